What follows belongs to an exercise in optimizing a design on an open flow for small area, a short achievable clock period and few clock cycles per item; a production flow would make more cautious choices.
Only simulation tests tie the RTL to the original design; equivalence was not proved.
The runs stand in the order in which they began. Some may have run side by side, so a run need not build on the results above it, and the first need not be the original design.
The series may have gaps, and a smaller design here may also do less where the tests do not look.

$ cat design/flow/config.mk
export PLATFORM = sky130hd
export DESIGN_NAME = pi_ctrl
export DESIGN_NICKNAME = pi_ctrl
export VERILOG_FILES = /design/flow/design.v
export SDC_FILE = /design/flow/constraint.sdc
export NUM_CORES = 4
export LEC_CHECK = 0
export ABC_AREA = 1
export ABC_CLOCK_PERIOD_IN_PS = 10000
export CAP_MARGIN = 20
export CORE_MARGIN = 2
export CORE_UTILIZATION = 50
export SETUP_SLACK_MARGIN = 2
export SLEW_MARGIN = 20
$ cat design/flow/constraint.sdc
create_clock -name core_clock -period 44.0 [get_ports {clk}]
set_input_delay 8.8000 -clock core_clock [delete_from_list [all_inputs] [get_ports {clk}]]
set_output_delay 8.8000 -clock core_clock [all_outputs]
set_load 0.01 [all_outputs]
$ cat design/flow/design.v
module pi_ctrl (
    input  wire        clk,
    input  wire        rst,           
    input  wire        in_valid,
    output wire        in_ready,
    input  wire [31:0] ref_in,
    input  wire [31:0] fb_in,
    input  wire [31:0] trk_in,
    input  wire [31:0] trken_in,
    input  wire [31:0] lo_in,
    input  wire [31:0] hi_in,
    input  wire [4:0]  conn,          
    input  wire [31:0] kp,            
    input  wire [31:0] kit,           
    input  wire [31:0] lo_p,          
    input  wire [31:0] hi_p,          
    input  wire [4:0]  trk_bit,       
    input  wire        flag_clr,      
    output reg         out_valid,
    output reg  [31:0] y,
    output reg  [31:0] flg,
    output reg         sat
);
    localparam signed [63:0] S64_MAX = 64'sh7FFF_FFFF_FFFF_FFFF;
    localparam signed [63:0] S64_MIN = -64'sh7FFF_FFFF_FFFF_FFFF - 64'sd1;
    reg        rdy_q;
    reg        v1;
    reg [31:0] ref1, fb1, trk1, trken1, loi1, hii1, lop1, hip1, kp1, kit1;
    reg [4:0]  conn1, tbit1;
    reg        fclr1;
    assign in_ready = rdy_q;
    wire fire = in_valid && rdy_q;
    wire kp_same = v1 && (kp == kp1);
    always @(posedge clk) begin
        if (rst) begin
            rdy_q <= 1'b1;
            v1    <= 1'b0;
        end else begin
            rdy_q <= !(fire && !kp_same);
            if (rdy_q) v1 <= in_valid;
        end
        if (rdy_q) begin
            ref1   <= ref_in;
            fb1    <= fb_in;
            trk1   <= trk_in;
            trken1 <= trken_in;
            loi1   <= lo_in;
            hii1   <= hi_in;
            lop1   <= lo_p;
            hip1   <= hi_p;
            kp1    <= kp;
            kit1   <= kit;
            conn1  <= conn;
            tbit1  <= trk_bit;
            fclr1  <= flag_clr;
        end
    end
    wire adjph = v1 && !rdy_q;        
    wire norm  = v1 && rdy_q;         
    reg signed [31:0] kp2;            
    reg signed [31:0] e2;             
    wire signed [31:0] ref_s = ref1;
    wire signed [31:0] fb_s  = conn1[0] ? fb1  : 32'd0;
    wire signed [31:0] trk_s = conn1[1] ? trk1 : 32'd0;
    wire               tracking = conn1[2] && trken1[tbit1];
    wire signed [32:0] e_full = {ref_s[31], ref_s} - {fb_s[31], fb_s};
    wire signed [31:0] e = (e_full[32] != e_full[31]) ?
                           (e_full[32] ? 32'sh8000_0000 : 32'sh7FFF_FFFF) : e_full[31:0];
    wire signed [31:0] lo_ps = lop1;
    wire signed [31:0] hi_ps = hip1;
    wire signed [31:0] lo_is = loi1;
    wire signed [31:0] hi_is = hii1;
    wire signed [31:0] lo = (conn1[3] && lo_is > lo_ps) ? lo_is : lo_ps;
    wire signed [31:0] hi = (conn1[4] && hi_is < hi_ps) ? hi_is : hi_ps;
    wire signed [31:0] t_lo = (trk_s < lo) ? lo : trk_s;
    wire signed [31:0] t    = (t_lo > hi) ? hi : t_lo;
    wire signed [32:0] dkp = {kp2[31], kp2} - {kp1[31], kp1};
    wire        [32:0] ma  = adjph ? dkp : {kp1[31], kp1};
    wire        [31:0] my  = adjph ? e2 : e;
    wire        [64:0] pa;            
    wire        [63:0] pb;            
    pi_mul u_mul (.x0(ma), .x1(kit1), .y(my), .p0(pa), .p1(pb));
    reg        op_adj2, op_norm2;
    reg [64:0] pa2;
    reg [63:0] pb2;
    reg [31:0] lo2, hi2, t2;
    reg        trk2, limt2, fclr2, lohi2;
    always @(posedge clk) begin
        if (rst) begin
            op_adj2  <= 1'b0;
            op_norm2 <= 1'b0;
            kp2      <= 32'd0;
            e2       <= 32'd0;
        end else begin
            op_adj2  <= adjph;
            op_norm2 <= norm;
            if (norm) begin
                kp2 <= kp1;
                e2  <= e;
            end
        end
        pa2   <= pa;
        pb2   <= pb;
        lo2   <= lo;
        hi2   <= hi;
        t2    <= t;
        trk2  <= tracking;
        limt2 <= (t != trk_s);
        fclr2 <= fclr1;
        lohi2 <= lo > hi;
    end
    reg signed [63:0] i_q;            
    reg               lim_order_q;    
    wire signed [63:0] kpe  = pa2[63:0];
    wire signed [63:0] kite = pb2;
    wire signed [31:0] lo_c = lo2;
    wire signed [31:0] hi_c = hi2;
    wire signed [65:0] i_adj_full = {{2{i_q[63]}}, i_q} + {pa2[64], pa2};
    wire               adj_ovf = (i_adj_full[65:63] != 3'b000) && (i_adj_full[65:63] != 3'b111);
    wire signed [63:0] i_adj = !adj_ovf ? i_adj_full[63:0] :
                               (i_adj_full[65] ? S64_MIN : S64_MAX);
    wire signed [64:0] acc_full = {kpe[63], kpe} + {i_q[63], i_q};
    wire               acc_sat  = (acc_full[64] != acc_full[63]);
    wire signed [63:0] acc = !acc_sat ? acc_full[63:0] :
                             (acc_full[64] ? S64_MIN : S64_MAX);
    wire signed [64:0] acc_rnd = {acc[63], acc} + 65'sd8388608 - {64'd0, acc[63]};
    wire signed [40:0] q       = acc_rnd[64:24];
    wire               q_hi    = q > 41'sd2147483647;
    wire               q_lo    = q < -41'sd2147483648;
    wire signed [31:0] v = q_hi ? 32'sh7FFF_FFFF : q_lo ? 32'sh8000_0000 : q[31:0];
    wire signed [31:0] v_lo = (v < lo_c) ? lo_c : v;
    wire signed [31:0] y_n  = (v_lo > hi_c) ? hi_c : v_lo;
    wire               limited_n = (y_n != v);
    wire               d_pos = (kite > 64'sd0);
    wire               d_neg = kite[63];
    wire               hold  = (v > hi_c && d_pos) || (v < lo_c && d_neg);
    wire signed [64:0] i_sum_full = {i_q[63], i_q} + {kite[63], kite};
    wire signed [63:0] i_sum = (i_sum_full[64] != i_sum_full[63]) ?
                               (i_sum_full[64] ? S64_MIN : S64_MAX) : i_sum_full[63:0];
    wire signed [63:0] i_int = hold ? i_q : i_sum;
    wire signed [63:0] lo_acc = {{8{lo_c[31]}}, lo_c, 24'd0};
    wire signed [63:0] hi_acc = {{8{hi_c[31]}}, hi_c, 24'd0};
    wire signed [63:0] i_int_lo = (i_int < lo_acc) ? lo_acc : i_int;
    wire signed [63:0] i_n      = (i_int_lo > hi_acc) ? hi_acc : i_int_lo;
    wire signed [31:0] t_c = t2;
    wire signed [63:0] i_t = {{8{t_c[31]}}, t_c, 24'd0} - kpe;
    wire lim_sticky = (lim_order_q && !fclr2) || lohi2;
    wire limited    = trk2 ? limt2 : limited_n;
    always @(posedge clk) begin
        if (rst) begin
            i_q         <= 64'd0;
            lim_order_q <= 1'b0;
            out_valid   <= 1'b0;
        end else begin
            out_valid <= op_norm2;
            if (op_adj2)
                i_q <= i_adj;
            else if (op_norm2)
                i_q <= trk2 ? i_t : i_n;
            if (op_norm2)
                lim_order_q <= lim_sticky;
        end
        y   <= trk2 ? t_c : y_n;
        flg <= {16'd0, 7'd0, lim_sticky, 6'd0, trk2, limited};
        sat <= trk2 ? limt2 : (limited_n || acc_sat || q_hi || q_lo);
    end
endmodule
module pi_mul (
    input  wire [32:0] x0,
    input  wire [31:0] x1,
    input  wire [31:0] y,
    output wire [64:0] p0,
    output wire [63:0] p1
);
    wire [32:0] yy = {y, 1'b0};
    wire [15:0] b_one, b_two, b_neg;
    genvar g;
    generate for (g = 0; g < 16; g = g + 1) begin : enc
        assign b_one[g] = yy[2*g+1] ^ yy[2*g];
        assign b_two[g] = (yy[2*g+2] & ~yy[2*g+1] & ~yy[2*g]) | (~yy[2*g+2] & yy[2*g+1] & yy[2*g]);
        assign b_neg[g] = yy[2*g+2];
    end endgenerate
    wire [34:0] xe0 = {x0[32], x0, 1'b0};
    wire [33:0] pp0_0;
    generate for (g = 0; g < 34; g = g + 1) begin : gsel0_0
        assign pp0_0[g] = ((b_one[0] & xe0[g+1]) | (b_two[0] & xe0[g])) ^ b_neg[0];
    end endgenerate
    wire [33:0] pp0_1;
    generate for (g = 0; g < 34; g = g + 1) begin : gsel0_1
        assign pp0_1[g] = ((b_one[1] & xe0[g+1]) | (b_two[1] & xe0[g])) ^ b_neg[1];
    end endgenerate
    wire [33:0] pp0_2;
    generate for (g = 0; g < 34; g = g + 1) begin : gsel0_2
        assign pp0_2[g] = ((b_one[2] & xe0[g+1]) | (b_two[2] & xe0[g])) ^ b_neg[2];
    end endgenerate
    wire [33:0] pp0_3;
    generate for (g = 0; g < 34; g = g + 1) begin : gsel0_3
        assign pp0_3[g] = ((b_one[3] & xe0[g+1]) | (b_two[3] & xe0[g])) ^ b_neg[3];
    end endgenerate
    wire [33:0] pp0_4;
    generate for (g = 0; g < 34; g = g + 1) begin : gsel0_4
        assign pp0_4[g] = ((b_one[4] & xe0[g+1]) | (b_two[4] & xe0[g])) ^ b_neg[4];
    end endgenerate
    wire [33:0] pp0_5;
    generate for (g = 0; g < 34; g = g + 1) begin : gsel0_5
        assign pp0_5[g] = ((b_one[5] & xe0[g+1]) | (b_two[5] & xe0[g])) ^ b_neg[5];
    end endgenerate
    wire [33:0] pp0_6;
    generate for (g = 0; g < 34; g = g + 1) begin : gsel0_6
        assign pp0_6[g] = ((b_one[6] & xe0[g+1]) | (b_two[6] & xe0[g])) ^ b_neg[6];
    end endgenerate
    wire [33:0] pp0_7;
    generate for (g = 0; g < 34; g = g + 1) begin : gsel0_7
        assign pp0_7[g] = ((b_one[7] & xe0[g+1]) | (b_two[7] & xe0[g])) ^ b_neg[7];
    end endgenerate
    wire [33:0] pp0_8;
    generate for (g = 0; g < 34; g = g + 1) begin : gsel0_8
        assign pp0_8[g] = ((b_one[8] & xe0[g+1]) | (b_two[8] & xe0[g])) ^ b_neg[8];
    end endgenerate
    wire [33:0] pp0_9;
    generate for (g = 0; g < 34; g = g + 1) begin : gsel0_9
        assign pp0_9[g] = ((b_one[9] & xe0[g+1]) | (b_two[9] & xe0[g])) ^ b_neg[9];
    end endgenerate
    wire [33:0] pp0_10;
    generate for (g = 0; g < 34; g = g + 1) begin : gsel0_10
        assign pp0_10[g] = ((b_one[10] & xe0[g+1]) | (b_two[10] & xe0[g])) ^ b_neg[10];
    end endgenerate
    wire [33:0] pp0_11;
    generate for (g = 0; g < 34; g = g + 1) begin : gsel0_11
        assign pp0_11[g] = ((b_one[11] & xe0[g+1]) | (b_two[11] & xe0[g])) ^ b_neg[11];
    end endgenerate
    wire [33:0] pp0_12;
    generate for (g = 0; g < 34; g = g + 1) begin : gsel0_12
        assign pp0_12[g] = ((b_one[12] & xe0[g+1]) | (b_two[12] & xe0[g])) ^ b_neg[12];
    end endgenerate
    wire [33:0] pp0_13;
    generate for (g = 0; g < 34; g = g + 1) begin : gsel0_13
        assign pp0_13[g] = ((b_one[13] & xe0[g+1]) | (b_two[13] & xe0[g])) ^ b_neg[13];
    end endgenerate
    wire [33:0] pp0_14;
    generate for (g = 0; g < 34; g = g + 1) begin : gsel0_14
        assign pp0_14[g] = ((b_one[14] & xe0[g+1]) | (b_two[14] & xe0[g])) ^ b_neg[14];
    end endgenerate
    wire [33:0] pp0_15;
    generate for (g = 0; g < 34; g = g + 1) begin : gsel0_15
        assign pp0_15[g] = ((b_one[15] & xe0[g+1]) | (b_two[15] & xe0[g])) ^ b_neg[15];
    end endgenerate
    wire fs0_1 = pp0_0[24] ^ pp0_1[22];
    wire fc0_2 = pp0_0[24] & pp0_1[22];
    wire fs0_3 = pp0_0[25] ^ pp0_1[23];
    wire fc0_4 = pp0_0[25] & pp0_1[23];
    wire fs0_5 = pp0_0[26] ^ pp0_1[24] ^ pp0_2[22];
    wire fc0_6 = (pp0_0[26] & pp0_1[24]) | (pp0_0[26] & pp0_2[22]) | (pp0_1[24] & pp0_2[22]);
    wire fs0_7 = pp0_3[20] ^ pp0_4[18];
    wire fc0_8 = pp0_3[20] & pp0_4[18];
    wire fs0_9 = pp0_0[27] ^ pp0_1[25] ^ pp0_2[23];
    wire fc0_10 = (pp0_0[27] & pp0_1[25]) | (pp0_0[27] & pp0_2[23]) | (pp0_1[25] & pp0_2[23]);
    wire fs0_11 = pp0_3[21] ^ pp0_4[19];
    wire fc0_12 = pp0_3[21] & pp0_4[19];
    wire fs0_13 = pp0_0[28] ^ pp0_1[26] ^ pp0_2[24];
    wire fc0_14 = (pp0_0[28] & pp0_1[26]) | (pp0_0[28] & pp0_2[24]) | (pp0_1[26] & pp0_2[24]);
    wire fs0_15 = pp0_3[22] ^ pp0_4[20] ^ pp0_5[18];
    wire fc0_16 = (pp0_3[22] & pp0_4[20]) | (pp0_3[22] & pp0_5[18]) | (pp0_4[20] & pp0_5[18]);
    wire fs0_17 = pp0_6[16] ^ pp0_7[14];
    wire fc0_18 = pp0_6[16] & pp0_7[14];
    wire fs0_19 = pp0_0[29] ^ pp0_1[27] ^ pp0_2[25];
    wire fc0_20 = (pp0_0[29] & pp0_1[27]) | (pp0_0[29] & pp0_2[25]) | (pp0_1[27] & pp0_2[25]);
    wire fs0_21 = pp0_3[23] ^ pp0_4[21] ^ pp0_5[19];
    wire fc0_22 = (pp0_3[23] & pp0_4[21]) | (pp0_3[23] & pp0_5[19]) | (pp0_4[21] & pp0_5[19]);
    wire fs0_23 = pp0_6[17] ^ pp0_7[15];
    wire fc0_24 = pp0_6[17] & pp0_7[15];
    wire fs0_25 = pp0_0[30] ^ pp0_1[28] ^ pp0_2[26];
    wire fc0_26 = (pp0_0[30] & pp0_1[28]) | (pp0_0[30] & pp0_2[26]) | (pp0_1[28] & pp0_2[26]);
    wire fs0_27 = pp0_3[24] ^ pp0_4[22] ^ pp0_5[20];
    wire fc0_28 = (pp0_3[24] & pp0_4[22]) | (pp0_3[24] & pp0_5[20]) | (pp0_4[22] & pp0_5[20]);
    wire fs0_29 = pp0_6[18] ^ pp0_7[16] ^ pp0_8[14];
    wire fc0_30 = (pp0_6[18] & pp0_7[16]) | (pp0_6[18] & pp0_8[14]) | (pp0_7[16] & pp0_8[14]);
    wire fs0_31 = pp0_9[12] ^ pp0_10[10];
    wire fc0_32 = pp0_9[12] & pp0_10[10];
    wire fs0_33 = pp0_0[31] ^ pp0_1[29] ^ pp0_2[27];
    wire fc0_34 = (pp0_0[31] & pp0_1[29]) | (pp0_0[31] & pp0_2[27]) | (pp0_1[29] & pp0_2[27]);
    wire fs0_35 = pp0_3[25] ^ pp0_4[23] ^ pp0_5[21];
    wire fc0_36 = (pp0_3[25] & pp0_4[23]) | (pp0_3[25] & pp0_5[21]) | (pp0_4[23] & pp0_5[21]);
    wire fs0_37 = pp0_6[19] ^ pp0_7[17] ^ pp0_8[15];
    wire fc0_38 = (pp0_6[19] & pp0_7[17]) | (pp0_6[19] & pp0_8[15]) | (pp0_7[17] & pp0_8[15]);
    wire fs0_39 = pp0_9[13] ^ pp0_10[11];
    wire fc0_40 = pp0_9[13] & pp0_10[11];
    wire fs0_41 = pp0_0[32] ^ pp0_1[30] ^ pp0_2[28];
    wire fc0_42 = (pp0_0[32] & pp0_1[30]) | (pp0_0[32] & pp0_2[28]) | (pp0_1[30] & pp0_2[28]);
    wire fs0_43 = pp0_3[26] ^ pp0_4[24] ^ pp0_5[22];
    wire fc0_44 = (pp0_3[26] & pp0_4[24]) | (pp0_3[26] & pp0_5[22]) | (pp0_4[24] & pp0_5[22]);
    wire fs0_45 = pp0_6[20] ^ pp0_7[18] ^ pp0_8[16];
    wire fc0_46 = (pp0_6[20] & pp0_7[18]) | (pp0_6[20] & pp0_8[16]) | (pp0_7[18] & pp0_8[16]);
    wire fs0_47 = pp0_9[14] ^ pp0_10[12];
    wire fc0_48 = pp0_9[14] & pp0_10[12];
    wire fs0_49 = ~pp0_0[33] ^ pp0_1[31] ^ pp0_2[29];
    wire fc0_50 = (~pp0_0[33] & pp0_1[31]) | (~pp0_0[33] & pp0_2[29]) | (pp0_1[31] & pp0_2[29]);
    wire fs0_51 = pp0_3[27] ^ pp0_4[25] ^ pp0_5[23];
    wire fc0_52 = (pp0_3[27] & pp0_4[25]) | (pp0_3[27] & pp0_5[23]) | (pp0_4[25] & pp0_5[23]);
    wire fs0_53 = pp0_6[21] ^ pp0_7[19] ^ pp0_8[17];
    wire fc0_54 = (pp0_6[21] & pp0_7[19]) | (pp0_6[21] & pp0_8[17]) | (pp0_7[19] & pp0_8[17]);
    wire fs0_55 = pp0_9[15] ^ pp0_10[13] ^ pp0_11[11];
    wire fc0_56 = (pp0_9[15] & pp0_10[13]) | (pp0_9[15] & pp0_11[11]) | (pp0_10[13] & pp0_11[11]);
    wire fs0_57 = pp0_1[32] ^ pp0_2[30] ^ pp0_3[28];
    wire fc0_58 = (pp0_1[32] & pp0_2[30]) | (pp0_1[32] & pp0_3[28]) | (pp0_2[30] & pp0_3[28]);
    wire fs0_59 = pp0_4[26] ^ pp0_5[24] ^ pp0_6[22];
    wire fc0_60 = (pp0_4[26] & pp0_5[24]) | (pp0_4[26] & pp0_6[22]) | (pp0_5[24] & pp0_6[22]);
    wire fs0_61 = pp0_7[20] ^ pp0_8[18] ^ pp0_9[16];
    wire fc0_62 = (pp0_7[20] & pp0_8[18]) | (pp0_7[20] & pp0_9[16]) | (pp0_8[18] & pp0_9[16]);
    wire fs0_63 = pp0_10[14] ^ pp0_11[12];
    wire fc0_64 = pp0_10[14] & pp0_11[12];
    wire fs0_65 = ~pp0_1[33] ^ pp0_2[31] ^ pp0_3[29];
    wire fc0_66 = (~pp0_1[33] & pp0_2[31]) | (~pp0_1[33] & pp0_3[29]) | (pp0_2[31] & pp0_3[29]);
    wire fs0_67 = pp0_4[27] ^ pp0_5[25] ^ pp0_6[23];
    wire fc0_68 = (pp0_4[27] & pp0_5[25]) | (pp0_4[27] & pp0_6[23]) | (pp0_5[25] & pp0_6[23]);
    wire fs0_69 = pp0_7[21] ^ pp0_8[19] ^ pp0_9[17];
    wire fc0_70 = (pp0_7[21] & pp0_8[19]) | (pp0_7[21] & pp0_9[17]) | (pp0_8[19] & pp0_9[17]);
    wire fs0_71 = pp0_2[32] ^ pp0_3[30] ^ pp0_4[28];
    wire fc0_72 = (pp0_2[32] & pp0_3[30]) | (pp0_2[32] & pp0_4[28]) | (pp0_3[30] & pp0_4[28]);
    wire fs0_73 = pp0_5[26] ^ pp0_6[24] ^ pp0_7[22];
    wire fc0_74 = (pp0_5[26] & pp0_6[24]) | (pp0_5[26] & pp0_7[22]) | (pp0_6[24] & pp0_7[22]);
    wire fs0_75 = pp0_8[20] ^ pp0_9[18];
    wire fc0_76 = pp0_8[20] & pp0_9[18];
    wire fs0_77 = ~pp0_2[33] ^ pp0_3[31] ^ pp0_4[29];
    wire fc0_78 = (~pp0_2[33] & pp0_3[31]) | (~pp0_2[33] & pp0_4[29]) | (pp0_3[31] & pp0_4[29]);
    wire fs0_79 = pp0_5[27] ^ pp0_6[25] ^ pp0_7[23];
    wire fc0_80 = (pp0_5[27] & pp0_6[25]) | (pp0_5[27] & pp0_7[23]) | (pp0_6[25] & pp0_7[23]);
    wire fs0_81 = pp0_3[32] ^ pp0_4[30] ^ pp0_5[28];
    wire fc0_82 = (pp0_3[32] & pp0_4[30]) | (pp0_3[32] & pp0_5[28]) | (pp0_4[30] & pp0_5[28]);
    wire fs0_83 = pp0_6[26] ^ pp0_7[24];
    wire fc0_84 = pp0_6[26] & pp0_7[24];
    wire fs0_85 = ~pp0_3[33] ^ pp0_4[31] ^ pp0_5[29];
    wire fc0_86 = (~pp0_3[33] & pp0_4[31]) | (~pp0_3[33] & pp0_5[29]) | (pp0_4[31] & pp0_5[29]);
    wire fs0_87 = pp0_4[32] ^ pp0_5[30];
    wire fc0_88 = pp0_4[32] & pp0_5[30];
    wire fs0_89 = pp0_0[16] ^ pp0_1[14];
    wire fc0_90 = pp0_0[16] & pp0_1[14];
    wire fs0_91 = pp0_0[17] ^ pp0_1[15];
    wire fc0_92 = pp0_0[17] & pp0_1[15];
    wire fs0_93 = pp0_0[18] ^ pp0_1[16] ^ pp0_2[14];
    wire fc0_94 = (pp0_0[18] & pp0_1[16]) | (pp0_0[18] & pp0_2[14]) | (pp0_1[16] & pp0_2[14]);
    wire fs0_95 = pp0_3[12] ^ pp0_4[10];
    wire fc0_96 = pp0_3[12] & pp0_4[10];
    wire fs0_97 = pp0_0[19] ^ pp0_1[17] ^ pp0_2[15];
    wire fc0_98 = (pp0_0[19] & pp0_1[17]) | (pp0_0[19] & pp0_2[15]) | (pp0_1[17] & pp0_2[15]);
    wire fs0_99 = pp0_3[13] ^ pp0_4[11];
    wire fc0_100 = pp0_3[13] & pp0_4[11];
    wire fs0_101 = pp0_0[20] ^ pp0_1[18] ^ pp0_2[16];
    wire fc0_102 = (pp0_0[20] & pp0_1[18]) | (pp0_0[20] & pp0_2[16]) | (pp0_1[18] & pp0_2[16]);
    wire fs0_103 = pp0_3[14] ^ pp0_4[12] ^ pp0_5[10];
    wire fc0_104 = (pp0_3[14] & pp0_4[12]) | (pp0_3[14] & pp0_5[10]) | (pp0_4[12] & pp0_5[10]);
    wire fs0_105 = pp0_6[8] ^ pp0_7[6];
    wire fc0_106 = pp0_6[8] & pp0_7[6];
    wire fs0_107 = pp0_0[21] ^ pp0_1[19] ^ pp0_2[17];
    wire fc0_108 = (pp0_0[21] & pp0_1[19]) | (pp0_0[21] & pp0_2[17]) | (pp0_1[19] & pp0_2[17]);
    wire fs0_109 = pp0_3[15] ^ pp0_4[13] ^ pp0_5[11];
    wire fc0_110 = (pp0_3[15] & pp0_4[13]) | (pp0_3[15] & pp0_5[11]) | (pp0_4[13] & pp0_5[11]);
    wire fs0_111 = pp0_6[9] ^ pp0_7[7];
    wire fc0_112 = pp0_6[9] & pp0_7[7];
    wire fs0_113 = pp0_0[22] ^ pp0_1[20] ^ pp0_2[18];
    wire fc0_114 = (pp0_0[22] & pp0_1[20]) | (pp0_0[22] & pp0_2[18]) | (pp0_1[20] & pp0_2[18]);
    wire fs0_115 = pp0_3[16] ^ pp0_4[14] ^ pp0_5[12];
    wire fc0_116 = (pp0_3[16] & pp0_4[14]) | (pp0_3[16] & pp0_5[12]) | (pp0_4[14] & pp0_5[12]);
    wire fs0_117 = pp0_6[10] ^ pp0_7[8] ^ pp0_8[6];
    wire fc0_118 = (pp0_6[10] & pp0_7[8]) | (pp0_6[10] & pp0_8[6]) | (pp0_7[8] & pp0_8[6]);
    wire fs0_119 = pp0_9[4] ^ pp0_10[2];
    wire fc0_120 = pp0_9[4] & pp0_10[2];
    wire fs0_121 = pp0_0[23] ^ pp0_1[21] ^ pp0_2[19];
    wire fc0_122 = (pp0_0[23] & pp0_1[21]) | (pp0_0[23] & pp0_2[19]) | (pp0_1[21] & pp0_2[19]);
    wire fs0_123 = pp0_3[17] ^ pp0_4[15] ^ pp0_5[13];
    wire fc0_124 = (pp0_3[17] & pp0_4[15]) | (pp0_3[17] & pp0_5[13]) | (pp0_4[15] & pp0_5[13]);
    wire fs0_125 = pp0_6[11] ^ pp0_7[9] ^ pp0_8[7];
    wire fc0_126 = (pp0_6[11] & pp0_7[9]) | (pp0_6[11] & pp0_8[7]) | (pp0_7[9] & pp0_8[7]);
    wire fs0_127 = pp0_9[5] ^ pp0_10[3];
    wire fc0_128 = pp0_9[5] & pp0_10[3];
    wire fs0_129 = pp0_2[20] ^ pp0_3[18] ^ pp0_4[16];
    wire fc0_130 = (pp0_2[20] & pp0_3[18]) | (pp0_2[20] & pp0_4[16]) | (pp0_3[18] & pp0_4[16]);
    wire fs0_131 = pp0_5[14] ^ pp0_6[12] ^ pp0_7[10];
    wire fc0_132 = (pp0_5[14] & pp0_6[12]) | (pp0_5[14] & pp0_7[10]) | (pp0_6[12] & pp0_7[10]);
    wire fs0_133 = pp0_8[8] ^ pp0_9[6] ^ pp0_10[4];
    wire fc0_134 = (pp0_8[8] & pp0_9[6]) | (pp0_8[8] & pp0_10[4]) | (pp0_9[6] & pp0_10[4]);
    wire fs0_135 = pp0_11[2] ^ pp0_12[0] ^ b_neg[12];
    wire fc0_136 = (pp0_11[2] & pp0_12[0]) | (pp0_11[2] & b_neg[12]) | (pp0_12[0] & b_neg[12]);
    wire fs0_137 = pp0_2[21] ^ pp0_3[19] ^ pp0_4[17];
    wire fc0_138 = (pp0_2[21] & pp0_3[19]) | (pp0_2[21] & pp0_4[17]) | (pp0_3[19] & pp0_4[17]);
    wire fs0_139 = pp0_5[15] ^ pp0_6[13] ^ pp0_7[11];
    wire fc0_140 = (pp0_5[15] & pp0_6[13]) | (pp0_5[15] & pp0_7[11]) | (pp0_6[13] & pp0_7[11]);
    wire fs0_141 = pp0_8[9] ^ pp0_9[7] ^ pp0_10[5];
    wire fc0_142 = (pp0_8[9] & pp0_9[7]) | (pp0_8[9] & pp0_10[5]) | (pp0_9[7] & pp0_10[5]);
    wire fs0_143 = pp0_11[3] ^ pp0_12[1] ^ fc0_2;
    wire fc0_144 = (pp0_11[3] & pp0_12[1]) | (pp0_11[3] & fc0_2) | (pp0_12[1] & fc0_2);
    wire fs0_145 = pp0_5[16] ^ pp0_6[14] ^ pp0_7[12];
    wire fc0_146 = (pp0_5[16] & pp0_6[14]) | (pp0_5[16] & pp0_7[12]) | (pp0_6[14] & pp0_7[12]);
    wire fs0_147 = pp0_8[10] ^ pp0_9[8] ^ pp0_10[6];
    wire fc0_148 = (pp0_8[10] & pp0_9[8]) | (pp0_8[10] & pp0_10[6]) | (pp0_9[8] & pp0_10[6]);
    wire fs0_149 = pp0_11[4] ^ pp0_12[2] ^ pp0_13[0];
    wire fc0_150 = (pp0_11[4] & pp0_12[2]) | (pp0_11[4] & pp0_13[0]) | (pp0_12[2] & pp0_13[0]);
    wire fs0_151 = b_neg[13] ^ fc0_4 ^ fs0_5;
    wire fc0_152 = (b_neg[13] & fc0_4) | (b_neg[13] & fs0_5) | (fc0_4 & fs0_5);
    wire fs0_153 = pp0_5[17] ^ pp0_6[15] ^ pp0_7[13];
    wire fc0_154 = (pp0_5[17] & pp0_6[15]) | (pp0_5[17] & pp0_7[13]) | (pp0_6[15] & pp0_7[13]);
    wire fs0_155 = pp0_8[11] ^ pp0_9[9] ^ pp0_10[7];
    wire fc0_156 = (pp0_8[11] & pp0_9[9]) | (pp0_8[11] & pp0_10[7]) | (pp0_9[9] & pp0_10[7]);
    wire fs0_157 = pp0_11[5] ^ pp0_12[3] ^ pp0_13[1];
    wire fc0_158 = (pp0_11[5] & pp0_12[3]) | (pp0_11[5] & pp0_13[1]) | (pp0_12[3] & pp0_13[1]);
    wire fs0_159 = fc0_6 ^ fc0_8 ^ fs0_9;
    wire fc0_160 = (fc0_6 & fc0_8) | (fc0_6 & fs0_9) | (fc0_8 & fs0_9);
    wire fs0_161 = pp0_8[12] ^ pp0_9[10] ^ pp0_10[8];
    wire fc0_162 = (pp0_8[12] & pp0_9[10]) | (pp0_8[12] & pp0_10[8]) | (pp0_9[10] & pp0_10[8]);
    wire fs0_163 = pp0_11[6] ^ pp0_12[4] ^ pp0_13[2];
    wire fc0_164 = (pp0_11[6] & pp0_12[4]) | (pp0_11[6] & pp0_13[2]) | (pp0_12[4] & pp0_13[2]);
    wire fs0_165 = pp0_14[0] ^ b_neg[14] ^ fc0_10;
    wire fc0_166 = (pp0_14[0] & b_neg[14]) | (pp0_14[0] & fc0_10) | (b_neg[14] & fc0_10);
    wire fs0_167 = fc0_12 ^ fs0_13 ^ fs0_15;
    wire fc0_168 = (fc0_12 & fs0_13) | (fc0_12 & fs0_15) | (fs0_13 & fs0_15);
    wire fs0_169 = pp0_8[13] ^ pp0_9[11] ^ pp0_10[9];
    wire fc0_170 = (pp0_8[13] & pp0_9[11]) | (pp0_8[13] & pp0_10[9]) | (pp0_9[11] & pp0_10[9]);
    wire fs0_171 = pp0_11[7] ^ pp0_12[5] ^ pp0_13[3];
    wire fc0_172 = (pp0_11[7] & pp0_12[5]) | (pp0_11[7] & pp0_13[3]) | (pp0_12[5] & pp0_13[3]);
    wire fs0_173 = pp0_14[1] ^ fc0_14 ^ fc0_16;
    wire fc0_174 = (pp0_14[1] & fc0_14) | (pp0_14[1] & fc0_16) | (fc0_14 & fc0_16);
    wire fs0_175 = fc0_18 ^ fs0_19 ^ fs0_21;
    wire fc0_176 = (fc0_18 & fs0_19) | (fc0_18 & fs0_21) | (fs0_19 & fs0_21);
    wire fs0_177 = pp0_11[8] ^ pp0_12[6] ^ pp0_13[4];
    wire fc0_178 = (pp0_11[8] & pp0_12[6]) | (pp0_11[8] & pp0_13[4]) | (pp0_12[6] & pp0_13[4]);
    wire fs0_179 = pp0_14[2] ^ pp0_15[0] ^ b_neg[15];
    wire fc0_180 = (pp0_14[2] & pp0_15[0]) | (pp0_14[2] & b_neg[15]) | (pp0_15[0] & b_neg[15]);
    wire fs0_181 = fc0_20 ^ fc0_22 ^ fc0_24;
    wire fc0_182 = (fc0_20 & fc0_22) | (fc0_20 & fc0_24) | (fc0_22 & fc0_24);
    wire fs0_183 = fs0_25 ^ fs0_27 ^ fs0_29;
    wire fc0_184 = (fs0_25 & fs0_27) | (fs0_25 & fs0_29) | (fs0_27 & fs0_29);
    wire fs0_185 = pp0_11[9] ^ pp0_12[7] ^ pp0_13[5];
    wire fc0_186 = (pp0_11[9] & pp0_12[7]) | (pp0_11[9] & pp0_13[5]) | (pp0_12[7] & pp0_13[5]);
    wire fs0_187 = pp0_14[3] ^ pp0_15[1] ^ fc0_26;
    wire fc0_188 = (pp0_14[3] & pp0_15[1]) | (pp0_14[3] & fc0_26) | (pp0_15[1] & fc0_26);
    wire fs0_189 = fc0_28 ^ fc0_30 ^ fc0_32;
    wire fc0_190 = (fc0_28 & fc0_30) | (fc0_28 & fc0_32) | (fc0_30 & fc0_32);
    wire fs0_191 = fs0_33 ^ fs0_35 ^ fs0_37;
    wire fc0_192 = (fs0_33 & fs0_35) | (fs0_33 & fs0_37) | (fs0_35 & fs0_37);
    wire fs0_193 = pp0_11[10] ^ pp0_12[8] ^ pp0_13[6];
    wire fc0_194 = (pp0_11[10] & pp0_12[8]) | (pp0_11[10] & pp0_13[6]) | (pp0_12[8] & pp0_13[6]);
    wire fs0_195 = pp0_14[4] ^ pp0_15[2] ^ fc0_34;
    wire fc0_196 = (pp0_14[4] & pp0_15[2]) | (pp0_14[4] & fc0_34) | (pp0_15[2] & fc0_34);
    wire fs0_197 = fc0_36 ^ fc0_38 ^ fc0_40;
    wire fc0_198 = (fc0_36 & fc0_38) | (fc0_36 & fc0_40) | (fc0_38 & fc0_40);
    wire fs0_199 = fs0_41 ^ fs0_43 ^ fs0_45;
    wire fc0_200 = (fs0_41 & fs0_43) | (fs0_41 & fs0_45) | (fs0_43 & fs0_45);
    wire fs0_201 = pp0_12[9] ^ pp0_13[7] ^ pp0_14[5];
    wire fc0_202 = (pp0_12[9] & pp0_13[7]) | (pp0_12[9] & pp0_14[5]) | (pp0_13[7] & pp0_14[5]);
    wire fs0_203 = pp0_15[3] ^ 1'b1 ^ fc0_42;
    wire fc0_204 = (pp0_15[3] & 1'b1) | (pp0_15[3] & fc0_42) | (1'b1 & fc0_42);
    wire fs0_205 = fc0_44 ^ fc0_46 ^ fc0_48;
    wire fc0_206 = (fc0_44 & fc0_46) | (fc0_44 & fc0_48) | (fc0_46 & fc0_48);
    wire fs0_207 = fs0_49 ^ fs0_51 ^ fs0_53;
    wire fc0_208 = (fs0_49 & fs0_51) | (fs0_49 & fs0_53) | (fs0_51 & fs0_53);
    wire fs0_209 = pp0_12[10] ^ pp0_13[8] ^ pp0_14[6];
    wire fc0_210 = (pp0_12[10] & pp0_13[8]) | (pp0_12[10] & pp0_14[6]) | (pp0_13[8] & pp0_14[6]);
    wire fs0_211 = pp0_15[4] ^ 1'b1 ^ fc0_50;
    wire fc0_212 = (pp0_15[4] & 1'b1) | (pp0_15[4] & fc0_50) | (1'b1 & fc0_50);
    wire fs0_213 = fc0_52 ^ fc0_54 ^ fc0_56;
    wire fc0_214 = (fc0_52 & fc0_54) | (fc0_52 & fc0_56) | (fc0_54 & fc0_56);
    wire fs0_215 = fs0_57 ^ fs0_59 ^ fs0_61;
    wire fc0_216 = (fs0_57 & fs0_59) | (fs0_57 & fs0_61) | (fs0_59 & fs0_61);
    wire fs0_217 = pp0_10[15] ^ pp0_11[13] ^ pp0_12[11];
    wire fc0_218 = (pp0_10[15] & pp0_11[13]) | (pp0_10[15] & pp0_12[11]) | (pp0_11[13] & pp0_12[11]);
    wire fs0_219 = pp0_13[9] ^ pp0_14[7] ^ pp0_15[5];
    wire fc0_220 = (pp0_13[9] & pp0_14[7]) | (pp0_13[9] & pp0_15[5]) | (pp0_14[7] & pp0_15[5]);
    wire fs0_221 = fc0_58 ^ fc0_60 ^ fc0_62;
    wire fc0_222 = (fc0_58 & fc0_60) | (fc0_58 & fc0_62) | (fc0_60 & fc0_62);
    wire fs0_223 = fc0_64 ^ fs0_65 ^ fs0_67;
    wire fc0_224 = (fc0_64 & fs0_65) | (fc0_64 & fs0_67) | (fs0_65 & fs0_67);
    wire fs0_225 = pp0_10[16] ^ pp0_11[14] ^ pp0_12[12];
    wire fc0_226 = (pp0_10[16] & pp0_11[14]) | (pp0_10[16] & pp0_12[12]) | (pp0_11[14] & pp0_12[12]);
    wire fs0_227 = pp0_13[10] ^ pp0_14[8] ^ pp0_15[6];
    wire fc0_228 = (pp0_13[10] & pp0_14[8]) | (pp0_13[10] & pp0_15[6]) | (pp0_14[8] & pp0_15[6]);
    wire fs0_229 = 1'b1 ^ fc0_66 ^ fc0_68;
    wire fc0_230 = (1'b1 & fc0_66) | (1'b1 & fc0_68) | (fc0_66 & fc0_68);
    wire fs0_231 = fc0_70 ^ fs0_71 ^ fs0_73;
    wire fc0_232 = (fc0_70 & fs0_71) | (fc0_70 & fs0_73) | (fs0_71 & fs0_73);
    wire fs0_233 = pp0_8[21] ^ pp0_9[19] ^ pp0_10[17];
    wire fc0_234 = (pp0_8[21] & pp0_9[19]) | (pp0_8[21] & pp0_10[17]) | (pp0_9[19] & pp0_10[17]);
    wire fs0_235 = pp0_11[15] ^ pp0_12[13] ^ pp0_13[11];
    wire fc0_236 = (pp0_11[15] & pp0_12[13]) | (pp0_11[15] & pp0_13[11]) | (pp0_12[13] & pp0_13[11]);
    wire fs0_237 = pp0_14[9] ^ pp0_15[7] ^ fc0_72;
    wire fc0_238 = (pp0_14[9] & pp0_15[7]) | (pp0_14[9] & fc0_72) | (pp0_15[7] & fc0_72);
    wire fs0_239 = fc0_74 ^ fc0_76 ^ fs0_77;
    wire fc0_240 = (fc0_74 & fc0_76) | (fc0_74 & fs0_77) | (fc0_76 & fs0_77);
    wire fs0_241 = pp0_8[22] ^ pp0_9[20] ^ pp0_10[18];
    wire fc0_242 = (pp0_8[22] & pp0_9[20]) | (pp0_8[22] & pp0_10[18]) | (pp0_9[20] & pp0_10[18]);
    wire fs0_243 = pp0_11[16] ^ pp0_12[14] ^ pp0_13[12];
    wire fc0_244 = (pp0_11[16] & pp0_12[14]) | (pp0_11[16] & pp0_13[12]) | (pp0_12[14] & pp0_13[12]);
    wire fs0_245 = pp0_14[10] ^ pp0_15[8] ^ 1'b1;
    wire fc0_246 = (pp0_14[10] & pp0_15[8]) | (pp0_14[10] & 1'b1) | (pp0_15[8] & 1'b1);
    wire fs0_247 = fc0_78 ^ fc0_80 ^ fs0_81;
    wire fc0_248 = (fc0_78 & fc0_80) | (fc0_78 & fs0_81) | (fc0_80 & fs0_81);
    wire fs0_249 = pp0_6[27] ^ pp0_7[25] ^ pp0_8[23];
    wire fc0_250 = (pp0_6[27] & pp0_7[25]) | (pp0_6[27] & pp0_8[23]) | (pp0_7[25] & pp0_8[23]);
    wire fs0_251 = pp0_9[21] ^ pp0_10[19] ^ pp0_11[17];
    wire fc0_252 = (pp0_9[21] & pp0_10[19]) | (pp0_9[21] & pp0_11[17]) | (pp0_10[19] & pp0_11[17]);
    wire fs0_253 = pp0_12[15] ^ pp0_13[13] ^ pp0_14[11];
    wire fc0_254 = (pp0_12[15] & pp0_13[13]) | (pp0_12[15] & pp0_14[11]) | (pp0_13[13] & pp0_14[11]);
    wire fs0_255 = pp0_15[9] ^ fc0_82 ^ fc0_84;
    wire fc0_256 = (pp0_15[9] & fc0_82) | (pp0_15[9] & fc0_84) | (fc0_82 & fc0_84);
    wire fs0_257 = pp0_6[28] ^ pp0_7[26] ^ pp0_8[24];
    wire fc0_258 = (pp0_6[28] & pp0_7[26]) | (pp0_6[28] & pp0_8[24]) | (pp0_7[26] & pp0_8[24]);
    wire fs0_259 = pp0_9[22] ^ pp0_10[20] ^ pp0_11[18];
    wire fc0_260 = (pp0_9[22] & pp0_10[20]) | (pp0_9[22] & pp0_11[18]) | (pp0_10[20] & pp0_11[18]);
    wire fs0_261 = pp0_12[16] ^ pp0_13[14] ^ pp0_14[12];
    wire fc0_262 = (pp0_12[16] & pp0_13[14]) | (pp0_12[16] & pp0_14[12]) | (pp0_13[14] & pp0_14[12]);
    wire fs0_263 = pp0_15[10] ^ 1'b1 ^ fc0_86;
    wire fc0_264 = (pp0_15[10] & 1'b1) | (pp0_15[10] & fc0_86) | (1'b1 & fc0_86);
    wire fs0_265 = ~pp0_4[33] ^ pp0_5[31] ^ pp0_6[29];
    wire fc0_266 = (~pp0_4[33] & pp0_5[31]) | (~pp0_4[33] & pp0_6[29]) | (pp0_5[31] & pp0_6[29]);
    wire fs0_267 = pp0_7[27] ^ pp0_8[25] ^ pp0_9[23];
    wire fc0_268 = (pp0_7[27] & pp0_8[25]) | (pp0_7[27] & pp0_9[23]) | (pp0_8[25] & pp0_9[23]);
    wire fs0_269 = pp0_10[21] ^ pp0_11[19] ^ pp0_12[17];
    wire fc0_270 = (pp0_10[21] & pp0_11[19]) | (pp0_10[21] & pp0_12[17]) | (pp0_11[19] & pp0_12[17]);
    wire fs0_271 = pp0_13[15] ^ pp0_14[13] ^ pp0_15[11];
    wire fc0_272 = (pp0_13[15] & pp0_14[13]) | (pp0_13[15] & pp0_15[11]) | (pp0_14[13] & pp0_15[11]);
    wire fs0_273 = pp0_5[32] ^ pp0_6[30] ^ pp0_7[28];
    wire fc0_274 = (pp0_5[32] & pp0_6[30]) | (pp0_5[32] & pp0_7[28]) | (pp0_6[30] & pp0_7[28]);
    wire fs0_275 = pp0_8[26] ^ pp0_9[24] ^ pp0_10[22];
    wire fc0_276 = (pp0_8[26] & pp0_9[24]) | (pp0_8[26] & pp0_10[22]) | (pp0_9[24] & pp0_10[22]);
    wire fs0_277 = pp0_11[20] ^ pp0_12[18] ^ pp0_13[16];
    wire fc0_278 = (pp0_11[20] & pp0_12[18]) | (pp0_11[20] & pp0_13[16]) | (pp0_12[18] & pp0_13[16]);
    wire fs0_279 = pp0_14[14] ^ pp0_15[12];
    wire fc0_280 = pp0_14[14] & pp0_15[12];
    wire fs0_281 = ~pp0_5[33] ^ pp0_6[31] ^ pp0_7[29];
    wire fc0_282 = (~pp0_5[33] & pp0_6[31]) | (~pp0_5[33] & pp0_7[29]) | (pp0_6[31] & pp0_7[29]);
    wire fs0_283 = pp0_8[27] ^ pp0_9[25] ^ pp0_10[23];
    wire fc0_284 = (pp0_8[27] & pp0_9[25]) | (pp0_8[27] & pp0_10[23]) | (pp0_9[25] & pp0_10[23]);
    wire fs0_285 = pp0_11[21] ^ pp0_12[19] ^ pp0_13[17];
    wire fc0_286 = (pp0_11[21] & pp0_12[19]) | (pp0_11[21] & pp0_13[17]) | (pp0_12[19] & pp0_13[17]);
    wire fs0_287 = pp0_6[32] ^ pp0_7[30] ^ pp0_8[28];
    wire fc0_288 = (pp0_6[32] & pp0_7[30]) | (pp0_6[32] & pp0_8[28]) | (pp0_7[30] & pp0_8[28]);
    wire fs0_289 = pp0_9[26] ^ pp0_10[24] ^ pp0_11[22];
    wire fc0_290 = (pp0_9[26] & pp0_10[24]) | (pp0_9[26] & pp0_11[22]) | (pp0_10[24] & pp0_11[22]);
    wire fs0_291 = pp0_12[20] ^ pp0_13[18];
    wire fc0_292 = pp0_12[20] & pp0_13[18];
    wire fs0_293 = ~pp0_6[33] ^ pp0_7[31] ^ pp0_8[29];
    wire fc0_294 = (~pp0_6[33] & pp0_7[31]) | (~pp0_6[33] & pp0_8[29]) | (pp0_7[31] & pp0_8[29]);
    wire fs0_295 = pp0_9[27] ^ pp0_10[25] ^ pp0_11[23];
    wire fc0_296 = (pp0_9[27] & pp0_10[25]) | (pp0_9[27] & pp0_11[23]) | (pp0_10[25] & pp0_11[23]);
    wire fs0_297 = pp0_7[32] ^ pp0_8[30] ^ pp0_9[28];
    wire fc0_298 = (pp0_7[32] & pp0_8[30]) | (pp0_7[32] & pp0_9[28]) | (pp0_8[30] & pp0_9[28]);
    wire fs0_299 = pp0_10[26] ^ pp0_11[24];
    wire fc0_300 = pp0_10[26] & pp0_11[24];
    wire fs0_301 = ~pp0_7[33] ^ pp0_8[31] ^ pp0_9[29];
    wire fc0_302 = (~pp0_7[33] & pp0_8[31]) | (~pp0_7[33] & pp0_9[29]) | (pp0_8[31] & pp0_9[29]);
    wire fs0_303 = pp0_8[32] ^ pp0_9[30];
    wire fc0_304 = pp0_8[32] & pp0_9[30];
    wire fs0_305 = pp0_0[10] ^ pp0_1[8];
    wire fc0_306 = pp0_0[10] & pp0_1[8];
    wire fs0_307 = pp0_0[11] ^ pp0_1[9];
    wire fc0_308 = pp0_0[11] & pp0_1[9];
    wire fs0_309 = pp0_0[12] ^ pp0_1[10] ^ pp0_2[8];
    wire fc0_310 = (pp0_0[12] & pp0_1[10]) | (pp0_0[12] & pp0_2[8]) | (pp0_1[10] & pp0_2[8]);
    wire fs0_311 = pp0_3[6] ^ pp0_4[4];
    wire fc0_312 = pp0_3[6] & pp0_4[4];
    wire fs0_313 = pp0_0[13] ^ pp0_1[11] ^ pp0_2[9];
    wire fc0_314 = (pp0_0[13] & pp0_1[11]) | (pp0_0[13] & pp0_2[9]) | (pp0_1[11] & pp0_2[9]);
    wire fs0_315 = pp0_3[7] ^ pp0_4[5];
    wire fc0_316 = pp0_3[7] & pp0_4[5];
    wire fs0_317 = pp0_0[14] ^ pp0_1[12] ^ pp0_2[10];
    wire fc0_318 = (pp0_0[14] & pp0_1[12]) | (pp0_0[14] & pp0_2[10]) | (pp0_1[12] & pp0_2[10]);
    wire fs0_319 = pp0_3[8] ^ pp0_4[6] ^ pp0_5[4];
    wire fc0_320 = (pp0_3[8] & pp0_4[6]) | (pp0_3[8] & pp0_5[4]) | (pp0_4[6] & pp0_5[4]);
    wire fs0_321 = pp0_6[2] ^ pp0_7[0];
    wire fc0_322 = pp0_6[2] & pp0_7[0];
    wire fs0_323 = pp0_0[15] ^ pp0_1[13] ^ pp0_2[11];
    wire fc0_324 = (pp0_0[15] & pp0_1[13]) | (pp0_0[15] & pp0_2[11]) | (pp0_1[13] & pp0_2[11]);
    wire fs0_325 = pp0_3[9] ^ pp0_4[7] ^ pp0_5[5];
    wire fc0_326 = (pp0_3[9] & pp0_4[7]) | (pp0_3[9] & pp0_5[5]) | (pp0_4[7] & pp0_5[5]);
    wire fs0_327 = pp0_6[3] ^ pp0_7[1];
    wire fc0_328 = pp0_6[3] & pp0_7[1];
    wire fs0_329 = pp0_2[12] ^ pp0_3[10] ^ pp0_4[8];
    wire fc0_330 = (pp0_2[12] & pp0_3[10]) | (pp0_2[12] & pp0_4[8]) | (pp0_3[10] & pp0_4[8]);
    wire fs0_331 = pp0_5[6] ^ pp0_6[4] ^ pp0_7[2];
    wire fc0_332 = (pp0_5[6] & pp0_6[4]) | (pp0_5[6] & pp0_7[2]) | (pp0_6[4] & pp0_7[2]);
    wire fs0_333 = pp0_8[0] ^ b_neg[8] ^ fs0_89;
    wire fc0_334 = (pp0_8[0] & b_neg[8]) | (pp0_8[0] & fs0_89) | (b_neg[8] & fs0_89);
    wire fs0_335 = pp0_2[13] ^ pp0_3[11] ^ pp0_4[9];
    wire fc0_336 = (pp0_2[13] & pp0_3[11]) | (pp0_2[13] & pp0_4[9]) | (pp0_3[11] & pp0_4[9]);
    wire fs0_337 = pp0_5[7] ^ pp0_6[5] ^ pp0_7[3];
    wire fc0_338 = (pp0_5[7] & pp0_6[5]) | (pp0_5[7] & pp0_7[3]) | (pp0_6[5] & pp0_7[3]);
    wire fs0_339 = pp0_8[1] ^ fc0_90 ^ fs0_91;
    wire fc0_340 = (pp0_8[1] & fc0_90) | (pp0_8[1] & fs0_91) | (fc0_90 & fs0_91);
    wire fs0_341 = pp0_5[8] ^ pp0_6[6] ^ pp0_7[4];
    wire fc0_342 = (pp0_5[8] & pp0_6[6]) | (pp0_5[8] & pp0_7[4]) | (pp0_6[6] & pp0_7[4]);
    wire fs0_343 = pp0_8[2] ^ pp0_9[0] ^ b_neg[9];
    wire fc0_344 = (pp0_8[2] & pp0_9[0]) | (pp0_8[2] & b_neg[9]) | (pp0_9[0] & b_neg[9]);
    wire fs0_345 = fc0_92 ^ fs0_93 ^ fs0_95;
    wire fc0_346 = (fc0_92 & fs0_93) | (fc0_92 & fs0_95) | (fs0_93 & fs0_95);
    wire fs0_347 = pp0_5[9] ^ pp0_6[7] ^ pp0_7[5];
    wire fc0_348 = (pp0_5[9] & pp0_6[7]) | (pp0_5[9] & pp0_7[5]) | (pp0_6[7] & pp0_7[5]);
    wire fs0_349 = pp0_8[3] ^ pp0_9[1] ^ fc0_94;
    wire fc0_350 = (pp0_8[3] & pp0_9[1]) | (pp0_8[3] & fc0_94) | (pp0_9[1] & fc0_94);
    wire fs0_351 = fc0_96 ^ fs0_97 ^ fs0_99;
    wire fc0_352 = (fc0_96 & fs0_97) | (fc0_96 & fs0_99) | (fs0_97 & fs0_99);
    wire fs0_353 = pp0_8[4] ^ pp0_9[2] ^ pp0_10[0];
    wire fc0_354 = (pp0_8[4] & pp0_9[2]) | (pp0_8[4] & pp0_10[0]) | (pp0_9[2] & pp0_10[0]);
    wire fs0_355 = b_neg[10] ^ fc0_98 ^ fc0_100;
    wire fc0_356 = (b_neg[10] & fc0_98) | (b_neg[10] & fc0_100) | (fc0_98 & fc0_100);
    wire fs0_357 = fs0_101 ^ fs0_103 ^ fs0_105;
    wire fc0_358 = (fs0_101 & fs0_103) | (fs0_101 & fs0_105) | (fs0_103 & fs0_105);
    wire fs0_359 = pp0_8[5] ^ pp0_9[3] ^ pp0_10[1];
    wire fc0_360 = (pp0_8[5] & pp0_9[3]) | (pp0_8[5] & pp0_10[1]) | (pp0_9[3] & pp0_10[1]);
    wire fs0_361 = fc0_102 ^ fc0_104 ^ fc0_106;
    wire fc0_362 = (fc0_102 & fc0_104) | (fc0_102 & fc0_106) | (fc0_104 & fc0_106);
    wire fs0_363 = fs0_107 ^ fs0_109 ^ fs0_111;
    wire fc0_364 = (fs0_107 & fs0_109) | (fs0_107 & fs0_111) | (fs0_109 & fs0_111);
    wire fs0_365 = pp0_11[0] ^ b_neg[11] ^ fc0_108;
    wire fc0_366 = (pp0_11[0] & b_neg[11]) | (pp0_11[0] & fc0_108) | (b_neg[11] & fc0_108);
    wire fs0_367 = fc0_110 ^ fc0_112 ^ fs0_113;
    wire fc0_368 = (fc0_110 & fc0_112) | (fc0_110 & fs0_113) | (fc0_112 & fs0_113);
    wire fs0_369 = fs0_115 ^ fs0_117 ^ fs0_119;
    wire fc0_370 = (fs0_115 & fs0_117) | (fs0_115 & fs0_119) | (fs0_117 & fs0_119);
    wire fs0_371 = pp0_11[1] ^ fc0_114 ^ fc0_116;
    wire fc0_372 = (pp0_11[1] & fc0_114) | (pp0_11[1] & fc0_116) | (fc0_114 & fc0_116);
    wire fs0_373 = fc0_118 ^ fc0_120 ^ fs0_121;
    wire fc0_374 = (fc0_118 & fc0_120) | (fc0_118 & fs0_121) | (fc0_120 & fs0_121);
    wire fs0_375 = fs0_123 ^ fs0_125 ^ fs0_127;
    wire fc0_376 = (fs0_123 & fs0_125) | (fs0_123 & fs0_127) | (fs0_125 & fs0_127);
    wire fs0_377 = fs0_1 ^ fc0_122 ^ fc0_124;
    wire fc0_378 = (fs0_1 & fc0_122) | (fs0_1 & fc0_124) | (fc0_122 & fc0_124);
    wire fs0_379 = fc0_126 ^ fc0_128 ^ fs0_129;
    wire fc0_380 = (fc0_126 & fc0_128) | (fc0_126 & fs0_129) | (fc0_128 & fs0_129);
    wire fs0_381 = fs0_131 ^ fs0_133 ^ fs0_135;
    wire fc0_382 = (fs0_131 & fs0_133) | (fs0_131 & fs0_135) | (fs0_133 & fs0_135);
    wire fs0_383 = fs0_3 ^ fc0_130 ^ fc0_132;
    wire fc0_384 = (fs0_3 & fc0_130) | (fs0_3 & fc0_132) | (fc0_130 & fc0_132);
    wire fs0_385 = fc0_134 ^ fc0_136 ^ fs0_137;
    wire fc0_386 = (fc0_134 & fc0_136) | (fc0_134 & fs0_137) | (fc0_136 & fs0_137);
    wire fs0_387 = fs0_139 ^ fs0_141 ^ fs0_143;
    wire fc0_388 = (fs0_139 & fs0_141) | (fs0_139 & fs0_143) | (fs0_141 & fs0_143);
    wire fs0_389 = fs0_7 ^ fc0_138 ^ fc0_140;
    wire fc0_390 = (fs0_7 & fc0_138) | (fs0_7 & fc0_140) | (fc0_138 & fc0_140);
    wire fs0_391 = fc0_142 ^ fc0_144 ^ fs0_145;
    wire fc0_392 = (fc0_142 & fc0_144) | (fc0_142 & fs0_145) | (fc0_144 & fs0_145);
    wire fs0_393 = fs0_147 ^ fs0_149 ^ fs0_151;
    wire fc0_394 = (fs0_147 & fs0_149) | (fs0_147 & fs0_151) | (fs0_149 & fs0_151);
    wire fs0_395 = fs0_11 ^ fc0_146 ^ fc0_148;
    wire fc0_396 = (fs0_11 & fc0_146) | (fs0_11 & fc0_148) | (fc0_146 & fc0_148);
    wire fs0_397 = fc0_150 ^ fc0_152 ^ fs0_153;
    wire fc0_398 = (fc0_150 & fc0_152) | (fc0_150 & fs0_153) | (fc0_152 & fs0_153);
    wire fs0_399 = fs0_155 ^ fs0_157 ^ fs0_159;
    wire fc0_400 = (fs0_155 & fs0_157) | (fs0_155 & fs0_159) | (fs0_157 & fs0_159);
    wire fs0_401 = fs0_17 ^ fc0_154 ^ fc0_156;
    wire fc0_402 = (fs0_17 & fc0_154) | (fs0_17 & fc0_156) | (fc0_154 & fc0_156);
    wire fs0_403 = fc0_158 ^ fc0_160 ^ fs0_161;
    wire fc0_404 = (fc0_158 & fc0_160) | (fc0_158 & fs0_161) | (fc0_160 & fs0_161);
    wire fs0_405 = fs0_163 ^ fs0_165 ^ fs0_167;
    wire fc0_406 = (fs0_163 & fs0_165) | (fs0_163 & fs0_167) | (fs0_165 & fs0_167);
    wire fs0_407 = fs0_23 ^ fc0_162 ^ fc0_164;
    wire fc0_408 = (fs0_23 & fc0_162) | (fs0_23 & fc0_164) | (fc0_162 & fc0_164);
    wire fs0_409 = fc0_166 ^ fc0_168 ^ fs0_169;
    wire fc0_410 = (fc0_166 & fc0_168) | (fc0_166 & fs0_169) | (fc0_168 & fs0_169);
    wire fs0_411 = fs0_171 ^ fs0_173 ^ fs0_175;
    wire fc0_412 = (fs0_171 & fs0_173) | (fs0_171 & fs0_175) | (fs0_173 & fs0_175);
    wire fs0_413 = fs0_31 ^ fc0_170 ^ fc0_172;
    wire fc0_414 = (fs0_31 & fc0_170) | (fs0_31 & fc0_172) | (fc0_170 & fc0_172);
    wire fs0_415 = fc0_174 ^ fc0_176 ^ fs0_177;
    wire fc0_416 = (fc0_174 & fc0_176) | (fc0_174 & fs0_177) | (fc0_176 & fs0_177);
    wire fs0_417 = fs0_179 ^ fs0_181 ^ fs0_183;
    wire fc0_418 = (fs0_179 & fs0_181) | (fs0_179 & fs0_183) | (fs0_181 & fs0_183);
    wire fs0_419 = fs0_39 ^ fc0_178 ^ fc0_180;
    wire fc0_420 = (fs0_39 & fc0_178) | (fs0_39 & fc0_180) | (fc0_178 & fc0_180);
    wire fs0_421 = fc0_182 ^ fc0_184 ^ fs0_185;
    wire fc0_422 = (fc0_182 & fc0_184) | (fc0_182 & fs0_185) | (fc0_184 & fs0_185);
    wire fs0_423 = fs0_187 ^ fs0_189 ^ fs0_191;
    wire fc0_424 = (fs0_187 & fs0_189) | (fs0_187 & fs0_191) | (fs0_189 & fs0_191);
    wire fs0_425 = fs0_47 ^ fc0_186 ^ fc0_188;
    wire fc0_426 = (fs0_47 & fc0_186) | (fs0_47 & fc0_188) | (fc0_186 & fc0_188);
    wire fs0_427 = fc0_190 ^ fc0_192 ^ fs0_193;
    wire fc0_428 = (fc0_190 & fc0_192) | (fc0_190 & fs0_193) | (fc0_192 & fs0_193);
    wire fs0_429 = fs0_195 ^ fs0_197 ^ fs0_199;
    wire fc0_430 = (fs0_195 & fs0_197) | (fs0_195 & fs0_199) | (fs0_197 & fs0_199);
    wire fs0_431 = fs0_55 ^ fc0_194 ^ fc0_196;
    wire fc0_432 = (fs0_55 & fc0_194) | (fs0_55 & fc0_196) | (fc0_194 & fc0_196);
    wire fs0_433 = fc0_198 ^ fc0_200 ^ fs0_201;
    wire fc0_434 = (fc0_198 & fc0_200) | (fc0_198 & fs0_201) | (fc0_200 & fs0_201);
    wire fs0_435 = fs0_203 ^ fs0_205 ^ fs0_207;
    wire fc0_436 = (fs0_203 & fs0_205) | (fs0_203 & fs0_207) | (fs0_205 & fs0_207);
    wire fs0_437 = fs0_63 ^ fc0_202 ^ fc0_204;
    wire fc0_438 = (fs0_63 & fc0_202) | (fs0_63 & fc0_204) | (fc0_202 & fc0_204);
    wire fs0_439 = fc0_206 ^ fc0_208 ^ fs0_209;
    wire fc0_440 = (fc0_206 & fc0_208) | (fc0_206 & fs0_209) | (fc0_208 & fs0_209);
    wire fs0_441 = fs0_211 ^ fs0_213 ^ fs0_215;
    wire fc0_442 = (fs0_211 & fs0_213) | (fs0_211 & fs0_215) | (fs0_213 & fs0_215);
    wire fs0_443 = fs0_69 ^ fc0_210 ^ fc0_212;
    wire fc0_444 = (fs0_69 & fc0_210) | (fs0_69 & fc0_212) | (fc0_210 & fc0_212);
    wire fs0_445 = fc0_214 ^ fc0_216 ^ fs0_217;
    wire fc0_446 = (fc0_214 & fc0_216) | (fc0_214 & fs0_217) | (fc0_216 & fs0_217);
    wire fs0_447 = fs0_219 ^ fs0_221 ^ fs0_223;
    wire fc0_448 = (fs0_219 & fs0_221) | (fs0_219 & fs0_223) | (fs0_221 & fs0_223);
    wire fs0_449 = fs0_75 ^ fc0_218 ^ fc0_220;
    wire fc0_450 = (fs0_75 & fc0_218) | (fs0_75 & fc0_220) | (fc0_218 & fc0_220);
    wire fs0_451 = fc0_222 ^ fc0_224 ^ fs0_225;
    wire fc0_452 = (fc0_222 & fc0_224) | (fc0_222 & fs0_225) | (fc0_224 & fs0_225);
    wire fs0_453 = fs0_227 ^ fs0_229 ^ fs0_231;
    wire fc0_454 = (fs0_227 & fs0_229) | (fs0_227 & fs0_231) | (fs0_229 & fs0_231);
    wire fs0_455 = fs0_79 ^ fc0_226 ^ fc0_228;
    wire fc0_456 = (fs0_79 & fc0_226) | (fs0_79 & fc0_228) | (fc0_226 & fc0_228);
    wire fs0_457 = fc0_230 ^ fc0_232 ^ fs0_233;
    wire fc0_458 = (fc0_230 & fc0_232) | (fc0_230 & fs0_233) | (fc0_232 & fs0_233);
    wire fs0_459 = fs0_235 ^ fs0_237 ^ fs0_239;
    wire fc0_460 = (fs0_235 & fs0_237) | (fs0_235 & fs0_239) | (fs0_237 & fs0_239);
    wire fs0_461 = fs0_83 ^ fc0_234 ^ fc0_236;
    wire fc0_462 = (fs0_83 & fc0_234) | (fs0_83 & fc0_236) | (fc0_234 & fc0_236);
    wire fs0_463 = fc0_238 ^ fc0_240 ^ fs0_241;
    wire fc0_464 = (fc0_238 & fc0_240) | (fc0_238 & fs0_241) | (fc0_240 & fs0_241);
    wire fs0_465 = fs0_243 ^ fs0_245 ^ fs0_247;
    wire fc0_466 = (fs0_243 & fs0_245) | (fs0_243 & fs0_247) | (fs0_245 & fs0_247);
    wire fs0_467 = fs0_85 ^ fc0_242 ^ fc0_244;
    wire fc0_468 = (fs0_85 & fc0_242) | (fs0_85 & fc0_244) | (fc0_242 & fc0_244);
    wire fs0_469 = fc0_246 ^ fc0_248 ^ fs0_249;
    wire fc0_470 = (fc0_246 & fc0_248) | (fc0_246 & fs0_249) | (fc0_248 & fs0_249);
    wire fs0_471 = fs0_251 ^ fs0_253 ^ fs0_255;
    wire fc0_472 = (fs0_251 & fs0_253) | (fs0_251 & fs0_255) | (fs0_253 & fs0_255);
    wire fs0_473 = fs0_87 ^ fc0_250 ^ fc0_252;
    wire fc0_474 = (fs0_87 & fc0_250) | (fs0_87 & fc0_252) | (fc0_250 & fc0_252);
    wire fs0_475 = fc0_254 ^ fc0_256 ^ fs0_257;
    wire fc0_476 = (fc0_254 & fc0_256) | (fc0_254 & fs0_257) | (fc0_256 & fs0_257);
    wire fs0_477 = fs0_259 ^ fs0_261 ^ fs0_263;
    wire fc0_478 = (fs0_259 & fs0_261) | (fs0_259 & fs0_263) | (fs0_261 & fs0_263);
    wire fs0_479 = fc0_88 ^ fc0_258 ^ fc0_260;
    wire fc0_480 = (fc0_88 & fc0_258) | (fc0_88 & fc0_260) | (fc0_258 & fc0_260);
    wire fs0_481 = fc0_262 ^ fc0_264 ^ fs0_265;
    wire fc0_482 = (fc0_262 & fc0_264) | (fc0_262 & fs0_265) | (fc0_264 & fs0_265);
    wire fs0_483 = fs0_267 ^ fs0_269 ^ fs0_271;
    wire fc0_484 = (fs0_267 & fs0_269) | (fs0_267 & fs0_271) | (fs0_269 & fs0_271);
    wire fs0_485 = 1'b1 ^ fc0_266 ^ fc0_268;
    wire fc0_486 = (1'b1 & fc0_266) | (1'b1 & fc0_268) | (fc0_266 & fc0_268);
    wire fs0_487 = fc0_270 ^ fc0_272 ^ fs0_273;
    wire fc0_488 = (fc0_270 & fc0_272) | (fc0_270 & fs0_273) | (fc0_272 & fs0_273);
    wire fs0_489 = fs0_275 ^ fs0_277 ^ fs0_279;
    wire fc0_490 = (fs0_275 & fs0_277) | (fs0_275 & fs0_279) | (fs0_277 & fs0_279);
    wire fs0_491 = pp0_14[15] ^ pp0_15[13] ^ fc0_274;
    wire fc0_492 = (pp0_14[15] & pp0_15[13]) | (pp0_14[15] & fc0_274) | (pp0_15[13] & fc0_274);
    wire fs0_493 = fc0_276 ^ fc0_278 ^ fc0_280;
    wire fc0_494 = (fc0_276 & fc0_278) | (fc0_276 & fc0_280) | (fc0_278 & fc0_280);
    wire fs0_495 = fs0_281 ^ fs0_283 ^ fs0_285;
    wire fc0_496 = (fs0_281 & fs0_283) | (fs0_281 & fs0_285) | (fs0_283 & fs0_285);
    wire fs0_497 = pp0_14[16] ^ pp0_15[14] ^ 1'b1;
    wire fc0_498 = (pp0_14[16] & pp0_15[14]) | (pp0_14[16] & 1'b1) | (pp0_15[14] & 1'b1);
    wire fs0_499 = fc0_282 ^ fc0_284 ^ fc0_286;
    wire fc0_500 = (fc0_282 & fc0_284) | (fc0_282 & fc0_286) | (fc0_284 & fc0_286);
    wire fs0_501 = fs0_287 ^ fs0_289 ^ fs0_291;
    wire fc0_502 = (fs0_287 & fs0_289) | (fs0_287 & fs0_291) | (fs0_289 & fs0_291);
    wire fs0_503 = pp0_12[21] ^ pp0_13[19] ^ pp0_14[17];
    wire fc0_504 = (pp0_12[21] & pp0_13[19]) | (pp0_12[21] & pp0_14[17]) | (pp0_13[19] & pp0_14[17]);
    wire fs0_505 = pp0_15[15] ^ fc0_288 ^ fc0_290;
    wire fc0_506 = (pp0_15[15] & fc0_288) | (pp0_15[15] & fc0_290) | (fc0_288 & fc0_290);
    wire fs0_507 = fc0_292 ^ fs0_293 ^ fs0_295;
    wire fc0_508 = (fc0_292 & fs0_293) | (fc0_292 & fs0_295) | (fs0_293 & fs0_295);
    wire fs0_509 = pp0_12[22] ^ pp0_13[20] ^ pp0_14[18];
    wire fc0_510 = (pp0_12[22] & pp0_13[20]) | (pp0_12[22] & pp0_14[18]) | (pp0_13[20] & pp0_14[18]);
    wire fs0_511 = pp0_15[16] ^ 1'b1 ^ fc0_294;
    wire fc0_512 = (pp0_15[16] & 1'b1) | (pp0_15[16] & fc0_294) | (1'b1 & fc0_294);
    wire fs0_513 = fc0_296 ^ fs0_297 ^ fs0_299;
    wire fc0_514 = (fc0_296 & fs0_297) | (fc0_296 & fs0_299) | (fs0_297 & fs0_299);
    wire fs0_515 = pp0_10[27] ^ pp0_11[25] ^ pp0_12[23];
    wire fc0_516 = (pp0_10[27] & pp0_11[25]) | (pp0_10[27] & pp0_12[23]) | (pp0_11[25] & pp0_12[23]);
    wire fs0_517 = pp0_13[21] ^ pp0_14[19] ^ pp0_15[17];
    wire fc0_518 = (pp0_13[21] & pp0_14[19]) | (pp0_13[21] & pp0_15[17]) | (pp0_14[19] & pp0_15[17]);
    wire fs0_519 = fc0_298 ^ fc0_300 ^ fs0_301;
    wire fc0_520 = (fc0_298 & fc0_300) | (fc0_298 & fs0_301) | (fc0_300 & fs0_301);
    wire fs0_521 = pp0_10[28] ^ pp0_11[26] ^ pp0_12[24];
    wire fc0_522 = (pp0_10[28] & pp0_11[26]) | (pp0_10[28] & pp0_12[24]) | (pp0_11[26] & pp0_12[24]);
    wire fs0_523 = pp0_13[22] ^ pp0_14[20] ^ pp0_15[18];
    wire fc0_524 = (pp0_13[22] & pp0_14[20]) | (pp0_13[22] & pp0_15[18]) | (pp0_14[20] & pp0_15[18]);
    wire fs0_525 = 1'b1 ^ fc0_302 ^ fs0_303;
    wire fc0_526 = (1'b1 & fc0_302) | (1'b1 & fs0_303) | (fc0_302 & fs0_303);
    wire fs0_527 = ~pp0_8[33] ^ pp0_9[31] ^ pp0_10[29];
    wire fc0_528 = (~pp0_8[33] & pp0_9[31]) | (~pp0_8[33] & pp0_10[29]) | (pp0_9[31] & pp0_10[29]);
    wire fs0_529 = pp0_11[27] ^ pp0_12[25] ^ pp0_13[23];
    wire fc0_530 = (pp0_11[27] & pp0_12[25]) | (pp0_11[27] & pp0_13[23]) | (pp0_12[25] & pp0_13[23]);
    wire fs0_531 = pp0_14[21] ^ pp0_15[19] ^ fc0_304;
    wire fc0_532 = (pp0_14[21] & pp0_15[19]) | (pp0_14[21] & fc0_304) | (pp0_15[19] & fc0_304);
    wire fs0_533 = pp0_9[32] ^ pp0_10[30] ^ pp0_11[28];
    wire fc0_534 = (pp0_9[32] & pp0_10[30]) | (pp0_9[32] & pp0_11[28]) | (pp0_10[30] & pp0_11[28]);
    wire fs0_535 = pp0_12[26] ^ pp0_13[24] ^ pp0_14[22];
    wire fc0_536 = (pp0_12[26] & pp0_13[24]) | (pp0_12[26] & pp0_14[22]) | (pp0_13[24] & pp0_14[22]);
    wire fs0_537 = pp0_15[20] ^ 1'b1;
    wire fc0_538 = pp0_15[20] & 1'b1;
    wire fs0_539 = ~pp0_9[33] ^ pp0_10[31] ^ pp0_11[29];
    wire fc0_540 = (~pp0_9[33] & pp0_10[31]) | (~pp0_9[33] & pp0_11[29]) | (pp0_10[31] & pp0_11[29]);
    wire fs0_541 = pp0_12[27] ^ pp0_13[25] ^ pp0_14[23];
    wire fc0_542 = (pp0_12[27] & pp0_13[25]) | (pp0_12[27] & pp0_14[23]) | (pp0_13[25] & pp0_14[23]);
    wire fs0_543 = pp0_10[32] ^ pp0_11[30] ^ pp0_12[28];
    wire fc0_544 = (pp0_10[32] & pp0_11[30]) | (pp0_10[32] & pp0_12[28]) | (pp0_11[30] & pp0_12[28]);
    wire fs0_545 = pp0_13[26] ^ pp0_14[24];
    wire fc0_546 = pp0_13[26] & pp0_14[24];
    wire fs0_547 = ~pp0_10[33] ^ pp0_11[31] ^ pp0_12[29];
    wire fc0_548 = (~pp0_10[33] & pp0_11[31]) | (~pp0_10[33] & pp0_12[29]) | (pp0_11[31] & pp0_12[29]);
    wire fs0_549 = pp0_11[32] ^ pp0_12[30];
    wire fc0_550 = pp0_11[32] & pp0_12[30];
    wire fs0_551 = pp0_0[6] ^ pp0_1[4];
    wire fc0_552 = pp0_0[6] & pp0_1[4];
    wire fs0_553 = pp0_0[7] ^ pp0_1[5];
    wire fc0_554 = pp0_0[7] & pp0_1[5];
    wire fs0_555 = pp0_0[8] ^ pp0_1[6] ^ pp0_2[4];
    wire fc0_556 = (pp0_0[8] & pp0_1[6]) | (pp0_0[8] & pp0_2[4]) | (pp0_1[6] & pp0_2[4]);
    wire fs0_557 = pp0_3[2] ^ pp0_4[0];
    wire fc0_558 = pp0_3[2] & pp0_4[0];
    wire fs0_559 = pp0_0[9] ^ pp0_1[7] ^ pp0_2[5];
    wire fc0_560 = (pp0_0[9] & pp0_1[7]) | (pp0_0[9] & pp0_2[5]) | (pp0_1[7] & pp0_2[5]);
    wire fs0_561 = pp0_3[3] ^ pp0_4[1];
    wire fc0_562 = pp0_3[3] & pp0_4[1];
    wire fs0_563 = pp0_2[6] ^ pp0_3[4] ^ pp0_4[2];
    wire fc0_564 = (pp0_2[6] & pp0_3[4]) | (pp0_2[6] & pp0_4[2]) | (pp0_3[4] & pp0_4[2]);
    wire fs0_565 = pp0_5[0] ^ b_neg[5] ^ fs0_305;
    wire fc0_566 = (pp0_5[0] & b_neg[5]) | (pp0_5[0] & fs0_305) | (b_neg[5] & fs0_305);
    wire fs0_567 = pp0_2[7] ^ pp0_3[5] ^ pp0_4[3];
    wire fc0_568 = (pp0_2[7] & pp0_3[5]) | (pp0_2[7] & pp0_4[3]) | (pp0_3[5] & pp0_4[3]);
    wire fs0_569 = pp0_5[1] ^ fc0_306 ^ fs0_307;
    wire fc0_570 = (pp0_5[1] & fc0_306) | (pp0_5[1] & fs0_307) | (fc0_306 & fs0_307);
    wire fs0_571 = pp0_5[2] ^ pp0_6[0] ^ b_neg[6];
    wire fc0_572 = (pp0_5[2] & pp0_6[0]) | (pp0_5[2] & b_neg[6]) | (pp0_6[0] & b_neg[6]);
    wire fs0_573 = fc0_308 ^ fs0_309 ^ fs0_311;
    wire fc0_574 = (fc0_308 & fs0_309) | (fc0_308 & fs0_311) | (fs0_309 & fs0_311);
    wire fs0_575 = pp0_5[3] ^ pp0_6[1] ^ fc0_310;
    wire fc0_576 = (pp0_5[3] & pp0_6[1]) | (pp0_5[3] & fc0_310) | (pp0_6[1] & fc0_310);
    wire fs0_577 = fc0_312 ^ fs0_313 ^ fs0_315;
    wire fc0_578 = (fc0_312 & fs0_313) | (fc0_312 & fs0_315) | (fs0_313 & fs0_315);
    wire fs0_579 = b_neg[7] ^ fc0_314 ^ fc0_316;
    wire fc0_580 = (b_neg[7] & fc0_314) | (b_neg[7] & fc0_316) | (fc0_314 & fc0_316);
    wire fs0_581 = fs0_317 ^ fs0_319 ^ fs0_321;
    wire fc0_582 = (fs0_317 & fs0_319) | (fs0_317 & fs0_321) | (fs0_319 & fs0_321);
    wire fs0_583 = fc0_318 ^ fc0_320 ^ fc0_322;
    wire fc0_584 = (fc0_318 & fc0_320) | (fc0_318 & fc0_322) | (fc0_320 & fc0_322);
    wire fs0_585 = fs0_323 ^ fs0_325 ^ fs0_327;
    wire fc0_586 = (fs0_323 & fs0_325) | (fs0_323 & fs0_327) | (fs0_325 & fs0_327);
    wire fs0_587 = fc0_324 ^ fc0_326 ^ fc0_328;
    wire fc0_588 = (fc0_324 & fc0_326) | (fc0_324 & fc0_328) | (fc0_326 & fc0_328);
    wire fs0_589 = fs0_329 ^ fs0_331 ^ fs0_333;
    wire fc0_590 = (fs0_329 & fs0_331) | (fs0_329 & fs0_333) | (fs0_331 & fs0_333);
    wire fs0_591 = fc0_330 ^ fc0_332 ^ fc0_334;
    wire fc0_592 = (fc0_330 & fc0_332) | (fc0_330 & fc0_334) | (fc0_332 & fc0_334);
    wire fs0_593 = fs0_335 ^ fs0_337 ^ fs0_339;
    wire fc0_594 = (fs0_335 & fs0_337) | (fs0_335 & fs0_339) | (fs0_337 & fs0_339);
    wire fs0_595 = fc0_336 ^ fc0_338 ^ fc0_340;
    wire fc0_596 = (fc0_336 & fc0_338) | (fc0_336 & fc0_340) | (fc0_338 & fc0_340);
    wire fs0_597 = fs0_341 ^ fs0_343 ^ fs0_345;
    wire fc0_598 = (fs0_341 & fs0_343) | (fs0_341 & fs0_345) | (fs0_343 & fs0_345);
    wire fs0_599 = fc0_342 ^ fc0_344 ^ fc0_346;
    wire fc0_600 = (fc0_342 & fc0_344) | (fc0_342 & fc0_346) | (fc0_344 & fc0_346);
    wire fs0_601 = fs0_347 ^ fs0_349 ^ fs0_351;
    wire fc0_602 = (fs0_347 & fs0_349) | (fs0_347 & fs0_351) | (fs0_349 & fs0_351);
    wire fs0_603 = fc0_348 ^ fc0_350 ^ fc0_352;
    wire fc0_604 = (fc0_348 & fc0_350) | (fc0_348 & fc0_352) | (fc0_350 & fc0_352);
    wire fs0_605 = fs0_353 ^ fs0_355 ^ fs0_357;
    wire fc0_606 = (fs0_353 & fs0_355) | (fs0_353 & fs0_357) | (fs0_355 & fs0_357);
    wire fs0_607 = fc0_354 ^ fc0_356 ^ fc0_358;
    wire fc0_608 = (fc0_354 & fc0_356) | (fc0_354 & fc0_358) | (fc0_356 & fc0_358);
    wire fs0_609 = fs0_359 ^ fs0_361 ^ fs0_363;
    wire fc0_610 = (fs0_359 & fs0_361) | (fs0_359 & fs0_363) | (fs0_361 & fs0_363);
    wire fs0_611 = fc0_360 ^ fc0_362 ^ fc0_364;
    wire fc0_612 = (fc0_360 & fc0_362) | (fc0_360 & fc0_364) | (fc0_362 & fc0_364);
    wire fs0_613 = fs0_365 ^ fs0_367 ^ fs0_369;
    wire fc0_614 = (fs0_365 & fs0_367) | (fs0_365 & fs0_369) | (fs0_367 & fs0_369);
    wire fs0_615 = fc0_366 ^ fc0_368 ^ fc0_370;
    wire fc0_616 = (fc0_366 & fc0_368) | (fc0_366 & fc0_370) | (fc0_368 & fc0_370);
    wire fs0_617 = fs0_371 ^ fs0_373 ^ fs0_375;
    wire fc0_618 = (fs0_371 & fs0_373) | (fs0_371 & fs0_375) | (fs0_373 & fs0_375);
    wire fs0_619 = fc0_372 ^ fc0_374 ^ fc0_376;
    wire fc0_620 = (fc0_372 & fc0_374) | (fc0_372 & fc0_376) | (fc0_374 & fc0_376);
    wire fs0_621 = fs0_377 ^ fs0_379 ^ fs0_381;
    wire fc0_622 = (fs0_377 & fs0_379) | (fs0_377 & fs0_381) | (fs0_379 & fs0_381);
    wire fs0_623 = fc0_378 ^ fc0_380 ^ fc0_382;
    wire fc0_624 = (fc0_378 & fc0_380) | (fc0_378 & fc0_382) | (fc0_380 & fc0_382);
    wire fs0_625 = fs0_383 ^ fs0_385 ^ fs0_387;
    wire fc0_626 = (fs0_383 & fs0_385) | (fs0_383 & fs0_387) | (fs0_385 & fs0_387);
    wire fs0_627 = fc0_384 ^ fc0_386 ^ fc0_388;
    wire fc0_628 = (fc0_384 & fc0_386) | (fc0_384 & fc0_388) | (fc0_386 & fc0_388);
    wire fs0_629 = fs0_389 ^ fs0_391 ^ fs0_393;
    wire fc0_630 = (fs0_389 & fs0_391) | (fs0_389 & fs0_393) | (fs0_391 & fs0_393);
    wire fs0_631 = fc0_390 ^ fc0_392 ^ fc0_394;
    wire fc0_632 = (fc0_390 & fc0_392) | (fc0_390 & fc0_394) | (fc0_392 & fc0_394);
    wire fs0_633 = fs0_395 ^ fs0_397 ^ fs0_399;
    wire fc0_634 = (fs0_395 & fs0_397) | (fs0_395 & fs0_399) | (fs0_397 & fs0_399);
    wire fs0_635 = fc0_396 ^ fc0_398 ^ fc0_400;
    wire fc0_636 = (fc0_396 & fc0_398) | (fc0_396 & fc0_400) | (fc0_398 & fc0_400);
    wire fs0_637 = fs0_401 ^ fs0_403 ^ fs0_405;
    wire fc0_638 = (fs0_401 & fs0_403) | (fs0_401 & fs0_405) | (fs0_403 & fs0_405);
    wire fs0_639 = fc0_402 ^ fc0_404 ^ fc0_406;
    wire fc0_640 = (fc0_402 & fc0_404) | (fc0_402 & fc0_406) | (fc0_404 & fc0_406);
    wire fs0_641 = fs0_407 ^ fs0_409 ^ fs0_411;
    wire fc0_642 = (fs0_407 & fs0_409) | (fs0_407 & fs0_411) | (fs0_409 & fs0_411);
    wire fs0_643 = fc0_408 ^ fc0_410 ^ fc0_412;
    wire fc0_644 = (fc0_408 & fc0_410) | (fc0_408 & fc0_412) | (fc0_410 & fc0_412);
    wire fs0_645 = fs0_413 ^ fs0_415 ^ fs0_417;
    wire fc0_646 = (fs0_413 & fs0_415) | (fs0_413 & fs0_417) | (fs0_415 & fs0_417);
    wire fs0_647 = fc0_414 ^ fc0_416 ^ fc0_418;
    wire fc0_648 = (fc0_414 & fc0_416) | (fc0_414 & fc0_418) | (fc0_416 & fc0_418);
    wire fs0_649 = fs0_419 ^ fs0_421 ^ fs0_423;
    wire fc0_650 = (fs0_419 & fs0_421) | (fs0_419 & fs0_423) | (fs0_421 & fs0_423);
    wire fs0_651 = fc0_420 ^ fc0_422 ^ fc0_424;
    wire fc0_652 = (fc0_420 & fc0_422) | (fc0_420 & fc0_424) | (fc0_422 & fc0_424);
    wire fs0_653 = fs0_425 ^ fs0_427 ^ fs0_429;
    wire fc0_654 = (fs0_425 & fs0_427) | (fs0_425 & fs0_429) | (fs0_427 & fs0_429);
    wire fs0_655 = fc0_426 ^ fc0_428 ^ fc0_430;
    wire fc0_656 = (fc0_426 & fc0_428) | (fc0_426 & fc0_430) | (fc0_428 & fc0_430);
    wire fs0_657 = fs0_431 ^ fs0_433 ^ fs0_435;
    wire fc0_658 = (fs0_431 & fs0_433) | (fs0_431 & fs0_435) | (fs0_433 & fs0_435);
    wire fs0_659 = fc0_432 ^ fc0_434 ^ fc0_436;
    wire fc0_660 = (fc0_432 & fc0_434) | (fc0_432 & fc0_436) | (fc0_434 & fc0_436);
    wire fs0_661 = fs0_437 ^ fs0_439 ^ fs0_441;
    wire fc0_662 = (fs0_437 & fs0_439) | (fs0_437 & fs0_441) | (fs0_439 & fs0_441);
    wire fs0_663 = fc0_438 ^ fc0_440 ^ fc0_442;
    wire fc0_664 = (fc0_438 & fc0_440) | (fc0_438 & fc0_442) | (fc0_440 & fc0_442);
    wire fs0_665 = fs0_443 ^ fs0_445 ^ fs0_447;
    wire fc0_666 = (fs0_443 & fs0_445) | (fs0_443 & fs0_447) | (fs0_445 & fs0_447);
    wire fs0_667 = fc0_444 ^ fc0_446 ^ fc0_448;
    wire fc0_668 = (fc0_444 & fc0_446) | (fc0_444 & fc0_448) | (fc0_446 & fc0_448);
    wire fs0_669 = fs0_449 ^ fs0_451 ^ fs0_453;
    wire fc0_670 = (fs0_449 & fs0_451) | (fs0_449 & fs0_453) | (fs0_451 & fs0_453);
    wire fs0_671 = fc0_450 ^ fc0_452 ^ fc0_454;
    wire fc0_672 = (fc0_450 & fc0_452) | (fc0_450 & fc0_454) | (fc0_452 & fc0_454);
    wire fs0_673 = fs0_455 ^ fs0_457 ^ fs0_459;
    wire fc0_674 = (fs0_455 & fs0_457) | (fs0_455 & fs0_459) | (fs0_457 & fs0_459);
    wire fs0_675 = fc0_456 ^ fc0_458 ^ fc0_460;
    wire fc0_676 = (fc0_456 & fc0_458) | (fc0_456 & fc0_460) | (fc0_458 & fc0_460);
    wire fs0_677 = fs0_461 ^ fs0_463 ^ fs0_465;
    wire fc0_678 = (fs0_461 & fs0_463) | (fs0_461 & fs0_465) | (fs0_463 & fs0_465);
    wire fs0_679 = fc0_462 ^ fc0_464 ^ fc0_466;
    wire fc0_680 = (fc0_462 & fc0_464) | (fc0_462 & fc0_466) | (fc0_464 & fc0_466);
    wire fs0_681 = fs0_467 ^ fs0_469 ^ fs0_471;
    wire fc0_682 = (fs0_467 & fs0_469) | (fs0_467 & fs0_471) | (fs0_469 & fs0_471);
    wire fs0_683 = fc0_468 ^ fc0_470 ^ fc0_472;
    wire fc0_684 = (fc0_468 & fc0_470) | (fc0_468 & fc0_472) | (fc0_470 & fc0_472);
    wire fs0_685 = fs0_473 ^ fs0_475 ^ fs0_477;
    wire fc0_686 = (fs0_473 & fs0_475) | (fs0_473 & fs0_477) | (fs0_475 & fs0_477);
    wire fs0_687 = fc0_474 ^ fc0_476 ^ fc0_478;
    wire fc0_688 = (fc0_474 & fc0_476) | (fc0_474 & fc0_478) | (fc0_476 & fc0_478);
    wire fs0_689 = fs0_479 ^ fs0_481 ^ fs0_483;
    wire fc0_690 = (fs0_479 & fs0_481) | (fs0_479 & fs0_483) | (fs0_481 & fs0_483);
    wire fs0_691 = fc0_480 ^ fc0_482 ^ fc0_484;
    wire fc0_692 = (fc0_480 & fc0_482) | (fc0_480 & fc0_484) | (fc0_482 & fc0_484);
    wire fs0_693 = fs0_485 ^ fs0_487 ^ fs0_489;
    wire fc0_694 = (fs0_485 & fs0_487) | (fs0_485 & fs0_489) | (fs0_487 & fs0_489);
    wire fs0_695 = fc0_486 ^ fc0_488 ^ fc0_490;
    wire fc0_696 = (fc0_486 & fc0_488) | (fc0_486 & fc0_490) | (fc0_488 & fc0_490);
    wire fs0_697 = fs0_491 ^ fs0_493 ^ fs0_495;
    wire fc0_698 = (fs0_491 & fs0_493) | (fs0_491 & fs0_495) | (fs0_493 & fs0_495);
    wire fs0_699 = fc0_492 ^ fc0_494 ^ fc0_496;
    wire fc0_700 = (fc0_492 & fc0_494) | (fc0_492 & fc0_496) | (fc0_494 & fc0_496);
    wire fs0_701 = fs0_497 ^ fs0_499 ^ fs0_501;
    wire fc0_702 = (fs0_497 & fs0_499) | (fs0_497 & fs0_501) | (fs0_499 & fs0_501);
    wire fs0_703 = fc0_498 ^ fc0_500 ^ fc0_502;
    wire fc0_704 = (fc0_498 & fc0_500) | (fc0_498 & fc0_502) | (fc0_500 & fc0_502);
    wire fs0_705 = fs0_503 ^ fs0_505 ^ fs0_507;
    wire fc0_706 = (fs0_503 & fs0_505) | (fs0_503 & fs0_507) | (fs0_505 & fs0_507);
    wire fs0_707 = fc0_504 ^ fc0_506 ^ fc0_508;
    wire fc0_708 = (fc0_504 & fc0_506) | (fc0_504 & fc0_508) | (fc0_506 & fc0_508);
    wire fs0_709 = fs0_509 ^ fs0_511 ^ fs0_513;
    wire fc0_710 = (fs0_509 & fs0_511) | (fs0_509 & fs0_513) | (fs0_511 & fs0_513);
    wire fs0_711 = fc0_510 ^ fc0_512 ^ fc0_514;
    wire fc0_712 = (fc0_510 & fc0_512) | (fc0_510 & fc0_514) | (fc0_512 & fc0_514);
    wire fs0_713 = fs0_515 ^ fs0_517 ^ fs0_519;
    wire fc0_714 = (fs0_515 & fs0_517) | (fs0_515 & fs0_519) | (fs0_517 & fs0_519);
    wire fs0_715 = fc0_516 ^ fc0_518 ^ fc0_520;
    wire fc0_716 = (fc0_516 & fc0_518) | (fc0_516 & fc0_520) | (fc0_518 & fc0_520);
    wire fs0_717 = fs0_521 ^ fs0_523 ^ fs0_525;
    wire fc0_718 = (fs0_521 & fs0_523) | (fs0_521 & fs0_525) | (fs0_523 & fs0_525);
    wire fs0_719 = fc0_522 ^ fc0_524 ^ fc0_526;
    wire fc0_720 = (fc0_522 & fc0_524) | (fc0_522 & fc0_526) | (fc0_524 & fc0_526);
    wire fs0_721 = fs0_527 ^ fs0_529 ^ fs0_531;
    wire fc0_722 = (fs0_527 & fs0_529) | (fs0_527 & fs0_531) | (fs0_529 & fs0_531);
    wire fs0_723 = fc0_528 ^ fc0_530 ^ fc0_532;
    wire fc0_724 = (fc0_528 & fc0_530) | (fc0_528 & fc0_532) | (fc0_530 & fc0_532);
    wire fs0_725 = fs0_533 ^ fs0_535 ^ fs0_537;
    wire fc0_726 = (fs0_533 & fs0_535) | (fs0_533 & fs0_537) | (fs0_535 & fs0_537);
    wire fs0_727 = pp0_15[21] ^ fc0_534 ^ fc0_536;
    wire fc0_728 = (pp0_15[21] & fc0_534) | (pp0_15[21] & fc0_536) | (fc0_534 & fc0_536);
    wire fs0_729 = fc0_538 ^ fs0_539 ^ fs0_541;
    wire fc0_730 = (fc0_538 & fs0_539) | (fc0_538 & fs0_541) | (fs0_539 & fs0_541);
    wire fs0_731 = pp0_15[22] ^ 1'b1 ^ fc0_540;
    wire fc0_732 = (pp0_15[22] & 1'b1) | (pp0_15[22] & fc0_540) | (1'b1 & fc0_540);
    wire fs0_733 = fc0_542 ^ fs0_543 ^ fs0_545;
    wire fc0_734 = (fc0_542 & fs0_543) | (fc0_542 & fs0_545) | (fs0_543 & fs0_545);
    wire fs0_735 = pp0_13[27] ^ pp0_14[25] ^ pp0_15[23];
    wire fc0_736 = (pp0_13[27] & pp0_14[25]) | (pp0_13[27] & pp0_15[23]) | (pp0_14[25] & pp0_15[23]);
    wire fs0_737 = fc0_544 ^ fc0_546 ^ fs0_547;
    wire fc0_738 = (fc0_544 & fc0_546) | (fc0_544 & fs0_547) | (fc0_546 & fs0_547);
    wire fs0_739 = pp0_13[28] ^ pp0_14[26] ^ pp0_15[24];
    wire fc0_740 = (pp0_13[28] & pp0_14[26]) | (pp0_13[28] & pp0_15[24]) | (pp0_14[26] & pp0_15[24]);
    wire fs0_741 = 1'b1 ^ fc0_548 ^ fs0_549;
    wire fc0_742 = (1'b1 & fc0_548) | (1'b1 & fs0_549) | (fc0_548 & fs0_549);
    wire fs0_743 = ~pp0_11[33] ^ pp0_12[31] ^ pp0_13[29];
    wire fc0_744 = (~pp0_11[33] & pp0_12[31]) | (~pp0_11[33] & pp0_13[29]) | (pp0_12[31] & pp0_13[29]);
    wire fs0_745 = pp0_14[27] ^ pp0_15[25] ^ fc0_550;
    wire fc0_746 = (pp0_14[27] & pp0_15[25]) | (pp0_14[27] & fc0_550) | (pp0_15[25] & fc0_550);
    wire fs0_747 = pp0_12[32] ^ pp0_13[30] ^ pp0_14[28];
    wire fc0_748 = (pp0_12[32] & pp0_13[30]) | (pp0_12[32] & pp0_14[28]) | (pp0_13[30] & pp0_14[28]);
    wire fs0_749 = pp0_15[26] ^ 1'b1;
    wire fc0_750 = pp0_15[26] & 1'b1;
    wire fs0_751 = ~pp0_12[33] ^ pp0_13[31] ^ pp0_14[29];
    wire fc0_752 = (~pp0_12[33] & pp0_13[31]) | (~pp0_12[33] & pp0_14[29]) | (pp0_13[31] & pp0_14[29]);
    wire fs0_753 = pp0_13[32] ^ pp0_14[30];
    wire fc0_754 = pp0_13[32] & pp0_14[30];
    wire fs0_755 = pp0_0[4] ^ pp0_1[2];
    wire fc0_756 = pp0_0[4] & pp0_1[2];
    wire fs0_757 = pp0_0[5] ^ pp0_1[3];
    wire fc0_758 = pp0_0[5] & pp0_1[3];
    wire fs0_759 = pp0_2[2] ^ pp0_3[0] ^ b_neg[3];
    wire fc0_760 = (pp0_2[2] & pp0_3[0]) | (pp0_2[2] & b_neg[3]) | (pp0_3[0] & b_neg[3]);
    wire fs0_761 = pp0_2[3] ^ pp0_3[1] ^ fc0_552;
    wire fc0_762 = (pp0_2[3] & pp0_3[1]) | (pp0_2[3] & fc0_552) | (pp0_3[1] & fc0_552);
    wire fs0_763 = b_neg[4] ^ fc0_554 ^ fs0_555;
    wire fc0_764 = (b_neg[4] & fc0_554) | (b_neg[4] & fs0_555) | (fc0_554 & fs0_555);
    wire fs0_765 = fc0_556 ^ fc0_558 ^ fs0_559;
    wire fc0_766 = (fc0_556 & fc0_558) | (fc0_556 & fs0_559) | (fc0_558 & fs0_559);
    wire fs0_767 = fc0_560 ^ fc0_562 ^ fs0_563;
    wire fc0_768 = (fc0_560 & fc0_562) | (fc0_560 & fs0_563) | (fc0_562 & fs0_563);
    wire fs0_769 = fc0_564 ^ fc0_566 ^ fs0_567;
    wire fc0_770 = (fc0_564 & fc0_566) | (fc0_564 & fs0_567) | (fc0_566 & fs0_567);
    wire fs0_771 = fc0_568 ^ fc0_570 ^ fs0_571;
    wire fc0_772 = (fc0_568 & fc0_570) | (fc0_568 & fs0_571) | (fc0_570 & fs0_571);
    wire fs0_773 = fc0_572 ^ fc0_574 ^ fs0_575;
    wire fc0_774 = (fc0_572 & fc0_574) | (fc0_572 & fs0_575) | (fc0_574 & fs0_575);
    wire fs0_775 = fc0_576 ^ fc0_578 ^ fs0_579;
    wire fc0_776 = (fc0_576 & fc0_578) | (fc0_576 & fs0_579) | (fc0_578 & fs0_579);
    wire fs0_777 = fc0_580 ^ fc0_582 ^ fs0_583;
    wire fc0_778 = (fc0_580 & fc0_582) | (fc0_580 & fs0_583) | (fc0_582 & fs0_583);
    wire fs0_779 = fc0_584 ^ fc0_586 ^ fs0_587;
    wire fc0_780 = (fc0_584 & fc0_586) | (fc0_584 & fs0_587) | (fc0_586 & fs0_587);
    wire fs0_781 = fc0_588 ^ fc0_590 ^ fs0_591;
    wire fc0_782 = (fc0_588 & fc0_590) | (fc0_588 & fs0_591) | (fc0_590 & fs0_591);
    wire fs0_783 = fc0_592 ^ fc0_594 ^ fs0_595;
    wire fc0_784 = (fc0_592 & fc0_594) | (fc0_592 & fs0_595) | (fc0_594 & fs0_595);
    wire fs0_785 = fc0_596 ^ fc0_598 ^ fs0_599;
    wire fc0_786 = (fc0_596 & fc0_598) | (fc0_596 & fs0_599) | (fc0_598 & fs0_599);
    wire fs0_787 = fc0_600 ^ fc0_602 ^ fs0_603;
    wire fc0_788 = (fc0_600 & fc0_602) | (fc0_600 & fs0_603) | (fc0_602 & fs0_603);
    wire fs0_789 = fc0_604 ^ fc0_606 ^ fs0_607;
    wire fc0_790 = (fc0_604 & fc0_606) | (fc0_604 & fs0_607) | (fc0_606 & fs0_607);
    wire fs0_791 = fc0_608 ^ fc0_610 ^ fs0_611;
    wire fc0_792 = (fc0_608 & fc0_610) | (fc0_608 & fs0_611) | (fc0_610 & fs0_611);
    wire fs0_793 = fc0_612 ^ fc0_614 ^ fs0_615;
    wire fc0_794 = (fc0_612 & fc0_614) | (fc0_612 & fs0_615) | (fc0_614 & fs0_615);
    wire fs0_795 = fc0_616 ^ fc0_618 ^ fs0_619;
    wire fc0_796 = (fc0_616 & fc0_618) | (fc0_616 & fs0_619) | (fc0_618 & fs0_619);
    wire fs0_797 = fc0_620 ^ fc0_622 ^ fs0_623;
    wire fc0_798 = (fc0_620 & fc0_622) | (fc0_620 & fs0_623) | (fc0_622 & fs0_623);
    wire fs0_799 = fc0_624 ^ fc0_626 ^ fs0_627;
    wire fc0_800 = (fc0_624 & fc0_626) | (fc0_624 & fs0_627) | (fc0_626 & fs0_627);
    wire fs0_801 = fc0_628 ^ fc0_630 ^ fs0_631;
    wire fc0_802 = (fc0_628 & fc0_630) | (fc0_628 & fs0_631) | (fc0_630 & fs0_631);
    wire fs0_803 = fc0_632 ^ fc0_634 ^ fs0_635;
    wire fc0_804 = (fc0_632 & fc0_634) | (fc0_632 & fs0_635) | (fc0_634 & fs0_635);
    wire fs0_805 = fc0_636 ^ fc0_638 ^ fs0_639;
    wire fc0_806 = (fc0_636 & fc0_638) | (fc0_636 & fs0_639) | (fc0_638 & fs0_639);
    wire fs0_807 = fc0_640 ^ fc0_642 ^ fs0_643;
    wire fc0_808 = (fc0_640 & fc0_642) | (fc0_640 & fs0_643) | (fc0_642 & fs0_643);
    wire fs0_809 = fc0_644 ^ fc0_646 ^ fs0_647;
    wire fc0_810 = (fc0_644 & fc0_646) | (fc0_644 & fs0_647) | (fc0_646 & fs0_647);
    wire fs0_811 = fc0_648 ^ fc0_650 ^ fs0_651;
    wire fc0_812 = (fc0_648 & fc0_650) | (fc0_648 & fs0_651) | (fc0_650 & fs0_651);
    wire fs0_813 = fc0_652 ^ fc0_654 ^ fs0_655;
    wire fc0_814 = (fc0_652 & fc0_654) | (fc0_652 & fs0_655) | (fc0_654 & fs0_655);
    wire fs0_815 = fc0_656 ^ fc0_658 ^ fs0_659;
    wire fc0_816 = (fc0_656 & fc0_658) | (fc0_656 & fs0_659) | (fc0_658 & fs0_659);
    wire fs0_817 = fc0_660 ^ fc0_662 ^ fs0_663;
    wire fc0_818 = (fc0_660 & fc0_662) | (fc0_660 & fs0_663) | (fc0_662 & fs0_663);
    wire fs0_819 = fc0_664 ^ fc0_666 ^ fs0_667;
    wire fc0_820 = (fc0_664 & fc0_666) | (fc0_664 & fs0_667) | (fc0_666 & fs0_667);
    wire fs0_821 = fc0_668 ^ fc0_670 ^ fs0_671;
    wire fc0_822 = (fc0_668 & fc0_670) | (fc0_668 & fs0_671) | (fc0_670 & fs0_671);
    wire fs0_823 = fc0_672 ^ fc0_674 ^ fs0_675;
    wire fc0_824 = (fc0_672 & fc0_674) | (fc0_672 & fs0_675) | (fc0_674 & fs0_675);
    wire fs0_825 = fc0_676 ^ fc0_678 ^ fs0_679;
    wire fc0_826 = (fc0_676 & fc0_678) | (fc0_676 & fs0_679) | (fc0_678 & fs0_679);
    wire fs0_827 = fc0_680 ^ fc0_682 ^ fs0_683;
    wire fc0_828 = (fc0_680 & fc0_682) | (fc0_680 & fs0_683) | (fc0_682 & fs0_683);
    wire fs0_829 = fc0_684 ^ fc0_686 ^ fs0_687;
    wire fc0_830 = (fc0_684 & fc0_686) | (fc0_684 & fs0_687) | (fc0_686 & fs0_687);
    wire fs0_831 = fc0_688 ^ fc0_690 ^ fs0_691;
    wire fc0_832 = (fc0_688 & fc0_690) | (fc0_688 & fs0_691) | (fc0_690 & fs0_691);
    wire fs0_833 = fc0_692 ^ fc0_694 ^ fs0_695;
    wire fc0_834 = (fc0_692 & fc0_694) | (fc0_692 & fs0_695) | (fc0_694 & fs0_695);
    wire fs0_835 = fc0_696 ^ fc0_698 ^ fs0_699;
    wire fc0_836 = (fc0_696 & fc0_698) | (fc0_696 & fs0_699) | (fc0_698 & fs0_699);
    wire fs0_837 = fc0_700 ^ fc0_702 ^ fs0_703;
    wire fc0_838 = (fc0_700 & fc0_702) | (fc0_700 & fs0_703) | (fc0_702 & fs0_703);
    wire fs0_839 = fc0_704 ^ fc0_706 ^ fs0_707;
    wire fc0_840 = (fc0_704 & fc0_706) | (fc0_704 & fs0_707) | (fc0_706 & fs0_707);
    wire fs0_841 = fc0_708 ^ fc0_710 ^ fs0_711;
    wire fc0_842 = (fc0_708 & fc0_710) | (fc0_708 & fs0_711) | (fc0_710 & fs0_711);
    wire fs0_843 = fc0_712 ^ fc0_714 ^ fs0_715;
    wire fc0_844 = (fc0_712 & fc0_714) | (fc0_712 & fs0_715) | (fc0_714 & fs0_715);
    wire fs0_845 = fc0_716 ^ fc0_718 ^ fs0_719;
    wire fc0_846 = (fc0_716 & fc0_718) | (fc0_716 & fs0_719) | (fc0_718 & fs0_719);
    wire fs0_847 = fc0_720 ^ fc0_722 ^ fs0_723;
    wire fc0_848 = (fc0_720 & fc0_722) | (fc0_720 & fs0_723) | (fc0_722 & fs0_723);
    wire fs0_849 = fc0_724 ^ fc0_726 ^ fs0_727;
    wire fc0_850 = (fc0_724 & fc0_726) | (fc0_724 & fs0_727) | (fc0_726 & fs0_727);
    wire fs0_851 = fc0_728 ^ fc0_730 ^ fs0_731;
    wire fc0_852 = (fc0_728 & fc0_730) | (fc0_728 & fs0_731) | (fc0_730 & fs0_731);
    wire fs0_853 = fc0_732 ^ fc0_734 ^ fs0_735;
    wire fc0_854 = (fc0_732 & fc0_734) | (fc0_732 & fs0_735) | (fc0_734 & fs0_735);
    wire fs0_855 = fc0_736 ^ fc0_738 ^ fs0_739;
    wire fc0_856 = (fc0_736 & fc0_738) | (fc0_736 & fs0_739) | (fc0_738 & fs0_739);
    wire fs0_857 = fc0_740 ^ fc0_742 ^ fs0_743;
    wire fc0_858 = (fc0_740 & fc0_742) | (fc0_740 & fs0_743) | (fc0_742 & fs0_743);
    wire fs0_859 = fc0_744 ^ fc0_746 ^ fs0_747;
    wire fc0_860 = (fc0_744 & fc0_746) | (fc0_744 & fs0_747) | (fc0_746 & fs0_747);
    wire fs0_861 = pp0_15[27] ^ fc0_748 ^ fc0_750;
    wire fc0_862 = (pp0_15[27] & fc0_748) | (pp0_15[27] & fc0_750) | (fc0_748 & fc0_750);
    wire fs0_863 = pp0_15[28] ^ 1'b1 ^ fc0_752;
    wire fc0_864 = (pp0_15[28] & 1'b1) | (pp0_15[28] & fc0_752) | (1'b1 & fc0_752);
    wire fs0_865 = ~pp0_13[33] ^ pp0_14[31] ^ pp0_15[29];
    wire fc0_866 = (~pp0_13[33] & pp0_14[31]) | (~pp0_13[33] & pp0_15[29]) | (pp0_14[31] & pp0_15[29]);
    wire fs0_867 = pp0_14[32] ^ pp0_15[30];
    wire fc0_868 = pp0_14[32] & pp0_15[30];
    wire fs0_869 = pp0_0[2] ^ pp0_1[0];
    wire fc0_870 = pp0_0[2] & pp0_1[0];
    wire fs0_871 = pp0_0[3] ^ pp0_1[1];
    wire fc0_872 = pp0_0[3] & pp0_1[1];
    wire fs0_873 = pp0_2[0] ^ b_neg[2] ^ fs0_755;
    wire fc0_874 = (pp0_2[0] & b_neg[2]) | (pp0_2[0] & fs0_755) | (b_neg[2] & fs0_755);
    wire fs0_875 = pp0_2[1] ^ fc0_756 ^ fs0_757;
    wire fc0_876 = (pp0_2[1] & fc0_756) | (pp0_2[1] & fs0_757) | (fc0_756 & fs0_757);
    wire fs0_877 = fs0_551 ^ fc0_758 ^ fs0_759;
    wire fc0_878 = (fs0_551 & fc0_758) | (fs0_551 & fs0_759) | (fc0_758 & fs0_759);
    wire fs0_879 = fs0_553 ^ fc0_760 ^ fs0_761;
    wire fc0_880 = (fs0_553 & fc0_760) | (fs0_553 & fs0_761) | (fc0_760 & fs0_761);
    wire fs0_881 = fs0_557 ^ fc0_762 ^ fs0_763;
    wire fc0_882 = (fs0_557 & fc0_762) | (fs0_557 & fs0_763) | (fc0_762 & fs0_763);
    wire fs0_883 = fs0_561 ^ fc0_764 ^ fs0_765;
    wire fc0_884 = (fs0_561 & fc0_764) | (fs0_561 & fs0_765) | (fc0_764 & fs0_765);
    wire fs0_885 = fs0_565 ^ fc0_766 ^ fs0_767;
    wire fc0_886 = (fs0_565 & fc0_766) | (fs0_565 & fs0_767) | (fc0_766 & fs0_767);
    wire fs0_887 = fs0_569 ^ fc0_768 ^ fs0_769;
    wire fc0_888 = (fs0_569 & fc0_768) | (fs0_569 & fs0_769) | (fc0_768 & fs0_769);
    wire fs0_889 = fs0_573 ^ fc0_770 ^ fs0_771;
    wire fc0_890 = (fs0_573 & fc0_770) | (fs0_573 & fs0_771) | (fc0_770 & fs0_771);
    wire fs0_891 = fs0_577 ^ fc0_772 ^ fs0_773;
    wire fc0_892 = (fs0_577 & fc0_772) | (fs0_577 & fs0_773) | (fc0_772 & fs0_773);
    wire fs0_893 = fs0_581 ^ fc0_774 ^ fs0_775;
    wire fc0_894 = (fs0_581 & fc0_774) | (fs0_581 & fs0_775) | (fc0_774 & fs0_775);
    wire fs0_895 = fs0_585 ^ fc0_776 ^ fs0_777;
    wire fc0_896 = (fs0_585 & fc0_776) | (fs0_585 & fs0_777) | (fc0_776 & fs0_777);
    wire fs0_897 = fs0_589 ^ fc0_778 ^ fs0_779;
    wire fc0_898 = (fs0_589 & fc0_778) | (fs0_589 & fs0_779) | (fc0_778 & fs0_779);
    wire fs0_899 = fs0_593 ^ fc0_780 ^ fs0_781;
    wire fc0_900 = (fs0_593 & fc0_780) | (fs0_593 & fs0_781) | (fc0_780 & fs0_781);
    wire fs0_901 = fs0_597 ^ fc0_782 ^ fs0_783;
    wire fc0_902 = (fs0_597 & fc0_782) | (fs0_597 & fs0_783) | (fc0_782 & fs0_783);
    wire fs0_903 = fs0_601 ^ fc0_784 ^ fs0_785;
    wire fc0_904 = (fs0_601 & fc0_784) | (fs0_601 & fs0_785) | (fc0_784 & fs0_785);
    wire fs0_905 = fs0_605 ^ fc0_786 ^ fs0_787;
    wire fc0_906 = (fs0_605 & fc0_786) | (fs0_605 & fs0_787) | (fc0_786 & fs0_787);
    wire fs0_907 = fs0_609 ^ fc0_788 ^ fs0_789;
    wire fc0_908 = (fs0_609 & fc0_788) | (fs0_609 & fs0_789) | (fc0_788 & fs0_789);
    wire fs0_909 = fs0_613 ^ fc0_790 ^ fs0_791;
    wire fc0_910 = (fs0_613 & fc0_790) | (fs0_613 & fs0_791) | (fc0_790 & fs0_791);
    wire fs0_911 = fs0_617 ^ fc0_792 ^ fs0_793;
    wire fc0_912 = (fs0_617 & fc0_792) | (fs0_617 & fs0_793) | (fc0_792 & fs0_793);
    wire fs0_913 = fs0_621 ^ fc0_794 ^ fs0_795;
    wire fc0_914 = (fs0_621 & fc0_794) | (fs0_621 & fs0_795) | (fc0_794 & fs0_795);
    wire fs0_915 = fs0_625 ^ fc0_796 ^ fs0_797;
    wire fc0_916 = (fs0_625 & fc0_796) | (fs0_625 & fs0_797) | (fc0_796 & fs0_797);
    wire fs0_917 = fs0_629 ^ fc0_798 ^ fs0_799;
    wire fc0_918 = (fs0_629 & fc0_798) | (fs0_629 & fs0_799) | (fc0_798 & fs0_799);
    wire fs0_919 = fs0_633 ^ fc0_800 ^ fs0_801;
    wire fc0_920 = (fs0_633 & fc0_800) | (fs0_633 & fs0_801) | (fc0_800 & fs0_801);
    wire fs0_921 = fs0_637 ^ fc0_802 ^ fs0_803;
    wire fc0_922 = (fs0_637 & fc0_802) | (fs0_637 & fs0_803) | (fc0_802 & fs0_803);
    wire fs0_923 = fs0_641 ^ fc0_804 ^ fs0_805;
    wire fc0_924 = (fs0_641 & fc0_804) | (fs0_641 & fs0_805) | (fc0_804 & fs0_805);
    wire fs0_925 = fs0_645 ^ fc0_806 ^ fs0_807;
    wire fc0_926 = (fs0_645 & fc0_806) | (fs0_645 & fs0_807) | (fc0_806 & fs0_807);
    wire fs0_927 = fs0_649 ^ fc0_808 ^ fs0_809;
    wire fc0_928 = (fs0_649 & fc0_808) | (fs0_649 & fs0_809) | (fc0_808 & fs0_809);
    wire fs0_929 = fs0_653 ^ fc0_810 ^ fs0_811;
    wire fc0_930 = (fs0_653 & fc0_810) | (fs0_653 & fs0_811) | (fc0_810 & fs0_811);
    wire fs0_931 = fs0_657 ^ fc0_812 ^ fs0_813;
    wire fc0_932 = (fs0_657 & fc0_812) | (fs0_657 & fs0_813) | (fc0_812 & fs0_813);
    wire fs0_933 = fs0_661 ^ fc0_814 ^ fs0_815;
    wire fc0_934 = (fs0_661 & fc0_814) | (fs0_661 & fs0_815) | (fc0_814 & fs0_815);
    wire fs0_935 = fs0_665 ^ fc0_816 ^ fs0_817;
    wire fc0_936 = (fs0_665 & fc0_816) | (fs0_665 & fs0_817) | (fc0_816 & fs0_817);
    wire fs0_937 = fs0_669 ^ fc0_818 ^ fs0_819;
    wire fc0_938 = (fs0_669 & fc0_818) | (fs0_669 & fs0_819) | (fc0_818 & fs0_819);
    wire fs0_939 = fs0_673 ^ fc0_820 ^ fs0_821;
    wire fc0_940 = (fs0_673 & fc0_820) | (fs0_673 & fs0_821) | (fc0_820 & fs0_821);
    wire fs0_941 = fs0_677 ^ fc0_822 ^ fs0_823;
    wire fc0_942 = (fs0_677 & fc0_822) | (fs0_677 & fs0_823) | (fc0_822 & fs0_823);
    wire fs0_943 = fs0_681 ^ fc0_824 ^ fs0_825;
    wire fc0_944 = (fs0_681 & fc0_824) | (fs0_681 & fs0_825) | (fc0_824 & fs0_825);
    wire fs0_945 = fs0_685 ^ fc0_826 ^ fs0_827;
    wire fc0_946 = (fs0_685 & fc0_826) | (fs0_685 & fs0_827) | (fc0_826 & fs0_827);
    wire fs0_947 = fs0_689 ^ fc0_828 ^ fs0_829;
    wire fc0_948 = (fs0_689 & fc0_828) | (fs0_689 & fs0_829) | (fc0_828 & fs0_829);
    wire fs0_949 = fs0_693 ^ fc0_830 ^ fs0_831;
    wire fc0_950 = (fs0_693 & fc0_830) | (fs0_693 & fs0_831) | (fc0_830 & fs0_831);
    wire fs0_951 = fs0_697 ^ fc0_832 ^ fs0_833;
    wire fc0_952 = (fs0_697 & fc0_832) | (fs0_697 & fs0_833) | (fc0_832 & fs0_833);
    wire fs0_953 = fs0_701 ^ fc0_834 ^ fs0_835;
    wire fc0_954 = (fs0_701 & fc0_834) | (fs0_701 & fs0_835) | (fc0_834 & fs0_835);
    wire fs0_955 = fs0_705 ^ fc0_836 ^ fs0_837;
    wire fc0_956 = (fs0_705 & fc0_836) | (fs0_705 & fs0_837) | (fc0_836 & fs0_837);
    wire fs0_957 = fs0_709 ^ fc0_838 ^ fs0_839;
    wire fc0_958 = (fs0_709 & fc0_838) | (fs0_709 & fs0_839) | (fc0_838 & fs0_839);
    wire fs0_959 = fs0_713 ^ fc0_840 ^ fs0_841;
    wire fc0_960 = (fs0_713 & fc0_840) | (fs0_713 & fs0_841) | (fc0_840 & fs0_841);
    wire fs0_961 = fs0_717 ^ fc0_842 ^ fs0_843;
    wire fc0_962 = (fs0_717 & fc0_842) | (fs0_717 & fs0_843) | (fc0_842 & fs0_843);
    wire fs0_963 = fs0_721 ^ fc0_844 ^ fs0_845;
    wire fc0_964 = (fs0_721 & fc0_844) | (fs0_721 & fs0_845) | (fc0_844 & fs0_845);
    wire fs0_965 = fs0_725 ^ fc0_846 ^ fs0_847;
    wire fc0_966 = (fs0_725 & fc0_846) | (fs0_725 & fs0_847) | (fc0_846 & fs0_847);
    wire fs0_967 = fs0_729 ^ fc0_848 ^ fs0_849;
    wire fc0_968 = (fs0_729 & fc0_848) | (fs0_729 & fs0_849) | (fc0_848 & fs0_849);
    wire fs0_969 = fs0_733 ^ fc0_850 ^ fs0_851;
    wire fc0_970 = (fs0_733 & fc0_850) | (fs0_733 & fs0_851) | (fc0_850 & fs0_851);
    wire fs0_971 = fs0_737 ^ fc0_852 ^ fs0_853;
    wire fc0_972 = (fs0_737 & fc0_852) | (fs0_737 & fs0_853) | (fc0_852 & fs0_853);
    wire fs0_973 = fs0_741 ^ fc0_854 ^ fs0_855;
    wire fc0_974 = (fs0_741 & fc0_854) | (fs0_741 & fs0_855) | (fc0_854 & fs0_855);
    wire fs0_975 = fs0_745 ^ fc0_856 ^ fs0_857;
    wire fc0_976 = (fs0_745 & fc0_856) | (fs0_745 & fs0_857) | (fc0_856 & fs0_857);
    wire fs0_977 = fs0_749 ^ fc0_858 ^ fs0_859;
    wire fc0_978 = (fs0_749 & fc0_858) | (fs0_749 & fs0_859) | (fc0_858 & fs0_859);
    wire fs0_979 = fs0_751 ^ fc0_860 ^ fs0_861;
    wire fc0_980 = (fs0_751 & fc0_860) | (fs0_751 & fs0_861) | (fc0_860 & fs0_861);
    wire fs0_981 = fs0_753 ^ fc0_862 ^ fs0_863;
    wire fc0_982 = (fs0_753 & fc0_862) | (fs0_753 & fs0_863) | (fc0_862 & fs0_863);
    wire fs0_983 = fc0_754 ^ fc0_864 ^ fs0_865;
    wire fc0_984 = (fc0_754 & fc0_864) | (fc0_754 & fs0_865) | (fc0_864 & fs0_865);
    wire fs0_985 = 1'b1 ^ fc0_866 ^ fs0_867;
    wire fc0_986 = (1'b1 & fc0_866) | (1'b1 & fs0_867) | (fc0_866 & fs0_867);
    wire fs0_987 = ~pp0_14[33] ^ pp0_15[31] ^ fc0_868;
    wire fc0_988 = (~pp0_14[33] & pp0_15[31]) | (~pp0_14[33] & fc0_868) | (pp0_15[31] & fc0_868);
    wire fs0_989 = pp0_15[32] ^ 1'b1;
    wire fc0_990 = pp0_15[32] & 1'b1;
    wire [64:0] ra0 = {1'b1, ~pp0_15[33], fc0_988, fc0_986, fc0_984, fc0_982, fc0_980, fc0_978, fc0_976, fc0_974, fc0_972, fc0_970, fc0_968, fc0_966, fc0_964, fc0_962, fc0_960, fc0_958, fc0_956, fc0_954, fc0_952, fc0_950, fc0_948, fc0_946, fc0_944, fc0_942, fc0_940, fc0_938, fc0_936, fc0_934, fc0_932, fc0_930, fc0_928, fc0_926, fc0_924, fc0_922, fc0_920, fc0_918, fc0_916, fc0_914, fc0_912, fc0_910, fc0_908, fc0_906, fc0_904, fc0_902, fc0_900, fc0_898, fc0_896, fc0_894, fc0_892, fc0_890, fc0_888, fc0_886, fc0_884, fc0_882, fc0_880, fc0_878, fc0_876, fc0_874, fc0_872, fc0_870, b_neg[1], pp0_0[1], pp0_0[0]};
    wire [64:0] rb0 = {1'b0, fc0_990, fs0_989, fs0_987, fs0_985, fs0_983, fs0_981, fs0_979, fs0_977, fs0_975, fs0_973, fs0_971, fs0_969, fs0_967, fs0_965, fs0_963, fs0_961, fs0_959, fs0_957, fs0_955, fs0_953, fs0_951, fs0_949, fs0_947, fs0_945, fs0_943, fs0_941, fs0_939, fs0_937, fs0_935, fs0_933, fs0_931, fs0_929, fs0_927, fs0_925, fs0_923, fs0_921, fs0_919, fs0_917, fs0_915, fs0_913, fs0_911, fs0_909, fs0_907, fs0_905, fs0_903, fs0_901, fs0_899, fs0_897, fs0_895, fs0_893, fs0_891, fs0_889, fs0_887, fs0_885, fs0_883, fs0_881, fs0_879, fs0_877, fs0_875, fs0_873, fs0_871, fs0_869, 1'b0, b_neg[0]};
    assign p0 = ra0 + rb0;
    wire [33:0] xe1 = {x1[31], x1, 1'b0};
    wire [32:0] pp1_0;
    generate for (g = 0; g < 33; g = g + 1) begin : gsel1_0
        assign pp1_0[g] = ((b_one[0] & xe1[g+1]) | (b_two[0] & xe1[g])) ^ b_neg[0];
    end endgenerate
    wire [32:0] pp1_1;
    generate for (g = 0; g < 33; g = g + 1) begin : gsel1_1
        assign pp1_1[g] = ((b_one[1] & xe1[g+1]) | (b_two[1] & xe1[g])) ^ b_neg[1];
    end endgenerate
    wire [32:0] pp1_2;
    generate for (g = 0; g < 33; g = g + 1) begin : gsel1_2
        assign pp1_2[g] = ((b_one[2] & xe1[g+1]) | (b_two[2] & xe1[g])) ^ b_neg[2];
    end endgenerate
    wire [32:0] pp1_3;
    generate for (g = 0; g < 33; g = g + 1) begin : gsel1_3
        assign pp1_3[g] = ((b_one[3] & xe1[g+1]) | (b_two[3] & xe1[g])) ^ b_neg[3];
    end endgenerate
    wire [32:0] pp1_4;
    generate for (g = 0; g < 33; g = g + 1) begin : gsel1_4
        assign pp1_4[g] = ((b_one[4] & xe1[g+1]) | (b_two[4] & xe1[g])) ^ b_neg[4];
    end endgenerate
    wire [32:0] pp1_5;
    generate for (g = 0; g < 33; g = g + 1) begin : gsel1_5
        assign pp1_5[g] = ((b_one[5] & xe1[g+1]) | (b_two[5] & xe1[g])) ^ b_neg[5];
    end endgenerate
    wire [32:0] pp1_6;
    generate for (g = 0; g < 33; g = g + 1) begin : gsel1_6
        assign pp1_6[g] = ((b_one[6] & xe1[g+1]) | (b_two[6] & xe1[g])) ^ b_neg[6];
    end endgenerate
    wire [32:0] pp1_7;
    generate for (g = 0; g < 33; g = g + 1) begin : gsel1_7
        assign pp1_7[g] = ((b_one[7] & xe1[g+1]) | (b_two[7] & xe1[g])) ^ b_neg[7];
    end endgenerate
    wire [32:0] pp1_8;
    generate for (g = 0; g < 33; g = g + 1) begin : gsel1_8
        assign pp1_8[g] = ((b_one[8] & xe1[g+1]) | (b_two[8] & xe1[g])) ^ b_neg[8];
    end endgenerate
    wire [32:0] pp1_9;
    generate for (g = 0; g < 33; g = g + 1) begin : gsel1_9
        assign pp1_9[g] = ((b_one[9] & xe1[g+1]) | (b_two[9] & xe1[g])) ^ b_neg[9];
    end endgenerate
    wire [32:0] pp1_10;
    generate for (g = 0; g < 33; g = g + 1) begin : gsel1_10
        assign pp1_10[g] = ((b_one[10] & xe1[g+1]) | (b_two[10] & xe1[g])) ^ b_neg[10];
    end endgenerate
    wire [32:0] pp1_11;
    generate for (g = 0; g < 33; g = g + 1) begin : gsel1_11
        assign pp1_11[g] = ((b_one[11] & xe1[g+1]) | (b_two[11] & xe1[g])) ^ b_neg[11];
    end endgenerate
    wire [32:0] pp1_12;
    generate for (g = 0; g < 33; g = g + 1) begin : gsel1_12
        assign pp1_12[g] = ((b_one[12] & xe1[g+1]) | (b_two[12] & xe1[g])) ^ b_neg[12];
    end endgenerate
    wire [32:0] pp1_13;
    generate for (g = 0; g < 33; g = g + 1) begin : gsel1_13
        assign pp1_13[g] = ((b_one[13] & xe1[g+1]) | (b_two[13] & xe1[g])) ^ b_neg[13];
    end endgenerate
    wire [32:0] pp1_14;
    generate for (g = 0; g < 33; g = g + 1) begin : gsel1_14
        assign pp1_14[g] = ((b_one[14] & xe1[g+1]) | (b_two[14] & xe1[g])) ^ b_neg[14];
    end endgenerate
    wire [32:0] pp1_15;
    generate for (g = 0; g < 33; g = g + 1) begin : gsel1_15
        assign pp1_15[g] = ((b_one[15] & xe1[g+1]) | (b_two[15] & xe1[g])) ^ b_neg[15];
    end endgenerate
    wire fs1_991 = pp1_0[24] ^ pp1_1[22];
    wire fc1_992 = pp1_0[24] & pp1_1[22];
    wire fs1_993 = pp1_0[25] ^ pp1_1[23];
    wire fc1_994 = pp1_0[25] & pp1_1[23];
    wire fs1_995 = pp1_0[26] ^ pp1_1[24] ^ pp1_2[22];
    wire fc1_996 = (pp1_0[26] & pp1_1[24]) | (pp1_0[26] & pp1_2[22]) | (pp1_1[24] & pp1_2[22]);
    wire fs1_997 = pp1_3[20] ^ pp1_4[18];
    wire fc1_998 = pp1_3[20] & pp1_4[18];
    wire fs1_999 = pp1_0[27] ^ pp1_1[25] ^ pp1_2[23];
    wire fc1_1000 = (pp1_0[27] & pp1_1[25]) | (pp1_0[27] & pp1_2[23]) | (pp1_1[25] & pp1_2[23]);
    wire fs1_1001 = pp1_3[21] ^ pp1_4[19];
    wire fc1_1002 = pp1_3[21] & pp1_4[19];
    wire fs1_1003 = pp1_0[28] ^ pp1_1[26] ^ pp1_2[24];
    wire fc1_1004 = (pp1_0[28] & pp1_1[26]) | (pp1_0[28] & pp1_2[24]) | (pp1_1[26] & pp1_2[24]);
    wire fs1_1005 = pp1_3[22] ^ pp1_4[20] ^ pp1_5[18];
    wire fc1_1006 = (pp1_3[22] & pp1_4[20]) | (pp1_3[22] & pp1_5[18]) | (pp1_4[20] & pp1_5[18]);
    wire fs1_1007 = pp1_6[16] ^ pp1_7[14];
    wire fc1_1008 = pp1_6[16] & pp1_7[14];
    wire fs1_1009 = pp1_0[29] ^ pp1_1[27] ^ pp1_2[25];
    wire fc1_1010 = (pp1_0[29] & pp1_1[27]) | (pp1_0[29] & pp1_2[25]) | (pp1_1[27] & pp1_2[25]);
    wire fs1_1011 = pp1_3[23] ^ pp1_4[21] ^ pp1_5[19];
    wire fc1_1012 = (pp1_3[23] & pp1_4[21]) | (pp1_3[23] & pp1_5[19]) | (pp1_4[21] & pp1_5[19]);
    wire fs1_1013 = pp1_6[17] ^ pp1_7[15];
    wire fc1_1014 = pp1_6[17] & pp1_7[15];
    wire fs1_1015 = pp1_0[30] ^ pp1_1[28] ^ pp1_2[26];
    wire fc1_1016 = (pp1_0[30] & pp1_1[28]) | (pp1_0[30] & pp1_2[26]) | (pp1_1[28] & pp1_2[26]);
    wire fs1_1017 = pp1_3[24] ^ pp1_4[22] ^ pp1_5[20];
    wire fc1_1018 = (pp1_3[24] & pp1_4[22]) | (pp1_3[24] & pp1_5[20]) | (pp1_4[22] & pp1_5[20]);
    wire fs1_1019 = pp1_6[18] ^ pp1_7[16] ^ pp1_8[14];
    wire fc1_1020 = (pp1_6[18] & pp1_7[16]) | (pp1_6[18] & pp1_8[14]) | (pp1_7[16] & pp1_8[14]);
    wire fs1_1021 = pp1_9[12] ^ pp1_10[10];
    wire fc1_1022 = pp1_9[12] & pp1_10[10];
    wire fs1_1023 = pp1_0[31] ^ pp1_1[29] ^ pp1_2[27];
    wire fc1_1024 = (pp1_0[31] & pp1_1[29]) | (pp1_0[31] & pp1_2[27]) | (pp1_1[29] & pp1_2[27]);
    wire fs1_1025 = pp1_3[25] ^ pp1_4[23] ^ pp1_5[21];
    wire fc1_1026 = (pp1_3[25] & pp1_4[23]) | (pp1_3[25] & pp1_5[21]) | (pp1_4[23] & pp1_5[21]);
    wire fs1_1027 = pp1_6[19] ^ pp1_7[17] ^ pp1_8[15];
    wire fc1_1028 = (pp1_6[19] & pp1_7[17]) | (pp1_6[19] & pp1_8[15]) | (pp1_7[17] & pp1_8[15]);
    wire fs1_1029 = pp1_9[13] ^ pp1_10[11];
    wire fc1_1030 = pp1_9[13] & pp1_10[11];
    wire fs1_1031 = ~pp1_0[32] ^ pp1_1[30] ^ pp1_2[28];
    wire fc1_1032 = (~pp1_0[32] & pp1_1[30]) | (~pp1_0[32] & pp1_2[28]) | (pp1_1[30] & pp1_2[28]);
    wire fs1_1033 = pp1_3[26] ^ pp1_4[24] ^ pp1_5[22];
    wire fc1_1034 = (pp1_3[26] & pp1_4[24]) | (pp1_3[26] & pp1_5[22]) | (pp1_4[24] & pp1_5[22]);
    wire fs1_1035 = pp1_6[20] ^ pp1_7[18] ^ pp1_8[16];
    wire fc1_1036 = (pp1_6[20] & pp1_7[18]) | (pp1_6[20] & pp1_8[16]) | (pp1_7[18] & pp1_8[16]);
    wire fs1_1037 = pp1_9[14] ^ pp1_10[12] ^ pp1_11[10];
    wire fc1_1038 = (pp1_9[14] & pp1_10[12]) | (pp1_9[14] & pp1_11[10]) | (pp1_10[12] & pp1_11[10]);
    wire fs1_1039 = pp1_1[31] ^ pp1_2[29] ^ pp1_3[27];
    wire fc1_1040 = (pp1_1[31] & pp1_2[29]) | (pp1_1[31] & pp1_3[27]) | (pp1_2[29] & pp1_3[27]);
    wire fs1_1041 = pp1_4[25] ^ pp1_5[23] ^ pp1_6[21];
    wire fc1_1042 = (pp1_4[25] & pp1_5[23]) | (pp1_4[25] & pp1_6[21]) | (pp1_5[23] & pp1_6[21]);
    wire fs1_1043 = pp1_7[19] ^ pp1_8[17] ^ pp1_9[15];
    wire fc1_1044 = (pp1_7[19] & pp1_8[17]) | (pp1_7[19] & pp1_9[15]) | (pp1_8[17] & pp1_9[15]);
    wire fs1_1045 = pp1_10[13] ^ pp1_11[11];
    wire fc1_1046 = pp1_10[13] & pp1_11[11];
    wire fs1_1047 = ~pp1_1[32] ^ pp1_2[30] ^ pp1_3[28];
    wire fc1_1048 = (~pp1_1[32] & pp1_2[30]) | (~pp1_1[32] & pp1_3[28]) | (pp1_2[30] & pp1_3[28]);
    wire fs1_1049 = pp1_4[26] ^ pp1_5[24] ^ pp1_6[22];
    wire fc1_1050 = (pp1_4[26] & pp1_5[24]) | (pp1_4[26] & pp1_6[22]) | (pp1_5[24] & pp1_6[22]);
    wire fs1_1051 = pp1_7[20] ^ pp1_8[18] ^ pp1_9[16];
    wire fc1_1052 = (pp1_7[20] & pp1_8[18]) | (pp1_7[20] & pp1_9[16]) | (pp1_8[18] & pp1_9[16]);
    wire fs1_1053 = pp1_2[31] ^ pp1_3[29] ^ pp1_4[27];
    wire fc1_1054 = (pp1_2[31] & pp1_3[29]) | (pp1_2[31] & pp1_4[27]) | (pp1_3[29] & pp1_4[27]);
    wire fs1_1055 = pp1_5[25] ^ pp1_6[23] ^ pp1_7[21];
    wire fc1_1056 = (pp1_5[25] & pp1_6[23]) | (pp1_5[25] & pp1_7[21]) | (pp1_6[23] & pp1_7[21]);
    wire fs1_1057 = pp1_8[19] ^ pp1_9[17];
    wire fc1_1058 = pp1_8[19] & pp1_9[17];
    wire fs1_1059 = ~pp1_2[32] ^ pp1_3[30] ^ pp1_4[28];
    wire fc1_1060 = (~pp1_2[32] & pp1_3[30]) | (~pp1_2[32] & pp1_4[28]) | (pp1_3[30] & pp1_4[28]);
    wire fs1_1061 = pp1_5[26] ^ pp1_6[24] ^ pp1_7[22];
    wire fc1_1062 = (pp1_5[26] & pp1_6[24]) | (pp1_5[26] & pp1_7[22]) | (pp1_6[24] & pp1_7[22]);
    wire fs1_1063 = pp1_3[31] ^ pp1_4[29] ^ pp1_5[27];
    wire fc1_1064 = (pp1_3[31] & pp1_4[29]) | (pp1_3[31] & pp1_5[27]) | (pp1_4[29] & pp1_5[27]);
    wire fs1_1065 = pp1_6[25] ^ pp1_7[23];
    wire fc1_1066 = pp1_6[25] & pp1_7[23];
    wire fs1_1067 = ~pp1_3[32] ^ pp1_4[30] ^ pp1_5[28];
    wire fc1_1068 = (~pp1_3[32] & pp1_4[30]) | (~pp1_3[32] & pp1_5[28]) | (pp1_4[30] & pp1_5[28]);
    wire fs1_1069 = pp1_4[31] ^ pp1_5[29];
    wire fc1_1070 = pp1_4[31] & pp1_5[29];
    wire fs1_1071 = pp1_0[16] ^ pp1_1[14];
    wire fc1_1072 = pp1_0[16] & pp1_1[14];
    wire fs1_1073 = pp1_0[17] ^ pp1_1[15];
    wire fc1_1074 = pp1_0[17] & pp1_1[15];
    wire fs1_1075 = pp1_0[18] ^ pp1_1[16] ^ pp1_2[14];
    wire fc1_1076 = (pp1_0[18] & pp1_1[16]) | (pp1_0[18] & pp1_2[14]) | (pp1_1[16] & pp1_2[14]);
    wire fs1_1077 = pp1_3[12] ^ pp1_4[10];
    wire fc1_1078 = pp1_3[12] & pp1_4[10];
    wire fs1_1079 = pp1_0[19] ^ pp1_1[17] ^ pp1_2[15];
    wire fc1_1080 = (pp1_0[19] & pp1_1[17]) | (pp1_0[19] & pp1_2[15]) | (pp1_1[17] & pp1_2[15]);
    wire fs1_1081 = pp1_3[13] ^ pp1_4[11];
    wire fc1_1082 = pp1_3[13] & pp1_4[11];
    wire fs1_1083 = pp1_0[20] ^ pp1_1[18] ^ pp1_2[16];
    wire fc1_1084 = (pp1_0[20] & pp1_1[18]) | (pp1_0[20] & pp1_2[16]) | (pp1_1[18] & pp1_2[16]);
    wire fs1_1085 = pp1_3[14] ^ pp1_4[12] ^ pp1_5[10];
    wire fc1_1086 = (pp1_3[14] & pp1_4[12]) | (pp1_3[14] & pp1_5[10]) | (pp1_4[12] & pp1_5[10]);
    wire fs1_1087 = pp1_6[8] ^ pp1_7[6];
    wire fc1_1088 = pp1_6[8] & pp1_7[6];
    wire fs1_1089 = pp1_0[21] ^ pp1_1[19] ^ pp1_2[17];
    wire fc1_1090 = (pp1_0[21] & pp1_1[19]) | (pp1_0[21] & pp1_2[17]) | (pp1_1[19] & pp1_2[17]);
    wire fs1_1091 = pp1_3[15] ^ pp1_4[13] ^ pp1_5[11];
    wire fc1_1092 = (pp1_3[15] & pp1_4[13]) | (pp1_3[15] & pp1_5[11]) | (pp1_4[13] & pp1_5[11]);
    wire fs1_1093 = pp1_6[9] ^ pp1_7[7];
    wire fc1_1094 = pp1_6[9] & pp1_7[7];
    wire fs1_1095 = pp1_0[22] ^ pp1_1[20] ^ pp1_2[18];
    wire fc1_1096 = (pp1_0[22] & pp1_1[20]) | (pp1_0[22] & pp1_2[18]) | (pp1_1[20] & pp1_2[18]);
    wire fs1_1097 = pp1_3[16] ^ pp1_4[14] ^ pp1_5[12];
    wire fc1_1098 = (pp1_3[16] & pp1_4[14]) | (pp1_3[16] & pp1_5[12]) | (pp1_4[14] & pp1_5[12]);
    wire fs1_1099 = pp1_6[10] ^ pp1_7[8] ^ pp1_8[6];
    wire fc1_1100 = (pp1_6[10] & pp1_7[8]) | (pp1_6[10] & pp1_8[6]) | (pp1_7[8] & pp1_8[6]);
    wire fs1_1101 = pp1_9[4] ^ pp1_10[2];
    wire fc1_1102 = pp1_9[4] & pp1_10[2];
    wire fs1_1103 = pp1_0[23] ^ pp1_1[21] ^ pp1_2[19];
    wire fc1_1104 = (pp1_0[23] & pp1_1[21]) | (pp1_0[23] & pp1_2[19]) | (pp1_1[21] & pp1_2[19]);
    wire fs1_1105 = pp1_3[17] ^ pp1_4[15] ^ pp1_5[13];
    wire fc1_1106 = (pp1_3[17] & pp1_4[15]) | (pp1_3[17] & pp1_5[13]) | (pp1_4[15] & pp1_5[13]);
    wire fs1_1107 = pp1_6[11] ^ pp1_7[9] ^ pp1_8[7];
    wire fc1_1108 = (pp1_6[11] & pp1_7[9]) | (pp1_6[11] & pp1_8[7]) | (pp1_7[9] & pp1_8[7]);
    wire fs1_1109 = pp1_9[5] ^ pp1_10[3];
    wire fc1_1110 = pp1_9[5] & pp1_10[3];
    wire fs1_1111 = pp1_2[20] ^ pp1_3[18] ^ pp1_4[16];
    wire fc1_1112 = (pp1_2[20] & pp1_3[18]) | (pp1_2[20] & pp1_4[16]) | (pp1_3[18] & pp1_4[16]);
    wire fs1_1113 = pp1_5[14] ^ pp1_6[12] ^ pp1_7[10];
    wire fc1_1114 = (pp1_5[14] & pp1_6[12]) | (pp1_5[14] & pp1_7[10]) | (pp1_6[12] & pp1_7[10]);
    wire fs1_1115 = pp1_8[8] ^ pp1_9[6] ^ pp1_10[4];
    wire fc1_1116 = (pp1_8[8] & pp1_9[6]) | (pp1_8[8] & pp1_10[4]) | (pp1_9[6] & pp1_10[4]);
    wire fs1_1117 = pp1_11[2] ^ pp1_12[0] ^ b_neg[12];
    wire fc1_1118 = (pp1_11[2] & pp1_12[0]) | (pp1_11[2] & b_neg[12]) | (pp1_12[0] & b_neg[12]);
    wire fs1_1119 = pp1_2[21] ^ pp1_3[19] ^ pp1_4[17];
    wire fc1_1120 = (pp1_2[21] & pp1_3[19]) | (pp1_2[21] & pp1_4[17]) | (pp1_3[19] & pp1_4[17]);
    wire fs1_1121 = pp1_5[15] ^ pp1_6[13] ^ pp1_7[11];
    wire fc1_1122 = (pp1_5[15] & pp1_6[13]) | (pp1_5[15] & pp1_7[11]) | (pp1_6[13] & pp1_7[11]);
    wire fs1_1123 = pp1_8[9] ^ pp1_9[7] ^ pp1_10[5];
    wire fc1_1124 = (pp1_8[9] & pp1_9[7]) | (pp1_8[9] & pp1_10[5]) | (pp1_9[7] & pp1_10[5]);
    wire fs1_1125 = pp1_11[3] ^ pp1_12[1] ^ fc1_992;
    wire fc1_1126 = (pp1_11[3] & pp1_12[1]) | (pp1_11[3] & fc1_992) | (pp1_12[1] & fc1_992);
    wire fs1_1127 = pp1_5[16] ^ pp1_6[14] ^ pp1_7[12];
    wire fc1_1128 = (pp1_5[16] & pp1_6[14]) | (pp1_5[16] & pp1_7[12]) | (pp1_6[14] & pp1_7[12]);
    wire fs1_1129 = pp1_8[10] ^ pp1_9[8] ^ pp1_10[6];
    wire fc1_1130 = (pp1_8[10] & pp1_9[8]) | (pp1_8[10] & pp1_10[6]) | (pp1_9[8] & pp1_10[6]);
    wire fs1_1131 = pp1_11[4] ^ pp1_12[2] ^ pp1_13[0];
    wire fc1_1132 = (pp1_11[4] & pp1_12[2]) | (pp1_11[4] & pp1_13[0]) | (pp1_12[2] & pp1_13[0]);
    wire fs1_1133 = b_neg[13] ^ fc1_994 ^ fs1_995;
    wire fc1_1134 = (b_neg[13] & fc1_994) | (b_neg[13] & fs1_995) | (fc1_994 & fs1_995);
    wire fs1_1135 = pp1_5[17] ^ pp1_6[15] ^ pp1_7[13];
    wire fc1_1136 = (pp1_5[17] & pp1_6[15]) | (pp1_5[17] & pp1_7[13]) | (pp1_6[15] & pp1_7[13]);
    wire fs1_1137 = pp1_8[11] ^ pp1_9[9] ^ pp1_10[7];
    wire fc1_1138 = (pp1_8[11] & pp1_9[9]) | (pp1_8[11] & pp1_10[7]) | (pp1_9[9] & pp1_10[7]);
    wire fs1_1139 = pp1_11[5] ^ pp1_12[3] ^ pp1_13[1];
    wire fc1_1140 = (pp1_11[5] & pp1_12[3]) | (pp1_11[5] & pp1_13[1]) | (pp1_12[3] & pp1_13[1]);
    wire fs1_1141 = fc1_996 ^ fc1_998 ^ fs1_999;
    wire fc1_1142 = (fc1_996 & fc1_998) | (fc1_996 & fs1_999) | (fc1_998 & fs1_999);
    wire fs1_1143 = pp1_8[12] ^ pp1_9[10] ^ pp1_10[8];
    wire fc1_1144 = (pp1_8[12] & pp1_9[10]) | (pp1_8[12] & pp1_10[8]) | (pp1_9[10] & pp1_10[8]);
    wire fs1_1145 = pp1_11[6] ^ pp1_12[4] ^ pp1_13[2];
    wire fc1_1146 = (pp1_11[6] & pp1_12[4]) | (pp1_11[6] & pp1_13[2]) | (pp1_12[4] & pp1_13[2]);
    wire fs1_1147 = pp1_14[0] ^ b_neg[14] ^ fc1_1000;
    wire fc1_1148 = (pp1_14[0] & b_neg[14]) | (pp1_14[0] & fc1_1000) | (b_neg[14] & fc1_1000);
    wire fs1_1149 = fc1_1002 ^ fs1_1003 ^ fs1_1005;
    wire fc1_1150 = (fc1_1002 & fs1_1003) | (fc1_1002 & fs1_1005) | (fs1_1003 & fs1_1005);
    wire fs1_1151 = pp1_8[13] ^ pp1_9[11] ^ pp1_10[9];
    wire fc1_1152 = (pp1_8[13] & pp1_9[11]) | (pp1_8[13] & pp1_10[9]) | (pp1_9[11] & pp1_10[9]);
    wire fs1_1153 = pp1_11[7] ^ pp1_12[5] ^ pp1_13[3];
    wire fc1_1154 = (pp1_11[7] & pp1_12[5]) | (pp1_11[7] & pp1_13[3]) | (pp1_12[5] & pp1_13[3]);
    wire fs1_1155 = pp1_14[1] ^ fc1_1004 ^ fc1_1006;
    wire fc1_1156 = (pp1_14[1] & fc1_1004) | (pp1_14[1] & fc1_1006) | (fc1_1004 & fc1_1006);
    wire fs1_1157 = fc1_1008 ^ fs1_1009 ^ fs1_1011;
    wire fc1_1158 = (fc1_1008 & fs1_1009) | (fc1_1008 & fs1_1011) | (fs1_1009 & fs1_1011);
    wire fs1_1159 = pp1_11[8] ^ pp1_12[6] ^ pp1_13[4];
    wire fc1_1160 = (pp1_11[8] & pp1_12[6]) | (pp1_11[8] & pp1_13[4]) | (pp1_12[6] & pp1_13[4]);
    wire fs1_1161 = pp1_14[2] ^ pp1_15[0] ^ b_neg[15];
    wire fc1_1162 = (pp1_14[2] & pp1_15[0]) | (pp1_14[2] & b_neg[15]) | (pp1_15[0] & b_neg[15]);
    wire fs1_1163 = fc1_1010 ^ fc1_1012 ^ fc1_1014;
    wire fc1_1164 = (fc1_1010 & fc1_1012) | (fc1_1010 & fc1_1014) | (fc1_1012 & fc1_1014);
    wire fs1_1165 = fs1_1015 ^ fs1_1017 ^ fs1_1019;
    wire fc1_1166 = (fs1_1015 & fs1_1017) | (fs1_1015 & fs1_1019) | (fs1_1017 & fs1_1019);
    wire fs1_1167 = pp1_11[9] ^ pp1_12[7] ^ pp1_13[5];
    wire fc1_1168 = (pp1_11[9] & pp1_12[7]) | (pp1_11[9] & pp1_13[5]) | (pp1_12[7] & pp1_13[5]);
    wire fs1_1169 = pp1_14[3] ^ pp1_15[1] ^ fc1_1016;
    wire fc1_1170 = (pp1_14[3] & pp1_15[1]) | (pp1_14[3] & fc1_1016) | (pp1_15[1] & fc1_1016);
    wire fs1_1171 = fc1_1018 ^ fc1_1020 ^ fc1_1022;
    wire fc1_1172 = (fc1_1018 & fc1_1020) | (fc1_1018 & fc1_1022) | (fc1_1020 & fc1_1022);
    wire fs1_1173 = fs1_1023 ^ fs1_1025 ^ fs1_1027;
    wire fc1_1174 = (fs1_1023 & fs1_1025) | (fs1_1023 & fs1_1027) | (fs1_1025 & fs1_1027);
    wire fs1_1175 = pp1_12[8] ^ pp1_13[6] ^ pp1_14[4];
    wire fc1_1176 = (pp1_12[8] & pp1_13[6]) | (pp1_12[8] & pp1_14[4]) | (pp1_13[6] & pp1_14[4]);
    wire fs1_1177 = pp1_15[2] ^ 1'b1 ^ fc1_1024;
    wire fc1_1178 = (pp1_15[2] & 1'b1) | (pp1_15[2] & fc1_1024) | (1'b1 & fc1_1024);
    wire fs1_1179 = fc1_1026 ^ fc1_1028 ^ fc1_1030;
    wire fc1_1180 = (fc1_1026 & fc1_1028) | (fc1_1026 & fc1_1030) | (fc1_1028 & fc1_1030);
    wire fs1_1181 = fs1_1031 ^ fs1_1033 ^ fs1_1035;
    wire fc1_1182 = (fs1_1031 & fs1_1033) | (fs1_1031 & fs1_1035) | (fs1_1033 & fs1_1035);
    wire fs1_1183 = pp1_12[9] ^ pp1_13[7] ^ pp1_14[5];
    wire fc1_1184 = (pp1_12[9] & pp1_13[7]) | (pp1_12[9] & pp1_14[5]) | (pp1_13[7] & pp1_14[5]);
    wire fs1_1185 = pp1_15[3] ^ 1'b1 ^ fc1_1032;
    wire fc1_1186 = (pp1_15[3] & 1'b1) | (pp1_15[3] & fc1_1032) | (1'b1 & fc1_1032);
    wire fs1_1187 = fc1_1034 ^ fc1_1036 ^ fc1_1038;
    wire fc1_1188 = (fc1_1034 & fc1_1036) | (fc1_1034 & fc1_1038) | (fc1_1036 & fc1_1038);
    wire fs1_1189 = fs1_1039 ^ fs1_1041 ^ fs1_1043;
    wire fc1_1190 = (fs1_1039 & fs1_1041) | (fs1_1039 & fs1_1043) | (fs1_1041 & fs1_1043);
    wire fs1_1191 = pp1_10[14] ^ pp1_11[12] ^ pp1_12[10];
    wire fc1_1192 = (pp1_10[14] & pp1_11[12]) | (pp1_10[14] & pp1_12[10]) | (pp1_11[12] & pp1_12[10]);
    wire fs1_1193 = pp1_13[8] ^ pp1_14[6] ^ pp1_15[4];
    wire fc1_1194 = (pp1_13[8] & pp1_14[6]) | (pp1_13[8] & pp1_15[4]) | (pp1_14[6] & pp1_15[4]);
    wire fs1_1195 = fc1_1040 ^ fc1_1042 ^ fc1_1044;
    wire fc1_1196 = (fc1_1040 & fc1_1042) | (fc1_1040 & fc1_1044) | (fc1_1042 & fc1_1044);
    wire fs1_1197 = fc1_1046 ^ fs1_1047 ^ fs1_1049;
    wire fc1_1198 = (fc1_1046 & fs1_1047) | (fc1_1046 & fs1_1049) | (fs1_1047 & fs1_1049);
    wire fs1_1199 = pp1_10[15] ^ pp1_11[13] ^ pp1_12[11];
    wire fc1_1200 = (pp1_10[15] & pp1_11[13]) | (pp1_10[15] & pp1_12[11]) | (pp1_11[13] & pp1_12[11]);
    wire fs1_1201 = pp1_13[9] ^ pp1_14[7] ^ pp1_15[5];
    wire fc1_1202 = (pp1_13[9] & pp1_14[7]) | (pp1_13[9] & pp1_15[5]) | (pp1_14[7] & pp1_15[5]);
    wire fs1_1203 = 1'b1 ^ fc1_1048 ^ fc1_1050;
    wire fc1_1204 = (1'b1 & fc1_1048) | (1'b1 & fc1_1050) | (fc1_1048 & fc1_1050);
    wire fs1_1205 = fc1_1052 ^ fs1_1053 ^ fs1_1055;
    wire fc1_1206 = (fc1_1052 & fs1_1053) | (fc1_1052 & fs1_1055) | (fs1_1053 & fs1_1055);
    wire fs1_1207 = pp1_8[20] ^ pp1_9[18] ^ pp1_10[16];
    wire fc1_1208 = (pp1_8[20] & pp1_9[18]) | (pp1_8[20] & pp1_10[16]) | (pp1_9[18] & pp1_10[16]);
    wire fs1_1209 = pp1_11[14] ^ pp1_12[12] ^ pp1_13[10];
    wire fc1_1210 = (pp1_11[14] & pp1_12[12]) | (pp1_11[14] & pp1_13[10]) | (pp1_12[12] & pp1_13[10]);
    wire fs1_1211 = pp1_14[8] ^ pp1_15[6] ^ fc1_1054;
    wire fc1_1212 = (pp1_14[8] & pp1_15[6]) | (pp1_14[8] & fc1_1054) | (pp1_15[6] & fc1_1054);
    wire fs1_1213 = fc1_1056 ^ fc1_1058 ^ fs1_1059;
    wire fc1_1214 = (fc1_1056 & fc1_1058) | (fc1_1056 & fs1_1059) | (fc1_1058 & fs1_1059);
    wire fs1_1215 = pp1_8[21] ^ pp1_9[19] ^ pp1_10[17];
    wire fc1_1216 = (pp1_8[21] & pp1_9[19]) | (pp1_8[21] & pp1_10[17]) | (pp1_9[19] & pp1_10[17]);
    wire fs1_1217 = pp1_11[15] ^ pp1_12[13] ^ pp1_13[11];
    wire fc1_1218 = (pp1_11[15] & pp1_12[13]) | (pp1_11[15] & pp1_13[11]) | (pp1_12[13] & pp1_13[11]);
    wire fs1_1219 = pp1_14[9] ^ pp1_15[7] ^ 1'b1;
    wire fc1_1220 = (pp1_14[9] & pp1_15[7]) | (pp1_14[9] & 1'b1) | (pp1_15[7] & 1'b1);
    wire fs1_1221 = fc1_1060 ^ fc1_1062 ^ fs1_1063;
    wire fc1_1222 = (fc1_1060 & fc1_1062) | (fc1_1060 & fs1_1063) | (fc1_1062 & fs1_1063);
    wire fs1_1223 = pp1_6[26] ^ pp1_7[24] ^ pp1_8[22];
    wire fc1_1224 = (pp1_6[26] & pp1_7[24]) | (pp1_6[26] & pp1_8[22]) | (pp1_7[24] & pp1_8[22]);
    wire fs1_1225 = pp1_9[20] ^ pp1_10[18] ^ pp1_11[16];
    wire fc1_1226 = (pp1_9[20] & pp1_10[18]) | (pp1_9[20] & pp1_11[16]) | (pp1_10[18] & pp1_11[16]);
    wire fs1_1227 = pp1_12[14] ^ pp1_13[12] ^ pp1_14[10];
    wire fc1_1228 = (pp1_12[14] & pp1_13[12]) | (pp1_12[14] & pp1_14[10]) | (pp1_13[12] & pp1_14[10]);
    wire fs1_1229 = pp1_15[8] ^ fc1_1064 ^ fc1_1066;
    wire fc1_1230 = (pp1_15[8] & fc1_1064) | (pp1_15[8] & fc1_1066) | (fc1_1064 & fc1_1066);
    wire fs1_1231 = pp1_6[27] ^ pp1_7[25] ^ pp1_8[23];
    wire fc1_1232 = (pp1_6[27] & pp1_7[25]) | (pp1_6[27] & pp1_8[23]) | (pp1_7[25] & pp1_8[23]);
    wire fs1_1233 = pp1_9[21] ^ pp1_10[19] ^ pp1_11[17];
    wire fc1_1234 = (pp1_9[21] & pp1_10[19]) | (pp1_9[21] & pp1_11[17]) | (pp1_10[19] & pp1_11[17]);
    wire fs1_1235 = pp1_12[15] ^ pp1_13[13] ^ pp1_14[11];
    wire fc1_1236 = (pp1_12[15] & pp1_13[13]) | (pp1_12[15] & pp1_14[11]) | (pp1_13[13] & pp1_14[11]);
    wire fs1_1237 = pp1_15[9] ^ 1'b1 ^ fc1_1068;
    wire fc1_1238 = (pp1_15[9] & 1'b1) | (pp1_15[9] & fc1_1068) | (1'b1 & fc1_1068);
    wire fs1_1239 = ~pp1_4[32] ^ pp1_5[30] ^ pp1_6[28];
    wire fc1_1240 = (~pp1_4[32] & pp1_5[30]) | (~pp1_4[32] & pp1_6[28]) | (pp1_5[30] & pp1_6[28]);
    wire fs1_1241 = pp1_7[26] ^ pp1_8[24] ^ pp1_9[22];
    wire fc1_1242 = (pp1_7[26] & pp1_8[24]) | (pp1_7[26] & pp1_9[22]) | (pp1_8[24] & pp1_9[22]);
    wire fs1_1243 = pp1_10[20] ^ pp1_11[18] ^ pp1_12[16];
    wire fc1_1244 = (pp1_10[20] & pp1_11[18]) | (pp1_10[20] & pp1_12[16]) | (pp1_11[18] & pp1_12[16]);
    wire fs1_1245 = pp1_13[14] ^ pp1_14[12] ^ pp1_15[10];
    wire fc1_1246 = (pp1_13[14] & pp1_14[12]) | (pp1_13[14] & pp1_15[10]) | (pp1_14[12] & pp1_15[10]);
    wire fs1_1247 = pp1_5[31] ^ pp1_6[29] ^ pp1_7[27];
    wire fc1_1248 = (pp1_5[31] & pp1_6[29]) | (pp1_5[31] & pp1_7[27]) | (pp1_6[29] & pp1_7[27]);
    wire fs1_1249 = pp1_8[25] ^ pp1_9[23] ^ pp1_10[21];
    wire fc1_1250 = (pp1_8[25] & pp1_9[23]) | (pp1_8[25] & pp1_10[21]) | (pp1_9[23] & pp1_10[21]);
    wire fs1_1251 = pp1_11[19] ^ pp1_12[17] ^ pp1_13[15];
    wire fc1_1252 = (pp1_11[19] & pp1_12[17]) | (pp1_11[19] & pp1_13[15]) | (pp1_12[17] & pp1_13[15]);
    wire fs1_1253 = pp1_14[13] ^ pp1_15[11];
    wire fc1_1254 = pp1_14[13] & pp1_15[11];
    wire fs1_1255 = ~pp1_5[32] ^ pp1_6[30] ^ pp1_7[28];
    wire fc1_1256 = (~pp1_5[32] & pp1_6[30]) | (~pp1_5[32] & pp1_7[28]) | (pp1_6[30] & pp1_7[28]);
    wire fs1_1257 = pp1_8[26] ^ pp1_9[24] ^ pp1_10[22];
    wire fc1_1258 = (pp1_8[26] & pp1_9[24]) | (pp1_8[26] & pp1_10[22]) | (pp1_9[24] & pp1_10[22]);
    wire fs1_1259 = pp1_11[20] ^ pp1_12[18] ^ pp1_13[16];
    wire fc1_1260 = (pp1_11[20] & pp1_12[18]) | (pp1_11[20] & pp1_13[16]) | (pp1_12[18] & pp1_13[16]);
    wire fs1_1261 = pp1_6[31] ^ pp1_7[29] ^ pp1_8[27];
    wire fc1_1262 = (pp1_6[31] & pp1_7[29]) | (pp1_6[31] & pp1_8[27]) | (pp1_7[29] & pp1_8[27]);
    wire fs1_1263 = pp1_9[25] ^ pp1_10[23] ^ pp1_11[21];
    wire fc1_1264 = (pp1_9[25] & pp1_10[23]) | (pp1_9[25] & pp1_11[21]) | (pp1_10[23] & pp1_11[21]);
    wire fs1_1265 = pp1_12[19] ^ pp1_13[17];
    wire fc1_1266 = pp1_12[19] & pp1_13[17];
    wire fs1_1267 = ~pp1_6[32] ^ pp1_7[30] ^ pp1_8[28];
    wire fc1_1268 = (~pp1_6[32] & pp1_7[30]) | (~pp1_6[32] & pp1_8[28]) | (pp1_7[30] & pp1_8[28]);
    wire fs1_1269 = pp1_9[26] ^ pp1_10[24] ^ pp1_11[22];
    wire fc1_1270 = (pp1_9[26] & pp1_10[24]) | (pp1_9[26] & pp1_11[22]) | (pp1_10[24] & pp1_11[22]);
    wire fs1_1271 = pp1_7[31] ^ pp1_8[29] ^ pp1_9[27];
    wire fc1_1272 = (pp1_7[31] & pp1_8[29]) | (pp1_7[31] & pp1_9[27]) | (pp1_8[29] & pp1_9[27]);
    wire fs1_1273 = pp1_10[25] ^ pp1_11[23];
    wire fc1_1274 = pp1_10[25] & pp1_11[23];
    wire fs1_1275 = ~pp1_7[32] ^ pp1_8[30] ^ pp1_9[28];
    wire fc1_1276 = (~pp1_7[32] & pp1_8[30]) | (~pp1_7[32] & pp1_9[28]) | (pp1_8[30] & pp1_9[28]);
    wire fs1_1277 = pp1_8[31] ^ pp1_9[29];
    wire fc1_1278 = pp1_8[31] & pp1_9[29];
    wire fs1_1279 = pp1_0[10] ^ pp1_1[8];
    wire fc1_1280 = pp1_0[10] & pp1_1[8];
    wire fs1_1281 = pp1_0[11] ^ pp1_1[9];
    wire fc1_1282 = pp1_0[11] & pp1_1[9];
    wire fs1_1283 = pp1_0[12] ^ pp1_1[10] ^ pp1_2[8];
    wire fc1_1284 = (pp1_0[12] & pp1_1[10]) | (pp1_0[12] & pp1_2[8]) | (pp1_1[10] & pp1_2[8]);
    wire fs1_1285 = pp1_3[6] ^ pp1_4[4];
    wire fc1_1286 = pp1_3[6] & pp1_4[4];
    wire fs1_1287 = pp1_0[13] ^ pp1_1[11] ^ pp1_2[9];
    wire fc1_1288 = (pp1_0[13] & pp1_1[11]) | (pp1_0[13] & pp1_2[9]) | (pp1_1[11] & pp1_2[9]);
    wire fs1_1289 = pp1_3[7] ^ pp1_4[5];
    wire fc1_1290 = pp1_3[7] & pp1_4[5];
    wire fs1_1291 = pp1_0[14] ^ pp1_1[12] ^ pp1_2[10];
    wire fc1_1292 = (pp1_0[14] & pp1_1[12]) | (pp1_0[14] & pp1_2[10]) | (pp1_1[12] & pp1_2[10]);
    wire fs1_1293 = pp1_3[8] ^ pp1_4[6] ^ pp1_5[4];
    wire fc1_1294 = (pp1_3[8] & pp1_4[6]) | (pp1_3[8] & pp1_5[4]) | (pp1_4[6] & pp1_5[4]);
    wire fs1_1295 = pp1_6[2] ^ pp1_7[0];
    wire fc1_1296 = pp1_6[2] & pp1_7[0];
    wire fs1_1297 = pp1_0[15] ^ pp1_1[13] ^ pp1_2[11];
    wire fc1_1298 = (pp1_0[15] & pp1_1[13]) | (pp1_0[15] & pp1_2[11]) | (pp1_1[13] & pp1_2[11]);
    wire fs1_1299 = pp1_3[9] ^ pp1_4[7] ^ pp1_5[5];
    wire fc1_1300 = (pp1_3[9] & pp1_4[7]) | (pp1_3[9] & pp1_5[5]) | (pp1_4[7] & pp1_5[5]);
    wire fs1_1301 = pp1_6[3] ^ pp1_7[1];
    wire fc1_1302 = pp1_6[3] & pp1_7[1];
    wire fs1_1303 = pp1_2[12] ^ pp1_3[10] ^ pp1_4[8];
    wire fc1_1304 = (pp1_2[12] & pp1_3[10]) | (pp1_2[12] & pp1_4[8]) | (pp1_3[10] & pp1_4[8]);
    wire fs1_1305 = pp1_5[6] ^ pp1_6[4] ^ pp1_7[2];
    wire fc1_1306 = (pp1_5[6] & pp1_6[4]) | (pp1_5[6] & pp1_7[2]) | (pp1_6[4] & pp1_7[2]);
    wire fs1_1307 = pp1_8[0] ^ b_neg[8] ^ fs1_1071;
    wire fc1_1308 = (pp1_8[0] & b_neg[8]) | (pp1_8[0] & fs1_1071) | (b_neg[8] & fs1_1071);
    wire fs1_1309 = pp1_2[13] ^ pp1_3[11] ^ pp1_4[9];
    wire fc1_1310 = (pp1_2[13] & pp1_3[11]) | (pp1_2[13] & pp1_4[9]) | (pp1_3[11] & pp1_4[9]);
    wire fs1_1311 = pp1_5[7] ^ pp1_6[5] ^ pp1_7[3];
    wire fc1_1312 = (pp1_5[7] & pp1_6[5]) | (pp1_5[7] & pp1_7[3]) | (pp1_6[5] & pp1_7[3]);
    wire fs1_1313 = pp1_8[1] ^ fc1_1072 ^ fs1_1073;
    wire fc1_1314 = (pp1_8[1] & fc1_1072) | (pp1_8[1] & fs1_1073) | (fc1_1072 & fs1_1073);
    wire fs1_1315 = pp1_5[8] ^ pp1_6[6] ^ pp1_7[4];
    wire fc1_1316 = (pp1_5[8] & pp1_6[6]) | (pp1_5[8] & pp1_7[4]) | (pp1_6[6] & pp1_7[4]);
    wire fs1_1317 = pp1_8[2] ^ pp1_9[0] ^ b_neg[9];
    wire fc1_1318 = (pp1_8[2] & pp1_9[0]) | (pp1_8[2] & b_neg[9]) | (pp1_9[0] & b_neg[9]);
    wire fs1_1319 = fc1_1074 ^ fs1_1075 ^ fs1_1077;
    wire fc1_1320 = (fc1_1074 & fs1_1075) | (fc1_1074 & fs1_1077) | (fs1_1075 & fs1_1077);
    wire fs1_1321 = pp1_5[9] ^ pp1_6[7] ^ pp1_7[5];
    wire fc1_1322 = (pp1_5[9] & pp1_6[7]) | (pp1_5[9] & pp1_7[5]) | (pp1_6[7] & pp1_7[5]);
    wire fs1_1323 = pp1_8[3] ^ pp1_9[1] ^ fc1_1076;
    wire fc1_1324 = (pp1_8[3] & pp1_9[1]) | (pp1_8[3] & fc1_1076) | (pp1_9[1] & fc1_1076);
    wire fs1_1325 = fc1_1078 ^ fs1_1079 ^ fs1_1081;
    wire fc1_1326 = (fc1_1078 & fs1_1079) | (fc1_1078 & fs1_1081) | (fs1_1079 & fs1_1081);
    wire fs1_1327 = pp1_8[4] ^ pp1_9[2] ^ pp1_10[0];
    wire fc1_1328 = (pp1_8[4] & pp1_9[2]) | (pp1_8[4] & pp1_10[0]) | (pp1_9[2] & pp1_10[0]);
    wire fs1_1329 = b_neg[10] ^ fc1_1080 ^ fc1_1082;
    wire fc1_1330 = (b_neg[10] & fc1_1080) | (b_neg[10] & fc1_1082) | (fc1_1080 & fc1_1082);
    wire fs1_1331 = fs1_1083 ^ fs1_1085 ^ fs1_1087;
    wire fc1_1332 = (fs1_1083 & fs1_1085) | (fs1_1083 & fs1_1087) | (fs1_1085 & fs1_1087);
    wire fs1_1333 = pp1_8[5] ^ pp1_9[3] ^ pp1_10[1];
    wire fc1_1334 = (pp1_8[5] & pp1_9[3]) | (pp1_8[5] & pp1_10[1]) | (pp1_9[3] & pp1_10[1]);
    wire fs1_1335 = fc1_1084 ^ fc1_1086 ^ fc1_1088;
    wire fc1_1336 = (fc1_1084 & fc1_1086) | (fc1_1084 & fc1_1088) | (fc1_1086 & fc1_1088);
    wire fs1_1337 = fs1_1089 ^ fs1_1091 ^ fs1_1093;
    wire fc1_1338 = (fs1_1089 & fs1_1091) | (fs1_1089 & fs1_1093) | (fs1_1091 & fs1_1093);
    wire fs1_1339 = pp1_11[0] ^ b_neg[11] ^ fc1_1090;
    wire fc1_1340 = (pp1_11[0] & b_neg[11]) | (pp1_11[0] & fc1_1090) | (b_neg[11] & fc1_1090);
    wire fs1_1341 = fc1_1092 ^ fc1_1094 ^ fs1_1095;
    wire fc1_1342 = (fc1_1092 & fc1_1094) | (fc1_1092 & fs1_1095) | (fc1_1094 & fs1_1095);
    wire fs1_1343 = fs1_1097 ^ fs1_1099 ^ fs1_1101;
    wire fc1_1344 = (fs1_1097 & fs1_1099) | (fs1_1097 & fs1_1101) | (fs1_1099 & fs1_1101);
    wire fs1_1345 = pp1_11[1] ^ fc1_1096 ^ fc1_1098;
    wire fc1_1346 = (pp1_11[1] & fc1_1096) | (pp1_11[1] & fc1_1098) | (fc1_1096 & fc1_1098);
    wire fs1_1347 = fc1_1100 ^ fc1_1102 ^ fs1_1103;
    wire fc1_1348 = (fc1_1100 & fc1_1102) | (fc1_1100 & fs1_1103) | (fc1_1102 & fs1_1103);
    wire fs1_1349 = fs1_1105 ^ fs1_1107 ^ fs1_1109;
    wire fc1_1350 = (fs1_1105 & fs1_1107) | (fs1_1105 & fs1_1109) | (fs1_1107 & fs1_1109);
    wire fs1_1351 = fs1_991 ^ fc1_1104 ^ fc1_1106;
    wire fc1_1352 = (fs1_991 & fc1_1104) | (fs1_991 & fc1_1106) | (fc1_1104 & fc1_1106);
    wire fs1_1353 = fc1_1108 ^ fc1_1110 ^ fs1_1111;
    wire fc1_1354 = (fc1_1108 & fc1_1110) | (fc1_1108 & fs1_1111) | (fc1_1110 & fs1_1111);
    wire fs1_1355 = fs1_1113 ^ fs1_1115 ^ fs1_1117;
    wire fc1_1356 = (fs1_1113 & fs1_1115) | (fs1_1113 & fs1_1117) | (fs1_1115 & fs1_1117);
    wire fs1_1357 = fs1_993 ^ fc1_1112 ^ fc1_1114;
    wire fc1_1358 = (fs1_993 & fc1_1112) | (fs1_993 & fc1_1114) | (fc1_1112 & fc1_1114);
    wire fs1_1359 = fc1_1116 ^ fc1_1118 ^ fs1_1119;
    wire fc1_1360 = (fc1_1116 & fc1_1118) | (fc1_1116 & fs1_1119) | (fc1_1118 & fs1_1119);
    wire fs1_1361 = fs1_1121 ^ fs1_1123 ^ fs1_1125;
    wire fc1_1362 = (fs1_1121 & fs1_1123) | (fs1_1121 & fs1_1125) | (fs1_1123 & fs1_1125);
    wire fs1_1363 = fs1_997 ^ fc1_1120 ^ fc1_1122;
    wire fc1_1364 = (fs1_997 & fc1_1120) | (fs1_997 & fc1_1122) | (fc1_1120 & fc1_1122);
    wire fs1_1365 = fc1_1124 ^ fc1_1126 ^ fs1_1127;
    wire fc1_1366 = (fc1_1124 & fc1_1126) | (fc1_1124 & fs1_1127) | (fc1_1126 & fs1_1127);
    wire fs1_1367 = fs1_1129 ^ fs1_1131 ^ fs1_1133;
    wire fc1_1368 = (fs1_1129 & fs1_1131) | (fs1_1129 & fs1_1133) | (fs1_1131 & fs1_1133);
    wire fs1_1369 = fs1_1001 ^ fc1_1128 ^ fc1_1130;
    wire fc1_1370 = (fs1_1001 & fc1_1128) | (fs1_1001 & fc1_1130) | (fc1_1128 & fc1_1130);
    wire fs1_1371 = fc1_1132 ^ fc1_1134 ^ fs1_1135;
    wire fc1_1372 = (fc1_1132 & fc1_1134) | (fc1_1132 & fs1_1135) | (fc1_1134 & fs1_1135);
    wire fs1_1373 = fs1_1137 ^ fs1_1139 ^ fs1_1141;
    wire fc1_1374 = (fs1_1137 & fs1_1139) | (fs1_1137 & fs1_1141) | (fs1_1139 & fs1_1141);
    wire fs1_1375 = fs1_1007 ^ fc1_1136 ^ fc1_1138;
    wire fc1_1376 = (fs1_1007 & fc1_1136) | (fs1_1007 & fc1_1138) | (fc1_1136 & fc1_1138);
    wire fs1_1377 = fc1_1140 ^ fc1_1142 ^ fs1_1143;
    wire fc1_1378 = (fc1_1140 & fc1_1142) | (fc1_1140 & fs1_1143) | (fc1_1142 & fs1_1143);
    wire fs1_1379 = fs1_1145 ^ fs1_1147 ^ fs1_1149;
    wire fc1_1380 = (fs1_1145 & fs1_1147) | (fs1_1145 & fs1_1149) | (fs1_1147 & fs1_1149);
    wire fs1_1381 = fs1_1013 ^ fc1_1144 ^ fc1_1146;
    wire fc1_1382 = (fs1_1013 & fc1_1144) | (fs1_1013 & fc1_1146) | (fc1_1144 & fc1_1146);
    wire fs1_1383 = fc1_1148 ^ fc1_1150 ^ fs1_1151;
    wire fc1_1384 = (fc1_1148 & fc1_1150) | (fc1_1148 & fs1_1151) | (fc1_1150 & fs1_1151);
    wire fs1_1385 = fs1_1153 ^ fs1_1155 ^ fs1_1157;
    wire fc1_1386 = (fs1_1153 & fs1_1155) | (fs1_1153 & fs1_1157) | (fs1_1155 & fs1_1157);
    wire fs1_1387 = fs1_1021 ^ fc1_1152 ^ fc1_1154;
    wire fc1_1388 = (fs1_1021 & fc1_1152) | (fs1_1021 & fc1_1154) | (fc1_1152 & fc1_1154);
    wire fs1_1389 = fc1_1156 ^ fc1_1158 ^ fs1_1159;
    wire fc1_1390 = (fc1_1156 & fc1_1158) | (fc1_1156 & fs1_1159) | (fc1_1158 & fs1_1159);
    wire fs1_1391 = fs1_1161 ^ fs1_1163 ^ fs1_1165;
    wire fc1_1392 = (fs1_1161 & fs1_1163) | (fs1_1161 & fs1_1165) | (fs1_1163 & fs1_1165);
    wire fs1_1393 = fs1_1029 ^ fc1_1160 ^ fc1_1162;
    wire fc1_1394 = (fs1_1029 & fc1_1160) | (fs1_1029 & fc1_1162) | (fc1_1160 & fc1_1162);
    wire fs1_1395 = fc1_1164 ^ fc1_1166 ^ fs1_1167;
    wire fc1_1396 = (fc1_1164 & fc1_1166) | (fc1_1164 & fs1_1167) | (fc1_1166 & fs1_1167);
    wire fs1_1397 = fs1_1169 ^ fs1_1171 ^ fs1_1173;
    wire fc1_1398 = (fs1_1169 & fs1_1171) | (fs1_1169 & fs1_1173) | (fs1_1171 & fs1_1173);
    wire fs1_1399 = fs1_1037 ^ fc1_1168 ^ fc1_1170;
    wire fc1_1400 = (fs1_1037 & fc1_1168) | (fs1_1037 & fc1_1170) | (fc1_1168 & fc1_1170);
    wire fs1_1401 = fc1_1172 ^ fc1_1174 ^ fs1_1175;
    wire fc1_1402 = (fc1_1172 & fc1_1174) | (fc1_1172 & fs1_1175) | (fc1_1174 & fs1_1175);
    wire fs1_1403 = fs1_1177 ^ fs1_1179 ^ fs1_1181;
    wire fc1_1404 = (fs1_1177 & fs1_1179) | (fs1_1177 & fs1_1181) | (fs1_1179 & fs1_1181);
    wire fs1_1405 = fs1_1045 ^ fc1_1176 ^ fc1_1178;
    wire fc1_1406 = (fs1_1045 & fc1_1176) | (fs1_1045 & fc1_1178) | (fc1_1176 & fc1_1178);
    wire fs1_1407 = fc1_1180 ^ fc1_1182 ^ fs1_1183;
    wire fc1_1408 = (fc1_1180 & fc1_1182) | (fc1_1180 & fs1_1183) | (fc1_1182 & fs1_1183);
    wire fs1_1409 = fs1_1185 ^ fs1_1187 ^ fs1_1189;
    wire fc1_1410 = (fs1_1185 & fs1_1187) | (fs1_1185 & fs1_1189) | (fs1_1187 & fs1_1189);
    wire fs1_1411 = fs1_1051 ^ fc1_1184 ^ fc1_1186;
    wire fc1_1412 = (fs1_1051 & fc1_1184) | (fs1_1051 & fc1_1186) | (fc1_1184 & fc1_1186);
    wire fs1_1413 = fc1_1188 ^ fc1_1190 ^ fs1_1191;
    wire fc1_1414 = (fc1_1188 & fc1_1190) | (fc1_1188 & fs1_1191) | (fc1_1190 & fs1_1191);
    wire fs1_1415 = fs1_1193 ^ fs1_1195 ^ fs1_1197;
    wire fc1_1416 = (fs1_1193 & fs1_1195) | (fs1_1193 & fs1_1197) | (fs1_1195 & fs1_1197);
    wire fs1_1417 = fs1_1057 ^ fc1_1192 ^ fc1_1194;
    wire fc1_1418 = (fs1_1057 & fc1_1192) | (fs1_1057 & fc1_1194) | (fc1_1192 & fc1_1194);
    wire fs1_1419 = fc1_1196 ^ fc1_1198 ^ fs1_1199;
    wire fc1_1420 = (fc1_1196 & fc1_1198) | (fc1_1196 & fs1_1199) | (fc1_1198 & fs1_1199);
    wire fs1_1421 = fs1_1201 ^ fs1_1203 ^ fs1_1205;
    wire fc1_1422 = (fs1_1201 & fs1_1203) | (fs1_1201 & fs1_1205) | (fs1_1203 & fs1_1205);
    wire fs1_1423 = fs1_1061 ^ fc1_1200 ^ fc1_1202;
    wire fc1_1424 = (fs1_1061 & fc1_1200) | (fs1_1061 & fc1_1202) | (fc1_1200 & fc1_1202);
    wire fs1_1425 = fc1_1204 ^ fc1_1206 ^ fs1_1207;
    wire fc1_1426 = (fc1_1204 & fc1_1206) | (fc1_1204 & fs1_1207) | (fc1_1206 & fs1_1207);
    wire fs1_1427 = fs1_1209 ^ fs1_1211 ^ fs1_1213;
    wire fc1_1428 = (fs1_1209 & fs1_1211) | (fs1_1209 & fs1_1213) | (fs1_1211 & fs1_1213);
    wire fs1_1429 = fs1_1065 ^ fc1_1208 ^ fc1_1210;
    wire fc1_1430 = (fs1_1065 & fc1_1208) | (fs1_1065 & fc1_1210) | (fc1_1208 & fc1_1210);
    wire fs1_1431 = fc1_1212 ^ fc1_1214 ^ fs1_1215;
    wire fc1_1432 = (fc1_1212 & fc1_1214) | (fc1_1212 & fs1_1215) | (fc1_1214 & fs1_1215);
    wire fs1_1433 = fs1_1217 ^ fs1_1219 ^ fs1_1221;
    wire fc1_1434 = (fs1_1217 & fs1_1219) | (fs1_1217 & fs1_1221) | (fs1_1219 & fs1_1221);
    wire fs1_1435 = fs1_1067 ^ fc1_1216 ^ fc1_1218;
    wire fc1_1436 = (fs1_1067 & fc1_1216) | (fs1_1067 & fc1_1218) | (fc1_1216 & fc1_1218);
    wire fs1_1437 = fc1_1220 ^ fc1_1222 ^ fs1_1223;
    wire fc1_1438 = (fc1_1220 & fc1_1222) | (fc1_1220 & fs1_1223) | (fc1_1222 & fs1_1223);
    wire fs1_1439 = fs1_1225 ^ fs1_1227 ^ fs1_1229;
    wire fc1_1440 = (fs1_1225 & fs1_1227) | (fs1_1225 & fs1_1229) | (fs1_1227 & fs1_1229);
    wire fs1_1441 = fs1_1069 ^ fc1_1224 ^ fc1_1226;
    wire fc1_1442 = (fs1_1069 & fc1_1224) | (fs1_1069 & fc1_1226) | (fc1_1224 & fc1_1226);
    wire fs1_1443 = fc1_1228 ^ fc1_1230 ^ fs1_1231;
    wire fc1_1444 = (fc1_1228 & fc1_1230) | (fc1_1228 & fs1_1231) | (fc1_1230 & fs1_1231);
    wire fs1_1445 = fs1_1233 ^ fs1_1235 ^ fs1_1237;
    wire fc1_1446 = (fs1_1233 & fs1_1235) | (fs1_1233 & fs1_1237) | (fs1_1235 & fs1_1237);
    wire fs1_1447 = fc1_1070 ^ fc1_1232 ^ fc1_1234;
    wire fc1_1448 = (fc1_1070 & fc1_1232) | (fc1_1070 & fc1_1234) | (fc1_1232 & fc1_1234);
    wire fs1_1449 = fc1_1236 ^ fc1_1238 ^ fs1_1239;
    wire fc1_1450 = (fc1_1236 & fc1_1238) | (fc1_1236 & fs1_1239) | (fc1_1238 & fs1_1239);
    wire fs1_1451 = fs1_1241 ^ fs1_1243 ^ fs1_1245;
    wire fc1_1452 = (fs1_1241 & fs1_1243) | (fs1_1241 & fs1_1245) | (fs1_1243 & fs1_1245);
    wire fs1_1453 = 1'b1 ^ fc1_1240 ^ fc1_1242;
    wire fc1_1454 = (1'b1 & fc1_1240) | (1'b1 & fc1_1242) | (fc1_1240 & fc1_1242);
    wire fs1_1455 = fc1_1244 ^ fc1_1246 ^ fs1_1247;
    wire fc1_1456 = (fc1_1244 & fc1_1246) | (fc1_1244 & fs1_1247) | (fc1_1246 & fs1_1247);
    wire fs1_1457 = fs1_1249 ^ fs1_1251 ^ fs1_1253;
    wire fc1_1458 = (fs1_1249 & fs1_1251) | (fs1_1249 & fs1_1253) | (fs1_1251 & fs1_1253);
    wire fs1_1459 = pp1_14[14] ^ pp1_15[12] ^ fc1_1248;
    wire fc1_1460 = (pp1_14[14] & pp1_15[12]) | (pp1_14[14] & fc1_1248) | (pp1_15[12] & fc1_1248);
    wire fs1_1461 = fc1_1250 ^ fc1_1252 ^ fc1_1254;
    wire fc1_1462 = (fc1_1250 & fc1_1252) | (fc1_1250 & fc1_1254) | (fc1_1252 & fc1_1254);
    wire fs1_1463 = fs1_1255 ^ fs1_1257 ^ fs1_1259;
    wire fc1_1464 = (fs1_1255 & fs1_1257) | (fs1_1255 & fs1_1259) | (fs1_1257 & fs1_1259);
    wire fs1_1465 = pp1_14[15] ^ pp1_15[13] ^ 1'b1;
    wire fc1_1466 = (pp1_14[15] & pp1_15[13]) | (pp1_14[15] & 1'b1) | (pp1_15[13] & 1'b1);
    wire fs1_1467 = fc1_1256 ^ fc1_1258 ^ fc1_1260;
    wire fc1_1468 = (fc1_1256 & fc1_1258) | (fc1_1256 & fc1_1260) | (fc1_1258 & fc1_1260);
    wire fs1_1469 = fs1_1261 ^ fs1_1263 ^ fs1_1265;
    wire fc1_1470 = (fs1_1261 & fs1_1263) | (fs1_1261 & fs1_1265) | (fs1_1263 & fs1_1265);
    wire fs1_1471 = pp1_12[20] ^ pp1_13[18] ^ pp1_14[16];
    wire fc1_1472 = (pp1_12[20] & pp1_13[18]) | (pp1_12[20] & pp1_14[16]) | (pp1_13[18] & pp1_14[16]);
    wire fs1_1473 = pp1_15[14] ^ fc1_1262 ^ fc1_1264;
    wire fc1_1474 = (pp1_15[14] & fc1_1262) | (pp1_15[14] & fc1_1264) | (fc1_1262 & fc1_1264);
    wire fs1_1475 = fc1_1266 ^ fs1_1267 ^ fs1_1269;
    wire fc1_1476 = (fc1_1266 & fs1_1267) | (fc1_1266 & fs1_1269) | (fs1_1267 & fs1_1269);
    wire fs1_1477 = pp1_12[21] ^ pp1_13[19] ^ pp1_14[17];
    wire fc1_1478 = (pp1_12[21] & pp1_13[19]) | (pp1_12[21] & pp1_14[17]) | (pp1_13[19] & pp1_14[17]);
    wire fs1_1479 = pp1_15[15] ^ 1'b1 ^ fc1_1268;
    wire fc1_1480 = (pp1_15[15] & 1'b1) | (pp1_15[15] & fc1_1268) | (1'b1 & fc1_1268);
    wire fs1_1481 = fc1_1270 ^ fs1_1271 ^ fs1_1273;
    wire fc1_1482 = (fc1_1270 & fs1_1271) | (fc1_1270 & fs1_1273) | (fs1_1271 & fs1_1273);
    wire fs1_1483 = pp1_10[26] ^ pp1_11[24] ^ pp1_12[22];
    wire fc1_1484 = (pp1_10[26] & pp1_11[24]) | (pp1_10[26] & pp1_12[22]) | (pp1_11[24] & pp1_12[22]);
    wire fs1_1485 = pp1_13[20] ^ pp1_14[18] ^ pp1_15[16];
    wire fc1_1486 = (pp1_13[20] & pp1_14[18]) | (pp1_13[20] & pp1_15[16]) | (pp1_14[18] & pp1_15[16]);
    wire fs1_1487 = fc1_1272 ^ fc1_1274 ^ fs1_1275;
    wire fc1_1488 = (fc1_1272 & fc1_1274) | (fc1_1272 & fs1_1275) | (fc1_1274 & fs1_1275);
    wire fs1_1489 = pp1_10[27] ^ pp1_11[25] ^ pp1_12[23];
    wire fc1_1490 = (pp1_10[27] & pp1_11[25]) | (pp1_10[27] & pp1_12[23]) | (pp1_11[25] & pp1_12[23]);
    wire fs1_1491 = pp1_13[21] ^ pp1_14[19] ^ pp1_15[17];
    wire fc1_1492 = (pp1_13[21] & pp1_14[19]) | (pp1_13[21] & pp1_15[17]) | (pp1_14[19] & pp1_15[17]);
    wire fs1_1493 = 1'b1 ^ fc1_1276 ^ fs1_1277;
    wire fc1_1494 = (1'b1 & fc1_1276) | (1'b1 & fs1_1277) | (fc1_1276 & fs1_1277);
    wire fs1_1495 = ~pp1_8[32] ^ pp1_9[30] ^ pp1_10[28];
    wire fc1_1496 = (~pp1_8[32] & pp1_9[30]) | (~pp1_8[32] & pp1_10[28]) | (pp1_9[30] & pp1_10[28]);
    wire fs1_1497 = pp1_11[26] ^ pp1_12[24] ^ pp1_13[22];
    wire fc1_1498 = (pp1_11[26] & pp1_12[24]) | (pp1_11[26] & pp1_13[22]) | (pp1_12[24] & pp1_13[22]);
    wire fs1_1499 = pp1_14[20] ^ pp1_15[18] ^ fc1_1278;
    wire fc1_1500 = (pp1_14[20] & pp1_15[18]) | (pp1_14[20] & fc1_1278) | (pp1_15[18] & fc1_1278);
    wire fs1_1501 = pp1_9[31] ^ pp1_10[29] ^ pp1_11[27];
    wire fc1_1502 = (pp1_9[31] & pp1_10[29]) | (pp1_9[31] & pp1_11[27]) | (pp1_10[29] & pp1_11[27]);
    wire fs1_1503 = pp1_12[25] ^ pp1_13[23] ^ pp1_14[21];
    wire fc1_1504 = (pp1_12[25] & pp1_13[23]) | (pp1_12[25] & pp1_14[21]) | (pp1_13[23] & pp1_14[21]);
    wire fs1_1505 = pp1_15[19] ^ 1'b1;
    wire fc1_1506 = pp1_15[19] & 1'b1;
    wire fs1_1507 = ~pp1_9[32] ^ pp1_10[30] ^ pp1_11[28];
    wire fc1_1508 = (~pp1_9[32] & pp1_10[30]) | (~pp1_9[32] & pp1_11[28]) | (pp1_10[30] & pp1_11[28]);
    wire fs1_1509 = pp1_12[26] ^ pp1_13[24] ^ pp1_14[22];
    wire fc1_1510 = (pp1_12[26] & pp1_13[24]) | (pp1_12[26] & pp1_14[22]) | (pp1_13[24] & pp1_14[22]);
    wire fs1_1511 = pp1_10[31] ^ pp1_11[29] ^ pp1_12[27];
    wire fc1_1512 = (pp1_10[31] & pp1_11[29]) | (pp1_10[31] & pp1_12[27]) | (pp1_11[29] & pp1_12[27]);
    wire fs1_1513 = pp1_13[25] ^ pp1_14[23];
    wire fc1_1514 = pp1_13[25] & pp1_14[23];
    wire fs1_1515 = ~pp1_10[32] ^ pp1_11[30] ^ pp1_12[28];
    wire fc1_1516 = (~pp1_10[32] & pp1_11[30]) | (~pp1_10[32] & pp1_12[28]) | (pp1_11[30] & pp1_12[28]);
    wire fs1_1517 = pp1_11[31] ^ pp1_12[29];
    wire fc1_1518 = pp1_11[31] & pp1_12[29];
    wire fs1_1519 = pp1_0[6] ^ pp1_1[4];
    wire fc1_1520 = pp1_0[6] & pp1_1[4];
    wire fs1_1521 = pp1_0[7] ^ pp1_1[5];
    wire fc1_1522 = pp1_0[7] & pp1_1[5];
    wire fs1_1523 = pp1_0[8] ^ pp1_1[6] ^ pp1_2[4];
    wire fc1_1524 = (pp1_0[8] & pp1_1[6]) | (pp1_0[8] & pp1_2[4]) | (pp1_1[6] & pp1_2[4]);
    wire fs1_1525 = pp1_3[2] ^ pp1_4[0];
    wire fc1_1526 = pp1_3[2] & pp1_4[0];
    wire fs1_1527 = pp1_0[9] ^ pp1_1[7] ^ pp1_2[5];
    wire fc1_1528 = (pp1_0[9] & pp1_1[7]) | (pp1_0[9] & pp1_2[5]) | (pp1_1[7] & pp1_2[5]);
    wire fs1_1529 = pp1_3[3] ^ pp1_4[1];
    wire fc1_1530 = pp1_3[3] & pp1_4[1];
    wire fs1_1531 = pp1_2[6] ^ pp1_3[4] ^ pp1_4[2];
    wire fc1_1532 = (pp1_2[6] & pp1_3[4]) | (pp1_2[6] & pp1_4[2]) | (pp1_3[4] & pp1_4[2]);
    wire fs1_1533 = pp1_5[0] ^ b_neg[5] ^ fs1_1279;
    wire fc1_1534 = (pp1_5[0] & b_neg[5]) | (pp1_5[0] & fs1_1279) | (b_neg[5] & fs1_1279);
    wire fs1_1535 = pp1_2[7] ^ pp1_3[5] ^ pp1_4[3];
    wire fc1_1536 = (pp1_2[7] & pp1_3[5]) | (pp1_2[7] & pp1_4[3]) | (pp1_3[5] & pp1_4[3]);
    wire fs1_1537 = pp1_5[1] ^ fc1_1280 ^ fs1_1281;
    wire fc1_1538 = (pp1_5[1] & fc1_1280) | (pp1_5[1] & fs1_1281) | (fc1_1280 & fs1_1281);
    wire fs1_1539 = pp1_5[2] ^ pp1_6[0] ^ b_neg[6];
    wire fc1_1540 = (pp1_5[2] & pp1_6[0]) | (pp1_5[2] & b_neg[6]) | (pp1_6[0] & b_neg[6]);
    wire fs1_1541 = fc1_1282 ^ fs1_1283 ^ fs1_1285;
    wire fc1_1542 = (fc1_1282 & fs1_1283) | (fc1_1282 & fs1_1285) | (fs1_1283 & fs1_1285);
    wire fs1_1543 = pp1_5[3] ^ pp1_6[1] ^ fc1_1284;
    wire fc1_1544 = (pp1_5[3] & pp1_6[1]) | (pp1_5[3] & fc1_1284) | (pp1_6[1] & fc1_1284);
    wire fs1_1545 = fc1_1286 ^ fs1_1287 ^ fs1_1289;
    wire fc1_1546 = (fc1_1286 & fs1_1287) | (fc1_1286 & fs1_1289) | (fs1_1287 & fs1_1289);
    wire fs1_1547 = b_neg[7] ^ fc1_1288 ^ fc1_1290;
    wire fc1_1548 = (b_neg[7] & fc1_1288) | (b_neg[7] & fc1_1290) | (fc1_1288 & fc1_1290);
    wire fs1_1549 = fs1_1291 ^ fs1_1293 ^ fs1_1295;
    wire fc1_1550 = (fs1_1291 & fs1_1293) | (fs1_1291 & fs1_1295) | (fs1_1293 & fs1_1295);
    wire fs1_1551 = fc1_1292 ^ fc1_1294 ^ fc1_1296;
    wire fc1_1552 = (fc1_1292 & fc1_1294) | (fc1_1292 & fc1_1296) | (fc1_1294 & fc1_1296);
    wire fs1_1553 = fs1_1297 ^ fs1_1299 ^ fs1_1301;
    wire fc1_1554 = (fs1_1297 & fs1_1299) | (fs1_1297 & fs1_1301) | (fs1_1299 & fs1_1301);
    wire fs1_1555 = fc1_1298 ^ fc1_1300 ^ fc1_1302;
    wire fc1_1556 = (fc1_1298 & fc1_1300) | (fc1_1298 & fc1_1302) | (fc1_1300 & fc1_1302);
    wire fs1_1557 = fs1_1303 ^ fs1_1305 ^ fs1_1307;
    wire fc1_1558 = (fs1_1303 & fs1_1305) | (fs1_1303 & fs1_1307) | (fs1_1305 & fs1_1307);
    wire fs1_1559 = fc1_1304 ^ fc1_1306 ^ fc1_1308;
    wire fc1_1560 = (fc1_1304 & fc1_1306) | (fc1_1304 & fc1_1308) | (fc1_1306 & fc1_1308);
    wire fs1_1561 = fs1_1309 ^ fs1_1311 ^ fs1_1313;
    wire fc1_1562 = (fs1_1309 & fs1_1311) | (fs1_1309 & fs1_1313) | (fs1_1311 & fs1_1313);
    wire fs1_1563 = fc1_1310 ^ fc1_1312 ^ fc1_1314;
    wire fc1_1564 = (fc1_1310 & fc1_1312) | (fc1_1310 & fc1_1314) | (fc1_1312 & fc1_1314);
    wire fs1_1565 = fs1_1315 ^ fs1_1317 ^ fs1_1319;
    wire fc1_1566 = (fs1_1315 & fs1_1317) | (fs1_1315 & fs1_1319) | (fs1_1317 & fs1_1319);
    wire fs1_1567 = fc1_1316 ^ fc1_1318 ^ fc1_1320;
    wire fc1_1568 = (fc1_1316 & fc1_1318) | (fc1_1316 & fc1_1320) | (fc1_1318 & fc1_1320);
    wire fs1_1569 = fs1_1321 ^ fs1_1323 ^ fs1_1325;
    wire fc1_1570 = (fs1_1321 & fs1_1323) | (fs1_1321 & fs1_1325) | (fs1_1323 & fs1_1325);
    wire fs1_1571 = fc1_1322 ^ fc1_1324 ^ fc1_1326;
    wire fc1_1572 = (fc1_1322 & fc1_1324) | (fc1_1322 & fc1_1326) | (fc1_1324 & fc1_1326);
    wire fs1_1573 = fs1_1327 ^ fs1_1329 ^ fs1_1331;
    wire fc1_1574 = (fs1_1327 & fs1_1329) | (fs1_1327 & fs1_1331) | (fs1_1329 & fs1_1331);
    wire fs1_1575 = fc1_1328 ^ fc1_1330 ^ fc1_1332;
    wire fc1_1576 = (fc1_1328 & fc1_1330) | (fc1_1328 & fc1_1332) | (fc1_1330 & fc1_1332);
    wire fs1_1577 = fs1_1333 ^ fs1_1335 ^ fs1_1337;
    wire fc1_1578 = (fs1_1333 & fs1_1335) | (fs1_1333 & fs1_1337) | (fs1_1335 & fs1_1337);
    wire fs1_1579 = fc1_1334 ^ fc1_1336 ^ fc1_1338;
    wire fc1_1580 = (fc1_1334 & fc1_1336) | (fc1_1334 & fc1_1338) | (fc1_1336 & fc1_1338);
    wire fs1_1581 = fs1_1339 ^ fs1_1341 ^ fs1_1343;
    wire fc1_1582 = (fs1_1339 & fs1_1341) | (fs1_1339 & fs1_1343) | (fs1_1341 & fs1_1343);
    wire fs1_1583 = fc1_1340 ^ fc1_1342 ^ fc1_1344;
    wire fc1_1584 = (fc1_1340 & fc1_1342) | (fc1_1340 & fc1_1344) | (fc1_1342 & fc1_1344);
    wire fs1_1585 = fs1_1345 ^ fs1_1347 ^ fs1_1349;
    wire fc1_1586 = (fs1_1345 & fs1_1347) | (fs1_1345 & fs1_1349) | (fs1_1347 & fs1_1349);
    wire fs1_1587 = fc1_1346 ^ fc1_1348 ^ fc1_1350;
    wire fc1_1588 = (fc1_1346 & fc1_1348) | (fc1_1346 & fc1_1350) | (fc1_1348 & fc1_1350);
    wire fs1_1589 = fs1_1351 ^ fs1_1353 ^ fs1_1355;
    wire fc1_1590 = (fs1_1351 & fs1_1353) | (fs1_1351 & fs1_1355) | (fs1_1353 & fs1_1355);
    wire fs1_1591 = fc1_1352 ^ fc1_1354 ^ fc1_1356;
    wire fc1_1592 = (fc1_1352 & fc1_1354) | (fc1_1352 & fc1_1356) | (fc1_1354 & fc1_1356);
    wire fs1_1593 = fs1_1357 ^ fs1_1359 ^ fs1_1361;
    wire fc1_1594 = (fs1_1357 & fs1_1359) | (fs1_1357 & fs1_1361) | (fs1_1359 & fs1_1361);
    wire fs1_1595 = fc1_1358 ^ fc1_1360 ^ fc1_1362;
    wire fc1_1596 = (fc1_1358 & fc1_1360) | (fc1_1358 & fc1_1362) | (fc1_1360 & fc1_1362);
    wire fs1_1597 = fs1_1363 ^ fs1_1365 ^ fs1_1367;
    wire fc1_1598 = (fs1_1363 & fs1_1365) | (fs1_1363 & fs1_1367) | (fs1_1365 & fs1_1367);
    wire fs1_1599 = fc1_1364 ^ fc1_1366 ^ fc1_1368;
    wire fc1_1600 = (fc1_1364 & fc1_1366) | (fc1_1364 & fc1_1368) | (fc1_1366 & fc1_1368);
    wire fs1_1601 = fs1_1369 ^ fs1_1371 ^ fs1_1373;
    wire fc1_1602 = (fs1_1369 & fs1_1371) | (fs1_1369 & fs1_1373) | (fs1_1371 & fs1_1373);
    wire fs1_1603 = fc1_1370 ^ fc1_1372 ^ fc1_1374;
    wire fc1_1604 = (fc1_1370 & fc1_1372) | (fc1_1370 & fc1_1374) | (fc1_1372 & fc1_1374);
    wire fs1_1605 = fs1_1375 ^ fs1_1377 ^ fs1_1379;
    wire fc1_1606 = (fs1_1375 & fs1_1377) | (fs1_1375 & fs1_1379) | (fs1_1377 & fs1_1379);
    wire fs1_1607 = fc1_1376 ^ fc1_1378 ^ fc1_1380;
    wire fc1_1608 = (fc1_1376 & fc1_1378) | (fc1_1376 & fc1_1380) | (fc1_1378 & fc1_1380);
    wire fs1_1609 = fs1_1381 ^ fs1_1383 ^ fs1_1385;
    wire fc1_1610 = (fs1_1381 & fs1_1383) | (fs1_1381 & fs1_1385) | (fs1_1383 & fs1_1385);
    wire fs1_1611 = fc1_1382 ^ fc1_1384 ^ fc1_1386;
    wire fc1_1612 = (fc1_1382 & fc1_1384) | (fc1_1382 & fc1_1386) | (fc1_1384 & fc1_1386);
    wire fs1_1613 = fs1_1387 ^ fs1_1389 ^ fs1_1391;
    wire fc1_1614 = (fs1_1387 & fs1_1389) | (fs1_1387 & fs1_1391) | (fs1_1389 & fs1_1391);
    wire fs1_1615 = fc1_1388 ^ fc1_1390 ^ fc1_1392;
    wire fc1_1616 = (fc1_1388 & fc1_1390) | (fc1_1388 & fc1_1392) | (fc1_1390 & fc1_1392);
    wire fs1_1617 = fs1_1393 ^ fs1_1395 ^ fs1_1397;
    wire fc1_1618 = (fs1_1393 & fs1_1395) | (fs1_1393 & fs1_1397) | (fs1_1395 & fs1_1397);
    wire fs1_1619 = fc1_1394 ^ fc1_1396 ^ fc1_1398;
    wire fc1_1620 = (fc1_1394 & fc1_1396) | (fc1_1394 & fc1_1398) | (fc1_1396 & fc1_1398);
    wire fs1_1621 = fs1_1399 ^ fs1_1401 ^ fs1_1403;
    wire fc1_1622 = (fs1_1399 & fs1_1401) | (fs1_1399 & fs1_1403) | (fs1_1401 & fs1_1403);
    wire fs1_1623 = fc1_1400 ^ fc1_1402 ^ fc1_1404;
    wire fc1_1624 = (fc1_1400 & fc1_1402) | (fc1_1400 & fc1_1404) | (fc1_1402 & fc1_1404);
    wire fs1_1625 = fs1_1405 ^ fs1_1407 ^ fs1_1409;
    wire fc1_1626 = (fs1_1405 & fs1_1407) | (fs1_1405 & fs1_1409) | (fs1_1407 & fs1_1409);
    wire fs1_1627 = fc1_1406 ^ fc1_1408 ^ fc1_1410;
    wire fc1_1628 = (fc1_1406 & fc1_1408) | (fc1_1406 & fc1_1410) | (fc1_1408 & fc1_1410);
    wire fs1_1629 = fs1_1411 ^ fs1_1413 ^ fs1_1415;
    wire fc1_1630 = (fs1_1411 & fs1_1413) | (fs1_1411 & fs1_1415) | (fs1_1413 & fs1_1415);
    wire fs1_1631 = fc1_1412 ^ fc1_1414 ^ fc1_1416;
    wire fc1_1632 = (fc1_1412 & fc1_1414) | (fc1_1412 & fc1_1416) | (fc1_1414 & fc1_1416);
    wire fs1_1633 = fs1_1417 ^ fs1_1419 ^ fs1_1421;
    wire fc1_1634 = (fs1_1417 & fs1_1419) | (fs1_1417 & fs1_1421) | (fs1_1419 & fs1_1421);
    wire fs1_1635 = fc1_1418 ^ fc1_1420 ^ fc1_1422;
    wire fc1_1636 = (fc1_1418 & fc1_1420) | (fc1_1418 & fc1_1422) | (fc1_1420 & fc1_1422);
    wire fs1_1637 = fs1_1423 ^ fs1_1425 ^ fs1_1427;
    wire fc1_1638 = (fs1_1423 & fs1_1425) | (fs1_1423 & fs1_1427) | (fs1_1425 & fs1_1427);
    wire fs1_1639 = fc1_1424 ^ fc1_1426 ^ fc1_1428;
    wire fc1_1640 = (fc1_1424 & fc1_1426) | (fc1_1424 & fc1_1428) | (fc1_1426 & fc1_1428);
    wire fs1_1641 = fs1_1429 ^ fs1_1431 ^ fs1_1433;
    wire fc1_1642 = (fs1_1429 & fs1_1431) | (fs1_1429 & fs1_1433) | (fs1_1431 & fs1_1433);
    wire fs1_1643 = fc1_1430 ^ fc1_1432 ^ fc1_1434;
    wire fc1_1644 = (fc1_1430 & fc1_1432) | (fc1_1430 & fc1_1434) | (fc1_1432 & fc1_1434);
    wire fs1_1645 = fs1_1435 ^ fs1_1437 ^ fs1_1439;
    wire fc1_1646 = (fs1_1435 & fs1_1437) | (fs1_1435 & fs1_1439) | (fs1_1437 & fs1_1439);
    wire fs1_1647 = fc1_1436 ^ fc1_1438 ^ fc1_1440;
    wire fc1_1648 = (fc1_1436 & fc1_1438) | (fc1_1436 & fc1_1440) | (fc1_1438 & fc1_1440);
    wire fs1_1649 = fs1_1441 ^ fs1_1443 ^ fs1_1445;
    wire fc1_1650 = (fs1_1441 & fs1_1443) | (fs1_1441 & fs1_1445) | (fs1_1443 & fs1_1445);
    wire fs1_1651 = fc1_1442 ^ fc1_1444 ^ fc1_1446;
    wire fc1_1652 = (fc1_1442 & fc1_1444) | (fc1_1442 & fc1_1446) | (fc1_1444 & fc1_1446);
    wire fs1_1653 = fs1_1447 ^ fs1_1449 ^ fs1_1451;
    wire fc1_1654 = (fs1_1447 & fs1_1449) | (fs1_1447 & fs1_1451) | (fs1_1449 & fs1_1451);
    wire fs1_1655 = fc1_1448 ^ fc1_1450 ^ fc1_1452;
    wire fc1_1656 = (fc1_1448 & fc1_1450) | (fc1_1448 & fc1_1452) | (fc1_1450 & fc1_1452);
    wire fs1_1657 = fs1_1453 ^ fs1_1455 ^ fs1_1457;
    wire fc1_1658 = (fs1_1453 & fs1_1455) | (fs1_1453 & fs1_1457) | (fs1_1455 & fs1_1457);
    wire fs1_1659 = fc1_1454 ^ fc1_1456 ^ fc1_1458;
    wire fc1_1660 = (fc1_1454 & fc1_1456) | (fc1_1454 & fc1_1458) | (fc1_1456 & fc1_1458);
    wire fs1_1661 = fs1_1459 ^ fs1_1461 ^ fs1_1463;
    wire fc1_1662 = (fs1_1459 & fs1_1461) | (fs1_1459 & fs1_1463) | (fs1_1461 & fs1_1463);
    wire fs1_1663 = fc1_1460 ^ fc1_1462 ^ fc1_1464;
    wire fc1_1664 = (fc1_1460 & fc1_1462) | (fc1_1460 & fc1_1464) | (fc1_1462 & fc1_1464);
    wire fs1_1665 = fs1_1465 ^ fs1_1467 ^ fs1_1469;
    wire fc1_1666 = (fs1_1465 & fs1_1467) | (fs1_1465 & fs1_1469) | (fs1_1467 & fs1_1469);
    wire fs1_1667 = fc1_1466 ^ fc1_1468 ^ fc1_1470;
    wire fc1_1668 = (fc1_1466 & fc1_1468) | (fc1_1466 & fc1_1470) | (fc1_1468 & fc1_1470);
    wire fs1_1669 = fs1_1471 ^ fs1_1473 ^ fs1_1475;
    wire fc1_1670 = (fs1_1471 & fs1_1473) | (fs1_1471 & fs1_1475) | (fs1_1473 & fs1_1475);
    wire fs1_1671 = fc1_1472 ^ fc1_1474 ^ fc1_1476;
    wire fc1_1672 = (fc1_1472 & fc1_1474) | (fc1_1472 & fc1_1476) | (fc1_1474 & fc1_1476);
    wire fs1_1673 = fs1_1477 ^ fs1_1479 ^ fs1_1481;
    wire fc1_1674 = (fs1_1477 & fs1_1479) | (fs1_1477 & fs1_1481) | (fs1_1479 & fs1_1481);
    wire fs1_1675 = fc1_1478 ^ fc1_1480 ^ fc1_1482;
    wire fc1_1676 = (fc1_1478 & fc1_1480) | (fc1_1478 & fc1_1482) | (fc1_1480 & fc1_1482);
    wire fs1_1677 = fs1_1483 ^ fs1_1485 ^ fs1_1487;
    wire fc1_1678 = (fs1_1483 & fs1_1485) | (fs1_1483 & fs1_1487) | (fs1_1485 & fs1_1487);
    wire fs1_1679 = fc1_1484 ^ fc1_1486 ^ fc1_1488;
    wire fc1_1680 = (fc1_1484 & fc1_1486) | (fc1_1484 & fc1_1488) | (fc1_1486 & fc1_1488);
    wire fs1_1681 = fs1_1489 ^ fs1_1491 ^ fs1_1493;
    wire fc1_1682 = (fs1_1489 & fs1_1491) | (fs1_1489 & fs1_1493) | (fs1_1491 & fs1_1493);
    wire fs1_1683 = fc1_1490 ^ fc1_1492 ^ fc1_1494;
    wire fc1_1684 = (fc1_1490 & fc1_1492) | (fc1_1490 & fc1_1494) | (fc1_1492 & fc1_1494);
    wire fs1_1685 = fs1_1495 ^ fs1_1497 ^ fs1_1499;
    wire fc1_1686 = (fs1_1495 & fs1_1497) | (fs1_1495 & fs1_1499) | (fs1_1497 & fs1_1499);
    wire fs1_1687 = fc1_1496 ^ fc1_1498 ^ fc1_1500;
    wire fc1_1688 = (fc1_1496 & fc1_1498) | (fc1_1496 & fc1_1500) | (fc1_1498 & fc1_1500);
    wire fs1_1689 = fs1_1501 ^ fs1_1503 ^ fs1_1505;
    wire fc1_1690 = (fs1_1501 & fs1_1503) | (fs1_1501 & fs1_1505) | (fs1_1503 & fs1_1505);
    wire fs1_1691 = pp1_15[20] ^ fc1_1502 ^ fc1_1504;
    wire fc1_1692 = (pp1_15[20] & fc1_1502) | (pp1_15[20] & fc1_1504) | (fc1_1502 & fc1_1504);
    wire fs1_1693 = fc1_1506 ^ fs1_1507 ^ fs1_1509;
    wire fc1_1694 = (fc1_1506 & fs1_1507) | (fc1_1506 & fs1_1509) | (fs1_1507 & fs1_1509);
    wire fs1_1695 = pp1_15[21] ^ 1'b1 ^ fc1_1508;
    wire fc1_1696 = (pp1_15[21] & 1'b1) | (pp1_15[21] & fc1_1508) | (1'b1 & fc1_1508);
    wire fs1_1697 = fc1_1510 ^ fs1_1511 ^ fs1_1513;
    wire fc1_1698 = (fc1_1510 & fs1_1511) | (fc1_1510 & fs1_1513) | (fs1_1511 & fs1_1513);
    wire fs1_1699 = pp1_13[26] ^ pp1_14[24] ^ pp1_15[22];
    wire fc1_1700 = (pp1_13[26] & pp1_14[24]) | (pp1_13[26] & pp1_15[22]) | (pp1_14[24] & pp1_15[22]);
    wire fs1_1701 = fc1_1512 ^ fc1_1514 ^ fs1_1515;
    wire fc1_1702 = (fc1_1512 & fc1_1514) | (fc1_1512 & fs1_1515) | (fc1_1514 & fs1_1515);
    wire fs1_1703 = pp1_13[27] ^ pp1_14[25] ^ pp1_15[23];
    wire fc1_1704 = (pp1_13[27] & pp1_14[25]) | (pp1_13[27] & pp1_15[23]) | (pp1_14[25] & pp1_15[23]);
    wire fs1_1705 = 1'b1 ^ fc1_1516 ^ fs1_1517;
    wire fc1_1706 = (1'b1 & fc1_1516) | (1'b1 & fs1_1517) | (fc1_1516 & fs1_1517);
    wire fs1_1707 = ~pp1_11[32] ^ pp1_12[30] ^ pp1_13[28];
    wire fc1_1708 = (~pp1_11[32] & pp1_12[30]) | (~pp1_11[32] & pp1_13[28]) | (pp1_12[30] & pp1_13[28]);
    wire fs1_1709 = pp1_14[26] ^ pp1_15[24] ^ fc1_1518;
    wire fc1_1710 = (pp1_14[26] & pp1_15[24]) | (pp1_14[26] & fc1_1518) | (pp1_15[24] & fc1_1518);
    wire fs1_1711 = pp1_12[31] ^ pp1_13[29] ^ pp1_14[27];
    wire fc1_1712 = (pp1_12[31] & pp1_13[29]) | (pp1_12[31] & pp1_14[27]) | (pp1_13[29] & pp1_14[27]);
    wire fs1_1713 = pp1_15[25] ^ 1'b1;
    wire fc1_1714 = pp1_15[25] & 1'b1;
    wire fs1_1715 = ~pp1_12[32] ^ pp1_13[30] ^ pp1_14[28];
    wire fc1_1716 = (~pp1_12[32] & pp1_13[30]) | (~pp1_12[32] & pp1_14[28]) | (pp1_13[30] & pp1_14[28]);
    wire fs1_1717 = pp1_13[31] ^ pp1_14[29];
    wire fc1_1718 = pp1_13[31] & pp1_14[29];
    wire fs1_1719 = pp1_0[4] ^ pp1_1[2];
    wire fc1_1720 = pp1_0[4] & pp1_1[2];
    wire fs1_1721 = pp1_0[5] ^ pp1_1[3];
    wire fc1_1722 = pp1_0[5] & pp1_1[3];
    wire fs1_1723 = pp1_2[2] ^ pp1_3[0] ^ b_neg[3];
    wire fc1_1724 = (pp1_2[2] & pp1_3[0]) | (pp1_2[2] & b_neg[3]) | (pp1_3[0] & b_neg[3]);
    wire fs1_1725 = pp1_2[3] ^ pp1_3[1] ^ fc1_1520;
    wire fc1_1726 = (pp1_2[3] & pp1_3[1]) | (pp1_2[3] & fc1_1520) | (pp1_3[1] & fc1_1520);
    wire fs1_1727 = b_neg[4] ^ fc1_1522 ^ fs1_1523;
    wire fc1_1728 = (b_neg[4] & fc1_1522) | (b_neg[4] & fs1_1523) | (fc1_1522 & fs1_1523);
    wire fs1_1729 = fc1_1524 ^ fc1_1526 ^ fs1_1527;
    wire fc1_1730 = (fc1_1524 & fc1_1526) | (fc1_1524 & fs1_1527) | (fc1_1526 & fs1_1527);
    wire fs1_1731 = fc1_1528 ^ fc1_1530 ^ fs1_1531;
    wire fc1_1732 = (fc1_1528 & fc1_1530) | (fc1_1528 & fs1_1531) | (fc1_1530 & fs1_1531);
    wire fs1_1733 = fc1_1532 ^ fc1_1534 ^ fs1_1535;
    wire fc1_1734 = (fc1_1532 & fc1_1534) | (fc1_1532 & fs1_1535) | (fc1_1534 & fs1_1535);
    wire fs1_1735 = fc1_1536 ^ fc1_1538 ^ fs1_1539;
    wire fc1_1736 = (fc1_1536 & fc1_1538) | (fc1_1536 & fs1_1539) | (fc1_1538 & fs1_1539);
    wire fs1_1737 = fc1_1540 ^ fc1_1542 ^ fs1_1543;
    wire fc1_1738 = (fc1_1540 & fc1_1542) | (fc1_1540 & fs1_1543) | (fc1_1542 & fs1_1543);
    wire fs1_1739 = fc1_1544 ^ fc1_1546 ^ fs1_1547;
    wire fc1_1740 = (fc1_1544 & fc1_1546) | (fc1_1544 & fs1_1547) | (fc1_1546 & fs1_1547);
    wire fs1_1741 = fc1_1548 ^ fc1_1550 ^ fs1_1551;
    wire fc1_1742 = (fc1_1548 & fc1_1550) | (fc1_1548 & fs1_1551) | (fc1_1550 & fs1_1551);
    wire fs1_1743 = fc1_1552 ^ fc1_1554 ^ fs1_1555;
    wire fc1_1744 = (fc1_1552 & fc1_1554) | (fc1_1552 & fs1_1555) | (fc1_1554 & fs1_1555);
    wire fs1_1745 = fc1_1556 ^ fc1_1558 ^ fs1_1559;
    wire fc1_1746 = (fc1_1556 & fc1_1558) | (fc1_1556 & fs1_1559) | (fc1_1558 & fs1_1559);
    wire fs1_1747 = fc1_1560 ^ fc1_1562 ^ fs1_1563;
    wire fc1_1748 = (fc1_1560 & fc1_1562) | (fc1_1560 & fs1_1563) | (fc1_1562 & fs1_1563);
    wire fs1_1749 = fc1_1564 ^ fc1_1566 ^ fs1_1567;
    wire fc1_1750 = (fc1_1564 & fc1_1566) | (fc1_1564 & fs1_1567) | (fc1_1566 & fs1_1567);
    wire fs1_1751 = fc1_1568 ^ fc1_1570 ^ fs1_1571;
    wire fc1_1752 = (fc1_1568 & fc1_1570) | (fc1_1568 & fs1_1571) | (fc1_1570 & fs1_1571);
    wire fs1_1753 = fc1_1572 ^ fc1_1574 ^ fs1_1575;
    wire fc1_1754 = (fc1_1572 & fc1_1574) | (fc1_1572 & fs1_1575) | (fc1_1574 & fs1_1575);
    wire fs1_1755 = fc1_1576 ^ fc1_1578 ^ fs1_1579;
    wire fc1_1756 = (fc1_1576 & fc1_1578) | (fc1_1576 & fs1_1579) | (fc1_1578 & fs1_1579);
    wire fs1_1757 = fc1_1580 ^ fc1_1582 ^ fs1_1583;
    wire fc1_1758 = (fc1_1580 & fc1_1582) | (fc1_1580 & fs1_1583) | (fc1_1582 & fs1_1583);
    wire fs1_1759 = fc1_1584 ^ fc1_1586 ^ fs1_1587;
    wire fc1_1760 = (fc1_1584 & fc1_1586) | (fc1_1584 & fs1_1587) | (fc1_1586 & fs1_1587);
    wire fs1_1761 = fc1_1588 ^ fc1_1590 ^ fs1_1591;
    wire fc1_1762 = (fc1_1588 & fc1_1590) | (fc1_1588 & fs1_1591) | (fc1_1590 & fs1_1591);
    wire fs1_1763 = fc1_1592 ^ fc1_1594 ^ fs1_1595;
    wire fc1_1764 = (fc1_1592 & fc1_1594) | (fc1_1592 & fs1_1595) | (fc1_1594 & fs1_1595);
    wire fs1_1765 = fc1_1596 ^ fc1_1598 ^ fs1_1599;
    wire fc1_1766 = (fc1_1596 & fc1_1598) | (fc1_1596 & fs1_1599) | (fc1_1598 & fs1_1599);
    wire fs1_1767 = fc1_1600 ^ fc1_1602 ^ fs1_1603;
    wire fc1_1768 = (fc1_1600 & fc1_1602) | (fc1_1600 & fs1_1603) | (fc1_1602 & fs1_1603);
    wire fs1_1769 = fc1_1604 ^ fc1_1606 ^ fs1_1607;
    wire fc1_1770 = (fc1_1604 & fc1_1606) | (fc1_1604 & fs1_1607) | (fc1_1606 & fs1_1607);
    wire fs1_1771 = fc1_1608 ^ fc1_1610 ^ fs1_1611;
    wire fc1_1772 = (fc1_1608 & fc1_1610) | (fc1_1608 & fs1_1611) | (fc1_1610 & fs1_1611);
    wire fs1_1773 = fc1_1612 ^ fc1_1614 ^ fs1_1615;
    wire fc1_1774 = (fc1_1612 & fc1_1614) | (fc1_1612 & fs1_1615) | (fc1_1614 & fs1_1615);
    wire fs1_1775 = fc1_1616 ^ fc1_1618 ^ fs1_1619;
    wire fc1_1776 = (fc1_1616 & fc1_1618) | (fc1_1616 & fs1_1619) | (fc1_1618 & fs1_1619);
    wire fs1_1777 = fc1_1620 ^ fc1_1622 ^ fs1_1623;
    wire fc1_1778 = (fc1_1620 & fc1_1622) | (fc1_1620 & fs1_1623) | (fc1_1622 & fs1_1623);
    wire fs1_1779 = fc1_1624 ^ fc1_1626 ^ fs1_1627;
    wire fc1_1780 = (fc1_1624 & fc1_1626) | (fc1_1624 & fs1_1627) | (fc1_1626 & fs1_1627);
    wire fs1_1781 = fc1_1628 ^ fc1_1630 ^ fs1_1631;
    wire fc1_1782 = (fc1_1628 & fc1_1630) | (fc1_1628 & fs1_1631) | (fc1_1630 & fs1_1631);
    wire fs1_1783 = fc1_1632 ^ fc1_1634 ^ fs1_1635;
    wire fc1_1784 = (fc1_1632 & fc1_1634) | (fc1_1632 & fs1_1635) | (fc1_1634 & fs1_1635);
    wire fs1_1785 = fc1_1636 ^ fc1_1638 ^ fs1_1639;
    wire fc1_1786 = (fc1_1636 & fc1_1638) | (fc1_1636 & fs1_1639) | (fc1_1638 & fs1_1639);
    wire fs1_1787 = fc1_1640 ^ fc1_1642 ^ fs1_1643;
    wire fc1_1788 = (fc1_1640 & fc1_1642) | (fc1_1640 & fs1_1643) | (fc1_1642 & fs1_1643);
    wire fs1_1789 = fc1_1644 ^ fc1_1646 ^ fs1_1647;
    wire fc1_1790 = (fc1_1644 & fc1_1646) | (fc1_1644 & fs1_1647) | (fc1_1646 & fs1_1647);
    wire fs1_1791 = fc1_1648 ^ fc1_1650 ^ fs1_1651;
    wire fc1_1792 = (fc1_1648 & fc1_1650) | (fc1_1648 & fs1_1651) | (fc1_1650 & fs1_1651);
    wire fs1_1793 = fc1_1652 ^ fc1_1654 ^ fs1_1655;
    wire fc1_1794 = (fc1_1652 & fc1_1654) | (fc1_1652 & fs1_1655) | (fc1_1654 & fs1_1655);
    wire fs1_1795 = fc1_1656 ^ fc1_1658 ^ fs1_1659;
    wire fc1_1796 = (fc1_1656 & fc1_1658) | (fc1_1656 & fs1_1659) | (fc1_1658 & fs1_1659);
    wire fs1_1797 = fc1_1660 ^ fc1_1662 ^ fs1_1663;
    wire fc1_1798 = (fc1_1660 & fc1_1662) | (fc1_1660 & fs1_1663) | (fc1_1662 & fs1_1663);
    wire fs1_1799 = fc1_1664 ^ fc1_1666 ^ fs1_1667;
    wire fc1_1800 = (fc1_1664 & fc1_1666) | (fc1_1664 & fs1_1667) | (fc1_1666 & fs1_1667);
    wire fs1_1801 = fc1_1668 ^ fc1_1670 ^ fs1_1671;
    wire fc1_1802 = (fc1_1668 & fc1_1670) | (fc1_1668 & fs1_1671) | (fc1_1670 & fs1_1671);
    wire fs1_1803 = fc1_1672 ^ fc1_1674 ^ fs1_1675;
    wire fc1_1804 = (fc1_1672 & fc1_1674) | (fc1_1672 & fs1_1675) | (fc1_1674 & fs1_1675);
    wire fs1_1805 = fc1_1676 ^ fc1_1678 ^ fs1_1679;
    wire fc1_1806 = (fc1_1676 & fc1_1678) | (fc1_1676 & fs1_1679) | (fc1_1678 & fs1_1679);
    wire fs1_1807 = fc1_1680 ^ fc1_1682 ^ fs1_1683;
    wire fc1_1808 = (fc1_1680 & fc1_1682) | (fc1_1680 & fs1_1683) | (fc1_1682 & fs1_1683);
    wire fs1_1809 = fc1_1684 ^ fc1_1686 ^ fs1_1687;
    wire fc1_1810 = (fc1_1684 & fc1_1686) | (fc1_1684 & fs1_1687) | (fc1_1686 & fs1_1687);
    wire fs1_1811 = fc1_1688 ^ fc1_1690 ^ fs1_1691;
    wire fc1_1812 = (fc1_1688 & fc1_1690) | (fc1_1688 & fs1_1691) | (fc1_1690 & fs1_1691);
    wire fs1_1813 = fc1_1692 ^ fc1_1694 ^ fs1_1695;
    wire fc1_1814 = (fc1_1692 & fc1_1694) | (fc1_1692 & fs1_1695) | (fc1_1694 & fs1_1695);
    wire fs1_1815 = fc1_1696 ^ fc1_1698 ^ fs1_1699;
    wire fc1_1816 = (fc1_1696 & fc1_1698) | (fc1_1696 & fs1_1699) | (fc1_1698 & fs1_1699);
    wire fs1_1817 = fc1_1700 ^ fc1_1702 ^ fs1_1703;
    wire fc1_1818 = (fc1_1700 & fc1_1702) | (fc1_1700 & fs1_1703) | (fc1_1702 & fs1_1703);
    wire fs1_1819 = fc1_1704 ^ fc1_1706 ^ fs1_1707;
    wire fc1_1820 = (fc1_1704 & fc1_1706) | (fc1_1704 & fs1_1707) | (fc1_1706 & fs1_1707);
    wire fs1_1821 = fc1_1708 ^ fc1_1710 ^ fs1_1711;
    wire fc1_1822 = (fc1_1708 & fc1_1710) | (fc1_1708 & fs1_1711) | (fc1_1710 & fs1_1711);
    wire fs1_1823 = pp1_15[26] ^ fc1_1712 ^ fc1_1714;
    wire fc1_1824 = (pp1_15[26] & fc1_1712) | (pp1_15[26] & fc1_1714) | (fc1_1712 & fc1_1714);
    wire fs1_1825 = pp1_15[27] ^ 1'b1 ^ fc1_1716;
    wire fc1_1826 = (pp1_15[27] & 1'b1) | (pp1_15[27] & fc1_1716) | (1'b1 & fc1_1716);
    wire fs1_1827 = ~pp1_13[32] ^ pp1_14[30] ^ pp1_15[28];
    wire fc1_1828 = (~pp1_13[32] & pp1_14[30]) | (~pp1_13[32] & pp1_15[28]) | (pp1_14[30] & pp1_15[28]);
    wire fs1_1829 = pp1_14[31] ^ pp1_15[29];
    wire fc1_1830 = pp1_14[31] & pp1_15[29];
    wire fs1_1831 = pp1_0[2] ^ pp1_1[0];
    wire fc1_1832 = pp1_0[2] & pp1_1[0];
    wire fs1_1833 = pp1_0[3] ^ pp1_1[1];
    wire fc1_1834 = pp1_0[3] & pp1_1[1];
    wire fs1_1835 = pp1_2[0] ^ b_neg[2] ^ fs1_1719;
    wire fc1_1836 = (pp1_2[0] & b_neg[2]) | (pp1_2[0] & fs1_1719) | (b_neg[2] & fs1_1719);
    wire fs1_1837 = pp1_2[1] ^ fc1_1720 ^ fs1_1721;
    wire fc1_1838 = (pp1_2[1] & fc1_1720) | (pp1_2[1] & fs1_1721) | (fc1_1720 & fs1_1721);
    wire fs1_1839 = fs1_1519 ^ fc1_1722 ^ fs1_1723;
    wire fc1_1840 = (fs1_1519 & fc1_1722) | (fs1_1519 & fs1_1723) | (fc1_1722 & fs1_1723);
    wire fs1_1841 = fs1_1521 ^ fc1_1724 ^ fs1_1725;
    wire fc1_1842 = (fs1_1521 & fc1_1724) | (fs1_1521 & fs1_1725) | (fc1_1724 & fs1_1725);
    wire fs1_1843 = fs1_1525 ^ fc1_1726 ^ fs1_1727;
    wire fc1_1844 = (fs1_1525 & fc1_1726) | (fs1_1525 & fs1_1727) | (fc1_1726 & fs1_1727);
    wire fs1_1845 = fs1_1529 ^ fc1_1728 ^ fs1_1729;
    wire fc1_1846 = (fs1_1529 & fc1_1728) | (fs1_1529 & fs1_1729) | (fc1_1728 & fs1_1729);
    wire fs1_1847 = fs1_1533 ^ fc1_1730 ^ fs1_1731;
    wire fc1_1848 = (fs1_1533 & fc1_1730) | (fs1_1533 & fs1_1731) | (fc1_1730 & fs1_1731);
    wire fs1_1849 = fs1_1537 ^ fc1_1732 ^ fs1_1733;
    wire fc1_1850 = (fs1_1537 & fc1_1732) | (fs1_1537 & fs1_1733) | (fc1_1732 & fs1_1733);
    wire fs1_1851 = fs1_1541 ^ fc1_1734 ^ fs1_1735;
    wire fc1_1852 = (fs1_1541 & fc1_1734) | (fs1_1541 & fs1_1735) | (fc1_1734 & fs1_1735);
    wire fs1_1853 = fs1_1545 ^ fc1_1736 ^ fs1_1737;
    wire fc1_1854 = (fs1_1545 & fc1_1736) | (fs1_1545 & fs1_1737) | (fc1_1736 & fs1_1737);
    wire fs1_1855 = fs1_1549 ^ fc1_1738 ^ fs1_1739;
    wire fc1_1856 = (fs1_1549 & fc1_1738) | (fs1_1549 & fs1_1739) | (fc1_1738 & fs1_1739);
    wire fs1_1857 = fs1_1553 ^ fc1_1740 ^ fs1_1741;
    wire fc1_1858 = (fs1_1553 & fc1_1740) | (fs1_1553 & fs1_1741) | (fc1_1740 & fs1_1741);
    wire fs1_1859 = fs1_1557 ^ fc1_1742 ^ fs1_1743;
    wire fc1_1860 = (fs1_1557 & fc1_1742) | (fs1_1557 & fs1_1743) | (fc1_1742 & fs1_1743);
    wire fs1_1861 = fs1_1561 ^ fc1_1744 ^ fs1_1745;
    wire fc1_1862 = (fs1_1561 & fc1_1744) | (fs1_1561 & fs1_1745) | (fc1_1744 & fs1_1745);
    wire fs1_1863 = fs1_1565 ^ fc1_1746 ^ fs1_1747;
    wire fc1_1864 = (fs1_1565 & fc1_1746) | (fs1_1565 & fs1_1747) | (fc1_1746 & fs1_1747);
    wire fs1_1865 = fs1_1569 ^ fc1_1748 ^ fs1_1749;
    wire fc1_1866 = (fs1_1569 & fc1_1748) | (fs1_1569 & fs1_1749) | (fc1_1748 & fs1_1749);
    wire fs1_1867 = fs1_1573 ^ fc1_1750 ^ fs1_1751;
    wire fc1_1868 = (fs1_1573 & fc1_1750) | (fs1_1573 & fs1_1751) | (fc1_1750 & fs1_1751);
    wire fs1_1869 = fs1_1577 ^ fc1_1752 ^ fs1_1753;
    wire fc1_1870 = (fs1_1577 & fc1_1752) | (fs1_1577 & fs1_1753) | (fc1_1752 & fs1_1753);
    wire fs1_1871 = fs1_1581 ^ fc1_1754 ^ fs1_1755;
    wire fc1_1872 = (fs1_1581 & fc1_1754) | (fs1_1581 & fs1_1755) | (fc1_1754 & fs1_1755);
    wire fs1_1873 = fs1_1585 ^ fc1_1756 ^ fs1_1757;
    wire fc1_1874 = (fs1_1585 & fc1_1756) | (fs1_1585 & fs1_1757) | (fc1_1756 & fs1_1757);
    wire fs1_1875 = fs1_1589 ^ fc1_1758 ^ fs1_1759;
    wire fc1_1876 = (fs1_1589 & fc1_1758) | (fs1_1589 & fs1_1759) | (fc1_1758 & fs1_1759);
    wire fs1_1877 = fs1_1593 ^ fc1_1760 ^ fs1_1761;
    wire fc1_1878 = (fs1_1593 & fc1_1760) | (fs1_1593 & fs1_1761) | (fc1_1760 & fs1_1761);
    wire fs1_1879 = fs1_1597 ^ fc1_1762 ^ fs1_1763;
    wire fc1_1880 = (fs1_1597 & fc1_1762) | (fs1_1597 & fs1_1763) | (fc1_1762 & fs1_1763);
    wire fs1_1881 = fs1_1601 ^ fc1_1764 ^ fs1_1765;
    wire fc1_1882 = (fs1_1601 & fc1_1764) | (fs1_1601 & fs1_1765) | (fc1_1764 & fs1_1765);
    wire fs1_1883 = fs1_1605 ^ fc1_1766 ^ fs1_1767;
    wire fc1_1884 = (fs1_1605 & fc1_1766) | (fs1_1605 & fs1_1767) | (fc1_1766 & fs1_1767);
    wire fs1_1885 = fs1_1609 ^ fc1_1768 ^ fs1_1769;
    wire fc1_1886 = (fs1_1609 & fc1_1768) | (fs1_1609 & fs1_1769) | (fc1_1768 & fs1_1769);
    wire fs1_1887 = fs1_1613 ^ fc1_1770 ^ fs1_1771;
    wire fc1_1888 = (fs1_1613 & fc1_1770) | (fs1_1613 & fs1_1771) | (fc1_1770 & fs1_1771);
    wire fs1_1889 = fs1_1617 ^ fc1_1772 ^ fs1_1773;
    wire fc1_1890 = (fs1_1617 & fc1_1772) | (fs1_1617 & fs1_1773) | (fc1_1772 & fs1_1773);
    wire fs1_1891 = fs1_1621 ^ fc1_1774 ^ fs1_1775;
    wire fc1_1892 = (fs1_1621 & fc1_1774) | (fs1_1621 & fs1_1775) | (fc1_1774 & fs1_1775);
    wire fs1_1893 = fs1_1625 ^ fc1_1776 ^ fs1_1777;
    wire fc1_1894 = (fs1_1625 & fc1_1776) | (fs1_1625 & fs1_1777) | (fc1_1776 & fs1_1777);
    wire fs1_1895 = fs1_1629 ^ fc1_1778 ^ fs1_1779;
    wire fc1_1896 = (fs1_1629 & fc1_1778) | (fs1_1629 & fs1_1779) | (fc1_1778 & fs1_1779);
    wire fs1_1897 = fs1_1633 ^ fc1_1780 ^ fs1_1781;
    wire fc1_1898 = (fs1_1633 & fc1_1780) | (fs1_1633 & fs1_1781) | (fc1_1780 & fs1_1781);
    wire fs1_1899 = fs1_1637 ^ fc1_1782 ^ fs1_1783;
    wire fc1_1900 = (fs1_1637 & fc1_1782) | (fs1_1637 & fs1_1783) | (fc1_1782 & fs1_1783);
    wire fs1_1901 = fs1_1641 ^ fc1_1784 ^ fs1_1785;
    wire fc1_1902 = (fs1_1641 & fc1_1784) | (fs1_1641 & fs1_1785) | (fc1_1784 & fs1_1785);
    wire fs1_1903 = fs1_1645 ^ fc1_1786 ^ fs1_1787;
    wire fc1_1904 = (fs1_1645 & fc1_1786) | (fs1_1645 & fs1_1787) | (fc1_1786 & fs1_1787);
    wire fs1_1905 = fs1_1649 ^ fc1_1788 ^ fs1_1789;
    wire fc1_1906 = (fs1_1649 & fc1_1788) | (fs1_1649 & fs1_1789) | (fc1_1788 & fs1_1789);
    wire fs1_1907 = fs1_1653 ^ fc1_1790 ^ fs1_1791;
    wire fc1_1908 = (fs1_1653 & fc1_1790) | (fs1_1653 & fs1_1791) | (fc1_1790 & fs1_1791);
    wire fs1_1909 = fs1_1657 ^ fc1_1792 ^ fs1_1793;
    wire fc1_1910 = (fs1_1657 & fc1_1792) | (fs1_1657 & fs1_1793) | (fc1_1792 & fs1_1793);
    wire fs1_1911 = fs1_1661 ^ fc1_1794 ^ fs1_1795;
    wire fc1_1912 = (fs1_1661 & fc1_1794) | (fs1_1661 & fs1_1795) | (fc1_1794 & fs1_1795);
    wire fs1_1913 = fs1_1665 ^ fc1_1796 ^ fs1_1797;
    wire fc1_1914 = (fs1_1665 & fc1_1796) | (fs1_1665 & fs1_1797) | (fc1_1796 & fs1_1797);
    wire fs1_1915 = fs1_1669 ^ fc1_1798 ^ fs1_1799;
    wire fc1_1916 = (fs1_1669 & fc1_1798) | (fs1_1669 & fs1_1799) | (fc1_1798 & fs1_1799);
    wire fs1_1917 = fs1_1673 ^ fc1_1800 ^ fs1_1801;
    wire fc1_1918 = (fs1_1673 & fc1_1800) | (fs1_1673 & fs1_1801) | (fc1_1800 & fs1_1801);
    wire fs1_1919 = fs1_1677 ^ fc1_1802 ^ fs1_1803;
    wire fc1_1920 = (fs1_1677 & fc1_1802) | (fs1_1677 & fs1_1803) | (fc1_1802 & fs1_1803);
    wire fs1_1921 = fs1_1681 ^ fc1_1804 ^ fs1_1805;
    wire fc1_1922 = (fs1_1681 & fc1_1804) | (fs1_1681 & fs1_1805) | (fc1_1804 & fs1_1805);
    wire fs1_1923 = fs1_1685 ^ fc1_1806 ^ fs1_1807;
    wire fc1_1924 = (fs1_1685 & fc1_1806) | (fs1_1685 & fs1_1807) | (fc1_1806 & fs1_1807);
    wire fs1_1925 = fs1_1689 ^ fc1_1808 ^ fs1_1809;
    wire fc1_1926 = (fs1_1689 & fc1_1808) | (fs1_1689 & fs1_1809) | (fc1_1808 & fs1_1809);
    wire fs1_1927 = fs1_1693 ^ fc1_1810 ^ fs1_1811;
    wire fc1_1928 = (fs1_1693 & fc1_1810) | (fs1_1693 & fs1_1811) | (fc1_1810 & fs1_1811);
    wire fs1_1929 = fs1_1697 ^ fc1_1812 ^ fs1_1813;
    wire fc1_1930 = (fs1_1697 & fc1_1812) | (fs1_1697 & fs1_1813) | (fc1_1812 & fs1_1813);
    wire fs1_1931 = fs1_1701 ^ fc1_1814 ^ fs1_1815;
    wire fc1_1932 = (fs1_1701 & fc1_1814) | (fs1_1701 & fs1_1815) | (fc1_1814 & fs1_1815);
    wire fs1_1933 = fs1_1705 ^ fc1_1816 ^ fs1_1817;
    wire fc1_1934 = (fs1_1705 & fc1_1816) | (fs1_1705 & fs1_1817) | (fc1_1816 & fs1_1817);
    wire fs1_1935 = fs1_1709 ^ fc1_1818 ^ fs1_1819;
    wire fc1_1936 = (fs1_1709 & fc1_1818) | (fs1_1709 & fs1_1819) | (fc1_1818 & fs1_1819);
    wire fs1_1937 = fs1_1713 ^ fc1_1820 ^ fs1_1821;
    wire fc1_1938 = (fs1_1713 & fc1_1820) | (fs1_1713 & fs1_1821) | (fc1_1820 & fs1_1821);
    wire fs1_1939 = fs1_1715 ^ fc1_1822 ^ fs1_1823;
    wire fc1_1940 = (fs1_1715 & fc1_1822) | (fs1_1715 & fs1_1823) | (fc1_1822 & fs1_1823);
    wire fs1_1941 = fs1_1717 ^ fc1_1824 ^ fs1_1825;
    wire fc1_1942 = (fs1_1717 & fc1_1824) | (fs1_1717 & fs1_1825) | (fc1_1824 & fs1_1825);
    wire fs1_1943 = fc1_1718 ^ fc1_1826 ^ fs1_1827;
    wire fc1_1944 = (fc1_1718 & fc1_1826) | (fc1_1718 & fs1_1827) | (fc1_1826 & fs1_1827);
    wire fs1_1945 = 1'b1 ^ fc1_1828 ^ fs1_1829;
    wire fc1_1946 = (1'b1 & fc1_1828) | (1'b1 & fs1_1829) | (fc1_1828 & fs1_1829);
    wire fs1_1947 = ~pp1_14[32] ^ pp1_15[30] ^ fc1_1830;
    wire fc1_1948 = (~pp1_14[32] & pp1_15[30]) | (~pp1_14[32] & fc1_1830) | (pp1_15[30] & fc1_1830);
    wire fs1_1949 = pp1_15[31] ^ 1'b1;
    wire fc1_1950 = pp1_15[31] & 1'b1;
    wire [63:0] ra1 = {1'b1, ~pp1_15[32], fc1_1948, fc1_1946, fc1_1944, fc1_1942, fc1_1940, fc1_1938, fc1_1936, fc1_1934, fc1_1932, fc1_1930, fc1_1928, fc1_1926, fc1_1924, fc1_1922, fc1_1920, fc1_1918, fc1_1916, fc1_1914, fc1_1912, fc1_1910, fc1_1908, fc1_1906, fc1_1904, fc1_1902, fc1_1900, fc1_1898, fc1_1896, fc1_1894, fc1_1892, fc1_1890, fc1_1888, fc1_1886, fc1_1884, fc1_1882, fc1_1880, fc1_1878, fc1_1876, fc1_1874, fc1_1872, fc1_1870, fc1_1868, fc1_1866, fc1_1864, fc1_1862, fc1_1860, fc1_1858, fc1_1856, fc1_1854, fc1_1852, fc1_1850, fc1_1848, fc1_1846, fc1_1844, fc1_1842, fc1_1840, fc1_1838, fc1_1836, fc1_1834, fc1_1832, b_neg[1], pp1_0[1], pp1_0[0]};
    wire [63:0] rb1 = {1'b0, fc1_1950, fs1_1949, fs1_1947, fs1_1945, fs1_1943, fs1_1941, fs1_1939, fs1_1937, fs1_1935, fs1_1933, fs1_1931, fs1_1929, fs1_1927, fs1_1925, fs1_1923, fs1_1921, fs1_1919, fs1_1917, fs1_1915, fs1_1913, fs1_1911, fs1_1909, fs1_1907, fs1_1905, fs1_1903, fs1_1901, fs1_1899, fs1_1897, fs1_1895, fs1_1893, fs1_1891, fs1_1889, fs1_1887, fs1_1885, fs1_1883, fs1_1881, fs1_1879, fs1_1877, fs1_1875, fs1_1873, fs1_1871, fs1_1869, fs1_1867, fs1_1865, fs1_1863, fs1_1861, fs1_1859, fs1_1857, fs1_1855, fs1_1853, fs1_1851, fs1_1849, fs1_1847, fs1_1845, fs1_1843, fs1_1841, fs1_1839, fs1_1837, fs1_1835, fs1_1833, fs1_1831, 1'b0, b_neg[0]};
    assign p1 = ra1 + rb1;
endmodule
$ cat design/flow/run.sh
#!/bin/bash
# synth_recipe.tcl (not shown) runs the flow's synth.tcl, then flattens the netlist and writes it again
# the make line also repeats each setting of config.mk as NAME=value (left out here)
make -C /OpenROAD-flow-scripts/flow DESIGN_CONFIG=/design/flow/config.mk WORK_HOME=/design/flow/orfs CLKGATE_MAP_FILE= SYNTH_SCRIPT=/design/flow/synth_recipe.tcl finish
==> results of run 1 <==
cell usage after synthesis (all sizes together) (72+ instances only):
cell    instances  area (um^2)
edfxtp        331         9940
xor2         1201        10520
o21ai         902         4567
a21oi         928         4671
ha            871        10900
nand4          94        594.3
inv          1953         7331
clkbuf        561         2180
o22ai        1007         6300
buf           183        918.4
nand2        1804         6868
xnor2         213         1866
dfxtp         399         7988
fa            842        16860
a31oi          72        450.4
nand3         237         1219
nor2          558         2102
stage by stage:
step / utilization [%] / setup slack (ns)
CTS: 54.90 / 23.85
detailed placement: 53.41 / 23.93
global placement: 53.41 / 23.94
floorplan: - / 26.55
global route: 54.92 / 21.70
finish: 54.93 / 23.32
worst max-delay path, delay by kind of cell, from the launching register on:
| kind | cells | cell delay (ns) |
|---|---|---|
| AO/OA/AOI/OAI | 29 | 6.44 |
| buffers and inverters | 12 | 3.24 |
| adder cells (fa/ha/maj) | 6 | 2.17 |
| AND/OR/NAND/NOR | 45 | 8.05 |
| XOR/XNOR | 1 | 0.20 |
| flip-flops | 1 | 0.34 |
cells in the final DEF, fill, tap and decap left out, drive strengths merged, types with 15 or more instances in the layout:
cell type,n
a211oi,37
a21boi,30
a21o,19
a21oi,928
a22o,16
a31oi,72
buf,235
clkbuf,103
clkdlybuf4s50,370
clkinv,33
conb,29
dfxtp,399
diode,21
edfxtp,331
fa,842
ha,871
inv,1960
mux2i,15
nand2,1804
nand3,237
nand4,94
nor2,558
nor3,59
nor4,54
o211ai,35
o21a,37
o21ai,902
o21bai,42
o221ai,24
o22ai,1007
o31ai,19
or2,39
xnor2,213
xor2,1201
path summary, 6_finish.rpt:
path                            start                    to  slack (ns)  depth (start not counted)
hold reg to reg       fclr1$_DFFE_PP_         fclr2$_DFF_P_        0.35                          0
hold / removal        fclr1$_DFFE_PP_         fclr2$_DFF_P_        0.35                          0
setup / recovery  i_q[2]$_SDFFE_PP0P_  i_q[10]$_SDFFE_PP0P_       23.32                         93
setup reg to reg  i_q[2]$_SDFFE_PP0P_  i_q[10]$_SDFFE_PP0P_       23.32                         93
routing by layer:
layer | wire (um) | vias to the layer above | track usage, %
met2 | 187300 | 6262 | 64.77
met4 | 35420 | 26 | 27.29
li1 | - | 42070 | -
met3 | 48260 | 1906 | 11.15
met5 | 177 | - | 0.1657
met1 | 157900 | 45160 | 50.09
kinds of logic (layout without fill, tap and decap cells):
group / count (synthesis) / after routing
compound gates: 3226 / 3226
xor+xnor: 1414 / 1414
fa+ha+maj: 1713 / 1713
buf+inv: 2705 / 2720
flops: 730 / 730
mux: 16 / 16
other cells: 1 / 50
simple gates: 2864 / 2864
final cells by class:
| cell class | instances | area [um^2] |
|---|---|---|
| Sequential cell | 730 | 17930 |
| Fill cell | 18610 | 88790 |
| Antenna cell | 21 | 52.55 |
| Timing Repair Buffer | 605 | 5522 |
| Inverter | 1960 | 7361 |
| Clock inverter | 52 | 638.1 |
| Clock buffer | 103 | 2297 |
| Tap cell | 2640 | 3303 |
| Multi-Input combinational cell | 9262 | 71110 |
==> reports/results.ini, run 1 <==
[global_routing]
grt_pass1_wl_um = 624800
globalRouteOverflowTotal = 0
grt_use_total_pct = 41.41
antenna_found_initial = 36
grt_max_degree = 92
grt_pass1_vias = 95020

[clock_network]
path_clk_slew_ns = 0.06
cts_max_level = 3
clock-sinks = 730
cts_tree = done
clk_latency_ns = 0.80
clock_path_buffers = 3
ctsResizeCount = 0
cts_setup_buffers = 0
hold_buffers = 0
cts_root_buf = clkbuf_16
cts_made_buffers = 84

[placed_design]
hpwl_um = 318000
place_area_um2 = 105200
numPlacedInstances = 15200
place_congestion = 1.027
numPortBuffers = 371

[synthesis]
synthSimpleGateAreaFrac_pct = 11.94
synth_compound_area_share_pct = 18.70
synth_edf_count = 331
ys.flop_type = dfxtp_1
yosys.area_share.xor_xnor_pct = 12.50
ys_seq_elements = 730
synth_mux_area_share_pct = 0.1630
synth_comb_area_leader = adder cells
ys_types = 82
seq_area_frac_synth_pct = 18.10
yosys_warnings = 1
synthAdderAreaFrac_pct = 28.02
syn_area_um2 = 99040
syn-instance-count = 12670
async_flop_share_pct = 0
syn_area_per_cell_um2 = 7.817

[finish]
drive_gt1_share_pct = 4.696
fin_cells = 15370
final_area_um2 = 108200
largestRegisters = pa2 x65, i_q x64, pb2 x64
largest_reg_flops = 65
nets = 14690
area_delta_synth_final_pct = 9.273
largest-register = pa2

[worst_hold_path]
min_path_type = flop to flop

[drt]
wl_per_cell_um = 27.90
drt.antenna.violating_nets = 0
routed_wl_um = 429000
drc = 0
dr.first_iter.drc_count = 10980
firstDrtPassIters = 9
vias_per_cell = 6.207
num_vias = 95420

[critical_path]
required_ns = 44.68
cp_common_cell = nand2_1
worstSetupEndpointType = flop
arrival_ns = 21.35
cp-start-kind = flop
crit_path_top_delay_cell = nand3_2
crit_fanout = 91
slowest_delay_ns = 0.65
setup.worst_path.class = flop to flop

[timing]
setup_viol = 0
fmax_mhz = 48.36
tightest_slew_ns = 1.258
hold_viol = 0
setup_tns_ns = 0
fin_crit_ns = 20.68
maxSlewViolCount = 0
fin_worst_skew_ns = 0.08784
final.period_utilization_pct = 47.00
rsz0062_at_grt = no
slew_headroom_pct = 15.53
holdWs_ns = 0.3490

[floorplanning]
ioPinCount = 401
fp.dieH_um = 449.1
fp.dieW_um = 449.1
row_count = 163
start_util_pct = 50.27
design.core.area_um2 = 197000
dieArea_um2 = 201700

[flow_run]
cap_violations = 0

[outcome]
status = complete, no violations

Testbench counts, summed over its fixed seeds: cycles 16,539, execs 16,000.
Power of run 1 is not shown: default switching activity piles up to over one toggle a cycle in this logic, so the estimate is an artifact.
--- run 2: outline of the changes from run 1 ---
design/flow/design.v: 2269 -> 2313 lines; modules unchanged: 0
  pi_ctrl: edited, 167 -> 211 lines
  pi_mul: edited, 2102 -> 2102 lines, shown in part
==> module pi_ctrl as of run 2 <==
module pi_ctrl (
    input  wire        clk,
    input  wire        rst,           
    input  wire        in_valid,
    output wire        in_ready,
    input  wire [31:0] ref_in,
    input  wire [31:0] fb_in,
    input  wire [31:0] trk_in,
    input  wire [31:0] trken_in,
    input  wire [31:0] lo_in,
    input  wire [31:0] hi_in,
    input  wire [4:0]  conn,          
    input  wire [31:0] kp,            
    input  wire [31:0] kit,           
    input  wire [31:0] lo_p,          
    input  wire [31:0] hi_p,          
    input  wire [4:0]  trk_bit,       
    input  wire        flag_clr,      
    output reg         out_valid,
    output reg  [31:0] y,
    output reg  [31:0] flg,
    output reg         sat
);
    localparam signed [63:0] S64_MAX = 64'sh7FFF_FFFF_FFFF_FFFF;
    localparam signed [63:0] S64_MIN = -64'sh7FFF_FFFF_FFFF_FFFF - 64'sd1;
    reg        rdy_q;                 
    reg        rdy_o;                 
    reg        adjq;                  
    reg        v1;
    reg [31:0] ref1, fb1, trk1, trken1, loi1, hii1, lop1, hip1, kp1, kit1;
    reg [4:0]  conn1, tbit1;
    reg        fclr1;
    assign in_ready = rdy_o;
    wire kp_same = v1 && (kp == kp1);
    always @(posedge clk) begin
        if (rst) begin
            rdy_q <= 1'b1;
            rdy_o <= 1'b1;
            adjq  <= 1'b0;
            v1    <= 1'b0;
        end else begin
            rdy_q <= !(in_valid && rdy_q && !kp_same);
            rdy_o <= !(in_valid && rdy_o && !kp_same);
            adjq  <= in_valid && !adjq && !kp_same;
            if (rdy_q) v1 <= in_valid;
        end
        if (rdy_q) begin
            ref1   <= ref_in;
            fb1    <= fb_in;
            trk1   <= trk_in;
            trken1 <= trken_in;
            loi1   <= lo_in;
            hii1   <= hi_in;
            lop1   <= lo_p;
            hip1   <= hi_p;
            kp1    <= kp;
            kit1   <= kit;
            conn1  <= conn;
            tbit1  <= trk_bit;
            fclr1  <= flag_clr;
        end
    end
    wire adjA  = adjq;                
    wire normA = v1 && !adjq;         
    reg signed [31:0] kpu;            
    reg signed [31:0] eprev;          
    wire signed [31:0] ref_s = ref1;
    wire signed [31:0] fb_s  = conn1[0] ? fb1  : 32'd0;
    wire signed [31:0] trk_s = conn1[1] ? trk1 : 32'd0;
    wire               tracking = conn1[2] && trken1[tbit1];
    wire signed [32:0] e_full = {ref_s[31], ref_s} - {fb_s[31], fb_s};
    wire signed [31:0] e = (e_full[32] != e_full[31]) ?
                           (e_full[32] ? 32'sh8000_0000 : 32'sh7FFF_FFFF) : e_full[31:0];
    wire signed [31:0] lo_ps = lop1;
    wire signed [31:0] hi_ps = hip1;
    wire signed [31:0] lo_is = loi1;
    wire signed [31:0] hi_is = hii1;
    wire signed [31:0] lo = (conn1[3] && lo_is > lo_ps) ? lo_is : lo_ps;
    wire signed [31:0] hi = (conn1[4] && hi_is < hi_ps) ? hi_is : hi_ps;
    wire signed [32:0] dkp = {kpu[31], kpu} - {kp1[31], kp1};
    wire kit_nz = |kit1;
    wire e_nz   = |e;
    wire dpos_a = kit_nz && e_nz && (kit1[31] == e[31]);
    wire dneg_a = kit_nz && e_nz && (kit1[31] != e[31]);
    reg        adjb, normb;
    reg [31:0] kpb, yb;
    reg [32:0] xb;
    reg [31:0] lob, hib, trkb;
    reg        trackb, fclrb, dposb, dnegb;
    always @(posedge clk) begin
        if (rst) begin
            adjb  <= 1'b0;
            normb <= 1'b0;
            kpu   <= 32'd0;
            eprev <= 32'd0;
        end else begin
            adjb  <= adjA;
            normb <= normA;
            if (normA) begin
                kpu   <= kp1;
                eprev <= e;
            end
        end
        kpb    <= kp1;
        xb     <= adjA ? dkp : {kit1[31], kit1};
        yb     <= adjA ? eprev : e;
        lob    <= lo;
        hib    <= hi;
        trkb   <= trk_s;
        trackb <= tracking;
        fclrb  <= fclr1;
        dposb  <= dpos_a;
        dnegb  <= dneg_a;
    end
    wire [63:0] pa;                   
    wire [64:0] pb;                   
    pi_mul u_mul (.x0(kpb), .x1(xb), .y(yb), .p0(pa), .p1(pb));
    wire signed [31:0] lo_m  = lob;
    wire signed [31:0] hi_m  = hib;
    wire signed [31:0] trk_m = trkb;
    wire signed [31:0] t_lo  = (trk_m < lo_m) ? lo_m : trk_m;
    wire signed [31:0] t     = (t_lo > hi_m) ? hi_m : t_lo;
    reg        adj2, norm2;
    reg [63:0] kpe2;
    reg [64:0] kd2;
    reg [31:0] lo2, hi2, t2;
    reg        trk2, limt2, fclr2, lohi2, dpos2, dneg2;
    always @(posedge clk) begin
        if (rst) begin
            adj2  <= 1'b0;
            norm2 <= 1'b0;
        end else begin
            adj2  <= adjb;
            norm2 <= normb;
        end
        kpe2  <= pa;
        kd2   <= pb;
        lo2   <= lob;
        hi2   <= hib;
        t2    <= t;
        trk2  <= trackb;
        limt2 <= (t != trk_m);
        fclr2 <= fclrb;
        lohi2 <= lo_m > hi_m;
        dpos2 <= dposb;
        dneg2 <= dnegb;
    end
    reg signed [63:0] i_q;            
    reg               lim_order_q;    
    wire signed [63:0] kpe  = kpe2;
    wire signed [64:0] kd   = kd2;
    wire signed [31:0] lo_c = lo2;
    wire signed [31:0] hi_c = hi2;
    wire signed [64:0] acc = {kpe[63], kpe} + {i_q[63], i_q};
    wire               s_neg  = acc[64];
    wire               rnd_up = acc[23] && (!s_neg || (|acc[22:0]));
    wire signed [40:0] q      = acc[64:24] + {40'd0, rnd_up};
    wire               q_hi   = !q[40] && (|q[39:31]);
    wire               q_lo   = q[40] && !(&q[39:31]);
    wire signed [31:0] v = q_hi ? 32'sh7FFF_FFFF : q_lo ? 32'sh8000_0000 : q[31:0];
    wire signed [64:0] k_hi = {{9{hi_c[31]}}, hi_c, 1'b1, 22'd0, hi_c[31]};
    wire               lo_le0 = lo_c[31] || !(|lo_c);
    wire signed [31:0] lo_m1 = lo_c - 32'sd1;
    wire signed [64:0] k_lo = {{9{lo_m1[31]}}, lo_m1, 1'b1, 22'd0, lo_le0};
    wire               v_gt_hi = (acc >= k_hi) && (hi_c != 32'sh7FFF_FFFF);
    wire               v_lt_lo = (acc <  k_lo) && (lo_c != 32'sh8000_0000);
    wire signed [31:0] y_n = v_lt_lo ? (lohi2 ? hi_c : lo_c) : (v_gt_hi ? hi_c : v);
    wire               limited_n = (y_n != v);
    wire               hold  = (v_gt_hi && dpos2) || (v_lt_lo && dneg2);
    wire signed [65:0] sum   = {{2{i_q[63]}}, i_q} + {kd[64], kd};
    wire               sum_ovf = (sum[65:63] != 3'b000) && (sum[65:63] != 3'b111);
    wire signed [63:0] i_sum = !sum_ovf ? sum[63:0] : (sum[65] ? S64_MIN : S64_MAX);
    wire signed [41:0] lo42    = {{10{lo_c[31]}}, lo_c};
    wire signed [41:0] hi42    = {{10{hi_c[31]}}, hi_c};
    wire signed [41:0] i_top   = {{2{i_q[63]}}, i_q[63:24]};
    wire               i_lo_l  = i_top < lo42;
    wire               i_hi_g  = (i_top > hi42) ||
                                 ((i_top == hi42) && (|i_q[23:0]));
    wire signed [41:0] s_top   = sum[65:24];
    wire               s_lo_l  = s_top < lo42;
    wire               s_hi_g  = (s_top > hi42) ||
                                 ((s_top == hi42) && (|sum[23:0]));
    wire               x_lo_l  = hold ? i_lo_l : s_lo_l;
    wire               x_hi_g  = hold ? i_hi_g : s_hi_g;
    wire signed [63:0] lo_acc  = {{8{lo_c[31]}}, lo_c, 24'd0};
    wire signed [63:0] hi_acc  = {{8{hi_c[31]}}, hi_c, 24'd0};
    wire signed [63:0] i_n = x_lo_l ? (lohi2 ? hi_acc : lo_acc) :
                             x_hi_g ? hi_acc : (hold ? i_q : i_sum);
    wire signed [31:0] t_c = t2;
    wire signed [63:0] i_t = {{8{t_c[31]}}, t_c, 24'd0} - kpe;
    wire lim_sticky = (lim_order_q && !fclr2) || lohi2;
    wire limited    = trk2 ? limt2 : limited_n;
    always @(posedge clk) begin
        if (rst) begin
            i_q         <= 64'd0;
            lim_order_q <= 1'b0;
            out_valid   <= 1'b0;
        end else begin
            out_valid <= norm2;
            if (adj2)
                i_q <= i_sum;
            else if (norm2)
                i_q <= trk2 ? i_t : i_n;
            if (norm2)
                lim_order_q <= lim_sticky;
        end
        y   <= trk2 ? t_c : y_n;
        flg <= {16'd0, 7'd0, lim_sticky, 6'd0, trk2, limited};
        sat <= trk2 ? limt2 : (limited_n || q_hi || q_lo);
    end
endmodule
==> module pi_mul, changes in run 2, first 46 of 3850 lines <==
@@ -1,7 +1,7 @@
 module pi_mul (
-    input  wire [32:0] x0,
-    input  wire [31:0] x1,
+    input  wire [31:0] x0,
+    input  wire [32:0] x1,
     input  wire [31:0] y,
-    output wire [64:0] p0,
-    output wire [63:0] p1
+    output wire [63:0] p0,
+    output wire [64:0] p1
 );
@@ -15,65 +15,65 @@
     end endgenerate
-    wire [34:0] xe0 = {x0[32], x0, 1'b0};
-    wire [33:0] pp0_0;
-    generate for (g = 0; g < 34; g = g + 1) begin : gsel0_0
+    wire [33:0] xe0 = {x0[31], x0, 1'b0};
+    wire [32:0] pp0_0;
+    generate for (g = 0; g < 33; g = g + 1) begin : gsel0_0
         assign pp0_0[g] = ((b_one[0] & xe0[g+1]) | (b_two[0] & xe0[g])) ^ b_neg[0];
     end endgenerate
-    wire [33:0] pp0_1;
-    generate for (g = 0; g < 34; g = g + 1) begin : gsel0_1
+    wire [32:0] pp0_1;
+    generate for (g = 0; g < 33; g = g + 1) begin : gsel0_1
         assign pp0_1[g] = ((b_one[1] & xe0[g+1]) | (b_two[1] & xe0[g])) ^ b_neg[1];
     end endgenerate
-    wire [33:0] pp0_2;
-    generate for (g = 0; g < 34; g = g + 1) begin : gsel0_2
+    wire [32:0] pp0_2;
+    generate for (g = 0; g < 33; g = g + 1) begin : gsel0_2
         assign pp0_2[g] = ((b_one[2] & xe0[g+1]) | (b_two[2] & xe0[g])) ^ b_neg[2];
     end endgenerate
-    wire [33:0] pp0_3;
-    generate for (g = 0; g < 34; g = g + 1) begin : gsel0_3
+    wire [32:0] pp0_3;
+    generate for (g = 0; g < 33; g = g + 1) begin : gsel0_3
         assign pp0_3[g] = ((b_one[3] & xe0[g+1]) | (b_two[3] & xe0[g])) ^ b_neg[3];
     end endgenerate
-    wire [33:0] pp0_4;
-    generate for (g = 0; g < 34; g = g + 1) begin : gsel0_4
+    wire [32:0] pp0_4;
+    generate for (g = 0; g < 33; g = g + 1) begin : gsel0_4
         assign pp0_4[g] = ((b_one[4] & xe0[g+1]) | (b_two[4] & xe0[g])) ^ b_neg[4];
     end endgenerate
==> reports/results.ini, run 2 <==
[outcome]
status = complete, no violations

[placed_design]
numPortBuffers = 371
hpwl_um = 362100
place_area_um2 = 113400
place_congestion = 1.082
numPlacedInstances = 16620

[global_routing]
grt_pass1_wl_um = 689900
grt_pass1_vias = 103300
grt_use_total_pct = 42.99
grt_max_degree = 74
globalRouteOverflowTotal = 0
antenna_found_initial = 36

[clock_network]
ctsResizeCount = 0
cts_setup_buffers = 0
cts_made_buffers = 105
path_clk_slew_ns = 0.06
clock_path_buffers = 3
clock-sinks = 933
hold_buffers = 0
cts_tree = done
clk_latency_ns = 0.81
cts_root_buf = clkbuf_16
cts_max_level = 3

[finish]
mostFrequentLayoutCell = nand2_1
fin_cells = 16840
largestRegisters = kd2 x65, i_q x64, kpe2 x64
area_delta_synth_final_pct = 9.492
nFillCells = 20190
largest-register = kd2
final_area_um2 = 117200
nets = 15960
layout_common_cells = nand2_1 (2,293), inv_1 (2,192), xor2_1 (1,287)
drive_gt1_share_pct = 4.508
largest_reg_flops = 65

[synthesis]
ys_types = 67
syn_area_per_cell_um2 = 7.698
ys_top_cells_by_area = fa_1 (16%), dfxtp_1 (11%), xor2_1 (11%)
synth.most_common_cell = nand2_1
ys.flop_type = dfxtp_1
syn_area_um2 = 107100
synth_edf_count = 331
synthDominantCellAreaShare_pct = 15.74
seq_area_frac_synth_pct = 20.54
async_flop_share_pct = 0
syn-instance-count = 13910
synth_area_leader_cell = fa_1
ys_seq_elements = 933
synthTopCellsByCount = nand2_1 (2,305), inv_1 (2,202), xor2_1 (1,287), o22ai_1 (1,025), a21oi_1 (880)
yosys_warnings = 1

[worst_hold_path]
min_path_type = flop to flop
hold_path_end = dpos2$_DFF_P_
hold_depth = 0
min_from = dposb$_DFF_P_

[critical_path]
reg2reg_depth = 28
cp_num_buf_inv = 1
worstSetupEndpointType = output pin
arrival_ns = 1.68
setup.worst_path.class = flop to output pin
r2r_slack_ns = 34.55
timing.rr.start = yb[5]$_DFF_P_
slowest_delay_ns = 0.61
crit_fanout = 1
required_ns = 35.20
crit_family = buffers and inverters
cp-start-kind = flop
crit_path_top_delay_cell = clkdlybuf4s50_1
r2r_end = kpe2[59]$_DFF_P_
path_cells = clkdlybuf4s50_1

[drt]
wl_met3_um = 56790
drt.antenna.violating_nets = 0
firstDrtPassIters = 11
drc = 0
highest_layer = met5
num_vias = 104500
vias_per_cell = 6.206
wl_per_cell_um = 28.55
dr_wl_met2_um = 206300
routed_wl_um = 480800
dr.first_iter.drc_count = 12800
wl_met1_um = 174800

[timing]
setup_tns_ns = 0
final.period_utilization_pct = 23.82
fmax_mhz = 95.43
fin_worst_skew_ns = 0.05804
slew_headroom_pct = 18.77
maxSlewViolCount = 0
fin_crit_ns = 10.48
tightest_slew_ns = 1.217
rsz0062_at_grt = no
setup_viol = 0
hold_viol = 0

[floorplanning]
design.core.area_um2 = 212500
ioPinCount = 401
row_count = 169
start_util_pct = 50.38
fp.dieW_um = 466.7
fp.dieH_um = 466.7
dieArea_um2 = 217900

[flow_run]
cap_violations = 0

[run 2: changes by cell type after synthesis, moves of 43 or more]
cell / before / now
xor2_1: 1201 / 1287
dfxtp_1: 399 / 602
o21ai_0: 801 / 671
o21ai_1: 89 / 27
nor2_1: 555 / 767
xnor2_1: 213 / 137
a31oi_1: 72 / 115
nand2_1: 1781 / 2305
inv_1: 1925 / 2202
nand3_1: 232 / 322
[run 2: metrics by stage]
stage	setup slack, ns	utilization (%)	hold WS, ns
3_3_place_gp	33.17	53.35	0.3130
6_report	33.52	55.16	0.3266
3_5_place_dp	33.18	53.35	0.3121
2_1_floorplan	33.86	-	0.3096
4_1_cts	33.48	55.14	0.3260
5_1_grt	33.48	55.15	0.3279
[run 2: worst max-delay path by stage]
stage | from | depth (start not counted) | slack, ns | to
floorplan | rst | 5 | 33.86 | rdy_q$_SDFF_PP1_
global placement | kp[29] | 7 | 33.17 | adjq$_SDFF_PP0_
detailed placement | kp[29] | 7 | 33.18 | adjq$_SDFF_PP0_
CTS | out_valid$_SDFF_PP0_ | 1 | 33.48 | out_valid
global route | out_valid$_SDFF_PP0_ | 1 | 33.48 | out_valid
finish | out_valid$_SDFF_PP0_ | 1 | 33.52 | out_valid
[run 2: per-layer routing]
metal	global-route usage (%)	vias to the layer above
met5	0.5270	-
met1	51.10	49670
li1	-	45620
met3	13.29	2143
met4	30.52	28
met2	65.89	7067
[run 2: final cells by class]
cell class / count / area (um^2) / area share (%)
clock inverter: 62 / 862.1 / 0.7354
antenna: 24 / 60.06 / 0.05123
tap: 2821 / 3530 / 3.011
multi-input combinational: 10000 / 73960 / 63.09
timing repair buffer: 589 / 5345 / 4.560
inverter: 2272 / 8534 / 7.280
clock buffer: 137 / 2935 / 2.504
sequential: 933 / 22000 / 18.77
[run 2: kinds of logic (layout without fill, tap and decap cells)]
logic type               Yosys count  count (layout)  share of synthesized area (%)
multiplexers                       9               9                        0.08414
adder cells (fa/ha/maj)         1719            1719                          25.99
buffers and inverters           2999            3060                          10.71
other                              1              53                       0.003502
XOR/XNOR                        1424            1424                          11.65
flip-flops                       933             933                          20.54
AO/OA/AOI/OAI                   3018            3018                          16.26
AND/OR/NAND/NOR                 3805            3805                          14.76
Testbench counts for the RTL of run 2, summed over its fixed seeds: cycles 16,547, execs 16,000.
Power of run 2 is left out for the same reason.
==> inputs of run 3 (changes only) <==
--- a/design/flow/design.v
+++ b/design/flow/design.v
@@ -70,3 +70,5 @@
     wire               tracking = conn1[2] && trken1[tbit1];
-    wire signed [32:0] e_full = {ref_s[31], ref_s} - {fb_s[31], fb_s};
+    wire signed [32:0] e_full;
+    wire               e_co;
+    bk_add33 u_esub (.a({ref_s[31], ref_s}), .b(~{fb_s[31], fb_s}), .cin(1'b1), .s(e_full), .cout(e_co));
     wire signed [31:0] e = (e_full[32] != e_full[31]) ?
@@ -79,3 +81,5 @@
     wire signed [31:0] hi = (conn1[4] && hi_is < hi_ps) ? hi_is : hi_ps;
-    wire signed [32:0] dkp = {kpu[31], kpu} - {kp1[31], kp1};
+    wire signed [32:0] dkp;
+    wire               dkp_co;
+    bk_add33 u_dkp (.a({kpu[31], kpu}), .b(~{kp1[31], kp1}), .cin(1'b1), .s(dkp), .cout(dkp_co));
     wire kit_nz = |kit1;
@@ -156,3 +160,5 @@
     wire               rnd_up = acc[23] && (!s_neg || (|acc[22:0]));
-    wire signed [40:0] q      = acc[64:24] + {40'd0, rnd_up};
+    wire signed [40:0] q;
+    wire               q_co;
+    bk_add41 u_rnd (.a(acc[64:24]), .b(41'd0), .cin(rnd_up), .s(q), .cout(q_co));
     wire               q_hi   = !q[40] && (|q[39:31]);
@@ -162,3 +168,5 @@
     wire               lo_le0 = lo_c[31] || !(|lo_c);
-    wire signed [31:0] lo_m1 = lo_c - 32'sd1;
+    wire signed [31:0] lo_m1;
+    wire               lo_m1_co;
+    bk_add32 u_lom1 (.a(lo_c), .b(32'hFFFF_FFFF), .cin(1'b0), .s(lo_m1), .cout(lo_m1_co));
     wire signed [64:0] k_lo = {{9{lo_m1[31]}}, lo_m1, 1'b1, 22'd0, lo_le0};
@@ -189,3 +197,5 @@
     wire signed [31:0] t_c = t2;
-    wire signed [63:0] i_t = {{8{t_c[31]}}, t_c, 24'd0} - kpe;
+    wire signed [63:0] i_t;
+    wire               i_t_co;
+    bk_add64 u_it (.a({{8{t_c[31]}}, t_c, 24'd0}), .b(~kpe), .cin(1'b1), .s(i_t), .cout(i_t_co));
     wire lim_sticky = (lim_order_q && !fclr2) || lohi2;
@@ -1253,3 +1263,4 @@
     wire [63:0] rb0 = {1'b0, fc0_960, fs0_959, fs0_957, fs0_955, fs0_953, fs0_951, fs0_949, fs0_947, fs0_945, fs0_943, fs0_941, fs0_939, fs0_937, fs0_935, fs0_933, fs0_931, fs0_929, fs0_927, fs0_925, fs0_923, fs0_921, fs0_919, fs0_917, fs0_915, fs0_913, fs0_911, fs0_909, fs0_907, fs0_905, fs0_903, fs0_901, fs0_899, fs0_897, fs0_895, fs0_893, fs0_891, fs0_889, fs0_887, fs0_885, fs0_883, fs0_881, fs0_879, fs0_877, fs0_875, fs0_873, fs0_871, fs0_869, fs0_867, fs0_865, fs0_863, fs0_861, fs0_859, fs0_857, fs0_855, fs0_853, fs0_851, fs0_849, fs0_847, fs0_845, fs0_843, fs0_841, 1'b0, b_neg[0]};
-    assign p0 = ra0 + rb0;
+    wire co0;
+    bk_add64 u_cpa0 (.a(ra0), .b(rb0), .cin(1'b0), .s(p0), .cout(co0));
     wire [34:0] xe1 = {x1[32], x1, 1'b0};
@@ -2311,3 +2322,677 @@
     wire [64:0] rb1 = {1'b0, fc1_1950, fs1_1949, fs1_1947, fs1_1945, fs1_1943, fs1_1941, fs1_1939, fs1_1937, fs1_1935, fs1_1933, fs1_1931, fs1_1929, fs1_1927, fs1_1925, fs1_1923, fs1_1921, fs1_1919, fs1_1917, fs1_1915, fs1_1913, fs1_1911, fs1_1909, fs1_1907, fs1_1905, fs1_1903, fs1_1901, fs1_1899, fs1_1897, fs1_1895, fs1_1893, fs1_1891, fs1_1889, fs1_1887, fs1_1885, fs1_1883, fs1_1881, fs1_1879, fs1_1877, fs1_1875, fs1_1873, fs1_1871, fs1_1869, fs1_1867, fs1_1865, fs1_1863, fs1_1861, fs1_1859, fs1_1857, fs1_1855, fs1_1853, fs1_1851, fs1_1849, fs1_1847, fs1_1845, fs1_1843, fs1_1841, fs1_1839, fs1_1837, fs1_1835, fs1_1833, fs1_1831, fs1_1829, 1'b0, b_neg[0]};
-    assign p1 = ra1 + rb1;
+    wire co1;
+    bk_add65 u_cpa1 (.a(ra1), .b(rb1), .cin(1'b0), .s(p1), .cout(co1));
+endmodule
+module bk_add32 (input wire [31:0] a, input wire [31:0] b, input wire cin,
+    output wire [31:0] s, output wire cout);
+    wire [31:0] p0 = a ^ b;
+    wire [31:0] g0 = a & b;
+    wire gc0 = g0[0] | (p0[0] & cin);
+    wire gn1 = g0[1] | (p0[1] & gc0);
+    wire gn2 = g0[3] | (p0[3] & g0[2]);
+    wire pn2 = p0[3] & p0[2];
+    wire gn3 = g0[5] | (p0[5] & g0[4]);
+    wire pn3 = p0[5] & p0[4];
+    wire gn4 = g0[7] | (p0[7] & g0[6]);
+    wire pn4 = p0[7] & p0[6];
+    wire gn5 = g0[9] | (p0[9] & g0[8]);
+    wire pn5 = p0[9] & p0[8];
+    wire gn6 = g0[11] | (p0[11] & g0[10]);
+    wire pn6 = p0[11] & p0[10];
+    wire gn7 = g0[13] | (p0[13] & g0[12]);
+    wire pn7 = p0[13] & p0[12];
+    wire gn8 = g0[15] | (p0[15] & g0[14]);
+    wire pn8 = p0[15] & p0[14];
+    wire gn9 = g0[17] | (p0[17] & g0[16]);
+    wire pn9 = p0[17] & p0[16];
+    wire gn10 = g0[19] | (p0[19] & g0[18]);
+    wire pn10 = p0[19] & p0[18];
+    wire gn11 = g0[21] | (p0[21] & g0[20]);
+    wire pn11 = p0[21] & p0[20];
+    wire gn12 = g0[23] | (p0[23] & g0[22]);
+    wire pn12 = p0[23] & p0[22];
+    wire gn13 = g0[25] | (p0[25] & g0[24]);
+    wire pn13 = p0[25] & p0[24];
+    wire gn14 = g0[27] | (p0[27] & g0[26]);
+    wire pn14 = p0[27] & p0[26];
+    wire gn15 = g0[29] | (p0[29] & g0[28]);
+    wire pn15 = p0[29] & p0[28];
+    wire gn16 = g0[31] | (p0[31] & g0[30]);
+    wire pn16 = p0[31] & p0[30];
+    wire gn17 = gn2 | (pn2 & gn1);
+    wire gn18 = gn4 | (pn4 & gn3);
+    wire pn18 = pn4 & pn3;
+    wire gn19 = gn6 | (pn6 & gn5);
+    wire pn19 = pn6 & pn5;
+    wire gn20 = gn8 | (pn8 & gn7);
+    wire pn20 = pn8 & pn7;
+    wire gn21 = gn10 | (pn10 & gn9);
+    wire pn21 = pn10 & pn9;
+    wire gn22 = gn12 | (pn12 & gn11);
+    wire pn22 = pn12 & pn11;
+    wire gn23 = gn14 | (pn14 & gn13);
+    wire pn23 = pn14 & pn13;
+    wire gn24 = gn16 | (pn16 & gn15);
+    wire pn24 = pn16 & pn15;
+    wire gn25 = gn18 | (pn18 & gn17);
+    wire gn26 = gn20 | (pn20 & gn19);
+    wire pn26 = pn20 & pn19;
+    wire gn27 = gn22 | (pn22 & gn21);
+    wire pn27 = pn22 & pn21;
+    wire gn28 = gn24 | (pn24 & gn23);
+    wire pn28 = pn24 & pn23;
+    wire gn29 = gn26 | (pn26 & gn25);
+    wire gn30 = gn28 | (pn28 & gn27);
+    wire pn30 = pn28 & pn27;
+    wire gn31 = gn30 | (pn30 & gn29);
+    wire gn32 = gn27 | (pn27 & gn29);
+    wire gn33 = gn19 | (pn19 & gn25);
+    wire gn34 = gn21 | (pn21 & gn29);
+    wire gn35 = gn23 | (pn23 & gn32);
+    wire gn36 = gn3 | (pn3 & gn17);
+    wire gn37 = gn5 | (pn5 & gn25);
+    wire gn38 = gn7 | (pn7 & gn33);
+    wire gn39 = gn9 | (pn9 & gn29);
+    wire gn40 = gn11 | (pn11 & gn34);
+    wire gn41 = gn13 | (pn13 & gn32);
+    wire gn42 = gn15 | (pn15 & gn35);
+    wire gn43 = g0[2] | (p0[2] & gn1);
+    wire gn44 = g0[4] | (p0[4] & gn17);
+    wire gn45 = g0[6] | (p0[6] & gn36);
+    wire gn46 = g0[8] | (p0[8] & gn25);
+    wire gn47 = g0[10] | (p0[10] & gn37);
+    wire gn48 = g0[12] | (p0[12] & gn33);
+    wire gn49 = g0[14] | (p0[14] & gn38);
+    wire gn50 = g0[16] | (p0[16] & gn29);
+    wire gn51 = g0[18] | (p0[18] & gn39);
+    wire gn52 = g0[20] | (p0[20] & gn34);
+    wire gn53 = g0[22] | (p0[22] & gn40);
+    wire gn54 = g0[24] | (p0[24] & gn32);
+    wire gn55 = g0[26] | (p0[26] & gn41);
+    wire gn56 = g0[28] | (p0[28] & gn35);
+    wire gn57 = g0[30] | (p0[30] & gn42);
+    wire [31:0] cc = {gn57, gn42, gn56, gn35, gn55, gn41, gn54, gn32, gn53, gn40, gn52, gn34, gn51, gn39, gn50, gn29, gn49, gn38, gn48, gn33, gn47, gn37, gn46, gn25, gn45, gn36, gn44, gn17, gn43, gn1, gc0, cin};
+    assign s = p0 ^ cc;
+    assign cout = gn31;
+endmodule
+module bk_add33 (input wire [32:0] a, input wire [32:0] b, input wire cin,
+    output wire [32:0] s, output wire cout);
+    wire [32:0] p0 = a ^ b;
+    wire [32:0] g0 = a & b;
+    wire gc0 = g0[0] | (p0[0] & cin);
+    wire gn1 = g0[1] | (p0[1] & gc0);
+    wire gn2 = g0[3] | (p0[3] & g0[2]);
+    wire pn2 = p0[3] & p0[2];
+    wire gn3 = g0[5] | (p0[5] & g0[4]);
+    wire pn3 = p0[5] & p0[4];
+    wire gn4 = g0[7] | (p0[7] & g0[6]);
+    wire pn4 = p0[7] & p0[6];
+    wire gn5 = g0[9] | (p0[9] & g0[8]);
+    wire pn5 = p0[9] & p0[8];
+    wire gn6 = g0[11] | (p0[11] & g0[10]);
+    wire pn6 = p0[11] & p0[10];
+    wire gn7 = g0[13] | (p0[13] & g0[12]);
+    wire pn7 = p0[13] & p0[12];
+    wire gn8 = g0[15] | (p0[15] & g0[14]);
+    wire pn8 = p0[15] & p0[14];
+    wire gn9 = g0[17] | (p0[17] & g0[16]);
+    wire pn9 = p0[17] & p0[16];
+    wire gn10 = g0[19] | (p0[19] & g0[18]);
+    wire pn10 = p0[19] & p0[18];
+    wire gn11 = g0[21] | (p0[21] & g0[20]);
+    wire pn11 = p0[21] & p0[20];
+    wire gn12 = g0[23] | (p0[23] & g0[22]);
+    wire pn12 = p0[23] & p0[22];
+    wire gn13 = g0[25] | (p0[25] & g0[24]);
+    wire pn13 = p0[25] & p0[24];
+    wire gn14 = g0[27] | (p0[27] & g0[26]);
+    wire pn14 = p0[27] & p0[26];
+    wire gn15 = g0[29] | (p0[29] & g0[28]);
+    wire pn15 = p0[29] & p0[28];
+    wire gn16 = g0[31] | (p0[31] & g0[30]);
+    wire pn16 = p0[31] & p0[30];
+    wire gn17 = gn2 | (pn2 & gn1);
+    wire gn18 = gn4 | (pn4 & gn3);
+    wire pn18 = pn4 & pn3;
+    wire gn19 = gn6 | (pn6 & gn5);
+    wire pn19 = pn6 & pn5;
+    wire gn20 = gn8 | (pn8 & gn7);
+    wire pn20 = pn8 & pn7;
+    wire gn21 = gn10 | (pn10 & gn9);
+    wire pn21 = pn10 & pn9;
+    wire gn22 = gn12 | (pn12 & gn11);
+    wire pn22 = pn12 & pn11;
+    wire gn23 = gn14 | (pn14 & gn13);
+    wire pn23 = pn14 & pn13;
+    wire gn24 = gn16 | (pn16 & gn15);
+    wire pn24 = pn16 & pn15;
+    wire gn25 = gn18 | (pn18 & gn17);
+    wire gn26 = gn20 | (pn20 & gn19);
+    wire pn26 = pn20 & pn19;
+    wire gn27 = gn22 | (pn22 & gn21);
+    wire pn27 = pn22 & pn21;
+    wire gn28 = gn24 | (pn24 & gn23);
+    wire pn28 = pn24 & pn23;
+    wire gn29 = gn26 | (pn26 & gn25);
+    wire gn30 = gn28 | (pn28 & gn27);
+    wire pn30 = pn28 & pn27;
+    wire gn31 = gn30 | (pn30 & gn29);
+    wire gn32 = gn27 | (pn27 & gn29);
+    wire gn33 = gn19 | (pn19 & gn25);
+    wire gn34 = gn21 | (pn21 & gn29);
+    wire gn35 = gn23 | (pn23 & gn32);
+    wire gn36 = gn3 | (pn3 & gn17);
+    wire gn37 = gn5 | (pn5 & gn25);
+    wire gn38 = gn7 | (pn7 & gn33);
+    wire gn39 = gn9 | (pn9 & gn29);
+    wire gn40 = gn11 | (pn11 & gn34);
+    wire gn41 = gn13 | (pn13 & gn32);
+    wire gn42 = gn15 | (pn15 & gn35);
+    wire gn43 = g0[2] | (p0[2] & gn1);
+    wire gn44 = g0[4] | (p0[4] & gn17);
+    wire gn45 = g0[6] | (p0[6] & gn36);
+    wire gn46 = g0[8] | (p0[8] & gn25);
+    wire gn47 = g0[10] | (p0[10] & gn37);
+    wire gn48 = g0[12] | (p0[12] & gn33);
+    wire gn49 = g0[14] | (p0[14] & gn38);
+    wire gn50 = g0[16] | (p0[16] & gn29);
+    wire gn51 = g0[18] | (p0[18] & gn39);
+    wire gn52 = g0[20] | (p0[20] & gn34);
+    wire gn53 = g0[22] | (p0[22] & gn40);
+    wire gn54 = g0[24] | (p0[24] & gn32);
+    wire gn55 = g0[26] | (p0[26] & gn41);
+    wire gn56 = g0[28] | (p0[28] & gn35);
+    wire gn57 = g0[30] | (p0[30] & gn42);
+    wire gn58 = g0[32] | (p0[32] & gn31);
+    wire [32:0] cc = {gn31, gn57, gn42, gn56, gn35, gn55, gn41, gn54, gn32, gn53, gn40, gn52, gn34, gn51, gn39, gn50, gn29, gn49, gn38, gn48, gn33, gn47, gn37, gn46, gn25, gn45, gn36, gn44, gn17, gn43, gn1, gc0, cin};
+    assign s = p0 ^ cc;
+    assign cout = gn58;
+endmodule
+module bk_add41 (input wire [40:0] a, input wire [40:0] b, input wire cin,
+    output wire [40:0] s, output wire cout);
+    wire [40:0] p0 = a ^ b;
+    wire [40:0] g0 = a & b;
+    wire gc0 = g0[0] | (p0[0] & cin);
+    wire gn1 = g0[1] | (p0[1] & gc0);
+    wire gn2 = g0[3] | (p0[3] & g0[2]);
+    wire pn2 = p0[3] & p0[2];
+    wire gn3 = g0[5] | (p0[5] & g0[4]);
+    wire pn3 = p0[5] & p0[4];
+    wire gn4 = g0[7] | (p0[7] & g0[6]);
+    wire pn4 = p0[7] & p0[6];
+    wire gn5 = g0[9] | (p0[9] & g0[8]);
+    wire pn5 = p0[9] & p0[8];
+    wire gn6 = g0[11] | (p0[11] & g0[10]);
+    wire pn6 = p0[11] & p0[10];
+    wire gn7 = g0[13] | (p0[13] & g0[12]);
+    wire pn7 = p0[13] & p0[12];
+    wire gn8 = g0[15] | (p0[15] & g0[14]);
+    wire pn8 = p0[15] & p0[14];
+    wire gn9 = g0[17] | (p0[17] & g0[16]);
+    wire pn9 = p0[17] & p0[16];
+    wire gn10 = g0[19] | (p0[19] & g0[18]);
+    wire pn10 = p0[19] & p0[18];
+    wire gn11 = g0[21] | (p0[21] & g0[20]);
+    wire pn11 = p0[21] & p0[20];
+    wire gn12 = g0[23] | (p0[23] & g0[22]);
+    wire pn12 = p0[23] & p0[22];
+    wire gn13 = g0[25] | (p0[25] & g0[24]);
+    wire pn13 = p0[25] & p0[24];
+    wire gn14 = g0[27] | (p0[27] & g0[26]);
+    wire pn14 = p0[27] & p0[26];
+    wire gn15 = g0[29] | (p0[29] & g0[28]);
+    wire pn15 = p0[29] & p0[28];
+    wire gn16 = g0[31] | (p0[31] & g0[30]);
+    wire pn16 = p0[31] & p0[30];
+    wire gn17 = g0[33] | (p0[33] & g0[32]);
+    wire pn17 = p0[33] & p0[32];
+    wire gn18 = g0[35] | (p0[35] & g0[34]);
+    wire pn18 = p0[35] & p0[34];
+    wire gn19 = g0[37] | (p0[37] & g0[36]);
+    wire pn19 = p0[37] & p0[36];
+    wire gn20 = g0[39] | (p0[39] & g0[38]);
+    wire pn20 = p0[39] & p0[38];
+    wire gn21 = gn2 | (pn2 & gn1);
+    wire gn22 = gn4 | (pn4 & gn3);
+    wire pn22 = pn4 & pn3;
+    wire gn23 = gn6 | (pn6 & gn5);
+    wire pn23 = pn6 & pn5;
+    wire gn24 = gn8 | (pn8 & gn7);
+    wire pn24 = pn8 & pn7;
+    wire gn25 = gn10 | (pn10 & gn9);
+    wire pn25 = pn10 & pn9;
+    wire gn26 = gn12 | (pn12 & gn11);
+    wire pn26 = pn12 & pn11;
+    wire gn27 = gn14 | (pn14 & gn13);
+    wire pn27 = pn14 & pn13;
+    wire gn28 = gn16 | (pn16 & gn15);
+    wire pn28 = pn16 & pn15;
+    wire gn29 = gn18 | (pn18 & gn17);
+    wire pn29 = pn18 & pn17;
+    wire gn30 = gn20 | (pn20 & gn19);
+    wire pn30 = pn20 & pn19;
+    wire gn31 = gn22 | (pn22 & gn21);
+    wire gn32 = gn24 | (pn24 & gn23);
+    wire pn32 = pn24 & pn23;
+    wire gn33 = gn26 | (pn26 & gn25);
+    wire pn33 = pn26 & pn25;
+    wire gn34 = gn28 | (pn28 & gn27);
+    wire pn34 = pn28 & pn27;
+    wire gn35 = gn30 | (pn30 & gn29);
+    wire pn35 = pn30 & pn29;
+    wire gn36 = gn32 | (pn32 & gn31);
+    wire gn37 = gn34 | (pn34 & gn33);
+    wire pn37 = pn34 & pn33;
+    wire gn38 = gn37 | (pn37 & gn36);
+    wire gn39 = gn33 | (pn33 & gn36);
+    wire gn40 = gn35 | (pn35 & gn38);
+    wire gn41 = gn23 | (pn23 & gn31);
+    wire gn42 = gn25 | (pn25 & gn36);
+    wire gn43 = gn27 | (pn27 & gn39);
+    wire gn44 = gn29 | (pn29 & gn38);
+    wire gn45 = gn3 | (pn3 & gn21);
+    wire gn46 = gn5 | (pn5 & gn31);
+    wire gn47 = gn7 | (pn7 & gn41);
+    wire gn48 = gn9 | (pn9 & gn36);
+    wire gn49 = gn11 | (pn11 & gn42);
+    wire gn50 = gn13 | (pn13 & gn39);
+    wire gn51 = gn15 | (pn15 & gn43);
+    wire gn52 = gn17 | (pn17 & gn38);
+    wire gn53 = gn19 | (pn19 & gn44);
+    wire gn54 = g0[2] | (p0[2] & gn1);
+    wire gn55 = g0[4] | (p0[4] & gn21);
+    wire gn56 = g0[6] | (p0[6] & gn45);
+    wire gn57 = g0[8] | (p0[8] & gn31);
+    wire gn58 = g0[10] | (p0[10] & gn46);
+    wire gn59 = g0[12] | (p0[12] & gn41);
+    wire gn60 = g0[14] | (p0[14] & gn47);
+    wire gn61 = g0[16] | (p0[16] & gn36);
+    wire gn62 = g0[18] | (p0[18] & gn48);
+    wire gn63 = g0[20] | (p0[20] & gn42);
+    wire gn64 = g0[22] | (p0[22] & gn49);
+    wire gn65 = g0[24] | (p0[24] & gn39);
+    wire gn66 = g0[26] | (p0[26] & gn50);
+    wire gn67 = g0[28] | (p0[28] & gn43);
+    wire gn68 = g0[30] | (p0[30] & gn51);
+    wire gn69 = g0[32] | (p0[32] & gn38);
+    wire gn70 = g0[34] | (p0[34] & gn52);
+    wire gn71 = g0[36] | (p0[36] & gn44);
+    wire gn72 = g0[38] | (p0[38] & gn53);
+    wire gn73 = g0[40] | (p0[40] & gn40);
+    wire [40:0] cc = {gn40, gn72, gn53, gn71, gn44, gn70, gn52, gn69, gn38, gn68, gn51, gn67, gn43, gn66, gn50, gn65, gn39, gn64, gn49, gn63, gn42, gn62, gn48, gn61, gn36, gn60, gn47, gn59, gn41, gn58, gn46, gn57, gn31, gn56, gn45, gn55, gn21, gn54, gn1, gc0, cin};
+    assign s = p0 ^ cc;
+    assign cout = gn73;
+endmodule
+module bk_add64 (input wire [63:0] a, input wire [63:0] b, input wire cin,
+    output wire [63:0] s, output wire cout);
+    wire [63:0] p0 = a ^ b;
+    wire [63:0] g0 = a & b;
+    wire gc0 = g0[0] | (p0[0] & cin);
+    wire gn1 = g0[1] | (p0[1] & gc0);
+    wire gn2 = g0[3] | (p0[3] & g0[2]);
+    wire pn2 = p0[3] & p0[2];
+    wire gn3 = g0[5] | (p0[5] & g0[4]);
+    wire pn3 = p0[5] & p0[4];
+    wire gn4 = g0[7] | (p0[7] & g0[6]);
+    wire pn4 = p0[7] & p0[6];
+    wire gn5 = g0[9] | (p0[9] & g0[8]);
+    wire pn5 = p0[9] & p0[8];
+    wire gn6 = g0[11] | (p0[11] & g0[10]);
+    wire pn6 = p0[11] & p0[10];
+    wire gn7 = g0[13] | (p0[13] & g0[12]);
+    wire pn7 = p0[13] & p0[12];
+    wire gn8 = g0[15] | (p0[15] & g0[14]);
+    wire pn8 = p0[15] & p0[14];
+    wire gn9 = g0[17] | (p0[17] & g0[16]);
+    wire pn9 = p0[17] & p0[16];
+    wire gn10 = g0[19] | (p0[19] & g0[18]);
+    wire pn10 = p0[19] & p0[18];
+    wire gn11 = g0[21] | (p0[21] & g0[20]);
+    wire pn11 = p0[21] & p0[20];
+    wire gn12 = g0[23] | (p0[23] & g0[22]);
+    wire pn12 = p0[23] & p0[22];
+    wire gn13 = g0[25] | (p0[25] & g0[24]);
+    wire pn13 = p0[25] & p0[24];
+    wire gn14 = g0[27] | (p0[27] & g0[26]);
+    wire pn14 = p0[27] & p0[26];
+    wire gn15 = g0[29] | (p0[29] & g0[28]);
+    wire pn15 = p0[29] & p0[28];
+    wire gn16 = g0[31] | (p0[31] & g0[30]);
+    wire pn16 = p0[31] & p0[30];
+    wire gn17 = g0[33] | (p0[33] & g0[32]);
+    wire pn17 = p0[33] & p0[32];
+    wire gn18 = g0[35] | (p0[35] & g0[34]);
+    wire pn18 = p0[35] & p0[34];
+    wire gn19 = g0[37] | (p0[37] & g0[36]);
+    wire pn19 = p0[37] & p0[36];
+    wire gn20 = g0[39] | (p0[39] & g0[38]);
+    wire pn20 = p0[39] & p0[38];
+    wire gn21 = g0[41] | (p0[41] & g0[40]);
+    wire pn21 = p0[41] & p0[40];
+    wire gn22 = g0[43] | (p0[43] & g0[42]);
+    wire pn22 = p0[43] & p0[42];
+    wire gn23 = g0[45] | (p0[45] & g0[44]);
+    wire pn23 = p0[45] & p0[44];
+    wire gn24 = g0[47] | (p0[47] & g0[46]);
+    wire pn24 = p0[47] & p0[46];
+    wire gn25 = g0[49] | (p0[49] & g0[48]);
+    wire pn25 = p0[49] & p0[48];
+    wire gn26 = g0[51] | (p0[51] & g0[50]);
+    wire pn26 = p0[51] & p0[50];
+    wire gn27 = g0[53] | (p0[53] & g0[52]);
+    wire pn27 = p0[53] & p0[52];
+    wire gn28 = g0[55] | (p0[55] & g0[54]);
+    wire pn28 = p0[55] & p0[54];
+    wire gn29 = g0[57] | (p0[57] & g0[56]);
+    wire pn29 = p0[57] & p0[56];
+    wire gn30 = g0[59] | (p0[59] & g0[58]);
+    wire pn30 = p0[59] & p0[58];
+    wire gn31 = g0[61] | (p0[61] & g0[60]);
+    wire pn31 = p0[61] & p0[60];
+    wire gn32 = g0[63] | (p0[63] & g0[62]);
+    wire pn32 = p0[63] & p0[62];
+    wire gn33 = gn2 | (pn2 & gn1);
+    wire gn34 = gn4 | (pn4 & gn3);
+    wire pn34 = pn4 & pn3;
+    wire gn35 = gn6 | (pn6 & gn5);
+    wire pn35 = pn6 & pn5;
+    wire gn36 = gn8 | (pn8 & gn7);
+    wire pn36 = pn8 & pn7;
+    wire gn37 = gn10 | (pn10 & gn9);
+    wire pn37 = pn10 & pn9;
+    wire gn38 = gn12 | (pn12 & gn11);
+    wire pn38 = pn12 & pn11;
+    wire gn39 = gn14 | (pn14 & gn13);
+    wire pn39 = pn14 & pn13;
+    wire gn40 = gn16 | (pn16 & gn15);
+    wire pn40 = pn16 & pn15;
+    wire gn41 = gn18 | (pn18 & gn17);
+    wire pn41 = pn18 & pn17;
+    wire gn42 = gn20 | (pn20 & gn19);
+    wire pn42 = pn20 & pn19;
+    wire gn43 = gn22 | (pn22 & gn21);
+    wire pn43 = pn22 & pn21;
+    wire gn44 = gn24 | (pn24 & gn23);
+    wire pn44 = pn24 & pn23;
+    wire gn45 = gn26 | (pn26 & gn25);
+    wire pn45 = pn26 & pn25;
+    wire gn46 = gn28 | (pn28 & gn27);
+    wire pn46 = pn28 & pn27;
+    wire gn47 = gn30 | (pn30 & gn29);
+    wire pn47 = pn30 & pn29;
+    wire gn48 = gn32 | (pn32 & gn31);
+    wire pn48 = pn32 & pn31;
+    wire gn49 = gn34 | (pn34 & gn33);
+    wire gn50 = gn36 | (pn36 & gn35);
+    wire pn50 = pn36 & pn35;
+    wire gn51 = gn38 | (pn38 & gn37);
+    wire pn51 = pn38 & pn37;
+    wire gn52 = gn40 | (pn40 & gn39);
+    wire pn52 = pn40 & pn39;
+    wire gn53 = gn42 | (pn42 & gn41);
+    wire pn53 = pn42 & pn41;
+    wire gn54 = gn44 | (pn44 & gn43);
+    wire pn54 = pn44 & pn43;
+    wire gn55 = gn46 | (pn46 & gn45);
+    wire pn55 = pn46 & pn45;
+    wire gn56 = gn48 | (pn48 & gn47);
+    wire pn56 = pn48 & pn47;
+    wire gn57 = gn50 | (pn50 & gn49);
+    wire gn58 = gn52 | (pn52 & gn51);
+    wire pn58 = pn52 & pn51;
+    wire gn59 = gn54 | (pn54 & gn53);
+    wire pn59 = pn54 & pn53;
+    wire gn60 = gn56 | (pn56 & gn55);
+    wire pn60 = pn56 & pn55;
+    wire gn61 = gn58 | (pn58 & gn57);
+    wire gn62 = gn60 | (pn60 & gn59);
+    wire pn62 = pn60 & pn59;
+    wire gn63 = gn62 | (pn62 & gn61);
+    wire gn64 = gn59 | (pn59 & gn61);
+    wire gn65 = gn51 | (pn51 & gn57);
+    wire gn66 = gn53 | (pn53 & gn61);
+    wire gn67 = gn55 | (pn55 & gn64);
+    wire gn68 = gn35 | (pn35 & gn49);
+    wire gn69 = gn37 | (pn37 & gn57);
+    wire gn70 = gn39 | (pn39 & gn65);
+    wire gn71 = gn41 | (pn41 & gn61);
+    wire gn72 = gn43 | (pn43 & gn66);
+    wire gn73 = gn45 | (pn45 & gn64);
+    wire gn74 = gn47 | (pn47 & gn67);
+    wire gn75 = gn3 | (pn3 & gn33);
+    wire gn76 = gn5 | (pn5 & gn49);
+    wire gn77 = gn7 | (pn7 & gn68);
+    wire gn78 = gn9 | (pn9 & gn57);
+    wire gn79 = gn11 | (pn11 & gn69);
+    wire gn80 = gn13 | (pn13 & gn65);
+    wire gn81 = gn15 | (pn15 & gn70);
+    wire gn82 = gn17 | (pn17 & gn61);
+    wire gn83 = gn19 | (pn19 & gn71);
+    wire gn84 = gn21 | (pn21 & gn66);
+    wire gn85 = gn23 | (pn23 & gn72);
+    wire gn86 = gn25 | (pn25 & gn64);
+    wire gn87 = gn27 | (pn27 & gn73);
+    wire gn88 = gn29 | (pn29 & gn67);
+    wire gn89 = gn31 | (pn31 & gn74);
+    wire gn90 = g0[2] | (p0[2] & gn1);
+    wire gn91 = g0[4] | (p0[4] & gn33);
+    wire gn92 = g0[6] | (p0[6] & gn75);
+    wire gn93 = g0[8] | (p0[8] & gn49);
+    wire gn94 = g0[10] | (p0[10] & gn76);
+    wire gn95 = g0[12] | (p0[12] & gn68);
+    wire gn96 = g0[14] | (p0[14] & gn77);
+    wire gn97 = g0[16] | (p0[16] & gn57);
+    wire gn98 = g0[18] | (p0[18] & gn78);
+    wire gn99 = g0[20] | (p0[20] & gn69);
+    wire gn100 = g0[22] | (p0[22] & gn79);
+    wire gn101 = g0[24] | (p0[24] & gn65);
+    wire gn102 = g0[26] | (p0[26] & gn80);
+    wire gn103 = g0[28] | (p0[28] & gn70);
+    wire gn104 = g0[30] | (p0[30] & gn81);
+    wire gn105 = g0[32] | (p0[32] & gn61);
+    wire gn106 = g0[34] | (p0[34] & gn82);
+    wire gn107 = g0[36] | (p0[36] & gn71);
+    wire gn108 = g0[38] | (p0[38] & gn83);
+    wire gn109 = g0[40] | (p0[40] & gn66);
+    wire gn110 = g0[42] | (p0[42] & gn84);
+    wire gn111 = g0[44] | (p0[44] & gn72);
+    wire gn112 = g0[46] | (p0[46] & gn85);
+    wire gn113 = g0[48] | (p0[48] & gn64);
+    wire gn114 = g0[50] | (p0[50] & gn86);
+    wire gn115 = g0[52] | (p0[52] & gn73);
+    wire gn116 = g0[54] | (p0[54] & gn87);
+    wire gn117 = g0[56] | (p0[56] & gn67);
+    wire gn118 = g0[58] | (p0[58] & gn88);
+    wire gn119 = g0[60] | (p0[60] & gn74);
+    wire gn120 = g0[62] | (p0[62] & gn89);
+    wire [63:0] cc = {gn120, gn89, gn119, gn74, gn118, gn88, gn117, gn67, gn116, gn87, gn115, gn73, gn114, gn86, gn113, gn64, gn112, gn85, gn111, gn72, gn110, gn84, gn109, gn66, gn108, gn83, gn107, gn71, gn106, gn82, gn105, gn61, gn104, gn81, gn103, gn70, gn102, gn80, gn101, gn65, gn100, gn79, gn99, gn69, gn98, gn78, gn97, gn57, gn96, gn77, gn95, gn68, gn94, gn76, gn93, gn49, gn92, gn75, gn91, gn33, gn90, gn1, gc0, cin};
+    assign s = p0 ^ cc;
+    assign cout = gn63;
+endmodule
+module bk_add65 (input wire [64:0] a, input wire [64:0] b, input wire cin,
+    output wire [64:0] s, output wire cout);
+    wire [64:0] p0 = a ^ b;
+    wire [64:0] g0 = a & b;
+    wire gc0 = g0[0] | (p0[0] & cin);
+    wire gn1 = g0[1] | (p0[1] & gc0);
+    wire gn2 = g0[3] | (p0[3] & g0[2]);
+    wire pn2 = p0[3] & p0[2];
+    wire gn3 = g0[5] | (p0[5] & g0[4]);
+    wire pn3 = p0[5] & p0[4];
+    wire gn4 = g0[7] | (p0[7] & g0[6]);
+    wire pn4 = p0[7] & p0[6];
+    wire gn5 = g0[9] | (p0[9] & g0[8]);
+    wire pn5 = p0[9] & p0[8];
+    wire gn6 = g0[11] | (p0[11] & g0[10]);
+    wire pn6 = p0[11] & p0[10];
+    wire gn7 = g0[13] | (p0[13] & g0[12]);
+    wire pn7 = p0[13] & p0[12];
+    wire gn8 = g0[15] | (p0[15] & g0[14]);
+    wire pn8 = p0[15] & p0[14];
+    wire gn9 = g0[17] | (p0[17] & g0[16]);
+    wire pn9 = p0[17] & p0[16];
+    wire gn10 = g0[19] | (p0[19] & g0[18]);
+    wire pn10 = p0[19] & p0[18];
+    wire gn11 = g0[21] | (p0[21] & g0[20]);
+    wire pn11 = p0[21] & p0[20];
+    wire gn12 = g0[23] | (p0[23] & g0[22]);
+    wire pn12 = p0[23] & p0[22];
+    wire gn13 = g0[25] | (p0[25] & g0[24]);
+    wire pn13 = p0[25] & p0[24];
+    wire gn14 = g0[27] | (p0[27] & g0[26]);
+    wire pn14 = p0[27] & p0[26];
+    wire gn15 = g0[29] | (p0[29] & g0[28]);
+    wire pn15 = p0[29] & p0[28];
+    wire gn16 = g0[31] | (p0[31] & g0[30]);
+    wire pn16 = p0[31] & p0[30];
+    wire gn17 = g0[33] | (p0[33] & g0[32]);
+    wire pn17 = p0[33] & p0[32];
+    wire gn18 = g0[35] | (p0[35] & g0[34]);
+    wire pn18 = p0[35] & p0[34];
+    wire gn19 = g0[37] | (p0[37] & g0[36]);
+    wire pn19 = p0[37] & p0[36];
+    wire gn20 = g0[39] | (p0[39] & g0[38]);
+    wire pn20 = p0[39] & p0[38];
+    wire gn21 = g0[41] | (p0[41] & g0[40]);
+    wire pn21 = p0[41] & p0[40];
+    wire gn22 = g0[43] | (p0[43] & g0[42]);
+    wire pn22 = p0[43] & p0[42];
+    wire gn23 = g0[45] | (p0[45] & g0[44]);
+    wire pn23 = p0[45] & p0[44];
+    wire gn24 = g0[47] | (p0[47] & g0[46]);
+    wire pn24 = p0[47] & p0[46];
+    wire gn25 = g0[49] | (p0[49] & g0[48]);
+    wire pn25 = p0[49] & p0[48];
+    wire gn26 = g0[51] | (p0[51] & g0[50]);
+    wire pn26 = p0[51] & p0[50];
+    wire gn27 = g0[53] | (p0[53] & g0[52]);
+    wire pn27 = p0[53] & p0[52];
+    wire gn28 = g0[55] | (p0[55] & g0[54]);
+    wire pn28 = p0[55] & p0[54];
+    wire gn29 = g0[57] | (p0[57] & g0[56]);
+    wire pn29 = p0[57] & p0[56];
+    wire gn30 = g0[59] | (p0[59] & g0[58]);
+    wire pn30 = p0[59] & p0[58];
+    wire gn31 = g0[61] | (p0[61] & g0[60]);
+    wire pn31 = p0[61] & p0[60];
+    wire gn32 = g0[63] | (p0[63] & g0[62]);
+    wire pn32 = p0[63] & p0[62];
+    wire gn33 = gn2 | (pn2 & gn1);
+    wire gn34 = gn4 | (pn4 & gn3);
+    wire pn34 = pn4 & pn3;
+    wire gn35 = gn6 | (pn6 & gn5);
+    wire pn35 = pn6 & pn5;
+    wire gn36 = gn8 | (pn8 & gn7);
+    wire pn36 = pn8 & pn7;
+    wire gn37 = gn10 | (pn10 & gn9);
+    wire pn37 = pn10 & pn9;
+    wire gn38 = gn12 | (pn12 & gn11);
+    wire pn38 = pn12 & pn11;
+    wire gn39 = gn14 | (pn14 & gn13);
+    wire pn39 = pn14 & pn13;
+    wire gn40 = gn16 | (pn16 & gn15);
+    wire pn40 = pn16 & pn15;
+    wire gn41 = gn18 | (pn18 & gn17);
+    wire pn41 = pn18 & pn17;
+    wire gn42 = gn20 | (pn20 & gn19);
+    wire pn42 = pn20 & pn19;
+    wire gn43 = gn22 | (pn22 & gn21);
+    wire pn43 = pn22 & pn21;
+    wire gn44 = gn24 | (pn24 & gn23);
+    wire pn44 = pn24 & pn23;
+    wire gn45 = gn26 | (pn26 & gn25);
+    wire pn45 = pn26 & pn25;
+    wire gn46 = gn28 | (pn28 & gn27);
+    wire pn46 = pn28 & pn27;
+    wire gn47 = gn30 | (pn30 & gn29);
+    wire pn47 = pn30 & pn29;
+    wire gn48 = gn32 | (pn32 & gn31);
+    wire pn48 = pn32 & pn31;
+    wire gn49 = gn34 | (pn34 & gn33);
+    wire gn50 = gn36 | (pn36 & gn35);
+    wire pn50 = pn36 & pn35;
+    wire gn51 = gn38 | (pn38 & gn37);
+    wire pn51 = pn38 & pn37;
+    wire gn52 = gn40 | (pn40 & gn39);
+    wire pn52 = pn40 & pn39;
+    wire gn53 = gn42 | (pn42 & gn41);
+    wire pn53 = pn42 & pn41;
+    wire gn54 = gn44 | (pn44 & gn43);
+    wire pn54 = pn44 & pn43;
+    wire gn55 = gn46 | (pn46 & gn45);
+    wire pn55 = pn46 & pn45;
+    wire gn56 = gn48 | (pn48 & gn47);
+    wire pn56 = pn48 & pn47;
+    wire gn57 = gn50 | (pn50 & gn49);
+    wire gn58 = gn52 | (pn52 & gn51);
+    wire pn58 = pn52 & pn51;
+    wire gn59 = gn54 | (pn54 & gn53);
+    wire pn59 = pn54 & pn53;
+    wire gn60 = gn56 | (pn56 & gn55);
+    wire pn60 = pn56 & pn55;
+    wire gn61 = gn58 | (pn58 & gn57);
+    wire gn62 = gn60 | (pn60 & gn59);
+    wire pn62 = pn60 & pn59;
+    wire gn63 = gn62 | (pn62 & gn61);
+    wire gn64 = gn59 | (pn59 & gn61);
+    wire gn65 = gn51 | (pn51 & gn57);
+    wire gn66 = gn53 | (pn53 & gn61);
+    wire gn67 = gn55 | (pn55 & gn64);
+    wire gn68 = gn35 | (pn35 & gn49);
+    wire gn69 = gn37 | (pn37 & gn57);
+    wire gn70 = gn39 | (pn39 & gn65);
+    wire gn71 = gn41 | (pn41 & gn61);
+    wire gn72 = gn43 | (pn43 & gn66);
+    wire gn73 = gn45 | (pn45 & gn64);
+    wire gn74 = gn47 | (pn47 & gn67);
+    wire gn75 = gn3 | (pn3 & gn33);
+    wire gn76 = gn5 | (pn5 & gn49);
+    wire gn77 = gn7 | (pn7 & gn68);
+    wire gn78 = gn9 | (pn9 & gn57);
+    wire gn79 = gn11 | (pn11 & gn69);
+    wire gn80 = gn13 | (pn13 & gn65);
+    wire gn81 = gn15 | (pn15 & gn70);
+    wire gn82 = gn17 | (pn17 & gn61);
+    wire gn83 = gn19 | (pn19 & gn71);
+    wire gn84 = gn21 | (pn21 & gn66);
+    wire gn85 = gn23 | (pn23 & gn72);
+    wire gn86 = gn25 | (pn25 & gn64);
+    wire gn87 = gn27 | (pn27 & gn73);
+    wire gn88 = gn29 | (pn29 & gn67);
+    wire gn89 = gn31 | (pn31 & gn74);
+    wire gn90 = g0[2] | (p0[2] & gn1);
+    wire gn91 = g0[4] | (p0[4] & gn33);
+    wire gn92 = g0[6] | (p0[6] & gn75);
+    wire gn93 = g0[8] | (p0[8] & gn49);
+    wire gn94 = g0[10] | (p0[10] & gn76);
+    wire gn95 = g0[12] | (p0[12] & gn68);
+    wire gn96 = g0[14] | (p0[14] & gn77);
+    wire gn97 = g0[16] | (p0[16] & gn57);
+    wire gn98 = g0[18] | (p0[18] & gn78);
+    wire gn99 = g0[20] | (p0[20] & gn69);
+    wire gn100 = g0[22] | (p0[22] & gn79);
+    wire gn101 = g0[24] | (p0[24] & gn65);
+    wire gn102 = g0[26] | (p0[26] & gn80);
+    wire gn103 = g0[28] | (p0[28] & gn70);
+    wire gn104 = g0[30] | (p0[30] & gn81);
+    wire gn105 = g0[32] | (p0[32] & gn61);
+    wire gn106 = g0[34] | (p0[34] & gn82);
+    wire gn107 = g0[36] | (p0[36] & gn71);
+    wire gn108 = g0[38] | (p0[38] & gn83);
+    wire gn109 = g0[40] | (p0[40] & gn66);
+    wire gn110 = g0[42] | (p0[42] & gn84);
+    wire gn111 = g0[44] | (p0[44] & gn72);
+    wire gn112 = g0[46] | (p0[46] & gn85);
+    wire gn113 = g0[48] | (p0[48] & gn64);
+    wire gn114 = g0[50] | (p0[50] & gn86);
+    wire gn115 = g0[52] | (p0[52] & gn73);
+    wire gn116 = g0[54] | (p0[54] & gn87);
+    wire gn117 = g0[56] | (p0[56] & gn67);
+    wire gn118 = g0[58] | (p0[58] & gn88);
+    wire gn119 = g0[60] | (p0[60] & gn74);
+    wire gn120 = g0[62] | (p0[62] & gn89);
+    wire gn121 = g0[64] | (p0[64] & gn63);
+    wire [64:0] cc = {gn63, gn120, gn89, gn119, gn74, gn118, gn88, gn117, gn67, gn116, gn87, gn115, gn73, gn114, gn86, gn113, gn64, gn112, gn85, gn111, gn72, gn110, gn84, gn109, gn66, gn108, gn83, gn107, gn71, gn106, gn82, gn105, gn61, gn104, gn81, gn103, gn70, gn102, gn80, gn101, gn65, gn100, gn79, gn99, gn69, gn98, gn78, gn97, gn57, gn96, gn77, gn95, gn68, gn94, gn76, gn93, gn49, gn92, gn75, gn91, gn33, gn90, gn1, gc0, cin};
+    assign s = p0 ^ cc;
+    assign cout = gn121;
 endmodule
==> reports/results.ini, run 3 <==
[outcome]
status = complete, no violations

[floorplanning]
design.core.area_um2 = 207500
start_util_pct = 50.42
fp.dieH_um = 461.4
dieArea_um2 = 212900
ioPinCount = 401
row_count = 167
fp.dieW_um = 461.4

[critical_path]
setup.worst_path.class = primary input to flop
crit_family = buffers and inverters
crit_path_top_delay_cell = buf_4
cp_num_buf_inv = 4
crit_fanout = 58
cp-start-kind = primary input
required_ns = 44.69
slowest_delay_ns = 0.74
path_cells = buf_2 -> buf_4 -> inv_2 -> buf_4 -> o21ai_0 -> o21bai_1 -> a21oi_1
arrival_ns = 11.25
cp_common_cell = buf_4
worstSetupEndpointType = flop

[global_routing]
grt_use_total_pct = 42.59
grt_max_degree = 83
grt_pass1_wl_um = 660200
antenna_found_initial = 27
globalRouteOverflowTotal = 0
grt_pass1_vias = 97760

[timing]
slew_headroom_pct = 23.56
tightest_slew_ns = 1.147
setup_tns_ns = 0
setup_viol = 0
hold_viol = 0
final.period_utilization_pct = 24.00
fin_worst_skew_ns = 0.08528
rsz0062_at_grt = no
holdWs_ns = 0.3269
maxSlewViolCount = 0
setup_ws_ns = 33.44
fin_crit_ns = 10.56
fmax_mhz = 94.71

[clock_network]
clk_latency_ns = 0.82
cts_tree = done
path_clk_slew_ns = 0.06
hold_buffers = 0
cts_setup_buffers = 0
clock_path_buffers = 3
cts_root_buf = clkbuf_16
ctsResizeCount = 0
clock-sinks = 933
cts_made_buffers = 105
cts_max_level = 3

[placed_design]
place_congestion = 1.039
numPlacedInstances = 15820
hpwl_um = 347100
numPortBuffers = 371
dp_slack_ns = 32.78

[finish]
largestRegisters = kd2 x65, i_q x64, kpe2 x64
drive_gt1_share_pct = 4.158
largest-register = kd2
area_delta_synth_final_pct = 9.656
nFillCells = 19430
nets = 15340
ff_latch_area_um2 = 22020
mostFrequentLayoutCell = nand2_1
layout_common_cells = nand2_1 (2,232), inv_1 (2,180), xor2_1 (1,120)
largest_reg_flops = 65
fin_cells = 16030
multiInputGateArea_um2 = 71660

[synthesis]
synth_comb_area_leader = adder cells
ys.flop_type = dfxtp_1
synthSimpleGateAreaFrac_pct = 14.14
ys_seq_elements = 933
syn_area_per_cell_um2 = 7.965
ys_types = 66
synth_area_leader_cell = fa_1
syn_area_um2 = 104600
synthDominantCellAreaShare_pct = 18.26
synth.most_common_cell = nand2_1
yosys.area_share.xor_xnor_pct = 10.36
async_flop_share_pct = 0
syn-instance-count = 13140
seq_area_frac_synth_pct = 21.02
synth_mux_area_share_pct = 0.1148
ys_top_cells_by_area = fa_1 (18%), dfxtp_1 (12%), ha_1 (11%)
yosys_warnings = 1
synth_compound_area_share_pct = 14.32
synthTopCellsByCount = nand2_1 (2,245), inv_1 (2,201), xor2_1 (1,120), o22ai_1 (958), fa_1 (954)
synthAdderAreaFrac_pct = 29.22
synth_edf_count = 331

[drt]
vias_per_cell = 6.145
routed_wl_um = 461000
wl_per_cell_um = 28.76
num_vias = 98510
drt.antenna.violating_nets = 0
drc = 0
dr.first_iter.drc_count = 11820
firstDrtPassIters = 14

[worst_hold_path]
min_path_type = flop to flop

[flow_run]
cap_violations = 0

-- run 3: cell count changes in the layout (fill, tap and decap cells not counted), moves of 51 or more --
cell / previous run / this run
a21oi_1: 880 / 620
a31oi_1: 115 / 64
fa_1: 842 / 954
nand2_1: 2293 / 2232
nand3_1: 322 / 404
nor2_1: 766 / 575
o21ai_0: 670 / 536
o22ai_1: 1025 / 958
xor2_1: 1287 / 1120
-- run 3: cell families after synthesis --
kind of cell    count (synthesis)
xor+xnor                     1236
mux                            12
buf+inv                      2963
compound gates               2549
fa+ha+maj                    1871
flops                         933
other cells                     1
simple gates                 3570
-- run 3: final cells by class --
type,instances,share of cell area [%]
diodes,15,0.03272
repair buffers,602,4.744
flip-flops and latches,933,19.19
clock buffers,139,2.546
clock inverters,58,0.6838
well taps,2788,3.041
multi-input cells,9267,62.46
inverters,2228,7.298
-- run 3: worst reg2reg max path: cells and delay by family (launching register included) --
kind                       cells  cell delay [ns]
AOI/OAI and AO/OA             11             3.53
and+or+nand+nor                3             0.30
DFF                            1             0.31
buffers and inverters          8             2.25
xor gates and xnor gates       1             0.20
adders and majority gates      7             3.26
-- run 3: layer usage --
metal	vias to the layer above	GRT usage (%)	wire (um)	part of all wire, %
met5	-	0.2755	148	0.032
met4	14	29.48	40250	8.7
met3	2094	14.84	59900	13
met2	6796	64.10	194700	42
met1	46790	50.90	166000	36
li1	42820	-	-	-
-- run 3: metrics by stage --
step,utilization [%],cell area (um^2)
5_1_grt,55.28,114700
6_report,55.29,114700
4_1_cts,55.27,114700
3_5_place_dp,53.49,111000
2_1_floorplan,-,104700
3_3_place_gp,53.48,111000
-- run 3: worst paths after layout --
kind | startpoint | end | slack (ns) | cells past startpoint
worst max-delay path | rst | i_q[30]$_SDFFE_PP0P_ | 33.44 | 7
worst min-delay path | dnegb$_DFF_P_ | dneg2$_DFF_P_ | 0.33 | 0
worst max register to register | yb[5]$_DFF_P_ | kpe2[62]$_DFF_P_ | 33.98 | 30
worst min register to register | dnegb$_DFF_P_ | dneg2$_DFF_P_ | 0.33 | 0
Testbench counts for the RTL of run 3, summed over its fixed seeds: cycles 16,547, execs 16,000.
Power of run 3 is left out for the same reason.
==> inputs of run 4 (changes only) <==
--- a/design/flow/design.v
+++ b/design/flow/design.v
@@ -157,3 +157,8 @@
     wire signed [31:0] hi_c = hi2;
-    wire signed [64:0] acc = {kpe[63], kpe} + {i_q[63], i_q};
+    wire signed [31:0] t_c = t2;
+    wire        [64:0] acc_a = trk2 ? {{9{t_c[31]}}, t_c, 24'd0} : {i_q[63], i_q};
+    wire        [64:0] acc_b = trk2 ? ~{kpe[63], kpe} : {kpe[63], kpe};
+    wire signed [64:0] acc;
+    wire               acc_co;
+    bk_add65 u_acc (.a(acc_a), .b(acc_b), .cin(trk2), .s(acc), .cout(acc_co));
     wire               s_neg  = acc[64];
@@ -177,3 +182,5 @@
     wire               hold  = (v_gt_hi && dpos2) || (v_lt_lo && dneg2);
-    wire signed [65:0] sum   = {{2{i_q[63]}}, i_q} + {kd[64], kd};
+    wire signed [65:0] sum;
+    wire               sum_co;
+    bk_add66 u_sum (.a({{2{i_q[63]}}, i_q}), .b({kd[64], kd}), .cin(1'b0), .s(sum), .cout(sum_co));
     wire               sum_ovf = (sum[65:63] != 3'b000) && (sum[65:63] != 3'b111);
@@ -196,6 +203,3 @@
                              x_hi_g ? hi_acc : (hold ? i_q : i_sum);
-    wire signed [31:0] t_c = t2;
-    wire signed [63:0] i_t;
-    wire               i_t_co;
-    bk_add64 u_it (.a({{8{t_c[31]}}, t_c, 24'd0}), .b(~kpe), .cin(1'b1), .s(i_t), .cout(i_t_co));
+    wire signed [63:0] i_t = acc[63:0];
     wire lim_sticky = (lim_order_q && !fclr2) || lohi2;
@@ -2998 +3002,191 @@
 endmodule
+module bk_add66 (input wire [65:0] a, input wire [65:0] b, input wire cin,
+    output wire [65:0] s, output wire cout);
+    wire [65:0] p0 = a ^ b;
+    wire [65:0] g0 = a & b;
+    wire gc0 = g0[0] | (p0[0] & cin);
+    wire gn1 = g0[1] | (p0[1] & gc0);
+    wire gn2 = g0[3] | (p0[3] & g0[2]);
+    wire pn2 = p0[3] & p0[2];
+    wire gn3 = g0[5] | (p0[5] & g0[4]);
+    wire pn3 = p0[5] & p0[4];
+    wire gn4 = g0[7] | (p0[7] & g0[6]);
+    wire pn4 = p0[7] & p0[6];
+    wire gn5 = g0[9] | (p0[9] & g0[8]);
+    wire pn5 = p0[9] & p0[8];
+    wire gn6 = g0[11] | (p0[11] & g0[10]);
+    wire pn6 = p0[11] & p0[10];
+    wire gn7 = g0[13] | (p0[13] & g0[12]);
+    wire pn7 = p0[13] & p0[12];
+    wire gn8 = g0[15] | (p0[15] & g0[14]);
+    wire pn8 = p0[15] & p0[14];
+    wire gn9 = g0[17] | (p0[17] & g0[16]);
+    wire pn9 = p0[17] & p0[16];
+    wire gn10 = g0[19] | (p0[19] & g0[18]);
+    wire pn10 = p0[19] & p0[18];
+    wire gn11 = g0[21] | (p0[21] & g0[20]);
+    wire pn11 = p0[21] & p0[20];
+    wire gn12 = g0[23] | (p0[23] & g0[22]);
+    wire pn12 = p0[23] & p0[22];
+    wire gn13 = g0[25] | (p0[25] & g0[24]);
+    wire pn13 = p0[25] & p0[24];
+    wire gn14 = g0[27] | (p0[27] & g0[26]);
+    wire pn14 = p0[27] & p0[26];
+    wire gn15 = g0[29] | (p0[29] & g0[28]);
+    wire pn15 = p0[29] & p0[28];
+    wire gn16 = g0[31] | (p0[31] & g0[30]);
+    wire pn16 = p0[31] & p0[30];
+    wire gn17 = g0[33] | (p0[33] & g0[32]);
+    wire pn17 = p0[33] & p0[32];
+    wire gn18 = g0[35] | (p0[35] & g0[34]);
+    wire pn18 = p0[35] & p0[34];
+    wire gn19 = g0[37] | (p0[37] & g0[36]);
+    wire pn19 = p0[37] & p0[36];
+    wire gn20 = g0[39] | (p0[39] & g0[38]);
+    wire pn20 = p0[39] & p0[38];
+    wire gn21 = g0[41] | (p0[41] & g0[40]);
+    wire pn21 = p0[41] & p0[40];
+    wire gn22 = g0[43] | (p0[43] & g0[42]);
+    wire pn22 = p0[43] & p0[42];
+    wire gn23 = g0[45] | (p0[45] & g0[44]);
+    wire pn23 = p0[45] & p0[44];
+    wire gn24 = g0[47] | (p0[47] & g0[46]);
+    wire pn24 = p0[47] & p0[46];
+    wire gn25 = g0[49] | (p0[49] & g0[48]);
+    wire pn25 = p0[49] & p0[48];
+    wire gn26 = g0[51] | (p0[51] & g0[50]);
+    wire pn26 = p0[51] & p0[50];
+    wire gn27 = g0[53] | (p0[53] & g0[52]);
+    wire pn27 = p0[53] & p0[52];
+    wire gn28 = g0[55] | (p0[55] & g0[54]);
+    wire pn28 = p0[55] & p0[54];
+    wire gn29 = g0[57] | (p0[57] & g0[56]);
+    wire pn29 = p0[57] & p0[56];
+    wire gn30 = g0[59] | (p0[59] & g0[58]);
+    wire pn30 = p0[59] & p0[58];
+    wire gn31 = g0[61] | (p0[61] & g0[60]);
+    wire pn31 = p0[61] & p0[60];
+    wire gn32 = g0[63] | (p0[63] & g0[62]);
+    wire pn32 = p0[63] & p0[62];
+    wire gn33 = g0[65] | (p0[65] & g0[64]);
+    wire pn33 = p0[65] & p0[64];
+    wire gn34 = gn2 | (pn2 & gn1);
+    wire gn35 = gn4 | (pn4 & gn3);
+    wire pn35 = pn4 & pn3;
+    wire gn36 = gn6 | (pn6 & gn5);
+    wire pn36 = pn6 & pn5;
+    wire gn37 = gn8 | (pn8 & gn7);
+    wire pn37 = pn8 & pn7;
+    wire gn38 = gn10 | (pn10 & gn9);
+    wire pn38 = pn10 & pn9;
+    wire gn39 = gn12 | (pn12 & gn11);
+    wire pn39 = pn12 & pn11;
+    wire gn40 = gn14 | (pn14 & gn13);
+    wire pn40 = pn14 & pn13;
+    wire gn41 = gn16 | (pn16 & gn15);
+    wire pn41 = pn16 & pn15;
+    wire gn42 = gn18 | (pn18 & gn17);
+    wire pn42 = pn18 & pn17;
+    wire gn43 = gn20 | (pn20 & gn19);
+    wire pn43 = pn20 & pn19;
+    wire gn44 = gn22 | (pn22 & gn21);
+    wire pn44 = pn22 & pn21;
+    wire gn45 = gn24 | (pn24 & gn23);
+    wire pn45 = pn24 & pn23;
+    wire gn46 = gn26 | (pn26 & gn25);
+    wire pn46 = pn26 & pn25;
+    wire gn47 = gn28 | (pn28 & gn27);
+    wire pn47 = pn28 & pn27;
+    wire gn48 = gn30 | (pn30 & gn29);
+    wire pn48 = pn30 & pn29;
+    wire gn49 = gn32 | (pn32 & gn31);
+    wire pn49 = pn32 & pn31;
+    wire gn50 = gn35 | (pn35 & gn34);
+    wire gn51 = gn37 | (pn37 & gn36);
+    wire pn51 = pn37 & pn36;
+    wire gn52 = gn39 | (pn39 & gn38);
+    wire pn52 = pn39 & pn38;
+    wire gn53 = gn41 | (pn41 & gn40);
+    wire pn53 = pn41 & pn40;
+    wire gn54 = gn43 | (pn43 & gn42);
+    wire pn54 = pn43 & pn42;
+    wire gn55 = gn45 | (pn45 & gn44);
+    wire pn55 = pn45 & pn44;
+    wire gn56 = gn47 | (pn47 & gn46);
+    wire pn56 = pn47 & pn46;
+    wire gn57 = gn49 | (pn49 & gn48);
+    wire pn57 = pn49 & pn48;
+    wire gn58 = gn51 | (pn51 & gn50);
+    wire gn59 = gn53 | (pn53 & gn52);
+    wire pn59 = pn53 & pn52;
+    wire gn60 = gn55 | (pn55 & gn54);
+    wire pn60 = pn55 & pn54;
+    wire gn61 = gn57 | (pn57 & gn56);
+    wire pn61 = pn57 & pn56;
+    wire gn62 = gn59 | (pn59 & gn58);
+    wire gn63 = gn61 | (pn61 & gn60);
+    wire pn63 = pn61 & pn60;
+    wire gn64 = gn63 | (pn63 & gn62);
+    wire gn65 = gn60 | (pn60 & gn62);
+    wire gn66 = gn52 | (pn52 & gn58);
+    wire gn67 = gn54 | (pn54 & gn62);
+    wire gn68 = gn56 | (pn56 & gn65);
+    wire gn69 = gn36 | (pn36 & gn50);
+    wire gn70 = gn38 | (pn38 & gn58);
+    wire gn71 = gn40 | (pn40 & gn66);
+    wire gn72 = gn42 | (pn42 & gn62);
+    wire gn73 = gn44 | (pn44 & gn67);
+    wire gn74 = gn46 | (pn46 & gn65);
+    wire gn75 = gn48 | (pn48 & gn68);
+    wire gn76 = gn3 | (pn3 & gn34);
+    wire gn77 = gn5 | (pn5 & gn50);
+    wire gn78 = gn7 | (pn7 & gn69);
+    wire gn79 = gn9 | (pn9 & gn58);
+    wire gn80 = gn11 | (pn11 & gn70);
+    wire gn81 = gn13 | (pn13 & gn66);
+    wire gn82 = gn15 | (pn15 & gn71);
+    wire gn83 = gn17 | (pn17 & gn62);
+    wire gn84 = gn19 | (pn19 & gn72);
+    wire gn85 = gn21 | (pn21 & gn67);
+    wire gn86 = gn23 | (pn23 & gn73);
+    wire gn87 = gn25 | (pn25 & gn65);
+    wire gn88 = gn27 | (pn27 & gn74);
+    wire gn89 = gn29 | (pn29 & gn68);
+    wire gn90 = gn31 | (pn31 & gn75);
+    wire gn91 = gn33 | (pn33 & gn64);
+    wire gn92 = g0[2] | (p0[2] & gn1);
+    wire gn93 = g0[4] | (p0[4] & gn34);
+    wire gn94 = g0[6] | (p0[6] & gn76);
+    wire gn95 = g0[8] | (p0[8] & gn50);
+    wire gn96 = g0[10] | (p0[10] & gn77);
+    wire gn97 = g0[12] | (p0[12] & gn69);
+    wire gn98 = g0[14] | (p0[14] & gn78);
+    wire gn99 = g0[16] | (p0[16] & gn58);
+    wire gn100 = g0[18] | (p0[18] & gn79);
+    wire gn101 = g0[20] | (p0[20] & gn70);
+    wire gn102 = g0[22] | (p0[22] & gn80);
+    wire gn103 = g0[24] | (p0[24] & gn66);
+    wire gn104 = g0[26] | (p0[26] & gn81);
+    wire gn105 = g0[28] | (p0[28] & gn71);
+    wire gn106 = g0[30] | (p0[30] & gn82);
+    wire gn107 = g0[32] | (p0[32] & gn62);
+    wire gn108 = g0[34] | (p0[34] & gn83);
+    wire gn109 = g0[36] | (p0[36] & gn72);
+    wire gn110 = g0[38] | (p0[38] & gn84);
+    wire gn111 = g0[40] | (p0[40] & gn67);
+    wire gn112 = g0[42] | (p0[42] & gn85);
+    wire gn113 = g0[44] | (p0[44] & gn73);
+    wire gn114 = g0[46] | (p0[46] & gn86);
+    wire gn115 = g0[48] | (p0[48] & gn65);
+    wire gn116 = g0[50] | (p0[50] & gn87);
+    wire gn117 = g0[52] | (p0[52] & gn74);
+    wire gn118 = g0[54] | (p0[54] & gn88);
+    wire gn119 = g0[56] | (p0[56] & gn68);
+    wire gn120 = g0[58] | (p0[58] & gn89);
+    wire gn121 = g0[60] | (p0[60] & gn75);
+    wire gn122 = g0[62] | (p0[62] & gn90);
+    wire gn123 = g0[64] | (p0[64] & gn64);
+    wire [65:0] cc = {gn123, gn64, gn122, gn90, gn121, gn75, gn120, gn89, gn119, gn68, gn118, gn88, gn117, gn74, gn116, gn87, gn115, gn65, gn114, gn86, gn113, gn73, gn112, gn85, gn111, gn67, gn110, gn84, gn109, gn72, gn108, gn83, gn107, gn62, gn106, gn82, gn105, gn71, gn104, gn81, gn103, gn66, gn102, gn80, gn101, gn70, gn100, gn79, gn99, gn58, gn98, gn78, gn97, gn69, gn96, gn77, gn95, gn50, gn94, gn76, gn93, gn34, gn92, gn1, gc0, cin};
+    assign s = p0 ^ cc;
+    assign cout = gn91;
+endmodule
==> reports/results.ini, run 4 <==
[floorplanning]
dieArea_um2 = 202600
ioPinCount = 401
fp.dieW_um = 450.2
fp.dieH_um = 450.2
row_count = 163
start_util_pct = 50.36
design.core.area_um2 = 197600

[clock_network]
cts_made_buffers = 104
hold_buffers = 0
path_clk_slew_ns = 0.06
clock-sinks = 933
cts_tree = done
ctsResizeCount = 0
clk_latency_ns = 0.77
cts_max_level = 3
clock_path_buffers = 3
cts_setup_buffers = 0
cts_root_buf = clkbuf_16

[placed_design]
place_congestion = 1.047
numPortBuffers = 371
hpwl_um = 305900

[finish]
mostFrequentLayoutCell = inv_1
multiInputGateArea_um2 = 67690
drive_gt1_share_pct = 4.406
largest_reg_flops = 65
nets = 14070
largestRegisters = kd2 x65, i_q x64, kpe2 x64
nFillCells = 18250
largest-register = kd2
layout_common_cells = inv_1 (1,888), nand2_1 (1,742), xor2_1 (1,154)
area_delta_synth_final_pct = 9.662
ff_latch_area_um2 = 22020

[drt]
num_vias = 88710
drt.antenna.violating_nets = 0
wl_per_cell_um = 27.87
routed_wl_um = 407200
firstDrtPassIters = 7
vias_per_cell = 6.071
dr.first_iter.drc_count = 10860
drc = 0

[global_routing]
grt_use_total_pct = 39.37
grt_pass1_vias = 87650
grt_pass1_wl_um = 589800
antenna_found_initial = 35
globalRouteOverflowTotal = 0
grt_max_degree = 80

[flow_run]
cap_violations = 0

[synthesis]
seq_area_frac_synth_pct = 22.10
async_flop_share_pct = 0
syn_area_um2 = 99530
synth_edf_count = 331
synthTopCellsByCount = inv_1 (1,898), nand2_1 (1,754), xor2_1 (1,154), fa_1 (997), o22ai_1 (958)
synth_compound_area_share_pct = 13.86
ys_seq_elements = 933
syn_area_per_cell_um2 = 8.350
yosys.area_share.xor_xnor_pct = 11.09
yosys_warnings = 1
syn-instance-count = 11920
ys_types = 65
ys_top_cells_by_area = fa_1 (20%), dfxtp_1 (12%), ha_1 (11%)
synthDominantCellAreaShare_pct = 20.05
synthAdderAreaFrac_pct = 30.90
synth.most_common_cell = inv_1
synthSimpleGateAreaFrac_pct = 11.74
synth_area_leader_cell = fa_1
synth_mux_area_share_pct = 0.06034
synth_comb_area_leader = adder cells
ys.flop_type = dfxtp_1

[worst_hold_path]
min_path_type = flop to flop
min_from = dposb$_DFF_P_
hold_depth = 0
hold_path_end = dpos2$_DFF_P_

[critical_path]
cp_common_cell = nand2_1
worstSetupEndpointType = flop
arrival_ns = 12.56
cp-start-kind = flop
setup.worst_path.class = flop to flop
required_ns = 44.66
slowest_delay_ns = 0.74
r2r_slack_ns = 32.10
reg2reg_depth = 48
timing.rr.start = trk2$_DFF_P_
r2r_end = i_q[62]$_SDFFE_PP0P_
crit_path_top_delay_cell = buf_4
crit_fanout = 53

[timing]
fin_crit_ns = 11.90
fin_worst_skew_ns = 0.03355
setup_tns_ns = 0
rsz0062_at_grt = no
final.period_utilization_pct = 27.05
maxSlewViolCount = 0
holdWs_ns = 0.3164
setup_viol = 0
tightest_slew_ns = 1.247
fmax_mhz = 84.01
slew_headroom_pct = 16.48
hold_viol = 0

[outcome]
status = complete, no violations

run 4: changes by cell type after synthesis, sizes merged, moves of 31 or more:
cell    change
clkbuf     +31
xor2       +33
nand2     -495
a21oi      -44
inv       -305
fa         +43
ha         -54
nand3      -92
o21ai      -81
nor2       -61
run 4: logic make-up after synthesis:
family	count (synthesis)
DFF	933
AOI/OAI and AO/OA	2349
other	1
muxes	6
xor gates and xnor gates	1258
buffers and inverters	2668
and+or+nand+nor	2844
adders and majority gates	1860
run 4: how the worst max path moves through the flow:
stage	startpoint	end	depth (start not counted)
final	trk2$_DFF_P_	i_q[62]$_SDFFE_PP0P_	48
after global routing	trk2$_DFF_P_	i_q[19]$_SDFFE_PP0P_	51
after CTS	trk2$_DFF_P_	i_q[62]$_SDFFE_PP0P_	48
after floorplan	rst	rdy_q$_SDFF_PP1_	5
after detailed placement	trk2$_DFF_P_	i_q[62]$_SDFFE_PP0P_	48
after global placement	trk2$_DFF_P_	i_q[17]$_SDFFE_PP0P_	51
run 4: area by class of cell:
class	count	share of cell area [%]
Clock buffer	146	2.861
Inverter	1920	6.610
Multi-Input combinational cell	8346	62.02
Timing Repair Buffer	567	4.788
Clock inverter	48	0.4952
Tap cell	2640	3.026
Antenna cell	11	0.02522
Sequential cell	933	20.17
run 4: worst max-delay path: cells and delay by family, from the launching register on:
| family | cells | cell delay [ns] |
|---|---|---|
| compound gates | 5 | 1.36 |
| xor+xnor | 1 | 0.26 |
| fa+ha+maj | 3 | 0.94 |
| buf+inv | 11 | 3.60 |
| flops | 1 | 0.68 |
| simple gates | 28 | 4.68 |
run 4: per-layer routing:
metal,global-route usage [%],vias to the layer above,share of wire (%)
met3,13.17,1500,13
met1,49.58,42570,38
li1,-,38800,-
met2,58.35,5813,42
met4,23.93,28,7.5
met5,0,-,0.042
run 4: through the flow:
stage	instance area (um^2)	cells	setup WS [ns]	util, %
floorplan	99630	11950	33.80	-
global placement	105400	14400	32.49	53.32
detailed placement	105400	14400	32.37	53.33
CTS	109100	14600	32.36	55.18
global route	109100	14600	31.39	55.22
finish	109100	14610	32.10	55.23
Testbench counts for the RTL of run 4, summed over its fixed seeds: cycles 16,547, execs 16,000.
Power of run 4 is left out for the same reason.
==> inputs of run 5 (changes only) <==
--- a/design/flow/design.v
+++ b/design/flow/design.v
@@ -25,2 +25,4 @@
     localparam signed [63:0] S64_MIN = -64'sh7FFF_FFFF_FFFF_FFFF - 64'sd1;
+    reg        rst_q;
+    always @(posedge clk) rst_q <= rst;
     reg        rdy_q;                 
@@ -97,4 +99,2 @@
             normb <= 1'b0;
-            kpu   <= 32'd0;
-            eprev <= 32'd0;
         end else begin
@@ -102,6 +102,9 @@
             normb <= normA;
-            if (normA) begin
-                kpu   <= kp1;
-                eprev <= e;
-            end
+        end
+        if (rst_q) begin
+            kpu   <= 32'd0;
+            eprev <= 32'd0;
+        end else if (normA) begin
+            kpu   <= kp1;
+            eprev <= e;
         end
@@ -157,8 +160,3 @@
     wire signed [31:0] hi_c = hi2;
-    wire signed [31:0] t_c = t2;
-    wire        [64:0] acc_a = trk2 ? {{9{t_c[31]}}, t_c, 24'd0} : {i_q[63], i_q};
-    wire        [64:0] acc_b = trk2 ? ~{kpe[63], kpe} : {kpe[63], kpe};
-    wire signed [64:0] acc;
-    wire               acc_co;
-    bk_add65 u_acc (.a(acc_a), .b(acc_b), .cin(trk2), .s(acc), .cout(acc_co));
+    wire signed [64:0] acc = {kpe[63], kpe} + {i_q[63], i_q};
     wire               s_neg  = acc[64];
@@ -182,5 +180,3 @@
     wire               hold  = (v_gt_hi && dpos2) || (v_lt_lo && dneg2);
-    wire signed [65:0] sum;
-    wire               sum_co;
-    bk_add66 u_sum (.a({{2{i_q[63]}}, i_q}), .b({kd[64], kd}), .cin(1'b0), .s(sum), .cout(sum_co));
+    wire signed [65:0] sum   = {{2{i_q[63]}}, i_q} + {kd[64], kd};
     wire               sum_ovf = (sum[65:63] != 3'b000) && (sum[65:63] != 3'b111);
@@ -203,3 +199,6 @@
                              x_hi_g ? hi_acc : (hold ? i_q : i_sum);
-    wire signed [63:0] i_t = acc[63:0];
+    wire signed [31:0] t_c = t2;
+    wire signed [63:0] i_t;
+    wire               i_t_co;
+    bk_add64 u_it (.a({{8{t_c[31]}}, t_c, 24'd0}), .b(~kpe), .cin(1'b1), .s(i_t), .cout(i_t_co));
     wire lim_sticky = (lim_order_q && !fclr2) || lohi2;
@@ -207,8 +206,10 @@
     always @(posedge clk) begin
-        if (rst) begin
+        if (rst)
+            out_valid <= 1'b0;
+        else
+            out_valid <= norm2;
+        if (rst_q) begin
             i_q         <= 64'd0;
             lim_order_q <= 1'b0;
-            out_valid   <= 1'b0;
         end else begin
-            out_valid <= norm2;
             if (adj2)
@@ -3002,191 +3003 @@
 endmodule
-module bk_add66 (input wire [65:0] a, input wire [65:0] b, input wire cin,
-    output wire [65:0] s, output wire cout);
-    wire [65:0] p0 = a ^ b;
-    wire [65:0] g0 = a & b;
-    wire gc0 = g0[0] | (p0[0] & cin);
-    wire gn1 = g0[1] | (p0[1] & gc0);
-    wire gn2 = g0[3] | (p0[3] & g0[2]);
-    wire pn2 = p0[3] & p0[2];
-    wire gn3 = g0[5] | (p0[5] & g0[4]);
-    wire pn3 = p0[5] & p0[4];
-    wire gn4 = g0[7] | (p0[7] & g0[6]);
-    wire pn4 = p0[7] & p0[6];
-    wire gn5 = g0[9] | (p0[9] & g0[8]);
-    wire pn5 = p0[9] & p0[8];
-    wire gn6 = g0[11] | (p0[11] & g0[10]);
-    wire pn6 = p0[11] & p0[10];
-    wire gn7 = g0[13] | (p0[13] & g0[12]);
-    wire pn7 = p0[13] & p0[12];
-    wire gn8 = g0[15] | (p0[15] & g0[14]);
-    wire pn8 = p0[15] & p0[14];
-    wire gn9 = g0[17] | (p0[17] & g0[16]);
-    wire pn9 = p0[17] & p0[16];
-    wire gn10 = g0[19] | (p0[19] & g0[18]);
-    wire pn10 = p0[19] & p0[18];
-    wire gn11 = g0[21] | (p0[21] & g0[20]);
-    wire pn11 = p0[21] & p0[20];
-    wire gn12 = g0[23] | (p0[23] & g0[22]);
-    wire pn12 = p0[23] & p0[22];
-    wire gn13 = g0[25] | (p0[25] & g0[24]);
-    wire pn13 = p0[25] & p0[24];
-    wire gn14 = g0[27] | (p0[27] & g0[26]);
-    wire pn14 = p0[27] & p0[26];
-    wire gn15 = g0[29] | (p0[29] & g0[28]);
-    wire pn15 = p0[29] & p0[28];
-    wire gn16 = g0[31] | (p0[31] & g0[30]);
-    wire pn16 = p0[31] & p0[30];
-    wire gn17 = g0[33] | (p0[33] & g0[32]);
-    wire pn17 = p0[33] & p0[32];
-    wire gn18 = g0[35] | (p0[35] & g0[34]);
-    wire pn18 = p0[35] & p0[34];
-    wire gn19 = g0[37] | (p0[37] & g0[36]);
-    wire pn19 = p0[37] & p0[36];
-    wire gn20 = g0[39] | (p0[39] & g0[38]);
-    wire pn20 = p0[39] & p0[38];
-    wire gn21 = g0[41] | (p0[41] & g0[40]);
-    wire pn21 = p0[41] & p0[40];
-    wire gn22 = g0[43] | (p0[43] & g0[42]);
-    wire pn22 = p0[43] & p0[42];
-    wire gn23 = g0[45] | (p0[45] & g0[44]);
-    wire pn23 = p0[45] & p0[44];
-    wire gn24 = g0[47] | (p0[47] & g0[46]);
-    wire pn24 = p0[47] & p0[46];
-    wire gn25 = g0[49] | (p0[49] & g0[48]);
-    wire pn25 = p0[49] & p0[48];
-    wire gn26 = g0[51] | (p0[51] & g0[50]);
-    wire pn26 = p0[51] & p0[50];
-    wire gn27 = g0[53] | (p0[53] & g0[52]);
-    wire pn27 = p0[53] & p0[52];
-    wire gn28 = g0[55] | (p0[55] & g0[54]);
-    wire pn28 = p0[55] & p0[54];
-    wire gn29 = g0[57] | (p0[57] & g0[56]);
-    wire pn29 = p0[57] & p0[56];
-    wire gn30 = g0[59] | (p0[59] & g0[58]);
-    wire pn30 = p0[59] & p0[58];
-    wire gn31 = g0[61] | (p0[61] & g0[60]);
-    wire pn31 = p0[61] & p0[60];
-    wire gn32 = g0[63] | (p0[63] & g0[62]);
-    wire pn32 = p0[63] & p0[62];
-    wire gn33 = g0[65] | (p0[65] & g0[64]);
-    wire pn33 = p0[65] & p0[64];
-    wire gn34 = gn2 | (pn2 & gn1);
-    wire gn35 = gn4 | (pn4 & gn3);
-    wire pn35 = pn4 & pn3;
-    wire gn36 = gn6 | (pn6 & gn5);
-    wire pn36 = pn6 & pn5;
-    wire gn37 = gn8 | (pn8 & gn7);
-    wire pn37 = pn8 & pn7;
-    wire gn38 = gn10 | (pn10 & gn9);
-    wire pn38 = pn10 & pn9;
-    wire gn39 = gn12 | (pn12 & gn11);
-    wire pn39 = pn12 & pn11;
-    wire gn40 = gn14 | (pn14 & gn13);
-    wire pn40 = pn14 & pn13;
-    wire gn41 = gn16 | (pn16 & gn15);
-    wire pn41 = pn16 & pn15;
-    wire gn42 = gn18 | (pn18 & gn17);
-    wire pn42 = pn18 & pn17;
-    wire gn43 = gn20 | (pn20 & gn19);
-    wire pn43 = pn20 & pn19;
-    wire gn44 = gn22 | (pn22 & gn21);
-    wire pn44 = pn22 & pn21;
-    wire gn45 = gn24 | (pn24 & gn23);
-    wire pn45 = pn24 & pn23;
-    wire gn46 = gn26 | (pn26 & gn25);
-    wire pn46 = pn26 & pn25;
-    wire gn47 = gn28 | (pn28 & gn27);
-    wire pn47 = pn28 & pn27;
-    wire gn48 = gn30 | (pn30 & gn29);
-    wire pn48 = pn30 & pn29;
-    wire gn49 = gn32 | (pn32 & gn31);
-    wire pn49 = pn32 & pn31;
-    wire gn50 = gn35 | (pn35 & gn34);
-    wire gn51 = gn37 | (pn37 & gn36);
-    wire pn51 = pn37 & pn36;
-    wire gn52 = gn39 | (pn39 & gn38);
-    wire pn52 = pn39 & pn38;
-    wire gn53 = gn41 | (pn41 & gn40);
-    wire pn53 = pn41 & pn40;
-    wire gn54 = gn43 | (pn43 & gn42);
-    wire pn54 = pn43 & pn42;
-    wire gn55 = gn45 | (pn45 & gn44);
-    wire pn55 = pn45 & pn44;
-    wire gn56 = gn47 | (pn47 & gn46);
-    wire pn56 = pn47 & pn46;
-    wire gn57 = gn49 | (pn49 & gn48);
-    wire pn57 = pn49 & pn48;
-    wire gn58 = gn51 | (pn51 & gn50);
-    wire gn59 = gn53 | (pn53 & gn52);
-    wire pn59 = pn53 & pn52;
-    wire gn60 = gn55 | (pn55 & gn54);
-    wire pn60 = pn55 & pn54;
-    wire gn61 = gn57 | (pn57 & gn56);
-    wire pn61 = pn57 & pn56;
-    wire gn62 = gn59 | (pn59 & gn58);
-    wire gn63 = gn61 | (pn61 & gn60);
-    wire pn63 = pn61 & pn60;
-    wire gn64 = gn63 | (pn63 & gn62);
-    wire gn65 = gn60 | (pn60 & gn62);
-    wire gn66 = gn52 | (pn52 & gn58);
-    wire gn67 = gn54 | (pn54 & gn62);
-    wire gn68 = gn56 | (pn56 & gn65);
-    wire gn69 = gn36 | (pn36 & gn50);
-    wire gn70 = gn38 | (pn38 & gn58);
-    wire gn71 = gn40 | (pn40 & gn66);
-    wire gn72 = gn42 | (pn42 & gn62);
-    wire gn73 = gn44 | (pn44 & gn67);
-    wire gn74 = gn46 | (pn46 & gn65);
-    wire gn75 = gn48 | (pn48 & gn68);
-    wire gn76 = gn3 | (pn3 & gn34);
-    wire gn77 = gn5 | (pn5 & gn50);
-    wire gn78 = gn7 | (pn7 & gn69);
-    wire gn79 = gn9 | (pn9 & gn58);
-    wire gn80 = gn11 | (pn11 & gn70);
-    wire gn81 = gn13 | (pn13 & gn66);
-    wire gn82 = gn15 | (pn15 & gn71);
-    wire gn83 = gn17 | (pn17 & gn62);
-    wire gn84 = gn19 | (pn19 & gn72);
-    wire gn85 = gn21 | (pn21 & gn67);
-    wire gn86 = gn23 | (pn23 & gn73);
-    wire gn87 = gn25 | (pn25 & gn65);
-    wire gn88 = gn27 | (pn27 & gn74);
-    wire gn89 = gn29 | (pn29 & gn68);
-    wire gn90 = gn31 | (pn31 & gn75);
-    wire gn91 = gn33 | (pn33 & gn64);
-    wire gn92 = g0[2] | (p0[2] & gn1);
-    wire gn93 = g0[4] | (p0[4] & gn34);
-    wire gn94 = g0[6] | (p0[6] & gn76);
-    wire gn95 = g0[8] | (p0[8] & gn50);
-    wire gn96 = g0[10] | (p0[10] & gn77);
-    wire gn97 = g0[12] | (p0[12] & gn69);
-    wire gn98 = g0[14] | (p0[14] & gn78);
-    wire gn99 = g0[16] | (p0[16] & gn58);
-    wire gn100 = g0[18] | (p0[18] & gn79);
-    wire gn101 = g0[20] | (p0[20] & gn70);
-    wire gn102 = g0[22] | (p0[22] & gn80);
-    wire gn103 = g0[24] | (p0[24] & gn66);
-    wire gn104 = g0[26] | (p0[26] & gn81);
-    wire gn105 = g0[28] | (p0[28] & gn71);
-    wire gn106 = g0[30] | (p0[30] & gn82);
-    wire gn107 = g0[32] | (p0[32] & gn62);
-    wire gn108 = g0[34] | (p0[34] & gn83);
-    wire gn109 = g0[36] | (p0[36] & gn72);
-    wire gn110 = g0[38] | (p0[38] & gn84);
-    wire gn111 = g0[40] | (p0[40] & gn67);
-    wire gn112 = g0[42] | (p0[42] & gn85);
-    wire gn113 = g0[44] | (p0[44] & gn73);
-    wire gn114 = g0[46] | (p0[46] & gn86);
-    wire gn115 = g0[48] | (p0[48] & gn65);
-    wire gn116 = g0[50] | (p0[50] & gn87);
-    wire gn117 = g0[52] | (p0[52] & gn74);
-    wire gn118 = g0[54] | (p0[54] & gn88);
-    wire gn119 = g0[56] | (p0[56] & gn68);
-    wire gn120 = g0[58] | (p0[58] & gn89);
-    wire gn121 = g0[60] | (p0[60] & gn75);
-    wire gn122 = g0[62] | (p0[62] & gn90);
-    wire gn123 = g0[64] | (p0[64] & gn64);
-    wire [65:0] cc = {gn123, gn64, gn122, gn90, gn121, gn75, gn120, gn89, gn119, gn68, gn118, gn88, gn117, gn74, gn116, gn87, gn115, gn65, gn114, gn86, gn113, gn73, gn112, gn85, gn111, gn67, gn110, gn84, gn109, gn72, gn108, gn83, gn107, gn62, gn106, gn82, gn105, gn71, gn104, gn81, gn103, gn66, gn102, gn80, gn101, gn70, gn100, gn79, gn99, gn58, gn98, gn78, gn97, gn69, gn96, gn77, gn95, gn50, gn94, gn76, gn93, gn34, gn92, gn1, gc0, cin};
-    assign s = p0 ^ cc;
-    assign cout = gn91;
-endmodule
==> design/flow/flow/run.sh (new file) <==
#!/bin/bash
# The standard layout, with plain buffers (buf_2) on the ports instead of
# the delay buffers buffer_ports would otherwise pick.
set -euo pipefail
export BUFFER_PORTS_ARGS="-buffer_cell sky130_fd_sc_hd__buf_2"
bash standard.sh > standard_flow.log 2>&1
==> design/flow/standard.sh (new file) <==
#!/bin/bash
# synth_recipe.tcl (not shown) runs the flow's synth.tcl, then flattens the netlist and writes it again
# the make line also repeats each setting of config.mk as NAME=value (left out here)
make -C /OpenROAD-flow-scripts/flow DESIGN_CONFIG=/design/flow/config.mk WORK_HOME=/design/flow/orfs CLKGATE_MAP_FILE= SYNTH_SCRIPT=/design/flow/synth_recipe.tcl "${@:-finish}"
removed: design/flow/run.sh
==> reports/results.ini, run 5 <==
[outcome]
status = complete, no violations

[timing]
tightest_slew_ns = 1.167
fin_worst_skew_ns = 0.07962
fmax_mhz = 98.81
maxSlewViolCount = 0
slew_headroom_pct = 20.16
hold_viol = 0
final.period_utilization_pct = 23.00
setup_tns_ns = 0
fin_crit_ns = 10.12
rsz0062_at_grt = no
setup_viol = 0

[floorplanning]
start_util_pct = 50.25
dieArea_um2 = 211600
ioPinCount = 401
row_count = 167
fp.dieW_um = 460.0
design.core.area_um2 = 206900
fp.dieH_um = 460.0

[critical_path]
cp_num_buf_inv = 1
worstSetupEndpointType = output pin
reg2reg_depth = 33
r2r_slack_ns = 34.36
slowest_delay_ns = 0.35
crit_path_top_delay_cell = dfxtp_1
cp.depth = 1
required_ns = 35.20
path_cells = buf_2
crit_fanout = 1
cp-start-kind = flop
setup.worst_path.class = flop to output pin
arrival_ns = 1.32
crit_family = flip-flops

[synthesis]
ys.flop_type = dfxtp_1
synth.most_common_cell = inv_1
syn-instance-count = 12910
seq_area_frac_synth_pct = 21.18
syn_area_um2 = 103900
synth_area_leader_cell = fa_1
yosys_warnings = 1
ys_seq_elements = 934
ys_top_cells_by_area = fa_1 (18%), dfxtp_1 (12%), ha_1 (11%)
synthDominantCellAreaShare_pct = 18.37
syn_area_per_cell_um2 = 8.051
ys_types = 66
async_flop_share_pct = 0
synthTopCellsByCount = inv_1 (2,117), nand2_1 (2,082), xor2_1 (1,132), o22ai_1 (955), fa_1 (954)
synth_edf_count = 331

[clock_network]
clk_latency_ns = 0.83
cts_made_buffers = 105
cts_setup_buffers = 0
cts_max_level = 3
clock_path_buffers = 3
cts_tree = done
hold_buffers = 0
ctsResizeCount = 0
clock-sinks = 934
path_clk_slew_ns = 0.07
cts_root_buf = clkbuf_16

[global_routing]
grt_pass1_vias = 94730
grt_use_total_pct = 41.23
grt_max_degree = 82
globalRouteOverflowTotal = 0
grt_pass1_wl_um = 638500
antenna_found_initial = 18

[finish]
ff_latch_area_um2 = 22040
mostFrequentLayoutCell = inv_1
nFillCells = 19580
post-route-util_pct = 54.07
final_area_um2 = 111900
largest_reg_flops = 65
nets = 15100
largest-register = kd2
largestRegisters = kd2 x65, i_q x64, kpe2 x64
area_delta_synth_final_pct = 7.607
multiInputGateArea_um2 = 71290
drive_gt1_share_pct = 6.914
layout_common_cells = inv_1 (2,096), nand2_1 (2,069), xor2_1 (1,131)

[drt]
drt.antenna.violating_nets = 0
firstDrtPassIters = 10
dr.first_iter.drc_count = 10650
drc = 0
num_vias = 95520
wl_per_cell_um = 28.27
routed_wl_um = 443800
vias_per_cell = 6.084

[placed_design]
hpwl_um = 338300
place_congestion = 1.053
place_area_um2 = 108200
numPortBuffers = 371

[worst_hold_path]
hold_depth = 0
min_path_type = flop to flop

[flow_run]
cap_violations = 0

run 5: final timing paths:
| path | start | end |
|---|---|---|
| min | trackb$_DFF_P_ | trk2$_DFF_P_ |
| min reg2reg | trackb$_DFF_P_ | trk2$_DFF_P_ |
| max | y[20]$_DFF_P_ | y[20] |
| max reg2reg | yb[7]$_DFF_P_ | kpe2[62]$_DFF_P_ |
run 5: layer usage:
layer  vias up  share of wire, %  track usage [%]
li1      42210                 -                -
met1     45700                37            49.69
met2      5917                43            62.36
met3      1669                12            14.48
met4        22               7.8            26.58
met5         -             0.068           0.5052
run 5: cells by family (layout without fill, tap and decap cells):
| kind of cell | count (synthesis) | count (layout) | share of synthesized area, % |
|---|---|---|---|
| AO/OA/AOI/OAI | 2628 | 2628 | 14.85 |
| XOR/XNOR | 1258 | 1258 | 10.60 |
| adder cells (fa/ha/maj) | 1871 | 1871 | 29.41 |
| buffers and inverters | 2870 | 2918 | 10.59 |
| flip-flops | 934 | 934 | 21.18 |
| multiplexers | 11 | 11 | 0.1059 |
| other | 1 | 38 | 0.003608 |
| AND/OR/NAND/NOR | 3339 | 3339 | 13.26 |
run 5: final cells by class:
type / instances / area share (%)
timing repair buffer: 580 / 3.063
sequential: 934 / 19.70
clock inverter: 64 / 0.7013
tap: 2704 / 3.025
antenna: 9 / 0.02013
clock buffer: 135 / 2.568
multi-input combinational: 9136 / 63.74
inverter: 2139 / 7.181
run 5: per-stage QoR:
step	hold WS, ns	std cells	setup slack, ns
5_1_grt	0.3288	15690	33.84
2_1_floorplan	0.3096	12940	33.93
3_3_place_gp	0.3138	15490	32.92
6_report	0.3278	15700	33.88
3_5_place_dp	0.3128	15490	33.09
4_1_cts	0.3272	15690	33.83
Testbench counts for the RTL of run 5, summed over its fixed seeds: cycles 16,547, execs 16,000.
Power of run 5 is left out for the same reason.
==> inputs of run 6 (changes only) <==
==> design/flow/run.sh (new file) <==
#!/bin/bash
# synth_recipe.tcl (not shown) runs the flow's synth.tcl, then flattens the netlist and writes it again
# the make line also repeats each setting of config.mk as NAME=value (left out here)
make -C /OpenROAD-flow-scripts/flow DESIGN_CONFIG=/design/flow/config.mk WORK_HOME=/design/flow/orfs CLKGATE_MAP_FILE= SYNTH_SCRIPT=/design/flow/synth_recipe.tcl finish
removed: design/flow/flow/run.sh
removed: design/flow/standard.sh
==> reports/results.ini, run 6 <==
[critical_path]
r2r_slack_ns = 34.23
cp_num_buf_inv = 1
slowest_delay_ns = 0.54
arrival_ns = 1.72
worstSetupEndpointType = output pin
timing.rr.start = yb[11]$_DFF_P_
setup.worst_path.class = flop to output pin
crit_family = buffers and inverters
crit_path_top_delay_cell = clkdlybuf4s50_1
crit_fanout = 1
path_cells = clkdlybuf4s50_1
crit_path_start = y[18]$_DFF_P_
cp-start-kind = flop
required_ns = 35.20

[finish]
ff_latch_area_um2 = 22040
fin_cells = 15690
largest-register = kd2
largest_reg_flops = 65
drive_gt1_share_pct = 4.030
nFillCells = 19280
area_delta_synth_final_pct = 9.259
nets = 15090
layout_common_cells = inv_1 (2,088), nand2_1 (2,070), xor2_1 (1,131)
mostFrequentLayoutCell = inv_1
multiInputGateArea_um2 = 71290
largestRegisters = kd2 x65, i_q x64, kpe2 x64

[synthesis]
synthTopCellsByCount = inv_1 (2,117), nand2_1 (2,082), xor2_1 (1,132), o22ai_1 (955), fa_1 (954)
ys_seq_elements = 934
ys_top_cells_by_area = fa_1 (18%), dfxtp_1 (12%), ha_1 (11%)
async_flop_share_pct = 0
syn_area_per_cell_um2 = 8.051
seq_area_frac_synth_pct = 21.18
synth_edf_count = 331
syn-instance-count = 12910
yosys_warnings = 1
synth_area_leader_cell = fa_1
synthDominantCellAreaShare_pct = 18.37
ys.flop_type = dfxtp_1
synth.most_common_cell = inv_1
syn_area_um2 = 103900
ys_types = 66

[drt]
num_vias = 96270
dr.first_iter.drc_count = 11120
wl_per_cell_um = 28.54
dr_wl_met2_um = 190600
highest_layer = met5
drt.antenna.violating_nets = 0
firstDrtPassIters = 7
wl_met3_um = 57010
routed_wl_um = 447700
wl_met1_um = 165000
drc = 0
vias_per_cell = 6.137

[floorplanning]
dieArea_um2 = 211600
row_count = 167
fp.dieW_um = 460.0
design.core.area_um2 = 206900
ioPinCount = 401
fp.dieH_um = 460.0
start_util_pct = 50.25

[clock_network]
clock-sinks = 934
cts_max_level = 3
cts_made_buffers = 104
cts_tree = done
clock_path_buffers = 3
ctsResizeCount = 0
cts_root_buf = clkbuf_16
hold_buffers = 0
path_clk_slew_ns = 0.07
clk_latency_ns = 0.83
cts_setup_buffers = 0

[timing]
maxSlewViolCount = 0
fin_worst_skew_ns = 0.1016
setup_ws_ns = 33.48
hold_viol = 0
tightest_slew_ns = 1.221
final.period_utilization_pct = 23.90
setup_viol = 0
rsz0062_at_grt = no
slew_headroom_pct = 18.58
setup_tns_ns = 0
fmax_mhz = 95.10
fin_crit_ns = 10.52

[global_routing]
globalRouteOverflowTotal = 0
grt_pass1_wl_um = 642200
grt_use_total_pct = 41.59
grt_pass1_vias = 94860
antenna_found_initial = 22
grt_max_degree = 82

[placed_design]
place_congestion = 1.032
numPlacedInstances = 15480
dp_slack_ns = 32.70
numPortBuffers = 371
hpwl_um = 338100

[worst_hold_path]
min_path_type = flop to flop
min_from = dposb$_DFF_P_

[outcome]
status = complete, no violations

[flow_run]
cap_violations = 0

## run 6: cell counts after synthesis
No cell type changed its count.
## run 6: worst paths after layout
kind / end / depth (start not counted)
worst min register to register: dpos2$_DFF_P_ / 0
worst min-delay path: dpos2$_DFF_P_ / 0
worst max-delay path: y[18] / 1
worst max register to register: kd2[64]$_DFF_P_ / 25
## run 6: kinds of logic (layout without fill, tap and decap cells)
| logic type | after synthesis | in the layout | synth area share (%) |
|---|---|---|---|
| other | 1 | 36 | 0.003608 |
| buffers and inverters | 2870 | 2907 | 10.59 |
| XOR/XNOR | 1258 | 1258 | 10.60 |
| AND/OR/NAND/NOR | 3339 | 3339 | 13.26 |
| multiplexers | 11 | 11 | 0.1059 |
| AO/OA/AOI/OAI | 2628 | 2628 | 14.85 |
| adder cells (fa/ha/maj) | 1871 | 1871 | 29.41 |
| flip-flops | 934 | 934 | 21.18 |
## run 6: layer usage
| metal | GRT usage, % | up-vias |
|---|---|---|
| met2 | 63.03 | 6239 |
| met4 | 26.24 | 24 |
| met5 | 0.5281 | - |
| met1 | 50.48 | 46030 |
| li1 | - | 42190 |
| met3 | 14.24 | 1793 |
## run 6: final cells by class
cell class	count	area share (%)
Multi-Input combinational cell	9136	62.77
Sequential cell	934	19.41
Inverter	2139	7.074
Timing Repair Buffer	570	4.592
Tap cell	2704	2.979
Clock buffer	127	2.457
Clock inverter	71	0.7029
Antenna cell	7	0.01542
## run 6: through the flow
stage | util (%) | hold slack [ns] | area (um^2)
floorplan | - | 0.3096 | 104100
global placement | 53.15 | 0.3150 | 109900
detailed placement | 53.16 | 0.3128 | 110000
CTS | 54.89 | 0.3194 | 113600
global route | 54.90 | 0.3407 | 113600
finish | 54.90 | 0.3241 | 113600
Power of run 6 is left out for the same reason.
==> inputs of run 7 (changes only) <==
--- a/design/flow/design.v
+++ b/design/flow/design.v
@@ -31,5 +31,6 @@
     reg        v1;
-    reg [31:0] ref1, fb1, trk1, trken1, loi1, hii1, lop1, hip1, kp1, kit1;
-    reg [4:0]  conn1, tbit1;
+    reg [31:0] ref1, fb1, trk1, loi1, hii1, lop1, hip1, kp1, kit1;
+    reg [4:0]  conn1;
     reg        fclr1;
+    reg        track1;                
     assign in_ready = rdy_o;
@@ -52,3 +53,3 @@
             trk1   <= trk_in;
-            trken1 <= trken_in;
+            track1 <= conn[2] && trken_in[trk_bit];
             loi1   <= lo_in;
@@ -60,3 +61,2 @@
             conn1  <= conn;
-            tbit1  <= trk_bit;
             fclr1  <= flag_clr;
@@ -66,4 +66,2 @@
     wire normA = v1 && !adjq;         
-    reg signed [31:0] kpu;            
-    reg signed [31:0] eprev;          
     wire signed [31:0] ref_s = ref1;
@@ -71,3 +69,3 @@
     wire signed [31:0] trk_s = conn1[1] ? trk1 : 32'd0;
-    wire               tracking = conn1[2] && trken1[tbit1];
+    wire               tracking = track1;
     wire signed [32:0] e_full;
@@ -85,3 +83,3 @@
     wire               dkp_co;
-    bk_add33 u_dkp (.a({kpu[31], kpu}), .b(~{kp1[31], kp1}), .cin(1'b1), .s(dkp), .cout(dkp_co));
+    bk_add33 u_dkp (.a({kpb[31], kpb}), .b(~{kp1[31], kp1}), .cin(1'b1), .s(dkp), .cout(dkp_co));
     wire kit_nz = |kit1;
@@ -104,11 +102,9 @@
         if (rst_q) begin
-            kpu   <= 32'd0;
-            eprev <= 32'd0;
+            kpb <= 32'd0;
+            yb  <= 32'd0;
         end else if (normA) begin
-            kpu   <= kp1;
-            eprev <= e;
+            kpb <= kp1;
+            yb  <= e;
         end
-        kpb    <= kp1;
         xb     <= adjA ? dkp : {kit1[31], kit1};
-        yb     <= adjA ? eprev : e;
         lob    <= lo;
==> design/flow/flow/run.sh (new file) <==
#!/bin/bash
# The standard layout, with plain buffers (buf_2) on the ports instead of
# the delay buffers buffer_ports would otherwise pick.
set -euo pipefail
export BUFFER_PORTS_ARGS="-buffer_cell sky130_fd_sc_hd__buf_2"
bash standard.sh > standard_flow.log 2>&1
==> design/flow/standard.sh (new file) <==
#!/bin/bash
# synth_recipe.tcl (not shown) runs the flow's synth.tcl, then flattens the netlist and writes it again
# the make line also repeats each setting of config.mk as NAME=value (left out here)
make -C /OpenROAD-flow-scripts/flow DESIGN_CONFIG=/design/flow/config.mk WORK_HOME=/design/flow/orfs CLKGATE_MAP_FILE= SYNTH_SCRIPT=/design/flow/synth_recipe.tcl "${@:-finish}"
removed: design/flow/run.sh
==> reports/results.ini, run 7 <==
[clock_network]
clock-sinks = 833
cts_setup_buffers = 0
cts_root_buf = clkbuf_16
cts_max_level = 3
cts_made_buffers = 97
path_clk_slew_ns = 0.07
cts_tree = done
clk_latency_ns = 0.80
clock_path_buffers = 3
ctsResizeCount = 0
hold_buffers = 0

[timing]
maxSlewViolCount = 0
final.period_utilization_pct = 22.81
setup_viol = 0
hold_viol = 0
slew_headroom_pct = 18.88
fin_crit_ns = 10.03
setup_tns_ns = 0
tightest_slew_ns = 1.207
rsz0062_at_grt = no
fin_worst_skew_ns = 0.09458
fmax_mhz = 99.65

[floorplanning]
start_util_pct = 50.31
fp.dieH_um = 455.0
row_count = 165
dieArea_um2 = 207000
design.core.area_um2 = 202100
fp.dieW_um = 455.0
ioPinCount = 401

[synthesis]
synthTopCellsByCount = nand2_1 (2,159), inv_1 (2,116), xor2_1 (1,153), o22ai_1 (1,015), fa_1 (954)
ys.flop_type = dfxtp_1
synth_edf_count = 294
seq_area_frac_synth_pct = 19.29
ys_types = 73
ys_seq_elements = 833
syn-instance-count = 12840
synth_area_leader_cell = fa_1
yosys_warnings = 1
synth.most_common_cell = nand2_1
syn_area_per_cell_um2 = 7.921
synthDominantCellAreaShare_pct = 18.78
ys_top_cells_by_area = fa_1 (19%), ha_1 (11%), dfxtp_1 (11%)
async_flop_share_pct = 0
syn_area_um2 = 101700

[global_routing]
grt_pass1_wl_um = 632600
grt_pass1_vias = 94830
grt_use_total_pct = 41.60
top_usage_layer = met2
use_met3_pct = 12.02
met2_usage_pct = 62.91
globalRouteOverflowTotal = 0
grt_max_degree = 104
global_route.usage.met1_pct = 52.32
antenna_found_initial = 31

[critical_path]
r2r_slack_ns = 34.03
path_cells = buf_2
reg2reg_depth = 28
worstSetupEndpointType = output pin
crit_family = flip-flops
timing.rr.start = yb[19]$_SDFFE_PP0P_
r2r_end = kd2[63]$_DFF_P_
arrival_ns = 1.23
cp-start-kind = flop
crit_fanout = 1
required_ns = 35.20
slowest_delay_ns = 0.33
setup.worst_path.class = flop to output pin
cp_num_buf_inv = 1
crit_path_top_delay_cell = dfxtp_1

[drt]
routed_wl_um = 439800
num_vias = 95780
firstDrtPassIters = 9
dr.first_iter.drc_count = 10890
drc = 0
vias_per_cell = 6.147
drt.antenna.violating_nets = 0
wl_per_cell_um = 28.23

[worst_hold_path]
hold_depth = 0
min_path_type = flop to flop
hold_path_end = dneg2$_DFF_P_
min_from = dnegb$_DFF_P_

[finish]
nets = 15020
largest_reg_flops = 65
area_delta_synth_final_pct = 7.499
layout_common_cells = nand2_1 (2,147), inv_1 (2,096), xor2_1 (1,153)
largestRegisters = kd2 x65, i_q x64, kpe2 x64
largest-register = kd2
drive_gt1_share_pct = 7.182
post-route-util_pct = 54.08
mostFrequentLayoutCell = nand2_1

[outcome]
status = complete, no violations

[flow_run]
cap_violations = 0

[placed_design]
numPortBuffers = 371
place_congestion = 1.047
hpwl_um = 329400

run 7: cell types whose count changed after synthesis, moves of 44 or more:
cell      delta
buf_1       +44
nand2_1     +77
clkbuf_1    -51
dfxtp_1     -64
o22ai_1     +60
o21ai_0    -131
run 7: worst max-delay path by stage:
stage	startpoint	endpoint	cells past startpoint
3_3_place_gp	trk_bit[0]	track1$_DFFE_PP_	7
6_report	sat$_DFF_P_	sat	1
5_1_grt	yb[7]$_SDFFE_PP0P_	kd2[63]$_DFF_P_	31
4_1_cts	rdy_o$_SDFF_PP1_	in_ready	1
3_5_place_dp	trk_bit[0]	track1$_DFFE_PP_	7
2_1_floorplan	trk_bit[0]	track1$_DFFE_PP_	7
run 7: stage by stage:
step	setup slack [ns]	hold WS (ns)	cells	cell area (um^2)
global placement	33.52	0.3134	15380	105800
CTS	33.91	0.3272	15570	109300
floorplan	33.80	0.3096	12860	101800
detailed placement	33.62	0.3146	15380	105800
finish	33.97	0.3219	15580	109300
global route	33.69	0.3304	15570	109300
run 7: final cells by class:
class	instances	area, um^2
inverters	2144	8050
clock inverters	67	869.6
diodes	16	40.04
repair buffers	572	3369
flip-flops and latches	833	19640
well taps	2672	3343
fillers	19150	92810
multi-input cells	9163	71440
clock buffers	114	2552
run 7: cells by family (layout without fill, tap and decap cells):
family	after synthesis	count (layout)	share of synthesized area, %
simple gates	3451	3451	14.08
buf+inv	2868	2897	10.80
compound gates	2528	2528	14.67
fa+ha+maj	1872	1872	30.08
xor+xnor	1273	1273	10.97
flops	833	833	19.29
mux	10	10	0.09845
other cells	1	45	0.003688
run 7: metal layers:
| metal | vias up | share of wire (%) |
|---|---|---|
| met5 | - | 0.052 |
| met4 | 27 | 7.7 |
| met3 | 1766 | 12 |
| met2 | 6302 | 42 |
| met1 | 45860 | 38 |
| li1 | 41830 | - |
run 7: worst reg2reg max path, delay by kind of cell, from the launching register on:
kind / cells / cell delay [ns]
flops: 1 / 0.76
xor+xnor: 2 / 0.36
buf+inv: 8 / 2.46
fa+ha+maj: 7 / 3.25
compound gates: 6 / 2.05
simple gates: 5 / 0.90
Testbench counts for the RTL of run 7, summed over its fixed seeds: cycles 16,547, execs 16,000.
Power of run 7 is left out for the same reason.
==> inputs of run 8 (changes only) <==
--- a/design/flow/config.mk
+++ b/design/flow/config.mk
@@ -11,3 +11,3 @@
 export CORE_MARGIN = 2
-export CORE_UTILIZATION = 50
+export CORE_UTILIZATION = 60
 export SETUP_SLACK_MARGIN = 2
==> reports/results.ini, run 8 <==
[finish]
largest-register = kd2
mostFrequentLayoutCell = nand2_1
final_area_um2 = 108600
nets = 15030
area_delta_synth_final_pct = 6.819
multiInputGateArea_um2 = 71420
largestRegisters = kd2 x65, i_q x64, kpe2 x64
ff_latch_area_um2 = 19640
nFillCells = 14240
layout_common_cells = nand2_1 (2,147), inv_1 (2,101), xor2_1 (1,153)
drive_gt1_share_pct = 7.095
largest_reg_flops = 65

[timing]
hold_viol = 0
setup_ws_ns = 33.85
setup_tns_ns = 0
fin_crit_ns = 10.15
fmax_mhz = 98.55
slew_headroom_pct = 15.86
rsz0062_at_grt = no
fin_worst_skew_ns = 0.09715
setup_viol = 0
maxSlewViolCount = 0
tightest_slew_ns = 1.253
final.period_utilization_pct = 23.06

[critical_path]
setup.worst_path.class = flop to flop
crit_end = kd2[63]$_DFF_P_
crit_fanout = 32
required_ns = 44.60
reg2reg_depth = 30
cp-start-kind = flop
r2r_end = kd2[63]$_DFF_P_
timing.rr.start = yb[15]$_SDFFE_PP0P_
r2r_slack_ns = 33.85
arrival_ns = 10.74
slowest_delay_ns = 0.72
cp_common_cell = fa_1
crit_path_top_delay_cell = inv_2
crit_path_start = yb[15]$_SDFFE_PP0P_
worstSetupEndpointType = flop

[floorplanning]
dieArea_um2 = 172800
fp.dieW_um = 415.7
ioPinCount = 401
design.core.area_um2 = 168900
start_util_pct = 60.20
row_count = 151
fp.dieH_um = 415.7

[synthesis]
synth_comb_area_leader = adder cells
synthDominantCellAreaShare_pct = 18.78
synth_edf_count = 294
syn_area_per_cell_um2 = 7.921
syn-instance-count = 12840
synthTopCellsByCount = nand2_1 (2,159), inv_1 (2,116), xor2_1 (1,153), o22ai_1 (1,015), fa_1 (954)
synthAdderAreaFrac_pct = 30.08
ys_seq_elements = 833
ys_top_cells_by_area = fa_1 (19%), ha_1 (11%), dfxtp_1 (11%)
synth.most_common_cell = nand2_1
synth_mux_area_share_pct = 0.09844
ys.flop_type = dfxtp_1
yosys.area_share.xor_xnor_pct = 10.97
synth_area_leader_cell = fa_1
async_flop_share_pct = 0
synth_compound_area_share_pct = 14.67
synthSimpleGateAreaFrac_pct = 14.08
seq_area_frac_synth_pct = 19.29
yosys_warnings = 1
ys_types = 73
syn_area_um2 = 101700

[global_routing]
globalRouteOverflowTotal = 0
grt_max_degree = 110
grt_use_total_pct = 48.03
antenna_found_initial = 47
grt_pass1_wl_um = 618900
grt_pass1_vias = 99030

[outcome]
status = complete, no violations

[clock_network]
cts_max_level = 3
cts_made_buffers = 89
path_clk_slew_ns = 0.06
clock_path_buffers = 3
hold_buffers = 0
cts_root_buf = clkbuf_16
cts_setup_buffers = 0
clock-sinks = 833
cts_tree = done
clk_latency_ns = 0.78
ctsResizeCount = 0

[drt]
drt.antenna.violating_nets = 0
routed_wl_um = 425300
firstDrtPassIters = 14
drc = 0
vias_per_cell = 6.546
dr.first_iter.drc_count = 14150
num_vias = 99200
wl_per_cell_um = 28.07

[placed_design]
place_congestion = 1.082
place_area_um2 = 105400
hpwl_um = 314400
dp_slack_ns = 33.61
numPortBuffers = 371

[flow_run]
cap_violations = 0

[worst_hold_path]
min_from = hib[23]$_DFF_P_
min_path_type = flop to flop

[run 8: cells by family (layout without fill, tap and decap cells)]
logic type / after synthesis / after routing
AOI/OAI and AO/OA: 2528 / 2528
DFF: 833 / 833
buffers and inverters: 2868 / 2901
other: 1 / 68
adders and majority gates: 1872 / 1872
and+or+nand+nor: 3451 / 3451
muxes: 10 / 10
xor gates and xnor gates: 1273 / 1273
[run 8: how the worst min path moves through the flow]
stage                      end  slack, ns  cells past startpoint
2_1_floorplan    dneg2$_DFF_P_       0.31                      0
3_3_place_gp      trk2$_DFF_P_       0.31                      0
3_5_place_dp     fclr2$_DFF_P_       0.32                      0
4_1_cts          dneg2$_DFF_P_       0.31                      0
5_1_grt          dpos2$_DFF_P_       0.33                      0
6_report       hi2[23]$_DFF_P_       0.32                      0
[run 8: cell type report]
type / count / area share, %
antenna: 39 / 0.08986
clock buffer: 119 / 2.339
clock inverter: 48 / 0.5207
inverter: 2144 / 7.412
multi-input combinational: 9163 / 65.76
sequential: 833 / 18.08
tap: 2218 / 2.555
timing repair buffer: 590 / 3.242
[run 8: stage by stage]
| stage | instances | util, % | hold WS [ns] |
|---|---|---|---|
| 6_report | 15150 | 64.30 | 0.3235 |
| 5_1_grt | 15130 | 64.27 | 0.3283 |
| 4_1_cts | 15110 | 64.23 | 0.3128 |
| 3_5_place_dp | 14950 | 62.39 | 0.3164 |
| 3_3_place_gp | 14950 | 62.39 | 0.3115 |
| 2_1_floorplan | 12860 | - | 0.3096 |
[run 8: layer usage]
| layer | up-vias | track usage (%) | wire (um) |
|---|---|---|---|
| met5 | - | 1.139 | 414 |
| met4 | 30 | 38.30 | 44360 |
| met3 | 2990 | 18.96 | 61640 |
| met2 | 8095 | 71.07 | 176300 |
| met1 | 46180 | 55.15 | 142600 |
| li1 | 41910 | - | - |
[run 8: critical path: cells and delay by family (launching register included)]
family          cells  cell delay [ns]
compound gates      6             1.72
xor+xnor            2             0.34
fa+ha+maj           8             3.66
buf+inv             8             2.98
flops               1             0.31
simple gates        6             0.92
Power of run 8 is left out for the same reason.
==> inputs of run 9 (changes only) <==
--- a/design/flow/design.v
+++ b/design/flow/design.v
@@ -88,4 +88,13 @@
     wire dneg_a = kit_nz && e_nz && (kit1[31] != e[31]);
+    wire [32:0] ey = {e, 1'b0};
+    wire [15:0] e_one, e_two, e_neg;
+    genvar gi;
+    generate for (gi = 0; gi < 16; gi = gi + 1) begin : g_enc
+        assign e_one[gi] = ey[2*gi+1] ^ ey[2*gi];
+        assign e_two[gi] = (ey[2*gi+2] & ~ey[2*gi+1] & ~ey[2*gi]) | (~ey[2*gi+2] & ey[2*gi+1] & ey[2*gi]);
+        assign e_neg[gi] = ey[2*gi+2];
+    end endgenerate
     reg        adjb, normb;
-    reg [31:0] kpb, yb;
+    reg [31:0] kpb;
+    reg [15:0] y1b, y2b, ynb;
     reg [32:0] xb;
@@ -103,6 +112,10 @@
             kpb <= 32'd0;
-            yb  <= 32'd0;
+            y1b <= 16'd0;
+            y2b <= 16'd0;
+            ynb <= 16'd0;
         end else if (normA) begin
             kpb <= kp1;
-            yb  <= e;
+            y1b <= e_one;
+            y2b <= e_two;
+            ynb <= e_neg;
         end
@@ -119,3 +132,3 @@
     wire [64:0] pb;                   
-    pi_mul u_mul (.x0(kpb), .x1(xb), .y(yb), .p0(pa), .p1(pb));
+    pi_mul u_mul (.x0(kpb), .x1(xb), .b_one(y1b), .b_two(y2b), .b_neg(ynb), .p0(pa), .p1(pb));
     wire signed [31:0] lo_m  = lob;
@@ -225,3 +238,5 @@
     input  wire [32:0] x1,
-    input  wire [31:0] y,
+    input  wire [15:0] b_one,
+    input  wire [15:0] b_two,
+    input  wire [15:0] b_neg,
     output wire [63:0] p0,
@@ -229,10 +244,3 @@
 );
-    wire [32:0] yy = {y, 1'b0};
-    wire [15:0] b_one, b_two, b_neg;
     genvar g;
-    generate for (g = 0; g < 16; g = g + 1) begin : enc
-        assign b_one[g] = yy[2*g+1] ^ yy[2*g];
-        assign b_two[g] = (yy[2*g+2] & ~yy[2*g+1] & ~yy[2*g]) | (~yy[2*g+2] & yy[2*g+1] & yy[2*g]);
-        assign b_neg[g] = yy[2*g+2];
-    end endgenerate
     wire [33:0] xe0 = {x0[31], x0, 1'b0};
--- a/design/flow/config.mk
+++ b/design/flow/config.mk
@@ -11,3 +11,3 @@
 export CORE_MARGIN = 2
-export CORE_UTILIZATION = 60
+export CORE_UTILIZATION = 50
 export SETUP_SLACK_MARGIN = 2
==> reports/results.ini, run 9 <==
[outcome]
status = complete, no violations

[floorplanning]
design.core.area_um2 = 202300
fp.dieH_um = 455.2
fp.dieW_um = 455.2
start_util_pct = 50.31
dieArea_um2 = 207200
ioPinCount = 401
row_count = 165

[synthesis]
yosys_warnings = 1
synth.most_common_cell = inv_1
syn_area_per_cell_um2 = 8.075
synthTopCellsByCount = inv_1 (2,067), nand2_1 (1,886), xor2_1 (1,222), o22ai_1 (1,012), fa_1 (954)
synthDominantCellAreaShare_pct = 18.76
async_flop_share_pct = 0
ys.flop_type = dfxtp_1
synth_edf_count = 294
syn_area_um2 = 101800
ys_top_cells_by_area = fa_1 (19%), ha_1 (11%), dfxtp_1 (11%)
syn-instance-count = 12610
ys_seq_elements = 849
synth_area_leader_cell = fa_1
ys_types = 81
seq_area_frac_synth_pct = 19.59

[global_routing]
grt_pass1_vias = 93240
globalRouteOverflowTotal = 0
grt_pass1_wl_um = 627200
antenna_found_initial = 26
grt_use_total_pct = 41.33
grt_max_degree = 180

[critical_path]
reg2reg_depth = 25
r2r_slack_ns = 35.32
arrival_ns = 1.27
setup.worst_path.class = flop to output pin
crit_family = flip-flops
worstSetupEndpointType = output pin
crit_path_top_delay_cell = dfxtp_1
r2r_end = kd2[63]$_DFF_P_
path_cells = buf_2
crit_fanout = 2
slowest_delay_ns = 0.37
cp_num_buf_inv = 1
cp-start-kind = flop
timing.rr.start = y2b[4]$_SDFFE_PP0P_
required_ns = 35.20

[finish]
layout_common_cells = inv_1 (2,042), nand2_1 (1,886), xor2_1 (1,221)
area_delta_synth_final_pct = 7.407
drive_gt1_share_pct = 8.149
mostFrequentLayoutCell = inv_1
final_area_um2 = 109300
nFillCells = 19150
largest_reg_flops = 65
largest-register = kd2
largestRegisters = kd2 x65, i_q x64, kpe2 x64
nets = 14810

[timing]
fin_worst_skew_ns = 0.08305
fmax_mhz = 99.26
maxSlewViolCount = 0
final.period_utilization_pct = 22.90
tightest_slew_ns = 1.241
slew_headroom_pct = 16.97
hold_viol = 0
holdWs_ns = 0.3297
rsz0062_at_grt = no
fin_crit_ns = 10.07
setup_viol = 0
setup_tns_ns = 0

[drt]
routed_wl_um = 435400
vias_per_cell = 6.112
num_vias = 94070
firstDrtPassIters = 8
drt.antenna.violating_nets = 0
drc = 0
wl_per_cell_um = 28.28
dr.first_iter.drc_count = 10630

[worst_hold_path]
hold_path_end = dneg2$_DFF_P_
min_from = dnegb$_DFF_P_
min_path_type = flop to flop
hold_depth = 0

[clock_network]
hold_buffers = 0
cts_root_buf = clkbuf_16
clock_path_buffers = 3
cts_tree = done
cts_made_buffers = 97
clk_latency_ns = 0.80
cts_max_level = 3
cts_setup_buffers = 0
ctsResizeCount = 0
path_clk_slew_ns = 0.06
clock-sinks = 849

[placed_design]
hpwl_um = 324900
place_area_um2 = 105800
numPortBuffers = 371
place_congestion = 1.021

[flow_run]
cap_violations = 0

## run 9: changes by cell type after synthesis, moves of 25 or more
cell and delta:
buf_1 -35, nor2_1 -41, nand2_2 +30, xor2_1 +69
inv_1 -49, a21oi_1 -25, nand2_1 -273, nand3_1 -48
o21ai_0 +66, inv_2 +37, a31oi_1 -35
## run 9: logic make-up (layout without fill, tap and decap cells)
kind of cell	after synthesis	in the layout	share of synthesized area [%]
XOR/XNOR	1346	1346	11.64
multiplexers	9	9	0.09835
AO/OA/AOI/OAI	2540	2540	14.72
other	1	61	0.003684
AND/OR/NAND/NOR	3163	3163	13.24
adder cells (fa/ha/maj)	1872	1872	30.05
flip-flops	849	849	19.59
buffers and inverters	2825	2880	10.66
## run 9: area by class of cell
type                       instances  area (um^2)  area share (%)
tap                             2672         3343           3.058
clock buffer                     128         2740           2.506
sequential                       849        19960           18.26
clock inverter                    53        668.1          0.6112
antenna                           32        80.08         0.07325
multi-input combinational       8959        71140           65.07
inverter                        2129         8010           7.327
timing repair buffer             570         3378           3.090
## run 9: worst max path at each step
| stage | to | slack (ns) | start | cells past startpoint |
|---|---|---|---|---|
| final | in_ready | 33.93 | rdy_o$_SDFF_PP1_ | 1 |
| after floorplan | rdy_q$_SDFF_PP1_ | 33.99 | kp[1] | 5 |
| after CTS | in_ready | 33.89 | rdy_o$_SDFF_PP1_ | 1 |
| after global routing | in_ready | 33.88 | rdy_o$_SDFF_PP1_ | 1 |
| after global placement | rdy_o$_SDFF_PP1_ | 33.36 | kp[1] | 7 |
| after detailed placement | rdy_q$_SDFF_PP1_ | 33.35 | kp[1] | 6 |
## run 9: through the flow
stage	cells	setup slack, ns	utilization (%)
after floorplan	12630	33.99	-
after global placement	15180	33.36	52.29
after detailed placement	15180	33.35	52.29
after CTS	15360	33.89	53.98
after global routing	15360	33.88	54.00
final	15390	33.93	54.03
## run 9: routing by layer
| metal | global-route usage (%) | vias to the layer above | routed length (um) | part of all wire, % |
|---|---|---|---|---|
| met3 | 13.31 | 1686 | 52860 | 12 |
| met2 | 62.55 | 6040 | 185600 | 43 |
| met5 | 0 | - | 138 | 0.032 |
| met4 | 26.42 | 22 | 34460 | 7.9 |
| met1 | 50.75 | 45040 | 162300 | 37 |
| li1 | - | 41280 | - | - |
Testbench counts for the RTL of run 9, summed over its fixed seeds: cycles 16,547, execs 16,000.
Power of run 9 is left out for the same reason.
==> inputs of run 10 (changes only) <==
--- a/design/flow/config.mk
+++ b/design/flow/config.mk
@@ -12,2 +12,4 @@
 export CORE_UTILIZATION = 50
+export CTS_CLUSTER_DIAMETER = 120
+export CTS_CLUSTER_SIZE = 24
 export SETUP_SLACK_MARGIN = 2
==> reports/results.ini, run 10 <==
[worst_hold_path]
min_path_type = flop to flop
hold_depth = 0

[placed_design]
numPlacedInstances = 15180
hpwl_um = 324900
place_congestion = 1.021
numPortBuffers = 371

[critical_path]
setup.worst_path.class = flop to output pin
crit_family = flip-flops
cp_num_buf_inv = 1
worstSetupEndpointType = output pin
reg2reg_depth = 25
required_ns = 35.20
crit_path_top_delay_cell = dfxtp_1
cp-start-kind = flop
crit_fanout = 2
cp.depth = 1
path_cells = buf_2
slowest_delay_ns = 0.38
arrival_ns = 1.26

[global_routing]
grt_max_degree = 180
grt_pass1_vias = 92650
grt_use_total_pct = 41.08
grt_pass1_wl_um = 624000
antenna_found_initial = 26
globalRouteOverflowTotal = 0

[synthesis]
synthTopCellsByCount = inv_1 (2,067), nand2_1 (1,886), xor2_1 (1,222), o22ai_1 (1,012), fa_1 (954)
async_flop_share_pct = 0
ys_types = 81
synth_area_leader_cell = fa_1
ys_top_cells_by_area = fa_1 (19%), ha_1 (11%), dfxtp_1 (11%)
syn-instance-count = 12610
syn_area_per_cell_um2 = 8.075
synth_edf_count = 294
synth.most_common_cell = inv_1
ys_seq_elements = 849
yosys_warnings = 1
synthDominantCellAreaShare_pct = 18.76
syn_area_um2 = 101800
seq_area_frac_synth_pct = 19.59
ys.flop_type = dfxtp_1

[timing]
tightest_slew_ns = 1.302
maxSlewViolCount = 0
rsz0062_at_grt = no
hold_viol = 0
setup_tns_ns = 0
fmax_mhz = 99.44
holdWs_ns = 0.3358
fin_worst_skew_ns = 0.04614
slew_headroom_pct = 12.93
setup_viol = 0
fin_crit_ns = 10.06
final.period_utilization_pct = 22.85

[floorplanning]
design.core.area_um2 = 202300
dieArea_um2 = 207200
start_util_pct = 50.31
row_count = 165
fp.dieW_um = 455.2
ioPinCount = 401
fp.dieH_um = 455.2

[finish]
drive_gt1_share_pct = 7.441
layout_common_cells = inv_1 (2,042), nand2_1 (1,886), xor2_1 (1,222)
ff_latch_area_um2 = 19960
largest-register = kd2
nets = 14760
nFillCells = 19300
largestRegisters = kd2 x65, i_q x64, kpe2 x64
largest_reg_flops = 65
multiInputGateArea_um2 = 71140
area_delta_synth_final_pct = 5.677
post-route-util_pct = 53.16
mostFrequentLayoutCell = inv_1
fin_cells = 15290

[clock_network]
clock_path_buffers = 3
path_clk_slew_ns = 0.09
cts_setup_buffers = 0
clock-sinks = 849
cts_root_buf = clkbuf_16
cts_tree = done
hold_buffers = 0
cts_max_level = 2
ctsResizeCount = 0
cts_made_buffers = 49
clk_latency_ns = 0.75

[drt]
num_vias = 93940
firstDrtPassIters = 9
vias_per_cell = 6.143
drt.antenna.violating_nets = 0
dr.first_iter.drc_count = 10240
drc = 0
wl_per_cell_um = 28.36
routed_wl_um = 433700

[flow_run]
cap_violations = 0

[outcome]
status = complete, no violations

[run 10: cell counts after synthesis]
Identical to the previous run, type by type.
[run 10: kinds of logic after synthesis]
group	Yosys count	share of synthesized area, %
compound gates	2540	14.72
xor+xnor	1346	11.64
fa+ha+maj	1872	30.05
buf+inv	2825	10.66
flops	849	19.59
mux	9	0.09835
other cells	1	0.003684
simple gates	3163	13.24
[run 10: area by class of cell]
cell class	instances	share of cell area [%]
diodes	27	0.06282
clock buffers	69	1.249
clock inverters	17	0.2815
inverters	2129	7.447
multi-input cells	8959	66.14
flip-flops and latches	849	18.56
well taps	2672	3.108
repair buffers	570	3.152
[run 10: stage by stage]
stage | instance area (um^2) | worst slack (ns)
global route | 107500 | 33.90
global placement | 105800 | 33.36
CTS | 107400 | 33.91
floorplan | 101900 | 33.99
detailed placement | 105800 | 33.35
finish | 107600 | 33.94
[run 10: final timing paths]
| path | slack (ns) | end | start |
|---|---|---|---|
| max | 33.94 | in_ready | rdy_o$_SDFF_PP1_ |
| min | 0.34 | dneg2$_DFF_P_ | dnegb$_DFF_P_ |
| max reg2reg | 35.33 | kd2[63]$_DFF_P_ | y2b[4]$_SDFFE_PP0P_ |
| min reg2reg | 0.34 | dneg2$_DFF_P_ | dnegb$_DFF_P_ |
[run 10: routing by layer]
metal  up-vias  track usage [%]  wire length (um)
met2      6091            62.29            185100
met5         -           0.2068               185
met1     45080            50.67            162900
met3      1647            12.76             51530
li1      41100                -                 -
met4        20            26.14             33930
Power of run 10 is left out for the same reason.
==> inputs of run 11 (changes only) <==
--- a/design/flow/config.mk
+++ b/design/flow/config.mk
@@ -12,4 +12,4 @@
 export CORE_UTILIZATION = 50
-export CTS_CLUSTER_DIAMETER = 120
-export CTS_CLUSTER_SIZE = 24
+export CTS_CLUSTER_DIAMETER = 100
+export CTS_CLUSTER_SIZE = 20
 export SETUP_SLACK_MARGIN = 2
==> reports/results.ini, run 11 <==
[timing]
setup_viol = 0
fmax_mhz = 99.19
hold_viol = 0
fin_crit_ns = 10.08
rsz0062_at_grt = no
tightest_slew_ns = 1.219
maxSlewViolCount = 0
final.period_utilization_pct = 22.91
slew_headroom_pct = 18.47
setup_tns_ns = 0
fin_worst_skew_ns = 0.05124

[clock_network]
cts_setup_buffers = 0
cts_max_level = 2
ctsResizeCount = 0
clock-sinks = 849
cts_tree = done
path_clk_slew_ns = 0.09
hold_buffers = 0
clock_path_buffers = 3
clk_latency_ns = 0.78
cts_made_buffers = 58
cts_root_buf = clkbuf_16

[critical_path]
slowest_delay_ns = 0.37
r2r_slack_ns = 35.30
cp_num_buf_inv = 1
setup.worst_path.class = flop to output pin
arrival_ns = 1.28
reg2reg_depth = 25
path_cells = buf_2
required_ns = 35.20
crit_family = flip-flops
cp.depth = 1
crit_fanout = 2
cp-start-kind = flop
worstSetupEndpointType = output pin
crit_path_top_delay_cell = dfxtp_1

[global_routing]
grt_max_degree = 180
grt_pass1_wl_um = 623900
antenna_found_initial = 26
globalRouteOverflowTotal = 0
grt_pass1_vias = 92740
grt_use_total_pct = 41.06

[outcome]
status = complete, no violations

[flow_run]
cap_violations = 0

[synthesis]
syn-instance-count = 12610
syn_area_um2 = 101800
syn_area_per_cell_um2 = 8.075
synth.most_common_cell = inv_1
yosys_warnings = 1
synthDominantCellAreaShare_pct = 18.76
ys_types = 81
synth_area_leader_cell = fa_1
ys_seq_elements = 849
async_flop_share_pct = 0
synthTopCellsByCount = inv_1 (2,067), nand2_1 (1,886), xor2_1 (1,222), o22ai_1 (1,012), fa_1 (954)
ys.flop_type = dfxtp_1
ys_top_cells_by_area = fa_1 (19%), ha_1 (11%), dfxtp_1 (11%)
seq_area_frac_synth_pct = 19.59
synth_edf_count = 294

[drt]
num_vias = 93870
routed_wl_um = 433600
drc = 0
drt.antenna.violating_nets = 0
dr.first_iter.drc_count = 10370
wl_per_cell_um = 28.31
vias_per_cell = 6.129
firstDrtPassIters = 7

[finish]
area_delta_synth_final_pct = 5.966
drive_gt1_share_pct = 7.548
nets = 14770
largestRegisters = kd2 x65, i_q x64, kpe2 x64
nFillCells = 19270
layout_common_cells = inv_1 (2,042), nand2_1 (1,886), xor2_1 (1,221)
largest-register = kd2
largest_reg_flops = 65
mostFrequentLayoutCell = inv_1

[floorplanning]
start_util_pct = 50.31
fp.dieW_um = 455.2
ioPinCount = 401
dieArea_um2 = 207200
fp.dieH_um = 455.2
design.core.area_um2 = 202300
row_count = 165

[worst_hold_path]
hold_depth = 0
min_path_type = flop to flop

[placed_design]
numPortBuffers = 371
hpwl_um = 324900
place_congestion = 1.021

==> run 11: cell families after synthesis <==
logic type / share of synthesized area [%]
compound gates: 14.72
other cells: 0.003684
xor+xnor: 11.64
fa+ha+maj: 30.05
simple gates: 13.24
flops: 19.59
buf+inv: 10.66
mux: 0.09835
==> run 11: through the flow <==
step	cell area, um^2	setup slack [ns]	instances	hold WS [ns]	utilization (%)
global placement	105800	33.36	15180	0.3132	52.29
floorplan	101900	33.99	12630	0.3096	-
finish	107900	33.92	15310	0.3348	53.31
detailed placement	105800	33.35	15180	0.3184	52.29
global route	107800	33.86	15290	0.3458	53.28
CTS	107700	33.87	15280	0.3399	53.25
==> run 11: per-layer routing <==
layer | global-route usage (%) | vias to the layer above | wire (um)
met1 | 50.76 | 44950 | 163200
met2 | 62.38 | 6063 | 184900
met4 | 25.97 | 26 | 34100
met3 | 12.55 | 1691 | 51200
met5 | 0 | - | 179
li1 | - | 41140 | -
==> run 11: worst reg2reg max path: cells and delay by family, from the launching register on <==
kind                       cells  cell delay [ns]
adders and majority gates      8             3.68
AOI/OAI and AO/OA              8             2.10
buffers and inverters          5             1.57
DFF                            1             0.62
xor gates and xnor gates       2             0.39
and+or+nand+nor                2             0.25
==> run 11: final timing paths <==
kind | startpoint | end
min reg2reg | dnegb$_DFF_P_ | dneg2$_DFF_P_
max | rdy_o$_SDFF_PP1_ | in_ready
min | dnegb$_DFF_P_ | dneg2$_DFF_P_
max reg2reg | y2b[4]$_SDFFE_PP0P_ | kd2[63]$_DFF_P_
==> run 11: area by class of cell <==
class	count	area [um^2]	share of cell area [%]
clock buffers	83	1577	1.462
clock inverters	23	359.1	0.3329
diodes	29	72.57	0.06728
multi-input cells	8959	71140	65.96
repair buffers	570	3391	3.144
well taps	2672	3343	3.100
flip-flops and latches	849	19960	18.51
inverters	2129	8010	7.427
Power of run 11 is left out for the same reason.
==> inputs of run 12 (changes only) <==
--- a/design/flow/design.v
+++ b/design/flow/design.v
@@ -189,3 +189,5 @@
     wire               hold  = (v_gt_hi && dpos2) || (v_lt_lo && dneg2);
-    wire signed [65:0] sum   = {{2{i_q[63]}}, i_q} + {kd[64], kd};
+    wire signed [65:0] sum;
+    wire               sum_co;
+    bk_add66 u_sum (.a({{2{i_q[63]}}, i_q}), .b({kd[64], kd}), .cin(1'b0), .s(sum), .cout(sum_co));
     wire               sum_ovf = (sum[65:63] != 3'b000) && (sum[65:63] != 3'b111);
@@ -3007 +3009,191 @@
 endmodule
+module bk_add66 (input wire [65:0] a, input wire [65:0] b, input wire cin,
+    output wire [65:0] s, output wire cout);
+    wire [65:0] p0 = a ^ b;
+    wire [65:0] g0 = a & b;
+    wire gc0 = g0[0] | (p0[0] & cin);
+    wire gn1 = g0[1] | (p0[1] & gc0);
+    wire gn2 = g0[3] | (p0[3] & g0[2]);
+    wire pn2 = p0[3] & p0[2];
+    wire gn3 = g0[5] | (p0[5] & g0[4]);
+    wire pn3 = p0[5] & p0[4];
+    wire gn4 = g0[7] | (p0[7] & g0[6]);
+    wire pn4 = p0[7] & p0[6];
+    wire gn5 = g0[9] | (p0[9] & g0[8]);
+    wire pn5 = p0[9] & p0[8];
+    wire gn6 = g0[11] | (p0[11] & g0[10]);
+    wire pn6 = p0[11] & p0[10];
+    wire gn7 = g0[13] | (p0[13] & g0[12]);
+    wire pn7 = p0[13] & p0[12];
+    wire gn8 = g0[15] | (p0[15] & g0[14]);
+    wire pn8 = p0[15] & p0[14];
+    wire gn9 = g0[17] | (p0[17] & g0[16]);
+    wire pn9 = p0[17] & p0[16];
+    wire gn10 = g0[19] | (p0[19] & g0[18]);
+    wire pn10 = p0[19] & p0[18];
+    wire gn11 = g0[21] | (p0[21] & g0[20]);
+    wire pn11 = p0[21] & p0[20];
+    wire gn12 = g0[23] | (p0[23] & g0[22]);
+    wire pn12 = p0[23] & p0[22];
+    wire gn13 = g0[25] | (p0[25] & g0[24]);
+    wire pn13 = p0[25] & p0[24];
+    wire gn14 = g0[27] | (p0[27] & g0[26]);
+    wire pn14 = p0[27] & p0[26];
+    wire gn15 = g0[29] | (p0[29] & g0[28]);
+    wire pn15 = p0[29] & p0[28];
+    wire gn16 = g0[31] | (p0[31] & g0[30]);
+    wire pn16 = p0[31] & p0[30];
+    wire gn17 = g0[33] | (p0[33] & g0[32]);
+    wire pn17 = p0[33] & p0[32];
+    wire gn18 = g0[35] | (p0[35] & g0[34]);
+    wire pn18 = p0[35] & p0[34];
+    wire gn19 = g0[37] | (p0[37] & g0[36]);
+    wire pn19 = p0[37] & p0[36];
+    wire gn20 = g0[39] | (p0[39] & g0[38]);
+    wire pn20 = p0[39] & p0[38];
+    wire gn21 = g0[41] | (p0[41] & g0[40]);
+    wire pn21 = p0[41] & p0[40];
+    wire gn22 = g0[43] | (p0[43] & g0[42]);
+    wire pn22 = p0[43] & p0[42];
+    wire gn23 = g0[45] | (p0[45] & g0[44]);
+    wire pn23 = p0[45] & p0[44];
+    wire gn24 = g0[47] | (p0[47] & g0[46]);
+    wire pn24 = p0[47] & p0[46];
+    wire gn25 = g0[49] | (p0[49] & g0[48]);
+    wire pn25 = p0[49] & p0[48];
+    wire gn26 = g0[51] | (p0[51] & g0[50]);
+    wire pn26 = p0[51] & p0[50];
+    wire gn27 = g0[53] | (p0[53] & g0[52]);
+    wire pn27 = p0[53] & p0[52];
+    wire gn28 = g0[55] | (p0[55] & g0[54]);
+    wire pn28 = p0[55] & p0[54];
+    wire gn29 = g0[57] | (p0[57] & g0[56]);
+    wire pn29 = p0[57] & p0[56];
+    wire gn30 = g0[59] | (p0[59] & g0[58]);
+    wire pn30 = p0[59] & p0[58];
+    wire gn31 = g0[61] | (p0[61] & g0[60]);
+    wire pn31 = p0[61] & p0[60];
+    wire gn32 = g0[63] | (p0[63] & g0[62]);
+    wire pn32 = p0[63] & p0[62];
+    wire gn33 = g0[65] | (p0[65] & g0[64]);
+    wire pn33 = p0[65] & p0[64];
+    wire gn34 = gn2 | (pn2 & gn1);
+    wire gn35 = gn4 | (pn4 & gn3);
+    wire pn35 = pn4 & pn3;
+    wire gn36 = gn6 | (pn6 & gn5);
+    wire pn36 = pn6 & pn5;
+    wire gn37 = gn8 | (pn8 & gn7);
+    wire pn37 = pn8 & pn7;
+    wire gn38 = gn10 | (pn10 & gn9);
+    wire pn38 = pn10 & pn9;
+    wire gn39 = gn12 | (pn12 & gn11);
+    wire pn39 = pn12 & pn11;
+    wire gn40 = gn14 | (pn14 & gn13);
+    wire pn40 = pn14 & pn13;
+    wire gn41 = gn16 | (pn16 & gn15);
+    wire pn41 = pn16 & pn15;
+    wire gn42 = gn18 | (pn18 & gn17);
+    wire pn42 = pn18 & pn17;
+    wire gn43 = gn20 | (pn20 & gn19);
+    wire pn43 = pn20 & pn19;
+    wire gn44 = gn22 | (pn22 & gn21);
+    wire pn44 = pn22 & pn21;
+    wire gn45 = gn24 | (pn24 & gn23);
+    wire pn45 = pn24 & pn23;
+    wire gn46 = gn26 | (pn26 & gn25);
+    wire pn46 = pn26 & pn25;
+    wire gn47 = gn28 | (pn28 & gn27);
+    wire pn47 = pn28 & pn27;
+    wire gn48 = gn30 | (pn30 & gn29);
+    wire pn48 = pn30 & pn29;
+    wire gn49 = gn32 | (pn32 & gn31);
+    wire pn49 = pn32 & pn31;
+    wire gn50 = gn35 | (pn35 & gn34);
+    wire gn51 = gn37 | (pn37 & gn36);
+    wire pn51 = pn37 & pn36;
+    wire gn52 = gn39 | (pn39 & gn38);
+    wire pn52 = pn39 & pn38;
+    wire gn53 = gn41 | (pn41 & gn40);
+    wire pn53 = pn41 & pn40;
+    wire gn54 = gn43 | (pn43 & gn42);
+    wire pn54 = pn43 & pn42;
+    wire gn55 = gn45 | (pn45 & gn44);
+    wire pn55 = pn45 & pn44;
+    wire gn56 = gn47 | (pn47 & gn46);
+    wire pn56 = pn47 & pn46;
+    wire gn57 = gn49 | (pn49 & gn48);
+    wire pn57 = pn49 & pn48;
+    wire gn58 = gn51 | (pn51 & gn50);
+    wire gn59 = gn53 | (pn53 & gn52);
+    wire pn59 = pn53 & pn52;
+    wire gn60 = gn55 | (pn55 & gn54);
+    wire pn60 = pn55 & pn54;
+    wire gn61 = gn57 | (pn57 & gn56);
+    wire pn61 = pn57 & pn56;
+    wire gn62 = gn59 | (pn59 & gn58);
+    wire gn63 = gn61 | (pn61 & gn60);
+    wire pn63 = pn61 & pn60;
+    wire gn64 = gn63 | (pn63 & gn62);
+    wire gn65 = gn60 | (pn60 & gn62);
+    wire gn66 = gn52 | (pn52 & gn58);
+    wire gn67 = gn54 | (pn54 & gn62);
+    wire gn68 = gn56 | (pn56 & gn65);
+    wire gn69 = gn36 | (pn36 & gn50);
+    wire gn70 = gn38 | (pn38 & gn58);
+    wire gn71 = gn40 | (pn40 & gn66);
+    wire gn72 = gn42 | (pn42 & gn62);
+    wire gn73 = gn44 | (pn44 & gn67);
+    wire gn74 = gn46 | (pn46 & gn65);
+    wire gn75 = gn48 | (pn48 & gn68);
+    wire gn76 = gn3 | (pn3 & gn34);
+    wire gn77 = gn5 | (pn5 & gn50);
+    wire gn78 = gn7 | (pn7 & gn69);
+    wire gn79 = gn9 | (pn9 & gn58);
+    wire gn80 = gn11 | (pn11 & gn70);
+    wire gn81 = gn13 | (pn13 & gn66);
+    wire gn82 = gn15 | (pn15 & gn71);
+    wire gn83 = gn17 | (pn17 & gn62);
+    wire gn84 = gn19 | (pn19 & gn72);
+    wire gn85 = gn21 | (pn21 & gn67);
+    wire gn86 = gn23 | (pn23 & gn73);
+    wire gn87 = gn25 | (pn25 & gn65);
+    wire gn88 = gn27 | (pn27 & gn74);
+    wire gn89 = gn29 | (pn29 & gn68);
+    wire gn90 = gn31 | (pn31 & gn75);
+    wire gn91 = gn33 | (pn33 & gn64);
+    wire gn92 = g0[2] | (p0[2] & gn1);
+    wire gn93 = g0[4] | (p0[4] & gn34);
+    wire gn94 = g0[6] | (p0[6] & gn76);
+    wire gn95 = g0[8] | (p0[8] & gn50);
+    wire gn96 = g0[10] | (p0[10] & gn77);
+    wire gn97 = g0[12] | (p0[12] & gn69);
+    wire gn98 = g0[14] | (p0[14] & gn78);
+    wire gn99 = g0[16] | (p0[16] & gn58);
+    wire gn100 = g0[18] | (p0[18] & gn79);
+    wire gn101 = g0[20] | (p0[20] & gn70);
+    wire gn102 = g0[22] | (p0[22] & gn80);
+    wire gn103 = g0[24] | (p0[24] & gn66);
+    wire gn104 = g0[26] | (p0[26] & gn81);
+    wire gn105 = g0[28] | (p0[28] & gn71);
+    wire gn106 = g0[30] | (p0[30] & gn82);
+    wire gn107 = g0[32] | (p0[32] & gn62);
+    wire gn108 = g0[34] | (p0[34] & gn83);
+    wire gn109 = g0[36] | (p0[36] & gn72);
+    wire gn110 = g0[38] | (p0[38] & gn84);
+    wire gn111 = g0[40] | (p0[40] & gn67);
+    wire gn112 = g0[42] | (p0[42] & gn85);
+    wire gn113 = g0[44] | (p0[44] & gn73);
+    wire gn114 = g0[46] | (p0[46] & gn86);
+    wire gn115 = g0[48] | (p0[48] & gn65);
+    wire gn116 = g0[50] | (p0[50] & gn87);
+    wire gn117 = g0[52] | (p0[52] & gn74);
+    wire gn118 = g0[54] | (p0[54] & gn88);
+    wire gn119 = g0[56] | (p0[56] & gn68);
+    wire gn120 = g0[58] | (p0[58] & gn89);
+    wire gn121 = g0[60] | (p0[60] & gn75);
+    wire gn122 = g0[62] | (p0[62] & gn90);
+    wire gn123 = g0[64] | (p0[64] & gn64);
+    wire [65:0] cc = {gn123, gn64, gn122, gn90, gn121, gn75, gn120, gn89, gn119, gn68, gn118, gn88, gn117, gn74, gn116, gn87, gn115, gn65, gn114, gn86, gn113, gn73, gn112, gn85, gn111, gn67, gn110, gn84, gn109, gn72, gn108, gn83, gn107, gn62, gn106, gn82, gn105, gn71, gn104, gn81, gn103, gn66, gn102, gn80, gn101, gn70, gn100, gn79, gn99, gn58, gn98, gn78, gn97, gn69, gn96, gn77, gn95, gn50, gn94, gn76, gn93, gn34, gn92, gn1, gc0, cin};
+    assign s = p0 ^ cc;
+    assign cout = gn91;
+endmodule
--- a/design/flow/config.mk
+++ b/design/flow/config.mk
@@ -12,4 +12,4 @@
 export CORE_UTILIZATION = 50
-export CTS_CLUSTER_DIAMETER = 100
-export CTS_CLUSTER_SIZE = 20
+export CTS_CLUSTER_DIAMETER = 120
+export CTS_CLUSTER_SIZE = 24
 export SETUP_SLACK_MARGIN = 2
==> reports/results.ini, run 12 <==
[finish]
fin_cells = 14950
largest_reg_flops = 65
largestRegisters = kd2 x65, i_q x64, kpe2 x64
largest-register = kd2
drive_gt1_share_pct = 6.578
mostFrequentLayoutCell = inv_1
layout_common_cells = inv_1 (1,993), nand2_1 (1,805), xor2_1 (1,198)
area_delta_synth_final_pct = 5.650
nets = 14490

[timing]
setup_tns_ns = 0
fmax_mhz = 99.44
tightest_slew_ns = 1.166
final.period_utilization_pct = 22.85
fin_crit_ns = 10.06
setup_viol = 0
hold_viol = 0
rsz0062_at_grt = no
slew_headroom_pct = 21.53
maxSlewViolCount = 0
fin_worst_skew_ns = 0.1269

[floorplanning]
fp.dieW_um = 451.6
row_count = 164
start_util_pct = 50.22
design.core.area_um2 = 199500
dieArea_um2 = 203900
ioPinCount = 401
fp.dieH_um = 451.6

[critical_path]
r2r_slack_ns = 34.56
required_ns = 35.20
arrival_ns = 1.26
crit_path_top_delay_cell = dfxtp_1
crit_fanout = 1
r2r_end = i_q[61]$_SDFFE_PP0P_
cp_num_buf_inv = 1
reg2reg_depth = 31
path_cells = buf_2
slowest_delay_ns = 0.31
cp-start-kind = flop
crit_path_start = out_valid$_SDFF_PP0_
setup.worst_path.class = flop to output pin
timing.rr.start = kpe2[43]$_DFF_P_
cp.depth = 1
worstSetupEndpointType = output pin
crit_family = flip-flops

[global_routing]
grt_use_total_pct = 41.96
grt_max_degree = 95
antenna_found_initial = 27
grt_pass1_vias = 92450
grt_pass1_wl_um = 628200
globalRouteOverflowTotal = 0

[clock_network]
clock_path_buffers = 3
ctsResizeCount = 0
clk_latency_ns = 0.78
cts_tree = done
clock-sinks = 849
hold_buffers = 0
path_clk_slew_ns = 0.10
cts_root_buf = clkbuf_16
cts_made_buffers = 48
cts_max_level = 2
cts_setup_buffers = 0

[synthesis]
async_flop_share_pct = 0
yosys_warnings = 1
synthTopCellsByCount = inv_1 (2,007), nand2_1 (1,805), xor2_1 (1,198), o22ai_1 (1,016), fa_1 (986)
syn_area_um2 = 100200
syn_area_per_cell_um2 = 8.144
syn-instance-count = 12300
synth_edf_count = 294
synth.most_common_cell = inv_1
seq_area_frac_synth_pct = 19.91
ys_types = 69
synthDominantCellAreaShare_pct = 19.71
ys_seq_elements = 849
synth_area_leader_cell = fa_1
ys.flop_type = dfxtp_1
ys_top_cells_by_area = fa_1 (20%), ha_1 (11%), dfxtp_1 (11%)

[worst_hold_path]
hold_path_end = dpos2$_DFF_P_
min_from = dposb$_DFF_P_
hold_depth = 0
min_path_type = flop to flop

[drt]
routed_wl_um = 435700
num_vias = 92350
vias_per_cell = 6.178
drt.antenna.violating_nets = 0
firstDrtPassIters = 9
drc = 0
dr.first_iter.drc_count = 11510
wl_per_cell_um = 29.14

[placed_design]
place_congestion = 1.025
hpwl_um = 324300
numPortBuffers = 371
numPlacedInstances = 14850

[outcome]
status = complete, no violations

[flow_run]
cap_violations = 0

==> run 12: cell families (layout without fill, tap and decap cells) <==
logic type	count (synthesis)	after routing	synth area share, %
AND/OR/NAND/NOR	2996	2996	12.48
buffers and inverters	2779	2735	10.61
AO/OA/AOI/OAI	2479	2479	14.52
adder cells (fa/ha/maj)	1902	1902	31.15
XOR/XNOR	1286	1286	11.25
flip-flops	849	849	19.91
multiplexers	7	7	0.07870
other	1	39	0.003744
==> run 12: worst max-delay path by stage <==
stage	to	slack [ns]
3_5_place_dp	track1$_DFFE_PP_	33.53
2_1_floorplan	track1$_DFFE_PP_	33.92
3_3_place_gp	track1$_DFFE_PP_	33.39
5_1_grt	out_valid	33.94
4_1_cts	out_valid	33.91
6_report	out_valid	33.94
==> run 12: cell type report <==
cell class                      instances  area (um^2)
Inverter                             2076         7814
Sequential cell                       849        19970
Timing Repair Buffer                  575         3392
Antenna cell                           10        25.02
Clock inverter                         15        276.5
Clock buffer                           69         1290
Multi-Input combinational cell       8699        69730
Fill cell                           19040        93630
Tap cell                             2656         3323
==> run 12: layer usage <==
| metal | GRT usage, % | vias to the layer above | part of all wire (%) |
|---|---|---|---|
| met2 | 64.01 | 6178 | 43 |
| met4 | 28.04 | 20 | 8.4 |
| li1 | - | 40100 | - |
| met1 | 51.48 | 44340 | 37 |
| met3 | 12.20 | 1714 | 12 |
| met5 | 0 | - | 0.040 |
==> run 12: stage by stage <==
stage / area [um^2] / setup WS (ns) / utilization [%] / hold WS, ns
2_1_floorplan: 100300 / 33.92 / - / 0.3096
3_3_place_gp: 104200 / 33.39 / 52.25 / 0.3143
3_5_place_dp: 104200 / 33.53 / 52.25 / 0.3229
4_1_cts: 105800 / 33.91 / 53.04 / 0.3468
5_1_grt: 105800 / 33.94 / 53.05 / 0.3520
6_report: 105800 / 33.94 / 53.06 / 0.3398
Testbench counts for the RTL of run 12, summed over its fixed seeds: cycles 16,547, execs 16,000.
Power of run 12 is left out for the same reason.
==> inputs of run 13 (changes only) <==
--- a/design/flow/config.mk
+++ b/design/flow/config.mk
@@ -12,4 +12,4 @@
 export CORE_UTILIZATION = 50
-export CTS_CLUSTER_DIAMETER = 120
-export CTS_CLUSTER_SIZE = 24
+export CTS_CLUSTER_DIAMETER = 100
+export CTS_CLUSTER_SIZE = 20
 export SETUP_SLACK_MARGIN = 2
==> reports/results.ini, run 13 <==
[clock_network]
cts_made_buffers = 58
path_clk_slew_ns = 0.09
clk_latency_ns = 0.78
cts_max_level = 2
clock-sinks = 849
cts_tree = done
clock_path_buffers = 3
cts_root_buf = clkbuf_16
ctsResizeCount = 0
hold_buffers = 0
cts_setup_buffers = 0

[placed_design]
place_area_um2 = 104200
numPortBuffers = 371
hpwl_um = 324300
place_congestion = 1.025

[critical_path]
reg2reg_depth = 37
slowest_delay_ns = 0.34
crit_path_top_delay_cell = dfxtp_1
worstSetupEndpointType = output pin
arrival_ns = 1.23
cp-start-kind = flop
crit_family = flip-flops
path_cells = buf_2
cp_num_buf_inv = 1
setup.worst_path.class = flop to output pin
crit_fanout = 1
cp.depth = 1
required_ns = 35.20

[floorplanning]
row_count = 164
fp.dieH_um = 451.6
design.core.area_um2 = 199500
ioPinCount = 401
fp.dieW_um = 451.6
dieArea_um2 = 203900
start_util_pct = 50.22

[synthesis]
synthDominantCellAreaShare_pct = 19.71
ys.flop_type = dfxtp_1
synthTopCellsByCount = inv_1 (2,007), nand2_1 (1,805), xor2_1 (1,198), o22ai_1 (1,016), fa_1 (986)
synth_area_leader_cell = fa_1
yosys_warnings = 1
ys_seq_elements = 849
syn-instance-count = 12300
syn_area_um2 = 100200
syn_area_per_cell_um2 = 8.144
ys_types = 69
ys_top_cells_by_area = fa_1 (20%), ha_1 (11%), dfxtp_1 (11%)
synth_edf_count = 294
seq_area_frac_synth_pct = 19.91
async_flop_share_pct = 0
synth.most_common_cell = inv_1

[finish]
nets = 14500
largest-register = kd2
largest_reg_flops = 65
layout_common_cells = inv_1 (1,993), nand2_1 (1,805), xor2_1 (1,198)
mostFrequentLayoutCell = inv_1
final_area_um2 = 106200
drive_gt1_share_pct = 6.739
largestRegisters = kd2 x65, i_q x64, kpe2 x64
area_delta_synth_final_pct = 6.017

[global_routing]
grt_use_total_pct = 42.05
grt_pass1_vias = 92620
globalRouteOverflowTotal = 0
grt_max_degree = 95
grt_pass1_wl_um = 629700
antenna_found_initial = 26

[timing]
setup_tns_ns = 0
fmax_mhz = 99.69
tightest_slew_ns = 1.150
hold_viol = 0
holdWs_ns = 0.3372
fin_worst_skew_ns = 0.06344
maxSlewViolCount = 0
final.period_utilization_pct = 22.80
fin_crit_ns = 10.03
setup_viol = 0
slew_headroom_pct = 22.79
rsz0062_at_grt = no

[drt]
drt.antenna.violating_nets = 0
firstDrtPassIters = 9
num_vias = 92790
wl_per_cell_um = 29.16
drc = 0
routed_wl_um = 436700
vias_per_cell = 6.195
dr.first_iter.drc_count = 11880

[outcome]
status = complete, no violations

[worst_hold_path]
min_path_type = flop to flop
hold_depth = 0

[flow_run]
cap_violations = 0

-- run 13: changes by cell type in the layout (fill, tap and decap cells not counted) --
cell and change:
buf_12 +1, clkbuf_1 -3, clkbuf_16 +11, clkbuf_8 +1, clkinv_16 -2, clkinv_2 +1
clkinv_4 +1, clkinvlp_4 +2, diode_2 +10, inv_12 -1, inv_16 +3, inv_4 +1
inv_6 +3
-- run 13: kinds of logic after synthesis --
logic type               Yosys count  synth area share, %
AO/OA/AOI/OAI                   2479                14.52
XOR/XNOR                        1286                11.25
adder cells (fa/ha/maj)         1902                31.15
buffers and inverters           2779                10.61
flip-flops                       849                19.91
multiplexers                       7              0.07870
other                              1             0.003744
AND/OR/NAND/NOR                 2996                12.48
-- run 13: worst paths after layout --
kind | startpoint | endpoint | slack, ns
setup / recovery | y[1]$_DFF_P_ | y[1] | 33.97
hold / removal | dposb$_DFF_P_ | dpos2$_DFF_P_ | 0.34
setup reg to reg | lo2[1]$_DFF_P_ | i_q[57]$_SDFFE_PP0P_ | 34.58
hold reg to reg | dposb$_DFF_P_ | dpos2$_DFF_P_ | 0.34
-- run 13: per-stage QoR --
stage,cells,util (%),setup WS [ns]
2_1_floorplan,12330,-,33.92
3_3_place_gp,14850,52.25,33.39
3_5_place_dp,14850,52.25,33.53
4_1_cts,14960,53.20,33.92
5_1_grt,14960,53.22,33.93
6_report,14980,53.24,33.97
-- run 13: layer usage --
metal | GRT usage [%] | share of wire [%] | up-vias
met3 | 12.21 | 12 | 1817
met2 | 63.95 | 43 | 6206
met4 | 28.35 | 8.5 | 16
met5 | 0.3265 | 0.041 | -
met1 | 51.64 | 37 | 44600
li1 | - | - | 40160
-- run 13: final cells by class --
cell class	instances	area [um^2]
clock inverters	23	322.8
repair buffers	576	3412
inverters	2076	7812
well taps	2656	3323
fillers	19000	93260
multi-input cells	8699	69730
diodes	20	50.05
clock buffers	78	1568
flip-flops and latches	849	19970
Power of run 13 is left out for the same reason.

afterwards: timing with drivers on the ports:
The results above use ideal ports. As a check the final layouts listed here were re-extracted and re-timed, cells and wires unchanged.
Step 1: set_driving_cell puts a clkbuf_16 on clk and a buf_2 on each other input, an assumption about the parent block.
Step 2 adds t to the input delays and takes it off the output delays; t is the mean of the earliest and latest rising clock arrival at the registers after step 1. Input paths then give back, and output paths get back, about the clock's delay inside the block.
Slacks: ideal ports / drivers / drivers and shift; pairs: ideal ports / drivers.
run | t (ns) | setup slack, ns | worst setup path at the end | slew at the worst register clock pin (ns) | worst data-port slew with drivers (ns)
run 1 | 0.843 | 23.322 / 23.322 / 23.322 | register to register | 0.07 / 0.07 | 0.11
run 2 | 0.891 | 33.521 / 33.411 / 33.148 | input to register | 0.07 / 0.07 | 0.08
run 3 | 0.874 | 33.441 / 33.395 / 32.647 | input to register | 0.08 / 0.08 | 0.10
run 4 | 0.844 | 32.096 / 32.096 / 32.096 | register to register | 0.07 / 0.07 | 0.09
run 5 | 0.883 | 33.879 / 33.785 / 33.211 | input to register | 0.08 / 0.08 | 0.07
run 6 | 0.888 | 33.485 / 33.379 / 32.721 | input to register | 0.08 / 0.08 | 0.08
run 7 | 0.844 | 33.965 / 33.870 / 33.633 | input to register | 0.08 / 0.08 | 0.09
run 8 | 0.833 | 33.853 / 33.853 / 33.630 | input to register | 0.07 / 0.07 | 0.09
run 9 | 0.857 | 33.925 / 33.828 / 33.325 | input to register | 0.08 / 0.08 | 0.08
run 10 | 0.817 | 33.944 / 33.852 / 33.294 | input to register | 0.11 / 0.11 | 0.08
run 11 | 0.849 | 33.919 / 33.823 / 33.347 | input to register | 0.09 / 0.09 | 0.09
run 12 | 0.811 | 33.944 / 33.846 / 33.529 | input to register | 0.11 / 0.11 | 0.07
run 13 | 0.835 | 33.969 / 33.878 / 33.521 | input to register | 0.10 / 0.10 | 0.07
After both steps setup and hold are still met in every run listed. The setup slack of run 3, which loses most, moves by -0.046 ns with the drivers and by -0.794 ns with both steps.
